This design comes from an exercise in tuning for small area and a short achievable clock period on the open sky130 flow, not from production work. At most, simulation tests tie the RTL to the original design; equivalence was not proved. Order is by start time. A run may have started before the one above it ended, and the first run may already hold edits. Some runs may be left out. An edit can pass the tests and still lose a function that they never use. The RTL of runs 2 to 5 was laid out without a check of its function. Power figures rest on the tool's default switching activity, not on a simulated workload.

==> design.v <==
module bv_cp2 (
    input  wire        clk,
    input  wire        rst,         
    input  wire        issue,       
    input  wire [5:0]  op,          
    input  wire [23:0] ga,
    input  wire [23:0] gb,
    output reg         r1_valid,    
    output reg  [23:0] r1_data,
    output reg         r2_valid,    
    output reg  [23:0] r2_data,
    output reg         r1_ill       
);
    function [11:0] sat12(input signed [13:0] v);
        if (v > 14'sd2047)
            sat12 = 12'h7FF;
        else if (v < -14'sd2048)
            sat12 = 12'h800;
        else
            sat12 = v[11:0];
    endfunction
    function [23:0] sat24(input signed [31:0] v);
        if (v > 32'sd8388607)
            sat24 = 24'h7FFFFF;
        else if (v < -32'sd8388608)
            sat24 = 24'h800000;
        else
            sat24 = v[23:0];
    endfunction
    function [11:0] rnd12(input signed [24:0] p);
        reg signed [24:0] t;
        begin
            t = (p + 25'sd1024) >>> 11;
            rnd12 = sat12(t[13:0]);
        end
    endfunction
    wire signed [11:0] ai = ga[23:12];
    wire signed [11:0] aq = ga[11:0];
    wire signed [11:0] bi = gb[23:12];
    wire signed [11:0] bq = gb[11:0];
    reg signed [31:0] acc_re, acc_im;
    wire is_cmac  = issue && (op == 6'h07);
    wire is_cmacc = issue && (op == 6'h08);
    wire is_cclr  = issue && (op == 6'h09);
    wire is_cwrr  = issue && (op == 6'h10);
    wire is_cwri  = issue && (op == 6'h11);
    wire legal    = (op <= 6'h11);
    wire signed [13:0] add_i = ai + bi;
    wire signed [13:0] add_q = aq + bq;
    wire signed [13:0] sub_i = ai - bi;
    wire signed [13:0] sub_q = aq - bq;
    wire signed [13:0] neg_i = -ai;
    wire signed [13:0] neg_q = -aq;
    reg [23:0] d1_val;
    always @* begin
        case (op)
            6'h00: d1_val = {sat12(add_i), sat12(add_q)};
            6'h01: d1_val = {sat12(sub_i), sat12(sub_q)};
            6'h02: d1_val = {ai, sat12(neg_q)};
            default: begin
                case (gb[1:0])               
                    2'd0: d1_val = {ai, aq};
                    2'd1: d1_val = {sat12(neg_q), ai};
                    2'd2: d1_val = {sat12(neg_i), sat12(neg_q)};
                    default: d1_val = {aq, sat12(neg_i)};
                endcase
            end
        endcase
    end
    wire signed [23:0] p_ii = ai * bi;
    wire signed [23:0] p_qq = aq * bq;
    wire signed [23:0] p_iq = ai * bq;
    wire signed [23:0] p_qi = aq * bi;
    wire signed [24:0] mul_re  = p_ii - p_qq;        
    wire signed [24:0] mul_im  = p_iq + p_qi;
    wire signed [24:0] mulc_re = p_ii + p_qq;        
    wire signed [24:0] mulc_im = p_qi - p_iq;
    wire signed [23:0] sq_i = ai * ai;
    wire signed [23:0] sq_q = aq * aq;
    wire [24:0] pwr = sq_i + sq_q;
    reg [23:0] d2_val;
    always @* begin
        case (op)
            6'h03: d2_val = {rnd12(mul_re), rnd12(mul_im)};
            6'h04: d2_val = {rnd12(mulc_re), rnd12(mulc_im)};
            6'h06: d2_val = pwr[23:0];
            6'h0A: d2_val = sat24(acc_re);
            6'h0B: d2_val = sat24(acc_im);
            6'h0C: d2_val = {{16{acc_re[31]}}, acc_re[31:24]};
            6'h0D: d2_val = acc_re[23:0];
            6'h0E: d2_val = {{16{acc_im[31]}}, acc_im[31:24]};
            default: d2_val = acc_im[23:0];
        endcase
    end
    wire d1_op = (op <= 6'h02) || (op == 6'h05);
    wire d2_op = (op == 6'h03) || (op == 6'h04) || (op == 6'h06) ||
                 (op >= 6'h0A && op <= 6'h0F);
    reg        p2_valid;
    reg [23:0] p2_data;
    always @(posedge clk) begin
        if (rst) begin
            acc_re   <= 32'sd0;
            acc_im   <= 32'sd0;
            r1_valid <= 1'b0;
            r1_data  <= 24'd0;
            r1_ill   <= 1'b0;
            p2_valid <= 1'b0;
            p2_data  <= 24'd0;
            r2_valid <= 1'b0;
            r2_data  <= 24'd0;
        end else begin
            if (is_cmac) begin
                acc_re <= acc_re + {{7{mul_re[24]}}, mul_re};
                acc_im <= acc_im + {{7{mul_im[24]}}, mul_im};
            end else if (is_cmacc) begin
                acc_re <= acc_re + {{7{mulc_re[24]}}, mulc_re};
                acc_im <= acc_im + {{7{mulc_im[24]}}, mulc_im};
            end else if (is_cclr) begin
                acc_re <= 32'sd0;
                acc_im <= 32'sd0;
            end else if (is_cwrr) begin
                acc_re <= {gb[7:0], ga};
            end else if (is_cwri) begin
                acc_im <= {gb[7:0], ga};
            end
            r1_valid <= issue && d1_op;
            r1_ill   <= issue && !legal;
            if (issue && d1_op)
                r1_data <= d1_val;
            p2_valid <= issue && d2_op;
            if (issue && d2_op)
                p2_data <= d2_val;
            r2_valid <= p2_valid;
            r2_data  <= p2_data;
        end
    end
endmodule
==> run.sh <==
#!/bin/bash
# synth_recipe.tcl (not shown) runs the flow's synth.tcl, then flattens the netlist and writes it again
# the make line also repeats each setting of config.mk as NAME=value (left out here)
make -C /OpenROAD-flow-scripts/flow DESIGN_CONFIG=/design/flow/config.mk WORK_HOME=/design/flow/orfs CLKGATE_MAP_FILE= SYNTH_SCRIPT=/design/flow/synth_recipe.tcl finish
==> config.mk <==
export PLATFORM = sky130hd
export DESIGN_NAME = bv_cp2
export DESIGN_NICKNAME = bv_cp2
export VERILOG_FILES = /design/flow/design.v
export SDC_FILE = /design/flow/constraint.sdc
export NUM_CORES = 4
export LEC_CHECK = 0
export CAP_MARGIN = 20
export CORE_MARGIN = 2
export CORE_UTILIZATION = 30
export SLEW_MARGIN = 20
==> constraint.sdc <==
create_clock -name core_clock -period 15.0 [get_ports {clk}]
set_input_delay 3.0000 -clock core_clock [delete_from_list [all_inputs] [get_ports {clk}]]
set_output_delay 3.0000 -clock core_clock [all_outputs]
set_load 0.01 [all_outputs]
==> results.txt, run 1 <==
* Status: complete, no violations
* Vias at 48300
* Register area share after synthesis at 5.13%
* Setup TNS at 0 ns
* RePlAce Congestion at 0.975
* Post-Syn Nets at 8241
* Die X at 431 µm
* Max Clk Rate at 0.0726 GHz
* Clock sink count at 140
* WL final at 205 mm
* RSZ-0062 raised after global routing: false
* Placed Cells at 9075
* Commonest non-fill, non-tap cell in the layout: inv_1
* Port bufs at 107
* Ys flop type: dfxtp_1
* Most frequent cells in the layout: inv_1, fa_1, nand2_1, nor2_1, ha_1
* Total CTS buffers at 17
* CP startpoint kind: input pin
* Arr. time, crit path at 14.16 ns
* First-pass GRT wire length at 309 mm
* I/O Pins at 108
* Post-synth cell types at 115
* Ys Warns at 1
* Synth Register Bits at 140
* GRT overflow at 0
* Syn Inst Count at 6760
* CTS resizes at 0
* Final core utilization at 32.7%
* CP Max Fanout at 13
* Hold Crit Depth at 2
* Hold Buf Count CTS at 0
* Clk slew on worst S/H paths at 0.08 ns
* DR pass1 iterations at 7
* Synth Area per Inst at 8.08 µm²
* R2r setup slk at 10.23 ns
* Rows at 156
* Area added between synthesis and finish at 8.31%
* Initial Util at 30.2%
* Tot GR Track Use at 22.0%
* Max-cap violations at 0
* Via-to-Cell Ratio at 5.30
* Post-Syn Area at 0.0546 mm²
* Hold path endpoint: p2_data[11]
* Max Root-Sink Buffers at 2
* Critical path class: in -> reg
* EDFF count, synth at 0
* Die height at 431 µm
* Worst reg2reg endpoint: acc_im[29]
* Setup-failing EPs final at 0
* Worst Tran Pin Value at 1.31 ns
* Share of layout cells above drive strength 1 at 5.14%
* Endpoints failing hold at 0
* CP endpoint kind: register
* Clock Tree Root: clkbuf_16
* Max-Slew Margin vs Limit at 12.2%
* Top post-synthesis cells by area: fa_1, ha_1, inv_1, dfxtp_1, xnor2_1
* Dominant cell type by area after synthesis: fa_1
* Core region area at 0.181 mm²
* Hold Crit Start: p2_data[11]
* Tcrit/Tclk final at 91.8%
* Number of global-route vias before repair at 49000
* Max incr delay on CP at 0.93 ns
* WL/cell at 22.5 µm
* Nets at 8205
* CP required at 15.40 ns
* Post-route DRC at 0
* DPL Wire Length at 169 mm
* Die area at 0.186 mm²
* Slew Viols, Final at 0
* Non-filler cells, final at 9113
* R2R depth at 15
* Crit-path slowest cell: clkdlybuf4s50_1
* Max H-tree Level at 4
* Number of nets with antenna violations after routing at 0
* Skew-Pair Late Insertion Delay at 0.52 ns
* Post-route cell area at 0.0592 mm²
* RR Startpoint: acc_im[1]
* Placed cell areas at 0.0585 mm²
* Type of the worst min-delay path: reg -> reg
* CTS tree: done
* Synth top area share at 31.0%
* Clk_skew at 0.0236 ns
* Initial antenna violation count at 23
* Final worst path period need at 13.77 ns
* Postcts setup bufs at 0
* 1st-iter DRT viols at 4629
* Fraction of registers with async set/reset at 0%
* Pin count of the biggest net entering global routing at 59
* Critical Path Source: gb[3]
metal layers:
layer | share of wire, % | routed length, µm | GRT usage [%]
met1 | 41 | 84400 | 28.3
met2 | 45 | 92100 | 35.3
met3 | 8.1 | 16500 | 4.07
met4 | 5.9 | 12100 | 11.0
met5 | 0.045 | 92 | 0
cells in the mapped netlist (16+ instances only):
cell,instances
dfxtp_1,140
buf_1,36
o21ai_0,248
a221oi_1,66
nor3_1,105
a211oi_1,74
nand3_1,81
a31oi_1,34
o21a_1,30
xnor2_1,265
fa_1,846
nor4_1,30
ha_1,578
o21bai_1,62
a21oi_1,350
mux2i_1,20
nand2b_1,69
and2_1,171
o221ai_1,16
nand2_1,616
nor2_1,579
nor2b_1,70
or2_2,26
a2111oi_0,24
nand4_1,28
clkbuf_1,249
inv_1,1198
and3_1,40
o211ai_1,63
or3_1,54
xor2_1,110
buf_2,20
a21o_1,97
o31ai_1,27
per-stage QoR:
stage	setup WS (ns)	hold slack, ns
2_1_floorplan	2.64	0.414
3_3_place_gp	1.03	0.434
3_5_place_dp	0.876	0.443
4_1_cts	1.38	0.453
5_1_grt	0.467	0.467
6_report	1.23	0.447
worst max-delay path by stage:
stage                            end  slack (ns)
after detailed placement  acc_im[29]        0.88
final                     acc_im[29]        1.23
after CTS                 acc_im[29]        1.38
after floorplan           acc_im[29]        2.64
after global routing      acc_im[29]        0.47
after global placement    acc_im[29]        1.03
critical path: cells and delay by family:
kind / cells / cell delay [ns]
xor gates and xnor gates: 3 / 0.87
AOI/OAI and AO/OA: 16 / 4.19
buffers and inverters: 4 / 1.23
and+or+nand+nor: 7 / 1.76
adders and majority gates: 8 / 3.07
cell families after synthesis:
logic type               count (synthesis)  share of synthesized area [%]
AO/OA/AOI/OAI                         1329                           16.7
XOR/XNOR                               378                           6.10
adder cells (fa/ha/maj)               1424                           44.2
buffers and inverters                 1521                           10.6
flip-flops                             140                           5.13
multiplexers                            30                          0.573
AND/OR/NAND/NOR                       1938                           16.7
layout make-up:
class,count,area [µm²]
Clock inverter,15,189
Multi-Input combinational cell,5099,46200
Timing Repair Buffer,256,2070
Clock buffer,17,425
Antenna cell,6,15.0
Inverter,1210,4550
Sequential cell,140,2800
Fill cell,19000,122000
Tap cell,2370,2970
flip-flops by register name, summed over array words and instances, names as in the netlist, 24 cells and up:
| signal | flops |
|---|---|
| r1_data | 24 |
| acc_im | 32 |
| acc_re | 32 |
| p2_data | 24 |
| r2_data | 24 |
Power of run 1 is left out: the tool's default activity adds up to more than one toggle a clock period on the data nets, which glitch-free logic cannot reach.
==> run 2, diff against run 1 <==
==> design.v (replaced) <==
module bv_cp2 (
    input  wire        clk,
    input  wire        rst,         
    input  wire        issue,       
    input  wire [5:0]  op,          
    input  wire [23:0] ga,
    input  wire [23:0] gb,
    output reg         r1_valid,    
    output wire [23:0] r1_data,
    output reg         r2_valid,    
    output reg  [23:0] r2_data,     
    output reg         r1_ill       
);
    function [11:0] sat13(input [12:0] v);
        if (v[12] == v[11])
            sat13 = v[11:0];
        else
            sat13 = {v[12], {11{~v[12]}}};
    endfunction
    function [23:0] sat24(input [31:0] v);
        if (v[31:23] == 9'h000 || v[31:23] == 9'h1FF)
            sat24 = v[23:0];
        else
            sat24 = {v[31], {23{~v[31]}}};
    endfunction
    function [13:0] bpp(input [11:0] x, input one, input two, input neg);
        reg [12:0] m;
        begin
            m = ({13{one}} & {x[11], x}) | ({13{two}} & {x, 1'b0});
            m = m ^ {13{neg}};
            bpp = {neg, ~m[12], m[11:0]};
        end
    endfunction
    wire go = issue & ~rst;
    wire dec_d1   = (op <= 6'h02) || (op == 6'h05);
    wire dec_mul  = (op == 6'h03) || (op == 6'h04);
    wire dec_pwr  = (op == 6'h06);
    wire dec_mac  = (op == 6'h07) || (op == 6'h08);
    wire dec_rd   = (op >= 6'h0A) && (op <= 6'h0F);
    wire dec_conj = (op == 6'h04) || (op == 6'h08) || (op == 6'h06);
    wire [11:0] gai = ga[23:12];
    wire [11:0] gaq = ga[11:0];
    wire [11:0] gbi = gb[23:12];
    wire [11:0] gbq = gb[11:0];
    wire is_add  = (op[2:0] == 3'd0);
    wire is_sub  = (op[2:0] == 3'd1);
    wire is_conj = (op[2:0] == 3'd2);
    wire [1:0] k = gb[1:0];
    wire rot0 = (k == 2'd0);
    wire rot1 = (k == 2'd1);
    wire rot2 = (k == 2'd2);
    wire rot3 = (k == 2'd3);
    wire ab   = is_add | is_sub;
    reg [11:0] xi, yi, xq, yq;
    reg        si, sq;
    always @* begin
        if (op[2]) begin                  
            xi = rot0 ? gai : rot3 ? gaq : 12'd0;
            yi = rot1 ? gaq : rot2 ? gai : 12'd0;
            si = rot1 | rot2;
            xq = rot0 ? gaq : rot1 ? gai : 12'd0;
            yq = rot2 ? gaq : rot3 ? gai : 12'd0;
            sq = rot2 | rot3;
        end else begin                    
            xi = gai;
            yi = ab ? gbi : 12'd0;
            si = is_sub;
            xq = is_conj ? 12'd0 : gaq;
            yq = is_conj ? gaq : gbq;
            sq = is_sub | is_conj;
        end
    end
    wire [12:0] r1i = {xi[11], xi} + ({yi[11], yi} ^ {13{si}}) + {12'd0, si};
    wire [12:0] r1q = {xq[11], xq} + ({yq[11], yq} ^ {13{sq}}) + {12'd0, sq};
    wire [23:0] gy = dec_pwr ? ga : gb;
    wire [12:0] gyi = {gy[23:12], 1'b0};
    wire [12:0] gyq = {gy[11:0], 1'b0};
    reg  [5:0]  d_one_i, d_two_i, d_neg_i, d_one_q, d_two_q, d_neg_q;
    integer n;
    always @* begin
        for (n = 0; n < 6; n = n + 1) begin
            d_one_i[n] = gyi[2*n+1] ^ gyi[2*n];
            d_two_i[n] = (gyi[2*n+2] & ~gyi[2*n+1] & ~gyi[2*n]) |
                         (~gyi[2*n+2] & gyi[2*n+1] & gyi[2*n]);
            d_neg_i[n] = gyi[2*n+2];
            d_one_q[n] = gyq[2*n+1] ^ gyq[2*n];
            d_two_q[n] = (gyq[2*n+2] & ~gyq[2*n+1] & ~gyq[2*n]) |
                         (~gyq[2*n+2] & gyq[2*n+1] & gyq[2*n]);
            d_neg_q[n] = gyq[2*n+2] ^ ~dec_conj;
        end
    end
    reg  [23:0] ra;               
    reg  [23:0] r1r;              
    reg  [5:0]  oi, ti, ni, oq, tq, nq;
    reg  [2:0]  rop;              
    reg         v_mul, v_pwr, v_mac, v_rd, v_clr, v_wrr, v_wri;
    always @(posedge clk) begin
        ra     <= ga;
        r1r    <= dec_d1 ? {sat13(r1i), sat13(r1q)} : gb;
        oi <= d_one_i; ti <= d_two_i; ni <= d_neg_i;
        oq <= d_one_q; tq <= d_two_q; nq <= d_neg_q;
        rop    <= op[2:0];
        v_mul  <= go & dec_mul;
        v_pwr  <= go & dec_pwr;
        v_mac  <= go & dec_mac;
        v_rd   <= go & dec_rd;
        v_clr  <= go & (op == 6'h09);
        v_wrr  <= go & (op == 6'h10);
        v_wri  <= go & (op == 6'h11);
        r1_valid <= go & dec_d1;
        r1_ill   <= go & (op > 6'h11);
    end
    assign r1_data = r1r;
    wire [11:0] ai = ra[23:12];
    wire [11:0] aq = ra[11:0];
    reg  [31:0] acc_re, acc_im;
    wire [31:0] xre = v_mac ? acc_re : {21'd0, v_mul, 10'd0};
    wire [31:0] xim = v_mac ? acc_im : {21'd0, v_mul, 10'd0};
    wire [13:0] pii_t0 = bpp(ai, oi[0], ti[0], ni[0]);
    wire [12:0] pii_r0 = pii_t0[12:0];
    wire pii_n0 = pii_t0[13];
    wire [13:0] pii_t1 = bpp(ai, oi[1], ti[1], ni[1]);
    wire [12:0] pii_r1 = pii_t1[12:0];
    wire pii_n1 = pii_t1[13];
    wire [13:0] pii_t2 = bpp(ai, oi[2], ti[2], ni[2]);
    wire [12:0] pii_r2 = pii_t2[12:0];
    wire pii_n2 = pii_t2[13];
    wire [13:0] pii_t3 = bpp(ai, oi[3], ti[3], ni[3]);
    wire [12:0] pii_r3 = pii_t3[12:0];
    wire pii_n3 = pii_t3[13];
    wire [13:0] pii_t4 = bpp(ai, oi[4], ti[4], ni[4]);
    wire [12:0] pii_r4 = pii_t4[12:0];
    wire pii_n4 = pii_t4[13];
    wire [13:0] pii_t5 = bpp(ai, oi[5], ti[5], ni[5]);
    wire [12:0] pii_r5 = pii_t5[12:0];
    wire pii_n5 = pii_t5[13];
    wire [13:0] pqq_t0 = bpp(aq, oq[0], tq[0], nq[0]);
    wire [12:0] pqq_r0 = pqq_t0[12:0];
    wire pqq_n0 = pqq_t0[13];
    wire [13:0] pqq_t1 = bpp(aq, oq[1], tq[1], nq[1]);
    wire [12:0] pqq_r1 = pqq_t1[12:0];
    wire pqq_n1 = pqq_t1[13];
    wire [13:0] pqq_t2 = bpp(aq, oq[2], tq[2], nq[2]);
    wire [12:0] pqq_r2 = pqq_t2[12:0];
    wire pqq_n2 = pqq_t2[13];
    wire [13:0] pqq_t3 = bpp(aq, oq[3], tq[3], nq[3]);
    wire [12:0] pqq_r3 = pqq_t3[12:0];
    wire pqq_n3 = pqq_t3[13];
    wire [13:0] pqq_t4 = bpp(aq, oq[4], tq[4], nq[4]);
    wire [12:0] pqq_r4 = pqq_t4[12:0];
    wire pqq_n4 = pqq_t4[13];
    wire [13:0] pqq_t5 = bpp(aq, oq[5], tq[5], nq[5]);
    wire [12:0] pqq_r5 = pqq_t5[12:0];
    wire pqq_n5 = pqq_t5[13];
    wire [13:0] pqi_t0 = bpp(aq, oi[0], ti[0], ni[0]);
    wire [12:0] pqi_r0 = pqi_t0[12:0];
    wire pqi_n0 = pqi_t0[13];
    wire [13:0] pqi_t1 = bpp(aq, oi[1], ti[1], ni[1]);
    wire [12:0] pqi_r1 = pqi_t1[12:0];
    wire pqi_n1 = pqi_t1[13];
    wire [13:0] pqi_t2 = bpp(aq, oi[2], ti[2], ni[2]);
    wire [12:0] pqi_r2 = pqi_t2[12:0];
    wire pqi_n2 = pqi_t2[13];
    wire [13:0] pqi_t3 = bpp(aq, oi[3], ti[3], ni[3]);
    wire [12:0] pqi_r3 = pqi_t3[12:0];
    wire pqi_n3 = pqi_t3[13];
    wire [13:0] pqi_t4 = bpp(aq, oi[4], ti[4], ni[4]);
    wire [12:0] pqi_r4 = pqi_t4[12:0];
    wire pqi_n4 = pqi_t4[13];
    wire [13:0] pqi_t5 = bpp(aq, oi[5], ti[5], ni[5]);
    wire [12:0] pqi_r5 = pqi_t5[12:0];
    wire pqi_n5 = pqi_t5[13];
    wire [13:0] piq_t0 = bpp(ai, oq[0], tq[0], ~nq[0]);
    wire [12:0] piq_r0 = piq_t0[12:0];
    wire piq_n0 = piq_t0[13];
    wire [13:0] piq_t1 = bpp(ai, oq[1], tq[1], ~nq[1]);
    wire [12:0] piq_r1 = piq_t1[12:0];
    wire piq_n1 = piq_t1[13];
    wire [13:0] piq_t2 = bpp(ai, oq[2], tq[2], ~nq[2]);
    wire [12:0] piq_r2 = piq_t2[12:0];
    wire piq_n2 = piq_t2[13];
    wire [13:0] piq_t3 = bpp(ai, oq[3], tq[3], ~nq[3]);
    wire [12:0] piq_r3 = piq_t3[12:0];
    wire piq_n3 = piq_t3[13];
    wire [13:0] piq_t4 = bpp(ai, oq[4], tq[4], ~nq[4]);
    wire [12:0] piq_r4 = piq_t4[12:0];
    wire piq_n4 = piq_t4[13];
    wire [13:0] piq_t5 = bpp(ai, oq[5], tq[5], ~nq[5]);
    wire [12:0] piq_r5 = piq_t5[12:0];
    wire piq_n5 = piq_t5[13];
    wire tre_s1 = xre[0] ^ pii_n0 ^ pqq_n0;
    wire tre_c2 = (xre[0] & pii_n0) | (xre[0] & pqq_n0) | (pii_n0 & pqq_n0);
    wire tre_s3 = pii_r0[0] ^ pqq_r0[0];
    wire tre_c4 = pii_r0[0] & pqq_r0[0];
    wire tre_s5 = xre[1] ^ tre_c2 ^ pii_r0[1];
    wire tre_c6 = (xre[1] & tre_c2) | (xre[1] & pii_r0[1]) | (tre_c2 & pii_r0[1]);
    wire tre_s7 = pqq_r0[1] ^ tre_c4;
    wire tre_c8 = pqq_r0[1] & tre_c4;
    wire tre_s9 = xre[2] ^ pii_n1 ^ pqq_n1;
    wire tre_c10 = (xre[2] & pii_n1) | (xre[2] & pqq_n1) | (pii_n1 & pqq_n1);
    wire tre_s11 = pii_r0[2] ^ pii_r1[0] ^ pqq_r0[2];
    wire tre_c12 = (pii_r0[2] & pii_r1[0]) | (pii_r0[2] & pqq_r0[2]) | (pii_r1[0] & pqq_r0[2]);
    wire tre_s13 = pqq_r1[0] ^ tre_s9 ^ tre_c6;
    wire tre_c14 = (pqq_r1[0] & tre_s9) | (pqq_r1[0] & tre_c6) | (tre_s9 & tre_c6);
    wire tre_s15 = tre_c8 ^ tre_s11;
    wire tre_c16 = tre_c8 & tre_s11;
    wire tre_s17 = xre[3] ^ tre_c10 ^ pii_r0[3];
    wire tre_c18 = (xre[3] & tre_c10) | (xre[3] & pii_r0[3]) | (tre_c10 & pii_r0[3]);
    wire tre_s19 = pii_r1[1] ^ pqq_r0[3] ^ pqq_r1[1];
    wire tre_c20 = (pii_r1[1] & pqq_r0[3]) | (pii_r1[1] & pqq_r1[1]) | (pqq_r0[3] & pqq_r1[1]);
    wire tre_s21 = tre_c12 ^ tre_s17 ^ tre_s19;
    wire tre_c22 = (tre_c12 & tre_s17) | (tre_c12 & tre_s19) | (tre_s17 & tre_s19);
    wire tre_s23 = tre_c16 ^ tre_c14;
    wire tre_c24 = tre_c16 & tre_c14;
    wire tre_s25 = xre[4] ^ pii_n2 ^ pqq_n2;
    wire tre_c26 = (xre[4] & pii_n2) | (xre[4] & pqq_n2) | (pii_n2 & pqq_n2);
    wire tre_s27 = pii_r0[4] ^ pii_r1[2] ^ pii_r2[0];
    wire tre_c28 = (pii_r0[4] & pii_r1[2]) | (pii_r0[4] & pii_r2[0]) | (pii_r1[2] & pii_r2[0]);
    wire tre_s29 = pqq_r0[4] ^ pqq_r1[2] ^ pqq_r2[0];
    wire tre_c30 = (pqq_r0[4] & pqq_r1[2]) | (pqq_r0[4] & pqq_r2[0]) | (pqq_r1[2] & pqq_r2[0]);
    wire tre_s31 = tre_s25 ^ tre_c18 ^ tre_c20;
    wire tre_c32 = (tre_s25 & tre_c18) | (tre_s25 & tre_c20) | (tre_c18 & tre_c20);
    wire tre_s33 = tre_s27 ^ tre_s29 ^ tre_c22;
    wire tre_c34 = (tre_s27 & tre_s29) | (tre_s27 & tre_c22) | (tre_s29 & tre_c22);
    wire tre_s35 = tre_s31 ^ tre_c24;
    wire tre_c36 = tre_s31 & tre_c24;
    wire tre_s37 = xre[5] ^ tre_c26 ^ pii_r0[5];
    wire tre_c38 = (xre[5] & tre_c26) | (xre[5] & pii_r0[5]) | (tre_c26 & pii_r0[5]);
    wire tre_s39 = pii_r1[3] ^ pii_r2[1] ^ pqq_r0[5];
    wire tre_c40 = (pii_r1[3] & pii_r2[1]) | (pii_r1[3] & pqq_r0[5]) | (pii_r2[1] & pqq_r0[5]);
    wire tre_s41 = pqq_r1[3] ^ pqq_r2[1] ^ tre_c28;
    wire tre_c42 = (pqq_r1[3] & pqq_r2[1]) | (pqq_r1[3] & tre_c28) | (pqq_r2[1] & tre_c28);
    wire tre_s43 = tre_c30 ^ tre_s37 ^ tre_s39;
    wire tre_c44 = (tre_c30 & tre_s37) | (tre_c30 & tre_s39) | (tre_s37 & tre_s39);
    wire tre_s45 = tre_c32 ^ tre_s41 ^ tre_s43;
    wire tre_c46 = (tre_c32 & tre_s41) | (tre_c32 & tre_s43) | (tre_s41 & tre_s43);
    wire tre_s47 = tre_c34 ^ tre_c36;
    wire tre_c48 = tre_c34 & tre_c36;
    wire tre_s49 = xre[6] ^ pii_n3 ^ pqq_n3;
    wire tre_c50 = (xre[6] & pii_n3) | (xre[6] & pqq_n3) | (pii_n3 & pqq_n3);
    wire tre_s51 = pii_r0[6] ^ pii_r1[4] ^ pii_r2[2];
    wire tre_c52 = (pii_r0[6] & pii_r1[4]) | (pii_r0[6] & pii_r2[2]) | (pii_r1[4] & pii_r2[2]);
    wire tre_s53 = pii_r3[0] ^ pqq_r0[6] ^ pqq_r1[4];
    wire tre_c54 = (pii_r3[0] & pqq_r0[6]) | (pii_r3[0] & pqq_r1[4]) | (pqq_r0[6] & pqq_r1[4]);
    wire tre_s55 = pqq_r2[2] ^ pqq_r3[0] ^ tre_s49;
    wire tre_c56 = (pqq_r2[2] & pqq_r3[0]) | (pqq_r2[2] & tre_s49) | (pqq_r3[0] & tre_s49);
    wire tre_s57 = tre_c38 ^ tre_c40 ^ tre_s51;
    wire tre_c58 = (tre_c38 & tre_c40) | (tre_c38 & tre_s51) | (tre_c40 & tre_s51);
    wire tre_s59 = tre_s53 ^ tre_s55 ^ tre_c42;
    wire tre_c60 = (tre_s53 & tre_s55) | (tre_s53 & tre_c42) | (tre_s55 & tre_c42);
    wire tre_s61 = tre_c44 ^ tre_s57 ^ tre_s59;
    wire tre_c62 = (tre_c44 & tre_s57) | (tre_c44 & tre_s59) | (tre_s57 & tre_s59);
    wire tre_s63 = tre_c46 ^ tre_c48;
    wire tre_c64 = tre_c46 & tre_c48;
    wire tre_s65 = xre[7] ^ tre_c50 ^ pii_r0[7];
    wire tre_c66 = (xre[7] & tre_c50) | (xre[7] & pii_r0[7]) | (tre_c50 & pii_r0[7]);
    wire tre_s67 = pii_r1[5] ^ pii_r2[3] ^ pii_r3[1];
    wire tre_c68 = (pii_r1[5] & pii_r2[3]) | (pii_r1[5] & pii_r3[1]) | (pii_r2[3] & pii_r3[1]);
    wire tre_s69 = pqq_r0[7] ^ pqq_r1[5] ^ pqq_r2[3];
    wire tre_c70 = (pqq_r0[7] & pqq_r1[5]) | (pqq_r0[7] & pqq_r2[3]) | (pqq_r1[5] & pqq_r2[3]);
    wire tre_s71 = pqq_r3[1] ^ tre_c52 ^ tre_c54;
    wire tre_c72 = (pqq_r3[1] & tre_c52) | (pqq_r3[1] & tre_c54) | (tre_c52 & tre_c54);
    wire tre_s73 = tre_c56 ^ tre_s65 ^ tre_s67;
    wire tre_c74 = (tre_c56 & tre_s65) | (tre_c56 & tre_s67) | (tre_s65 & tre_s67);
    wire tre_s75 = tre_s69 ^ tre_c58 ^ tre_s71;
    wire tre_c76 = (tre_s69 & tre_c58) | (tre_s69 & tre_s71) | (tre_c58 & tre_s71);
    wire tre_s77 = tre_s73 ^ tre_c60 ^ tre_s75;
    wire tre_c78 = (tre_s73 & tre_c60) | (tre_s73 & tre_s75) | (tre_c60 & tre_s75);
    wire tre_s79 = tre_c62 ^ tre_c64;
    wire tre_c80 = tre_c62 & tre_c64;
    wire tre_s81 = xre[8] ^ pii_n4 ^ pqq_n4;
    wire tre_c82 = (xre[8] & pii_n4) | (xre[8] & pqq_n4) | (pii_n4 & pqq_n4);
    wire tre_s83 = pii_r0[8] ^ pii_r1[6] ^ pii_r2[4];
    wire tre_c84 = (pii_r0[8] & pii_r1[6]) | (pii_r0[8] & pii_r2[4]) | (pii_r1[6] & pii_r2[4]);
    wire tre_s85 = pii_r3[2] ^ pii_r4[0] ^ pqq_r0[8];
    wire tre_c86 = (pii_r3[2] & pii_r4[0]) | (pii_r3[2] & pqq_r0[8]) | (pii_r4[0] & pqq_r0[8]);
    wire tre_s87 = pqq_r1[6] ^ pqq_r2[4] ^ pqq_r3[2];
    wire tre_c88 = (pqq_r1[6] & pqq_r2[4]) | (pqq_r1[6] & pqq_r3[2]) | (pqq_r2[4] & pqq_r3[2]);
    wire tre_s89 = pqq_r4[0] ^ tre_s81 ^ tre_c66;
    wire tre_c90 = (pqq_r4[0] & tre_s81) | (pqq_r4[0] & tre_c66) | (tre_s81 & tre_c66);
    wire tre_s91 = tre_c68 ^ tre_c70 ^ tre_s83;
    wire tre_c92 = (tre_c68 & tre_c70) | (tre_c68 & tre_s83) | (tre_c70 & tre_s83);
    wire tre_s93 = tre_s85 ^ tre_s87 ^ tre_c72;
    wire tre_c94 = (tre_s85 & tre_s87) | (tre_s85 & tre_c72) | (tre_s87 & tre_c72);
    wire tre_s95 = tre_c74 ^ tre_s89 ^ tre_s91;
    wire tre_c96 = (tre_c74 & tre_s89) | (tre_c74 & tre_s91) | (tre_s89 & tre_s91);
    wire tre_s97 = tre_c76 ^ tre_s93 ^ tre_s95;
    wire tre_c98 = (tre_c76 & tre_s93) | (tre_c76 & tre_s95) | (tre_s93 & tre_s95);
    wire tre_s99 = tre_c78 ^ tre_s97;
    wire tre_c100 = tre_c78 & tre_s97;
    wire tre_s101 = xre[9] ^ tre_c82 ^ pii_r0[9];
    wire tre_c102 = (xre[9] & tre_c82) | (xre[9] & pii_r0[9]) | (tre_c82 & pii_r0[9]);
    wire tre_s103 = pii_r1[7] ^ pii_r2[5] ^ pii_r3[3];
    wire tre_c104 = (pii_r1[7] & pii_r2[5]) | (pii_r1[7] & pii_r3[3]) | (pii_r2[5] & pii_r3[3]);
    wire tre_s105 = pii_r4[1] ^ pqq_r0[9] ^ pqq_r1[7];
    wire tre_c106 = (pii_r4[1] & pqq_r0[9]) | (pii_r4[1] & pqq_r1[7]) | (pqq_r0[9] & pqq_r1[7]);
    wire tre_s107 = pqq_r2[5] ^ pqq_r3[3] ^ pqq_r4[1];
    wire tre_c108 = (pqq_r2[5] & pqq_r3[3]) | (pqq_r2[5] & pqq_r4[1]) | (pqq_r3[3] & pqq_r4[1]);
    wire tre_s109 = tre_c84 ^ tre_c86 ^ tre_c88;
    wire tre_c110 = (tre_c84 & tre_c86) | (tre_c84 & tre_c88) | (tre_c86 & tre_c88);
    wire tre_s111 = tre_s101 ^ tre_s103 ^ tre_s105;
    wire tre_c112 = (tre_s101 & tre_s103) | (tre_s101 & tre_s105) | (tre_s103 & tre_s105);
    wire tre_s113 = tre_s107 ^ tre_c90 ^ tre_c92;
    wire tre_c114 = (tre_s107 & tre_c90) | (tre_s107 & tre_c92) | (tre_c90 & tre_c92);
    wire tre_s115 = tre_s109 ^ tre_s111 ^ tre_c94;
    wire tre_c116 = (tre_s109 & tre_s111) | (tre_s109 & tre_c94) | (tre_s111 & tre_c94);
    wire tre_s117 = tre_c96 ^ tre_s113 ^ tre_s115;
    wire tre_c118 = (tre_c96 & tre_s113) | (tre_c96 & tre_s115) | (tre_s113 & tre_s115);
    wire tre_s119 = tre_c98 ^ tre_s117;
    wire tre_c120 = tre_c98 & tre_s117;
    wire tre_s121 = xre[10] ^ pii_n5 ^ pqq_n5;
    wire tre_c122 = (xre[10] & pii_n5) | (xre[10] & pqq_n5) | (pii_n5 & pqq_n5);
    wire tre_s123 = pii_r0[10] ^ pii_r1[8] ^ pii_r2[6];
    wire tre_c124 = (pii_r0[10] & pii_r1[8]) | (pii_r0[10] & pii_r2[6]) | (pii_r1[8] & pii_r2[6]);
    wire tre_s125 = pii_r3[4] ^ pii_r4[2] ^ pii_r5[0];
    wire tre_c126 = (pii_r3[4] & pii_r4[2]) | (pii_r3[4] & pii_r5[0]) | (pii_r4[2] & pii_r5[0]);
    wire tre_s127 = pqq_r0[10] ^ pqq_r1[8] ^ pqq_r2[6];
    wire tre_c128 = (pqq_r0[10] & pqq_r1[8]) | (pqq_r0[10] & pqq_r2[6]) | (pqq_r1[8] & pqq_r2[6]);
    wire tre_s129 = pqq_r3[4] ^ pqq_r4[2] ^ pqq_r5[0];
    wire tre_c130 = (pqq_r3[4] & pqq_r4[2]) | (pqq_r3[4] & pqq_r5[0]) | (pqq_r4[2] & pqq_r5[0]);
    wire tre_s131 = tre_s121 ^ tre_c102 ^ tre_c104;
    wire tre_c132 = (tre_s121 & tre_c102) | (tre_s121 & tre_c104) | (tre_c102 & tre_c104);
    wire tre_s133 = tre_c106 ^ tre_c108 ^ tre_s123;
    wire tre_c134 = (tre_c106 & tre_c108) | (tre_c106 & tre_s123) | (tre_c108 & tre_s123);
    wire tre_s135 = tre_s125 ^ tre_s127 ^ tre_s129;
    wire tre_c136 = (tre_s125 & tre_s127) | (tre_s125 & tre_s129) | (tre_s127 & tre_s129);
    wire tre_s137 = tre_c110 ^ tre_c112 ^ tre_s131;
    wire tre_c138 = (tre_c110 & tre_c112) | (tre_c110 & tre_s131) | (tre_c112 & tre_s131);
    wire tre_s139 = tre_s133 ^ tre_s135 ^ tre_c114;
    wire tre_c140 = (tre_s133 & tre_s135) | (tre_s133 & tre_c114) | (tre_s135 & tre_c114);
    wire tre_s141 = tre_s137 ^ tre_c116 ^ tre_s139;
    wire tre_c142 = (tre_s137 & tre_c116) | (tre_s137 & tre_s139) | (tre_c116 & tre_s139);
    wire tre_s143 = tre_c118 ^ tre_s141;
    wire tre_c144 = tre_c118 & tre_s141;
    wire tre_s145 = xre[11] ^ tre_c122 ^ pii_r0[11];
    wire tre_c146 = (xre[11] & tre_c122) | (xre[11] & pii_r0[11]) | (tre_c122 & pii_r0[11]);
    wire tre_s147 = pii_r1[9] ^ pii_r2[7] ^ pii_r3[5];
    wire tre_c148 = (pii_r1[9] & pii_r2[7]) | (pii_r1[9] & pii_r3[5]) | (pii_r2[7] & pii_r3[5]);
    wire tre_s149 = pii_r4[3] ^ pii_r5[1] ^ pqq_r0[11];
    wire tre_c150 = (pii_r4[3] & pii_r5[1]) | (pii_r4[3] & pqq_r0[11]) | (pii_r5[1] & pqq_r0[11]);
    wire tre_s151 = pqq_r1[9] ^ pqq_r2[7] ^ pqq_r3[5];
    wire tre_c152 = (pqq_r1[9] & pqq_r2[7]) | (pqq_r1[9] & pqq_r3[5]) | (pqq_r2[7] & pqq_r3[5]);
    wire tre_s153 = pqq_r4[3] ^ pqq_r5[1] ^ tre_c124;
    wire tre_c154 = (pqq_r4[3] & pqq_r5[1]) | (pqq_r4[3] & tre_c124) | (pqq_r5[1] & tre_c124);
    wire tre_s155 = tre_c126 ^ tre_c128 ^ tre_c130;
    wire tre_c156 = (tre_c126 & tre_c128) | (tre_c126 & tre_c130) | (tre_c128 & tre_c130);
    wire tre_s157 = tre_s145 ^ tre_s147 ^ tre_s149;
    wire tre_c158 = (tre_s145 & tre_s147) | (tre_s145 & tre_s149) | (tre_s147 & tre_s149);
    wire tre_s159 = tre_s151 ^ tre_c132 ^ tre_c134;
    wire tre_c160 = (tre_s151 & tre_c132) | (tre_s151 & tre_c134) | (tre_c132 & tre_c134);
    wire tre_s161 = tre_c136 ^ tre_s153 ^ tre_s155;
    wire tre_c162 = (tre_c136 & tre_s153) | (tre_c136 & tre_s155) | (tre_s153 & tre_s155);
    wire tre_s163 = tre_s157 ^ tre_c138 ^ tre_s159;
    wire tre_c164 = (tre_s157 & tre_c138) | (tre_s157 & tre_s159) | (tre_c138 & tre_s159);
    wire tre_s165 = tre_s161 ^ tre_c140 ^ tre_s163;
    wire tre_c166 = (tre_s161 & tre_c140) | (tre_s161 & tre_s163) | (tre_c140 & tre_s163);
    wire tre_s167 = tre_c142 ^ tre_s165;
    wire tre_c168 = tre_c142 & tre_s165;
    wire tre_s169 = xre[12] ^ pii_r0[12] ^ pii_r1[10];
    wire tre_c170 = (xre[12] & pii_r0[12]) | (xre[12] & pii_r1[10]) | (pii_r0[12] & pii_r1[10]);
    wire tre_s171 = pii_r2[8] ^ pii_r3[6] ^ pii_r4[4];
    wire tre_c172 = (pii_r2[8] & pii_r3[6]) | (pii_r2[8] & pii_r4[4]) | (pii_r3[6] & pii_r4[4]);
    wire tre_s173 = pii_r5[2] ^ pqq_r0[12] ^ pqq_r1[10];
    wire tre_c174 = (pii_r5[2] & pqq_r0[12]) | (pii_r5[2] & pqq_r1[10]) | (pqq_r0[12] & pqq_r1[10]);
    wire tre_s175 = pqq_r2[8] ^ pqq_r3[6] ^ pqq_r4[4];
    wire tre_c176 = (pqq_r2[8] & pqq_r3[6]) | (pqq_r2[8] & pqq_r4[4]) | (pqq_r3[6] & pqq_r4[4]);
    wire tre_s177 = pqq_r5[2] ^ tre_c146 ^ tre_c148;
    wire tre_c178 = (pqq_r5[2] & tre_c146) | (pqq_r5[2] & tre_c148) | (tre_c146 & tre_c148);
    wire tre_s179 = tre_c150 ^ tre_c152 ^ tre_s169;
    wire tre_c180 = (tre_c150 & tre_c152) | (tre_c150 & tre_s169) | (tre_c152 & tre_s169);
    wire tre_s181 = tre_s171 ^ tre_s173 ^ tre_s175;
    wire tre_c182 = (tre_s171 & tre_s173) | (tre_s171 & tre_s175) | (tre_s173 & tre_s175);
    wire tre_s183 = tre_c154 ^ tre_c156 ^ tre_c158;
    wire tre_c184 = (tre_c154 & tre_c156) | (tre_c154 & tre_c158) | (tre_c156 & tre_c158);
    wire tre_s185 = tre_s177 ^ tre_s179 ^ tre_s181;
    wire tre_c186 = (tre_s177 & tre_s179) | (tre_s177 & tre_s181) | (tre_s179 & tre_s181);
    wire tre_s187 = tre_c160 ^ tre_c162 ^ tre_s183;
    wire tre_c188 = (tre_c160 & tre_c162) | (tre_c160 & tre_s183) | (tre_c162 & tre_s183);
    wire tre_s189 = tre_s185 ^ tre_c164 ^ tre_s187;
    wire tre_c190 = (tre_s185 & tre_c164) | (tre_s185 & tre_s187) | (tre_c164 & tre_s187);
    wire tre_s191 = tre_c166 ^ tre_s189;
    wire tre_c192 = tre_c166 & tre_s189;
    wire tre_s193 = ~xre[13];
    wire tre_s194 = tre_s193 ^ pii_r1[11] ^ pii_r2[9];
    wire tre_c195 = (tre_s193 & pii_r1[11]) | (tre_s193 & pii_r2[9]) | (pii_r1[11] & pii_r2[9]);
    wire tre_s196 = pii_r3[7] ^ pii_r4[5] ^ pii_r5[3];
    wire tre_c197 = (pii_r3[7] & pii_r4[5]) | (pii_r3[7] & pii_r5[3]) | (pii_r4[5] & pii_r5[3]);
    wire tre_s198 = pqq_r1[11] ^ pqq_r2[9] ^ pqq_r3[7];
    wire tre_c199 = (pqq_r1[11] & pqq_r2[9]) | (pqq_r1[11] & pqq_r3[7]) | (pqq_r2[9] & pqq_r3[7]);
    wire tre_s200 = pqq_r4[5] ^ pqq_r5[3] ^ tre_c170;
    wire tre_c201 = (pqq_r4[5] & pqq_r5[3]) | (pqq_r4[5] & tre_c170) | (pqq_r5[3] & tre_c170);
    wire tre_s202 = tre_c172 ^ tre_c174 ^ tre_c176;
    wire tre_c203 = (tre_c172 & tre_c174) | (tre_c172 & tre_c176) | (tre_c174 & tre_c176);
    wire tre_s204 = tre_s194 ^ tre_s196 ^ tre_s198;
    wire tre_c205 = (tre_s194 & tre_s196) | (tre_s194 & tre_s198) | (tre_s196 & tre_s198);
    wire tre_s206 = tre_c178 ^ tre_c180 ^ tre_c182;
    wire tre_c207 = (tre_c178 & tre_c180) | (tre_c178 & tre_c182) | (tre_c180 & tre_c182);
    wire tre_s208 = tre_s200 ^ tre_s202 ^ tre_s204;
    wire tre_c209 = (tre_s200 & tre_s202) | (tre_s200 & tre_s204) | (tre_s202 & tre_s204);
    wire tre_s210 = tre_c184 ^ tre_c186 ^ tre_s206;
    wire tre_c211 = (tre_c184 & tre_c186) | (tre_c184 & tre_s206) | (tre_c186 & tre_s206);
    wire tre_s212 = tre_s208 ^ tre_c188 ^ tre_s210;
    wire tre_c213 = (tre_s208 & tre_c188) | (tre_s208 & tre_s210) | (tre_c188 & tre_s210);
    wire tre_s214 = tre_c190 ^ tre_s212;
    wire tre_c215 = tre_c190 & tre_s212;
    wire tre_s216 = ~xre[13];
    wire tre_s217 = xre[14] ^ tre_s216 ^ pii_r1[12];
    wire tre_c218 = (xre[14] & tre_s216) | (xre[14] & pii_r1[12]) | (tre_s216 & pii_r1[12]);
    wire tre_s219 = pii_r2[10] ^ pii_r3[8] ^ pii_r4[6];
    wire tre_c220 = (pii_r2[10] & pii_r3[8]) | (pii_r2[10] & pii_r4[6]) | (pii_r3[8] & pii_r4[6]);
    wire tre_s221 = pii_r5[4] ^ pqq_r1[12] ^ pqq_r2[10];
    wire tre_c222 = (pii_r5[4] & pqq_r1[12]) | (pii_r5[4] & pqq_r2[10]) | (pqq_r1[12] & pqq_r2[10]);
    wire tre_s223 = pqq_r3[8] ^ pqq_r4[6] ^ pqq_r5[4];
    wire tre_c224 = (pqq_r3[8] & pqq_r4[6]) | (pqq_r3[8] & pqq_r5[4]) | (pqq_r4[6] & pqq_r5[4]);
    wire tre_s225 = tre_c195 ^ tre_c197 ^ tre_c199;
    wire tre_c226 = (tre_c195 & tre_c197) | (tre_c195 & tre_c199) | (tre_c197 & tre_c199);
    wire tre_s227 = tre_s217 ^ tre_s219 ^ tre_s221;
    wire tre_c228 = (tre_s217 & tre_s219) | (tre_s217 & tre_s221) | (tre_s219 & tre_s221);
    wire tre_s229 = tre_s223 ^ tre_c201 ^ tre_c203;
    wire tre_c230 = (tre_s223 & tre_c201) | (tre_s223 & tre_c203) | (tre_c201 & tre_c203);
    wire tre_s231 = tre_c205 ^ tre_s225 ^ tre_s227;
    wire tre_c232 = (tre_c205 & tre_s225) | (tre_c205 & tre_s227) | (tre_s225 & tre_s227);
    wire tre_s233 = tre_c207 ^ tre_s229 ^ tre_c209;
    wire tre_c234 = (tre_c207 & tre_s229) | (tre_c207 & tre_c209) | (tre_s229 & tre_c209);
    wire tre_s235 = tre_s231 ^ tre_c211 ^ tre_s233;
    wire tre_c236 = (tre_s231 & tre_c211) | (tre_s231 & tre_s233) | (tre_c211 & tre_s233);
    wire tre_s237 = tre_c213 ^ tre_s235;
    wire tre_c238 = tre_c213 & tre_s235;
    wire tre_s239 = xre[13] ^ xre[15] ^ pii_r2[11];
    wire tre_c240 = (xre[13] & xre[15]) | (xre[13] & pii_r2[11]) | (xre[15] & pii_r2[11]);
    wire tre_s241 = pii_r3[9] ^ pii_r4[7] ^ pii_r5[5];
    wire tre_c242 = (pii_r3[9] & pii_r4[7]) | (pii_r3[9] & pii_r5[5]) | (pii_r4[7] & pii_r5[5]);
    wire tre_s243 = pqq_r2[11] ^ pqq_r3[9] ^ pqq_r4[7];
    wire tre_c244 = (pqq_r2[11] & pqq_r3[9]) | (pqq_r2[11] & pqq_r4[7]) | (pqq_r3[9] & pqq_r4[7]);
    wire tre_s245 = pqq_r5[5] ^ tre_c218 ^ tre_c220;
    wire tre_c246 = (pqq_r5[5] & tre_c218) | (pqq_r5[5] & tre_c220) | (tre_c218 & tre_c220);
    wire tre_s247 = tre_c222 ^ tre_c224 ^ tre_s239;
    wire tre_c248 = (tre_c222 & tre_c224) | (tre_c222 & tre_s239) | (tre_c224 & tre_s239);
    wire tre_s249 = tre_s241 ^ tre_s243 ^ tre_c226;
    wire tre_c250 = (tre_s241 & tre_s243) | (tre_s241 & tre_c226) | (tre_s243 & tre_c226);
    wire tre_s251 = tre_c228 ^ tre_s245 ^ tre_s247;
    wire tre_c252 = (tre_c228 & tre_s245) | (tre_c228 & tre_s247) | (tre_s245 & tre_s247);
    wire tre_s253 = tre_c230 ^ tre_s249 ^ tre_c232;
    wire tre_c254 = (tre_c230 & tre_s249) | (tre_c230 & tre_c232) | (tre_s249 & tre_c232);
    wire tre_s255 = tre_s251 ^ tre_c234 ^ tre_s253;
    wire tre_c256 = (tre_s251 & tre_c234) | (tre_s251 & tre_s253) | (tre_c234 & tre_s253);
    wire tre_s257 = tre_c236 ^ tre_s255;
    wire tre_c258 = tre_c236 & tre_s255;
    wire tre_s259 = ~xre[16];
    wire tre_s260 = tre_s259 ^ pii_r2[12] ^ pii_r3[10];
    wire tre_c261 = (tre_s259 & pii_r2[12]) | (tre_s259 & pii_r3[10]) | (pii_r2[12] & pii_r3[10]);
    wire tre_s262 = pii_r4[8] ^ pii_r5[6] ^ pqq_r2[12];
    wire tre_c263 = (pii_r4[8] & pii_r5[6]) | (pii_r4[8] & pqq_r2[12]) | (pii_r5[6] & pqq_r2[12]);
    wire tre_s264 = pqq_r3[10] ^ pqq_r4[8] ^ pqq_r5[6];
    wire tre_c265 = (pqq_r3[10] & pqq_r4[8]) | (pqq_r3[10] & pqq_r5[6]) | (pqq_r4[8] & pqq_r5[6]);
    wire tre_s266 = tre_c240 ^ tre_c242 ^ tre_c244;
    wire tre_c267 = (tre_c240 & tre_c242) | (tre_c240 & tre_c244) | (tre_c242 & tre_c244);
    wire tre_s268 = tre_s260 ^ tre_s262 ^ tre_s264;
    wire tre_c269 = (tre_s260 & tre_s262) | (tre_s260 & tre_s264) | (tre_s262 & tre_s264);
    wire tre_s270 = tre_c246 ^ tre_c248 ^ tre_s266;
    wire tre_c271 = (tre_c246 & tre_c248) | (tre_c246 & tre_s266) | (tre_c248 & tre_s266);
    wire tre_s272 = tre_s268 ^ tre_c250 ^ tre_c252;
    wire tre_c273 = (tre_s268 & tre_c250) | (tre_s268 & tre_c252) | (tre_c250 & tre_c252);
    wire tre_s274 = tre_s270 ^ tre_c254 ^ tre_s272;
    wire tre_c275 = (tre_s270 & tre_c254) | (tre_s270 & tre_s272) | (tre_c254 & tre_s272);
    wire tre_s276 = tre_c256 ^ tre_s274;
    wire tre_c277 = tre_c256 & tre_s274;
    wire tre_s278 = xre[16] ^ xre[17] ^ pii_r3[11];
    wire tre_c279 = (xre[16] & xre[17]) | (xre[16] & pii_r3[11]) | (xre[17] & pii_r3[11]);
    wire tre_s280 = pii_r4[9] ^ pii_r5[7] ^ pqq_r3[11];
    wire tre_c281 = (pii_r4[9] & pii_r5[7]) | (pii_r4[9] & pqq_r3[11]) | (pii_r5[7] & pqq_r3[11]);
    wire tre_s282 = pqq_r4[9] ^ pqq_r5[7] ^ tre_c261;
    wire tre_c283 = (pqq_r4[9] & pqq_r5[7]) | (pqq_r4[9] & tre_c261) | (pqq_r5[7] & tre_c261);
    wire tre_s284 = tre_c263 ^ tre_c265 ^ tre_s278;
    wire tre_c285 = (tre_c263 & tre_c265) | (tre_c263 & tre_s278) | (tre_c265 & tre_s278);
    wire tre_s286 = tre_s280 ^ tre_c267 ^ tre_c269;
    wire tre_c287 = (tre_s280 & tre_c267) | (tre_s280 & tre_c269) | (tre_c267 & tre_c269);
    wire tre_s288 = tre_s282 ^ tre_s284 ^ tre_c271;
    wire tre_c289 = (tre_s282 & tre_s284) | (tre_s282 & tre_c271) | (tre_s284 & tre_c271);
    wire tre_s290 = tre_s286 ^ tre_c273 ^ tre_s288;
    wire tre_c291 = (tre_s286 & tre_c273) | (tre_s286 & tre_s288) | (tre_c273 & tre_s288);
    wire tre_s292 = tre_c275 ^ tre_s290;
    wire tre_c293 = tre_c275 & tre_s290;
    wire tre_s294 = ~xre[18];
    wire tre_s295 = tre_s294 ^ pii_r3[12] ^ pii_r4[10];
    wire tre_c296 = (tre_s294 & pii_r3[12]) | (tre_s294 & pii_r4[10]) | (pii_r3[12] & pii_r4[10]);
    wire tre_s297 = pii_r5[8] ^ pqq_r3[12] ^ pqq_r4[10];
    wire tre_c298 = (pii_r5[8] & pqq_r3[12]) | (pii_r5[8] & pqq_r4[10]) | (pqq_r3[12] & pqq_r4[10]);
    wire tre_s299 = pqq_r5[8] ^ tre_c279 ^ tre_c281;
    wire tre_c300 = (pqq_r5[8] & tre_c279) | (pqq_r5[8] & tre_c281) | (tre_c279 & tre_c281);
    wire tre_s301 = tre_s295 ^ tre_s297 ^ tre_c283;
    wire tre_c302 = (tre_s295 & tre_s297) | (tre_s295 & tre_c283) | (tre_s297 & tre_c283);
    wire tre_s303 = tre_c285 ^ tre_s299 ^ tre_c287;
    wire tre_c304 = (tre_c285 & tre_s299) | (tre_c285 & tre_c287) | (tre_s299 & tre_c287);
    wire tre_s305 = tre_s301 ^ tre_c289 ^ tre_s303;
    wire tre_c306 = (tre_s301 & tre_c289) | (tre_s301 & tre_s303) | (tre_c289 & tre_s303);
    wire tre_s307 = tre_c291 ^ tre_s305;
    wire tre_c308 = tre_c291 & tre_s305;
    wire tre_s309 = xre[18] ^ xre[19] ^ pii_r4[11];
    wire tre_c310 = (xre[18] & xre[19]) | (xre[18] & pii_r4[11]) | (xre[19] & pii_r4[11]);
    wire tre_s311 = pii_r5[9] ^ pqq_r4[11] ^ pqq_r5[9];
    wire tre_c312 = (pii_r5[9] & pqq_r4[11]) | (pii_r5[9] & pqq_r5[9]) | (pqq_r4[11] & pqq_r5[9]);
    wire tre_s313 = tre_c296 ^ tre_c298 ^ tre_s309;
    wire tre_c314 = (tre_c296 & tre_c298) | (tre_c296 & tre_s309) | (tre_c298 & tre_s309);
    wire tre_s315 = tre_s311 ^ tre_c300 ^ tre_s313;
    wire tre_c316 = (tre_s311 & tre_c300) | (tre_s311 & tre_s313) | (tre_c300 & tre_s313);
    wire tre_s317 = tre_c302 ^ tre_s315 ^ tre_c304;
    wire tre_c318 = (tre_c302 & tre_s315) | (tre_c302 & tre_c304) | (tre_s315 & tre_c304);
    wire tre_s319 = tre_c306 ^ tre_s317;
    wire tre_c320 = tre_c306 & tre_s317;
    wire tre_s321 = ~xre[20];
    wire tre_s322 = tre_s321 ^ pii_r4[12] ^ pii_r5[10];
    wire tre_c323 = (tre_s321 & pii_r4[12]) | (tre_s321 & pii_r5[10]) | (pii_r4[12] & pii_r5[10]);
    wire tre_s324 = pqq_r4[12] ^ pqq_r5[10] ^ tre_c310;
    wire tre_c325 = (pqq_r4[12] & pqq_r5[10]) | (pqq_r4[12] & tre_c310) | (pqq_r5[10] & tre_c310);
    wire tre_s326 = tre_c312 ^ tre_s322 ^ tre_c314;
    wire tre_c327 = (tre_c312 & tre_s322) | (tre_c312 & tre_c314) | (tre_s322 & tre_c314);
    wire tre_s328 = tre_s324 ^ tre_c316 ^ tre_s326;
    wire tre_c329 = (tre_s324 & tre_c316) | (tre_s324 & tre_s326) | (tre_c316 & tre_s326);
    wire tre_s330 = tre_s328 ^ tre_c318;
    wire tre_c331 = tre_s328 & tre_c318;
    wire tre_s332 = xre[20] ^ xre[21] ^ pii_r5[11];
    wire tre_c333 = (xre[20] & xre[21]) | (xre[20] & pii_r5[11]) | (xre[21] & pii_r5[11]);
    wire tre_s334 = pqq_r5[11] ^ tre_c323 ^ tre_s332;
    wire tre_c335 = (pqq_r5[11] & tre_c323) | (pqq_r5[11] & tre_s332) | (tre_c323 & tre_s332);
    wire tre_s336 = tre_c325 ^ tre_s334 ^ tre_c327;
    wire tre_c337 = (tre_c325 & tre_s334) | (tre_c325 & tre_c327) | (tre_s334 & tre_c327);
    wire tre_s338 = tre_c329 ^ tre_s336;
    wire tre_c339 = tre_c329 & tre_s336;
    wire tre_s340 = ~xre[22];
    wire tre_s341 = tre_s340 ^ pii_r5[12] ^ pqq_r5[12];
    wire tre_c342 = (tre_s340 & pii_r5[12]) | (tre_s340 & pqq_r5[12]) | (pii_r5[12] & pqq_r5[12]);
    wire tre_s343 = tre_c333 ^ tre_s341 ^ tre_c335;
    wire tre_c344 = (tre_c333 & tre_s341) | (tre_c333 & tre_c335) | (tre_s341 & tre_c335);
    wire tre_s345 = tre_s343 ^ tre_c337;
    wire tre_c346 = tre_s343 & tre_c337;
    wire tre_s347 = xre[22] ^ xre[23] ^ tre_c342;
    wire tre_c348 = (xre[22] & xre[23]) | (xre[22] & tre_c342) | (xre[23] & tre_c342);
    wire tre_s349 = tre_s347 ^ tre_c344;
    wire tre_c350 = tre_s347 & tre_c344;
    wire tre_s351 = ~xre[24];
    wire tre_s352 = tre_s351 ^ tre_c348;
    wire tre_c353 = tre_s351 & tre_c348;
    wire tre_s354 = ~xre[24];
    wire tre_s355 = xre[25] ^ tre_s354;
    wire tre_c356 = xre[25] & tre_s354;
    wire tre_s357 = ~xre[24];
    wire tre_s358 = xre[26] ^ tre_s357;
    wire tre_c359 = xre[26] & tre_s357;
    wire tre_s360 = ~xre[24];
    wire tre_s361 = xre[27] ^ tre_s360;
    wire tre_c362 = xre[27] & tre_s360;
    wire tre_s363 = ~xre[24];
    wire tre_s364 = xre[28] ^ tre_s363;
    wire tre_c365 = xre[28] & tre_s363;
    wire tre_s366 = ~xre[24];
    wire tre_s367 = xre[29] ^ tre_s366;
    wire tre_c368 = xre[29] & tre_s366;
    wire tre_s369 = ~xre[24];
    wire tre_s370 = xre[30] ^ tre_s369;
    wire tre_c371 = xre[30] & tre_s369;
    wire tre_s372 = ~xre[24];
    wire tre_s373 = xre[31] ^ tre_s372;
    wire tre_c374 = xre[31] & tre_s372;
    wire [31:0] tre_a = {tre_c371, tre_c368, tre_c365, tre_c362, tre_c359, tre_c356, tre_c353, tre_c350, tre_c346, tre_c339, tre_c331, tre_c320, tre_c308, tre_c293, tre_c277, tre_c258, tre_c238, tre_c215, tre_c192, tre_c168, tre_c144, tre_c120, tre_c100, tre_c80, tre_s77, tre_s61, tre_s45, tre_s33, tre_s21, tre_s13, tre_s5, tre_s1};
    wire [31:0] tre_b = {tre_s373, tre_s370, tre_s367, tre_s364, tre_s361, tre_s358, tre_s355, tre_s352, tre_s349, tre_s345, tre_s338, tre_s330, tre_s319, tre_s307, tre_s292, tre_s276, tre_s257, tre_s237, tre_s214, tre_s191, tre_s167, tre_s143, tre_s119, tre_s99, tre_s79, tre_s63, tre_s47, tre_s35, tre_s23, tre_s15, tre_s7, tre_s3};
    wire tim_s1 = xim[0] ^ piq_n0 ^ pqi_n0;
    wire tim_c2 = (xim[0] & piq_n0) | (xim[0] & pqi_n0) | (piq_n0 & pqi_n0);
    wire tim_s3 = piq_r0[0] ^ pqi_r0[0];
    wire tim_c4 = piq_r0[0] & pqi_r0[0];
    wire tim_s5 = xim[1] ^ tim_c2 ^ piq_r0[1];
    wire tim_c6 = (xim[1] & tim_c2) | (xim[1] & piq_r0[1]) | (tim_c2 & piq_r0[1]);
    wire tim_s7 = pqi_r0[1] ^ tim_c4;
    wire tim_c8 = pqi_r0[1] & tim_c4;
    wire tim_s9 = xim[2] ^ piq_n1 ^ pqi_n1;
    wire tim_c10 = (xim[2] & piq_n1) | (xim[2] & pqi_n1) | (piq_n1 & pqi_n1);
    wire tim_s11 = piq_r0[2] ^ piq_r1[0] ^ pqi_r0[2];
    wire tim_c12 = (piq_r0[2] & piq_r1[0]) | (piq_r0[2] & pqi_r0[2]) | (piq_r1[0] & pqi_r0[2]);
    wire tim_s13 = pqi_r1[0] ^ tim_s9 ^ tim_c6;
    wire tim_c14 = (pqi_r1[0] & tim_s9) | (pqi_r1[0] & tim_c6) | (tim_s9 & tim_c6);
    wire tim_s15 = tim_c8 ^ tim_s11;
    wire tim_c16 = tim_c8 & tim_s11;
    wire tim_s17 = xim[3] ^ tim_c10 ^ piq_r0[3];
    wire tim_c18 = (xim[3] & tim_c10) | (xim[3] & piq_r0[3]) | (tim_c10 & piq_r0[3]);
    wire tim_s19 = piq_r1[1] ^ pqi_r0[3] ^ pqi_r1[1];
    wire tim_c20 = (piq_r1[1] & pqi_r0[3]) | (piq_r1[1] & pqi_r1[1]) | (pqi_r0[3] & pqi_r1[1]);
    wire tim_s21 = tim_c12 ^ tim_s17 ^ tim_s19;
    wire tim_c22 = (tim_c12 & tim_s17) | (tim_c12 & tim_s19) | (tim_s17 & tim_s19);
    wire tim_s23 = tim_c16 ^ tim_c14;
    wire tim_c24 = tim_c16 & tim_c14;
    wire tim_s25 = xim[4] ^ piq_n2 ^ pqi_n2;
    wire tim_c26 = (xim[4] & piq_n2) | (xim[4] & pqi_n2) | (piq_n2 & pqi_n2);
    wire tim_s27 = piq_r0[4] ^ piq_r1[2] ^ piq_r2[0];
    wire tim_c28 = (piq_r0[4] & piq_r1[2]) | (piq_r0[4] & piq_r2[0]) | (piq_r1[2] & piq_r2[0]);
    wire tim_s29 = pqi_r0[4] ^ pqi_r1[2] ^ pqi_r2[0];
    wire tim_c30 = (pqi_r0[4] & pqi_r1[2]) | (pqi_r0[4] & pqi_r2[0]) | (pqi_r1[2] & pqi_r2[0]);
    wire tim_s31 = tim_s25 ^ tim_c18 ^ tim_c20;
    wire tim_c32 = (tim_s25 & tim_c18) | (tim_s25 & tim_c20) | (tim_c18 & tim_c20);
    wire tim_s33 = tim_s27 ^ tim_s29 ^ tim_c22;
    wire tim_c34 = (tim_s27 & tim_s29) | (tim_s27 & tim_c22) | (tim_s29 & tim_c22);
    wire tim_s35 = tim_s31 ^ tim_c24;
    wire tim_c36 = tim_s31 & tim_c24;
    wire tim_s37 = xim[5] ^ tim_c26 ^ piq_r0[5];
    wire tim_c38 = (xim[5] & tim_c26) | (xim[5] & piq_r0[5]) | (tim_c26 & piq_r0[5]);
    wire tim_s39 = piq_r1[3] ^ piq_r2[1] ^ pqi_r0[5];
    wire tim_c40 = (piq_r1[3] & piq_r2[1]) | (piq_r1[3] & pqi_r0[5]) | (piq_r2[1] & pqi_r0[5]);
    wire tim_s41 = pqi_r1[3] ^ pqi_r2[1] ^ tim_c28;
    wire tim_c42 = (pqi_r1[3] & pqi_r2[1]) | (pqi_r1[3] & tim_c28) | (pqi_r2[1] & tim_c28);
    wire tim_s43 = tim_c30 ^ tim_s37 ^ tim_s39;
    wire tim_c44 = (tim_c30 & tim_s37) | (tim_c30 & tim_s39) | (tim_s37 & tim_s39);
    wire tim_s45 = tim_c32 ^ tim_s41 ^ tim_s43;
    wire tim_c46 = (tim_c32 & tim_s41) | (tim_c32 & tim_s43) | (tim_s41 & tim_s43);
    wire tim_s47 = tim_c34 ^ tim_c36;
    wire tim_c48 = tim_c34 & tim_c36;
    wire tim_s49 = xim[6] ^ piq_n3 ^ pqi_n3;
    wire tim_c50 = (xim[6] & piq_n3) | (xim[6] & pqi_n3) | (piq_n3 & pqi_n3);
    wire tim_s51 = piq_r0[6] ^ piq_r1[4] ^ piq_r2[2];
    wire tim_c52 = (piq_r0[6] & piq_r1[4]) | (piq_r0[6] & piq_r2[2]) | (piq_r1[4] & piq_r2[2]);
    wire tim_s53 = piq_r3[0] ^ pqi_r0[6] ^ pqi_r1[4];
    wire tim_c54 = (piq_r3[0] & pqi_r0[6]) | (piq_r3[0] & pqi_r1[4]) | (pqi_r0[6] & pqi_r1[4]);
    wire tim_s55 = pqi_r2[2] ^ pqi_r3[0] ^ tim_s49;
    wire tim_c56 = (pqi_r2[2] & pqi_r3[0]) | (pqi_r2[2] & tim_s49) | (pqi_r3[0] & tim_s49);
    wire tim_s57 = tim_c38 ^ tim_c40 ^ tim_s51;
    wire tim_c58 = (tim_c38 & tim_c40) | (tim_c38 & tim_s51) | (tim_c40 & tim_s51);
    wire tim_s59 = tim_s53 ^ tim_s55 ^ tim_c42;
    wire tim_c60 = (tim_s53 & tim_s55) | (tim_s53 & tim_c42) | (tim_s55 & tim_c42);
    wire tim_s61 = tim_c44 ^ tim_s57 ^ tim_s59;
    wire tim_c62 = (tim_c44 & tim_s57) | (tim_c44 & tim_s59) | (tim_s57 & tim_s59);
    wire tim_s63 = tim_c46 ^ tim_c48;
    wire tim_c64 = tim_c46 & tim_c48;
    wire tim_s65 = xim[7] ^ tim_c50 ^ piq_r0[7];
    wire tim_c66 = (xim[7] & tim_c50) | (xim[7] & piq_r0[7]) | (tim_c50 & piq_r0[7]);
    wire tim_s67 = piq_r1[5] ^ piq_r2[3] ^ piq_r3[1];
    wire tim_c68 = (piq_r1[5] & piq_r2[3]) | (piq_r1[5] & piq_r3[1]) | (piq_r2[3] & piq_r3[1]);
    wire tim_s69 = pqi_r0[7] ^ pqi_r1[5] ^ pqi_r2[3];
    wire tim_c70 = (pqi_r0[7] & pqi_r1[5]) | (pqi_r0[7] & pqi_r2[3]) | (pqi_r1[5] & pqi_r2[3]);
    wire tim_s71 = pqi_r3[1] ^ tim_c52 ^ tim_c54;
    wire tim_c72 = (pqi_r3[1] & tim_c52) | (pqi_r3[1] & tim_c54) | (tim_c52 & tim_c54);
    wire tim_s73 = tim_c56 ^ tim_s65 ^ tim_s67;
    wire tim_c74 = (tim_c56 & tim_s65) | (tim_c56 & tim_s67) | (tim_s65 & tim_s67);
    wire tim_s75 = tim_s69 ^ tim_c58 ^ tim_s71;
    wire tim_c76 = (tim_s69 & tim_c58) | (tim_s69 & tim_s71) | (tim_c58 & tim_s71);
    wire tim_s77 = tim_s73 ^ tim_c60 ^ tim_s75;
    wire tim_c78 = (tim_s73 & tim_c60) | (tim_s73 & tim_s75) | (tim_c60 & tim_s75);
    wire tim_s79 = tim_c62 ^ tim_c64;
    wire tim_c80 = tim_c62 & tim_c64;
    wire tim_s81 = xim[8] ^ piq_n4 ^ pqi_n4;
    wire tim_c82 = (xim[8] & piq_n4) | (xim[8] & pqi_n4) | (piq_n4 & pqi_n4);
    wire tim_s83 = piq_r0[8] ^ piq_r1[6] ^ piq_r2[4];
    wire tim_c84 = (piq_r0[8] & piq_r1[6]) | (piq_r0[8] & piq_r2[4]) | (piq_r1[6] & piq_r2[4]);
    wire tim_s85 = piq_r3[2] ^ piq_r4[0] ^ pqi_r0[8];
    wire tim_c86 = (piq_r3[2] & piq_r4[0]) | (piq_r3[2] & pqi_r0[8]) | (piq_r4[0] & pqi_r0[8]);
    wire tim_s87 = pqi_r1[6] ^ pqi_r2[4] ^ pqi_r3[2];
    wire tim_c88 = (pqi_r1[6] & pqi_r2[4]) | (pqi_r1[6] & pqi_r3[2]) | (pqi_r2[4] & pqi_r3[2]);
    wire tim_s89 = pqi_r4[0] ^ tim_s81 ^ tim_c66;
    wire tim_c90 = (pqi_r4[0] & tim_s81) | (pqi_r4[0] & tim_c66) | (tim_s81 & tim_c66);
    wire tim_s91 = tim_c68 ^ tim_c70 ^ tim_s83;
    wire tim_c92 = (tim_c68 & tim_c70) | (tim_c68 & tim_s83) | (tim_c70 & tim_s83);
    wire tim_s93 = tim_s85 ^ tim_s87 ^ tim_c72;
    wire tim_c94 = (tim_s85 & tim_s87) | (tim_s85 & tim_c72) | (tim_s87 & tim_c72);
    wire tim_s95 = tim_c74 ^ tim_s89 ^ tim_s91;
    wire tim_c96 = (tim_c74 & tim_s89) | (tim_c74 & tim_s91) | (tim_s89 & tim_s91);
    wire tim_s97 = tim_c76 ^ tim_s93 ^ tim_s95;
    wire tim_c98 = (tim_c76 & tim_s93) | (tim_c76 & tim_s95) | (tim_s93 & tim_s95);
    wire tim_s99 = tim_c78 ^ tim_s97;
    wire tim_c100 = tim_c78 & tim_s97;
    wire tim_s101 = xim[9] ^ tim_c82 ^ piq_r0[9];
    wire tim_c102 = (xim[9] & tim_c82) | (xim[9] & piq_r0[9]) | (tim_c82 & piq_r0[9]);
    wire tim_s103 = piq_r1[7] ^ piq_r2[5] ^ piq_r3[3];
    wire tim_c104 = (piq_r1[7] & piq_r2[5]) | (piq_r1[7] & piq_r3[3]) | (piq_r2[5] & piq_r3[3]);
    wire tim_s105 = piq_r4[1] ^ pqi_r0[9] ^ pqi_r1[7];
    wire tim_c106 = (piq_r4[1] & pqi_r0[9]) | (piq_r4[1] & pqi_r1[7]) | (pqi_r0[9] & pqi_r1[7]);
    wire tim_s107 = pqi_r2[5] ^ pqi_r3[3] ^ pqi_r4[1];
    wire tim_c108 = (pqi_r2[5] & pqi_r3[3]) | (pqi_r2[5] & pqi_r4[1]) | (pqi_r3[3] & pqi_r4[1]);
    wire tim_s109 = tim_c84 ^ tim_c86 ^ tim_c88;
    wire tim_c110 = (tim_c84 & tim_c86) | (tim_c84 & tim_c88) | (tim_c86 & tim_c88);
    wire tim_s111 = tim_s101 ^ tim_s103 ^ tim_s105;
    wire tim_c112 = (tim_s101 & tim_s103) | (tim_s101 & tim_s105) | (tim_s103 & tim_s105);
    wire tim_s113 = tim_s107 ^ tim_c90 ^ tim_c92;
    wire tim_c114 = (tim_s107 & tim_c90) | (tim_s107 & tim_c92) | (tim_c90 & tim_c92);
    wire tim_s115 = tim_s109 ^ tim_s111 ^ tim_c94;
    wire tim_c116 = (tim_s109 & tim_s111) | (tim_s109 & tim_c94) | (tim_s111 & tim_c94);
    wire tim_s117 = tim_c96 ^ tim_s113 ^ tim_s115;
    wire tim_c118 = (tim_c96 & tim_s113) | (tim_c96 & tim_s115) | (tim_s113 & tim_s115);
    wire tim_s119 = tim_c98 ^ tim_s117;
    wire tim_c120 = tim_c98 & tim_s117;
    wire tim_s121 = xim[10] ^ piq_n5 ^ pqi_n5;
    wire tim_c122 = (xim[10] & piq_n5) | (xim[10] & pqi_n5) | (piq_n5 & pqi_n5);
    wire tim_s123 = piq_r0[10] ^ piq_r1[8] ^ piq_r2[6];
    wire tim_c124 = (piq_r0[10] & piq_r1[8]) | (piq_r0[10] & piq_r2[6]) | (piq_r1[8] & piq_r2[6]);
    wire tim_s125 = piq_r3[4] ^ piq_r4[2] ^ piq_r5[0];
    wire tim_c126 = (piq_r3[4] & piq_r4[2]) | (piq_r3[4] & piq_r5[0]) | (piq_r4[2] & piq_r5[0]);
    wire tim_s127 = pqi_r0[10] ^ pqi_r1[8] ^ pqi_r2[6];
    wire tim_c128 = (pqi_r0[10] & pqi_r1[8]) | (pqi_r0[10] & pqi_r2[6]) | (pqi_r1[8] & pqi_r2[6]);
    wire tim_s129 = pqi_r3[4] ^ pqi_r4[2] ^ pqi_r5[0];
    wire tim_c130 = (pqi_r3[4] & pqi_r4[2]) | (pqi_r3[4] & pqi_r5[0]) | (pqi_r4[2] & pqi_r5[0]);
    wire tim_s131 = tim_s121 ^ tim_c102 ^ tim_c104;
    wire tim_c132 = (tim_s121 & tim_c102) | (tim_s121 & tim_c104) | (tim_c102 & tim_c104);
    wire tim_s133 = tim_c106 ^ tim_c108 ^ tim_s123;
    wire tim_c134 = (tim_c106 & tim_c108) | (tim_c106 & tim_s123) | (tim_c108 & tim_s123);
    wire tim_s135 = tim_s125 ^ tim_s127 ^ tim_s129;
    wire tim_c136 = (tim_s125 & tim_s127) | (tim_s125 & tim_s129) | (tim_s127 & tim_s129);
    wire tim_s137 = tim_c110 ^ tim_c112 ^ tim_s131;
    wire tim_c138 = (tim_c110 & tim_c112) | (tim_c110 & tim_s131) | (tim_c112 & tim_s131);
    wire tim_s139 = tim_s133 ^ tim_s135 ^ tim_c114;
    wire tim_c140 = (tim_s133 & tim_s135) | (tim_s133 & tim_c114) | (tim_s135 & tim_c114);
    wire tim_s141 = tim_s137 ^ tim_c116 ^ tim_s139;
    wire tim_c142 = (tim_s137 & tim_c116) | (tim_s137 & tim_s139) | (tim_c116 & tim_s139);
    wire tim_s143 = tim_c118 ^ tim_s141;
    wire tim_c144 = tim_c118 & tim_s141;
    wire tim_s145 = xim[11] ^ tim_c122 ^ piq_r0[11];
    wire tim_c146 = (xim[11] & tim_c122) | (xim[11] & piq_r0[11]) | (tim_c122 & piq_r0[11]);
    wire tim_s147 = piq_r1[9] ^ piq_r2[7] ^ piq_r3[5];
    wire tim_c148 = (piq_r1[9] & piq_r2[7]) | (piq_r1[9] & piq_r3[5]) | (piq_r2[7] & piq_r3[5]);
    wire tim_s149 = piq_r4[3] ^ piq_r5[1] ^ pqi_r0[11];
    wire tim_c150 = (piq_r4[3] & piq_r5[1]) | (piq_r4[3] & pqi_r0[11]) | (piq_r5[1] & pqi_r0[11]);
    wire tim_s151 = pqi_r1[9] ^ pqi_r2[7] ^ pqi_r3[5];
    wire tim_c152 = (pqi_r1[9] & pqi_r2[7]) | (pqi_r1[9] & pqi_r3[5]) | (pqi_r2[7] & pqi_r3[5]);
    wire tim_s153 = pqi_r4[3] ^ pqi_r5[1] ^ tim_c124;
    wire tim_c154 = (pqi_r4[3] & pqi_r5[1]) | (pqi_r4[3] & tim_c124) | (pqi_r5[1] & tim_c124);
    wire tim_s155 = tim_c126 ^ tim_c128 ^ tim_c130;
    wire tim_c156 = (tim_c126 & tim_c128) | (tim_c126 & tim_c130) | (tim_c128 & tim_c130);
    wire tim_s157 = tim_s145 ^ tim_s147 ^ tim_s149;
    wire tim_c158 = (tim_s145 & tim_s147) | (tim_s145 & tim_s149) | (tim_s147 & tim_s149);
    wire tim_s159 = tim_s151 ^ tim_c132 ^ tim_c134;
    wire tim_c160 = (tim_s151 & tim_c132) | (tim_s151 & tim_c134) | (tim_c132 & tim_c134);
    wire tim_s161 = tim_c136 ^ tim_s153 ^ tim_s155;
    wire tim_c162 = (tim_c136 & tim_s153) | (tim_c136 & tim_s155) | (tim_s153 & tim_s155);
    wire tim_s163 = tim_s157 ^ tim_c138 ^ tim_s159;
    wire tim_c164 = (tim_s157 & tim_c138) | (tim_s157 & tim_s159) | (tim_c138 & tim_s159);
    wire tim_s165 = tim_s161 ^ tim_c140 ^ tim_s163;
    wire tim_c166 = (tim_s161 & tim_c140) | (tim_s161 & tim_s163) | (tim_c140 & tim_s163);
    wire tim_s167 = tim_c142 ^ tim_s165;
    wire tim_c168 = tim_c142 & tim_s165;
    wire tim_s169 = xim[12] ^ piq_r0[12] ^ piq_r1[10];
    wire tim_c170 = (xim[12] & piq_r0[12]) | (xim[12] & piq_r1[10]) | (piq_r0[12] & piq_r1[10]);
    wire tim_s171 = piq_r2[8] ^ piq_r3[6] ^ piq_r4[4];
    wire tim_c172 = (piq_r2[8] & piq_r3[6]) | (piq_r2[8] & piq_r4[4]) | (piq_r3[6] & piq_r4[4]);
    wire tim_s173 = piq_r5[2] ^ pqi_r0[12] ^ pqi_r1[10];
    wire tim_c174 = (piq_r5[2] & pqi_r0[12]) | (piq_r5[2] & pqi_r1[10]) | (pqi_r0[12] & pqi_r1[10]);
    wire tim_s175 = pqi_r2[8] ^ pqi_r3[6] ^ pqi_r4[4];
    wire tim_c176 = (pqi_r2[8] & pqi_r3[6]) | (pqi_r2[8] & pqi_r4[4]) | (pqi_r3[6] & pqi_r4[4]);
    wire tim_s177 = pqi_r5[2] ^ tim_c146 ^ tim_c148;
    wire tim_c178 = (pqi_r5[2] & tim_c146) | (pqi_r5[2] & tim_c148) | (tim_c146 & tim_c148);
    wire tim_s179 = tim_c150 ^ tim_c152 ^ tim_s169;
    wire tim_c180 = (tim_c150 & tim_c152) | (tim_c150 & tim_s169) | (tim_c152 & tim_s169);
    wire tim_s181 = tim_s171 ^ tim_s173 ^ tim_s175;
    wire tim_c182 = (tim_s171 & tim_s173) | (tim_s171 & tim_s175) | (tim_s173 & tim_s175);
    wire tim_s183 = tim_c154 ^ tim_c156 ^ tim_c158;
    wire tim_c184 = (tim_c154 & tim_c156) | (tim_c154 & tim_c158) | (tim_c156 & tim_c158);
    wire tim_s185 = tim_s177 ^ tim_s179 ^ tim_s181;
    wire tim_c186 = (tim_s177 & tim_s179) | (tim_s177 & tim_s181) | (tim_s179 & tim_s181);
    wire tim_s187 = tim_c160 ^ tim_c162 ^ tim_s183;
    wire tim_c188 = (tim_c160 & tim_c162) | (tim_c160 & tim_s183) | (tim_c162 & tim_s183);
    wire tim_s189 = tim_s185 ^ tim_c164 ^ tim_s187;
    wire tim_c190 = (tim_s185 & tim_c164) | (tim_s185 & tim_s187) | (tim_c164 & tim_s187);
    wire tim_s191 = tim_c166 ^ tim_s189;
    wire tim_c192 = tim_c166 & tim_s189;
    wire tim_s193 = ~xim[13];
    wire tim_s194 = tim_s193 ^ piq_r1[11] ^ piq_r2[9];
    wire tim_c195 = (tim_s193 & piq_r1[11]) | (tim_s193 & piq_r2[9]) | (piq_r1[11] & piq_r2[9]);
    wire tim_s196 = piq_r3[7] ^ piq_r4[5] ^ piq_r5[3];
    wire tim_c197 = (piq_r3[7] & piq_r4[5]) | (piq_r3[7] & piq_r5[3]) | (piq_r4[5] & piq_r5[3]);
    wire tim_s198 = pqi_r1[11] ^ pqi_r2[9] ^ pqi_r3[7];
    wire tim_c199 = (pqi_r1[11] & pqi_r2[9]) | (pqi_r1[11] & pqi_r3[7]) | (pqi_r2[9] & pqi_r3[7]);
    wire tim_s200 = pqi_r4[5] ^ pqi_r5[3] ^ tim_c170;
    wire tim_c201 = (pqi_r4[5] & pqi_r5[3]) | (pqi_r4[5] & tim_c170) | (pqi_r5[3] & tim_c170);
    wire tim_s202 = tim_c172 ^ tim_c174 ^ tim_c176;
    wire tim_c203 = (tim_c172 & tim_c174) | (tim_c172 & tim_c176) | (tim_c174 & tim_c176);
    wire tim_s204 = tim_s194 ^ tim_s196 ^ tim_s198;
    wire tim_c205 = (tim_s194 & tim_s196) | (tim_s194 & tim_s198) | (tim_s196 & tim_s198);
    wire tim_s206 = tim_c178 ^ tim_c180 ^ tim_c182;
    wire tim_c207 = (tim_c178 & tim_c180) | (tim_c178 & tim_c182) | (tim_c180 & tim_c182);
    wire tim_s208 = tim_s200 ^ tim_s202 ^ tim_s204;
    wire tim_c209 = (tim_s200 & tim_s202) | (tim_s200 & tim_s204) | (tim_s202 & tim_s204);
    wire tim_s210 = tim_c184 ^ tim_c186 ^ tim_s206;
    wire tim_c211 = (tim_c184 & tim_c186) | (tim_c184 & tim_s206) | (tim_c186 & tim_s206);
    wire tim_s212 = tim_s208 ^ tim_c188 ^ tim_s210;
    wire tim_c213 = (tim_s208 & tim_c188) | (tim_s208 & tim_s210) | (tim_c188 & tim_s210);
    wire tim_s214 = tim_c190 ^ tim_s212;
    wire tim_c215 = tim_c190 & tim_s212;
    wire tim_s216 = ~xim[13];
    wire tim_s217 = xim[14] ^ tim_s216 ^ piq_r1[12];
    wire tim_c218 = (xim[14] & tim_s216) | (xim[14] & piq_r1[12]) | (tim_s216 & piq_r1[12]);
    wire tim_s219 = piq_r2[10] ^ piq_r3[8] ^ piq_r4[6];
    wire tim_c220 = (piq_r2[10] & piq_r3[8]) | (piq_r2[10] & piq_r4[6]) | (piq_r3[8] & piq_r4[6]);
    wire tim_s221 = piq_r5[4] ^ pqi_r1[12] ^ pqi_r2[10];
    wire tim_c222 = (piq_r5[4] & pqi_r1[12]) | (piq_r5[4] & pqi_r2[10]) | (pqi_r1[12] & pqi_r2[10]);
    wire tim_s223 = pqi_r3[8] ^ pqi_r4[6] ^ pqi_r5[4];
    wire tim_c224 = (pqi_r3[8] & pqi_r4[6]) | (pqi_r3[8] & pqi_r5[4]) | (pqi_r4[6] & pqi_r5[4]);
    wire tim_s225 = tim_c195 ^ tim_c197 ^ tim_c199;
    wire tim_c226 = (tim_c195 & tim_c197) | (tim_c195 & tim_c199) | (tim_c197 & tim_c199);
    wire tim_s227 = tim_s217 ^ tim_s219 ^ tim_s221;
    wire tim_c228 = (tim_s217 & tim_s219) | (tim_s217 & tim_s221) | (tim_s219 & tim_s221);
    wire tim_s229 = tim_s223 ^ tim_c201 ^ tim_c203;
    wire tim_c230 = (tim_s223 & tim_c201) | (tim_s223 & tim_c203) | (tim_c201 & tim_c203);
    wire tim_s231 = tim_c205 ^ tim_s225 ^ tim_s227;
    wire tim_c232 = (tim_c205 & tim_s225) | (tim_c205 & tim_s227) | (tim_s225 & tim_s227);
    wire tim_s233 = tim_c207 ^ tim_s229 ^ tim_c209;
    wire tim_c234 = (tim_c207 & tim_s229) | (tim_c207 & tim_c209) | (tim_s229 & tim_c209);
    wire tim_s235 = tim_s231 ^ tim_c211 ^ tim_s233;
    wire tim_c236 = (tim_s231 & tim_c211) | (tim_s231 & tim_s233) | (tim_c211 & tim_s233);
    wire tim_s237 = tim_c213 ^ tim_s235;
    wire tim_c238 = tim_c213 & tim_s235;
    wire tim_s239 = xim[13] ^ xim[15] ^ piq_r2[11];
    wire tim_c240 = (xim[13] & xim[15]) | (xim[13] & piq_r2[11]) | (xim[15] & piq_r2[11]);
    wire tim_s241 = piq_r3[9] ^ piq_r4[7] ^ piq_r5[5];
    wire tim_c242 = (piq_r3[9] & piq_r4[7]) | (piq_r3[9] & piq_r5[5]) | (piq_r4[7] & piq_r5[5]);
    wire tim_s243 = pqi_r2[11] ^ pqi_r3[9] ^ pqi_r4[7];
    wire tim_c244 = (pqi_r2[11] & pqi_r3[9]) | (pqi_r2[11] & pqi_r4[7]) | (pqi_r3[9] & pqi_r4[7]);
    wire tim_s245 = pqi_r5[5] ^ tim_c218 ^ tim_c220;
    wire tim_c246 = (pqi_r5[5] & tim_c218) | (pqi_r5[5] & tim_c220) | (tim_c218 & tim_c220);
    wire tim_s247 = tim_c222 ^ tim_c224 ^ tim_s239;
    wire tim_c248 = (tim_c222 & tim_c224) | (tim_c222 & tim_s239) | (tim_c224 & tim_s239);
    wire tim_s249 = tim_s241 ^ tim_s243 ^ tim_c226;
    wire tim_c250 = (tim_s241 & tim_s243) | (tim_s241 & tim_c226) | (tim_s243 & tim_c226);
    wire tim_s251 = tim_c228 ^ tim_s245 ^ tim_s247;
    wire tim_c252 = (tim_c228 & tim_s245) | (tim_c228 & tim_s247) | (tim_s245 & tim_s247);
    wire tim_s253 = tim_c230 ^ tim_s249 ^ tim_c232;
    wire tim_c254 = (tim_c230 & tim_s249) | (tim_c230 & tim_c232) | (tim_s249 & tim_c232);
    wire tim_s255 = tim_s251 ^ tim_c234 ^ tim_s253;
    wire tim_c256 = (tim_s251 & tim_c234) | (tim_s251 & tim_s253) | (tim_c234 & tim_s253);
    wire tim_s257 = tim_c236 ^ tim_s255;
    wire tim_c258 = tim_c236 & tim_s255;
    wire tim_s259 = ~xim[16];
    wire tim_s260 = tim_s259 ^ piq_r2[12] ^ piq_r3[10];
    wire tim_c261 = (tim_s259 & piq_r2[12]) | (tim_s259 & piq_r3[10]) | (piq_r2[12] & piq_r3[10]);
    wire tim_s262 = piq_r4[8] ^ piq_r5[6] ^ pqi_r2[12];
    wire tim_c263 = (piq_r4[8] & piq_r5[6]) | (piq_r4[8] & pqi_r2[12]) | (piq_r5[6] & pqi_r2[12]);
    wire tim_s264 = pqi_r3[10] ^ pqi_r4[8] ^ pqi_r5[6];
    wire tim_c265 = (pqi_r3[10] & pqi_r4[8]) | (pqi_r3[10] & pqi_r5[6]) | (pqi_r4[8] & pqi_r5[6]);
    wire tim_s266 = tim_c240 ^ tim_c242 ^ tim_c244;
    wire tim_c267 = (tim_c240 & tim_c242) | (tim_c240 & tim_c244) | (tim_c242 & tim_c244);
    wire tim_s268 = tim_s260 ^ tim_s262 ^ tim_s264;
    wire tim_c269 = (tim_s260 & tim_s262) | (tim_s260 & tim_s264) | (tim_s262 & tim_s264);
    wire tim_s270 = tim_c246 ^ tim_c248 ^ tim_s266;
    wire tim_c271 = (tim_c246 & tim_c248) | (tim_c246 & tim_s266) | (tim_c248 & tim_s266);
    wire tim_s272 = tim_s268 ^ tim_c250 ^ tim_c252;
    wire tim_c273 = (tim_s268 & tim_c250) | (tim_s268 & tim_c252) | (tim_c250 & tim_c252);
    wire tim_s274 = tim_s270 ^ tim_c254 ^ tim_s272;
    wire tim_c275 = (tim_s270 & tim_c254) | (tim_s270 & tim_s272) | (tim_c254 & tim_s272);
    wire tim_s276 = tim_c256 ^ tim_s274;
    wire tim_c277 = tim_c256 & tim_s274;
    wire tim_s278 = xim[16] ^ xim[17] ^ piq_r3[11];
    wire tim_c279 = (xim[16] & xim[17]) | (xim[16] & piq_r3[11]) | (xim[17] & piq_r3[11]);
    wire tim_s280 = piq_r4[9] ^ piq_r5[7] ^ pqi_r3[11];
    wire tim_c281 = (piq_r4[9] & piq_r5[7]) | (piq_r4[9] & pqi_r3[11]) | (piq_r5[7] & pqi_r3[11]);
    wire tim_s282 = pqi_r4[9] ^ pqi_r5[7] ^ tim_c261;
    wire tim_c283 = (pqi_r4[9] & pqi_r5[7]) | (pqi_r4[9] & tim_c261) | (pqi_r5[7] & tim_c261);
    wire tim_s284 = tim_c263 ^ tim_c265 ^ tim_s278;
    wire tim_c285 = (tim_c263 & tim_c265) | (tim_c263 & tim_s278) | (tim_c265 & tim_s278);
    wire tim_s286 = tim_s280 ^ tim_c267 ^ tim_c269;
    wire tim_c287 = (tim_s280 & tim_c267) | (tim_s280 & tim_c269) | (tim_c267 & tim_c269);
    wire tim_s288 = tim_s282 ^ tim_s284 ^ tim_c271;
    wire tim_c289 = (tim_s282 & tim_s284) | (tim_s282 & tim_c271) | (tim_s284 & tim_c271);
    wire tim_s290 = tim_s286 ^ tim_c273 ^ tim_s288;
    wire tim_c291 = (tim_s286 & tim_c273) | (tim_s286 & tim_s288) | (tim_c273 & tim_s288);
    wire tim_s292 = tim_c275 ^ tim_s290;
    wire tim_c293 = tim_c275 & tim_s290;
    wire tim_s294 = ~xim[18];
    wire tim_s295 = tim_s294 ^ piq_r3[12] ^ piq_r4[10];
    wire tim_c296 = (tim_s294 & piq_r3[12]) | (tim_s294 & piq_r4[10]) | (piq_r3[12] & piq_r4[10]);
    wire tim_s297 = piq_r5[8] ^ pqi_r3[12] ^ pqi_r4[10];
    wire tim_c298 = (piq_r5[8] & pqi_r3[12]) | (piq_r5[8] & pqi_r4[10]) | (pqi_r3[12] & pqi_r4[10]);
    wire tim_s299 = pqi_r5[8] ^ tim_c279 ^ tim_c281;
    wire tim_c300 = (pqi_r5[8] & tim_c279) | (pqi_r5[8] & tim_c281) | (tim_c279 & tim_c281);
    wire tim_s301 = tim_s295 ^ tim_s297 ^ tim_c283;
    wire tim_c302 = (tim_s295 & tim_s297) | (tim_s295 & tim_c283) | (tim_s297 & tim_c283);
    wire tim_s303 = tim_c285 ^ tim_s299 ^ tim_c287;
    wire tim_c304 = (tim_c285 & tim_s299) | (tim_c285 & tim_c287) | (tim_s299 & tim_c287);
    wire tim_s305 = tim_s301 ^ tim_c289 ^ tim_s303;
    wire tim_c306 = (tim_s301 & tim_c289) | (tim_s301 & tim_s303) | (tim_c289 & tim_s303);
    wire tim_s307 = tim_c291 ^ tim_s305;
    wire tim_c308 = tim_c291 & tim_s305;
    wire tim_s309 = xim[18] ^ xim[19] ^ piq_r4[11];
    wire tim_c310 = (xim[18] & xim[19]) | (xim[18] & piq_r4[11]) | (xim[19] & piq_r4[11]);
    wire tim_s311 = piq_r5[9] ^ pqi_r4[11] ^ pqi_r5[9];
    wire tim_c312 = (piq_r5[9] & pqi_r4[11]) | (piq_r5[9] & pqi_r5[9]) | (pqi_r4[11] & pqi_r5[9]);
    wire tim_s313 = tim_c296 ^ tim_c298 ^ tim_s309;
    wire tim_c314 = (tim_c296 & tim_c298) | (tim_c296 & tim_s309) | (tim_c298 & tim_s309);
    wire tim_s315 = tim_s311 ^ tim_c300 ^ tim_s313;
    wire tim_c316 = (tim_s311 & tim_c300) | (tim_s311 & tim_s313) | (tim_c300 & tim_s313);
    wire tim_s317 = tim_c302 ^ tim_s315 ^ tim_c304;
    wire tim_c318 = (tim_c302 & tim_s315) | (tim_c302 & tim_c304) | (tim_s315 & tim_c304);
    wire tim_s319 = tim_c306 ^ tim_s317;
    wire tim_c320 = tim_c306 & tim_s317;
    wire tim_s321 = ~xim[20];
    wire tim_s322 = tim_s321 ^ piq_r4[12] ^ piq_r5[10];
    wire tim_c323 = (tim_s321 & piq_r4[12]) | (tim_s321 & piq_r5[10]) | (piq_r4[12] & piq_r5[10]);
    wire tim_s324 = pqi_r4[12] ^ pqi_r5[10] ^ tim_c310;
    wire tim_c325 = (pqi_r4[12] & pqi_r5[10]) | (pqi_r4[12] & tim_c310) | (pqi_r5[10] & tim_c310);
    wire tim_s326 = tim_c312 ^ tim_s322 ^ tim_c314;
    wire tim_c327 = (tim_c312 & tim_s322) | (tim_c312 & tim_c314) | (tim_s322 & tim_c314);
    wire tim_s328 = tim_s324 ^ tim_c316 ^ tim_s326;
    wire tim_c329 = (tim_s324 & tim_c316) | (tim_s324 & tim_s326) | (tim_c316 & tim_s326);
    wire tim_s330 = tim_s328 ^ tim_c318;
    wire tim_c331 = tim_s328 & tim_c318;
    wire tim_s332 = xim[20] ^ xim[21] ^ piq_r5[11];
    wire tim_c333 = (xim[20] & xim[21]) | (xim[20] & piq_r5[11]) | (xim[21] & piq_r5[11]);
    wire tim_s334 = pqi_r5[11] ^ tim_c323 ^ tim_s332;
    wire tim_c335 = (pqi_r5[11] & tim_c323) | (pqi_r5[11] & tim_s332) | (tim_c323 & tim_s332);
    wire tim_s336 = tim_c325 ^ tim_s334 ^ tim_c327;
    wire tim_c337 = (tim_c325 & tim_s334) | (tim_c325 & tim_c327) | (tim_s334 & tim_c327);
    wire tim_s338 = tim_c329 ^ tim_s336;
    wire tim_c339 = tim_c329 & tim_s336;
    wire tim_s340 = ~xim[22];
    wire tim_s341 = tim_s340 ^ piq_r5[12] ^ pqi_r5[12];
    wire tim_c342 = (tim_s340 & piq_r5[12]) | (tim_s340 & pqi_r5[12]) | (piq_r5[12] & pqi_r5[12]);
    wire tim_s343 = tim_c333 ^ tim_s341 ^ tim_c335;
    wire tim_c344 = (tim_c333 & tim_s341) | (tim_c333 & tim_c335) | (tim_s341 & tim_c335);
    wire tim_s345 = tim_s343 ^ tim_c337;
    wire tim_c346 = tim_s343 & tim_c337;
    wire tim_s347 = xim[22] ^ xim[23] ^ tim_c342;
    wire tim_c348 = (xim[22] & xim[23]) | (xim[22] & tim_c342) | (xim[23] & tim_c342);
    wire tim_s349 = tim_s347 ^ tim_c344;
    wire tim_c350 = tim_s347 & tim_c344;
    wire tim_s351 = ~xim[24];
    wire tim_s352 = tim_s351 ^ tim_c348;
    wire tim_c353 = tim_s351 & tim_c348;
    wire tim_s354 = ~xim[24];
    wire tim_s355 = xim[25] ^ tim_s354;
    wire tim_c356 = xim[25] & tim_s354;
    wire tim_s357 = ~xim[24];
    wire tim_s358 = xim[26] ^ tim_s357;
    wire tim_c359 = xim[26] & tim_s357;
    wire tim_s360 = ~xim[24];
    wire tim_s361 = xim[27] ^ tim_s360;
    wire tim_c362 = xim[27] & tim_s360;
    wire tim_s363 = ~xim[24];
    wire tim_s364 = xim[28] ^ tim_s363;
    wire tim_c365 = xim[28] & tim_s363;
    wire tim_s366 = ~xim[24];
    wire tim_s367 = xim[29] ^ tim_s366;
    wire tim_c368 = xim[29] & tim_s366;
    wire tim_s369 = ~xim[24];
    wire tim_s370 = xim[30] ^ tim_s369;
    wire tim_c371 = xim[30] & tim_s369;
    wire tim_s372 = ~xim[24];
    wire tim_s373 = xim[31] ^ tim_s372;
    wire tim_c374 = xim[31] & tim_s372;
    wire [31:0] tim_a = {tim_c371, tim_c368, tim_c365, tim_c362, tim_c359, tim_c356, tim_c353, tim_c350, tim_c346, tim_c339, tim_c331, tim_c320, tim_c308, tim_c293, tim_c277, tim_c258, tim_c238, tim_c215, tim_c192, tim_c168, tim_c144, tim_c120, tim_c100, tim_c80, tim_s77, tim_s61, tim_s45, tim_s33, tim_s21, tim_s13, tim_s5, tim_s1};
    wire [31:0] tim_b = {tim_s373, tim_s370, tim_s367, tim_s364, tim_s361, tim_s358, tim_s355, tim_s352, tim_s349, tim_s345, tim_s338, tim_s330, tim_s319, tim_s307, tim_s292, tim_s276, tim_s257, tim_s237, tim_s214, tim_s191, tim_s167, tim_s143, tim_s119, tim_s99, tim_s79, tim_s63, tim_s47, tim_s35, tim_s23, tim_s15, tim_s7, tim_s3};
    wire [31:0] sum_re = tre_a + tre_b;
    wire [31:0] sum_im = tim_a + tim_b;
    reg [23:0] rd_val;
    always @* begin
        case (rop)
            3'd2: rd_val = sat24(acc_re);
            3'd3: rd_val = sat24(acc_im);
            3'd4: rd_val = {{16{acc_re[31]}}, acc_re[31:24]};
            3'd5: rd_val = acc_re[23:0];
            3'd6: rd_val = {{16{acc_im[31]}}, acc_im[31:24]};
            default: rd_val = acc_im[23:0];
        endcase
    end
    reg  [23:0] r2r;
    reg  [3:0]  r2x;
    reg         r2m;
    always @(posedge clk) begin
        if (rst) begin
            acc_re   <= 32'd0;
            acc_im   <= 32'd0;
            r2_valid <= 1'b0;
        end else begin
            if (v_mac) begin
                acc_re <= sum_re;
                acc_im <= sum_im;
            end else if (v_clr) begin
                acc_re <= 32'd0;
                acc_im <= 32'd0;
            end else if (v_wrr) begin
                acc_re <= {r1r[7:0], ra};
            end else if (v_wri) begin
                acc_im <= {r1r[7:0], ra};
            end
            r2_valid <= v_mul | v_pwr | v_rd;
        end
        r2m <= v_mul;
        r2x <= {sum_re[24:23], sum_im[24:23]};
        if (v_mul)
            r2r <= {sum_re[22:11], sum_im[22:11]};
        else if (v_pwr)
            r2r <= sum_re[23:0];
        else
            r2r <= rd_val;
    end
    wire ovf_i = r2m & ~((r2x[3:2] == 2'b00 & ~r2r[23]) | (r2x[3:2] == 2'b11 & r2r[23]));
    wire ovf_q = r2m & ~((r2x[1:0] == 2'b00 & ~r2r[11]) | (r2x[1:0] == 2'b11 & r2r[11]));
    always @* begin
        r2_data[23:12] = ovf_i ? {r2x[3], {11{~r2x[3]}}} : r2r[23:12];
        r2_data[11:0]  = ovf_q ? {r2x[1], {11{~r2x[1]}}} : r2r[11:0];
    end
endmodule
==> results.txt, run 2 <==
* Status: complete, no violations (unchanged)
* CP startpoint kind: input pin (unchanged)
* Post-Syn Area at 0.0279 mm² (was 0.0546 mm²)
* Initial Util at 30.3% (was 30.2%)
* CP Max Fanout at 16 (was 13)
* Via-to-Cell Ratio at 5.67 (was 5.30)
* Total CTS buffers at 17 (unchanged)
* Leading cell types by count after synthesis: inv_1, xnor2_1, fa_1 (was inv_1, fa_1, nand2_1)
* Number of global-route vias before repair at 25200 (was 49000)
* Max incr delay on CP at 0.69 ns (was 0.93 ns)
* Dominant cell type by area after synthesis: fa_1 (unchanged)
* Simple-Gate Fraction of Synth Area at 10.5% (was 16.7%)
* RSZ-0062 raised after global routing: false (unchanged)
* RePlAce Congestion at 0.946 (was 0.975)
* Post-synth cell types at 80 (was 115)
* XOR/XNOR Fraction of Synth Area at 13.6% (was 6.10%)
* Endpoints failing hold at 0 (unchanged)
* I/O Pins at 108 (unchanged)
* Postcts setup bufs at 0 (unchanged)
* Die X at 309 µm (was 431 µm)
* Arr. time, crit path at 8.57 ns (was 14.16 ns)
* Clk slew on worst S/H paths at 0.07 ns (was 0.08 ns)
* Critical path class: in -> reg (unchanged)
* Tot GR Track Use at 23.0% (was 22.0%)
* Fillers at 9761 (was 19000)
* Top delay family on crit path: compound AO/OA/AOI/OAI gates (unchanged)
* Rows at 111 (was 156)
* Hold Buf Count CTS at 0 (unchanged)
* Setup TNS at 0 ns (unchanged)
* 1st-iter DRT viols at 2970 (was 4629)
* Combinational family with the most area after synthesis: adder cells (unchanged)
* GRT overflow at 0 (unchanged)
* Post-Syn Nets at 3860 (was 8241)
* Ys Warns at 1 (unchanged)
* Max Clk Rate at 0.122 GHz (was 0.0726 GHz)
* Max-cap violations at 0 (unchanged)
* WL final at 110 mm (was 205 mm)
* Crit-path slowest cell: clkdlybuf4s50_1 (unchanged)
* Max Root-Sink Buffers at 2 (unchanged)
* Nets at 3761 (was 8205)
* Clock sink count at 190 (was 140)
* Synth top area share at 21.5% (was 31.0%)
* Die area at 0.0954 mm² (was 0.186 mm²)
* Area added between synthesis and finish at 9.73% (was 8.31%)
* Buf/Inv on CP at 1 (was 4)
* Most frequent cells in the layout: inv_1, xnor2_1, fa_1, a22oi_1, nand2_1 (was inv_1, fa_1, nand2_1, nor2_1, ha_1)
* WL/cell at 24.3 µm (was 22.5 µm)
* Number of nets with antenna violations after routing at 0 (unchanged)
* Top flop regs: acc_im (32), acc_re (32) (unchanged)
* EDFF count, synth at 0 (unchanged)
* Final worst path period need at 8.18 ns (was 13.77 ns)
* Die height at 309 µm (was 431 µm)
* # diodes at 0 (was 6)
* Type of the worst min-delay path: reg -> reg (unchanged)
* Hold WS at 0.521 ns (was 0.447 ns)
* Synth Area per Inst at 8.32 µm² (was 8.08 µm²)
* Pin count of the biggest net entering global routing at 59 (unchanged)
* Worst Tran Pin Value at 1.14 ns (was 1.31 ns)
* Initial antenna violation count at 1 (was 23)
* DR pass1 iterations at 6 (was 7)
* CP endpoint kind: register (unchanged)
* DPL Wire Length at 74.7 mm (was 169 mm)
* Ys flop type: dfxtp_1 (unchanged)
* Post-route DRC at 0 (unchanged)
* Max-Slew Margin vs Limit at 23.2% (was 12.2%)
* Compound-gate portion of the synthesized area at 21.8% (was 16.7%)
* Setup-failing EPs final at 0 (unchanged)
* Top-count cell post-synth: inv_1 (unchanged)
* Commonest non-fill, non-tap cell in the layout: inv_1 (unchanged)
* Clk_skew at 0.0172 ns (was 0.0236 ns)
* Tcrit/Tclk final at 54.6% (was 91.8%)
* Mux contribution to synthesized area at 2.82% (was 0.573%)
* Non-filler cells, final at 4508 (was 9113)
* Syn Inst Count at 3351 (was 6760)
* Share of layout cells above drive strength 1 at 5.85% (was 5.14%)
* Max H-tree Level at 4 (unchanged)
* Fraction of registers with async set/reset at 0% (unchanged)
* CP Cell Sequence: clkdlybuf4s50_1 -> ha_1 -> nor2b_1 -> a221oi_1 -> a31o_2 -> xnor2_1 -> ha_1 -> nor2b_1 -> o21ai_0 -> a21boi_0 -> o21ai_0 -> a211oi_1 -> o21a_1 -> o31ai_1 -> ha_1 -> o311ai_1 -> o21ai_0 -> mux2_2
* First-pass GRT wire length at 164 mm (was 309 mm)
* Skew-Pair Late Insertion Delay at 0.51 ns (was 0.52 ns)
* Adder-Cell Fraction of Synth Area at 28.4% (was 44.2%)
* Core region area at 0.0919 mm² (was 0.181 mm²)
* CP required at 15.39 ns (was 15.40 ns)
* CTS resizes at 0 (unchanged)
* Port bufs at 107 (unchanged)
* Clock Tree Root: clkbuf_16 (unchanged)
* Vias at 25600 (was 48300)
* Slew Viols, Final at 0 (unchanged)
* Synth Register Bits at 190 (was 140)
* Placed Cells at 4475 (was 9075)
* Top post-synthesis cells by area: fa_1, dfxtp_1, xnor2_1, a22oi_1, ha_1 (was fa_1, ha_1, inv_1, dfxtp_1, xnor2_1)
* CTS tree: done (unchanged)
* Register area share after synthesis at 13.6% (was 5.13%)
[run 2: worst reg2reg max path: cells and delay by family, from the launching register on]
family | cells | cell delay (ns)
AO/OA/AOI/OAI | 6 | 2.01
buffers and inverters | 7 | 1.56
flip-flops | 1 | 0.32
AND/OR/NAND/NOR | 1 | 0.25
adder cells (fa/ha/maj) | 8 | 3.79
[run 2: per-stage QoR]
stage | setup slack, ns | util [%] | cell area (µm²)
2_1_floorplan | 7.87 | - | 27900
3_5_place_dp | 6.26 | 32.6 | 29900
5_1_grt | 6.20 | 33.3 | 30600
6_report | 6.82 | 33.3 | 30600
4_1_cts | 6.78 | 33.3 | 30600
3_3_place_gp | 6.32 | 32.6 | 29900
[run 2: area by class of cell]
class	count	area, µm²	share of cell area (%)
clock buffers	17	425	1.39
clock inverters	15	220	0.720
inverters	394	1480	4.83
multi-input cells	2474	21500	70.3
flip-flops and latches	190	3830	12.5
well taps	1243	1560	5.08
repair buffers	175	1580	5.18
[run 2: cells by family (layout without fill, tap and decap cells)]
logic type	after synthesis	after routing
AOI/OAI and AO/OA	878	878
buffers and inverters	687	601
and+or+nand+nor	636	636
adders and majority gates	452	452
xor gates and xnor gates	432	432
DFF	190	190
muxes	76	76
[run 2: worst paths after layout]
| path | startpoint | endpoint | cells after the start | slack (ns) |
|---|---|---|---|---|
| worst max-delay path | gb[1] | r1r[7] | 18 | 6.82 |
| worst min register to register | acc_im[14] | acc_im[14] | 2 | 0.52 |
| worst max register to register | ni[5] | acc_re[31] | 22 | 6.96 |
| worst min-delay path | acc_im[14] | acc_im[14] | 2 | 0.52 |
[run 2: per-layer routing]
metal | wire length, µm | global-route usage [%] | vias up
met5 | 0 | 0 | -
met4 | 5480 | 10.7 | 0
met3 | 12600 | 6.36 | 366
met2 | 47900 | 35.0 | 1584
met1 | 43700 | 30.1 | 12500
li1 | - | - | 11100
Power of run 2 is left out for the same reason.
==> run 3, diff against run 2 <==
--- a/design.v
+++ b/design.v
@@ -7,5 +7,5 @@
     input  wire [23:0] gb,
     output reg         r1_valid,    
-    output wire [23:0] r1_data,
+    output wire [23:0] r1_data,     
     output reg         r2_valid,    
     output reg  [23:0] r2_data,     
@@ -43,34 +43,29 @@
     wire [11:0] gbi = gb[23:12];
     wire [11:0] gbq = gb[11:0];
-    wire is_add  = (op[2:0] == 3'd0);
-    wire is_sub  = (op[2:0] == 3'd1);
-    wire is_conj = (op[2:0] == 3'd2);
-    wire [1:0] k = gb[1:0];
-    wire rot0 = (k == 2'd0);
-    wire rot1 = (k == 2'd1);
-    wire rot2 = (k == 2'd2);
-    wire rot3 = (k == 2'd3);
-    wire ab   = is_add | is_sub;
-    reg [11:0] xi, yi, xq, yq;
-    reg        si, sq;
+    wire [12:0] pai = {gai[11], gai};
+    wire [12:0] paq = {gaq[11], gaq};
+    wire [12:0] pbi = {gbi[11], gbi};
+    wire [12:0] pbq = {gbq[11], gbq};
+    wire [12:0] add_i = pai + pbi;
+    wire [12:0] add_q = paq + pbq;
+    wire [12:0] sub_i = pai - pbi;
+    wire [12:0] sub_q = paq - pbq;
+    wire [12:0] neg_i = -pai;
+    wire [12:0] neg_q = -paq;
+    reg [12:0] r1i, r1q;
     always @* begin
-        if (op[2]) begin                  
-            xi = rot0 ? gai : rot3 ? gaq : 12'd0;
-            yi = rot1 ? gaq : rot2 ? gai : 12'd0;
-            si = rot1 | rot2;
-            xq = rot0 ? gaq : rot1 ? gai : 12'd0;
-            yq = rot2 ? gaq : rot3 ? gai : 12'd0;
-            sq = rot2 | rot3;
-        end else begin                    
-            xi = gai;
-            yi = ab ? gbi : 12'd0;
-            si = is_sub;
-            xq = is_conj ? 12'd0 : gaq;
-            yq = is_conj ? gaq : gbq;
-            sq = is_sub | is_conj;
-        end
+        case (op[2:0])
+            3'd0: begin r1i = add_i; r1q = add_q; end         
+            3'd1: begin r1i = sub_i; r1q = sub_q; end         
+            3'd2: begin r1i = pai;   r1q = neg_q; end         
+            default:                                          
+                case (gb[1:0])
+                    2'd0: begin r1i = pai;   r1q = paq;   end
+                    2'd1: begin r1i = neg_q; r1q = pai;   end
+                    2'd2: begin r1i = neg_i; r1q = neg_q; end
+                    default: begin r1i = paq; r1q = neg_i; end
+                endcase
+        endcase
     end
-    wire [12:0] r1i = {xi[11], xi} + ({yi[11], yi} ^ {13{si}}) + {12'd0, si};
-    wire [12:0] r1q = {xq[11], xq} + ({yq[11], yq} ^ {13{sq}}) + {12'd0, sq};
     wire [23:0] gy = dec_pwr ? ga : gb;
     wire [12:0] gyi = {gy[23:12], 1'b0};
@@ -78,4 +73,5 @@
     reg  [5:0]  d_one_i, d_two_i, d_neg_i, d_one_q, d_two_q, d_neg_q;
     integer n;
+    wire dec_x = dec_mul | dec_pwr | dec_mac;
     always @* begin
         for (n = 0; n < 6; n = n + 1) begin
@@ -89,13 +85,20 @@
             d_neg_q[n] = gyq[2*n+2] ^ ~dec_conj;
         end
+        d_one_i = d_one_i & {6{dec_x}};
+        d_two_i = d_two_i & {6{dec_x}};
+        d_neg_i = d_neg_i & {6{dec_x}};
+        d_one_q = d_one_q & {6{dec_x}};
+        d_two_q = d_two_q & {6{dec_x}};
+        d_neg_q = d_neg_q & {6{dec_x}};
     end
     reg  [23:0] ra;               
-    reg  [23:0] r1r;              
+    reg  [25:0] r1r;              
     reg  [5:0]  oi, ti, ni, oq, tq, nq;
     reg  [2:0]  rop;              
     reg         v_mul, v_pwr, v_mac, v_rd, v_clr, v_wrr, v_wri;
+    reg         x_re, x_im;       
     always @(posedge clk) begin
         ra     <= ga;
-        r1r    <= dec_d1 ? {sat13(r1i), sat13(r1q)} : gb;
+        r1r    <= dec_d1 ? {r1i, r1q} : {2'b00, gb};
         oi <= d_one_i; ti <= d_two_i; ni <= d_neg_i;
         oq <= d_one_q; tq <= d_two_q; nq <= d_neg_q;
@@ -104,4 +107,6 @@
         v_pwr  <= go & dec_pwr;
         v_mac  <= go & dec_mac;
+        x_re   <= dec_mac | (op == 6'h0A) | (op == 6'h0C) | (op == 6'h0D);
+        x_im   <= dec_mac | (op == 6'h0B) | (op == 6'h0E) | (op == 6'h0F);
         v_rd   <= go & dec_rd;
         v_clr  <= go & (op == 6'h09);
@@ -111,10 +116,11 @@
         r1_ill   <= go & (op > 6'h11);
     end
-    assign r1_data = r1r;
+    assign r1_data = {sat13(r1r[25:13]), sat13(r1r[12:0])};
     wire [11:0] ai = ra[23:12];
     wire [11:0] aq = ra[11:0];
     reg  [31:0] acc_re, acc_im;
-    wire [31:0] xre = v_mac ? acc_re : {21'd0, v_mul, 10'd0};
-    wire [31:0] xim = v_mac ? acc_im : {21'd0, v_mul, 10'd0};
+    wire [31:0] wval = {r1r[7:0], ra};
+    wire [31:0] xre = x_re ? acc_re : v_wrr ? wval : {21'd0, v_mul, 10'd0};
+    wire [31:0] xim = x_im ? acc_im : v_wri ? wval : {21'd0, v_mul, 10'd0};
     wire [13:0] pii_t0 = bpp(ai, oi[0], ti[0], ni[0]);
     wire [12:0] pii_r0 = pii_t0[12:0];
@@ -189,14 +195,14 @@
     wire [12:0] piq_r5 = piq_t5[12:0];
     wire piq_n5 = piq_t5[13];
-    wire tre_s1 = xre[0] ^ pii_n0 ^ pqq_n0;
-    wire tre_c2 = (xre[0] & pii_n0) | (xre[0] & pqq_n0) | (pii_n0 & pqq_n0);
+    wire tre_s1 = pii_n0 ^ pqq_n0 ^ xre[0];
+    wire tre_c2 = (pii_n0 & pqq_n0) | (pii_n0 & xre[0]) | (pqq_n0 & xre[0]);
     wire tre_s3 = pii_r0[0] ^ pqq_r0[0];
     wire tre_c4 = pii_r0[0] & pqq_r0[0];
-    wire tre_s5 = xre[1] ^ tre_c2 ^ pii_r0[1];
-    wire tre_c6 = (xre[1] & tre_c2) | (xre[1] & pii_r0[1]) | (tre_c2 & pii_r0[1]);
-    wire tre_s7 = pqq_r0[1] ^ tre_c4;
-    wire tre_c8 = pqq_r0[1] & tre_c4;
-    wire tre_s9 = xre[2] ^ pii_n1 ^ pqq_n1;
-    wire tre_c10 = (xre[2] & pii_n1) | (xre[2] & pqq_n1) | (pii_n1 & pqq_n1);
+    wire tre_s5 = xre[1] ^ pii_r0[1] ^ pqq_r0[1];
+    wire tre_c6 = (xre[1] & pii_r0[1]) | (xre[1] & pqq_r0[1]) | (pii_r0[1] & pqq_r0[1]);
+    wire tre_s7 = tre_c2 ^ tre_c4;
+    wire tre_c8 = tre_c2 & tre_c4;
+    wire tre_s9 = pii_n1 ^ pqq_n1 ^ xre[2];
+    wire tre_c10 = (pii_n1 & pqq_n1) | (pii_n1 & xre[2]) | (pqq_n1 & xre[2]);
     wire tre_s11 = pii_r0[2] ^ pii_r1[0] ^ pqq_r0[2];
     wire tre_c12 = (pii_r0[2] & pii_r1[0]) | (pii_r0[2] & pqq_r0[2]) | (pii_r1[0] & pqq_r0[2]);
@@ -205,14 +211,14 @@
     wire tre_s15 = tre_c8 ^ tre_s11;
     wire tre_c16 = tre_c8 & tre_s11;
-    wire tre_s17 = xre[3] ^ tre_c10 ^ pii_r0[3];
-    wire tre_c18 = (xre[3] & tre_c10) | (xre[3] & pii_r0[3]) | (tre_c10 & pii_r0[3]);
-    wire tre_s19 = pii_r1[1] ^ pqq_r0[3] ^ pqq_r1[1];
-    wire tre_c20 = (pii_r1[1] & pqq_r0[3]) | (pii_r1[1] & pqq_r1[1]) | (pqq_r0[3] & pqq_r1[1]);
+    wire tre_s17 = xre[3] ^ pii_r0[3] ^ pii_r1[1];
+    wire tre_c18 = (xre[3] & pii_r0[3]) | (xre[3] & pii_r1[1]) | (pii_r0[3] & pii_r1[1]);
+    wire tre_s19 = pqq_r0[3] ^ pqq_r1[1] ^ tre_c10;
+    wire tre_c20 = (pqq_r0[3] & pqq_r1[1]) | (pqq_r0[3] & tre_c10) | (pqq_r1[1] & tre_c10);
     wire tre_s21 = tre_c12 ^ tre_s17 ^ tre_s19;
     wire tre_c22 = (tre_c12 & tre_s17) | (tre_c12 & tre_s19) | (tre_s17 & tre_s19);
     wire tre_s23 = tre_c16 ^ tre_c14;
     wire tre_c24 = tre_c16 & tre_c14;
-    wire tre_s25 = xre[4] ^ pii_n2 ^ pqq_n2;
-    wire tre_c26 = (xre[4] & pii_n2) | (xre[4] & pqq_n2) | (pii_n2 & pqq_n2);
+    wire tre_s25 = pii_n2 ^ pqq_n2 ^ xre[4];
+    wire tre_c26 = (pii_n2 & pqq_n2) | (pii_n2 & xre[4]) | (pqq_n2 & xre[4]);
     wire tre_s27 = pii_r0[4] ^ pii_r1[2] ^ pii_r2[0];
     wire tre_c28 = (pii_r0[4] & pii_r1[2]) | (pii_r0[4] & pii_r2[0]) | (pii_r1[2] & pii_r2[0]);
@@ -225,18 +231,18 @@
     wire tre_s35 = tre_s31 ^ tre_c24;
     wire tre_c36 = tre_s31 & tre_c24;
-    wire tre_s37 = xre[5] ^ tre_c26 ^ pii_r0[5];
-    wire tre_c38 = (xre[5] & tre_c26) | (xre[5] & pii_r0[5]) | (tre_c26 & pii_r0[5]);
-    wire tre_s39 = pii_r1[3] ^ pii_r2[1] ^ pqq_r0[5];
-    wire tre_c40 = (pii_r1[3] & pii_r2[1]) | (pii_r1[3] & pqq_r0[5]) | (pii_r2[1] & pqq_r0[5]);
-    wire tre_s41 = pqq_r1[3] ^ pqq_r2[1] ^ tre_c28;
-    wire tre_c42 = (pqq_r1[3] & pqq_r2[1]) | (pqq_r1[3] & tre_c28) | (pqq_r2[1] & tre_c28);
+    wire tre_s37 = xre[5] ^ pii_r0[5] ^ pii_r1[3];
+    wire tre_c38 = (xre[5] & pii_r0[5]) | (xre[5] & pii_r1[3]) | (pii_r0[5] & pii_r1[3]);
+    wire tre_s39 = pii_r2[1] ^ pqq_r0[5] ^ pqq_r1[3];
+    wire tre_c40 = (pii_r2[1] & pqq_r0[5]) | (pii_r2[1] & pqq_r1[3]) | (pqq_r0[5] & pqq_r1[3]);
+    wire tre_s41 = pqq_r2[1] ^ tre_c26 ^ tre_c28;
+    wire tre_c42 = (pqq_r2[1] & tre_c26) | (pqq_r2[1] & tre_c28) | (tre_c26 & tre_c28);
     wire tre_s43 = tre_c30 ^ tre_s37 ^ tre_s39;
     wire tre_c44 = (tre_c30 & tre_s37) | (tre_c30 & tre_s39) | (tre_s37 & tre_s39);
     wire tre_s45 = tre_c32 ^ tre_s41 ^ tre_s43;
     wire tre_c46 = (tre_c32 & tre_s41) | (tre_c32 & tre_s43) | (tre_s41 & tre_s43);
-    wire tre_s47 = tre_c34 ^ tre_c36;
-    wire tre_c48 = tre_c34 & tre_c36;
-    wire tre_s49 = xre[6] ^ pii_n3 ^ pqq_n3;
-    wire tre_c50 = (xre[6] & pii_n3) | (xre[6] & pqq_n3) | (pii_n3 & pqq_n3);
+    wire tre_s47 = tre_c36 ^ tre_c34;
+    wire tre_c48 = tre_c36 & tre_c34;
+    wire tre_s49 = pii_n3 ^ pqq_n3 ^ xre[6];
+    wire tre_c50 = (pii_n3 & pqq_n3) | (pii_n3 & xre[6]) | (pqq_n3 & xre[6]);
     wire tre_s51 = pii_r0[6] ^ pii_r1[4] ^ pii_r2[2];
     wire tre_c52 = (pii_r0[6] & pii_r1[4]) | (pii_r0[6] & pii_r2[2]) | (pii_r1[4] & pii_r2[2]);
@@ -253,22 +259,22 @@
     wire tre_s63 = tre_c46 ^ tre_c48;
     wire tre_c64 = tre_c46 & tre_c48;
-    wire tre_s65 = xre[7] ^ tre_c50 ^ pii_r0[7];
-    wire tre_c66 = (xre[7] & tre_c50) | (xre[7] & pii_r0[7]) | (tre_c50 & pii_r0[7]);
-    wire tre_s67 = pii_r1[5] ^ pii_r2[3] ^ pii_r3[1];
-    wire tre_c68 = (pii_r1[5] & pii_r2[3]) | (pii_r1[5] & pii_r3[1]) | (pii_r2[3] & pii_r3[1]);
-    wire tre_s69 = pqq_r0[7] ^ pqq_r1[5] ^ pqq_r2[3];
-    wire tre_c70 = (pqq_r0[7] & pqq_r1[5]) | (pqq_r0[7] & pqq_r2[3]) | (pqq_r1[5] & pqq_r2[3]);
-    wire tre_s71 = pqq_r3[1] ^ tre_c52 ^ tre_c54;
-    wire tre_c72 = (pqq_r3[1] & tre_c52) | (pqq_r3[1] & tre_c54) | (tre_c52 & tre_c54);
-    wire tre_s73 = tre_c56 ^ tre_s65 ^ tre_s67;
-    wire tre_c74 = (tre_c56 & tre_s65) | (tre_c56 & tre_s67) | (tre_s65 & tre_s67);
-    wire tre_s75 = tre_s69 ^ tre_c58 ^ tre_s71;
-    wire tre_c76 = (tre_s69 & tre_c58) | (tre_s69 & tre_s71) | (tre_c58 & tre_s71);
+    wire tre_s65 = xre[7] ^ pii_r0[7] ^ pii_r1[5];
+    wire tre_c66 = (xre[7] & pii_r0[7]) | (xre[7] & pii_r1[5]) | (pii_r0[7] & pii_r1[5]);
+    wire tre_s67 = pii_r2[3] ^ pii_r3[1] ^ pqq_r0[7];
+    wire tre_c68 = (pii_r2[3] & pii_r3[1]) | (pii_r2[3] & pqq_r0[7]) | (pii_r3[1] & pqq_r0[7]);
+    wire tre_s69 = pqq_r1[5] ^ pqq_r2[3] ^ pqq_r3[1];
+    wire tre_c70 = (pqq_r1[5] & pqq_r2[3]) | (pqq_r1[5] & pqq_r3[1]) | (pqq_r2[3] & pqq_r3[1]);
+    wire tre_s71 = tre_c50 ^ tre_c52 ^ tre_c54;
+    wire tre_c72 = (tre_c50 & tre_c52) | (tre_c50 & tre_c54) | (tre_c52 & tre_c54);
+    wire tre_s73 = tre_s65 ^ tre_s67 ^ tre_s69;
+    wire tre_c74 = (tre_s65 & tre_s67) | (tre_s65 & tre_s69) | (tre_s67 & tre_s69);
+    wire tre_s75 = tre_c56 ^ tre_c58 ^ tre_s71;
+    wire tre_c76 = (tre_c56 & tre_c58) | (tre_c56 & tre_s71) | (tre_c58 & tre_s71);
     wire tre_s77 = tre_s73 ^ tre_c60 ^ tre_s75;
     wire tre_c78 = (tre_s73 & tre_c60) | (tre_s73 & tre_s75) | (tre_c60 & tre_s75);
     wire tre_s79 = tre_c62 ^ tre_c64;
     wire tre_c80 = tre_c62 & tre_c64;
-    wire tre_s81 = xre[8] ^ pii_n4 ^ pqq_n4;
-    wire tre_c82 = (xre[8] & pii_n4) | (xre[8] & pqq_n4) | (pii_n4 & pqq_n4);
+    wire tre_s81 = pii_n4 ^ pqq_n4 ^ xre[8];
+    wire tre_c82 = (pii_n4 & pqq_n4) | (pii_n4 & xre[8]) | (pqq_n4 & xre[8]);
     wire tre_s83 = pii_r0[8] ^ pii_r1[6] ^ pii_r2[4];
     wire tre_c84 = (pii_r0[8] & pii_r1[6]) | (pii_r0[8] & pii_r2[4]) | (pii_r1[6] & pii_r2[4]);
@@ -289,12 +295,12 @@
     wire tre_s99 = tre_c78 ^ tre_s97;
     wire tre_c100 = tre_c78 & tre_s97;
-    wire tre_s101 = xre[9] ^ tre_c82 ^ pii_r0[9];
-    wire tre_c102 = (xre[9] & tre_c82) | (xre[9] & pii_r0[9]) | (tre_c82 & pii_r0[9]);
-    wire tre_s103 = pii_r1[7] ^ pii_r2[5] ^ pii_r3[3];
-    wire tre_c104 = (pii_r1[7] & pii_r2[5]) | (pii_r1[7] & pii_r3[3]) | (pii_r2[5] & pii_r3[3]);
-    wire tre_s105 = pii_r4[1] ^ pqq_r0[9] ^ pqq_r1[7];
-    wire tre_c106 = (pii_r4[1] & pqq_r0[9]) | (pii_r4[1] & pqq_r1[7]) | (pqq_r0[9] & pqq_r1[7]);
-    wire tre_s107 = pqq_r2[5] ^ pqq_r3[3] ^ pqq_r4[1];
-    wire tre_c108 = (pqq_r2[5] & pqq_r3[3]) | (pqq_r2[5] & pqq_r4[1]) | (pqq_r3[3] & pqq_r4[1]);
+    wire tre_s101 = xre[9] ^ pii_r0[9] ^ pii_r1[7];
+    wire tre_c102 = (xre[9] & pii_r0[9]) | (xre[9] & pii_r1[7]) | (pii_r0[9] & pii_r1[7]);
+    wire tre_s103 = pii_r2[5] ^ pii_r3[3] ^ pii_r4[1];
+    wire tre_c104 = (pii_r2[5] & pii_r3[3]) | (pii_r2[5] & pii_r4[1]) | (pii_r3[3] & pii_r4[1]);
+    wire tre_s105 = pqq_r0[9] ^ pqq_r1[7] ^ pqq_r2[5];
+    wire tre_c106 = (pqq_r0[9] & pqq_r1[7]) | (pqq_r0[9] & pqq_r2[5]) | (pqq_r1[7] & pqq_r2[5]);
+    wire tre_s107 = pqq_r3[3] ^ pqq_r4[1] ^ tre_c82;
+    wire tre_c108 = (pqq_r3[3] & pqq_r4[1]) | (pqq_r3[3] & tre_c82) | (pqq_r4[1] & tre_c82);
     wire tre_s109 = tre_c84 ^ tre_c86 ^ tre_c88;
     wire tre_c110 = (tre_c84 & tre_c86) | (tre_c84 & tre_c88) | (tre_c86 & tre_c88);
@@ -309,6 +315,6 @@
     wire tre_s119 = tre_c98 ^ tre_s117;
     wire tre_c120 = tre_c98 & tre_s117;
-    wire tre_s121 = xre[10] ^ pii_n5 ^ pqq_n5;
-    wire tre_c122 = (xre[10] & pii_n5) | (xre[10] & pqq_n5) | (pii_n5 & pqq_n5);
+    wire tre_s121 = pii_n5 ^ pqq_n5 ^ xre[10];
+    wire tre_c122 = (pii_n5 & pqq_n5) | (pii_n5 & xre[10]) | (pqq_n5 & xre[10]);
     wire tre_s123 = pii_r0[10] ^ pii_r1[8] ^ pii_r2[6];
     wire tre_c124 = (pii_r0[10] & pii_r1[8]) | (pii_r0[10] & pii_r2[6]) | (pii_r1[8] & pii_r2[6]);
@@ -333,14 +339,14 @@
     wire tre_s143 = tre_c118 ^ tre_s141;
     wire tre_c144 = tre_c118 & tre_s141;
-    wire tre_s145 = xre[11] ^ tre_c122 ^ pii_r0[11];
-    wire tre_c146 = (xre[11] & tre_c122) | (xre[11] & pii_r0[11]) | (tre_c122 & pii_r0[11]);
-    wire tre_s147 = pii_r1[9] ^ pii_r2[7] ^ pii_r3[5];
-    wire tre_c148 = (pii_r1[9] & pii_r2[7]) | (pii_r1[9] & pii_r3[5]) | (pii_r2[7] & pii_r3[5]);
-    wire tre_s149 = pii_r4[3] ^ pii_r5[1] ^ pqq_r0[11];
-    wire tre_c150 = (pii_r4[3] & pii_r5[1]) | (pii_r4[3] & pqq_r0[11]) | (pii_r5[1] & pqq_r0[11]);
-    wire tre_s151 = pqq_r1[9] ^ pqq_r2[7] ^ pqq_r3[5];
-    wire tre_c152 = (pqq_r1[9] & pqq_r2[7]) | (pqq_r1[9] & pqq_r3[5]) | (pqq_r2[7] & pqq_r3[5]);
-    wire tre_s153 = pqq_r4[3] ^ pqq_r5[1] ^ tre_c124;
-    wire tre_c154 = (pqq_r4[3] & pqq_r5[1]) | (pqq_r4[3] & tre_c124) | (pqq_r5[1] & tre_c124);
+    wire tre_s145 = xre[11] ^ pii_r0[11] ^ pii_r1[9];
+    wire tre_c146 = (xre[11] & pii_r0[11]) | (xre[11] & pii_r1[9]) | (pii_r0[11] & pii_r1[9]);
+    wire tre_s147 = pii_r2[7] ^ pii_r3[5] ^ pii_r4[3];
+    wire tre_c148 = (pii_r2[7] & pii_r3[5]) | (pii_r2[7] & pii_r4[3]) | (pii_r3[5] & pii_r4[3]);
+    wire tre_s149 = pii_r5[1] ^ pqq_r0[11] ^ pqq_r1[9];
+    wire tre_c150 = (pii_r5[1] & pqq_r0[11]) | (pii_r5[1] & pqq_r1[9]) | (pqq_r0[11] & pqq_r1[9]);
+    wire tre_s151 = pqq_r2[7] ^ pqq_r3[5] ^ pqq_r4[3];
+    wire tre_c152 = (pqq_r2[7] & pqq_r3[5]) | (pqq_r2[7] & pqq_r4[3]) | (pqq_r3[5] & pqq_r4[3]);
+    wire tre_s153 = pqq_r5[1] ^ tre_c122 ^ tre_c124;
+    wire tre_c154 = (pqq_r5[1] & tre_c122) | (pqq_r5[1] & tre_c124) | (tre_c122 & tre_c124);
     wire tre_s155 = tre_c126 ^ tre_c128 ^ tre_c130;
     wire tre_c156 = (tre_c126 & tre_c128) | (tre_c126 & tre_c130) | (tre_c128 & tre_c130);
@@ -565,14 +571,14 @@
     wire [31:0] tre_a = {tre_c371, tre_c368, tre_c365, tre_c362, tre_c359, tre_c356, tre_c353, tre_c350, tre_c346, tre_c339, tre_c331, tre_c320, tre_c308, tre_c293, tre_c277, tre_c258, tre_c238, tre_c215, tre_c192, tre_c168, tre_c144, tre_c120, tre_c100, tre_c80, tre_s77, tre_s61, tre_s45, tre_s33, tre_s21, tre_s13, tre_s5, tre_s1};
     wire [31:0] tre_b = {tre_s373, tre_s370, tre_s367, tre_s364, tre_s361, tre_s358, tre_s355, tre_s352, tre_s349, tre_s345, tre_s338, tre_s330, tre_s319, tre_s307, tre_s292, tre_s276, tre_s257, tre_s237, tre_s214, tre_s191, tre_s167, tre_s143, tre_s119, tre_s99, tre_s79, tre_s63, tre_s47, tre_s35, tre_s23, tre_s15, tre_s7, tre_s3};
-    wire tim_s1 = xim[0] ^ piq_n0 ^ pqi_n0;
-    wire tim_c2 = (xim[0] & piq_n0) | (xim[0] & pqi_n0) | (piq_n0 & pqi_n0);
+    wire tim_s1 = piq_n0 ^ pqi_n0 ^ xim[0];
+    wire tim_c2 = (piq_n0 & pqi_n0) | (piq_n0 & xim[0]) | (pqi_n0 & xim[0]);
     wire tim_s3 = piq_r0[0] ^ pqi_r0[0];
     wire tim_c4 = piq_r0[0] & pqi_r0[0];
-    wire tim_s5 = xim[1] ^ tim_c2 ^ piq_r0[1];
-    wire tim_c6 = (xim[1] & tim_c2) | (xim[1] & piq_r0[1]) | (tim_c2 & piq_r0[1]);
-    wire tim_s7 = pqi_r0[1] ^ tim_c4;
-    wire tim_c8 = pqi_r0[1] & tim_c4;
-    wire tim_s9 = xim[2] ^ piq_n1 ^ pqi_n1;
-    wire tim_c10 = (xim[2] & piq_n1) | (xim[2] & pqi_n1) | (piq_n1 & pqi_n1);
+    wire tim_s5 = xim[1] ^ piq_r0[1] ^ pqi_r0[1];
+    wire tim_c6 = (xim[1] & piq_r0[1]) | (xim[1] & pqi_r0[1]) | (piq_r0[1] & pqi_r0[1]);
+    wire tim_s7 = tim_c2 ^ tim_c4;
+    wire tim_c8 = tim_c2 & tim_c4;
+    wire tim_s9 = piq_n1 ^ pqi_n1 ^ xim[2];
+    wire tim_c10 = (piq_n1 & pqi_n1) | (piq_n1 & xim[2]) | (pqi_n1 & xim[2]);
     wire tim_s11 = piq_r0[2] ^ piq_r1[0] ^ pqi_r0[2];
     wire tim_c12 = (piq_r0[2] & piq_r1[0]) | (piq_r0[2] & pqi_r0[2]) | (piq_r1[0] & pqi_r0[2]);
@@ -581,14 +587,14 @@
     wire tim_s15 = tim_c8 ^ tim_s11;
     wire tim_c16 = tim_c8 & tim_s11;
-    wire tim_s17 = xim[3] ^ tim_c10 ^ piq_r0[3];
-    wire tim_c18 = (xim[3] & tim_c10) | (xim[3] & piq_r0[3]) | (tim_c10 & piq_r0[3]);
-    wire tim_s19 = piq_r1[1] ^ pqi_r0[3] ^ pqi_r1[1];
-    wire tim_c20 = (piq_r1[1] & pqi_r0[3]) | (piq_r1[1] & pqi_r1[1]) | (pqi_r0[3] & pqi_r1[1]);
+    wire tim_s17 = xim[3] ^ piq_r0[3] ^ piq_r1[1];
+    wire tim_c18 = (xim[3] & piq_r0[3]) | (xim[3] & piq_r1[1]) | (piq_r0[3] & piq_r1[1]);
+    wire tim_s19 = pqi_r0[3] ^ pqi_r1[1] ^ tim_c10;
+    wire tim_c20 = (pqi_r0[3] & pqi_r1[1]) | (pqi_r0[3] & tim_c10) | (pqi_r1[1] & tim_c10);
     wire tim_s21 = tim_c12 ^ tim_s17 ^ tim_s19;
     wire tim_c22 = (tim_c12 & tim_s17) | (tim_c12 & tim_s19) | (tim_s17 & tim_s19);
     wire tim_s23 = tim_c16 ^ tim_c14;
     wire tim_c24 = tim_c16 & tim_c14;
-    wire tim_s25 = xim[4] ^ piq_n2 ^ pqi_n2;
-    wire tim_c26 = (xim[4] & piq_n2) | (xim[4] & pqi_n2) | (piq_n2 & pqi_n2);
+    wire tim_s25 = piq_n2 ^ pqi_n2 ^ xim[4];
+    wire tim_c26 = (piq_n2 & pqi_n2) | (piq_n2 & xim[4]) | (pqi_n2 & xim[4]);
     wire tim_s27 = piq_r0[4] ^ piq_r1[2] ^ piq_r2[0];
     wire tim_c28 = (piq_r0[4] & piq_r1[2]) | (piq_r0[4] & piq_r2[0]) | (piq_r1[2] & piq_r2[0]);
@@ -601,18 +607,18 @@
     wire tim_s35 = tim_s31 ^ tim_c24;
     wire tim_c36 = tim_s31 & tim_c24;
-    wire tim_s37 = xim[5] ^ tim_c26 ^ piq_r0[5];
-    wire tim_c38 = (xim[5] & tim_c26) | (xim[5] & piq_r0[5]) | (tim_c26 & piq_r0[5]);
-    wire tim_s39 = piq_r1[3] ^ piq_r2[1] ^ pqi_r0[5];
-    wire tim_c40 = (piq_r1[3] & piq_r2[1]) | (piq_r1[3] & pqi_r0[5]) | (piq_r2[1] & pqi_r0[5]);
-    wire tim_s41 = pqi_r1[3] ^ pqi_r2[1] ^ tim_c28;
-    wire tim_c42 = (pqi_r1[3] & pqi_r2[1]) | (pqi_r1[3] & tim_c28) | (pqi_r2[1] & tim_c28);
+    wire tim_s37 = xim[5] ^ piq_r0[5] ^ piq_r1[3];
+    wire tim_c38 = (xim[5] & piq_r0[5]) | (xim[5] & piq_r1[3]) | (piq_r0[5] & piq_r1[3]);
+    wire tim_s39 = piq_r2[1] ^ pqi_r0[5] ^ pqi_r1[3];
+    wire tim_c40 = (piq_r2[1] & pqi_r0[5]) | (piq_r2[1] & pqi_r1[3]) | (pqi_r0[5] & pqi_r1[3]);
+    wire tim_s41 = pqi_r2[1] ^ tim_c26 ^ tim_c28;
+    wire tim_c42 = (pqi_r2[1] & tim_c26) | (pqi_r2[1] & tim_c28) | (tim_c26 & tim_c28);
     wire tim_s43 = tim_c30 ^ tim_s37 ^ tim_s39;
     wire tim_c44 = (tim_c30 & tim_s37) | (tim_c30 & tim_s39) | (tim_s37 & tim_s39);
     wire tim_s45 = tim_c32 ^ tim_s41 ^ tim_s43;
     wire tim_c46 = (tim_c32 & tim_s41) | (tim_c32 & tim_s43) | (tim_s41 & tim_s43);
-    wire tim_s47 = tim_c34 ^ tim_c36;
-    wire tim_c48 = tim_c34 & tim_c36;
-    wire tim_s49 = xim[6] ^ piq_n3 ^ pqi_n3;
-    wire tim_c50 = (xim[6] & piq_n3) | (xim[6] & pqi_n3) | (piq_n3 & pqi_n3);
+    wire tim_s47 = tim_c36 ^ tim_c34;
+    wire tim_c48 = tim_c36 & tim_c34;
+    wire tim_s49 = piq_n3 ^ pqi_n3 ^ xim[6];
+    wire tim_c50 = (piq_n3 & pqi_n3) | (piq_n3 & xim[6]) | (pqi_n3 & xim[6]);
     wire tim_s51 = piq_r0[6] ^ piq_r1[4] ^ piq_r2[2];
     wire tim_c52 = (piq_r0[6] & piq_r1[4]) | (piq_r0[6] & piq_r2[2]) | (piq_r1[4] & piq_r2[2]);
@@ -629,22 +635,22 @@
     wire tim_s63 = tim_c46 ^ tim_c48;
     wire tim_c64 = tim_c46 & tim_c48;
-    wire tim_s65 = xim[7] ^ tim_c50 ^ piq_r0[7];
-    wire tim_c66 = (xim[7] & tim_c50) | (xim[7] & piq_r0[7]) | (tim_c50 & piq_r0[7]);
-    wire tim_s67 = piq_r1[5] ^ piq_r2[3] ^ piq_r3[1];
-    wire tim_c68 = (piq_r1[5] & piq_r2[3]) | (piq_r1[5] & piq_r3[1]) | (piq_r2[3] & piq_r3[1]);
-    wire tim_s69 = pqi_r0[7] ^ pqi_r1[5] ^ pqi_r2[3];
-    wire tim_c70 = (pqi_r0[7] & pqi_r1[5]) | (pqi_r0[7] & pqi_r2[3]) | (pqi_r1[5] & pqi_r2[3]);
-    wire tim_s71 = pqi_r3[1] ^ tim_c52 ^ tim_c54;
-    wire tim_c72 = (pqi_r3[1] & tim_c52) | (pqi_r3[1] & tim_c54) | (tim_c52 & tim_c54);
-    wire tim_s73 = tim_c56 ^ tim_s65 ^ tim_s67;
-    wire tim_c74 = (tim_c56 & tim_s65) | (tim_c56 & tim_s67) | (tim_s65 & tim_s67);
-    wire tim_s75 = tim_s69 ^ tim_c58 ^ tim_s71;
-    wire tim_c76 = (tim_s69 & tim_c58) | (tim_s69 & tim_s71) | (tim_c58 & tim_s71);
+    wire tim_s65 = xim[7] ^ piq_r0[7] ^ piq_r1[5];
+    wire tim_c66 = (xim[7] & piq_r0[7]) | (xim[7] & piq_r1[5]) | (piq_r0[7] & piq_r1[5]);
+    wire tim_s67 = piq_r2[3] ^ piq_r3[1] ^ pqi_r0[7];
+    wire tim_c68 = (piq_r2[3] & piq_r3[1]) | (piq_r2[3] & pqi_r0[7]) | (piq_r3[1] & pqi_r0[7]);
+    wire tim_s69 = pqi_r1[5] ^ pqi_r2[3] ^ pqi_r3[1];
+    wire tim_c70 = (pqi_r1[5] & pqi_r2[3]) | (pqi_r1[5] & pqi_r3[1]) | (pqi_r2[3] & pqi_r3[1]);
+    wire tim_s71 = tim_c50 ^ tim_c52 ^ tim_c54;
+    wire tim_c72 = (tim_c50 & tim_c52) | (tim_c50 & tim_c54) | (tim_c52 & tim_c54);
+    wire tim_s73 = tim_s65 ^ tim_s67 ^ tim_s69;
+    wire tim_c74 = (tim_s65 & tim_s67) | (tim_s65 & tim_s69) | (tim_s67 & tim_s69);
+    wire tim_s75 = tim_c56 ^ tim_c58 ^ tim_s71;
+    wire tim_c76 = (tim_c56 & tim_c58) | (tim_c56 & tim_s71) | (tim_c58 & tim_s71);
     wire tim_s77 = tim_s73 ^ tim_c60 ^ tim_s75;
     wire tim_c78 = (tim_s73 & tim_c60) | (tim_s73 & tim_s75) | (tim_c60 & tim_s75);
     wire tim_s79 = tim_c62 ^ tim_c64;
     wire tim_c80 = tim_c62 & tim_c64;
-    wire tim_s81 = xim[8] ^ piq_n4 ^ pqi_n4;
-    wire tim_c82 = (xim[8] & piq_n4) | (xim[8] & pqi_n4) | (piq_n4 & pqi_n4);
+    wire tim_s81 = piq_n4 ^ pqi_n4 ^ xim[8];
+    wire tim_c82 = (piq_n4 & pqi_n4) | (piq_n4 & xim[8]) | (pqi_n4 & xim[8]);
     wire tim_s83 = piq_r0[8] ^ piq_r1[6] ^ piq_r2[4];
     wire tim_c84 = (piq_r0[8] & piq_r1[6]) | (piq_r0[8] & piq_r2[4]) | (piq_r1[6] & piq_r2[4]);
@@ -665,12 +671,12 @@
     wire tim_s99 = tim_c78 ^ tim_s97;
     wire tim_c100 = tim_c78 & tim_s97;
-    wire tim_s101 = xim[9] ^ tim_c82 ^ piq_r0[9];
-    wire tim_c102 = (xim[9] & tim_c82) | (xim[9] & piq_r0[9]) | (tim_c82 & piq_r0[9]);
-    wire tim_s103 = piq_r1[7] ^ piq_r2[5] ^ piq_r3[3];
-    wire tim_c104 = (piq_r1[7] & piq_r2[5]) | (piq_r1[7] & piq_r3[3]) | (piq_r2[5] & piq_r3[3]);
-    wire tim_s105 = piq_r4[1] ^ pqi_r0[9] ^ pqi_r1[7];
-    wire tim_c106 = (piq_r4[1] & pqi_r0[9]) | (piq_r4[1] & pqi_r1[7]) | (pqi_r0[9] & pqi_r1[7]);
-    wire tim_s107 = pqi_r2[5] ^ pqi_r3[3] ^ pqi_r4[1];
-    wire tim_c108 = (pqi_r2[5] & pqi_r3[3]) | (pqi_r2[5] & pqi_r4[1]) | (pqi_r3[3] & pqi_r4[1]);
+    wire tim_s101 = xim[9] ^ piq_r0[9] ^ piq_r1[7];
+    wire tim_c102 = (xim[9] & piq_r0[9]) | (xim[9] & piq_r1[7]) | (piq_r0[9] & piq_r1[7]);
+    wire tim_s103 = piq_r2[5] ^ piq_r3[3] ^ piq_r4[1];
+    wire tim_c104 = (piq_r2[5] & piq_r3[3]) | (piq_r2[5] & piq_r4[1]) | (piq_r3[3] & piq_r4[1]);
+    wire tim_s105 = pqi_r0[9] ^ pqi_r1[7] ^ pqi_r2[5];
+    wire tim_c106 = (pqi_r0[9] & pqi_r1[7]) | (pqi_r0[9] & pqi_r2[5]) | (pqi_r1[7] & pqi_r2[5]);
+    wire tim_s107 = pqi_r3[3] ^ pqi_r4[1] ^ tim_c82;
+    wire tim_c108 = (pqi_r3[3] & pqi_r4[1]) | (pqi_r3[3] & tim_c82) | (pqi_r4[1] & tim_c82);
     wire tim_s109 = tim_c84 ^ tim_c86 ^ tim_c88;
     wire tim_c110 = (tim_c84 & tim_c86) | (tim_c84 & tim_c88) | (tim_c86 & tim_c88);
@@ -685,6 +691,6 @@
     wire tim_s119 = tim_c98 ^ tim_s117;
     wire tim_c120 = tim_c98 & tim_s117;
-    wire tim_s121 = xim[10] ^ piq_n5 ^ pqi_n5;
-    wire tim_c122 = (xim[10] & piq_n5) | (xim[10] & pqi_n5) | (piq_n5 & pqi_n5);
+    wire tim_s121 = piq_n5 ^ pqi_n5 ^ xim[10];
+    wire tim_c122 = (piq_n5 & pqi_n5) | (piq_n5 & xim[10]) | (pqi_n5 & xim[10]);
     wire tim_s123 = piq_r0[10] ^ piq_r1[8] ^ piq_r2[6];
     wire tim_c124 = (piq_r0[10] & piq_r1[8]) | (piq_r0[10] & piq_r2[6]) | (piq_r1[8] & piq_r2[6]);
@@ -709,14 +715,14 @@
     wire tim_s143 = tim_c118 ^ tim_s141;
     wire tim_c144 = tim_c118 & tim_s141;
-    wire tim_s145 = xim[11] ^ tim_c122 ^ piq_r0[11];
-    wire tim_c146 = (xim[11] & tim_c122) | (xim[11] & piq_r0[11]) | (tim_c122 & piq_r0[11]);
-    wire tim_s147 = piq_r1[9] ^ piq_r2[7] ^ piq_r3[5];
-    wire tim_c148 = (piq_r1[9] & piq_r2[7]) | (piq_r1[9] & piq_r3[5]) | (piq_r2[7] & piq_r3[5]);
-    wire tim_s149 = piq_r4[3] ^ piq_r5[1] ^ pqi_r0[11];
-    wire tim_c150 = (piq_r4[3] & piq_r5[1]) | (piq_r4[3] & pqi_r0[11]) | (piq_r5[1] & pqi_r0[11]);
-    wire tim_s151 = pqi_r1[9] ^ pqi_r2[7] ^ pqi_r3[5];
-    wire tim_c152 = (pqi_r1[9] & pqi_r2[7]) | (pqi_r1[9] & pqi_r3[5]) | (pqi_r2[7] & pqi_r3[5]);
-    wire tim_s153 = pqi_r4[3] ^ pqi_r5[1] ^ tim_c124;
-    wire tim_c154 = (pqi_r4[3] & pqi_r5[1]) | (pqi_r4[3] & tim_c124) | (pqi_r5[1] & tim_c124);
+    wire tim_s145 = xim[11] ^ piq_r0[11] ^ piq_r1[9];
+    wire tim_c146 = (xim[11] & piq_r0[11]) | (xim[11] & piq_r1[9]) | (piq_r0[11] & piq_r1[9]);
+    wire tim_s147 = piq_r2[7] ^ piq_r3[5] ^ piq_r4[3];
+    wire tim_c148 = (piq_r2[7] & piq_r3[5]) | (piq_r2[7] & piq_r4[3]) | (piq_r3[5] & piq_r4[3]);
+    wire tim_s149 = piq_r5[1] ^ pqi_r0[11] ^ pqi_r1[9];
+    wire tim_c150 = (piq_r5[1] & pqi_r0[11]) | (piq_r5[1] & pqi_r1[9]) | (pqi_r0[11] & pqi_r1[9]);
+    wire tim_s151 = pqi_r2[7] ^ pqi_r3[5] ^ pqi_r4[3];
+    wire tim_c152 = (pqi_r2[7] & pqi_r3[5]) | (pqi_r2[7] & pqi_r4[3]) | (pqi_r3[5] & pqi_r4[3]);
+    wire tim_s153 = pqi_r5[1] ^ tim_c122 ^ tim_c124;
+    wire tim_c154 = (pqi_r5[1] & tim_c122) | (pqi_r5[1] & tim_c124) | (tim_c122 & tim_c124);
     wire tim_s155 = tim_c126 ^ tim_c128 ^ tim_c130;
     wire tim_c156 = (tim_c126 & tim_c128) | (tim_c126 & tim_c130) | (tim_c128 & tim_c130);
@@ -963,15 +969,8 @@
             r2_valid <= 1'b0;
         end else begin
-            if (v_mac) begin
+            if (v_mac | v_clr | v_wrr)
                 acc_re <= sum_re;
+            if (v_mac | v_clr | v_wri)
                 acc_im <= sum_im;
-            end else if (v_clr) begin
-                acc_re <= 32'd0;
-                acc_im <= 32'd0;
-            end else if (v_wrr) begin
-                acc_re <= {r1r[7:0], ra};
-            end else if (v_wri) begin
-                acc_im <= {r1r[7:0], ra};
-            end
             r2_valid <= v_mul | v_pwr | v_rd;
         end
==> results.txt, run 3 <==
* Number of nets with antenna violations after routing at 0 (unchanged)
* Initial antenna violation count at 1 (unchanged)
* Clock sink count at 194 (was 190)
* Worst reg2reg endpoint: acc_re[31] (unchanged)
* Clock Tree Root: clkbuf_16 (unchanged)
* Critical path class: reg -> reg (was in -> reg)
* Peak supply drop at 0.195 mV
* GRT overflow at 0 (unchanged)
* Fraction of registers with async set/reset at 0% (unchanged)
* Fillers at 10100 (was 9761)
* Rows at 113 (was 111)
* Ys Warns at 1 (unchanged)
* WL final at 115 mm (was 110 mm)
* RePlAce Congestion at 0.950 (was 0.946)
* Max incr delay on CP at 0.85 ns (was 0.69 ns)
* Comb pwr share at 73.7%
* Setup-failing EPs final at 0 (unchanged)
* Post-synth cell types at 84 (was 80)
* Clk slew on worst S/H paths at 0.08 ns (was 0.07 ns)
* Dominant cell type by area after synthesis: fa_1 (unchanged)
* CP endpoint kind: register (unchanged)
* Core region area at 0.0953 mm² (was 0.0919 mm²)
* Nets at 3985 (was 3761)
* Synth Register Bits at 194 (was 190)
* CTS resizes at 0 (unchanged)
* Initial Util at 30.4% (was 30.3%)
* Vias at 27200 (was 25600)
* Net Switching at 2.21 mW
* Hold Buf Count CTS at 0 (unchanged)
* Max H-tree Level at 4 (unchanged)
* Final core utilization at 33.1% (was 33.3%)
* EDFF count, synth at 0 (unchanged)
* CTS tree: done (unchanged)
* Syn Inst Count at 3579 (was 3351)
* Critical Path Sink: acc_re[31] (was r1r[7])
* CP Max Fanout at 15 (was 16)
* RSZ-0062 raised after global routing: false (unchanged)
* I/O Pins at 108 (unchanged)
* CP required at 15.40 ns (was 15.39 ns)
* Port bufs at 107 (unchanged)
* # diodes at 0 (unchanged)
* Clk_skew at 0.0196 ns (was 0.0172 ns)
* Via-to-Cell Ratio at 5.72 (was 5.67)
* Sequential cell fraction of total power at 14.2%
* Top flop regs: acc_im (32), acc_re (32), r1r (26) (was acc_im (32), acc_re (32))
* Ys flop type: dfxtp_1 (unchanged)
* DPL Wire Length at 80.5 mm (was 74.7 mm)
* Status: complete, no violations (unchanged)
* CP Cell Sequence: inv_2 -> fa_1 -> fa_1 -> fa_1 -> fa_1 -> inv_1 -> fa_1 -> inv_1 -> fa_1 -> inv_1 -> ha_1 -> ha_1 -> nand3_1 -> nor2_1 -> nand3_1 -> a2111oi_0 -> o21ai_0 -> a21oi_1 -> o211ai_1 -> a32o_1 (was clkdlybuf4s50_1 -> ha_1 -> nor2b_1 -> a221oi_1 -> a31o_2 -> xnor2_1 -> ha_1 -> nor2b_1 -> o21ai_0 -> a21boi_0 -> o21ai_0 -> a211oi_1 -> o21a_1 -> o31ai_1 -> ha_1 -> o311ai_1 -> o21ai_0 -> mux2_2)
* Total CTS buffers at 17 (unchanged)
* WL/cell at 24.2 µm (was 24.3 µm)
* Setup TNS at 0 ns (unchanged)
* Top post-synthesis cells by area: fa_1, dfxtp_1, xnor2_1, a22oi_1, ha_1 (unchanged)
* Synth Area per Inst at 8.08 µm² (was 8.32 µm²)
* CP startpoint kind: register (was input pin)
* Top-count cell post-synth: inv_1 (unchanged)
* Type of the worst min-delay path: reg -> reg (unchanged)
* Pin count of the biggest net entering global routing at 62 (was 59)
* Worst setup margin at 7.46 ns (was 6.82 ns)
* Post-Syn Area at 0.0289 mm² (was 0.0279 mm²)
* Register area share after synthesis at 13.4% (was 13.6%)
* Slew Viols, Final at 0 (unchanged)
* Cell internal pwr at 1.89 mW
* Area added between synthesis and finish at 8.98% (was 9.73%)
* Net Sw Frac at 53.9%
* Most frequent cells in the layout: inv_1, xnor2_1, fa_1, nand2_1, a22oi_1 (was inv_1, xnor2_1, fa_1, a22oi_1, nand2_1)
* Skew-Pair Late Insertion Delay at 0.52 ns (was 0.51 ns)
* Clock power share at 12.1%
* Tot GR Track Use at 22.9% (was 23.0%)
* R2r setup slk at 7.46 ns (was 6.96 ns)
* Cell area power density at 130 mW/mm²
* Number of global-route vias before repair at 26100 (was 25200)
* Leading cell types by count after synthesis: inv_1, xnor2_1, fa_1 (unchanged)
* LEAKAGE at 12.8 nW
* R2R depth at 20 (was 22)
* Share of layout cells above drive strength 1 at 4.57% (was 5.85%)
* Postcts setup bufs at 0 (unchanged)
* Max Clk Rate at 0.133 GHz (was 0.122 GHz)
* RR Startpoint: ni[4] (was ni[5])
* Pre-CTS WS at 7.60 ns (was 6.26 ns)
* Die height at 315 µm (was 309 µm)
* First-pass GRT wire length at 170 mm (was 164 mm)
* Synth top area share at 20.8% (was 21.5%)
* 1st-iter DRT viols at 3352 (was 2970)
* Critical Path Source: ni[4] (was gb[1])
* Tcrit/Tclk final at 50.3% (was 54.6%)
* Die area at 0.0990 mm² (was 0.0954 mm²)
* Crit-path slowest cell: dfxtp_1 (was clkdlybuf4s50_1)
* Arr. time, crit path at 7.94 ns (was 8.57 ns)
* Cell repeated most along the worst path: fa_1
* Post-route DRC at 0 (unchanged)
* Max-cap violations at 0 (unchanged)
* Final worst path period need at 7.54 ns (was 8.18 ns)
* Endpoints failing hold at 0 (unchanged)
* Max-Slew Margin vs Limit at 34.5% (was 23.2%)
* Worst Tran Pin Value at 0.981 ns (was 1.14 ns)
* Post-Syn Nets at 4095 (was 3860)
* Max Root-Sink Buffers at 2 (unchanged)
* Die X at 315 µm (was 309 µm)
* Commonest non-fill, non-tap cell in the layout: inv_1 (unchanged)
* DR pass1 iterations at 6 (unchanged)
## run 3: cell types whose count changed in the layout (fill, tap and decap cells not counted), sizes merged, moves of 17 or more
| cell | before | now |
|---|---|---|
| and2 | 28 | 7 |
| nand2 | 236 | 289 |
| mux2 | 21 | 2 |
| o21a | 14 | 31 |
| a21oi | 154 | 202 |
| o21ai | 137 | 154 |
| mux2i | 55 | 31 |
| inv | 397 | 423 |
| nor2 | 155 | 187 |
| nor3 | 45 | 62 |
## run 3: cell families (layout without fill, tap and decap cells)
kind of cell | count (synthesis) | in the layout | share of synthesized area [%]
adder cells (fa/ha/maj) | 460 | 460 | 27.7
flip-flops | 194 | 194 | 13.4
XOR/XNOR | 440 | 440 | 13.3
AND/OR/NAND/NOR | 740 | 740 | 11.6
AO/OA/AOI/OAI | 977 | 977 | 22.9
multiplexers | 33 | 33 | 1.15
buffers and inverters | 735 | 638 | 9.85
## run 3: cell type report
cell class	count	area [µm²]	area share, %
repair buffers	188	1670	5.31
clock inverters	13	150	0.476
flip-flops and latches	194	3890	12.3
multi-input cells	2650	22200	70.5
well taps	1265	1580	5.02
inverters	418	1570	4.98
clock buffers	19	443	1.40
## run 3: how the worst min path moves through the flow
| stage | from | to | slack [ns] | cells past startpoint |
|---|---|---|---|---|
| after floorplan | v_mul | r2m | 0.33 | 0 |
| after global placement | v_rd | r2_valid | 0.46 | 2 |
| after detailed placement | v_rd | r2_valid | 0.46 | 2 |
| after CTS | v_rd | r2_valid | 0.48 | 2 |
| after global routing | acc_re[10] | acc_re[10] | 0.50 | 2 |
| final | v_rd | r2_valid | 0.47 | 2 |
## run 3: per-stage QoR
step           power, mW  instances  area (µm²)  hold WS, ns
3_5_place_dp        3.52       4715       30900        0.459
2_1_floorplan       2.58       3579       28900        0.329
5_1_grt             4.37       4747       31500        0.504
4_1_cts             4.04       4747       31500        0.477
6_report            4.10       4747       31500        0.472
3_3_place_gp        3.51       4715       30900        0.461
## run 3: power groups by stage
stage | Clock, mW | Combinational, mW | Sequential, mW
final | 0.496 | 3.02 | 0.582
after floorplan | 0 | 2.00 | 0.571
after global routing | 0.521 | 3.27 | 0.585
after global placement | 0 | 2.92 | 0.592
after CTS | 0.504 | 2.95 | 0.580
after detailed placement | 0 | 2.93 | 0.592
## run 3: critical path, delay by kind of cell, from the launching register on
kind / cells / cell delay [ns]
compound gates: 5 / 1.81
fa+ha+maj: 8 / 3.80
buf+inv: 4 / 0.58
flops: 1 / 0.85
simple gates: 3 / 0.38
## run 3: routing by layer
metal / wire length, µm / vias up / track usage (%) / share of wire (%)
li1: - / 11900 / - / -
met1: 46000 / 13200 / 30.5 / 40
met2: 50300 / 1754 / 35.1 / 44
met3: 13700 / 370 / 5.67 / 12
met4: 5120 / 0 / 9.38 / 4.4
met5: 0 / - / 0 / 0
==> run 4, diff against run 3 <==
==> flow/run.sh (new file) <==
#!/bin/bash
# The standard layout, with timing repair aiming for setup slack of at
# least SETUP_SLACK_MARGIN ns at the design's clock period (the design's
# paths are far shorter than the period, so without a margin the repair
# has nothing to do).
set -euo pipefail
bash standard.sh SETUP_SLACK_MARGIN=9 finish > flow.log 2>&1
==> standard.sh (new file) <==
#!/bin/bash
# synth_recipe.tcl (not shown) runs the flow's synth.tcl, then flattens the netlist and writes it again
# the make line also repeats each setting of config.mk as NAME=value (left out here)
make -C /OpenROAD-flow-scripts/flow DESIGN_CONFIG=/design/flow/config.mk WORK_HOME=/design/flow/orfs CLKGATE_MAP_FILE= SYNTH_SCRIPT=/design/flow/synth_recipe.tcl "${@:-finish}"
removed: run.sh
==> results.txt, run 4 <==
* Status: complete, no violations (unchanged)
* Endpoints failing hold at 0 (unchanged)
* Share of layout cells above drive strength 1 at 14.5% (was 4.57%)
* Top-count cell post-synth: inv_1 (unchanged)
* Ys flop type: dfxtp_1 (unchanged)
* 1st-iter DRT viols at 4590 (was 3352)
* Arr. time, crit path at 6.44 ns (was 7.94 ns)
* RePlAce Congestion at 0.920 (was 0.950)
* I/O Pins at 108 (unchanged)
* WL/cell at 26.2 µm (was 24.2 µm)
* GRT overflow at 0 (unchanged)
* Die height at 315 µm (unchanged)
* Die X at 315 µm (unchanged)
* RSZ-0062 raised after global routing: true (was false)
* Placed Cells at 4720 (was 4715)
* Dominant cell type by area after synthesis: fa_1 (unchanged)
* Cell internal pwr at 2.40 mW (was 1.89 mW)
* CP endpoint kind: register (unchanged)
* Max Root-Sink Buffers at 2 (unchanged)
* CP Max Fanout at 12 (was 15)
* CP required at 15.42 ns (was 15.40 ns)
* Buf/Inv on CP at 4 (unchanged)
* Max-Slew Margin vs Limit at 33.5% (was 34.5%)
* Slew Viols, Final at 0 (unchanged)
* Clock sink count at 194 (unchanged)
* Post-Syn Nets at 4095 (unchanged)
* Sequential cell fraction of total power at 11.9% (was 14.2%)
* Cell repeated most along the worst path: fa_1 (unchanged)
* Top post-synthesis cells by area: fa_1, dfxtp_1, xnor2_1, a22oi_1, ha_1 (unchanged)
* Max incr delay on CP at 0.54 ns (was 0.85 ns)
* Top delay family on crit path: adder cells (unchanged)
* Area added between synthesis and finish at 22.6% (was 8.98%)
* Die area at 0.0990 mm² (unchanged)
* EDFF count, synth at 0 (unchanged)
* Fillers at 9689 (was 10100)
* Ys Warns at 1 (unchanged)
* Most frequent cells in the layout: inv_1, xnor2_1, nand2_1, fa_1, a22oi_1 (was inv_1, xnor2_1, fa_1, nand2_1, a22oi_1)
* Syn Inst Count at 3579 (unchanged)
* Fraction of registers with async set/reset at 0% (unchanged)
* Storage element area at 0.00402 mm² (was 0.00389 mm²)
* Post-route DRC at 0 (unchanged)
* DR pass1 iterations at 9 (was 6)
* Area of the multi-input gates at 0.0234 mm² (was 0.0222 mm²)
* Rows at 113 (unchanged)
* Net Switching at 2.51 mW (was 2.21 mW)
* DPL Wire Length at 78.3 mm (was 80.5 mm)
* Non-filler cells, final at 4879 (was 4747)
* Net Sw Frac at 51.2% (was 53.9%)
* Peak supply drop at 0.263 mV (was 0.195 mV)
* Final core utilization at 37.2% (was 33.1%)
* CP Cell Sequence: buf_12 -> a22oi_2 -> xnor2_2 -> fa_1 -> fa_2 -> fa_1 -> inv_1 -> fa_1 -> inv_1 -> fa_1 -> inv_1 -> ha_4 -> ha_4 -> a21oi_2 -> o22ai_2 -> o41a_1 -> a21o_1 -> o21ai_2 -> a21oi_2 -> or4_1 -> a32o_1 (was inv_2 -> fa_1 -> fa_1 -> fa_1 -> fa_1 -> inv_1 -> fa_1 -> inv_1 -> fa_1 -> inv_1 -> ha_1 -> ha_1 -> nand3_1 -> nor2_1 -> nand3_1 -> a2111oi_0 -> o21ai_0 -> a21oi_1 -> o211ai_1 -> a32o_1)
* WL final at 128 mm (was 115 mm)
* Clock power share at 9.9% (was 12.1%)
* Max Clk Rate at 0.166 GHz (was 0.133 GHz)
* Tcrit/Tclk final at 40.1% (was 50.3%)
* Worst Tran Pin Value at 0.997 ns (was 0.981 ns)
* Comb pwr share at 78.1% (was 73.7%)
* Synth Area per Inst at 8.08 µm² (unchanged)
* Synth top area share at 20.8% (unchanged)
* Port bufs at 107 (unchanged)
* Pin count of the biggest net entering global routing at 63 (was 62)
* Type of the worst min-delay path: reg -> reg (unchanged)
* Synth Register Bits at 194 (unchanged)
* Max-cap violations at 0 (unchanged)
* Final worst path period need at 6.02 ns (was 7.54 ns)
* Number of nets with antenna violations after routing at 0 (unchanged)
* CTS tree: done (unchanged)
* Crit-path slowest cell: fa_1 (was dfxtp_1)
* LEAKAGE at 14.2 nW (was 12.8 nW)
* Cell area power density at 138 mW/mm² (was 130 mW/mm²)
* Post-Syn Area at 0.0289 mm² (unchanged)
* Setup TNS at 0 ns (unchanged)
* Total CTS buffers at 17 (unchanged)
* Top flop regs: acc_im (32), acc_re (32), r1r (26) (unchanged)
* Number of global-route vias before repair at 26600 (was 26100)
* Via-to-Cell Ratio at 5.89 (was 5.72)
* Leading cell types by count after synthesis: inv_1, xnor2_1, fa_1 (unchanged)
* Core region area at 0.0953 mm² (unchanged)
* Skew-Pair Late Insertion Delay at 0.53 ns (was 0.52 ns)
* Hold WS at 0.485 ns (was 0.472 ns)
* CP startpoint kind: register (unchanged)
* Clk_skew at 0.0167 ns (was 0.0196 ns)
* Initial Util at 30.4% (unchanged)
* Tot GR Track Use at 23.3% (was 22.9%)
* Vias at 28800 (was 27200)
* Hold Buf Count CTS at 0 (unchanged)
* Post-synth cell types at 84 (unchanged)
* Nets at 4113 (was 3985)
* Commonest non-fill, non-tap cell in the layout: inv_1 (unchanged)
* Initial antenna violation count at 6 (was 1)
* Register area share after synthesis at 13.4% (unchanged)
* Max H-tree Level at 4 (unchanged)
* Clk slew on worst S/H paths at 0.08 ns (about the same)
* Setup-failing EPs final at 0 (unchanged)
* Critical path class: reg -> reg (unchanged)
* Clock Tree Root: clkbuf_16 (unchanged)
* First-pass GRT wire length at 173 mm (was 170 mm)
## run 4: cell counts after synthesis
Identical to the previous run, type by type.
## run 4: logic make-up (layout without fill, tap and decap cells)
family / Yosys count / after routing / share of synthesized area [%]
simple gates: 740 / 741 / 11.6
compound gates: 977 / 977 / 22.9
buf+inv: 735 / 765 / 9.85
mux: 33 / 33 / 1.15
fa+ha+maj: 460 / 460 / 27.7
xor+xnor: 440 / 440 / 13.3
flops: 194 / 194 / 13.4
other cells: 0 / 4 / 0
## run 4: metrics by stage
| stage | total power, mW | area [µm²] | setup slack (ns) |
|---|---|---|---|
| 6_report | 4.91 | 35500 | 8.98 |
| 3_5_place_dp | 3.49 | 31000 | 7.83 |
| 2_1_floorplan | 2.59 | 29100 | 8.95 |
| 3_3_place_gp | 3.49 | 31000 | 7.93 |
| 5_1_grt | 5.19 | 35500 | 8.86 |
| 4_1_cts | 4.29 | 33200 | 8.84 |
## run 4: worst min-delay path, delay by kind of cell, from the launching register on
family             cells  cell delay (ns)
AOI/OAI and AO/OA      1             0.05
DFF                    1             0.33
and+or+nand+nor        1             0.06
## run 4: layer usage
metal	vias to the layer above	wire length, µm	global-route usage, %
met4	6	8420	10.6
met1	13700	48200	31.2
met3	642	18100	6.19
met5	-	115	0
li1	12200	-	-
met2	2176	52700	35.0
## run 4: timing repair
item,4_1_cts,5_1_grt
hold endpoints to repair,0,0
pin swaps,25,114
setup endpoints to repair,83,70
setup buffers,16,66
resized for setup,278,252
cloned,11,30
## run 4: final cells by class
type / count / area share [%]
multi-input combinational: 2651 / 66.0
clock buffer: 19 / 1.28
timing repair buffer: 315 / 11.9
antenna: 4 / 0.0282
clock inverter: 13 / 0.395
inverter: 418 / 4.60
sequential: 194 / 11.3
tap: 1265 / 4.46
## run 4: final timing paths
path	from	end	slack [ns]	cells after the start
hold reg to reg	acc_re[3]	acc_re[3]	0.48	2
hold / removal	acc_re[3]	acc_re[3]	0.48	2
setup / recovery	tq[4]	acc_re[31]	8.98	21
setup reg to reg	tq[4]	acc_re[31]	8.98	21
## run 4: power by group through the flow
stage                     clock network (mW)  registers (mW)  logic [mW]
after floorplan                            0           0.571        2.02
after global placement                     0           0.593        2.89
after detailed placement                   0           0.593        2.90
after CTS                              0.496           0.583        3.21
after global routing                   0.514           0.588        4.09
final                                  0.487           0.586        3.84
==> run 5, diff against run 4 <==
==> run.sh (new file) <==
#!/bin/bash
# synth_recipe.tcl (not shown) runs the flow's synth.tcl, then flattens the netlist and writes it again
# the make line also repeats each setting of config.mk as NAME=value (left out here)
make -C /OpenROAD-flow-scripts/flow DESIGN_CONFIG=/design/flow/config.mk WORK_HOME=/design/flow/orfs CLKGATE_MAP_FILE= SYNTH_SCRIPT=/design/flow/synth_recipe.tcl finish
--- a/config.mk
+++ b/config.mk
@@ -8,4 +8,5 @@
 export CAP_MARGIN = 20
 export CORE_MARGIN = 2
-export CORE_UTILIZATION = 30
+export CORE_UTILIZATION = 50
+export PLACE_DENSITY = 0.75
 export SLEW_MARGIN = 20
removed: flow/run.sh
removed: standard.sh
==> results.txt, run 5 <==
* Status: complete, no violations (unchanged)
* Skew-Pair Late Insertion Delay at 0.49 ns (was 0.53 ns)
* Syn Inst Count at 3579 (unchanged)
* Worst Tran Pin Value at 1.10 ns (was 0.997 ns)
* Hold Crit Start: acc_re[16] (was acc_re[3])
* R2r setup slk at 7.53 ns (was 8.98 ns)
* Slew Viols, Final at 0 (unchanged)
* CP startpoint kind: register (unchanged)
* Top flop regs: acc_im (32), acc_re (32), r1r (26) (unchanged)
* Rows at 88 (was 113)
* Post-Syn Nets at 4095 (unchanged)
* Max Root-Sink Buffers at 2 (unchanged)
* Die X at 245 µm (was 315 µm)
* RePlAce Congestion at 0.990 (was 0.920)
* Initial Util at 50.3% (was 30.4%)
* Pre-CTS WS at 7.36 ns (was 7.83 ns)
* DPL Wire Length at 73.5 mm (was 78.3 mm)
* Worst reg2reg endpoint: acc_re[31] (unchanged)
* Ys flop type: dfxtp_1 (unchanged)
* Pin count of the biggest net entering global routing at 63 (unchanged)
* Final core utilization at 53.7% (was 37.2%)
* Worst setup margin at 7.53 ns (was 8.98 ns)
* Fraction of registers with async set/reset at 0% (unchanged)
* Endpoints failing hold at 0 (unchanged)
* Share of layout cells above drive strength 1 at 4.32% (was 14.5%)
* Area of the multi-input gates at 0.0222 mm² (was 0.0234 mm²)
* Top delay family on crit path: adder cells (unchanged)
* Initial antenna violation count at 5 (was 6)
* Max Clk Rate at 0.134 GHz (was 0.166 GHz)
* Number of nets with antenna violations after routing at 0 (unchanged)
* Fillers at 5438 (was 9689)
* Vias at 27100 (was 28800)
* Tcrit/Tclk final at 49.8% (was 40.1%)
* WL final at 104 mm (was 128 mm)
* Setup TNS at 0 ns (unchanged)
* Area added between synthesis and finish at 6.59% (was 22.6%)
* Total CTS buffers at 17 (unchanged)
* EDFF count, synth at 0 (unchanged)
* # diodes at 0 (was 4)
* Clock sink count at 194 (unchanged)
* Most frequent cells in the layout: inv_1, xnor2_1, fa_1, nand2_1, a22oi_1 (was inv_1, xnor2_1, nand2_1, fa_1, a22oi_1)
* First-pass GRT wire length at 157 mm (was 173 mm)
* Post-route DRC at 0 (unchanged)
* CP endpoint kind: register (unchanged)
* Max incr delay on CP at 0.86 ns (was 0.54 ns)
* Cell area power density at 130 mW/mm² (was 138 mW/mm²)
* Via-to-Cell Ratio at 6.40 (was 5.89)
* Synth top area share at 20.8% (unchanged)
* Critical path class: reg -> reg (unchanged)
* Critical Path Source: ni[4] (was tq[4])
* Top-count cell post-synth: inv_1 (unchanged)
* DR pass1 iterations at 7 (was 9)
* Postcts setup bufs at 0 (was 16)
* Synth Register Bits at 194 (unchanged)
* CP Cell Sequence: inv_2 -> fa_1 -> fa_1 -> fa_1 -> fa_1 -> inv_1 -> fa_1 -> inv_1 -> fa_1 -> inv_1 -> ha_1 -> ha_1 -> nand3_1 -> nor2_1 -> nand3_1 -> a2111oi_1 -> o21ai_0 -> a21oi_1 -> o211ai_1 -> a32o_1 (was buf_12 -> a22oi_2 -> xnor2_2 -> fa_1 -> fa_2 -> fa_1 -> inv_1 -> fa_1 -> inv_1 -> fa_1 -> inv_1 -> ha_4 -> ha_4 -> a21oi_2 -> o22ai_2 -> o41a_1 -> a21o_1 -> o21ai_2 -> a21oi_2 -> or4_1 -> a32o_1)
* 1st-iter DRT viols at 3884 (was 4590)
* R2R depth at 20 (was 21)
* Post-synth cell types at 84 (unchanged)
* Ys Warns at 1 (unchanged)
* Type of the worst min-delay path: reg -> reg (unchanged)
* RR Startpoint: ni[4] (was tq[4])
* Dominant cell type by area after synthesis: fa_1 (unchanged)
* Hold Crit Depth at 2 (unchanged)
* Max-Slew Margin vs Limit at 26.7% (was 33.5%)
* I/O Pins at 108 (unchanged)
* LEAKAGE at 12.7 nW (was 14.2 nW)
* Port bufs at 107 (unchanged)
* CP Max Fanout at 15 (was 12)
* Setup-failing EPs final at 0 (unchanged)
* Storage element area at 0.00389 mm² (was 0.00402 mm²)
* Top post-synthesis cells by area: fa_1, dfxtp_1, xnor2_1, a22oi_1, ha_1 (unchanged)
* Hold path endpoint: acc_re[16] (was acc_re[3])
* Max H-tree Level at 4 (unchanged)
* Buf/Inv on CP at 4 (unchanged)
* Commonest non-fill, non-tap cell in the layout: inv_1 (unchanged)
* Nets at 3977 (was 4113)
* Max-cap violations at 0 (unchanged)
* Hold WS at 0.484 ns (was 0.485 ns)
* CTS resizes at 0 (was 278)
* Post-Syn Area at 0.0289 mm² (unchanged)
* Cell repeated most along the worst path: fa_1 (unchanged)
* Number of global-route vias before repair at 26100 (was 26600)
* Register area share after synthesis at 13.4% (unchanged)
* CTS tree: done (unchanged)
* Total Power at 4.02 mW (was 4.91 mW)
* Crit-path slowest cell: dfxtp_1 (was fa_1)
* Die area at 0.0598 mm² (was 0.0990 mm²)
* Leading cell types by count after synthesis: inv_1, xnor2_1, fa_1 (unchanged)
* Hold Buf Count CTS at 0 (unchanged)
* CP required at 15.37 ns (was 15.42 ns)
* Clock Tree Root: clkbuf_16 (unchanged)
* Clk slew on worst S/H paths at 0.08 ns (about the same)
* WL/cell at 24.6 µm (was 26.2 µm)
* Final worst path period need at 7.47 ns (was 6.02 ns)
* Synth Area per Inst at 8.08 µm² (unchanged)
* RSZ-0062 raised after global routing: false (was true)
* Die height at 245 µm (was 315 µm)
* Clk_skew at 0.0139 ns (was 0.0167 ns)
* Peak supply drop at 0.308 mV (was 0.263 mV)
* GRT overflow at 0 (unchanged)
* Arr. time, crit path at 7.84 ns (was 6.44 ns)
* Tot GR Track Use at 34.4% (was 23.3%)
* Core region area at 0.0575 mm² (was 0.0953 mm²)
## run 5: cell counts after synthesis
Identical to the previous run, type by type.
## run 5: cell type report
type	instances	share of cell area [%]
Sequential cell	194	12.6
Tap cell	765	3.10
Timing Repair Buffer	180	5.23
Inverter	418	5.09
Clock inverter	14	0.467
Clock buffer	18	1.42
Multi-Input combinational cell	2650	72.1
## run 5: power breakdown
part           internal (mW)  total [mW]  switching [mW]
Sequential             0.547       0.579          0.0322
Clock                  0.239       0.474           0.235
Combinational           1.08        2.97            1.89
Total                   1.87        4.02            2.16
## run 5: metrics by stage
step           std cells  cell area (µm²)
5_1_grt             4239            30800
4_1_cts             4239            30800
3_3_place_gp        4207            30300
2_1_floorplan       3579            28900
3_5_place_dp        4207            30300
6_report            4239            30800
## run 5: kinds of logic (layout without fill, tap and decap cells)
| group | Yosys count | after routing | share of synthesized area (%) |
|---|---|---|---|
| AOI/OAI and AO/OA | 977 | 977 | 22.9 |
| xor gates and xnor gates | 440 | 440 | 13.3 |
| adders and majority gates | 460 | 460 | 27.7 |
| buffers and inverters | 735 | 630 | 9.85 |
| DFF | 194 | 194 | 13.4 |
| muxes | 33 | 33 | 1.15 |
| and+or+nand+nor | 740 | 740 | 11.6 |
## run 5: tightest hold or removal path, stage by stage (launching register included)
cell     delay, ns
dfxtp_1       0.33
nand2_1       0.06
a21oi_1       0.05
## run 5: worst max-delay path by stage
stage                       endpoint  slack (ns)  cells after the start
after floorplan           acc_re[31]        8.45                     22
after global placement    acc_re[31]        7.52                     20
after detailed placement  acc_re[31]        7.36                     20
after CTS                 acc_re[31]        7.34                     20
after global routing      acc_re[31]        7.24                     20
final                     acc_re[31]        7.53                     20
## run 5: layer usage
layer  vias to the layer above  wire, µm  global-route usage [%]
met5                         -        26                       0
met4                         4      6960                    20.4
met3                       468     14000                    9.20
met2                      1984     45300                    52.7
met1                     12800     37800                    43.4
li1                      11900         -                       -
==> run 6, diff against run 5 <==
--- a/design.v
+++ b/design.v
@@ -43,29 +43,34 @@
     wire [11:0] gbi = gb[23:12];
     wire [11:0] gbq = gb[11:0];
-    wire [12:0] pai = {gai[11], gai};
-    wire [12:0] paq = {gaq[11], gaq};
-    wire [12:0] pbi = {gbi[11], gbi};
-    wire [12:0] pbq = {gbq[11], gbq};
-    wire [12:0] add_i = pai + pbi;
-    wire [12:0] add_q = paq + pbq;
-    wire [12:0] sub_i = pai - pbi;
-    wire [12:0] sub_q = paq - pbq;
-    wire [12:0] neg_i = -pai;
-    wire [12:0] neg_q = -paq;
-    reg [12:0] r1i, r1q;
+    wire is_add  = (op[2:0] == 3'd0);
+    wire is_sub  = (op[2:0] == 3'd1);
+    wire is_conj = (op[2:0] == 3'd2);
+    wire [1:0] k = gb[1:0];
+    wire rot0 = (k == 2'd0);
+    wire rot1 = (k == 2'd1);
+    wire rot2 = (k == 2'd2);
+    wire rot3 = (k == 2'd3);
+    wire ab   = is_add | is_sub;
+    reg [11:0] xi, yi, xq, yq;
+    reg        si, sq;
     always @* begin
-        case (op[2:0])
-            3'd0: begin r1i = add_i; r1q = add_q; end         
-            3'd1: begin r1i = sub_i; r1q = sub_q; end         
-            3'd2: begin r1i = pai;   r1q = neg_q; end         
-            default:                                          
-                case (gb[1:0])
-                    2'd0: begin r1i = pai;   r1q = paq;   end
-                    2'd1: begin r1i = neg_q; r1q = pai;   end
-                    2'd2: begin r1i = neg_i; r1q = neg_q; end
-                    default: begin r1i = paq; r1q = neg_i; end
-                endcase
-        endcase
+        if (op[2]) begin                  
+            xi = rot0 ? gai : rot3 ? gaq : 12'd0;
+            yi = rot1 ? gaq : rot2 ? gai : 12'd0;
+            si = rot1 | rot2;
+            xq = rot0 ? gaq : rot1 ? gai : 12'd0;
+            yq = rot2 ? gaq : rot3 ? gai : 12'd0;
+            sq = rot2 | rot3;
+        end else begin                    
+            xi = gai;
+            yi = ab ? gbi : 12'd0;
+            si = is_sub;
+            xq = is_conj ? 12'd0 : gaq;
+            yq = is_conj ? gaq : gbq;
+            sq = is_sub | is_conj;
+        end
     end
+    wire [12:0] r1i = {xi[11], xi} + ({yi[11], yi} ^ {13{si}}) + {12'd0, si};
+    wire [12:0] r1q = {xq[11], xq} + ({yq[11], yq} ^ {13{sq}}) + {12'd0, sq};
     wire [23:0] gy = dec_pwr ? ga : gb;
     wire [12:0] gyi = {gy[23:12], 1'b0};
==> flow/run.sh (new file) <==
#!/bin/bash
# The standard layout (standard.sh, its synthesis unchanged), with
# timing repair asked to leave a setup slack of at least SETUP_SLACK_MARGIN
# ns at the design's clock period: the design's paths are far shorter than
# the period, so without the margin the repair steps do nothing.
# make's full output goes to flow.log; each step's log is under orfs/logs.
set -euo pipefail
bash standard.sh SETUP_SLACK_MARGIN=8 finish > flow.log 2>&1
==> standard.sh (new file) <==
#!/bin/bash
# synth_recipe.tcl (not shown) runs the flow's synth.tcl, then flattens the netlist and writes it again
# the make line also repeats each setting of config.mk as NAME=value (left out here)
make -C /OpenROAD-flow-scripts/flow DESIGN_CONFIG=/design/flow/config.mk WORK_HOME=/design/flow/orfs CLKGATE_MAP_FILE= SYNTH_SCRIPT=/design/flow/synth_recipe.tcl "${@:-finish}"
removed: run.sh
==> results.txt, run 6 <==
* Die height at 239 µm (was 245 µm)
* CP required at 15.36 ns (was 15.37 ns)
* Leading cell types by count after synthesis: inv_1, nand2_1, xnor2_1 (was inv_1, xnor2_1, fa_1)
* RePlAce Congestion at 0.956 (was 0.990)
* Slew Viols, Final at 0 (unchanged)
* Initial antenna violation count at 0 (was 5)
* Post-synth cell types at 77 (was 84)
* Core region area at 0.0549 mm² (was 0.0575 mm²)
* # diodes at 0 (unchanged)
* GRT overflow at 0 (unchanged)
* 1st-iter DRT viols at 3470 (was 3884)
* Post-Syn Area at 0.0277 mm² (was 0.0289 mm²)
* Sequential cell fraction of total power at 15.1% (was 14.4%)
* Max H-tree Level at 4 (unchanged)
* Number of global-route vias before repair at 24900 (was 26100)
* Nets at 3799 (was 3977)
* Skew-Pair Late Insertion Delay at 0.49 ns (about the same)
* Pin count of the biggest net entering global routing at 64 (was 63)
* Top post-synthesis cells by area: fa_1, dfxtp_1, xnor2_1, a22oi_1, ha_1 (unchanged)
* Syn Inst Count at 3393 (was 3579)
* Arr. time, crit path at 7.12 ns (was 7.84 ns)
* Ys flop type: dfxtp_1 (unchanged)
* Post-route cell area at 0.0298 mm² (was 0.0308 mm²)
* Synth Register Bits at 194 (unchanged)
* Max-cap violations at 0 (unchanged)
* Post-route DRC at 0 (unchanged)
* Setup TNS at 0 ns (unchanged)
* Initial Util at 50.4% (was 50.3%)
* Setup-failing EPs final at 0 (unchanged)
* Critical Path Source: gb[1] (was ni[4])
* Comb pwr share at 72.5% (was 73.8%)
* Total CTS buffers at 17 (unchanged)
* CP startpoint kind: input pin (was register)
* Max-Slew Margin vs Limit at 38.2% (was 26.7%)
* Via-to-Cell Ratio at 6.39 (was 6.40)
* Worst Tran Pin Value at 0.920 ns (was 1.10 ns)
* WL/cell at 24.4 µm (was 24.6 µm)
* Net Sw Frac at 53.4% (was 53.6%)
* Worst reg2reg endpoint: acc_im[28] (was acc_re[31])
* Placed cell areas at 0.0291 mm² (was 0.0303 mm²)
* Net Switching at 2.05 mW (was 2.16 mW)
* First-pass GRT wire length at 148 mm (was 157 mm)
* Cell internal pwr at 1.79 mW (was 1.87 mW)
* Clock power share at 12.3% (was 11.8%)
* RR Startpoint: x_im (was ni[4])
* Endpoints failing hold at 0 (unchanged)
* Register area share after synthesis at 14.0% (was 13.4%)
* Top flop regs: acc_im (32), acc_re (32), r1r (26) (unchanged)
* Fraction of registers with async set/reset at 0% (unchanged)
* Non-filler cells, final at 4005 (was 4239)
* Final worst path period need at 6.76 ns (was 7.47 ns)
* Tcrit/Tclk final at 45.1% (was 49.8%)
* CP Max Fanout at 17 (was 15)
* Max Root-Sink Buffers at 2 (unchanged)
* Type of the worst min-delay path: reg -> reg (unchanged)
* CTS tree: done (unchanged)
* DPL Wire Length at 67.4 mm (was 73.5 mm)
* Placed Cells at 3972 (was 4207)
* R2r setup slk at 8.26 ns (was 7.53 ns)
* Die area at 0.0573 mm² (was 0.0598 mm²)
* Vias at 25600 (was 27100)
* Area added between synthesis and finish at 7.59% (was 6.59%)
* Share of layout cells above drive strength 1 at 5.45% (was 4.32%)
* DR pass1 iterations at 7 (unchanged)
* Synth top area share at 21.7% (was 20.8%)
* Critical Path Sink: r1r[10] (was acc_re[31])
* Clk slew on worst S/H paths at 0.07 ns (was 0.08 ns)
* Clock sink count at 194 (unchanged)
* Number of nets with antenna violations after routing at 0 (unchanged)
* Status: complete, no violations (unchanged)
* Post-Syn Nets at 3904 (was 4095)
* R2R depth at 24 (was 20)
* Most frequent cells in the layout: inv_1, nand2_1, xnor2_1, a22oi_1, fa_1 (was inv_1, xnor2_1, fa_1, nand2_1, a22oi_1)
* Max Clk Rate at 0.148 GHz (was 0.134 GHz)
* Synth Area per Inst at 8.16 µm² (was 8.08 µm²)
* EDFF count, synth at 0 (unchanged)
* RSZ-0062 raised after global routing: false (unchanged)
* Port bufs at 107 (unchanged)
* Hold WS at 0.478 ns (was 0.484 ns)
* Clk_skew at 0.0187 ns (was 0.0139 ns)
* WL final at 97.8 mm (was 104 mm)
* Critical path class: in -> reg (was reg -> reg)
* Top-count cell post-synth: inv_1 (unchanged)
* Dominant cell type by area after synthesis: fa_1 (unchanged)
* Commonest non-fill, non-tap cell in the layout: inv_1 (unchanged)
* I/O Pins at 108 (unchanged)
* LEAKAGE at 12.4 nW (was 12.7 nW)
* Rows at 86 (was 88)
* Clock Tree Root: clkbuf_16 (unchanged)
* Die X at 239 µm (was 245 µm)
* Worst setup margin at 8.24 ns (was 7.53 ns)
* Peak supply drop at 0.205 mV (was 0.308 mV)
* Pre-CTS WS at 7.45 ns (was 7.36 ns)
* CP endpoint kind: register (unchanged)
* Tot GR Track Use at 34.0% (was 34.4%)
* Cell area power density at 129 mW/mm² (was 130 mW/mm²)
* Ys Warns at 1 (unchanged)
-- run 6: logic make-up after synthesis --
family / Yosys count / share of synthesized area [%]
xor gates and xnor gates: 424 / 13.4
buffers and inverters: 701 / 9.51
and+or+nand+nor: 675 / 10.7
muxes: 33 / 1.22
adders and majority gates: 455 / 28.7
DFF: 194 / 14.0
AOI/OAI and AO/OA: 911 / 22.4
-- run 6: repair_timing --
| item | CTS | global route |
|---|---|---|
| endpoints found under the setup margin | 16 | 40 |
| pin swaps | 0 | 1 |
| endpoints found under the hold margin | 0 | 0 |
| hold buffers | 0 | 0 |
| gates resized for setup | 4 | 36 |
| setup buffers | 0 | 1 |
-- run 6: through the flow --
| step | util [%] | total power [mW] |
|---|---|---|
| finish | 54.3 | 3.84 |
| CTS | 54.1 | 3.73 |
| detailed placement | 53.0 | 3.24 |
| global placement | 53.0 | 3.22 |
| global route | 54.3 | 4.08 |
| floorplan | - | 2.41 |
-- run 6: cell type report --
cell class,count,area (µm²)
Tap cell,704,881
Sequential cell,194,3900
Multi-Input combinational cell,2498,21300
Fill cell,5103,25100
Inverter,392,1480
Clock buffer,19,443
Clock inverter,13,141
Timing Repair Buffer,185,1670
-- run 6: per-layer routing --
layer	GRT usage, %	part of all wire, %
met1	43.6	37
met5	0	0
met2	51.2	43
met4	20.2	7.0
met3	9.47	13
-- run 6: worst max-delay path: stages --
cell,delay (ns)
clkdlybuf4s50_1,0.57
inv_1,0.23
ha_2,0.41
nor2b_2,0.49
a22oi_1,0.17
nor2b_1,0.18
o21ai_0,0.18
o21ai_0,0.16
fa_1,0.48
nor2b_1,0.13
o21ai_1,0.07
a21oi_1,0.20
o21ai_1,0.10
a21boi_1,0.20
o21a_1,0.16
o311a_1,0.17
o21a_1,0.14
o31ai_1,0.07
-- run 6: power groups by stage --
| stage | clock network [mW] | logic, mW | registers (mW) |
|---|---|---|---|
| after floorplan | 0 | 1.84 | 0.572 |
| after global placement | 0 | 2.63 | 0.589 |
| after detailed placement | 0 | 2.65 | 0.590 |
| after CTS | 0.477 | 2.67 | 0.578 |
| after global routing | 0.496 | 3.00 | 0.583 |
| final | 0.474 | 2.78 | 0.581 |
-- run 6: worst min path at each step --
| stage | start | endpoint | cells past startpoint |
|---|---|---|---|
| finish | acc_re[5] | acc_re[5] | 2 |
| global route | acc_re[0] | acc_re[0] | 2 |
| CTS | acc_re[5] | acc_re[5] | 2 |
| detailed placement | acc_re[5] | acc_re[5] | 2 |
| global placement | acc_re[5] | acc_re[5] | 2 |
| floorplan | v_mul | r2m | 0 |
==> run 7, diff against run 6 <==
--- a/design.v
+++ b/design.v
@@ -43,34 +43,14 @@
     wire [11:0] gbi = gb[23:12];
     wire [11:0] gbq = gb[11:0];
-    wire is_add  = (op[2:0] == 3'd0);
-    wire is_sub  = (op[2:0] == 3'd1);
-    wire is_conj = (op[2:0] == 3'd2);
-    wire [1:0] k = gb[1:0];
-    wire rot0 = (k == 2'd0);
-    wire rot1 = (k == 2'd1);
-    wire rot2 = (k == 2'd2);
-    wire rot3 = (k == 2'd3);
-    wire ab   = is_add | is_sub;
-    reg [11:0] xi, yi, xq, yq;
-    reg        si, sq;
-    always @* begin
-        if (op[2]) begin                  
-            xi = rot0 ? gai : rot3 ? gaq : 12'd0;
-            yi = rot1 ? gaq : rot2 ? gai : 12'd0;
-            si = rot1 | rot2;
-            xq = rot0 ? gaq : rot1 ? gai : 12'd0;
-            yq = rot2 ? gaq : rot3 ? gai : 12'd0;
-            sq = rot2 | rot3;
-        end else begin                    
-            xi = gai;
-            yi = ab ? gbi : 12'd0;
-            si = is_sub;
-            xq = is_conj ? 12'd0 : gaq;
-            yq = is_conj ? gaq : gbq;
-            sq = is_sub | is_conj;
-        end
-    end
-    wire [12:0] r1i = {xi[11], xi} + ({yi[11], yi} ^ {13{si}}) + {12'd0, si};
-    wire [12:0] r1q = {xq[11], xq} + ({yq[11], yq} ^ {13{sq}}) + {12'd0, sq};
+    wire k0 = gb[0];
+    wire k1 = gb[1];
+    wire [11:0] pi = op[2] ? 12'd0 : gai;
+    wire [11:0] qi = op[2] ? (k0 ? gaq : gai) : (op[1] ? 12'd0 : gbi);
+    wire        si = op[2] ? (k0 ^ k1) : op[0];
+    wire [11:0] pq = (op[2] | op[1]) ? 12'd0 : gaq;
+    wire [11:0] qq = op[2] ? (k0 ? gai : gaq) : (op[1] ? gaq : gbq);
+    wire        sq = op[2] ? k1 : (op[1] | op[0]);
+    wire [12:0] r1i = {pi[11], pi} + ({qi[11], qi} ^ {13{si}}) + {12'd0, si};
+    wire [12:0] r1q = {pq[11], pq} + ({qq[11], qq} ^ {13{sq}}) + {12'd0, sq};
     wire [23:0] gy = dec_pwr ? ga : gb;
     wire [12:0] gyi = {gy[23:12], 1'b0};
==> results.txt, run 7 <==
* Synth top area share at 21.6% (was 21.7%)
* Tcrit/Tclk final at 44.9% (was 45.1%)
* EDFF count, synth at 0 (unchanged)
* Max Root-Sink Buffers at 2 (unchanged)
* Storage element area at 0.00389 mm² (was 0.00390 mm²)
* Number of nets with antenna violations after routing at 0 (unchanged)
* Share of layout cells above drive strength 1 at 5.00% (was 5.45%)
* Post-route DRC at 0 (unchanged)
* WL final at 95.4 mm (was 97.8 mm)
* Worst reg2reg endpoint: acc_im[31] (was acc_im[28])
* Syn Inst Count at 3381 (was 3393)
* Worst Tran Pin Value at 1.05 ns (was 0.920 ns)
* Hold path endpoint: r2_valid (was acc_re[5])
* XOR/XNOR Fraction of Synth Area at 13.4% (about the same)
* Skew-Pair Late Insertion Delay at 0.48 ns (was 0.49 ns)
* Clk_skew at 0.0241 ns (was 0.0187 ns)
* Ys Warns at 1 (unchanged)
* Max-Slew Margin vs Limit at 30.0% (was 38.2%)
* Cell area power density at 134 mW/mm² (was 129 mW/mm²)
* Top flop regs: acc_im (32), acc_re (32), r1r (26) (unchanged)
* CTS resizes at 1 (was 4)
* Commonest non-fill, non-tap cell in the layout: inv_1 (unchanged)
* Area of the multi-input gates at 0.0214 mm² (was 0.0213 mm²)
* Clock Tree Root: clkbuf_16 (unchanged)
* Die height at 240 µm (was 239 µm)
* Mux contribution to synthesized area at 2.19% (was 1.22%)
* Top post-synthesis cells by area: fa_1, dfxtp_1, xnor2_1, a22oi_1, ha_1 (unchanged)
* Simple-Gate Fraction of Synth Area at 11.1% (was 10.7%)
* Slew Viols, Final at 0 (unchanged)
* Leading cell types by count after synthesis: inv_1, xnor2_1, fa_1 (was inv_1, nand2_1, xnor2_1)
* Hold WS at 0.449 ns (was 0.478 ns)
* CP startpoint kind: register (was input pin)
* Postcts setup bufs at 0 (unchanged)
* Adder-Cell Fraction of Synth Area at 28.3% (was 28.7%)
* Via-to-Cell Ratio at 6.21 (was 6.39)
* Rows at 86 (unchanged)
* Status: complete, no violations (unchanged)
* Nets at 3792 (was 3799)
* Clock sink count at 194 (unchanged)
* Register area share after synthesis at 13.9% (was 14.0%)
* Type of the worst min-delay path: reg -> reg (unchanged)
* CP endpoint kind: register (unchanged)
* Area added between synthesis and finish at 7.16% (was 7.59%)
* Total CTS buffers at 17 (unchanged)
* R2R depth at 22 (was 24)
* Max Clk Rate at 0.149 GHz (was 0.148 GHz)
* Synth Area per Inst at 8.24 µm² (was 8.16 µm²)
* Critical Path Source: nq[1] (was gb[1])
* Ys flop type: dfxtp_1 (unchanged)
* Fillers at 5131 (was 5103)
* # diodes at 0 (unchanged)
* Number of global-route vias before repair at 24500 (was 24900)
* Tot GR Track Use at 33.2% (was 34.0%)
* Post-Syn Nets at 3888 (was 3904)
* Setup TNS at 0 ns (unchanged)
* CP required at 15.30 ns (was 15.36 ns)
* 1st-iter DRT viols at 2977 (was 3470)
* Peak supply drop at 0.215 mV (was 0.205 mV)
* Most frequent cells in the layout: inv_1, xnor2_1, fa_1, nand2_1, a22oi_1 (was inv_1, nand2_1, xnor2_1, a22oi_1, fa_1)
* Setup-failing EPs final at 0 (unchanged)
* Pre-CTS WS at 7.83 ns (was 7.45 ns)
* Vias at 25100 (was 25600)
* Post-synth cell types at 84 (was 77)
* Combinational family with the most area after synthesis: adder cells (unchanged)
* LEAKAGE at 12.5 nW (was 12.4 nW)
* Post-Syn Area at 0.0279 mm² (was 0.0277 mm²)
* Hold Crit Depth at 2 (unchanged)
* RSZ-0062 raised after global routing: true (was false)
* Fraction of registers with async set/reset at 0% (unchanged)
* Compound-gate portion of the synthesized area at 21.8% (was 22.4%)
* Hold Buf Count CTS at 0 (unchanged)
* DR pass1 iterations at 9 (was 7)
* R2r setup slk at 8.27 ns (was 8.26 ns)
* Core region area at 0.0551 mm² (was 0.0549 mm²)
* Pin count of the biggest net entering global routing at 67 (was 64)
* Hold Crit Start: v_rd (was acc_re[5])
* I/O Pins at 108 (unchanged)
* WL/cell at 23.6 µm (was 24.4 µm)
* Endpoints failing hold at 0 (unchanged)
* RR Startpoint: nq[1] (was x_im)
* RePlAce Congestion at 0.945 (was 0.956)
* Final worst path period need at 6.73 ns (was 6.76 ns)
* Max H-tree Level at 4 (unchanged)
* Top-count cell post-synth: inv_1 (unchanged)
* Arr. time, crit path at 7.03 ns (was 7.12 ns)
* First-pass GRT wire length at 145 mm (was 148 mm)
* Critical path class: reg -> reg (was in -> reg)
* Max-cap violations at 0 (unchanged)
* CP Max Fanout at 17 (unchanged)
* Die area at 0.0576 mm² (was 0.0573 mm²)
* Worst setup margin at 8.27 ns (was 8.24 ns)
* Clk slew on worst S/H paths at 0.07 ns (about the same)
* Port bufs at 107 (unchanged)
* Synth Register Bits at 194 (unchanged)
* Initial Util at 50.6% (was 50.4%)
* DPL Wire Length at 66.2 mm (was 67.4 mm)
* CTS tree: done (unchanged)
* Final core utilization at 54.2% (was 54.3%)
* Die X at 240 µm (was 239 µm)
* GRT overflow at 0 (unchanged)
* Dominant cell type by area after synthesis: fa_1 (unchanged)
* Initial antenna violation count at 0 (unchanged)
run 7: cell count changes after synthesis, moves of 18 or more:
cell and delta:
a21oi_1 +35, nor2b_1 +20, a22o_1 -18, nor2_1 +18
nand2_1 -32, a22oi_1 -31, mux2i_1 +27, o21ai_1 -39
clkbuf_1 -20
run 7: per-stage QoR:
step                      instances  instance area (µm²)  total power [mW]
after CTS                      4046                29800              3.93
after detailed placement       4014                29300              3.46
after global placement         4014                29300              3.44
final                          4046                29900              3.99
after floorplan                3381                27900              2.62
after global routing           4046                29900              4.26
run 7: cell type report:
type                       count  area share, %
clock buffer                  19           1.48
clock inverter                13          0.402
sequential                   194           13.0
inverter                     375           4.73
multi-input combinational   2516           71.8
tap                          748           3.14
timing repair buffer         181           5.42
run 7: worst max path at each step:
| stage | slack, ns | to | cells past startpoint |
|---|---|---|---|
| 2_1_floorplan | 8.48 | acc_im[28] | 25 |
| 3_3_place_gp | 7.85 | r1r[23] | 17 |
| 3_5_place_dp | 7.83 | r1r[23] | 17 |
| 4_1_cts | 8.01 | acc_im[29] | 21 |
| 5_1_grt | 7.94 | acc_im[29] | 25 |
| 6_report | 8.27 | acc_im[31] | 22 |
run 7: kinds of logic (layout without fill, tap and decap cells):
kind of cell,Yosys count,in the layout
adder cells (fa/ha/maj),451,451
buffers and inverters,671,588
flip-flops,194,194
AND/OR/NAND/NOR,685,685
multiplexers,60,60
AO/OA/AOI/OAI,895,895
XOR/XNOR,425,425
run 7: report_power, final:
group | switching, mW | internal (mW) | total (mW)
logic | 1.86 | 1.09 | 2.95
registers | 0.0307 | 0.549 | 0.580
clock network | 0.236 | 0.222 | 0.459
run 7: metal layers:
metal	global-route usage, %	share of wire (%)	vias up
met5	0	0	-
met4	20.1	7.1	0
met3	9.30	13	434
met2	49.9	43	1724
met1	42.3	37	11800
li1	-	-	11100
run 7: critical path, stage by stage, from the launching register on:
cell	delay, ns
dfxtp_1	0.32
buf_4	0.24
inv_2	0.57
xnor2_1	0.20
fa_1	0.56
inv_1	0.06
fa_1	0.40
fa_1	0.56
inv_1	0.06
fa_1	0.57
inv_1	0.07
fa_1	0.53
inv_1	0.04
ha_1	0.29
ha_1	0.34
a21oi_1	0.23
o21ai_0	0.16
and4_1	0.22
a221o_1	0.38
o21ai_1	0.36
o21ai_1	0.16
xnor2_1	0.17
a21oi_1	0.08
==> run 8, diff against run 7 <==
==> flow/run.sh (replaced) <==
#!/bin/bash
# The standard layout (standard.sh, its synthesis unchanged), with
# timing repair asked to leave a setup slack of at least SETUP_SLACK_MARGIN
# ns at the design's clock period: the design's paths are far shorter than
# the period, so without the margin the repair steps do nothing. Every port
# still gets its own buffer, a buf_2 rather than the flow's default choice
# of a delay cell.
# make's full output goes to flow.log; each step's log is under orfs/logs.
set -euo pipefail
bash standard.sh SETUP_SLACK_MARGIN=8.5 "BUFFER_PORTS_ARGS=-buffer_cell sky130_fd_sc_hd__buf_2" finish > flow.log 2>&1
==> results.txt, run 8 <==
* CP Cell Sequence: buf_6 -> inv_6 -> xnor2_1 -> fa_1 -> inv_1 -> fa_1 -> inv_1 -> fa_1 -> fa_1 -> inv_1 -> fa_1 -> inv_1 -> ha_1 -> ha_2 -> and3_1 -> nand4_1 -> o21ai_1 -> nor3_2 -> o211a_4 -> o21ai_4 -> a31oi_1 -> or4_1 -> nand3_1 (was buf_4 -> inv_2 -> xnor2_1 -> fa_1 -> inv_1 -> fa_1 -> fa_1 -> inv_1 -> fa_1 -> inv_1 -> fa_1 -> inv_1 -> ha_1 -> ha_1 -> a21oi_1 -> o21ai_0 -> and4_1 -> a221o_1 -> o21ai_1 -> o21ai_1 -> xnor2_1 -> a21oi_1)
* Top delay family on crit path: adder cells (unchanged)
* RSZ-0062 raised after global routing: true (unchanged)
* Post-route DRC at 0 (unchanged)
* Post-synth cell types at 84 (unchanged)
* Buf/Inv on CP at 6 (unchanged)
* GRT overflow at 0 (unchanged)
* Die area at 0.0576 mm² (unchanged)
* Clock sink count at 194 (unchanged)
* Die height at 240 µm (unchanged)
* Pin count of the biggest net entering global routing at 61 (was 67)
* RePlAce Congestion at 0.951 (was 0.945)
* First-pass GRT wire length at 147 mm (was 145 mm)
* Type of the worst min-delay path: reg -> reg (unchanged)
* Core region area at 0.0551 mm² (unchanged)
* Top-count cell post-synth: inv_1 (unchanged)
* Peak supply drop at 0.219 mV (was 0.215 mV)
* Number of global-route vias before repair at 25200 (was 24500)
* Critical path class: reg -> reg (unchanged)
* Post-Syn Area at 0.0279 mm² (unchanged)
* Max incr delay on CP at 0.60 ns (was 0.57 ns)
* Max Root-Sink Buffers at 2 (unchanged)
* Initial antenna violation count at 1 (was 0)
* Area added between synthesis and finish at 6.75% (was 7.16%)
* Cell area power density at 135 mW/mm² (was 134 mW/mm²)
* Commonest non-fill, non-tap cell in the layout: inv_1 (unchanged)
* Syn Inst Count at 3381 (unchanged)
* Status: complete, no violations (unchanged)
* Storage element area at 0.00391 mm² (was 0.00389 mm²)
* CP required at 15.41 ns (was 15.30 ns)
* DR pass1 iterations at 7 (was 9)
* Hold Buf Count CTS at 0 (unchanged)
* Max-cap violations at 0 (unchanged)
* Number of nets with antenna violations after routing at 0 (unchanged)
* CP Max Fanout at 17 (unchanged)
* Slew Viols, Final at 0 (unchanged)
* Clk_skew at 0.0274 ns (was 0.0241 ns)
* Area of the multi-input gates at 0.0215 mm² (was 0.0214 mm²)
* LEAKAGE at 12.6 nW (was 12.5 nW)
* 1st-iter DRT viols at 3454 (was 2977)
* Share of layout cells above drive strength 1 at 8.62% (was 5.00%)
* Synth Register Bits at 194 (unchanged)
* Ys flop type: dfxtp_1 (unchanged)
* Final core utilization at 54.0% (was 54.2%)
* Setup TNS at 0 ns (unchanged)
* WL/cell at 24.0 µm (was 23.6 µm)
* Crit-path slowest cell: fa_1 (was inv_2)
* Via-to-Cell Ratio at 6.28 (was 6.21)
* DPL Wire Length at 67.4 mm (was 66.2 mm)
* Final worst path period need at 6.35 ns (was 6.73 ns)
* Worst Tran Pin Value at 1.11 ns (was 1.05 ns)
* Leading cell types by count after synthesis: inv_1, xnor2_1, fa_1 (unchanged)
* Die X at 240 µm (unchanged)
* CP startpoint kind: register (unchanged)
* Port bufs at 107 (unchanged)
* Top post-synthesis cells by area: fa_1, dfxtp_1, xnor2_1, a22oi_1, ha_1 (unchanged)
* Top flop regs: acc_im (32), acc_re (32), r1r (26) (unchanged)
* EDFF count, synth at 0 (unchanged)
* Max H-tree Level at 4 (unchanged)
* Rows at 86 (unchanged)
* Total CTS buffers at 17 (unchanged)
* Synth Area per Inst at 8.24 µm² (unchanged)
* Most frequent cells in the layout: inv_1, xnor2_1, fa_1, nand2_1, a22oi_1 (unchanged)
* # diodes at 0 (unchanged)
* CP endpoint kind: register (unchanged)
* Max Clk Rate at 0.157 GHz (was 0.149 GHz)
* Nets at 3790 (was 3792)
* Arr. time, crit path at 6.76 ns (was 7.03 ns)
* Tot GR Track Use at 33.7% (was 33.2%)
* Synth top area share at 21.6% (unchanged)
* Setup-failing EPs final at 0 (unchanged)
* Cell repeated most along the worst path: fa_1 (unchanged)
* I/O Pins at 108 (unchanged)
* Dominant cell type by area after synthesis: fa_1 (unchanged)
* Clk slew on worst S/H paths at 0.07 ns (about the same)
* Initial Util at 50.6% (unchanged)
* Skew-Pair Late Insertion Delay at 0.49 ns (was 0.48 ns)
* Max-Slew Margin vs Limit at 26.0% (was 30.0%)
* Tcrit/Tclk final at 42.3% (was 44.9%)
* R2r setup slk at 8.65 ns (was 8.27 ns)
* Endpoints failing hold at 0 (unchanged)
* Post-Syn Nets at 3888 (unchanged)
* Clock Tree Root: clkbuf_16 (unchanged)
* Register area share after synthesis at 13.9% (unchanged)
* Fillers at 5142 (was 5131)
* CTS tree: done (unchanged)
* Fraction of registers with async set/reset at 0% (unchanged)
* Ys Warns at 1 (unchanged)
* WL final at 97.1 mm (was 95.4 mm)
* Vias at 25400 (was 25100)
## run 8: final cells by class
type,instances,area share (%)
multi-input cells,2516,72.2
clock buffers,20,1.54
flip-flops and latches,194,13.1
repair buffers,179,4.68
inverters,375,4.85
clock inverters,12,0.400
well taps,748,3.15
## run 8: kinds of logic after synthesis
logic type,after synthesis,share of synthesized area (%)
adder cells (fa/ha/maj),451,28.3
XOR/XNOR,425,13.4
AND/OR/NAND/NOR,685,11.1
AO/OA/AOI/OAI,895,21.8
flip-flops,194,13.9
multiplexers,60,2.19
buffers and inverters,671,9.20
## run 8: path summary, 6_finish.rpt
check        startpoint         end  cells after the start
min reg2reg        v_rd    r2_valid                      2
max reg2reg       nq[4]  acc_im[28]                     23
min                v_rd    r2_valid                      2
max               nq[4]  acc_im[28]                     23
## run 8: worst register-to-register path, stage by stage, from the launching register on
cell and delay (ns):
dfxtp_1 0.35, buf_6 0.26, inv_6 0.18, xnor2_1 0.20, fa_1 0.52, inv_1 0.06
fa_1 0.50, inv_1 0.06, fa_1 0.45, fa_1 0.54, inv_1 0.05, fa_1 0.60
inv_1 0.06, ha_1 0.30, ha_2 0.41, and3_1 0.19, nand4_1 0.14, o21ai_1 0.21
nor3_2 0.10, o211a_4 0.30, o21ai_4 0.20, a31oi_1 0.12, or4_1 0.41, nand3_1 0.08
## run 8: metrics by stage
stage | cells | setup slack (ns) | power, mW | hold slack [ns] | area [µm²]
4_1_cts | 4042 | 8.51 | 3.91 | 0.470 | 29300
3_5_place_dp | 4010 | 8.04 | 3.41 | 0.453 | 28700
5_1_grt | 4044 | 8.46 | 4.27 | 0.497 | 29700
6_report | 4044 | 8.65 | 4.01 | 0.459 | 29700
3_3_place_gp | 4010 | 8.05 | 3.38 | 0.447 | 28700
2_1_floorplan | 3381 | 8.55 | 2.62 | 0.374 | 27900
## run 8: what timing repair did
item                                    CTS  global route
pin swaps                                 0             2
endpoints found under the setup margin   26            60
setup buffers                             0             2
resized for setup                        17           113
## run 8: layer usage
layer	vias up	GRT usage (%)	part of all wire (%)
met4	2	20.7	7.3
met1	12000	42.0	37
met2	1793	50.6	43
li1	11100	-	-
met3	503	11.1	13
met5	-	0	0.012
## run 8: power breakdown
group	switching, mW	internal (mW)
Sequential	0.0352	0.548
Clock	0.233	0.242
Combinational	1.85	1.10
==> run 9, diff against run 8 <==
==> design.v (replaced) <==
module bv_cp2 (
    input  wire        clk,
    input  wire        rst,         
    input  wire        issue,       
    input  wire [5:0]  op,          
    input  wire [23:0] ga,
    input  wire [23:0] gb,
    output reg         r1_valid,    
    output wire [23:0] r1_data,     
    output reg         r2_valid,    
    output reg  [23:0] r2_data,     
    output reg         r1_ill       
);
    function [11:0] sat13(input [12:0] v);
        if (v[12] == v[11])
            sat13 = v[11:0];
        else
            sat13 = {v[12], {11{~v[12]}}};
    endfunction
    function [23:0] sat24(input [31:0] v);
        if (v[31:23] == 9'h000 || v[31:23] == 9'h1FF)
            sat24 = v[23:0];
        else
            sat24 = {v[31], {23{~v[31]}}};
    endfunction
    function [13:0] bpp(input [11:0] x, input one, input two, input neg);
        reg [12:0] m;
        begin
            m = ({13{one}} & {x[11], x}) | ({13{two}} & {x, 1'b0});
            m = m ^ {13{neg}};
            bpp = {neg, ~m[12], m[11:0]};
        end
    endfunction
    function [13:0] bpp5(input [11:0] x, input [12:0] nx, input one, input two, input neg);
        reg [13:0] m;
        begin
            m = ({14{one & ~neg}} & {{2{x[11]}}, x}) | ({14{two & ~neg}} & {x[11], x, 1'b0}) |
                ({14{one & neg}} & {nx[12], nx}) | ({14{two & neg}} & {nx, 1'b0});
            bpp5 = {~m[13], m[12:0]};
        end
    endfunction
    wire go = issue & ~rst;
    wire dec_d1   = (op <= 6'h02) || (op == 6'h05);
    wire dec_mul  = (op == 6'h03) || (op == 6'h04);
    wire dec_pwr  = (op == 6'h06);
    wire dec_mac  = (op == 6'h07) || (op == 6'h08);
    wire dec_rd   = (op >= 6'h0A) && (op <= 6'h0F);
    wire dec_conj = (op == 6'h04) || (op == 6'h08) || (op == 6'h06);
    wire [11:0] gai = ga[23:12];
    wire [11:0] gaq = ga[11:0];
    wire [11:0] gbi = gb[23:12];
    wire [11:0] gbq = gb[11:0];
    wire k0 = gb[0];
    wire k1 = gb[1];
    wire [11:0] pi = op[2] ? 12'd0 : gai;
    wire [11:0] qi = op[2] ? (k0 ? gaq : gai) : (op[1] ? 12'd0 : gbi);
    wire        si = op[2] ? (k0 ^ k1) : op[0];
    wire [11:0] pq = (op[2] | op[1]) ? 12'd0 : gaq;
    wire [11:0] qq = op[2] ? (k0 ? gai : gaq) : (op[1] ? gaq : gbq);
    wire        sq = op[2] ? k1 : (op[1] | op[0]);
    wire [12:0] r1i = {pi[11], pi} + ({qi[11], qi} ^ {13{si}}) + {12'd0, si};
    wire [12:0] r1q = {pq[11], pq} + ({qq[11], qq} ^ {13{sq}}) + {12'd0, sq};
    wire [23:0] gy = dec_pwr ? ga : gb;
    wire [12:0] gyi = {gy[23:12], 1'b0};
    wire [12:0] gyq = {gy[11:0], 1'b0};
    reg  [5:0]  d_one_i, d_two_i, d_neg_i, d_one_q, d_two_q, d_neg_q;
    integer n;
    wire dec_x = dec_mul | dec_pwr | dec_mac;
    always @* begin
        for (n = 0; n < 6; n = n + 1) begin
            d_one_i[n] = gyi[2*n+1] ^ gyi[2*n];
            d_two_i[n] = (gyi[2*n+2] & ~gyi[2*n+1] & ~gyi[2*n]) |
                         (~gyi[2*n+2] & gyi[2*n+1] & gyi[2*n]);
            d_neg_i[n] = gyi[2*n+2];
            d_one_q[n] = gyq[2*n+1] ^ gyq[2*n];
            d_two_q[n] = (gyq[2*n+2] & ~gyq[2*n+1] & ~gyq[2*n]) |
                         (~gyq[2*n+2] & gyq[2*n+1] & gyq[2*n]);
            d_neg_q[n] = gyq[2*n+2] ^ ~dec_conj;
        end
        d_one_i = d_one_i & {6{dec_x}};
        d_two_i = d_two_i & {6{dec_x}};
        d_neg_i = d_neg_i & {6{dec_x}};
        d_one_q = d_one_q & {6{dec_x}};
        d_two_q = d_two_q & {6{dec_x}};
        d_neg_q = d_neg_q & {6{dec_x}};
    end
    reg  [23:0] ra;               
    reg  [12:0] nai, naq;         
    reg  [25:0] r1r;              
    reg  [5:0]  oi, ti, ni, oq, tq, nq;
    reg  [2:0]  rop;              
    reg         v_mul, v_pwr, v_mac, v_rd, v_clr, v_wrr, v_wri;
    reg         x_re, x_im;       
    always @(posedge clk) begin
        ra     <= ga;
        nai    <= -{gai[11], gai};
        naq    <= -{gaq[11], gaq};
        r1r    <= dec_d1 ? {r1i, r1q} : {2'b00, gb};
        oi <= d_one_i; ti <= d_two_i; ni <= d_neg_i;
        oq <= d_one_q; tq <= d_two_q; nq <= d_neg_q;
        rop    <= op[2:0];
        v_mul  <= go & dec_mul;
        v_pwr  <= go & dec_pwr;
        v_mac  <= go & dec_mac;
        x_re   <= dec_mac | (op == 6'h0A) | (op == 6'h0C) | (op == 6'h0D);
        x_im   <= dec_mac | (op == 6'h0B) | (op == 6'h0E) | (op == 6'h0F);
        v_rd   <= go & dec_rd;
        v_clr  <= go & (op == 6'h09);
        v_wrr  <= go & (op == 6'h10);
        v_wri  <= go & (op == 6'h11);
        r1_valid <= go & dec_d1;
        r1_ill   <= go & (op > 6'h11);
    end
    assign r1_data = {sat13(r1r[25:13]), sat13(r1r[12:0])};
    wire [11:0] ai = ra[23:12];
    wire [11:0] aq = ra[11:0];
    reg  [31:0] acc_re, acc_im;
    wire [31:0] wval = {r1r[7:0], ra};
    wire [31:0] xre = x_re ? acc_re : v_wrr ? wval : {21'd0, v_mul, 10'd0};
    wire [31:0] xim = x_im ? acc_im : v_wri ? wval : {21'd0, v_mul, 10'd0};
    wire [13:0] pii_t0 = bpp(ai, oi[0], ti[0], ni[0]);
    wire [12:0] pii_r0 = pii_t0[12:0];
    wire pii_n0 = pii_t0[13];
    wire [13:0] pii_t1 = bpp(ai, oi[1], ti[1], ni[1]);
    wire [12:0] pii_r1 = pii_t1[12:0];
    wire pii_n1 = pii_t1[13];
    wire [13:0] pii_t2 = bpp(ai, oi[2], ti[2], ni[2]);
    wire [12:0] pii_r2 = pii_t2[12:0];
    wire pii_n2 = pii_t2[13];
    wire [13:0] pii_t3 = bpp(ai, oi[3], ti[3], ni[3]);
    wire [12:0] pii_r3 = pii_t3[12:0];
    wire pii_n3 = pii_t3[13];
    wire [13:0] pii_t4 = bpp(ai, oi[4], ti[4], ni[4]);
    wire [12:0] pii_r4 = pii_t4[12:0];
    wire pii_n4 = pii_t4[13];
    wire [13:0] pii_r5 = bpp5(ai, nai, oi[5], ti[5], ni[5]);
    wire [13:0] pqq_t0 = bpp(aq, oq[0], tq[0], nq[0]);
    wire [12:0] pqq_r0 = pqq_t0[12:0];
    wire pqq_n0 = pqq_t0[13];
    wire [13:0] pqq_t1 = bpp(aq, oq[1], tq[1], nq[1]);
    wire [12:0] pqq_r1 = pqq_t1[12:0];
    wire pqq_n1 = pqq_t1[13];
    wire [13:0] pqq_t2 = bpp(aq, oq[2], tq[2], nq[2]);
    wire [12:0] pqq_r2 = pqq_t2[12:0];
    wire pqq_n2 = pqq_t2[13];
    wire [13:0] pqq_t3 = bpp(aq, oq[3], tq[3], nq[3]);
    wire [12:0] pqq_r3 = pqq_t3[12:0];
    wire pqq_n3 = pqq_t3[13];
    wire [13:0] pqq_t4 = bpp(aq, oq[4], tq[4], nq[4]);
    wire [12:0] pqq_r4 = pqq_t4[12:0];
    wire pqq_n4 = pqq_t4[13];
    wire [13:0] pqq_r5 = bpp5(aq, naq, oq[5], tq[5], nq[5]);
    wire [13:0] pqi_t0 = bpp(aq, oi[0], ti[0], ni[0]);
    wire [12:0] pqi_r0 = pqi_t0[12:0];
    wire pqi_n0 = pqi_t0[13];
    wire [13:0] pqi_t1 = bpp(aq, oi[1], ti[1], ni[1]);
    wire [12:0] pqi_r1 = pqi_t1[12:0];
    wire pqi_n1 = pqi_t1[13];
    wire [13:0] pqi_t2 = bpp(aq, oi[2], ti[2], ni[2]);
    wire [12:0] pqi_r2 = pqi_t2[12:0];
    wire pqi_n2 = pqi_t2[13];
    wire [13:0] pqi_t3 = bpp(aq, oi[3], ti[3], ni[3]);
    wire [12:0] pqi_r3 = pqi_t3[12:0];
    wire pqi_n3 = pqi_t3[13];
    wire [13:0] pqi_t4 = bpp(aq, oi[4], ti[4], ni[4]);
    wire [12:0] pqi_r4 = pqi_t4[12:0];
    wire pqi_n4 = pqi_t4[13];
    wire [13:0] pqi_r5 = bpp5(aq, naq, oi[5], ti[5], ni[5]);
    wire [13:0] piq_t0 = bpp(ai, oq[0], tq[0], ~nq[0]);
    wire [12:0] piq_r0 = piq_t0[12:0];
    wire piq_n0 = piq_t0[13];
    wire [13:0] piq_t1 = bpp(ai, oq[1], tq[1], ~nq[1]);
    wire [12:0] piq_r1 = piq_t1[12:0];
    wire piq_n1 = piq_t1[13];
    wire [13:0] piq_t2 = bpp(ai, oq[2], tq[2], ~nq[2]);
    wire [12:0] piq_r2 = piq_t2[12:0];
    wire piq_n2 = piq_t2[13];
    wire [13:0] piq_t3 = bpp(ai, oq[3], tq[3], ~nq[3]);
    wire [12:0] piq_r3 = piq_t3[12:0];
    wire piq_n3 = piq_t3[13];
    wire [13:0] piq_t4 = bpp(ai, oq[4], tq[4], ~nq[4]);
    wire [12:0] piq_r4 = piq_t4[12:0];
    wire piq_n4 = piq_t4[13];
    wire [13:0] piq_r5 = bpp5(ai, nai, oq[5], tq[5], ~nq[5]);
    wire tre_s1 = pii_n3 ^ pqq_n3 ^ xre[6];
    wire tre_c2 = (pii_n3 & pqq_n3) | (pii_n3 & xre[6]) | (pqq_n3 & xre[6]);
    wire tre_s3 = xre[7] ^ pii_r0[7];
    wire tre_c4 = xre[7] & pii_r0[7];
    wire tre_s5 = pii_n4 ^ pqq_n4 ^ xre[8];
    wire tre_c6 = (pii_n4 & pqq_n4) | (pii_n4 & xre[8]) | (pqq_n4 & xre[8]);
    wire tre_s7 = pii_r0[8] ^ pii_r1[6] ^ pii_r2[4];
    wire tre_c8 = (pii_r0[8] & pii_r1[6]) | (pii_r0[8] & pii_r2[4]) | (pii_r1[6] & pii_r2[4]);
    wire tre_s9 = pii_r3[2] ^ pii_r4[0];
    wire tre_c10 = pii_r3[2] & pii_r4[0];
    wire tre_s11 = xre[9] ^ pii_r0[9] ^ pii_r1[7];
    wire tre_c12 = (xre[9] & pii_r0[9]) | (xre[9] & pii_r1[7]) | (pii_r0[9] & pii_r1[7]);
    wire tre_s13 = pii_r2[5] ^ pii_r3[3] ^ pii_r4[1];
    wire tre_c14 = (pii_r2[5] & pii_r3[3]) | (pii_r2[5] & pii_r4[1]) | (pii_r3[3] & pii_r4[1]);
    wire tre_s15 = pqq_r0[9] ^ pqq_r1[7];
    wire tre_c16 = pqq_r0[9] & pqq_r1[7];
    wire tre_s17 = xre[10] ^ pii_r0[10] ^ pii_r1[8];
    wire tre_c18 = (xre[10] & pii_r0[10]) | (xre[10] & pii_r1[8]) | (pii_r0[10] & pii_r1[8]);
    wire tre_s19 = pii_r2[6] ^ pii_r3[4] ^ pii_r4[2];
    wire tre_c20 = (pii_r2[6] & pii_r3[4]) | (pii_r2[6] & pii_r4[2]) | (pii_r3[4] & pii_r4[2]);
    wire tre_s21 = pii_r5[0] ^ pqq_r0[10] ^ pqq_r1[8];
    wire tre_c22 = (pii_r5[0] & pqq_r0[10]) | (pii_r5[0] & pqq_r1[8]) | (pqq_r0[10] & pqq_r1[8]);
    wire tre_s23 = pqq_r2[6] ^ pqq_r3[4];
    wire tre_c24 = pqq_r2[6] & pqq_r3[4];
    wire tre_s25 = xre[11] ^ pii_r0[11] ^ pii_r1[9];
    wire tre_c26 = (xre[11] & pii_r0[11]) | (xre[11] & pii_r1[9]) | (pii_r0[11] & pii_r1[9]);
    wire tre_s27 = pii_r2[7] ^ pii_r3[5] ^ pii_r4[3];
    wire tre_c28 = (pii_r2[7] & pii_r3[5]) | (pii_r2[7] & pii_r4[3]) | (pii_r3[5] & pii_r4[3]);
    wire tre_s29 = pii_r5[1] ^ pqq_r0[11] ^ pqq_r1[9];
    wire tre_c30 = (pii_r5[1] & pqq_r0[11]) | (pii_r5[1] & pqq_r1[9]) | (pqq_r0[11] & pqq_r1[9]);
    wire tre_s31 = pqq_r2[7] ^ pqq_r3[5] ^ pqq_r4[3];
    wire tre_c32 = (pqq_r2[7] & pqq_r3[5]) | (pqq_r2[7] & pqq_r4[3]) | (pqq_r3[5] & pqq_r4[3]);
    wire tre_s33 = xre[12] ^ pii_r0[12] ^ pii_r1[10];
    wire tre_c34 = (xre[12] & pii_r0[12]) | (xre[12] & pii_r1[10]) | (pii_r0[12] & pii_r1[10]);
    wire tre_s35 = pii_r2[8] ^ pii_r3[6] ^ pii_r4[4];
    wire tre_c36 = (pii_r2[8] & pii_r3[6]) | (pii_r2[8] & pii_r4[4]) | (pii_r3[6] & pii_r4[4]);
    wire tre_s37 = pii_r5[2] ^ pqq_r0[12] ^ pqq_r1[10];
    wire tre_c38 = (pii_r5[2] & pqq_r0[12]) | (pii_r5[2] & pqq_r1[10]) | (pqq_r0[12] & pqq_r1[10]);
    wire tre_s39 = pqq_r2[8] ^ pqq_r3[6] ^ pqq_r4[4];
    wire tre_c40 = (pqq_r2[8] & pqq_r3[6]) | (pqq_r2[8] & pqq_r4[4]) | (pqq_r3[6] & pqq_r4[4]);
    wire tre_s41 = 1'b1 ^ xre[13] ^ pii_r1[11];
    wire tre_c42 = (1'b1 & xre[13]) | (1'b1 & pii_r1[11]) | (xre[13] & pii_r1[11]);
    wire tre_s43 = pii_r2[9] ^ pii_r3[7] ^ pii_r4[5];
    wire tre_c44 = (pii_r2[9] & pii_r3[7]) | (pii_r2[9] & pii_r4[5]) | (pii_r3[7] & pii_r4[5]);
    wire tre_s45 = pii_r5[3] ^ pqq_r1[11] ^ pqq_r2[9];
    wire tre_c46 = (pii_r5[3] & pqq_r1[11]) | (pii_r5[3] & pqq_r2[9]) | (pqq_r1[11] & pqq_r2[9]);
    wire tre_s47 = pqq_r3[7] ^ pqq_r4[5];
    wire tre_c48 = pqq_r3[7] & pqq_r4[5];
    wire tre_s49 = 1'b1 ^ xre[14] ^ pii_r1[12];
    wire tre_c50 = (1'b1 & xre[14]) | (1'b1 & pii_r1[12]) | (xre[14] & pii_r1[12]);
    wire tre_s51 = pii_r2[10] ^ pii_r3[8] ^ pii_r4[6];
    wire tre_c52 = (pii_r2[10] & pii_r3[8]) | (pii_r2[10] & pii_r4[6]) | (pii_r3[8] & pii_r4[6]);
    wire tre_s53 = pii_r5[4] ^ pqq_r1[12] ^ pqq_r2[10];
    wire tre_c54 = (pii_r5[4] & pqq_r1[12]) | (pii_r5[4] & pqq_r2[10]) | (pqq_r1[12] & pqq_r2[10]);
    wire tre_s55 = pqq_r3[8] ^ pqq_r4[6];
    wire tre_c56 = pqq_r3[8] & pqq_r4[6];
    wire tre_s57 = xre[15] ^ pii_r2[11] ^ pii_r3[9];
    wire tre_c58 = (xre[15] & pii_r2[11]) | (xre[15] & pii_r3[9]) | (pii_r2[11] & pii_r3[9]);
    wire tre_s59 = pii_r4[7] ^ pii_r5[5] ^ pqq_r2[11];
    wire tre_c60 = (pii_r4[7] & pii_r5[5]) | (pii_r4[7] & pqq_r2[11]) | (pii_r5[5] & pqq_r2[11]);
    wire tre_s61 = 1'b1 ^ xre[16] ^ pii_r2[12];
    wire tre_c62 = (1'b1 & xre[16]) | (1'b1 & pii_r2[12]) | (xre[16] & pii_r2[12]);
    wire tre_s63 = pii_r3[10] ^ pii_r4[8];
    wire tre_c64 = pii_r3[10] & pii_r4[8];
    wire tre_s65 = pii_n1 ^ pqq_n1;
    wire tre_c66 = pii_n1 & pqq_n1;
    wire tre_s67 = pii_n2 ^ pqq_n2 ^ xre[4];
    wire tre_c68 = (pii_n2 & pqq_n2) | (pii_n2 & xre[4]) | (pqq_n2 & xre[4]);
    wire tre_s69 = pii_r0[4] ^ pii_r1[2];
    wire tre_c70 = pii_r0[4] & pii_r1[2];
    wire tre_s71 = xre[5] ^ pii_r0[5] ^ pii_r1[3];
    wire tre_c72 = (xre[5] & pii_r0[5]) | (xre[5] & pii_r1[3]) | (pii_r0[5] & pii_r1[3]);
    wire tre_s73 = pii_r2[1] ^ pqq_r0[5];
    wire tre_c74 = pii_r2[1] & pqq_r0[5];
    wire tre_s75 = pii_r0[6] ^ pii_r1[4] ^ pii_r2[2];
    wire tre_c76 = (pii_r0[6] & pii_r1[4]) | (pii_r0[6] & pii_r2[2]) | (pii_r1[4] & pii_r2[2]);
    wire tre_s77 = pii_r3[0] ^ pqq_r0[6] ^ pqq_r1[4];
    wire tre_c78 = (pii_r3[0] & pqq_r0[6]) | (pii_r3[0] & pqq_r1[4]) | (pqq_r0[6] & pqq_r1[4]);
    wire tre_s79 = pqq_r2[2] ^ pqq_r3[0];
    wire tre_c80 = pqq_r2[2] & pqq_r3[0];
    wire tre_s81 = pii_r1[5] ^ pii_r2[3] ^ pii_r3[1];
    wire tre_c82 = (pii_r1[5] & pii_r2[3]) | (pii_r1[5] & pii_r3[1]) | (pii_r2[3] & pii_r3[1]);
    wire tre_s83 = pqq_r0[7] ^ pqq_r1[5] ^ pqq_r2[3];
    wire tre_c84 = (pqq_r0[7] & pqq_r1[5]) | (pqq_r0[7] & pqq_r2[3]) | (pqq_r1[5] & pqq_r2[3]);
    wire tre_s85 = pqq_r3[1] ^ tre_c2 ^ tre_s3;
    wire tre_c86 = (pqq_r3[1] & tre_c2) | (pqq_r3[1] & tre_s3) | (tre_c2 & tre_s3);
    wire tre_s87 = pqq_r0[8] ^ pqq_r1[6] ^ pqq_r2[4];
    wire tre_c88 = (pqq_r0[8] & pqq_r1[6]) | (pqq_r0[8] & pqq_r2[4]) | (pqq_r1[6] & pqq_r2[4]);
    wire tre_s89 = pqq_r3[2] ^ pqq_r4[0] ^ tre_s5;
    wire tre_c90 = (pqq_r3[2] & pqq_r4[0]) | (pqq_r3[2] & tre_s5) | (pqq_r4[0] & tre_s5);
    wire tre_s91 = tre_c4 ^ tre_s9 ^ tre_s7;
    wire tre_c92 = (tre_c4 & tre_s9) | (tre_c4 & tre_s7) | (tre_s9 & tre_s7);
    wire tre_s93 = pqq_r2[5] ^ pqq_r3[3] ^ pqq_r4[1];
    wire tre_c94 = (pqq_r2[5] & pqq_r3[3]) | (pqq_r2[5] & pqq_r4[1]) | (pqq_r3[3] & pqq_r4[1]);
    wire tre_s95 = tre_c6 ^ tre_c10 ^ tre_s15;
    wire tre_c96 = (tre_c6 & tre_c10) | (tre_c6 & tre_s15) | (tre_c10 & tre_s15);
    wire tre_s97 = tre_c8 ^ tre_s11 ^ tre_s13;
    wire tre_c98 = (tre_c8 & tre_s11) | (tre_c8 & tre_s13) | (tre_s11 & tre_s13);
    wire tre_s99 = pqq_r4[2] ^ pqq_r5[0] ^ tre_c16;
    wire tre_c100 = (pqq_r4[2] & pqq_r5[0]) | (pqq_r4[2] & tre_c16) | (pqq_r5[0] & tre_c16);
    wire tre_s101 = tre_s23 ^ tre_c12 ^ tre_c14;
    wire tre_c102 = (tre_s23 & tre_c12) | (tre_s23 & tre_c14) | (tre_c12 & tre_c14);
    wire tre_s103 = tre_s17 ^ tre_s19 ^ tre_s21;
    wire tre_c104 = (tre_s17 & tre_s19) | (tre_s17 & tre_s21) | (tre_s19 & tre_s21);
    wire tre_s105 = pqq_r5[1] ^ tre_c24 ^ tre_c18;
    wire tre_c106 = (pqq_r5[1] & tre_c24) | (pqq_r5[1] & tre_c18) | (tre_c24 & tre_c18);
    wire tre_s107 = tre_c20 ^ tre_c22 ^ tre_s25;
    wire tre_c108 = (tre_c20 & tre_c22) | (tre_c20 & tre_s25) | (tre_c22 & tre_s25);
    wire tre_s109 = tre_s27 ^ tre_s29 ^ tre_s31;
    wire tre_c110 = (tre_s27 & tre_s29) | (tre_s27 & tre_s31) | (tre_s29 & tre_s31);
    wire tre_s111 = pqq_r5[2] ^ tre_c26 ^ tre_c28;
    wire tre_c112 = (pqq_r5[2] & tre_c26) | (pqq_r5[2] & tre_c28) | (tre_c26 & tre_c28);
    wire tre_s113 = tre_c30 ^ tre_c32 ^ tre_s33;
    wire tre_c114 = (tre_c30 & tre_c32) | (tre_c30 & tre_s33) | (tre_c32 & tre_s33);
    wire tre_s115 = tre_s35 ^ tre_s37 ^ tre_s39;
    wire tre_c116 = (tre_s35 & tre_s37) | (tre_s35 & tre_s39) | (tre_s37 & tre_s39);
    wire tre_s117 = pqq_r5[3] ^ tre_s47 ^ tre_c34;
    wire tre_c118 = (pqq_r5[3] & tre_s47) | (pqq_r5[3] & tre_c34) | (tre_s47 & tre_c34);
    wire tre_s119 = tre_c36 ^ tre_c38 ^ tre_c40;
    wire tre_c120 = (tre_c36 & tre_c38) | (tre_c36 & tre_c40) | (tre_c38 & tre_c40);
    wire tre_s121 = tre_s41 ^ tre_s43 ^ tre_s45;
    wire tre_c122 = (tre_s41 & tre_s43) | (tre_s41 & tre_s45) | (tre_s43 & tre_s45);
    wire tre_s123 = pqq_r5[4] ^ tre_c48 ^ tre_s55;
    wire tre_c124 = (pqq_r5[4] & tre_c48) | (pqq_r5[4] & tre_s55) | (tre_c48 & tre_s55);
    wire tre_s125 = tre_c42 ^ tre_c44 ^ tre_c46;
    wire tre_c126 = (tre_c42 & tre_c44) | (tre_c42 & tre_c46) | (tre_c44 & tre_c46);
    wire tre_s127 = tre_s49 ^ tre_s51 ^ tre_s53;
    wire tre_c128 = (tre_s49 & tre_s51) | (tre_s49 & tre_s53) | (tre_s51 & tre_s53);
    wire tre_s129 = pqq_r3[9] ^ pqq_r4[7] ^ pqq_r5[5];
    wire tre_c130 = (pqq_r3[9] & pqq_r4[7]) | (pqq_r3[9] & pqq_r5[5]) | (pqq_r4[7] & pqq_r5[5]);
    wire tre_s131 = tre_c56 ^ tre_c50 ^ tre_c52;
    wire tre_c132 = (tre_c56 & tre_c50) | (tre_c56 & tre_c52) | (tre_c50 & tre_c52);
    wire tre_s133 = tre_c54 ^ tre_s57 ^ tre_s59;
    wire tre_c134 = (tre_c54 & tre_s57) | (tre_c54 & tre_s59) | (tre_s57 & tre_s59);
    wire tre_s135 = pii_r5[6] ^ pqq_r2[12] ^ pqq_r3[10];
    wire tre_c136 = (pii_r5[6] & pqq_r2[12]) | (pii_r5[6] & pqq_r3[10]) | (pqq_r2[12] & pqq_r3[10]);
    wire tre_s137 = pqq_r4[8] ^ pqq_r5[6] ^ tre_s63;
    wire tre_c138 = (pqq_r4[8] & pqq_r5[6]) | (pqq_r4[8] & tre_s63) | (pqq_r5[6] & tre_s63);
    wire tre_s139 = tre_c58 ^ tre_c60 ^ tre_s61;
    wire tre_c140 = (tre_c58 & tre_c60) | (tre_c58 & tre_s61) | (tre_c60 & tre_s61);
    wire tre_s141 = xre[17] ^ pii_r3[11] ^ pii_r4[9];
    wire tre_c142 = (xre[17] & pii_r3[11]) | (xre[17] & pii_r4[9]) | (pii_r3[11] & pii_r4[9]);
    wire tre_s143 = pii_r5[7] ^ pqq_r3[11] ^ pqq_r4[9];
    wire tre_c144 = (pii_r5[7] & pqq_r3[11]) | (pii_r5[7] & pqq_r4[9]) | (pqq_r3[11] & pqq_r4[9]);
    wire tre_s145 = pqq_r5[7] ^ tre_c64 ^ tre_c62;
    wire tre_c146 = (pqq_r5[7] & tre_c64) | (pqq_r5[7] & tre_c62) | (tre_c64 & tre_c62);
    wire tre_s147 = 1'b1 ^ xre[18] ^ pii_r3[12];
    wire tre_c148 = (1'b1 & xre[18]) | (1'b1 & pii_r3[12]) | (xre[18] & pii_r3[12]);
    wire tre_s149 = pii_r4[10] ^ pii_r5[8] ^ pqq_r3[12];
    wire tre_c150 = (pii_r4[10] & pii_r5[8]) | (pii_r4[10] & pqq_r3[12]) | (pii_r5[8] & pqq_r3[12]);
    wire tre_s151 = pqq_r4[10] ^ pqq_r5[8];
    wire tre_c152 = pqq_r4[10] & pqq_r5[8];
    wire tre_s153 = xre[19] ^ pii_r4[11] ^ pii_r5[9];
    wire tre_c154 = (xre[19] & pii_r4[11]) | (xre[19] & pii_r5[9]) | (pii_r4[11] & pii_r5[9]);
    wire tre_s155 = 1'b1 ^ xre[20];
    wire tre_c156 = 1'b1 & xre[20];
    wire tre_s157 = pii_n0 ^ pqq_n0;
    wire tre_c158 = pii_n0 & pqq_n0;
    wire tre_s159 = xre[2] ^ tre_s65 ^ pii_r0[2];
    wire tre_c160 = (xre[2] & tre_s65) | (xre[2] & pii_r0[2]) | (tre_s65 & pii_r0[2]);
    wire tre_s161 = xre[3] ^ tre_c66 ^ pii_r0[3];
    wire tre_c162 = (xre[3] & tre_c66) | (xre[3] & pii_r0[3]) | (tre_c66 & pii_r0[3]);
    wire tre_s163 = pii_r1[1] ^ pqq_r0[3];
    wire tre_c164 = pii_r1[1] & pqq_r0[3];
    wire tre_s165 = pii_r2[0] ^ pqq_r0[4] ^ pqq_r1[2];
    wire tre_c166 = (pii_r2[0] & pqq_r0[4]) | (pii_r2[0] & pqq_r1[2]) | (pqq_r0[4] & pqq_r1[2]);
    wire tre_s167 = pqq_r2[0] ^ tre_s67 ^ tre_s69;
    wire tre_c168 = (pqq_r2[0] & tre_s67) | (pqq_r2[0] & tre_s69) | (tre_s67 & tre_s69);
    wire tre_s169 = pqq_r1[3] ^ pqq_r2[1] ^ tre_c68;
    wire tre_c170 = (pqq_r1[3] & pqq_r2[1]) | (pqq_r1[3] & tre_c68) | (pqq_r2[1] & tre_c68);
    wire tre_s171 = tre_c70 ^ tre_s73 ^ tre_s71;
    wire tre_c172 = (tre_c70 & tre_s73) | (tre_c70 & tre_s71) | (tre_s73 & tre_s71);
    wire tre_s173 = tre_s1 ^ tre_c74 ^ tre_s79;
    wire tre_c174 = (tre_s1 & tre_c74) | (tre_s1 & tre_s79) | (tre_c74 & tre_s79);
    wire tre_s175 = tre_c72 ^ tre_s75 ^ tre_s77;
    wire tre_c176 = (tre_c72 & tre_s75) | (tre_c72 & tre_s77) | (tre_s75 & tre_s77);
    wire tre_s177 = tre_c80 ^ tre_c76 ^ tre_c78;
    wire tre_c178 = (tre_c80 & tre_c76) | (tre_c80 & tre_c78) | (tre_c76 & tre_c78);
    wire tre_s179 = tre_s81 ^ tre_s83 ^ tre_s85;
    wire tre_c180 = (tre_s81 & tre_s83) | (tre_s81 & tre_s85) | (tre_s83 & tre_s85);
    wire tre_s181 = tre_c82 ^ tre_c84 ^ tre_s87;
    wire tre_c182 = (tre_c82 & tre_c84) | (tre_c82 & tre_s87) | (tre_c84 & tre_s87);
    wire tre_s183 = tre_c86 ^ tre_s89 ^ tre_s91;
    wire tre_c184 = (tre_c86 & tre_s89) | (tre_c86 & tre_s91) | (tre_s89 & tre_s91);
    wire tre_s185 = tre_c88 ^ tre_s93 ^ tre_c90;
    wire tre_c186 = (tre_c88 & tre_s93) | (tre_c88 & tre_c90) | (tre_s93 & tre_c90);
    wire tre_s187 = tre_s95 ^ tre_c92 ^ tre_s97;
    wire tre_c188 = (tre_s95 & tre_c92) | (tre_s95 & tre_s97) | (tre_c92 & tre_s97);
    wire tre_s189 = tre_c94 ^ tre_c96 ^ tre_s99;
    wire tre_c190 = (tre_c94 & tre_c96) | (tre_c94 & tre_s99) | (tre_c96 & tre_s99);
    wire tre_s191 = tre_c98 ^ tre_s101 ^ tre_s103;
    wire tre_c192 = (tre_c98 & tre_s101) | (tre_c98 & tre_s103) | (tre_s101 & tre_s103);
    wire tre_s193 = tre_c100 ^ tre_c102 ^ tre_c104;
    wire tre_c194 = (tre_c100 & tre_c102) | (tre_c100 & tre_c104) | (tre_c102 & tre_c104);
    wire tre_s195 = tre_s105 ^ tre_s107 ^ tre_s109;
    wire tre_c196 = (tre_s105 & tre_s107) | (tre_s105 & tre_s109) | (tre_s107 & tre_s109);
    wire tre_s197 = tre_c106 ^ tre_c108 ^ tre_c110;
    wire tre_c198 = (tre_c106 & tre_c108) | (tre_c106 & tre_c110) | (tre_c108 & tre_c110);
    wire tre_s199 = tre_s111 ^ tre_s113 ^ tre_s115;
    wire tre_c200 = (tre_s111 & tre_s113) | (tre_s111 & tre_s115) | (tre_s113 & tre_s115);
    wire tre_s201 = tre_c112 ^ tre_c114 ^ tre_c116;
    wire tre_c202 = (tre_c112 & tre_c114) | (tre_c112 & tre_c116) | (tre_c114 & tre_c116);
    wire tre_s203 = tre_s117 ^ tre_s119 ^ tre_s121;
    wire tre_c204 = (tre_s117 & tre_s119) | (tre_s117 & tre_s121) | (tre_s119 & tre_s121);
    wire tre_s205 = tre_c118 ^ tre_c120 ^ tre_s123;
    wire tre_c206 = (tre_c118 & tre_c120) | (tre_c118 & tre_s123) | (tre_c120 & tre_s123);
    wire tre_s207 = tre_c122 ^ tre_s125 ^ tre_s127;
    wire tre_c208 = (tre_c122 & tre_s125) | (tre_c122 & tre_s127) | (tre_s125 & tre_s127);
    wire tre_s209 = tre_s129 ^ tre_c124 ^ tre_c126;
    wire tre_c210 = (tre_s129 & tre_c124) | (tre_s129 & tre_c126) | (tre_c124 & tre_c126);
    wire tre_s211 = tre_c128 ^ tre_s131 ^ tre_s133;
    wire tre_c212 = (tre_c128 & tre_s131) | (tre_c128 & tre_s133) | (tre_s131 & tre_s133);
    wire tre_s213 = tre_c130 ^ tre_s135 ^ tre_c132;
    wire tre_c214 = (tre_c130 & tre_s135) | (tre_c130 & tre_c132) | (tre_s135 & tre_c132);
    wire tre_s215 = tre_s137 ^ tre_c134 ^ tre_s139;
    wire tre_c216 = (tre_s137 & tre_c134) | (tre_s137 & tre_s139) | (tre_c134 & tre_s139);
    wire tre_s217 = tre_c136 ^ tre_s141 ^ tre_s143;
    wire tre_c218 = (tre_c136 & tre_s141) | (tre_c136 & tre_s143) | (tre_s141 & tre_s143);
    wire tre_s219 = tre_c138 ^ tre_c140 ^ tre_s145;
    wire tre_c220 = (tre_c138 & tre_c140) | (tre_c138 & tre_s145) | (tre_c140 & tre_s145);
    wire tre_s221 = tre_s151 ^ tre_c142 ^ tre_c144;
    wire tre_c222 = (tre_s151 & tre_c142) | (tre_s151 & tre_c144) | (tre_c142 & tre_c144);
    wire tre_s223 = tre_s147 ^ tre_s149 ^ tre_c146;
    wire tre_c224 = (tre_s147 & tre_s149) | (tre_s147 & tre_c146) | (tre_s149 & tre_c146);
    wire tre_s225 = pqq_r4[11] ^ pqq_r5[9] ^ tre_c152;
    wire tre_c226 = (pqq_r4[11] & pqq_r5[9]) | (pqq_r4[11] & tre_c152) | (pqq_r5[9] & tre_c152);
    wire tre_s227 = tre_c148 ^ tre_c150 ^ tre_s153;
    wire tre_c228 = (tre_c148 & tre_c150) | (tre_c148 & tre_s153) | (tre_c150 & tre_s153);
    wire tre_s229 = pii_r4[12] ^ pii_r5[10] ^ pqq_r4[12];
    wire tre_c230 = (pii_r4[12] & pii_r5[10]) | (pii_r4[12] & pqq_r4[12]) | (pii_r5[10] & pqq_r4[12]);
    wire tre_s231 = pqq_r5[10] ^ tre_s155 ^ tre_c154;
    wire tre_c232 = (pqq_r5[10] & tre_s155) | (pqq_r5[10] & tre_c154) | (tre_s155 & tre_c154);
    wire tre_s233 = xre[21] ^ tre_c156 ^ pii_r5[11];
    wire tre_c234 = (xre[21] & tre_c156) | (xre[21] & pii_r5[11]) | (tre_c156 & pii_r5[11]);
    wire tre_s235 = 1'b1 ^ xre[22];
    wire tre_c236 = 1'b1 & xre[22];
    wire tre_s237 = 1'b1 ^ xre[23];
    wire tre_c238 = 1'b1 & xre[23];
    wire tre_s239 = xre[0] ^ tre_s157;
    wire tre_c240 = xre[0] & tre_s157;
    wire tre_s241 = xre[1] ^ tre_c158 ^ pii_r0[1];
    wire tre_c242 = (xre[1] & tre_c158) | (xre[1] & pii_r0[1]) | (tre_c158 & pii_r0[1]);
    wire tre_s243 = pii_r1[0] ^ pqq_r0[2] ^ pqq_r1[0];
    wire tre_c244 = (pii_r1[0] & pqq_r0[2]) | (pii_r1[0] & pqq_r1[0]) | (pqq_r0[2] & pqq_r1[0]);
    wire tre_s245 = pqq_r1[1] ^ tre_s163 ^ tre_c160;
    wire tre_c246 = (pqq_r1[1] & tre_s163) | (pqq_r1[1] & tre_c160) | (tre_s163 & tre_c160);
    wire tre_s247 = tre_c164 ^ tre_c162 ^ tre_s165;
    wire tre_c248 = (tre_c164 & tre_c162) | (tre_c164 & tre_s165) | (tre_c162 & tre_s165);
    wire tre_s249 = tre_c166 ^ tre_s169 ^ tre_c168;
    wire tre_c250 = (tre_c166 & tre_s169) | (tre_c166 & tre_c168) | (tre_s169 & tre_c168);
    wire tre_s251 = tre_c170 ^ tre_s173 ^ tre_c172;
    wire tre_c252 = (tre_c170 & tre_s173) | (tre_c170 & tre_c172) | (tre_s173 & tre_c172);
    wire tre_s253 = tre_c174 ^ tre_c176 ^ tre_s177;
    wire tre_c254 = (tre_c174 & tre_c176) | (tre_c174 & tre_s177) | (tre_c176 & tre_s177);
    wire tre_s255 = tre_c178 ^ tre_s181 ^ tre_c180;
    wire tre_c256 = (tre_c178 & tre_s181) | (tre_c178 & tre_c180) | (tre_s181 & tre_c180);
    wire tre_s257 = tre_c182 ^ tre_s185 ^ tre_c184;
    wire tre_c258 = (tre_c182 & tre_s185) | (tre_c182 & tre_c184) | (tre_s185 & tre_c184);
    wire tre_s259 = tre_c186 ^ tre_s189 ^ tre_c188;
    wire tre_c260 = (tre_c186 & tre_s189) | (tre_c186 & tre_c188) | (tre_s189 & tre_c188);
    wire tre_s261 = tre_c190 ^ tre_c192 ^ tre_s193;
    wire tre_c262 = (tre_c190 & tre_c192) | (tre_c190 & tre_s193) | (tre_c192 & tre_s193);
    wire tre_s263 = tre_c194 ^ tre_c196 ^ tre_s197;
    wire tre_c264 = (tre_c194 & tre_c196) | (tre_c194 & tre_s197) | (tre_c196 & tre_s197);
    wire tre_s265 = tre_c198 ^ tre_c200 ^ tre_s201;
    wire tre_c266 = (tre_c198 & tre_c200) | (tre_c198 & tre_s201) | (tre_c200 & tre_s201);
    wire tre_s267 = tre_c202 ^ tre_s205 ^ tre_c204;
    wire tre_c268 = (tre_c202 & tre_s205) | (tre_c202 & tre_c204) | (tre_s205 & tre_c204);
    wire tre_s269 = tre_c206 ^ tre_s209 ^ tre_c208;
    wire tre_c270 = (tre_c206 & tre_s209) | (tre_c206 & tre_c208) | (tre_s209 & tre_c208);
    wire tre_s271 = tre_c210 ^ tre_s213 ^ tre_c212;
    wire tre_c272 = (tre_c210 & tre_s213) | (tre_c210 & tre_c212) | (tre_s213 & tre_c212);
    wire tre_s273 = tre_s217 ^ tre_c214 ^ tre_c216;
    wire tre_c274 = (tre_s217 & tre_c214) | (tre_s217 & tre_c216) | (tre_c214 & tre_c216);
    wire tre_s275 = tre_c218 ^ tre_s221 ^ tre_c220;
    wire tre_c276 = (tre_c218 & tre_s221) | (tre_c218 & tre_c220) | (tre_s221 & tre_c220);
    wire tre_s277 = tre_s225 ^ tre_c222 ^ tre_s227;
    wire tre_c278 = (tre_s225 & tre_c222) | (tre_s225 & tre_s227) | (tre_c222 & tre_s227);
    wire tre_s279 = tre_s229 ^ tre_c226 ^ tre_c228;
    wire tre_c280 = (tre_s229 & tre_c226) | (tre_s229 & tre_c228) | (tre_c226 & tre_c228);
    wire tre_s281 = pqq_r5[11] ^ tre_c230 ^ tre_s233;
    wire tre_c282 = (pqq_r5[11] & tre_c230) | (pqq_r5[11] & tre_s233) | (tre_c230 & tre_s233);
    wire tre_s283 = pii_r5[12] ^ pqq_r5[12] ^ tre_s235;
    wire tre_c284 = (pii_r5[12] & pqq_r5[12]) | (pii_r5[12] & tre_s235) | (pqq_r5[12] & tre_s235);
    wire tre_s285 = tre_c236 ^ pii_r5[13] ^ pqq_r5[13];
    wire tre_c286 = (tre_c236 & pii_r5[13]) | (tre_c236 & pqq_r5[13]) | (pii_r5[13] & pqq_r5[13]);
    wire tre_s287 = pii_r0[0] ^ pqq_r0[0];
    wire tre_c288 = pii_r0[0] & pqq_r0[0];
    wire tre_s289 = pqq_r0[1] ^ tre_c240 ^ tre_s241;
    wire tre_c290 = (pqq_r0[1] & tre_c240) | (pqq_r0[1] & tre_s241) | (tre_c240 & tre_s241);
    wire tre_s291 = tre_c242 ^ tre_s159 ^ tre_s243;
    wire tre_c292 = (tre_c242 & tre_s159) | (tre_c242 & tre_s243) | (tre_s159 & tre_s243);
    wire tre_s293 = tre_c244 ^ tre_s161 ^ tre_s245;
    wire tre_c294 = (tre_c244 & tre_s161) | (tre_c244 & tre_s245) | (tre_s161 & tre_s245);
    wire tre_s295 = tre_c246 ^ tre_s167 ^ tre_s247;
    wire tre_c296 = (tre_c246 & tre_s167) | (tre_c246 & tre_s247) | (tre_s167 & tre_s247);
    wire tre_s297 = tre_c248 ^ tre_s171 ^ tre_s249;
    wire tre_c298 = (tre_c248 & tre_s171) | (tre_c248 & tre_s249) | (tre_s171 & tre_s249);
    wire tre_s299 = tre_s175 ^ tre_c250 ^ tre_s251;
    wire tre_c300 = (tre_s175 & tre_c250) | (tre_s175 & tre_s251) | (tre_c250 & tre_s251);
    wire tre_s301 = tre_c252 ^ tre_s179 ^ tre_s253;
    wire tre_c302 = (tre_c252 & tre_s179) | (tre_c252 & tre_s253) | (tre_s179 & tre_s253);
    wire tre_s303 = tre_c254 ^ tre_s183 ^ tre_s255;
    wire tre_c304 = (tre_c254 & tre_s183) | (tre_c254 & tre_s255) | (tre_s183 & tre_s255);
    wire tre_s305 = tre_s187 ^ tre_c256 ^ tre_s257;
    wire tre_c306 = (tre_s187 & tre_c256) | (tre_s187 & tre_s257) | (tre_c256 & tre_s257);
    wire tre_s307 = tre_s191 ^ tre_c258 ^ tre_s259;
    wire tre_c308 = (tre_s191 & tre_c258) | (tre_s191 & tre_s259) | (tre_c258 & tre_s259);
    wire tre_s309 = tre_s195 ^ tre_c260 ^ tre_s261;
    wire tre_c310 = (tre_s195 & tre_c260) | (tre_s195 & tre_s261) | (tre_c260 & tre_s261);
    wire tre_s311 = tre_s199 ^ tre_c262 ^ tre_s263;
    wire tre_c312 = (tre_s199 & tre_c262) | (tre_s199 & tre_s263) | (tre_c262 & tre_s263);
    wire tre_s313 = tre_s203 ^ tre_c264 ^ tre_s265;
    wire tre_c314 = (tre_s203 & tre_c264) | (tre_s203 & tre_s265) | (tre_c264 & tre_s265);
    wire tre_s315 = tre_s207 ^ tre_c266 ^ tre_s267;
    wire tre_c316 = (tre_s207 & tre_c266) | (tre_s207 & tre_s267) | (tre_c266 & tre_s267);
    wire tre_s317 = tre_s211 ^ tre_c268 ^ tre_s269;
    wire tre_c318 = (tre_s211 & tre_c268) | (tre_s211 & tre_s269) | (tre_c268 & tre_s269);
    wire tre_s319 = tre_s215 ^ tre_c270 ^ tre_s271;
    wire tre_c320 = (tre_s215 & tre_c270) | (tre_s215 & tre_s271) | (tre_c270 & tre_s271);
    wire tre_s321 = tre_s219 ^ tre_c272 ^ tre_s273;
    wire tre_c322 = (tre_s219 & tre_c272) | (tre_s219 & tre_s273) | (tre_c272 & tre_s273);
    wire tre_s323 = tre_s223 ^ tre_c274 ^ tre_s275;
    wire tre_c324 = (tre_s223 & tre_c274) | (tre_s223 & tre_s275) | (tre_c274 & tre_s275);
    wire tre_s325 = tre_c224 ^ tre_s277 ^ tre_c276;
    wire tre_c326 = (tre_c224 & tre_s277) | (tre_c224 & tre_c276) | (tre_s277 & tre_c276);
    wire tre_s327 = tre_s231 ^ tre_c278 ^ tre_s279;
    wire tre_c328 = (tre_s231 & tre_c278) | (tre_s231 & tre_s279) | (tre_c278 & tre_s279);
    wire tre_s329 = tre_c232 ^ tre_s281 ^ tre_c280;
    wire tre_c330 = (tre_c232 & tre_s281) | (tre_c232 & tre_c280) | (tre_s281 & tre_c280);
    wire tre_s331 = tre_c234 ^ tre_s283 ^ tre_c282;
    wire tre_c332 = (tre_c234 & tre_s283) | (tre_c234 & tre_c282) | (tre_s283 & tre_c282);
    wire tre_s333 = tre_s237 ^ tre_c284 ^ tre_s285;
    wire tre_c334 = (tre_s237 & tre_c284) | (tre_s237 & tre_s285) | (tre_c284 & tre_s285);
    wire tre_s335 = xre[24] ^ tre_c238 ^ tre_c286;
    wire tre_c336 = (xre[24] & tre_c238) | (xre[24] & tre_c286) | (tre_c238 & tre_c286);
    wire tre_s337 = 1'b1 ^ xre[25];
    wire tre_c338 = 1'b1 & xre[25];
    wire tre_s339 = 1'b1 ^ xre[26];
    wire tre_c340 = 1'b1 & xre[26];
    wire tre_s341 = 1'b1 ^ xre[27];
    wire tre_c342 = 1'b1 & xre[27];
    wire tre_s343 = 1'b1 ^ xre[28];
    wire tre_c344 = 1'b1 & xre[28];
    wire tre_s345 = 1'b1 ^ xre[29];
    wire tre_c346 = 1'b1 & xre[29];
    wire tre_s347 = 1'b1 ^ xre[30];
    wire tre_c348 = 1'b1 & xre[30];
    wire tre_s349 = 1'b1 ^ xre[31];
    wire tre_c350 = 1'b1 & xre[31];
    wire [31:0] tre_a = {tre_s349, tre_s347, tre_s345, tre_s343, tre_s341, tre_s339, tre_s337, tre_s335, tre_s333, tre_s331, tre_s329, tre_s327, tre_s325, tre_s323, tre_s321, tre_s319, tre_s317, tre_s315, tre_s313, tre_s311, tre_s309, tre_s307, tre_s305, tre_s303, tre_s301, tre_s299, tre_s297, tre_s295, tre_s293, tre_s291, tre_s289, tre_s239};
    wire [31:0] tre_b = {tre_c348, tre_c346, tre_c344, tre_c342, tre_c340, tre_c338, tre_c336, tre_c334, tre_c332, tre_c330, tre_c328, tre_c326, tre_c324, tre_c322, tre_c320, tre_c318, tre_c316, tre_c314, tre_c312, tre_c310, tre_c308, tre_c306, tre_c304, tre_c302, tre_c300, tre_c298, tre_c296, tre_c294, tre_c292, tre_c290, tre_c288, tre_s287};
    wire tim_s1 = piq_n3 ^ pqi_n3 ^ xim[6];
    wire tim_c2 = (piq_n3 & pqi_n3) | (piq_n3 & xim[6]) | (pqi_n3 & xim[6]);
    wire tim_s3 = xim[7] ^ piq_r0[7];
    wire tim_c4 = xim[7] & piq_r0[7];
    wire tim_s5 = piq_n4 ^ pqi_n4 ^ xim[8];
    wire tim_c6 = (piq_n4 & pqi_n4) | (piq_n4 & xim[8]) | (pqi_n4 & xim[8]);
    wire tim_s7 = piq_r0[8] ^ piq_r1[6] ^ piq_r2[4];
    wire tim_c8 = (piq_r0[8] & piq_r1[6]) | (piq_r0[8] & piq_r2[4]) | (piq_r1[6] & piq_r2[4]);
    wire tim_s9 = piq_r3[2] ^ piq_r4[0];
    wire tim_c10 = piq_r3[2] & piq_r4[0];
    wire tim_s11 = xim[9] ^ piq_r0[9] ^ piq_r1[7];
    wire tim_c12 = (xim[9] & piq_r0[9]) | (xim[9] & piq_r1[7]) | (piq_r0[9] & piq_r1[7]);
    wire tim_s13 = piq_r2[5] ^ piq_r3[3] ^ piq_r4[1];
    wire tim_c14 = (piq_r2[5] & piq_r3[3]) | (piq_r2[5] & piq_r4[1]) | (piq_r3[3] & piq_r4[1]);
    wire tim_s15 = pqi_r0[9] ^ pqi_r1[7];
    wire tim_c16 = pqi_r0[9] & pqi_r1[7];
    wire tim_s17 = xim[10] ^ piq_r0[10] ^ piq_r1[8];
    wire tim_c18 = (xim[10] & piq_r0[10]) | (xim[10] & piq_r1[8]) | (piq_r0[10] & piq_r1[8]);
    wire tim_s19 = piq_r2[6] ^ piq_r3[4] ^ piq_r4[2];
    wire tim_c20 = (piq_r2[6] & piq_r3[4]) | (piq_r2[6] & piq_r4[2]) | (piq_r3[4] & piq_r4[2]);
    wire tim_s21 = piq_r5[0] ^ pqi_r0[10] ^ pqi_r1[8];
    wire tim_c22 = (piq_r5[0] & pqi_r0[10]) | (piq_r5[0] & pqi_r1[8]) | (pqi_r0[10] & pqi_r1[8]);
    wire tim_s23 = pqi_r2[6] ^ pqi_r3[4];
    wire tim_c24 = pqi_r2[6] & pqi_r3[4];
    wire tim_s25 = xim[11] ^ piq_r0[11] ^ piq_r1[9];
    wire tim_c26 = (xim[11] & piq_r0[11]) | (xim[11] & piq_r1[9]) | (piq_r0[11] & piq_r1[9]);
    wire tim_s27 = piq_r2[7] ^ piq_r3[5] ^ piq_r4[3];
    wire tim_c28 = (piq_r2[7] & piq_r3[5]) | (piq_r2[7] & piq_r4[3]) | (piq_r3[5] & piq_r4[3]);
    wire tim_s29 = piq_r5[1] ^ pqi_r0[11] ^ pqi_r1[9];
    wire tim_c30 = (piq_r5[1] & pqi_r0[11]) | (piq_r5[1] & pqi_r1[9]) | (pqi_r0[11] & pqi_r1[9]);
    wire tim_s31 = pqi_r2[7] ^ pqi_r3[5] ^ pqi_r4[3];
    wire tim_c32 = (pqi_r2[7] & pqi_r3[5]) | (pqi_r2[7] & pqi_r4[3]) | (pqi_r3[5] & pqi_r4[3]);
    wire tim_s33 = xim[12] ^ piq_r0[12] ^ piq_r1[10];
    wire tim_c34 = (xim[12] & piq_r0[12]) | (xim[12] & piq_r1[10]) | (piq_r0[12] & piq_r1[10]);
    wire tim_s35 = piq_r2[8] ^ piq_r3[6] ^ piq_r4[4];
    wire tim_c36 = (piq_r2[8] & piq_r3[6]) | (piq_r2[8] & piq_r4[4]) | (piq_r3[6] & piq_r4[4]);
    wire tim_s37 = piq_r5[2] ^ pqi_r0[12] ^ pqi_r1[10];
    wire tim_c38 = (piq_r5[2] & pqi_r0[12]) | (piq_r5[2] & pqi_r1[10]) | (pqi_r0[12] & pqi_r1[10]);
    wire tim_s39 = pqi_r2[8] ^ pqi_r3[6] ^ pqi_r4[4];
    wire tim_c40 = (pqi_r2[8] & pqi_r3[6]) | (pqi_r2[8] & pqi_r4[4]) | (pqi_r3[6] & pqi_r4[4]);
    wire tim_s41 = 1'b1 ^ xim[13] ^ piq_r1[11];
    wire tim_c42 = (1'b1 & xim[13]) | (1'b1 & piq_r1[11]) | (xim[13] & piq_r1[11]);
    wire tim_s43 = piq_r2[9] ^ piq_r3[7] ^ piq_r4[5];
    wire tim_c44 = (piq_r2[9] & piq_r3[7]) | (piq_r2[9] & piq_r4[5]) | (piq_r3[7] & piq_r4[5]);
    wire tim_s45 = piq_r5[3] ^ pqi_r1[11] ^ pqi_r2[9];
    wire tim_c46 = (piq_r5[3] & pqi_r1[11]) | (piq_r5[3] & pqi_r2[9]) | (pqi_r1[11] & pqi_r2[9]);
    wire tim_s47 = pqi_r3[7] ^ pqi_r4[5];
    wire tim_c48 = pqi_r3[7] & pqi_r4[5];
    wire tim_s49 = 1'b1 ^ xim[14] ^ piq_r1[12];
    wire tim_c50 = (1'b1 & xim[14]) | (1'b1 & piq_r1[12]) | (xim[14] & piq_r1[12]);
    wire tim_s51 = piq_r2[10] ^ piq_r3[8] ^ piq_r4[6];
    wire tim_c52 = (piq_r2[10] & piq_r3[8]) | (piq_r2[10] & piq_r4[6]) | (piq_r3[8] & piq_r4[6]);
    wire tim_s53 = piq_r5[4] ^ pqi_r1[12] ^ pqi_r2[10];
    wire tim_c54 = (piq_r5[4] & pqi_r1[12]) | (piq_r5[4] & pqi_r2[10]) | (pqi_r1[12] & pqi_r2[10]);
    wire tim_s55 = pqi_r3[8] ^ pqi_r4[6];
    wire tim_c56 = pqi_r3[8] & pqi_r4[6];
    wire tim_s57 = xim[15] ^ piq_r2[11] ^ piq_r3[9];
    wire tim_c58 = (xim[15] & piq_r2[11]) | (xim[15] & piq_r3[9]) | (piq_r2[11] & piq_r3[9]);
    wire tim_s59 = piq_r4[7] ^ piq_r5[5] ^ pqi_r2[11];
    wire tim_c60 = (piq_r4[7] & piq_r5[5]) | (piq_r4[7] & pqi_r2[11]) | (piq_r5[5] & pqi_r2[11]);
    wire tim_s61 = 1'b1 ^ xim[16] ^ piq_r2[12];
    wire tim_c62 = (1'b1 & xim[16]) | (1'b1 & piq_r2[12]) | (xim[16] & piq_r2[12]);
    wire tim_s63 = piq_r3[10] ^ piq_r4[8];
    wire tim_c64 = piq_r3[10] & piq_r4[8];
    wire tim_s65 = piq_n1 ^ pqi_n1;
    wire tim_c66 = piq_n1 & pqi_n1;
    wire tim_s67 = piq_n2 ^ pqi_n2 ^ xim[4];
    wire tim_c68 = (piq_n2 & pqi_n2) | (piq_n2 & xim[4]) | (pqi_n2 & xim[4]);
    wire tim_s69 = piq_r0[4] ^ piq_r1[2];
    wire tim_c70 = piq_r0[4] & piq_r1[2];
    wire tim_s71 = xim[5] ^ piq_r0[5] ^ piq_r1[3];
    wire tim_c72 = (xim[5] & piq_r0[5]) | (xim[5] & piq_r1[3]) | (piq_r0[5] & piq_r1[3]);
    wire tim_s73 = piq_r2[1] ^ pqi_r0[5];
    wire tim_c74 = piq_r2[1] & pqi_r0[5];
    wire tim_s75 = piq_r0[6] ^ piq_r1[4] ^ piq_r2[2];
    wire tim_c76 = (piq_r0[6] & piq_r1[4]) | (piq_r0[6] & piq_r2[2]) | (piq_r1[4] & piq_r2[2]);
    wire tim_s77 = piq_r3[0] ^ pqi_r0[6] ^ pqi_r1[4];
    wire tim_c78 = (piq_r3[0] & pqi_r0[6]) | (piq_r3[0] & pqi_r1[4]) | (pqi_r0[6] & pqi_r1[4]);
    wire tim_s79 = pqi_r2[2] ^ pqi_r3[0];
    wire tim_c80 = pqi_r2[2] & pqi_r3[0];
    wire tim_s81 = piq_r1[5] ^ piq_r2[3] ^ piq_r3[1];
    wire tim_c82 = (piq_r1[5] & piq_r2[3]) | (piq_r1[5] & piq_r3[1]) | (piq_r2[3] & piq_r3[1]);
    wire tim_s83 = pqi_r0[7] ^ pqi_r1[5] ^ pqi_r2[3];
    wire tim_c84 = (pqi_r0[7] & pqi_r1[5]) | (pqi_r0[7] & pqi_r2[3]) | (pqi_r1[5] & pqi_r2[3]);
    wire tim_s85 = pqi_r3[1] ^ tim_c2 ^ tim_s3;
    wire tim_c86 = (pqi_r3[1] & tim_c2) | (pqi_r3[1] & tim_s3) | (tim_c2 & tim_s3);
    wire tim_s87 = pqi_r0[8] ^ pqi_r1[6] ^ pqi_r2[4];
    wire tim_c88 = (pqi_r0[8] & pqi_r1[6]) | (pqi_r0[8] & pqi_r2[4]) | (pqi_r1[6] & pqi_r2[4]);
    wire tim_s89 = pqi_r3[2] ^ pqi_r4[0] ^ tim_s5;
    wire tim_c90 = (pqi_r3[2] & pqi_r4[0]) | (pqi_r3[2] & tim_s5) | (pqi_r4[0] & tim_s5);
    wire tim_s91 = tim_c4 ^ tim_s9 ^ tim_s7;
    wire tim_c92 = (tim_c4 & tim_s9) | (tim_c4 & tim_s7) | (tim_s9 & tim_s7);
    wire tim_s93 = pqi_r2[5] ^ pqi_r3[3] ^ pqi_r4[1];
    wire tim_c94 = (pqi_r2[5] & pqi_r3[3]) | (pqi_r2[5] & pqi_r4[1]) | (pqi_r3[3] & pqi_r4[1]);
    wire tim_s95 = tim_c6 ^ tim_c10 ^ tim_s15;
    wire tim_c96 = (tim_c6 & tim_c10) | (tim_c6 & tim_s15) | (tim_c10 & tim_s15);
    wire tim_s97 = tim_c8 ^ tim_s11 ^ tim_s13;
    wire tim_c98 = (tim_c8 & tim_s11) | (tim_c8 & tim_s13) | (tim_s11 & tim_s13);
    wire tim_s99 = pqi_r4[2] ^ pqi_r5[0] ^ tim_c16;
    wire tim_c100 = (pqi_r4[2] & pqi_r5[0]) | (pqi_r4[2] & tim_c16) | (pqi_r5[0] & tim_c16);
    wire tim_s101 = tim_s23 ^ tim_c12 ^ tim_c14;
    wire tim_c102 = (tim_s23 & tim_c12) | (tim_s23 & tim_c14) | (tim_c12 & tim_c14);
    wire tim_s103 = tim_s17 ^ tim_s19 ^ tim_s21;
    wire tim_c104 = (tim_s17 & tim_s19) | (tim_s17 & tim_s21) | (tim_s19 & tim_s21);
    wire tim_s105 = pqi_r5[1] ^ tim_c24 ^ tim_c18;
    wire tim_c106 = (pqi_r5[1] & tim_c24) | (pqi_r5[1] & tim_c18) | (tim_c24 & tim_c18);
    wire tim_s107 = tim_c20 ^ tim_c22 ^ tim_s25;
    wire tim_c108 = (tim_c20 & tim_c22) | (tim_c20 & tim_s25) | (tim_c22 & tim_s25);
    wire tim_s109 = tim_s27 ^ tim_s29 ^ tim_s31;
    wire tim_c110 = (tim_s27 & tim_s29) | (tim_s27 & tim_s31) | (tim_s29 & tim_s31);
    wire tim_s111 = pqi_r5[2] ^ tim_c26 ^ tim_c28;
    wire tim_c112 = (pqi_r5[2] & tim_c26) | (pqi_r5[2] & tim_c28) | (tim_c26 & tim_c28);
    wire tim_s113 = tim_c30 ^ tim_c32 ^ tim_s33;
    wire tim_c114 = (tim_c30 & tim_c32) | (tim_c30 & tim_s33) | (tim_c32 & tim_s33);
    wire tim_s115 = tim_s35 ^ tim_s37 ^ tim_s39;
    wire tim_c116 = (tim_s35 & tim_s37) | (tim_s35 & tim_s39) | (tim_s37 & tim_s39);
    wire tim_s117 = pqi_r5[3] ^ tim_s47 ^ tim_c34;
    wire tim_c118 = (pqi_r5[3] & tim_s47) | (pqi_r5[3] & tim_c34) | (tim_s47 & tim_c34);
    wire tim_s119 = tim_c36 ^ tim_c38 ^ tim_c40;
    wire tim_c120 = (tim_c36 & tim_c38) | (tim_c36 & tim_c40) | (tim_c38 & tim_c40);
    wire tim_s121 = tim_s41 ^ tim_s43 ^ tim_s45;
    wire tim_c122 = (tim_s41 & tim_s43) | (tim_s41 & tim_s45) | (tim_s43 & tim_s45);
    wire tim_s123 = pqi_r5[4] ^ tim_c48 ^ tim_s55;
    wire tim_c124 = (pqi_r5[4] & tim_c48) | (pqi_r5[4] & tim_s55) | (tim_c48 & tim_s55);
    wire tim_s125 = tim_c42 ^ tim_c44 ^ tim_c46;
    wire tim_c126 = (tim_c42 & tim_c44) | (tim_c42 & tim_c46) | (tim_c44 & tim_c46);
    wire tim_s127 = tim_s49 ^ tim_s51 ^ tim_s53;
    wire tim_c128 = (tim_s49 & tim_s51) | (tim_s49 & tim_s53) | (tim_s51 & tim_s53);
    wire tim_s129 = pqi_r3[9] ^ pqi_r4[7] ^ pqi_r5[5];
    wire tim_c130 = (pqi_r3[9] & pqi_r4[7]) | (pqi_r3[9] & pqi_r5[5]) | (pqi_r4[7] & pqi_r5[5]);
    wire tim_s131 = tim_c56 ^ tim_c50 ^ tim_c52;
    wire tim_c132 = (tim_c56 & tim_c50) | (tim_c56 & tim_c52) | (tim_c50 & tim_c52);
    wire tim_s133 = tim_c54 ^ tim_s57 ^ tim_s59;
    wire tim_c134 = (tim_c54 & tim_s57) | (tim_c54 & tim_s59) | (tim_s57 & tim_s59);
    wire tim_s135 = piq_r5[6] ^ pqi_r2[12] ^ pqi_r3[10];
    wire tim_c136 = (piq_r5[6] & pqi_r2[12]) | (piq_r5[6] & pqi_r3[10]) | (pqi_r2[12] & pqi_r3[10]);
    wire tim_s137 = pqi_r4[8] ^ pqi_r5[6] ^ tim_s63;
    wire tim_c138 = (pqi_r4[8] & pqi_r5[6]) | (pqi_r4[8] & tim_s63) | (pqi_r5[6] & tim_s63);
    wire tim_s139 = tim_c58 ^ tim_c60 ^ tim_s61;
    wire tim_c140 = (tim_c58 & tim_c60) | (tim_c58 & tim_s61) | (tim_c60 & tim_s61);
    wire tim_s141 = xim[17] ^ piq_r3[11] ^ piq_r4[9];
    wire tim_c142 = (xim[17] & piq_r3[11]) | (xim[17] & piq_r4[9]) | (piq_r3[11] & piq_r4[9]);
    wire tim_s143 = piq_r5[7] ^ pqi_r3[11] ^ pqi_r4[9];
    wire tim_c144 = (piq_r5[7] & pqi_r3[11]) | (piq_r5[7] & pqi_r4[9]) | (pqi_r3[11] & pqi_r4[9]);
    wire tim_s145 = pqi_r5[7] ^ tim_c64 ^ tim_c62;
    wire tim_c146 = (pqi_r5[7] & tim_c64) | (pqi_r5[7] & tim_c62) | (tim_c64 & tim_c62);
    wire tim_s147 = 1'b1 ^ xim[18] ^ piq_r3[12];
    wire tim_c148 = (1'b1 & xim[18]) | (1'b1 & piq_r3[12]) | (xim[18] & piq_r3[12]);
    wire tim_s149 = piq_r4[10] ^ piq_r5[8] ^ pqi_r3[12];
    wire tim_c150 = (piq_r4[10] & piq_r5[8]) | (piq_r4[10] & pqi_r3[12]) | (piq_r5[8] & pqi_r3[12]);
    wire tim_s151 = pqi_r4[10] ^ pqi_r5[8];
    wire tim_c152 = pqi_r4[10] & pqi_r5[8];
    wire tim_s153 = xim[19] ^ piq_r4[11] ^ piq_r5[9];
    wire tim_c154 = (xim[19] & piq_r4[11]) | (xim[19] & piq_r5[9]) | (piq_r4[11] & piq_r5[9]);
    wire tim_s155 = 1'b1 ^ xim[20];
    wire tim_c156 = 1'b1 & xim[20];
    wire tim_s157 = piq_n0 ^ pqi_n0;
    wire tim_c158 = piq_n0 & pqi_n0;
    wire tim_s159 = xim[2] ^ tim_s65 ^ piq_r0[2];
    wire tim_c160 = (xim[2] & tim_s65) | (xim[2] & piq_r0[2]) | (tim_s65 & piq_r0[2]);
    wire tim_s161 = xim[3] ^ tim_c66 ^ piq_r0[3];
    wire tim_c162 = (xim[3] & tim_c66) | (xim[3] & piq_r0[3]) | (tim_c66 & piq_r0[3]);
    wire tim_s163 = piq_r1[1] ^ pqi_r0[3];
    wire tim_c164 = piq_r1[1] & pqi_r0[3];
    wire tim_s165 = piq_r2[0] ^ pqi_r0[4] ^ pqi_r1[2];
    wire tim_c166 = (piq_r2[0] & pqi_r0[4]) | (piq_r2[0] & pqi_r1[2]) | (pqi_r0[4] & pqi_r1[2]);
    wire tim_s167 = pqi_r2[0] ^ tim_s67 ^ tim_s69;
    wire tim_c168 = (pqi_r2[0] & tim_s67) | (pqi_r2[0] & tim_s69) | (tim_s67 & tim_s69);
    wire tim_s169 = pqi_r1[3] ^ pqi_r2[1] ^ tim_c68;
    wire tim_c170 = (pqi_r1[3] & pqi_r2[1]) | (pqi_r1[3] & tim_c68) | (pqi_r2[1] & tim_c68);
    wire tim_s171 = tim_c70 ^ tim_s73 ^ tim_s71;
    wire tim_c172 = (tim_c70 & tim_s73) | (tim_c70 & tim_s71) | (tim_s73 & tim_s71);
    wire tim_s173 = tim_s1 ^ tim_c74 ^ tim_s79;
    wire tim_c174 = (tim_s1 & tim_c74) | (tim_s1 & tim_s79) | (tim_c74 & tim_s79);
    wire tim_s175 = tim_c72 ^ tim_s75 ^ tim_s77;
    wire tim_c176 = (tim_c72 & tim_s75) | (tim_c72 & tim_s77) | (tim_s75 & tim_s77);
    wire tim_s177 = tim_c80 ^ tim_c76 ^ tim_c78;
    wire tim_c178 = (tim_c80 & tim_c76) | (tim_c80 & tim_c78) | (tim_c76 & tim_c78);
    wire tim_s179 = tim_s81 ^ tim_s83 ^ tim_s85;
    wire tim_c180 = (tim_s81 & tim_s83) | (tim_s81 & tim_s85) | (tim_s83 & tim_s85);
    wire tim_s181 = tim_c82 ^ tim_c84 ^ tim_s87;
    wire tim_c182 = (tim_c82 & tim_c84) | (tim_c82 & tim_s87) | (tim_c84 & tim_s87);
    wire tim_s183 = tim_c86 ^ tim_s89 ^ tim_s91;
    wire tim_c184 = (tim_c86 & tim_s89) | (tim_c86 & tim_s91) | (tim_s89 & tim_s91);
    wire tim_s185 = tim_c88 ^ tim_s93 ^ tim_c90;
    wire tim_c186 = (tim_c88 & tim_s93) | (tim_c88 & tim_c90) | (tim_s93 & tim_c90);
    wire tim_s187 = tim_s95 ^ tim_c92 ^ tim_s97;
    wire tim_c188 = (tim_s95 & tim_c92) | (tim_s95 & tim_s97) | (tim_c92 & tim_s97);
    wire tim_s189 = tim_c94 ^ tim_c96 ^ tim_s99;
    wire tim_c190 = (tim_c94 & tim_c96) | (tim_c94 & tim_s99) | (tim_c96 & tim_s99);
    wire tim_s191 = tim_c98 ^ tim_s101 ^ tim_s103;
    wire tim_c192 = (tim_c98 & tim_s101) | (tim_c98 & tim_s103) | (tim_s101 & tim_s103);
    wire tim_s193 = tim_c100 ^ tim_c102 ^ tim_c104;
    wire tim_c194 = (tim_c100 & tim_c102) | (tim_c100 & tim_c104) | (tim_c102 & tim_c104);
    wire tim_s195 = tim_s105 ^ tim_s107 ^ tim_s109;
    wire tim_c196 = (tim_s105 & tim_s107) | (tim_s105 & tim_s109) | (tim_s107 & tim_s109);
    wire tim_s197 = tim_c106 ^ tim_c108 ^ tim_c110;
    wire tim_c198 = (tim_c106 & tim_c108) | (tim_c106 & tim_c110) | (tim_c108 & tim_c110);
    wire tim_s199 = tim_s111 ^ tim_s113 ^ tim_s115;
    wire tim_c200 = (tim_s111 & tim_s113) | (tim_s111 & tim_s115) | (tim_s113 & tim_s115);
    wire tim_s201 = tim_c112 ^ tim_c114 ^ tim_c116;
    wire tim_c202 = (tim_c112 & tim_c114) | (tim_c112 & tim_c116) | (tim_c114 & tim_c116);
    wire tim_s203 = tim_s117 ^ tim_s119 ^ tim_s121;
    wire tim_c204 = (tim_s117 & tim_s119) | (tim_s117 & tim_s121) | (tim_s119 & tim_s121);
    wire tim_s205 = tim_c118 ^ tim_c120 ^ tim_s123;
    wire tim_c206 = (tim_c118 & tim_c120) | (tim_c118 & tim_s123) | (tim_c120 & tim_s123);
    wire tim_s207 = tim_c122 ^ tim_s125 ^ tim_s127;
    wire tim_c208 = (tim_c122 & tim_s125) | (tim_c122 & tim_s127) | (tim_s125 & tim_s127);
    wire tim_s209 = tim_s129 ^ tim_c124 ^ tim_c126;
    wire tim_c210 = (tim_s129 & tim_c124) | (tim_s129 & tim_c126) | (tim_c124 & tim_c126);
    wire tim_s211 = tim_c128 ^ tim_s131 ^ tim_s133;
    wire tim_c212 = (tim_c128 & tim_s131) | (tim_c128 & tim_s133) | (tim_s131 & tim_s133);
    wire tim_s213 = tim_c130 ^ tim_s135 ^ tim_c132;
    wire tim_c214 = (tim_c130 & tim_s135) | (tim_c130 & tim_c132) | (tim_s135 & tim_c132);
    wire tim_s215 = tim_s137 ^ tim_c134 ^ tim_s139;
    wire tim_c216 = (tim_s137 & tim_c134) | (tim_s137 & tim_s139) | (tim_c134 & tim_s139);
    wire tim_s217 = tim_c136 ^ tim_s141 ^ tim_s143;
    wire tim_c218 = (tim_c136 & tim_s141) | (tim_c136 & tim_s143) | (tim_s141 & tim_s143);
    wire tim_s219 = tim_c138 ^ tim_c140 ^ tim_s145;
    wire tim_c220 = (tim_c138 & tim_c140) | (tim_c138 & tim_s145) | (tim_c140 & tim_s145);
    wire tim_s221 = tim_s151 ^ tim_c142 ^ tim_c144;
    wire tim_c222 = (tim_s151 & tim_c142) | (tim_s151 & tim_c144) | (tim_c142 & tim_c144);
    wire tim_s223 = tim_s147 ^ tim_s149 ^ tim_c146;
    wire tim_c224 = (tim_s147 & tim_s149) | (tim_s147 & tim_c146) | (tim_s149 & tim_c146);
    wire tim_s225 = pqi_r4[11] ^ pqi_r5[9] ^ tim_c152;
    wire tim_c226 = (pqi_r4[11] & pqi_r5[9]) | (pqi_r4[11] & tim_c152) | (pqi_r5[9] & tim_c152);
    wire tim_s227 = tim_c148 ^ tim_c150 ^ tim_s153;
    wire tim_c228 = (tim_c148 & tim_c150) | (tim_c148 & tim_s153) | (tim_c150 & tim_s153);
    wire tim_s229 = piq_r4[12] ^ piq_r5[10] ^ pqi_r4[12];
    wire tim_c230 = (piq_r4[12] & piq_r5[10]) | (piq_r4[12] & pqi_r4[12]) | (piq_r5[10] & pqi_r4[12]);
    wire tim_s231 = pqi_r5[10] ^ tim_s155 ^ tim_c154;
    wire tim_c232 = (pqi_r5[10] & tim_s155) | (pqi_r5[10] & tim_c154) | (tim_s155 & tim_c154);
    wire tim_s233 = xim[21] ^ tim_c156 ^ piq_r5[11];
    wire tim_c234 = (xim[21] & tim_c156) | (xim[21] & piq_r5[11]) | (tim_c156 & piq_r5[11]);
    wire tim_s235 = 1'b1 ^ xim[22];
    wire tim_c236 = 1'b1 & xim[22];
    wire tim_s237 = 1'b1 ^ xim[23];
    wire tim_c238 = 1'b1 & xim[23];
    wire tim_s239 = xim[0] ^ tim_s157;
    wire tim_c240 = xim[0] & tim_s157;
    wire tim_s241 = xim[1] ^ tim_c158 ^ piq_r0[1];
    wire tim_c242 = (xim[1] & tim_c158) | (xim[1] & piq_r0[1]) | (tim_c158 & piq_r0[1]);
    wire tim_s243 = piq_r1[0] ^ pqi_r0[2] ^ pqi_r1[0];
    wire tim_c244 = (piq_r1[0] & pqi_r0[2]) | (piq_r1[0] & pqi_r1[0]) | (pqi_r0[2] & pqi_r1[0]);
    wire tim_s245 = pqi_r1[1] ^ tim_s163 ^ tim_c160;
    wire tim_c246 = (pqi_r1[1] & tim_s163) | (pqi_r1[1] & tim_c160) | (tim_s163 & tim_c160);
    wire tim_s247 = tim_c164 ^ tim_c162 ^ tim_s165;
    wire tim_c248 = (tim_c164 & tim_c162) | (tim_c164 & tim_s165) | (tim_c162 & tim_s165);
    wire tim_s249 = tim_c166 ^ tim_s169 ^ tim_c168;
    wire tim_c250 = (tim_c166 & tim_s169) | (tim_c166 & tim_c168) | (tim_s169 & tim_c168);
    wire tim_s251 = tim_c170 ^ tim_s173 ^ tim_c172;
    wire tim_c252 = (tim_c170 & tim_s173) | (tim_c170 & tim_c172) | (tim_s173 & tim_c172);
    wire tim_s253 = tim_c174 ^ tim_c176 ^ tim_s177;
    wire tim_c254 = (tim_c174 & tim_c176) | (tim_c174 & tim_s177) | (tim_c176 & tim_s177);
    wire tim_s255 = tim_c178 ^ tim_s181 ^ tim_c180;
    wire tim_c256 = (tim_c178 & tim_s181) | (tim_c178 & tim_c180) | (tim_s181 & tim_c180);
    wire tim_s257 = tim_c182 ^ tim_s185 ^ tim_c184;
    wire tim_c258 = (tim_c182 & tim_s185) | (tim_c182 & tim_c184) | (tim_s185 & tim_c184);
    wire tim_s259 = tim_c186 ^ tim_s189 ^ tim_c188;
    wire tim_c260 = (tim_c186 & tim_s189) | (tim_c186 & tim_c188) | (tim_s189 & tim_c188);
    wire tim_s261 = tim_c190 ^ tim_c192 ^ tim_s193;
    wire tim_c262 = (tim_c190 & tim_c192) | (tim_c190 & tim_s193) | (tim_c192 & tim_s193);
    wire tim_s263 = tim_c194 ^ tim_c196 ^ tim_s197;
    wire tim_c264 = (tim_c194 & tim_c196) | (tim_c194 & tim_s197) | (tim_c196 & tim_s197);
    wire tim_s265 = tim_c198 ^ tim_c200 ^ tim_s201;
    wire tim_c266 = (tim_c198 & tim_c200) | (tim_c198 & tim_s201) | (tim_c200 & tim_s201);
    wire tim_s267 = tim_c202 ^ tim_s205 ^ tim_c204;
    wire tim_c268 = (tim_c202 & tim_s205) | (tim_c202 & tim_c204) | (tim_s205 & tim_c204);
    wire tim_s269 = tim_c206 ^ tim_s209 ^ tim_c208;
    wire tim_c270 = (tim_c206 & tim_s209) | (tim_c206 & tim_c208) | (tim_s209 & tim_c208);
    wire tim_s271 = tim_c210 ^ tim_s213 ^ tim_c212;
    wire tim_c272 = (tim_c210 & tim_s213) | (tim_c210 & tim_c212) | (tim_s213 & tim_c212);
    wire tim_s273 = tim_s217 ^ tim_c214 ^ tim_c216;
    wire tim_c274 = (tim_s217 & tim_c214) | (tim_s217 & tim_c216) | (tim_c214 & tim_c216);
    wire tim_s275 = tim_c218 ^ tim_s221 ^ tim_c220;
    wire tim_c276 = (tim_c218 & tim_s221) | (tim_c218 & tim_c220) | (tim_s221 & tim_c220);
    wire tim_s277 = tim_s225 ^ tim_c222 ^ tim_s227;
    wire tim_c278 = (tim_s225 & tim_c222) | (tim_s225 & tim_s227) | (tim_c222 & tim_s227);
    wire tim_s279 = tim_s229 ^ tim_c226 ^ tim_c228;
    wire tim_c280 = (tim_s229 & tim_c226) | (tim_s229 & tim_c228) | (tim_c226 & tim_c228);
    wire tim_s281 = pqi_r5[11] ^ tim_c230 ^ tim_s233;
    wire tim_c282 = (pqi_r5[11] & tim_c230) | (pqi_r5[11] & tim_s233) | (tim_c230 & tim_s233);
    wire tim_s283 = piq_r5[12] ^ pqi_r5[12] ^ tim_s235;
    wire tim_c284 = (piq_r5[12] & pqi_r5[12]) | (piq_r5[12] & tim_s235) | (pqi_r5[12] & tim_s235);
    wire tim_s285 = tim_c236 ^ piq_r5[13] ^ pqi_r5[13];
    wire tim_c286 = (tim_c236 & piq_r5[13]) | (tim_c236 & pqi_r5[13]) | (piq_r5[13] & pqi_r5[13]);
    wire tim_s287 = piq_r0[0] ^ pqi_r0[0];
    wire tim_c288 = piq_r0[0] & pqi_r0[0];
    wire tim_s289 = pqi_r0[1] ^ tim_c240 ^ tim_s241;
    wire tim_c290 = (pqi_r0[1] & tim_c240) | (pqi_r0[1] & tim_s241) | (tim_c240 & tim_s241);
    wire tim_s291 = tim_c242 ^ tim_s159 ^ tim_s243;
    wire tim_c292 = (tim_c242 & tim_s159) | (tim_c242 & tim_s243) | (tim_s159 & tim_s243);
    wire tim_s293 = tim_c244 ^ tim_s161 ^ tim_s245;
    wire tim_c294 = (tim_c244 & tim_s161) | (tim_c244 & tim_s245) | (tim_s161 & tim_s245);
    wire tim_s295 = tim_c246 ^ tim_s167 ^ tim_s247;
    wire tim_c296 = (tim_c246 & tim_s167) | (tim_c246 & tim_s247) | (tim_s167 & tim_s247);
    wire tim_s297 = tim_c248 ^ tim_s171 ^ tim_s249;
    wire tim_c298 = (tim_c248 & tim_s171) | (tim_c248 & tim_s249) | (tim_s171 & tim_s249);
    wire tim_s299 = tim_s175 ^ tim_c250 ^ tim_s251;
    wire tim_c300 = (tim_s175 & tim_c250) | (tim_s175 & tim_s251) | (tim_c250 & tim_s251);
    wire tim_s301 = tim_c252 ^ tim_s179 ^ tim_s253;
    wire tim_c302 = (tim_c252 & tim_s179) | (tim_c252 & tim_s253) | (tim_s179 & tim_s253);
    wire tim_s303 = tim_c254 ^ tim_s183 ^ tim_s255;
    wire tim_c304 = (tim_c254 & tim_s183) | (tim_c254 & tim_s255) | (tim_s183 & tim_s255);
    wire tim_s305 = tim_s187 ^ tim_c256 ^ tim_s257;
    wire tim_c306 = (tim_s187 & tim_c256) | (tim_s187 & tim_s257) | (tim_c256 & tim_s257);
    wire tim_s307 = tim_s191 ^ tim_c258 ^ tim_s259;
    wire tim_c308 = (tim_s191 & tim_c258) | (tim_s191 & tim_s259) | (tim_c258 & tim_s259);
    wire tim_s309 = tim_s195 ^ tim_c260 ^ tim_s261;
    wire tim_c310 = (tim_s195 & tim_c260) | (tim_s195 & tim_s261) | (tim_c260 & tim_s261);
    wire tim_s311 = tim_s199 ^ tim_c262 ^ tim_s263;
    wire tim_c312 = (tim_s199 & tim_c262) | (tim_s199 & tim_s263) | (tim_c262 & tim_s263);
    wire tim_s313 = tim_s203 ^ tim_c264 ^ tim_s265;
    wire tim_c314 = (tim_s203 & tim_c264) | (tim_s203 & tim_s265) | (tim_c264 & tim_s265);
    wire tim_s315 = tim_s207 ^ tim_c266 ^ tim_s267;
    wire tim_c316 = (tim_s207 & tim_c266) | (tim_s207 & tim_s267) | (tim_c266 & tim_s267);
    wire tim_s317 = tim_s211 ^ tim_c268 ^ tim_s269;
    wire tim_c318 = (tim_s211 & tim_c268) | (tim_s211 & tim_s269) | (tim_c268 & tim_s269);
    wire tim_s319 = tim_s215 ^ tim_c270 ^ tim_s271;
    wire tim_c320 = (tim_s215 & tim_c270) | (tim_s215 & tim_s271) | (tim_c270 & tim_s271);
    wire tim_s321 = tim_s219 ^ tim_c272 ^ tim_s273;
    wire tim_c322 = (tim_s219 & tim_c272) | (tim_s219 & tim_s273) | (tim_c272 & tim_s273);
    wire tim_s323 = tim_s223 ^ tim_c274 ^ tim_s275;
    wire tim_c324 = (tim_s223 & tim_c274) | (tim_s223 & tim_s275) | (tim_c274 & tim_s275);
    wire tim_s325 = tim_c224 ^ tim_s277 ^ tim_c276;
    wire tim_c326 = (tim_c224 & tim_s277) | (tim_c224 & tim_c276) | (tim_s277 & tim_c276);
    wire tim_s327 = tim_s231 ^ tim_c278 ^ tim_s279;
    wire tim_c328 = (tim_s231 & tim_c278) | (tim_s231 & tim_s279) | (tim_c278 & tim_s279);
    wire tim_s329 = tim_c232 ^ tim_s281 ^ tim_c280;
    wire tim_c330 = (tim_c232 & tim_s281) | (tim_c232 & tim_c280) | (tim_s281 & tim_c280);
    wire tim_s331 = tim_c234 ^ tim_s283 ^ tim_c282;
    wire tim_c332 = (tim_c234 & tim_s283) | (tim_c234 & tim_c282) | (tim_s283 & tim_c282);
    wire tim_s333 = tim_s237 ^ tim_c284 ^ tim_s285;
    wire tim_c334 = (tim_s237 & tim_c284) | (tim_s237 & tim_s285) | (tim_c284 & tim_s285);
    wire tim_s335 = xim[24] ^ tim_c238 ^ tim_c286;
    wire tim_c336 = (xim[24] & tim_c238) | (xim[24] & tim_c286) | (tim_c238 & tim_c286);
    wire tim_s337 = 1'b1 ^ xim[25];
    wire tim_c338 = 1'b1 & xim[25];
    wire tim_s339 = 1'b1 ^ xim[26];
    wire tim_c340 = 1'b1 & xim[26];
    wire tim_s341 = 1'b1 ^ xim[27];
    wire tim_c342 = 1'b1 & xim[27];
    wire tim_s343 = 1'b1 ^ xim[28];
    wire tim_c344 = 1'b1 & xim[28];
    wire tim_s345 = 1'b1 ^ xim[29];
    wire tim_c346 = 1'b1 & xim[29];
    wire tim_s347 = 1'b1 ^ xim[30];
    wire tim_c348 = 1'b1 & xim[30];
    wire tim_s349 = 1'b1 ^ xim[31];
    wire tim_c350 = 1'b1 & xim[31];
    wire [31:0] tim_a = {tim_s349, tim_s347, tim_s345, tim_s343, tim_s341, tim_s339, tim_s337, tim_s335, tim_s333, tim_s331, tim_s329, tim_s327, tim_s325, tim_s323, tim_s321, tim_s319, tim_s317, tim_s315, tim_s313, tim_s311, tim_s309, tim_s307, tim_s305, tim_s303, tim_s301, tim_s299, tim_s297, tim_s295, tim_s293, tim_s291, tim_s289, tim_s239};
    wire [31:0] tim_b = {tim_c348, tim_c346, tim_c344, tim_c342, tim_c340, tim_c338, tim_c336, tim_c334, tim_c332, tim_c330, tim_c328, tim_c326, tim_c324, tim_c322, tim_c320, tim_c318, tim_c316, tim_c314, tim_c312, tim_c310, tim_c308, tim_c306, tim_c304, tim_c302, tim_c300, tim_c298, tim_c296, tim_c294, tim_c292, tim_c290, tim_c288, tim_s287};
    wire [31:0] sum_re = tre_a + tre_b;
    wire [31:0] sum_im = tim_a + tim_b;
    reg [23:0] rd_val;
    always @* begin
        case (rop)
            3'd2: rd_val = sat24(acc_re);
            3'd3: rd_val = sat24(acc_im);
            3'd4: rd_val = {{16{acc_re[31]}}, acc_re[31:24]};
            3'd5: rd_val = acc_re[23:0];
            3'd6: rd_val = {{16{acc_im[31]}}, acc_im[31:24]};
            default: rd_val = acc_im[23:0];
        endcase
    end
    reg  [23:0] r2r;
    reg  [3:0]  r2x;
    reg         r2m;
    always @(posedge clk) begin
        if (rst) begin
            acc_re   <= 32'd0;
            acc_im   <= 32'd0;
            r2_valid <= 1'b0;
        end else begin
            if (v_mac | v_clr | v_wrr)
                acc_re <= sum_re;
            if (v_mac | v_clr | v_wri)
                acc_im <= sum_im;
            r2_valid <= v_mul | v_pwr | v_rd;
        end
        r2m <= v_mul;
        r2x <= {sum_re[24:23], sum_im[24:23]};
        if (v_mul)
            r2r <= {sum_re[22:11], sum_im[22:11]};
        else if (v_pwr)
            r2r <= sum_re[23:0];
        else
            r2r <= rd_val;
    end
    wire ovf_i = r2m & ~((r2x[3:2] == 2'b00 & ~r2r[23]) | (r2x[3:2] == 2'b11 & r2r[23]));
    wire ovf_q = r2m & ~((r2x[1:0] == 2'b00 & ~r2r[11]) | (r2x[1:0] == 2'b11 & r2r[11]));
    always @* begin
        r2_data[23:12] = ovf_i ? {r2x[3], {11{~r2x[3]}}} : r2r[23:12];
        r2_data[11:0]  = ovf_q ? {r2x[1], {11{~r2x[1]}}} : r2r[11:0];
    end
endmodule
--- a/flow/run.sh
+++ b/flow/run.sh
@@ -8,3 +8,3 @@
 # make's full output goes to flow.log; each step's log is under orfs/logs.
 set -euo pipefail
-bash standard.sh SETUP_SLACK_MARGIN=8.5 "BUFFER_PORTS_ARGS=-buffer_cell sky130_fd_sc_hd__buf_2" finish > flow.log 2>&1
+bash standard.sh SETUP_SLACK_MARGIN=9 "BUFFER_PORTS_ARGS=-buffer_cell sky130_fd_sc_hd__buf_2" finish > flow.log 2>&1
==> results.txt, run 9 <==
* Status: complete, no violations (unchanged)
* Clock sink count at 218 (was 194)
* Clk slew on worst S/H paths at 0.06 ns (was 0.07 ns)
* Vias at 26900 (was 25400)
* Synth Register Bits at 218 (was 194)
* DR pass1 iterations at 10 (was 7)
* DPL Wire Length at 68.5 mm (was 67.4 mm)
* Synth top area share at 20.8% (was 21.6%)
* Die height at 242 µm (was 240 µm)
* CTS tree: done (unchanged)
* Top flop regs: acc_im (32), acc_re (32), r1r (26) (unchanged)
* EDFF count, synth at 0 (unchanged)
* Arr. time, crit path at 6.49 ns (was 6.76 ns)
* Clock Tree Root: clkbuf_16 (unchanged)
* Worst Tran Pin Value at 1.10 ns (was 1.11 ns)
* Pin count of the biggest net entering global routing at 71 (was 61)
* Post-Syn Area at 0.0283 mm² (was 0.0279 mm²)
* First-pass GRT wire length at 153 mm (was 147 mm)
* Number of global-route vias before repair at 26100 (was 25200)
* Area added between synthesis and finish at 12.8% (was 6.75%)
* Number of nets with antenna violations after routing at 0 (unchanged)
* Die area at 0.0586 mm² (was 0.0576 mm²)
* Register area share after synthesis at 15.4% (was 13.9%)
* LEAKAGE at 13.8 nW (was 12.6 nW)
* Dominant cell type by area after synthesis: fa_1 (unchanged)
* Pre-CTS WS at 7.36 ns (was 8.04 ns)
* Commonest non-fill, non-tap cell in the layout: inv_1 (unchanged)
* Top post-synthesis cells by area: fa_1, dfxtp_1, xnor2_1, a22oi_1, inv_1 (was fa_1, dfxtp_1, xnor2_1, a22oi_1, ha_1)
* Final core utilization at 56.9% (was 54.0%)
* Clk_skew at 0.0268 ns (was 0.0274 ns)
* I/O Pins at 108 (unchanged)
* CP startpoint kind: register (unchanged)
* WL final at 105 mm (was 97.1 mm)
* Placed cell areas at 0.0293 mm² (was 0.0287 mm²)
* Max Clk Rate at 0.165 GHz (was 0.157 GHz)
* Nets at 3967 (was 3790)
* Syn Inst Count at 3519 (was 3381)
* Storage element area at 0.00444 mm² (was 0.00391 mm²)
* Peak supply drop at 0.228 mV (was 0.219 mV)
* Setup-failing EPs final at 0 (unchanged)
* Max-Slew Margin vs Limit at 25.8% (was 26.0%)
* Synth Area per Inst at 8.05 µm² (was 8.24 µm²)
* Setup TNS at 0 ns (unchanged)
* Most frequent cells in the layout: inv_1, nand2_1, fa_1, a22oi_1, xnor2_1 (was inv_1, xnor2_1, fa_1, nand2_1, a22oi_1)
* Port bufs at 107 (unchanged)
* Non-filler cells, final at 4263 (was 4044)
* RePlAce Congestion at 0.992 (was 0.951)
* Ys Warns at 1 (unchanged)
* Leading cell types by count after synthesis: inv_1, nand2_1, fa_1 (was inv_1, xnor2_1, fa_1)
* RSZ-0062 raised after global routing: false (was true)
* Max Root-Sink Buffers at 3 (was 2)
* Total CTS buffers at 25 (was 17)
* Slew Viols, Final at 0 (unchanged)
* R2r setup slk at 8.94 ns (was 8.65 ns)
* Share of layout cells above drive strength 1 at 12.6% (was 8.62%)
* Fillers at 5050 (was 5142)
* Tcrit/Tclk final at 40.4% (was 42.3%)
* Post-synth cell types at 78 (was 84)
* Area of the multi-input gates at 0.0218 mm² (was 0.0215 mm²)
* Hold WS at 0.480 ns (was 0.459 ns)
* Worst setup margin at 8.94 ns (was 8.65 ns)
* Max H-tree Level at 1 (was 4)
* Hold Buf Count CTS at 0 (unchanged)
* Rows at 87 (was 86)
* CP required at 15.42 ns (was 15.41 ns)
* Fraction of registers with async set/reset at 0% (unchanged)
* Skew-Pair Late Insertion Delay at 0.58 ns (was 0.49 ns)
* Critical path class: reg -> reg (unchanged)
* Top-count cell post-synth: inv_1 (unchanged)
* Ys flop type: dfxtp_1 (unchanged)
* Cell area power density at 132 mW/mm² (was 135 mW/mm²)
* CP endpoint kind: register (unchanged)
* Total Power at 4.21 mW (was 4.01 mW)
* Placed Cells at 4152 (was 4010)
* GRT overflow at 0 (unchanged)
* Tot GR Track Use at 33.5% (was 33.7%)
* Via-to-Cell Ratio at 6.31 (was 6.28)
* Post-Syn Nets at 4000 (was 3888)
* Endpoints failing hold at 0 (unchanged)
* Max-cap violations at 0 (unchanged)
* Core region area at 0.0562 mm² (was 0.0551 mm²)
* 1st-iter DRT viols at 3789 (was 3454)
* WL/cell at 24.5 µm (was 24.0 µm)
* Initial antenna violation count at 3 (was 1)
* Type of the worst min-delay path: reg -> reg (unchanged)
* CP Max Fanout at 50 (was 17)
* Initial Util at 50.5% (was 50.6%)
* Post-route cell area at 0.0320 mm² (was 0.0297 mm²)
* Post-route DRC at 0 (unchanged)
* Die X at 242 µm (was 240 µm)
* Final worst path period need at 6.06 ns (was 6.35 ns)
==> run 9: cell types whose count changed after synthesis, sizes merged, moves of 15 or more <==
cell	delta
nand2	+38
ha	-20
nor2	+34
xnor2	-46
a22oi	+15
o21ai	+15
dfxtp	+24
inv	+69
clkbuf	+19
==> run 9: cell type report <==
class                   instances  share of cell area, %
multi-input cells            2550                   68.2
flip-flops and latches        218                   13.9
repair buffers                243                   6.96
inverters                     448                   5.40
well taps                     756                   2.96
clock buffers                  32                   2.16
clock inverters                12                  0.415
diodes                          4                 0.0313
==> run 9: worst paths after layout <==
kind / endpoint / start / depth (start not counted)
max reg2reg: acc_im[31] / x_im / 22
max: acc_im[31] / x_im / 22
min: acc_re[1] / acc_re[1] / 2
min reg2reg: acc_re[1] / acc_re[1] / 2
==> run 9: cells by family after synthesis <==
family	after synthesis	share of synthesized area (%)
compound gates	917	22.0
simple gates	764	12.1
buf+inv	752	9.98
fa+ha+maj	425	26.5
xor+xnor	392	12.1
flops	218	15.4
mux	51	1.85
==> run 9: repair_timing <==
action / in CTS / in global routing
pin swaps: 3 / 45
gates resized for setup: 98 / 202
cloned: 1 / 10
setup endpoints to repair: 82 / 63
setup buffers: 2 / 50
endpoints found under the hold margin: 0 / 0
==> run 9: power breakdown <==
part / switching, mW / total (mW) / internal [mW]
sequential: 0.0388 / 0.653 / 0.614
clock: 0.283 / 0.631 / 0.348
combinational: 1.79 / 2.92 / 1.13
==> run 9: per-layer routing <==
layer	share of wire (%)	vias to the layer above	global-route usage, %
met1	35	12700	41.2
met2	43	1937	52.1
met3	14	593	10.4
li1	-	11700	-
met4	7.9	4	19.3
met5	0.065	-	0
==> run 9: critical path, stage by stage, from the launching register on <==
cell	delay, ns
dfxtp_2	0.34
buf_12	0.23
nor2b_1	0.11
buf_6	0.16
a22oi_2	0.43
fa_1	0.50
inv_1	0.10
fa_1	0.42
fa_2	0.38
fa_1	0.51
inv_1	0.06
fa_1	0.54
inv_1	0.07
ha_4	0.30
a21oi_2	0.09
o22ai_4	0.24
o221a_4	0.22
o31ai_4	0.10
a31oi_4	0.44
a21oi_4	0.14
a21bo_2	0.23
mux2i_1	0.15
o32ai_1	0.10
==> run 10, diff against run 9 <==
--- a/flow/run.sh
+++ b/flow/run.sh
@@ -8,3 +8,3 @@
 # make's full output goes to flow.log; each step's log is under orfs/logs.
 set -euo pipefail
-bash standard.sh SETUP_SLACK_MARGIN=9 "BUFFER_PORTS_ARGS=-buffer_cell sky130_fd_sc_hd__buf_2" finish > flow.log 2>&1
+bash standard.sh SETUP_SLACK_MARGIN=8.5 "BUFFER_PORTS_ARGS=-buffer_cell sky130_fd_sc_hd__buf_2" finish > flow.log 2>&1
==> results.txt, run 10 <==
* Clock Tree Root: clkbuf_16 (unchanged)
* Final worst path period need at 6.37 ns (was 6.06 ns)
* Hold Crit Depth at 2 (unchanged)
* Clk slew on worst S/H paths at 0.07 ns (was 0.06 ns)
* Fraction of registers with async set/reset at 0% (unchanged)
* Share of layout cells above drive strength 1 at 9.02% (was 12.6%)
* CTS tree: done (unchanged)
* Synth top area share at 20.8% (unchanged)
* CTS resizes at 18 (was 98)
* Max-Slew Margin vs Limit at 25.3% (was 25.8%)
* Die area at 0.0586 mm² (unchanged)
* Most frequent cells in the layout: inv_1, nand2_1, fa_1, a22oi_1, xnor2_1 (unchanged)
* Vias at 26100 (was 26900)
* Max H-tree Level at 1 (unchanged)
* CP startpoint kind: register (unchanged)
* RR Startpoint: ni[2] (was x_im)
* CP Max Fanout at 15 (was 50)
* Syn Inst Count at 3519 (unchanged)
* Synth Register Bits at 218 (unchanged)
* Nets at 3907 (was 3967)
* Max Clk Rate at 0.157 GHz (was 0.165 GHz)
* Ys Warns at 1 (unchanged)
* Clk_skew at 0.0154 ns (was 0.0268 ns)
* Rows at 87 (unchanged)
* DPL Wire Length at 69.4 mm (was 68.5 mm)
* CP required at 15.52 ns (was 15.42 ns)
* I/O Pins at 108 (unchanged)
* GRT overflow at 0 (unchanged)
* Postcts setup bufs at 0 (was 2)
* Post-route DRC at 0 (unchanged)
* Hold Crit Start: acc_im[21] (was acc_re[1])
* Tot GR Track Use at 33.4% (was 33.5%)
* Register area share after synthesis at 15.4% (unchanged)
* Placed Cells at 4152 (unchanged)
* Max Root-Sink Buffers at 3 (unchanged)
* Via-to-Cell Ratio at 6.20 (was 6.31)
* Initial Util at 50.5% (unchanged)
* Skew-Pair Late Insertion Delay at 0.59 ns (was 0.58 ns)
* Ys flop type: dfxtp_1 (unchanged)
* Total CTS buffers at 28 (was 25)
* Area added between synthesis and finish at 7.25% (was 12.8%)
* Slew Viols, Final at 0 (unchanged)
* Hold Buf Count CTS at 0 (unchanged)
* Number of nets with antenna violations after routing at 0 (unchanged)
* Core region area at 0.0562 mm² (unchanged)
* Worst reg2reg endpoint: acc_re[30] (was acc_im[31])
* Setup TNS at 0 ns (unchanged)
* Non-filler cells, final at 4205 (was 4263)
* Top-count cell post-synth: inv_1 (unchanged)
* LEAKAGE at 13.2 nW (was 13.8 nW)
* Die X at 242 µm (unchanged)
* Worst Tran Pin Value at 1.12 ns (was 1.10 ns)
* Type of the worst min-delay path: reg -> reg (unchanged)
* Endpoints failing hold at 0 (unchanged)
* Dominant cell type by area after synthesis: fa_1 (unchanged)
* Port bufs at 107 (unchanged)
* CP endpoint kind: register (unchanged)
* Tcrit/Tclk final at 42.4% (was 40.4%)
* Cell area power density at 126 mW/mm² (was 132 mW/mm²)
* Number of global-route vias before repair at 25800 (was 26100)
* First-pass GRT wire length at 153 mm (about the same)
* 1st-iter DRT viols at 3208 (was 3789)
* Hold path endpoint: acc_im[21] (was acc_re[1])
* Peak supply drop at 0.216 mV (was 0.228 mV)
* R2r setup slk at 8.63 ns (was 8.94 ns)
* Die height at 242 µm (unchanged)
* Clock sink count at 218 (unchanged)
* Commonest non-fill, non-tap cell in the layout: inv_1 (unchanged)
* Pin count of the biggest net entering global routing at 71 (unchanged)
* DR pass1 iterations at 7 (was 10)
* RePlAce Congestion at 0.962 (was 0.992)
* Fillers at 5353 (was 5050)
* Status: complete, no violations (unchanged)
* Initial antenna violation count at 2 (was 3)
* WL/cell at 23.4 µm (was 24.5 µm)
* Post-Syn Area at 0.0283 mm² (unchanged)
* Post-Syn Nets at 4000 (unchanged)
* Synth Area per Inst at 8.05 µm² (unchanged)
* Max-cap violations at 0 (unchanged)
* EDFF count, synth at 0 (unchanged)
* Arr. time, crit path at 6.89 ns (was 6.49 ns)
* Post-synth cell types at 78 (unchanged)
* RSZ-0062 raised after global routing: true (was false)
* WL final at 98.3 mm (was 105 mm)
* Top flop regs: acc_im (32), acc_re (32), r1r (26) (unchanged)
* Setup-failing EPs final at 0 (unchanged)
* Critical path class: reg -> reg (unchanged)
* Leading cell types by count after synthesis: inv_1, nand2_1, fa_1 (unchanged)
* Top post-synthesis cells by area: fa_1, dfxtp_1, xnor2_1, a22oi_1, inv_1 (unchanged)
* R2R depth at 20 (was 22)
run 10: cell count changes in the layout (fill, tap and decap cells not counted), moves of 7 or more:
cell / before / now
fa_1: 287 / 294
ha_1: 114 / 129
dfxtp_1: 193 / 204
buf_4: 68 / 61
fa_2: 7 / 0
ha_4: 12 / 0
clkbuf_16: 35 / 28
a22oi_2: 8 / 1
a21oi_2: 9 / 2
buf_8: 17 / 0
dfxtp_4: 19 / 4
a21oi_1: 170 / 178
buf_12: 22 / 0
a22oi_1: 279 / 286
run 10: through the flow:
step | area, µm² | worst slack [ns] | hold WS, ns | total power, mW | utilization [%]
after global placement | 29300 | 7.56 | 0.461 | 2.98 | 52.1
final | 30400 | 8.63 | 0.478 | 3.82 | 54.1
after global routing | 30400 | 8.46 | 0.505 | 4.04 | 54.1
after detailed placement | 29300 | 7.47 | 0.473 | 2.99 | 52.1
after floorplan | 28300 | 8.82 | 0.377 | 2.29 | -
after CTS | 30200 | 8.44 | 0.478 | 3.69 | 53.8
run 10: cell type report:
cell class                 instances  area (µm²)  area share, %
multi-input combinational       2549       21300           70.0
sequential                       218        4390           14.4
inverter                         448        1700           5.60
timing repair buffer             181        1140           3.75
tap                              756         946           3.11
clock buffer                      31         722           2.38
clock inverter                    21         220          0.724
antenna                            1        2.50        0.00823
run 10: report_power, final:
| part | leakage, nW | total (mW) | internal [mW] | switching (mW) |
|---|---|---|---|---|
| combinational | 11.0 | 2.47 | 0.897 | 1.58 |
| clock | 0.449 | 0.698 | 0.391 | 0.308 |
| sequential | 1.80 | 0.649 | 0.616 | 0.0333 |
run 10: cells by family after synthesis:
logic type / Yosys count / share of synthesized area (%)
adders and majority gates: 425 / 26.5
muxes: 51 / 1.85
and+or+nand+nor: 764 / 12.1
buffers and inverters: 752 / 9.98
xor gates and xnor gates: 392 / 12.1
DFF: 218 / 15.4
AOI/OAI and AO/OA: 917 / 22.0
run 10: critical path, cell delays in order (launching register included):
cell and delay, ns:
dfxtp_1 0.33, buf_6 0.29, inv_4 0.22, xnor2_1 0.24
fa_1 0.55, inv_1 0.05, fa_1 0.52, fa_1 0.47
fa_1 0.57, inv_1 0.06, fa_1 0.53, inv_1 0.05
ha_1 0.32, and2_2 0.27, o311ai_4 0.17, a2111oi_2 0.51
o31a_4 0.27, a41o_1 0.24, a311oi_2 0.11, or4_1 0.41
nand3_1 0.08
run 10: worst max-delay path by stage:
| stage | start | cells past startpoint | endpoint | slack, ns |
|---|---|---|---|---|
| final | ni[2] | 20 | acc_re[30] | 8.63 |
| after global routing | oq[5] | 20 | acc_im[31] | 8.46 |
| after CTS | nq[0] | 18 | acc_re[31] | 8.44 |
| after detailed placement | nq[3] | 20 | acc_re[30] | 7.47 |
| after global placement | nq[0] | 19 | acc_im[30] | 7.56 |
| after floorplan | op[2] | 16 | r1r[23] | 8.82 |
run 10: metal layers:
metal  vias up  global-route usage (%)  part of all wire [%]
met5         -                       0                 0.010
met4         2                    19.1                   6.7
met3       411                    8.15                    12
met2      1720                    52.9                    44
met1     12400                    41.7                    37
li1      11500                       -                     -
==> run 11, diff against run 10 <==
==> design.v: back to that of run 7 <==
--- a/config.mk
+++ b/config.mk
@@ -8,5 +8,5 @@
 export CAP_MARGIN = 20
 export CORE_MARGIN = 2
-export CORE_UTILIZATION = 50
-export PLACE_DENSITY = 0.75
+export CORE_UTILIZATION = 55
+export PLACE_DENSITY = 0.8
 export SLEW_MARGIN = 20
==> results.txt, run 11 <==
* Top-count cell post-synth: inv_1 (unchanged)
* Clock power share at 12.0% (was 18.3%)
* Die area at 0.0525 mm² (was 0.0586 mm²)
* I/O Pins at 108 (unchanged)
* Setup TNS at 0 ns (unchanged)
* Hold path endpoint: acc_re[7] (was acc_im[21])
* Dominant cell type by area after synthesis: fa_1 (unchanged)
* CP required at 15.41 ns (was 15.52 ns)
* Die X at 229 µm (was 242 µm)
* Nets at 3794 (was 3907)
* RSZ-0062 raised after global routing: true (unchanged)
* Initial antenna violation count at 0 (was 2)
* Post-Syn Nets at 3888 (was 4000)
* Register area share after synthesis at 13.9% (was 15.4%)
* Fraction of registers with async set/reset at 0% (unchanged)
* Slew Viols, Final at 0 (unchanged)
* Max-Slew Margin vs Limit at 29.2% (was 25.3%)
* Clk slew on worst S/H paths at 0.09 ns (was 0.07 ns)
* Core region area at 0.0501 mm² (was 0.0562 mm²)
* Sequential cell fraction of total power at 14.3% (was 17.0%)
* Hold Buf Count CTS at 0 (unchanged)
* Critical path class: reg -> reg (unchanged)
* Die height at 229 µm (was 242 µm)
* Vias at 25600 (was 26100)
* Type of the worst min-delay path: reg -> reg (unchanged)
* Max Clk Rate at 0.158 GHz (was 0.157 GHz)
* Setup-failing EPs final at 0 (unchanged)
* Peak supply drop at 0.217 mV (was 0.216 mV)
* Number of global-route vias before repair at 25300 (was 25800)
* Max H-tree Level at 4 (was 1)
* Post-route DRC at 0 (unchanged)
* EDFF count, synth at 0 (unchanged)
* Ys Warns at 1 (unchanged)
* Max-cap violations at 0 (unchanged)
* DR pass1 iterations at 7 (unchanged)
* Tcrit/Tclk final at 42.1% (was 42.4%)
* Post-synth cell types at 84 (was 78)
* Worst Tran Pin Value at 1.06 ns (was 1.12 ns)
* Skew-Pair Late Insertion Delay at 0.48 ns (was 0.59 ns)
* First-pass GRT wire length at 144 mm (was 153 mm)
* Worst reg2reg endpoint: acc_im[28] (was acc_re[30])
* Top post-synthesis cells by area: fa_1, dfxtp_1, xnor2_1, a22oi_1, ha_1 (was fa_1, dfxtp_1, xnor2_1, a22oi_1, inv_1)
* Hold Crit Depth at 2 (unchanged)
* Via-to-Cell Ratio at 6.44 (was 6.20)
* Hold WS at 0.481 ns (was 0.478 ns)
* Share of layout cells above drive strength 1 at 8.94% (was 9.02%)
* Final worst path period need at 6.32 ns (was 6.37 ns)
* Syn Inst Count at 3381 (was 3519)
* Worst setup margin at 8.68 ns (was 8.63 ns)
* GRT overflow at 0 (unchanged)
* Number of nets with antenna violations after routing at 0 (unchanged)
* Clock sink count at 194 (was 218)
* Post-route cell area at 0.0298 mm² (was 0.0304 mm²)
* CP startpoint kind: register (unchanged)
* Placed cell areas at 0.0286 mm² (was 0.0293 mm²)
* WL final at 94.9 mm (was 98.3 mm)
* Net Switching at 2.13 mW (was 1.92 mW)
* Total CTS buffers at 17 (was 28)
* LEAKAGE at 12.7 nW (was 13.2 nW)
* DPL Wire Length at 65.8 mm (was 69.4 mm)
* Most frequent cells in the layout: inv_1, xnor2_1, fa_1, nand2_1, a22oi_1 (was inv_1, nand2_1, fa_1, a22oi_1, xnor2_1)
* Clk_skew at 0.0219 ns (was 0.0154 ns)
* Status: complete, no violations (unchanged)
* CP Max Fanout at 26 (was 15)
* Area added between synthesis and finish at 6.82% (was 7.25%)
* Rows at 82 (was 87)
* Pin count of the biggest net entering global routing at 67 (was 71)
* Endpoints failing hold at 0 (unchanged)
* Pre-CTS WS at 7.94 ns (was 7.47 ns)
* Ys flop type: dfxtp_1 (unchanged)
* Leading cell types by count after synthesis: inv_1, xnor2_1, fa_1 (was inv_1, nand2_1, fa_1)
* RePlAce Congestion at 0.965 (was 0.962)
* Port bufs at 107 (unchanged)
* Synth top area share at 21.6% (was 20.8%)
* RR Startpoint: ra[12] (was ni[2])
* CTS tree: done (unchanged)
* Clock Tree Root: clkbuf_16 (unchanged)
* Fillers at 4455 (was 5353)
* R2R depth at 22 (was 20)
* Max Root-Sink Buffers at 2 (was 3)
* Post-Syn Area at 0.0279 mm² (was 0.0283 mm²)
* Arr. time, crit path at 6.73 ns (was 6.89 ns)
* Net Sw Frac at 52.2% (was 50.2%)
* Synth Area per Inst at 8.24 µm² (was 8.05 µm²)
* Top flop regs: acc_im (32), acc_re (32), r1r (26) (unchanged)
* Cell internal pwr at 1.94 mW (was 1.90 mW)
* Comb pwr share at 73.6% (was 64.7%)
* Hold Crit Start: acc_re[7] (was acc_im[21])
* Cell area power density at 137 mW/mm² (was 126 mW/mm²)
* Initial Util at 55.6% (was 50.5%)
* R2r setup slk at 8.68 ns (was 8.63 ns)
* Tot GR Track Use at 35.6% (was 33.4%)
* Synth Register Bits at 194 (was 218)
* # diodes at 0 (was 1)
* WL/cell at 23.9 µm (was 23.4 µm)
* 1st-iter DRT viols at 3636 (was 3208)
* CP endpoint kind: register (unchanged)
* Commonest non-fill, non-tap cell in the layout: inv_1 (unchanged)
[run 11: cell families (layout without fill, tap and decap cells)]
logic type,after synthesis,in the layout,share of synthesized area (%)
and+or+nand+nor,685,685,11.1
DFF,194,194,13.9
muxes,60,60,2.19
AOI/OAI and AO/OA,895,895,21.8
buffers and inverters,671,589,9.20
xor gates and xnor gates,425,425,13.4
adders and majority gates,451,451,28.3
[run 11: worst max-delay path, cell delays in order (launching register included)]
cell and delay, ns:
dfxtp_1 0.38, buf_12 0.22, a22oi_1 0.16, xnor2_2 0.35
fa_1 0.50, fa_1 0.47, fa_1 0.54, inv_1 0.05
fa_1 0.56, inv_1 0.06, fa_1 0.53, inv_1 0.04
ha_1 0.29, ha_1 0.35, and3_1 0.19, nand4_1 0.14
o21ai_1 0.18, nor3_2 0.10, o211a_4 0.30, o21ai_4 0.21
a31oi_1 0.13, or4_1 0.41, nand3_1 0.07
[run 11: power by group through the flow]
stage	Clock (mW)	Combinational (mW)	Sequential [mW]
final	0.490	3.00	0.584
after global routing	0.514	3.23	0.585
after CTS	0.493	2.84	0.579
after detailed placement	0	2.82	0.591
after global placement	0	2.79	0.591
after floorplan	0	2.05	0.573
[run 11: worst max-delay path by stage]
stage | from | endpoint | slack (ns) | cells after the start
final | ra[12] | acc_im[28] | 8.68 | 22
after global routing | ra[14] | acc_im[28] | 8.49 | 22
after CTS | ra[15] | acc_im[31] | 8.50 | 21
after detailed placement | nq[5] | acc_im[29] | 7.94 | 22
after global placement | op[2] | r1r[12] | 8.06 | 15
after floorplan | ni[1] | acc_im[28] | 8.55 | 23
[run 11: layout make-up]
| type | instances | area (µm²) | share of cell area (%) |
|---|---|---|---|
| multi-input combinational | 2516 | 21500 | 72.4 |
| sequential | 194 | 3910 | 13.1 |
| inverter | 375 | 1430 | 4.81 |
| timing repair buffer | 183 | 1430 | 4.79 |
| tap | 672 | 841 | 2.83 |
| clock buffer | 18 | 429 | 1.44 |
| clock inverter | 13 | 178 | 0.597 |
[run 11: per-layer routing]
layer	global-route usage [%]	vias up	wire [µm]
met5	0	-	0
met4	23.3	0	7530
met3	10.9	575	13700
met2	54.5	1987	40600
met1	43.5	11900	33000
li1	-	11100	-
[run 11: through the flow]
step,power (mW),cells,util [%]
floorplan,2.62,3381,-
global placement,3.38,3934,57.2
detailed placement,3.41,3934,57.2
CTS,3.92,3965,58.5
global route,4.33,3971,59.4
finish,4.07,3971,59.4
[run 11: repair_timing]
item | CTS | global route
gates cloned | 0 | 1
setup endpoints to repair | 34 | 68
pin swaps | 0 | 6
gates resized for setup | 17 | 119
setup buffers | 0 | 5
==> run 12, diff against run 11 <==
--- a/flow/run.sh
+++ b/flow/run.sh
@@ -8,3 +8,3 @@
 # make's full output goes to flow.log; each step's log is under orfs/logs.
 set -euo pipefail
-bash standard.sh SETUP_SLACK_MARGIN=8.5 "BUFFER_PORTS_ARGS=-buffer_cell sky130_fd_sc_hd__buf_2" finish > flow.log 2>&1
+bash standard.sh SETUP_SLACK_MARGIN=8.75 "BUFFER_PORTS_ARGS=-buffer_cell sky130_fd_sc_hd__buf_2" finish > flow.log 2>&1
--- a/config.mk
+++ b/config.mk
@@ -8,5 +8,5 @@
 export CAP_MARGIN = 20
 export CORE_MARGIN = 2
-export CORE_UTILIZATION = 55
-export PLACE_DENSITY = 0.8
+export CORE_UTILIZATION = 50
+export PLACE_DENSITY = 0.75
 export SLEW_MARGIN = 20
==> results.txt, run 12 <==
* Clock Tree Root: clkbuf_16 (unchanged)
* Final worst path period need at 6.19 ns (was 6.32 ns)
* Fillers at 5001 (was 4455)
* DPL Wire Length at 66.7 mm (was 65.8 mm)
* Post-route DRC at 0 (unchanged)
* Post-synth cell types at 84 (unchanged)
* Top flop regs: acc_im (32), acc_re (32), r1r (26) (unchanged)
* Net Sw Frac at 52.2% (about the same)
* Clk slew on worst S/H paths at 0.08 ns (was 0.09 ns)
* Ys flop type: dfxtp_1 (unchanged)
* Mux contribution to synthesized area at 2.19% (unchanged)
* Max-cap violations at 0 (unchanged)
* Synth Register Bits at 194 (unchanged)
* Final core utilization at 55.5% (was 59.4%)
* EDFF count, synth at 0 (unchanged)
* Rows at 86 (was 82)
* Die height at 240 µm (was 229 µm)
* Area added between synthesis and finish at 9.69% (was 6.82%)
* Skew-Pair Late Insertion Delay at 0.49 ns (was 0.48 ns)
* Clock power share at 11.3% (was 12.0%)
* Compound-gate portion of the synthesized area at 21.8% (unchanged)
* Combinational family with the most area after synthesis: adder cells (unchanged)
* XOR/XNOR Fraction of Synth Area at 13.4% (unchanged)
* # diodes at 0 (unchanged)
* Initial antenna violation count at 0 (unchanged)
* Most frequent cells in the layout: inv_1, xnor2_1, fa_1, nand2_1, a22oi_1 (unchanged)
* Worst setup margin at 8.81 ns (was 8.68 ns)
* Critical path class: reg -> reg (unchanged)
* Share of layout cells above drive strength 1 at 10.3% (was 8.94%)
* Post-Syn Area at 0.0279 mm² (unchanged)
* Total Power at 4.27 mW (was 4.07 mW)
* Placed Cells at 4013 (was 3934)
* Sequential cell fraction of total power at 13.7% (was 14.3%)
* Initial Util at 50.6% (was 55.6%)
* Max Clk Rate at 0.162 GHz (was 0.158 GHz)
* Top-count cell post-synth: inv_1 (unchanged)
* GRT overflow at 0 (unchanged)
* Pin count of the biggest net entering global routing at 67 (unchanged)
* Synth Area per Inst at 8.24 µm² (unchanged)
* Max H-tree Level at 4 (unchanged)
* CP Max Fanout at 26 (unchanged)
* RSZ-0062 raised after global routing: true (unchanged)
* CP startpoint kind: register (unchanged)
* Commonest non-fill, non-tap cell in the layout: inv_1 (unchanged)
* Die X at 240 µm (was 229 µm)
* Clk_skew at 0.0197 ns (was 0.0219 ns)
* Max-Slew Margin vs Limit at 30.2% (was 29.2%)
* Simple-Gate Fraction of Synth Area at 11.1% (unchanged)
* Leading cell types by count after synthesis: inv_1, xnor2_1, fa_1 (unchanged)
* Post-route cell area at 0.0306 mm² (was 0.0298 mm²)
* CP Cell Sequence: buf_8 -> a22oi_1 -> xnor2_1 -> fa_2 -> fa_1 -> inv_1 -> fa_1 -> fa_1 -> fa_1 -> inv_1 -> ha_1 -> ha_2 -> nand2_1 -> or4_1 -> o211a_4 -> o21ai_4 -> a31oi_2 -> or4_1 -> nand3_1 (was buf_12 -> a22oi_1 -> xnor2_2 -> fa_1 -> fa_1 -> fa_1 -> inv_1 -> fa_1 -> inv_1 -> fa_1 -> inv_1 -> ha_1 -> ha_1 -> and3_1 -> nand4_1 -> o21ai_1 -> nor3_2 -> o211a_4 -> o21ai_4 -> a31oi_1 -> or4_1 -> nand3_1)
* Number of global-route vias before repair at 24900 (was 25300)
* CTS tree: done (unchanged)
* Port bufs at 107 (unchanged)
* Slew Viols, Final at 0 (unchanged)
* Dominant cell type by area after synthesis: fa_1 (unchanged)
* Register area share after synthesis at 13.9% (unchanged)
* I/O Pins at 108 (unchanged)
* Nets at 3812 (was 3794)
* Hold WS at 0.462 ns (was 0.481 ns)
* Post-Syn Nets at 3888 (unchanged)
* Total CTS buffers at 17 (unchanged)
* Syn Inst Count at 3381 (unchanged)
* Clock sink count at 194 (unchanged)
* Max incr delay on CP at 0.58 ns (was 0.56 ns)
* Peak supply drop at 0.233 mV (was 0.217 mV)
* Cell area power density at 140 mW/mm² (was 137 mW/mm²)
* Top post-synthesis cells by area: fa_1, dfxtp_1, xnor2_1, a22oi_1, ha_1 (unchanged)
* Fraction of registers with async set/reset at 0% (unchanged)
* Cell repeated most along the worst path: fa_1 (unchanged)
* Comb pwr share at 75.0% (was 73.6%)
* Type of the worst min-delay path: reg -> reg (unchanged)
* Non-filler cells, final at 4066 (was 3971)
* Arr. time, crit path at 6.62 ns (was 6.73 ns)
* 1st-iter DRT viols at 3402 (was 3636)
* DR pass1 iterations at 9 (was 7)
* Die area at 0.0576 mm² (was 0.0525 mm²)
* Synth top area share at 21.6% (unchanged)
* Core region area at 0.0551 mm² (was 0.0501 mm²)
* Ys Warns at 1 (unchanged)
* First-pass GRT wire length at 146 mm (was 144 mm)
* Max Root-Sink Buffers at 2 (unchanged)
* Number of nets with antenna violations after routing at 0 (unchanged)
* Tot GR Track Use at 33.4% (was 35.6%)
* CP required at 15.43 ns (was 15.41 ns)
* RePlAce Congestion at 0.941 (was 0.965)
* Placed cell areas at 0.0287 mm² (was 0.0286 mm²)
* LEAKAGE at 12.9 nW (was 12.7 nW)
* Tcrit/Tclk final at 41.3% (was 42.1%)
* Cell internal pwr at 2.04 mW (was 1.94 mW)
* Pre-CTS WS at 8.05 ns (was 7.94 ns)
* Crit-path slowest cell: fa_1 (unchanged)
* WL final at 98.6 mm (was 94.9 mm)
* Adder-Cell Fraction of Synth Area at 28.3% (unchanged)
* Setup-failing EPs final at 0 (unchanged)
* Via-to-Cell Ratio at 6.32 (was 6.44)
* Worst Tran Pin Value at 1.05 ns (was 1.06 ns)
* Vias at 25700 (was 25600)
* WL/cell at 24.2 µm (was 23.9 µm)
* Status: complete, no violations (unchanged)
* Net Switching at 2.23 mW (was 2.13 mW)
* CP endpoint kind: register (unchanged)
* Setup TNS at 0 ns (unchanged)
* Endpoints failing hold at 0 (unchanged)
run 12: cell counts after synthesis:
Identical to the previous run, type by type.
run 12: worst max-delay path: cells and delay by family (launching register included):
kind,cells,cell delay (ns)
adders and majority gates,7,3.39
and+or+nand+nor,4,1.12
AOI/OAI and AO/OA,4,0.71
buffers and inverters,3,0.38
DFF,1,0.35
xor gates and xnor gates,1,0.18
run 12: layer usage:
layer / GRT usage [%] / part of all wire, % / vias to the layer above
met2: 51.4 / 43 / 1910
met1: 42.0 / 36 / 12100
li1: - / - / 11200
met5: 0.0866 / 0 / -
met3: 9.36 / 14 / 482
met4: 19.3 / 7.2 / 0
run 12: logic make-up after synthesis:
logic type / count (synthesis)
buf+inv: 671
simple gates: 685
fa+ha+maj: 451
flops: 194
mux: 60
xor+xnor: 425
compound gates: 895
run 12: power by group through the flow:
stage	Combinational (mW)	Clock (mW)	Sequential, mW
after floorplan	2.05	0	0.573
after global placement	2.80	0	0.591
after detailed placement	2.84	0	0.591
after CTS	2.93	0.486	0.580
after global routing	3.42	0.505	0.586
final	3.20	0.483	0.584
run 12: path summary, 6_finish.rpt:
kind         cells after the start    endpoint  slack, ns  startpoint
max                             19  acc_im[28]       8.81       ra[9]
max reg2reg                     19  acc_im[28]       8.81       ra[9]
min                              2    r2_valid       0.46        v_rd
min reg2reg                      2    r2_valid       0.46        v_rd
run 12: what timing repair did:
| item | 4_1_cts | 5_1_grt |
|---|---|---|
| pin swaps | 1 | 14 |
| endpoints found under the setup margin | 61 | 63 |
| hold buffers | 0 | 0 |
| setup buffers | 1 | 10 |
| gates cloned | 2 | 8 |
| gates resized for setup | 106 | 129 |
| hold endpoints to repair | 0 | 0 |
run 12: layout make-up:
type | instances | area, µm² | area share (%)
clock buffers | 18 | 439 | 1.44
inverters | 375 | 1450 | 4.74
clock inverters | 14 | 165 | 0.540
multi-input cells | 2516 | 21700 | 70.9
well taps | 748 | 936 | 3.06
repair buffers | 201 | 1980 | 6.47
flip-flops and latches | 194 | 3930 | 12.9

## what the ideal ports hide
The results above use ideal ports. As a check the final layouts listed here were re-extracted and re-timed, cells and wires unchanged. Step 1, drivers: a clkbuf_16 drives clk and a buf_2 each remaining input, both assumed. Step 2 adds t to the input delays and takes it off the output delays; t is the mean of the earliest and latest rising clock arrival at the registers after step 1. Input paths then give back, and output paths get back, about the clock's delay inside the block. Slacks: ideal ports / drivers / drivers and shift; pairs: ideal ports / drivers.
run	t (ns)	slack for setup (ns)	hold slack, ns	worst setup path at the end
run 1	0.557	1.234 / 1.258 / 0.701	0.447 / 0.447 / 0.447	input to register
run 2	0.563	6.816 / 6.804 / 6.241	0.521 / 0.521 / 0.521	input to register
run 3	0.579	7.461 / 7.461 / 7.461	0.472 / 0.472 / 0.472	register to register
run 4	0.585	8.981 / 8.981 / 8.551	0.485 / 0.485 / 0.485	input to register
run 5	0.538	7.532 / 7.532 / 7.532	0.484 / 0.484 / 0.484	register to register
run 6	0.542	8.237 / 8.258 / 7.729	0.478 / 0.478 / 0.478	input to register
run 7	0.530	8.268 / 8.268 / 7.859	0.449 / 0.449 / 0.449	input to register
run 8	0.536	8.649 / 8.649 / 8.353	0.459 / 0.459 / 0.459	input to register
run 9	0.631	8.936 / 8.936 / 8.622	0.480 / 0.480 / 0.480	input to register
run 10	0.639	8.634 / 8.634 / 8.198	0.478 / 0.478 / 0.478	input to register
run 11	0.535	8.680 / 8.680 / 8.416	0.481 / 0.481 / 0.481	input to register
run 12	0.538	8.809 / 8.809 / 8.589	0.462 / 0.462 / 0.462	input to register
After both steps setup and hold are still met in every run listed. The setup slack of run 2, which loses most, moves by -0.012 ns with the drivers and by -0.575 ns with both steps.
